Background: an optimization exercise with open tools, aiming at small area. Do not read the settings as production practice.
RTL that was checked went through simulation tests only; none was proved equivalent to the original.
The runs stand in the order in which they began. Some may have run side by side, so a run need not build on the results above it, and the first need not be the original design.
Some runs may be left out. An edit can pass the tests and still lose a function that they never use.
No functional check of the RTL was part of run 4.

==> flow/design.v <==
module al864_ustep_table (
    input  wire [9:0]  idx,
    output reg  [11:0] mag
);
    always @(*) begin
        case (idx)
            10'd0: mag = 12'd3;
            10'd1: mag = 12'd9;
            10'd2: mag = 12'd16;
            10'd3: mag = 12'd22;
            10'd4: mag = 12'd28;
            10'd5: mag = 12'd35;
            10'd6: mag = 12'd41;
            10'd7: mag = 12'd47;
            10'd8: mag = 12'd53;
            10'd9: mag = 12'd60;
            10'd10: mag = 12'd66;
            10'd11: mag = 12'd72;
            10'd12: mag = 12'd79;
            10'd13: mag = 12'd85;
            10'd14: mag = 12'd91;
            10'd15: mag = 12'd97;
            10'd16: mag = 12'd104;
            10'd17: mag = 12'd110;
            10'd18: mag = 12'd116;
            10'd19: mag = 12'd122;
            10'd20: mag = 12'd129;
            10'd21: mag = 12'd135;
            10'd22: mag = 12'd141;
            10'd23: mag = 12'd148;
            10'd24: mag = 12'd154;
            10'd25: mag = 12'd160;
            10'd26: mag = 12'd166;
            10'd27: mag = 12'd173;
            10'd28: mag = 12'd179;
            10'd29: mag = 12'd185;
            10'd30: mag = 12'd192;
            10'd31: mag = 12'd198;
            10'd32: mag = 12'd204;
            10'd33: mag = 12'd210;
            10'd34: mag = 12'd217;
            10'd35: mag = 12'd223;
            10'd36: mag = 12'd229;
            10'd37: mag = 12'd235;
            10'd38: mag = 12'd242;
            10'd39: mag = 12'd248;
            10'd40: mag = 12'd254;
            10'd41: mag = 12'd261;
            10'd42: mag = 12'd267;
            10'd43: mag = 12'd273;
            10'd44: mag = 12'd279;
            10'd45: mag = 12'd286;
            10'd46: mag = 12'd292;
            10'd47: mag = 12'd298;
            10'd48: mag = 12'd304;
            10'd49: mag = 12'd311;
            10'd50: mag = 12'd317;
            10'd51: mag = 12'd323;
            10'd52: mag = 12'd329;
            10'd53: mag = 12'd336;
            10'd54: mag = 12'd342;
            10'd55: mag = 12'd348;
            10'd56: mag = 12'd354;
            10'd57: mag = 12'd361;
            10'd58: mag = 12'd367;
            10'd59: mag = 12'd373;
            10'd60: mag = 12'd379;
            10'd61: mag = 12'd386;
            10'd62: mag = 12'd392;
            10'd63: mag = 12'd398;
            10'd64: mag = 12'd405;
            10'd65: mag = 12'd411;
            10'd66: mag = 12'd417;
            10'd67: mag = 12'd423;
            10'd68: mag = 12'd430;
            10'd69: mag = 12'd436;
            10'd70: mag = 12'd442;
            10'd71: mag = 12'd448;
            10'd72: mag = 12'd454;
            10'd73: mag = 12'd461;
            10'd74: mag = 12'd467;
            10'd75: mag = 12'd473;
            10'd76: mag = 12'd479;
            10'd77: mag = 12'd486;
            10'd78: mag = 12'd492;
            10'd79: mag = 12'd498;
            10'd80: mag = 12'd504;
            10'd81: mag = 12'd511;
            10'd82: mag = 12'd517;
            10'd83: mag = 12'd523;
            10'd84: mag = 12'd529;
            10'd85: mag = 12'd536;
            10'd86: mag = 12'd542;
            10'd87: mag = 12'd548;
            10'd88: mag = 12'd554;
            10'd89: mag = 12'd560;
            10'd90: mag = 12'd567;
            10'd91: mag = 12'd573;
            10'd92: mag = 12'd579;
            10'd93: mag = 12'd585;
            10'd94: mag = 12'd592;
            10'd95: mag = 12'd598;
            10'd96: mag = 12'd604;
            10'd97: mag = 12'd610;
            10'd98: mag = 12'd616;
            10'd99: mag = 12'd623;
            10'd100: mag = 12'd629;
            10'd101: mag = 12'd635;
            10'd102: mag = 12'd641;
            10'd103: mag = 12'd647;
            10'd104: mag = 12'd654;
            10'd105: mag = 12'd660;
            10'd106: mag = 12'd666;
            10'd107: mag = 12'd672;
            10'd108: mag = 12'd678;
            10'd109: mag = 12'd685;
            10'd110: mag = 12'd691;
            10'd111: mag = 12'd697;
            10'd112: mag = 12'd703;
            10'd113: mag = 12'd709;
            10'd114: mag = 12'd716;
            10'd115: mag = 12'd722;
            10'd116: mag = 12'd728;
            10'd117: mag = 12'd734;
            10'd118: mag = 12'd740;
            10'd119: mag = 12'd746;
            10'd120: mag = 12'd753;
            10'd121: mag = 12'd759;
            10'd122: mag = 12'd765;
            10'd123: mag = 12'd771;
            10'd124: mag = 12'd777;
            10'd125: mag = 12'd783;
            10'd126: mag = 12'd790;
            10'd127: mag = 12'd796;
            10'd128: mag = 12'd802;
            10'd129: mag = 12'd808;
            10'd130: mag = 12'd814;
            10'd131: mag = 12'd820;
            10'd132: mag = 12'd827;
            10'd133: mag = 12'd833;
            10'd134: mag = 12'd839;
            10'd135: mag = 12'd845;
            10'd136: mag = 12'd851;
            10'd137: mag = 12'd857;
            10'd138: mag = 12'd863;
            10'd139: mag = 12'd870;
            10'd140: mag = 12'd876;
            10'd141: mag = 12'd882;
            10'd142: mag = 12'd888;
            10'd143: mag = 12'd894;
            10'd144: mag = 12'd900;
            10'd145: mag = 12'd906;
            10'd146: mag = 12'd913;
            10'd147: mag = 12'd919;
            10'd148: mag = 12'd925;
            10'd149: mag = 12'd931;
            10'd150: mag = 12'd937;
            10'd151: mag = 12'd943;
            10'd152: mag = 12'd949;
            10'd153: mag = 12'd955;
            10'd154: mag = 12'd961;
            10'd155: mag = 12'd968;
            10'd156: mag = 12'd974;
            10'd157: mag = 12'd980;
            10'd158: mag = 12'd986;
            10'd159: mag = 12'd992;
            10'd160: mag = 12'd998;
            10'd161: mag = 12'd1004;
            10'd162: mag = 12'd1010;
            10'd163: mag = 12'd1016;
            10'd164: mag = 12'd1022;
            10'd165: mag = 12'd1028;
            10'd166: mag = 12'd1035;
            10'd167: mag = 12'd1041;
            10'd168: mag = 12'd1047;
            10'd169: mag = 12'd1053;
            10'd170: mag = 12'd1059;
            10'd171: mag = 12'd1065;
            10'd172: mag = 12'd1071;
            10'd173: mag = 12'd1077;
            10'd174: mag = 12'd1083;
            10'd175: mag = 12'd1089;
            10'd176: mag = 12'd1095;
            10'd177: mag = 12'd1101;
            10'd178: mag = 12'd1107;
            10'd179: mag = 12'd1113;
            10'd180: mag = 12'd1119;
            10'd181: mag = 12'd1125;
            10'd182: mag = 12'd1131;
            10'd183: mag = 12'd1138;
            10'd184: mag = 12'd1144;
            10'd185: mag = 12'd1150;
            10'd186: mag = 12'd1156;
            10'd187: mag = 12'd1162;
            10'd188: mag = 12'd1168;
            10'd189: mag = 12'd1174;
            10'd190: mag = 12'd1180;
            10'd191: mag = 12'd1186;
            10'd192: mag = 12'd1192;
            10'd193: mag = 12'd1198;
            10'd194: mag = 12'd1204;
            10'd195: mag = 12'd1210;
            10'd196: mag = 12'd1216;
            10'd197: mag = 12'd1222;
            10'd198: mag = 12'd1228;
            10'd199: mag = 12'd1234;
            10'd200: mag = 12'd1240;
            10'd201: mag = 12'd1246;
            10'd202: mag = 12'd1252;
            10'd203: mag = 12'd1258;
            10'd204: mag = 12'd1264;
            10'd205: mag = 12'd1270;
            10'd206: mag = 12'd1276;
            10'd207: mag = 12'd1282;
            10'd208: mag = 12'd1288;
            10'd209: mag = 12'd1293;
            10'd210: mag = 12'd1299;
            10'd211: mag = 12'd1305;
            10'd212: mag = 12'd1311;
            10'd213: mag = 12'd1317;
            10'd214: mag = 12'd1323;
            10'd215: mag = 12'd1329;
            10'd216: mag = 12'd1335;
            10'd217: mag = 12'd1341;
            10'd218: mag = 12'd1347;
            10'd219: mag = 12'd1353;
            10'd220: mag = 12'd1359;
            10'd221: mag = 12'd1365;
            10'd222: mag = 12'd1371;
            10'd223: mag = 12'd1377;
            10'd224: mag = 12'd1383;
            10'd225: mag = 12'd1388;
            10'd226: mag = 12'd1394;
            10'd227: mag = 12'd1400;
            10'd228: mag = 12'd1406;
            10'd229: mag = 12'd1412;
            10'd230: mag = 12'd1418;
            10'd231: mag = 12'd1424;
            10'd232: mag = 12'd1430;
            10'd233: mag = 12'd1436;
            10'd234: mag = 12'd1441;
            10'd235: mag = 12'd1447;
            10'd236: mag = 12'd1453;
            10'd237: mag = 12'd1459;
            10'd238: mag = 12'd1465;
            10'd239: mag = 12'd1471;
            10'd240: mag = 12'd1477;
            10'd241: mag = 12'd1483;
            10'd242: mag = 12'd1488;
            10'd243: mag = 12'd1494;
            10'd244: mag = 12'd1500;
            10'd245: mag = 12'd1506;
            10'd246: mag = 12'd1512;
            10'd247: mag = 12'd1518;
            10'd248: mag = 12'd1523;
            10'd249: mag = 12'd1529;
            10'd250: mag = 12'd1535;
            10'd251: mag = 12'd1541;
            10'd252: mag = 12'd1547;
            10'd253: mag = 12'd1553;
            10'd254: mag = 12'd1558;
            10'd255: mag = 12'd1564;
            10'd256: mag = 12'd1570;
            10'd257: mag = 12'd1576;
            10'd258: mag = 12'd1582;
            10'd259: mag = 12'd1587;
            10'd260: mag = 12'd1593;
            10'd261: mag = 12'd1599;
            10'd262: mag = 12'd1605;
            10'd263: mag = 12'd1611;
            10'd264: mag = 12'd1616;
            10'd265: mag = 12'd1622;
            10'd266: mag = 12'd1628;
            10'd267: mag = 12'd1634;
            10'd268: mag = 12'd1639;
            10'd269: mag = 12'd1645;
            10'd270: mag = 12'd1651;
            10'd271: mag = 12'd1657;
            10'd272: mag = 12'd1662;
            10'd273: mag = 12'd1668;
            10'd274: mag = 12'd1674;
            10'd275: mag = 12'd1680;
            10'd276: mag = 12'd1685;
            10'd277: mag = 12'd1691;
            10'd278: mag = 12'd1697;
            10'd279: mag = 12'd1702;
            10'd280: mag = 12'd1708;
            10'd281: mag = 12'd1714;
            10'd282: mag = 12'd1720;
            10'd283: mag = 12'd1725;
            10'd284: mag = 12'd1731;
            10'd285: mag = 12'd1737;
            10'd286: mag = 12'd1742;
            10'd287: mag = 12'd1748;
            10'd288: mag = 12'd1754;
            10'd289: mag = 12'd1759;
            10'd290: mag = 12'd1765;
            10'd291: mag = 12'd1771;
            10'd292: mag = 12'd1776;
            10'd293: mag = 12'd1782;
            10'd294: mag = 12'd1788;
            10'd295: mag = 12'd1793;
            10'd296: mag = 12'd1799;
            10'd297: mag = 12'd1805;
            10'd298: mag = 12'd1810;
            10'd299: mag = 12'd1816;
            10'd300: mag = 12'd1821;
            10'd301: mag = 12'd1827;
            10'd302: mag = 12'd1833;
            10'd303: mag = 12'd1838;
            10'd304: mag = 12'd1844;
            10'd305: mag = 12'd1850;
            10'd306: mag = 12'd1855;
            10'd307: mag = 12'd1861;
            10'd308: mag = 12'd1866;
            10'd309: mag = 12'd1872;
            10'd310: mag = 12'd1878;
            10'd311: mag = 12'd1883;
            10'd312: mag = 12'd1889;
            10'd313: mag = 12'd1894;
            10'd314: mag = 12'd1900;
            10'd315: mag = 12'd1905;
            10'd316: mag = 12'd1911;
            10'd317: mag = 12'd1917;
            10'd318: mag = 12'd1922;
            10'd319: mag = 12'd1928;
            10'd320: mag = 12'd1933;
            10'd321: mag = 12'd1939;
            10'd322: mag = 12'd1944;
            10'd323: mag = 12'd1950;
            10'd324: mag = 12'd1955;
            10'd325: mag = 12'd1961;
            10'd326: mag = 12'd1966;
            10'd327: mag = 12'd1972;
            10'd328: mag = 12'd1977;
            10'd329: mag = 12'd1983;
            10'd330: mag = 12'd1988;
            10'd331: mag = 12'd1994;
            10'd332: mag = 12'd1999;
            10'd333: mag = 12'd2005;
            10'd334: mag = 12'd2010;
            10'd335: mag = 12'd2016;
            10'd336: mag = 12'd2021;
            10'd337: mag = 12'd2027;
            10'd338: mag = 12'd2032;
            10'd339: mag = 12'd2038;
            10'd340: mag = 12'd2043;
            10'd341: mag = 12'd2048;
            10'd342: mag = 12'd2054;
            10'd343: mag = 12'd2059;
            10'd344: mag = 12'd2065;
            10'd345: mag = 12'd2070;
            10'd346: mag = 12'd2076;
            10'd347: mag = 12'd2081;
            10'd348: mag = 12'd2086;
            10'd349: mag = 12'd2092;
            10'd350: mag = 12'd2097;
            10'd351: mag = 12'd2103;
            10'd352: mag = 12'd2108;
            10'd353: mag = 12'd2113;
            10'd354: mag = 12'd2119;
            10'd355: mag = 12'd2124;
            10'd356: mag = 12'd2129;
            10'd357: mag = 12'd2135;
            10'd358: mag = 12'd2140;
            10'd359: mag = 12'd2146;
            10'd360: mag = 12'd2151;
            10'd361: mag = 12'd2156;
            10'd362: mag = 12'd2162;
            10'd363: mag = 12'd2167;
            10'd364: mag = 12'd2172;
            10'd365: mag = 12'd2178;
            10'd366: mag = 12'd2183;
            10'd367: mag = 12'd2188;
            10'd368: mag = 12'd2193;
            10'd369: mag = 12'd2199;
            10'd370: mag = 12'd2204;
            10'd371: mag = 12'd2209;
            10'd372: mag = 12'd2215;
            10'd373: mag = 12'd2220;
            10'd374: mag = 12'd2225;
            10'd375: mag = 12'd2230;
            10'd376: mag = 12'd2236;
            10'd377: mag = 12'd2241;
            10'd378: mag = 12'd2246;
            10'd379: mag = 12'd2252;
            10'd380: mag = 12'd2257;
            10'd381: mag = 12'd2262;
            10'd382: mag = 12'd2267;
            10'd383: mag = 12'd2272;
            10'd384: mag = 12'd2278;
            10'd385: mag = 12'd2283;
            10'd386: mag = 12'd2288;
            10'd387: mag = 12'd2293;
            10'd388: mag = 12'd2299;
            10'd389: mag = 12'd2304;
            10'd390: mag = 12'd2309;
            10'd391: mag = 12'd2314;
            10'd392: mag = 12'd2319;
            10'd393: mag = 12'd2324;
            10'd394: mag = 12'd2330;
            10'd395: mag = 12'd2335;
            10'd396: mag = 12'd2340;
            10'd397: mag = 12'd2345;
            10'd398: mag = 12'd2350;
            10'd399: mag = 12'd2355;
            10'd400: mag = 12'd2361;
            10'd401: mag = 12'd2366;
            10'd402: mag = 12'd2371;
            10'd403: mag = 12'd2376;
            10'd404: mag = 12'd2381;
            10'd405: mag = 12'd2386;
            10'd406: mag = 12'd2391;
            10'd407: mag = 12'd2396;
            10'd408: mag = 12'd2401;
            10'd409: mag = 12'd2406;
            10'd410: mag = 12'd2412;
            10'd411: mag = 12'd2417;
            10'd412: mag = 12'd2422;
            10'd413: mag = 12'd2427;
            10'd414: mag = 12'd2432;
            10'd415: mag = 12'd2437;
            10'd416: mag = 12'd2442;
            10'd417: mag = 12'd2447;
            10'd418: mag = 12'd2452;
            10'd419: mag = 12'd2457;
            10'd420: mag = 12'd2462;
            10'd421: mag = 12'd2467;
            10'd422: mag = 12'd2472;
            10'd423: mag = 12'd2477;
            10'd424: mag = 12'd2482;
            10'd425: mag = 12'd2487;
            10'd426: mag = 12'd2492;
            10'd427: mag = 12'd2497;
            10'd428: mag = 12'd2502;
            10'd429: mag = 12'd2507;
            10'd430: mag = 12'd2512;
            10'd431: mag = 12'd2517;
            10'd432: mag = 12'd2522;
            10'd433: mag = 12'd2527;
            10'd434: mag = 12'd2532;
            10'd435: mag = 12'd2537;
            10'd436: mag = 12'd2542;
            10'd437: mag = 12'd2547;
            10'd438: mag = 12'd2551;
            10'd439: mag = 12'd2556;
            10'd440: mag = 12'd2561;
            10'd441: mag = 12'd2566;
            10'd442: mag = 12'd2571;
            10'd443: mag = 12'd2576;
            10'd444: mag = 12'd2581;
            10'd445: mag = 12'd2586;
            10'd446: mag = 12'd2591;
            10'd447: mag = 12'd2595;
            10'd448: mag = 12'd2600;
            10'd449: mag = 12'd2605;
            10'd450: mag = 12'd2610;
            10'd451: mag = 12'd2615;
            10'd452: mag = 12'd2620;
            10'd453: mag = 12'd2624;
            10'd454: mag = 12'd2629;
            10'd455: mag = 12'd2634;
            10'd456: mag = 12'd2639;
            10'd457: mag = 12'd2644;
            10'd458: mag = 12'd2648;
            10'd459: mag = 12'd2653;
            10'd460: mag = 12'd2658;
            10'd461: mag = 12'd2663;
            10'd462: mag = 12'd2668;
            10'd463: mag = 12'd2672;
            10'd464: mag = 12'd2677;
            10'd465: mag = 12'd2682;
            10'd466: mag = 12'd2687;
            10'd467: mag = 12'd2691;
            10'd468: mag = 12'd2696;
            10'd469: mag = 12'd2701;
            10'd470: mag = 12'd2706;
            10'd471: mag = 12'd2710;
            10'd472: mag = 12'd2715;
            10'd473: mag = 12'd2720;
            10'd474: mag = 12'd2724;
            10'd475: mag = 12'd2729;
            10'd476: mag = 12'd2734;
            10'd477: mag = 12'd2738;
            10'd478: mag = 12'd2743;
            10'd479: mag = 12'd2748;
            10'd480: mag = 12'd2752;
            10'd481: mag = 12'd2757;
            10'd482: mag = 12'd2762;
            10'd483: mag = 12'd2766;
            10'd484: mag = 12'd2771;
            10'd485: mag = 12'd2776;
            10'd486: mag = 12'd2780;
            10'd487: mag = 12'd2785;
            10'd488: mag = 12'd2789;
            10'd489: mag = 12'd2794;
            10'd490: mag = 12'd2799;
            10'd491: mag = 12'd2803;
            10'd492: mag = 12'd2808;
            10'd493: mag = 12'd2812;
            10'd494: mag = 12'd2817;
            10'd495: mag = 12'd2821;
            10'd496: mag = 12'd2826;
            10'd497: mag = 12'd2830;
            10'd498: mag = 12'd2835;
            10'd499: mag = 12'd2840;
            10'd500: mag = 12'd2844;
            10'd501: mag = 12'd2849;
            10'd502: mag = 12'd2853;
            10'd503: mag = 12'd2858;
            10'd504: mag = 12'd2862;
            10'd505: mag = 12'd2867;
            10'd506: mag = 12'd2871;
            10'd507: mag = 12'd2876;
            10'd508: mag = 12'd2880;
            10'd509: mag = 12'd2884;
            10'd510: mag = 12'd2889;
            10'd511: mag = 12'd2893;
            10'd512: mag = 12'd2898;
            10'd513: mag = 12'd2902;
            10'd514: mag = 12'd2907;
            10'd515: mag = 12'd2911;
            10'd516: mag = 12'd2916;
            10'd517: mag = 12'd2920;
            10'd518: mag = 12'd2924;
            10'd519: mag = 12'd2929;
            10'd520: mag = 12'd2933;
            10'd521: mag = 12'd2937;
            10'd522: mag = 12'd2942;
            10'd523: mag = 12'd2946;
            10'd524: mag = 12'd2951;
            10'd525: mag = 12'd2955;
            10'd526: mag = 12'd2959;
            10'd527: mag = 12'd2964;
            10'd528: mag = 12'd2968;
            10'd529: mag = 12'd2972;
            10'd530: mag = 12'd2977;
            10'd531: mag = 12'd2981;
            10'd532: mag = 12'd2985;
            10'd533: mag = 12'd2990;
            10'd534: mag = 12'd2994;
            10'd535: mag = 12'd2998;
            10'd536: mag = 12'd3002;
            10'd537: mag = 12'd3007;
            10'd538: mag = 12'd3011;
            10'd539: mag = 12'd3015;
            10'd540: mag = 12'd3019;
            10'd541: mag = 12'd3024;
            10'd542: mag = 12'd3028;
            10'd543: mag = 12'd3032;
            10'd544: mag = 12'd3036;
            10'd545: mag = 12'd3041;
            10'd546: mag = 12'd3045;
            10'd547: mag = 12'd3049;
            10'd548: mag = 12'd3053;
            10'd549: mag = 12'd3057;
            10'd550: mag = 12'd3061;
            10'd551: mag = 12'd3066;
            10'd552: mag = 12'd3070;
            10'd553: mag = 12'd3074;
            10'd554: mag = 12'd3078;
            10'd555: mag = 12'd3082;
            10'd556: mag = 12'd3086;
            10'd557: mag = 12'd3090;
            10'd558: mag = 12'd3095;
            10'd559: mag = 12'd3099;
            10'd560: mag = 12'd3103;
            10'd561: mag = 12'd3107;
            10'd562: mag = 12'd3111;
            10'd563: mag = 12'd3115;
            10'd564: mag = 12'd3119;
            10'd565: mag = 12'd3123;
            10'd566: mag = 12'd3127;
            10'd567: mag = 12'd3131;
            10'd568: mag = 12'd3135;
            10'd569: mag = 12'd3139;
            10'd570: mag = 12'd3143;
            10'd571: mag = 12'd3147;
            10'd572: mag = 12'd3151;
            10'd573: mag = 12'd3155;
            10'd574: mag = 12'd3159;
            10'd575: mag = 12'd3163;
            10'd576: mag = 12'd3167;
            10'd577: mag = 12'd3171;
            10'd578: mag = 12'd3175;
            10'd579: mag = 12'd3179;
            10'd580: mag = 12'd3183;
            10'd581: mag = 12'd3187;
            10'd582: mag = 12'd3191;
            10'd583: mag = 12'd3195;
            10'd584: mag = 12'd3199;
            10'd585: mag = 12'd3203;
            10'd586: mag = 12'd3207;
            10'd587: mag = 12'd3211;
            10'd588: mag = 12'd3215;
            10'd589: mag = 12'd3219;
            10'd590: mag = 12'd3222;
            10'd591: mag = 12'd3226;
            10'd592: mag = 12'd3230;
            10'd593: mag = 12'd3234;
            10'd594: mag = 12'd3238;
            10'd595: mag = 12'd3242;
            10'd596: mag = 12'd3246;
            10'd597: mag = 12'd3249;
            10'd598: mag = 12'd3253;
            10'd599: mag = 12'd3257;
            10'd600: mag = 12'd3261;
            10'd601: mag = 12'd3265;
            10'd602: mag = 12'd3268;
            10'd603: mag = 12'd3272;
            10'd604: mag = 12'd3276;
            10'd605: mag = 12'd3280;
            10'd606: mag = 12'd3284;
            10'd607: mag = 12'd3287;
            10'd608: mag = 12'd3291;
            10'd609: mag = 12'd3295;
            10'd610: mag = 12'd3298;
            10'd611: mag = 12'd3302;
            10'd612: mag = 12'd3306;
            10'd613: mag = 12'd3310;
            10'd614: mag = 12'd3313;
            10'd615: mag = 12'd3317;
            10'd616: mag = 12'd3321;
            10'd617: mag = 12'd3324;
            10'd618: mag = 12'd3328;
            10'd619: mag = 12'd3332;
            10'd620: mag = 12'd3335;
            10'd621: mag = 12'd3339;
            10'd622: mag = 12'd3343;
            10'd623: mag = 12'd3346;
            10'd624: mag = 12'd3350;
            10'd625: mag = 12'd3353;
            10'd626: mag = 12'd3357;
            10'd627: mag = 12'd3361;
            10'd628: mag = 12'd3364;
            10'd629: mag = 12'd3368;
            10'd630: mag = 12'd3371;
            10'd631: mag = 12'd3375;
            10'd632: mag = 12'd3378;
            10'd633: mag = 12'd3382;
            10'd634: mag = 12'd3386;
            10'd635: mag = 12'd3389;
            10'd636: mag = 12'd3393;
            10'd637: mag = 12'd3396;
            10'd638: mag = 12'd3400;
            10'd639: mag = 12'd3403;
            10'd640: mag = 12'd3407;
            10'd641: mag = 12'd3410;
            10'd642: mag = 12'd3414;
            10'd643: mag = 12'd3417;
            10'd644: mag = 12'd3420;
            10'd645: mag = 12'd3424;
            10'd646: mag = 12'd3427;
            10'd647: mag = 12'd3431;
            10'd648: mag = 12'd3434;
            10'd649: mag = 12'd3438;
            10'd650: mag = 12'd3441;
            10'd651: mag = 12'd3444;
            10'd652: mag = 12'd3448;
            10'd653: mag = 12'd3451;
            10'd654: mag = 12'd3455;
            10'd655: mag = 12'd3458;
            10'd656: mag = 12'd3461;
            10'd657: mag = 12'd3465;
            10'd658: mag = 12'd3468;
            10'd659: mag = 12'd3471;
            10'd660: mag = 12'd3475;
            10'd661: mag = 12'd3478;
            10'd662: mag = 12'd3481;
            10'd663: mag = 12'd3485;
            10'd664: mag = 12'd3488;
            10'd665: mag = 12'd3491;
            10'd666: mag = 12'd3495;
            10'd667: mag = 12'd3498;
            10'd668: mag = 12'd3501;
            10'd669: mag = 12'd3504;
            10'd670: mag = 12'd3508;
            10'd671: mag = 12'd3511;
            10'd672: mag = 12'd3514;
            10'd673: mag = 12'd3517;
            10'd674: mag = 12'd3520;
            10'd675: mag = 12'd3524;
            10'd676: mag = 12'd3527;
            10'd677: mag = 12'd3530;
            10'd678: mag = 12'd3533;
            10'd679: mag = 12'd3536;
            10'd680: mag = 12'd3540;
            10'd681: mag = 12'd3543;
            10'd682: mag = 12'd3546;
            10'd683: mag = 12'd3549;
            10'd684: mag = 12'd3552;
            10'd685: mag = 12'd3555;
            10'd686: mag = 12'd3558;
            10'd687: mag = 12'd3561;
            10'd688: mag = 12'd3565;
            10'd689: mag = 12'd3568;
            10'd690: mag = 12'd3571;
            10'd691: mag = 12'd3574;
            10'd692: mag = 12'd3577;
            10'd693: mag = 12'd3580;
            10'd694: mag = 12'd3583;
            10'd695: mag = 12'd3586;
            10'd696: mag = 12'd3589;
            10'd697: mag = 12'd3592;
            10'd698: mag = 12'd3595;
            10'd699: mag = 12'd3598;
            10'd700: mag = 12'd3601;
            10'd701: mag = 12'd3604;
            10'd702: mag = 12'd3607;
            10'd703: mag = 12'd3610;
            10'd704: mag = 12'd3613;
            10'd705: mag = 12'd3616;
            10'd706: mag = 12'd3619;
            10'd707: mag = 12'd3622;
            10'd708: mag = 12'd3625;
            10'd709: mag = 12'd3628;
            10'd710: mag = 12'd3631;
            10'd711: mag = 12'd3633;
            10'd712: mag = 12'd3636;
            10'd713: mag = 12'd3639;
            10'd714: mag = 12'd3642;
            10'd715: mag = 12'd3645;
            10'd716: mag = 12'd3648;
            10'd717: mag = 12'd3651;
            10'd718: mag = 12'd3654;
            10'd719: mag = 12'd3656;
            10'd720: mag = 12'd3659;
            10'd721: mag = 12'd3662;
            10'd722: mag = 12'd3665;
            10'd723: mag = 12'd3668;
            10'd724: mag = 12'd3670;
            10'd725: mag = 12'd3673;
            10'd726: mag = 12'd3676;
            10'd727: mag = 12'd3679;
            10'd728: mag = 12'd3681;
            10'd729: mag = 12'd3684;
            10'd730: mag = 12'd3687;
            10'd731: mag = 12'd3690;
            10'd732: mag = 12'd3692;
            10'd733: mag = 12'd3695;
            10'd734: mag = 12'd3698;
            10'd735: mag = 12'd3700;
            10'd736: mag = 12'd3703;
            10'd737: mag = 12'd3706;
            10'd738: mag = 12'd3709;
            10'd739: mag = 12'd3711;
            10'd740: mag = 12'd3714;
            10'd741: mag = 12'd3716;
            10'd742: mag = 12'd3719;
            10'd743: mag = 12'd3722;
            10'd744: mag = 12'd3724;
            10'd745: mag = 12'd3727;
            10'd746: mag = 12'd3730;
            10'd747: mag = 12'd3732;
            10'd748: mag = 12'd3735;
            10'd749: mag = 12'd3737;
            10'd750: mag = 12'd3740;
            10'd751: mag = 12'd3742;
            10'd752: mag = 12'd3745;
            10'd753: mag = 12'd3747;
            10'd754: mag = 12'd3750;
            10'd755: mag = 12'd3753;
            10'd756: mag = 12'd3755;
            10'd757: mag = 12'd3758;
            10'd758: mag = 12'd3760;
            10'd759: mag = 12'd3763;
            10'd760: mag = 12'd3765;
            10'd761: mag = 12'd3767;
            10'd762: mag = 12'd3770;
            10'd763: mag = 12'd3772;
            10'd764: mag = 12'd3775;
            10'd765: mag = 12'd3777;
            10'd766: mag = 12'd3780;
            10'd767: mag = 12'd3782;
            10'd768: mag = 12'd3784;
            10'd769: mag = 12'd3787;
            10'd770: mag = 12'd3789;
            10'd771: mag = 12'd3792;
            10'd772: mag = 12'd3794;
            10'd773: mag = 12'd3796;
            10'd774: mag = 12'd3799;
            10'd775: mag = 12'd3801;
            10'd776: mag = 12'd3803;
            10'd777: mag = 12'd3806;
            10'd778: mag = 12'd3808;
            10'd779: mag = 12'd3810;
            10'd780: mag = 12'd3813;
            10'd781: mag = 12'd3815;
            10'd782: mag = 12'd3817;
            10'd783: mag = 12'd3819;
            10'd784: mag = 12'd3822;
            10'd785: mag = 12'd3824;
            10'd786: mag = 12'd3826;
            10'd787: mag = 12'd3828;
            10'd788: mag = 12'd3831;
            10'd789: mag = 12'd3833;
            10'd790: mag = 12'd3835;
            10'd791: mag = 12'd3837;
            10'd792: mag = 12'd3839;
            10'd793: mag = 12'd3842;
            10'd794: mag = 12'd3844;
            10'd795: mag = 12'd3846;
            10'd796: mag = 12'd3848;
            10'd797: mag = 12'd3850;
            10'd798: mag = 12'd3852;
            10'd799: mag = 12'd3855;
            10'd800: mag = 12'd3857;
            10'd801: mag = 12'd3859;
            10'd802: mag = 12'd3861;
            10'd803: mag = 12'd3863;
            10'd804: mag = 12'd3865;
            10'd805: mag = 12'd3867;
            10'd806: mag = 12'd3869;
            10'd807: mag = 12'd3871;
            10'd808: mag = 12'd3873;
            10'd809: mag = 12'd3875;
            10'd810: mag = 12'd3877;
            10'd811: mag = 12'd3879;
            10'd812: mag = 12'd3881;
            10'd813: mag = 12'd3883;
            10'd814: mag = 12'd3885;
            10'd815: mag = 12'd3887;
            10'd816: mag = 12'd3889;
            10'd817: mag = 12'd3891;
            10'd818: mag = 12'd3893;
            10'd819: mag = 12'd3895;
            10'd820: mag = 12'd3897;
            10'd821: mag = 12'd3899;
            10'd822: mag = 12'd3901;
            10'd823: mag = 12'd3903;
            10'd824: mag = 12'd3905;
            10'd825: mag = 12'd3907;
            10'd826: mag = 12'd3909;
            10'd827: mag = 12'd3910;
            10'd828: mag = 12'd3912;
            10'd829: mag = 12'd3914;
            10'd830: mag = 12'd3916;
            10'd831: mag = 12'd3918;
            10'd832: mag = 12'd3920;
            10'd833: mag = 12'd3921;
            10'd834: mag = 12'd3923;
            10'd835: mag = 12'd3925;
            10'd836: mag = 12'd3927;
            10'd837: mag = 12'd3929;
            10'd838: mag = 12'd3930;
            10'd839: mag = 12'd3932;
            10'd840: mag = 12'd3934;
            10'd841: mag = 12'd3936;
            10'd842: mag = 12'd3937;
            10'd843: mag = 12'd3939;
            10'd844: mag = 12'd3941;
            10'd845: mag = 12'd3942;
            10'd846: mag = 12'd3944;
            10'd847: mag = 12'd3946;
            10'd848: mag = 12'd3947;
            10'd849: mag = 12'd3949;
            10'd850: mag = 12'd3951;
            10'd851: mag = 12'd3952;
            10'd852: mag = 12'd3954;
            10'd853: mag = 12'd3956;
            10'd854: mag = 12'd3957;
            10'd855: mag = 12'd3959;
            10'd856: mag = 12'd3961;
            10'd857: mag = 12'd3962;
            10'd858: mag = 12'd3964;
            10'd859: mag = 12'd3965;
            10'd860: mag = 12'd3967;
            10'd861: mag = 12'd3968;
            10'd862: mag = 12'd3970;
            10'd863: mag = 12'd3972;
            10'd864: mag = 12'd3973;
            10'd865: mag = 12'd3975;
            10'd866: mag = 12'd3976;
            10'd867: mag = 12'd3978;
            10'd868: mag = 12'd3979;
            10'd869: mag = 12'd3981;
            10'd870: mag = 12'd3982;
            10'd871: mag = 12'd3983;
            10'd872: mag = 12'd3985;
            10'd873: mag = 12'd3986;
            10'd874: mag = 12'd3988;
            10'd875: mag = 12'd3989;
            10'd876: mag = 12'd3991;
            10'd877: mag = 12'd3992;
            10'd878: mag = 12'd3993;
            10'd879: mag = 12'd3995;
            10'd880: mag = 12'd3996;
            10'd881: mag = 12'd3998;
            10'd882: mag = 12'd3999;
            10'd883: mag = 12'd4000;
            10'd884: mag = 12'd4002;
            10'd885: mag = 12'd4003;
            10'd886: mag = 12'd4004;
            10'd887: mag = 12'd4006;
            10'd888: mag = 12'd4007;
            10'd889: mag = 12'd4008;
            10'd890: mag = 12'd4009;
            10'd891: mag = 12'd4011;
            10'd892: mag = 12'd4012;
            10'd893: mag = 12'd4013;
            10'd894: mag = 12'd4014;
            10'd895: mag = 12'd4016;
            10'd896: mag = 12'd4017;
            10'd897: mag = 12'd4018;
            10'd898: mag = 12'd4019;
            10'd899: mag = 12'd4021;
            10'd900: mag = 12'd4022;
            10'd901: mag = 12'd4023;
            10'd902: mag = 12'd4024;
            10'd903: mag = 12'd4025;
            10'd904: mag = 12'd4026;
            10'd905: mag = 12'd4028;
            10'd906: mag = 12'd4029;
            10'd907: mag = 12'd4030;
            10'd908: mag = 12'd4031;
            10'd909: mag = 12'd4032;
            10'd910: mag = 12'd4033;
            10'd911: mag = 12'd4034;
            10'd912: mag = 12'd4035;
            10'd913: mag = 12'd4036;
            10'd914: mag = 12'd4037;
            10'd915: mag = 12'd4038;
            10'd916: mag = 12'd4039;
            10'd917: mag = 12'd4040;
            10'd918: mag = 12'd4041;
            10'd919: mag = 12'd4042;
            10'd920: mag = 12'd4043;
            10'd921: mag = 12'd4044;
            10'd922: mag = 12'd4045;
            10'd923: mag = 12'd4046;
            10'd924: mag = 12'd4047;
            10'd925: mag = 12'd4048;
            10'd926: mag = 12'd4049;
            10'd927: mag = 12'd4050;
            10'd928: mag = 12'd4051;
            10'd929: mag = 12'd4052;
            10'd930: mag = 12'd4053;
            10'd931: mag = 12'd4054;
            10'd932: mag = 12'd4055;
            10'd933: mag = 12'd4056;
            10'd934: mag = 12'd4056;
            10'd935: mag = 12'd4057;
            10'd936: mag = 12'd4058;
            10'd937: mag = 12'd4059;
            10'd938: mag = 12'd4060;
            10'd939: mag = 12'd4061;
            10'd940: mag = 12'd4061;
            10'd941: mag = 12'd4062;
            10'd942: mag = 12'd4063;
            10'd943: mag = 12'd4064;
            10'd944: mag = 12'd4065;
            10'd945: mag = 12'd4065;
            10'd946: mag = 12'd4066;
            10'd947: mag = 12'd4067;
            10'd948: mag = 12'd4068;
            10'd949: mag = 12'd4068;
            10'd950: mag = 12'd4069;
            10'd951: mag = 12'd4070;
            10'd952: mag = 12'd4070;
            10'd953: mag = 12'd4071;
            10'd954: mag = 12'd4072;
            10'd955: mag = 12'd4072;
            10'd956: mag = 12'd4073;
            10'd957: mag = 12'd4074;
            10'd958: mag = 12'd4074;
            10'd959: mag = 12'd4075;
            10'd960: mag = 12'd4076;
            10'd961: mag = 12'd4076;
            10'd962: mag = 12'd4077;
            10'd963: mag = 12'd4077;
            10'd964: mag = 12'd4078;
            10'd965: mag = 12'd4079;
            10'd966: mag = 12'd4079;
            10'd967: mag = 12'd4080;
            10'd968: mag = 12'd4080;
            10'd969: mag = 12'd4081;
            10'd970: mag = 12'd4081;
            10'd971: mag = 12'd4082;
            10'd972: mag = 12'd4082;
            10'd973: mag = 12'd4083;
            10'd974: mag = 12'd4083;
            10'd975: mag = 12'd4084;
            10'd976: mag = 12'd4084;
            10'd977: mag = 12'd4085;
            10'd978: mag = 12'd4085;
            10'd979: mag = 12'd4085;
            10'd980: mag = 12'd4086;
            10'd981: mag = 12'd4086;
            10'd982: mag = 12'd4087;
            10'd983: mag = 12'd4087;
            10'd984: mag = 12'd4087;
            10'd985: mag = 12'd4088;
            10'd986: mag = 12'd4088;
            10'd987: mag = 12'd4089;
            10'd988: mag = 12'd4089;
            10'd989: mag = 12'd4089;
            10'd990: mag = 12'd4090;
            10'd991: mag = 12'd4090;
            10'd992: mag = 12'd4090;
            10'd993: mag = 12'd4091;
            10'd994: mag = 12'd4091;
            10'd995: mag = 12'd4091;
            10'd996: mag = 12'd4091;
            10'd997: mag = 12'd4092;
            10'd998: mag = 12'd4092;
            10'd999: mag = 12'd4092;
            10'd1000: mag = 12'd4092;
            10'd1001: mag = 12'd4093;
            10'd1002: mag = 12'd4093;
            10'd1003: mag = 12'd4093;
            10'd1004: mag = 12'd4093;
            10'd1005: mag = 12'd4093;
            10'd1006: mag = 12'd4094;
            10'd1007: mag = 12'd4094;
            10'd1008: mag = 12'd4094;
            10'd1009: mag = 12'd4094;
            10'd1010: mag = 12'd4094;
            10'd1011: mag = 12'd4094;
            10'd1012: mag = 12'd4094;
            10'd1013: mag = 12'd4094;
            10'd1014: mag = 12'd4095;
            10'd1015: mag = 12'd4095;
            10'd1016: mag = 12'd4095;
            10'd1017: mag = 12'd4095;
            10'd1018: mag = 12'd4095;
            10'd1019: mag = 12'd4095;
            10'd1020: mag = 12'd4095;
            10'd1021: mag = 12'd4095;
            10'd1022: mag = 12'd4095;
            10'd1023: mag = 12'd4095;
            default: mag = 12'd0;
        endcase
    end
endmodule
module al864_ustep_engine (
    input  wire        clk,
    input  wire        rst,                
    input  wire        in_valid,
    input  wire [35:0] in_pos,             
    input  wire [47:0] in_vel,             
    input  wire [12:0] in_per,             
    input  wire        in_lead,            
    input  wire [11:0] in_eofs,            
    input  wire [7:0]  in_scale_ax,        
    input  wire [7:0]  in_scale_glob,      
    input  wire [7:0]  in_scale_derate,    
    input  wire [5:0]  in_hyst,            
    output reg         out_valid,
    output reg  [11:0] out_eidx,           
    output reg  [9:0]  out_a_upper,
    output reg  [9:0]  out_a_lower,
    output reg         out_a_neg,          
    output reg         out_a_zero,         
    output reg         out_a_clamp,        
    output reg  [9:0]  out_b_upper,
    output reg  [9:0]  out_b_lower,
    output reg         out_b_neg,
    output reg         out_b_zero,
    output reg         out_b_clamp
);
    reg        r_valid;
    reg [35:0] r_pos;
    reg [47:0] r_vel;
    reg [12:0] r_per;
    reg        r_lead;
    reg [11:0] r_eofs;
    reg [7:0]  r_scale_ax;
    reg [7:0]  r_scale_glob;
    reg [7:0]  r_scale_derate;
    reg [5:0]  r_hyst;
    always @(posedge clk) begin
        if (rst)
            r_valid <= 1'b0;
        else
            r_valid <= in_valid;
        if (in_valid) begin
            r_pos          <= in_pos;
            r_vel          <= in_vel;
            r_per          <= in_per;
            r_lead         <= in_lead;
            r_eofs         <= in_eofs;
            r_scale_ax     <= in_scale_ax;
            r_scale_glob   <= in_scale_glob;
            r_scale_derate <= in_scale_derate;
            r_hyst         <= in_hyst;
        end
    end
    wire signed [14:0] lead_ticks = {2'b00, r_per} + 15'sd16;     
    wire signed [62:0] lead_prod  = $signed(r_vel) * lead_ticks;
    wire        [44:0] pos_ext    = {r_pos, 9'b0};
    wire        [44:0] proj       = r_lead ? pos_ext + lead_prod[44:0] : pos_ext;
    wire        [11:0] mstep_idx  = proj[44:33];
    wire        [11:0] eidx       = mstep_idx + r_eofs;
    reg        e_valid;
    reg [11:0] e_idx;
    reg [7:0]  e_scale_ax;
    reg [7:0]  e_scale_glob;
    reg [7:0]  e_scale_derate;
    reg [5:0]  e_hyst;
    always @(posedge clk) begin
        if (rst)
            e_valid <= 1'b0;
        else
            e_valid <= r_valid;
        if (r_valid) begin
            e_idx          <= eidx;
            e_scale_ax     <= r_scale_ax;
            e_scale_glob   <= r_scale_glob;
            e_scale_derate <= r_scale_derate;
            e_hyst         <= r_hyst;
        end
    end
    wire [1:0] quad = e_idx[11:10];
    wire [9:0] offs = e_idx[9:0];
    wire [11:0] tab_fwd;    
    wire [11:0] tab_rev;    
    al864_ustep_table u_tab_fwd (.idx(offs),        .mag(tab_fwd));
    al864_ustep_table u_tab_rev (.idx(10'd1023 - offs), .mag(tab_rev));
    wire [11:0] t_a   = quad[0] ? tab_fwd : tab_rev;
    wire [11:0] t_b   = quad[0] ? tab_rev : tab_fwd;
    wire        neg_a = (quad == 2'd1) || (quad == 2'd2);
    wire        neg_b = (quad == 2'd2) || (quad == 2'd3);
    wire [7:0] scale_gl = (e_scale_glob < e_scale_derate) ? e_scale_glob : e_scale_derate;
    wire [8:0] fac_ax   = {1'b0, e_scale_ax} + 9'd1;
    wire [8:0] fac_gl   = {1'b0, scale_gl} + 9'd1;
    wire [29:0] prod_a = t_a * fac_ax * fac_gl;
    wire [29:0] prod_b = t_b * fac_ax * fac_gl;
    wire [8:0]  mag_a  = prod_a[27:19];
    wire [8:0]  mag_b  = prod_b[27:19];
    wire [9:0] up_a, lo_a, up_b, lo_b;
    wire       clamp_a, clamp_b;
    al864_ustep_window u_win_a (
        .mag(mag_a), .hyst(e_hyst), .neg(neg_a),
        .upper(up_a), .lower(lo_a), .clamp(clamp_a)
    );
    al864_ustep_window u_win_b (
        .mag(mag_b), .hyst(e_hyst), .neg(neg_b),
        .upper(up_b), .lower(lo_b), .clamp(clamp_b)
    );
    always @(posedge clk) begin
        if (rst)
            out_valid <= 1'b0;
        else
            out_valid <= e_valid;
        if (e_valid) begin
            out_eidx    <= e_idx;
            out_a_upper <= up_a;
            out_a_lower <= lo_a;
            out_a_neg   <= neg_a;
            out_a_zero  <= (mag_a == 9'd0);
            out_a_clamp <= clamp_a;
            out_b_upper <= up_b;
            out_b_lower <= lo_b;
            out_b_neg   <= neg_b;
            out_b_zero  <= (mag_b == 9'd0);
            out_b_clamp <= clamp_b;
        end
    end
endmodule
module al864_ustep_window (
    input  wire [8:0] mag,
    input  wire [5:0] hyst,
    input  wire       neg,
    output wire [9:0] upper,
    output wire [9:0] lower,
    output wire       clamp
);
    wire [9:0] sum   = {1'b0, mag} + {4'b0, hyst};
    wire [8:0] u_mag = (sum > 10'd511) ? 9'd511 : sum[8:0];
    wire [8:0] l_mag = (mag > {3'b0, hyst}) ? mag - {3'b0, hyst} : 9'd0;
    assign clamp = (sum > 10'd511);
    assign upper = neg ? 10'd512 - {1'b0, u_mag} : 10'd512 + {1'b0, u_mag};
    assign lower = neg ? 10'd512 - {1'b0, l_mag} : 10'd512 + {1'b0, l_mag};
endmodule
==> flow/run.sh <==
#!/bin/bash
# synth_recipe.tcl (not shown) runs the flow's synth.tcl, then flattens the netlist and writes it again
# the make line also repeats each setting of config.mk as NAME=value (left out here)
make -C /OpenROAD-flow-scripts/flow DESIGN_CONFIG=/design/flow/config.mk WORK_HOME=/design/flow/orfs CLKGATE_MAP_FILE= SYNTH_SCRIPT=/design/flow/synth_recipe.tcl finish
==> flow/config.mk <==
export PLATFORM = sky130hd
export DESIGN_NAME = al864_ustep_engine
export DESIGN_NICKNAME = al864_ustep_engine
export VERILOG_FILES = /design/flow/design.v
export SDC_FILE = /design/flow/constraint.sdc
export NUM_CORES = 4
export LEC_CHECK = 0
export CAP_MARGIN = 20
export CORE_MARGIN = 2
export CORE_UTILIZATION = 35
export SLEW_MARGIN = 20
export SYNTH_MEMORY_MAX_BITS = 32768
==> flow/constraint.sdc <==
create_clock -name core_clock -period 20.0 [get_ports {clk}]
set_input_delay 4.0000 -clock core_clock [delete_from_list [all_inputs] [get_ports {clk}]]
set_output_delay 4.0000 -clock core_clock [all_outputs]
set_load 0.01 [all_outputs]
==> impl_results.md, run 1 <==
* Syn nets at 8,719
* Share of layout cells above drive strength 1 at 4.56%
* CTS clk-pin slew, worst paths at 0.08 ns
* Largest stage delay on the critical path at 0.61 ns
* GRT overflow at 0
* I/O Buffers at 198
* Worst Setup End Kind: register
* H-tree levels at 2
* Die area at 0.173 mm²
* Unique masters post-synth at 107
* Fin crit period at 17.28 ns
* Pre-CTS setup slack at 2.99 ns
* CTS buffer count at 34
* Die height at 416 µm
* Most Frequent Cell on Critical Path: nor2_1
* # setup viols final at 0
* Post-route antenna net violation count at 0
* Crit. path cell count at 74
* Synthesis-to-layout area growth at 8.56%
* Global Route Usage Sum at 23.5%
* CP Max Fanout at 32
* Worst Tran Pin Value at between 1 and 1.5 ns
* Resized Gates After CTS at 0
* Async set or reset register ratio after synthesis at 0%
* Worst Setup Path Type: reg2reg
* Number of remaining DRC errors at 0
* Clock root buffer: clkbuf_16
* Post-route clock skew at 0.0564 ns
* Slew headroom at between 10% and 20%
* R2r setup slk at 2.72 ns
* Avg Cell Area, Syn at between 8 and 9 µm²
* Post-CTS Setup Inserts at 0
* Clock latency at the later pin of the worst-skew pair at 0.64 ns
* Vias in the first global route at roughly 55,000
* DP HPWL at 151 mm
* Pre-Repair DR Iteration Count at 8
* Wirelength, routed at between 200 and 250 mm
* CTS sink count at approximately 250
* Final setup margin at 2.72 ns
* Setup crit end: out_b_upper[8]$_DFFE_PP_
* Arr. time, crit path at 17.61 ns
* Hold Path Class: reg2reg
* Final period util at 86.4%
* Final nets at 8,558
* CP required at 20.34 ns
* Length in cells of the worst reg-to-reg path at 74
* Reg2Reg Capture Point: out_b_upper[8]$_DFFE_PP_
* Fmax at 0.0579 GHz
* Via/cell ratio at 5.69
* Post-Syn Instances at between 7,000 and 8,000
* Pin count of the biggest net entering global routing at around 150
* YS warnings at 2
* TNS Setup at 0 ns
* DR iter-0 viols at 6,314
* WL/cell at 21.8 µm
* Core Area at 0.169 mm²
* Clock Path Buffers at 3
* Initial antenna violation count at 10
* R2r startpoint: e_idx[1]$_DFFE_PP_
* Core Util, Final at 38.2%
* Final Max Slew Viols at 0
* Share of the yosys chip area belonging to registers at 12.5%
* First-pass GRT wire length at 322 mm
* Starting density of the core at 35.2%
* Setup crit start kind: register
* RSZ-0062 raised after global routing: no
* FP Rows at 151
* Yosys reg bits at approximately 250
* Mapped Area at 0.0595 mm²
* Worst Setup SP: e_idx[1]$_DFFE_PP_
* Crit path max-delay family: adder cells
* Die Wd at 416 µm
* Hold buffer count at CTS at 0
* Run status: timing/DRC/antenna clean
* TritonCTS clock tree: built
* Max Cap Viol at 0
* CP bufs+invs at 12
* Via Count at about 54,000
* Final hold vios at 0
* CP max-delay cell: o21ai_0
* IO Pins at 202
* GPL Wtd Cong at 0.976
* Top_reg_cell synth: edfxtp_1
* Number of synthesized flops with an enable pin at between 200 and 250
[state kept, by name, indices dropped and copies added (netlist names), 12 cells and up]
signal	cells
r_per	13
r_pos	36
out_eidx	12
r_vel	45
r_eofs	12
tab_fwd	12
e_idx	12
[cell usage in the layout (no fill, tap or decap), types with 60 or more instances in the layout]
cell | netlist | final
ha_1 | 349 | 349
a21o_1 | 61 | 60
nand2b_1 | 129 | 129
a31oi_1 | 81 | 80
and2_1 | 144 | 144
xnor2_1 | 115 | 110
o21ai_0 | 350 | 349
nand3_1 | 114 | 114
nor2_1 | 619 | 617
o211ai_1 | 123 | 123
a21oi_1 | 418 | 416
clkdlybuf4s50_1 | 0 | 197
nand2_1 | 972 | 972
fa_1 | 873 | 873
a211oi_1 | 95 | 94
buf_4 | 7 | 122
edfxtp_1 | 237 | 237
nor3_1 | 121 | 121
xor2_1 | 73 | 67
inv_1 | 1034 | 1032
nor2b_1 | 202 | 202
[cell usage after synthesis, types with 14 or more instances]
| cell | n | share of area [%] |
|---|---|---|
| clkbuf_1 | 389 | 2.5 |
| a31oi_1 | 81 | 0.85 |
| and2_1 | 144 | 1.5 |
| o221ai_1 | 34 | 0.50 |
| or2_2 | 34 | 0.36 |
| o31ai_1 | 22 | 0.28 |
| a21o_1 | 61 | 0.77 |
| or3_1 | 27 | 0.28 |
| nand2_1 | 972 | 6.1 |
| dfxtp_1 | 15 | 0.50 |
| nand4_1 | 18 | 0.19 |
| a221oi_1 | 28 | 0.41 |
| ha_1 | 349 | 7.3 |
| inv_1 | 1034 | 6.5 |
| o22ai_1 | 35 | 0.37 |
| and3_1 | 25 | 0.26 |
| o21a_1 | 19 | 0.24 |
| o311ai_0 | 53 | 0.78 |
| fa_1 | 873 | 29 |
| edfxtp_1 | 237 | 12 |
| nor2b_1 | 202 | 2.1 |
| nor3_1 | 121 | 1.0 |
| a211o_1 | 14 | 0.21 |
| mux2_2 | 28 | 0.53 |
| o21ai_0 | 350 | 2.9 |
| mux2i_1 | 36 | 0.61 |
| nor2_1 | 619 | 3.9 |
| buf_2 | 30 | 0.25 |
| a211oi_1 | 95 | 1.2 |
| a2111oi_0 | 15 | 0.22 |
| nand2b_1 | 129 | 1.4 |
| a311oi_1 | 46 | 0.68 |
| xnor2_1 | 115 | 1.7 |
| buf_1 | 88 | 0.56 |
| a21oi_1 | 418 | 3.5 |
| o211ai_1 | 123 | 1.6 |
| xor2_1 | 73 | 1.1 |
| nand3_1 | 114 | 0.96 |
| a22oi_1 | 14 | 0.18 |
| o21bai_1 | 20 | 0.25 |
[kinds of logic after synthesis]
logic type | synth area share [%]
adders and majority gates | 36.7
buffers and inverters | 10.1
muxes | 1.67
AOI/OAI and AO/OA | 17.0
xor gates and xnor gates | 2.89
DFF | 12.5
and+or+nand+nor | 19.1
[worst min-delay path by stage]
stage	from	endpoint	slack, ns	cells after the start
finish	r_hyst[0]$_DFFE_PP_	e_hyst[0]$_DFFE_PP_	0.41	0
floorplan	r_hyst[0]$_DFFE_PP_	e_hyst[0]$_DFFE_PP_	0.40	0
CTS	r_hyst[0]$_DFFE_PP_	e_hyst[0]$_DFFE_PP_	0.41	0
global placement	r_hyst[0]$_DFFE_PP_	e_hyst[0]$_DFFE_PP_	0.40	0
detailed placement	r_scale_derate[4]$_DFFE_PP_	e_scale_derate[4]$_DFFE_PP_	0.40	0
global route	r_scale_ax[3]$_DFFE_PP_	e_scale_ax[3]$_DFFE_PP_	0.42	0
[routing by layer]
| layer | track usage, % | vias up | routed length, µm |
|---|---|---|---|
| li1 | - | 24000 | - |
| met1 | 30.8 | 26500 | 83800 |
| met2 | 37.5 | 2642 | 94400 |
| met3 | 3.80 | 574 | 16400 |
| met4 | 11.8 | 14 | 11000 |
| met5 | 0.222 | - | 114 |
[stage by stage]
stage	area [µm²]	std cells	hold WS (ns)
2_1_floorplan	59500	7354	0.400
3_3_place_gp	63400	9375	0.401
3_5_place_dp	63400	9375	0.405
4_1_cts	64600	9436	0.407
5_1_grt	64600	9439	0.417
6_report	64600	9439	0.409
[final cells by class]
| cell class | instances | area [µm²] |
|---|---|---|
| Fill cell | 17400 | 105000 |
| Multi-Input combinational cell | 5538 | 46300 |
| Sequential cell | 252 | 7420 |
| Inverter | 1043 | 3920 |
| Timing Repair Buffer | 324 | 2980 |
| Tap cell | 2218 | 2780 |
| Clock buffer | 37 | 862 |
| Clock inverter | 24 | 298 |
| Antenna cell | 3 | 7.51 |
Power of run 1 is left out: the tool's default activity adds up to more than one toggle a clock period on the data nets, which glitch-free logic cannot reach.
==> run 2: too many edits to list; what changed since run 1 <==
flow/design.v: 1174 -> 3530 lines; modules unchanged: 0
  al864_ustep_table: edited, 1034 -> 523 lines
  al864_ustep_engine: edited, 125 -> 2992 lines, shown in part
  al864_ustep_window: edited, 15 -> 15 lines
==> module al864_ustep_table as of run 2 <==
module al864_ustep_table (
    input  wire [8:0]  idx,
    output reg  [11:0] s,
    output reg  [11:0] c
);
    always @(*) begin
        case (idx)
            9'd0: begin s = 12'd3; c = 12'd4095; end
            9'd1: begin s = 12'd9; c = 12'd4095; end
            9'd2: begin s = 12'd16; c = 12'd4095; end
            9'd3: begin s = 12'd22; c = 12'd4095; end
            9'd4: begin s = 12'd28; c = 12'd4095; end
            9'd5: begin s = 12'd35; c = 12'd4095; end
            9'd6: begin s = 12'd41; c = 12'd4095; end
            9'd7: begin s = 12'd47; c = 12'd4095; end
            9'd8: begin s = 12'd53; c = 12'd4095; end
            9'd9: begin s = 12'd60; c = 12'd4095; end
            9'd10: begin s = 12'd66; c = 12'd4094; end
            9'd11: begin s = 12'd72; c = 12'd4094; end
            9'd12: begin s = 12'd79; c = 12'd4094; end
            9'd13: begin s = 12'd85; c = 12'd4094; end
            9'd14: begin s = 12'd91; c = 12'd4094; end
            9'd15: begin s = 12'd97; c = 12'd4094; end
            9'd16: begin s = 12'd104; c = 12'd4094; end
            9'd17: begin s = 12'd110; c = 12'd4094; end
            9'd18: begin s = 12'd116; c = 12'd4093; end
            9'd19: begin s = 12'd122; c = 12'd4093; end
            9'd20: begin s = 12'd129; c = 12'd4093; end
            9'd21: begin s = 12'd135; c = 12'd4093; end
            9'd22: begin s = 12'd141; c = 12'd4093; end
            9'd23: begin s = 12'd148; c = 12'd4092; end
            9'd24: begin s = 12'd154; c = 12'd4092; end
            9'd25: begin s = 12'd160; c = 12'd4092; end
            9'd26: begin s = 12'd166; c = 12'd4092; end
            9'd27: begin s = 12'd173; c = 12'd4091; end
            9'd28: begin s = 12'd179; c = 12'd4091; end
            9'd29: begin s = 12'd185; c = 12'd4091; end
            9'd30: begin s = 12'd192; c = 12'd4091; end
            9'd31: begin s = 12'd198; c = 12'd4090; end
            9'd32: begin s = 12'd204; c = 12'd4090; end
            9'd33: begin s = 12'd210; c = 12'd4090; end
            9'd34: begin s = 12'd217; c = 12'd4089; end
            9'd35: begin s = 12'd223; c = 12'd4089; end
            9'd36: begin s = 12'd229; c = 12'd4089; end
            9'd37: begin s = 12'd235; c = 12'd4088; end
            9'd38: begin s = 12'd242; c = 12'd4088; end
            9'd39: begin s = 12'd248; c = 12'd4087; end
            9'd40: begin s = 12'd254; c = 12'd4087; end
            9'd41: begin s = 12'd261; c = 12'd4087; end
            9'd42: begin s = 12'd267; c = 12'd4086; end
            9'd43: begin s = 12'd273; c = 12'd4086; end
            9'd44: begin s = 12'd279; c = 12'd4085; end
            9'd45: begin s = 12'd286; c = 12'd4085; end
            9'd46: begin s = 12'd292; c = 12'd4085; end
            9'd47: begin s = 12'd298; c = 12'd4084; end
            9'd48: begin s = 12'd304; c = 12'd4084; end
            9'd49: begin s = 12'd311; c = 12'd4083; end
            9'd50: begin s = 12'd317; c = 12'd4083; end
            9'd51: begin s = 12'd323; c = 12'd4082; end
            9'd52: begin s = 12'd329; c = 12'd4082; end
            9'd53: begin s = 12'd336; c = 12'd4081; end
            9'd54: begin s = 12'd342; c = 12'd4081; end
            9'd55: begin s = 12'd348; c = 12'd4080; end
            9'd56: begin s = 12'd354; c = 12'd4080; end
            9'd57: begin s = 12'd361; c = 12'd4079; end
            9'd58: begin s = 12'd367; c = 12'd4079; end
            9'd59: begin s = 12'd373; c = 12'd4078; end
            9'd60: begin s = 12'd379; c = 12'd4077; end
            9'd61: begin s = 12'd386; c = 12'd4077; end
            9'd62: begin s = 12'd392; c = 12'd4076; end
            9'd63: begin s = 12'd398; c = 12'd4076; end
            9'd64: begin s = 12'd405; c = 12'd4075; end
            9'd65: begin s = 12'd411; c = 12'd4074; end
            9'd66: begin s = 12'd417; c = 12'd4074; end
            9'd67: begin s = 12'd423; c = 12'd4073; end
            9'd68: begin s = 12'd430; c = 12'd4072; end
            9'd69: begin s = 12'd436; c = 12'd4072; end
            9'd70: begin s = 12'd442; c = 12'd4071; end
            9'd71: begin s = 12'd448; c = 12'd4070; end
            9'd72: begin s = 12'd454; c = 12'd4070; end
            9'd73: begin s = 12'd461; c = 12'd4069; end
            9'd74: begin s = 12'd467; c = 12'd4068; end
            9'd75: begin s = 12'd473; c = 12'd4068; end
            9'd76: begin s = 12'd479; c = 12'd4067; end
            9'd77: begin s = 12'd486; c = 12'd4066; end
            9'd78: begin s = 12'd492; c = 12'd4065; end
            9'd79: begin s = 12'd498; c = 12'd4065; end
            9'd80: begin s = 12'd504; c = 12'd4064; end
            9'd81: begin s = 12'd511; c = 12'd4063; end
            9'd82: begin s = 12'd517; c = 12'd4062; end
            9'd83: begin s = 12'd523; c = 12'd4061; end
            9'd84: begin s = 12'd529; c = 12'd4061; end
            9'd85: begin s = 12'd536; c = 12'd4060; end
            9'd86: begin s = 12'd542; c = 12'd4059; end
            9'd87: begin s = 12'd548; c = 12'd4058; end
            9'd88: begin s = 12'd554; c = 12'd4057; end
            9'd89: begin s = 12'd560; c = 12'd4056; end
            9'd90: begin s = 12'd567; c = 12'd4056; end
            9'd91: begin s = 12'd573; c = 12'd4055; end
            9'd92: begin s = 12'd579; c = 12'd4054; end
            9'd93: begin s = 12'd585; c = 12'd4053; end
            9'd94: begin s = 12'd592; c = 12'd4052; end
            9'd95: begin s = 12'd598; c = 12'd4051; end
            9'd96: begin s = 12'd604; c = 12'd4050; end
            9'd97: begin s = 12'd610; c = 12'd4049; end
            9'd98: begin s = 12'd616; c = 12'd4048; end
            9'd99: begin s = 12'd623; c = 12'd4047; end
            9'd100: begin s = 12'd629; c = 12'd4046; end
            9'd101: begin s = 12'd635; c = 12'd4045; end
            9'd102: begin s = 12'd641; c = 12'd4044; end
            9'd103: begin s = 12'd647; c = 12'd4043; end
            9'd104: begin s = 12'd654; c = 12'd4042; end
            9'd105: begin s = 12'd660; c = 12'd4041; end
            9'd106: begin s = 12'd666; c = 12'd4040; end
            9'd107: begin s = 12'd672; c = 12'd4039; end
            9'd108: begin s = 12'd678; c = 12'd4038; end
            9'd109: begin s = 12'd685; c = 12'd4037; end
            9'd110: begin s = 12'd691; c = 12'd4036; end
            9'd111: begin s = 12'd697; c = 12'd4035; end
            9'd112: begin s = 12'd703; c = 12'd4034; end
            9'd113: begin s = 12'd709; c = 12'd4033; end
            9'd114: begin s = 12'd716; c = 12'd4032; end
            9'd115: begin s = 12'd722; c = 12'd4031; end
            9'd116: begin s = 12'd728; c = 12'd4030; end
            9'd117: begin s = 12'd734; c = 12'd4029; end
            9'd118: begin s = 12'd740; c = 12'd4028; end
            9'd119: begin s = 12'd746; c = 12'd4026; end
            9'd120: begin s = 12'd753; c = 12'd4025; end
            9'd121: begin s = 12'd759; c = 12'd4024; end
            9'd122: begin s = 12'd765; c = 12'd4023; end
            9'd123: begin s = 12'd771; c = 12'd4022; end
            9'd124: begin s = 12'd777; c = 12'd4021; end
            9'd125: begin s = 12'd783; c = 12'd4019; end
            9'd126: begin s = 12'd790; c = 12'd4018; end
            9'd127: begin s = 12'd796; c = 12'd4017; end
            9'd128: begin s = 12'd802; c = 12'd4016; end
            9'd129: begin s = 12'd808; c = 12'd4014; end
            9'd130: begin s = 12'd814; c = 12'd4013; end
            9'd131: begin s = 12'd820; c = 12'd4012; end
            9'd132: begin s = 12'd827; c = 12'd4011; end
            9'd133: begin s = 12'd833; c = 12'd4009; end
            9'd134: begin s = 12'd839; c = 12'd4008; end
            9'd135: begin s = 12'd845; c = 12'd4007; end
            9'd136: begin s = 12'd851; c = 12'd4006; end
            9'd137: begin s = 12'd857; c = 12'd4004; end
            9'd138: begin s = 12'd863; c = 12'd4003; end
            9'd139: begin s = 12'd870; c = 12'd4002; end
            9'd140: begin s = 12'd876; c = 12'd4000; end
            9'd141: begin s = 12'd882; c = 12'd3999; end
            9'd142: begin s = 12'd888; c = 12'd3998; end
            9'd143: begin s = 12'd894; c = 12'd3996; end
            9'd144: begin s = 12'd900; c = 12'd3995; end
            9'd145: begin s = 12'd906; c = 12'd3993; end
            9'd146: begin s = 12'd913; c = 12'd3992; end
            9'd147: begin s = 12'd919; c = 12'd3991; end
            9'd148: begin s = 12'd925; c = 12'd3989; end
            9'd149: begin s = 12'd931; c = 12'd3988; end
            9'd150: begin s = 12'd937; c = 12'd3986; end
            9'd151: begin s = 12'd943; c = 12'd3985; end
            9'd152: begin s = 12'd949; c = 12'd3983; end
            9'd153: begin s = 12'd955; c = 12'd3982; end
            9'd154: begin s = 12'd961; c = 12'd3981; end
            9'd155: begin s = 12'd968; c = 12'd3979; end
            9'd156: begin s = 12'd974; c = 12'd3978; end
            9'd157: begin s = 12'd980; c = 12'd3976; end
            9'd158: begin s = 12'd986; c = 12'd3975; end
            9'd159: begin s = 12'd992; c = 12'd3973; end
            9'd160: begin s = 12'd998; c = 12'd3972; end
            9'd161: begin s = 12'd1004; c = 12'd3970; end
            9'd162: begin s = 12'd1010; c = 12'd3968; end
            9'd163: begin s = 12'd1016; c = 12'd3967; end
            9'd164: begin s = 12'd1022; c = 12'd3965; end
            9'd165: begin s = 12'd1028; c = 12'd3964; end
            9'd166: begin s = 12'd1035; c = 12'd3962; end
            9'd167: begin s = 12'd1041; c = 12'd3961; end
            9'd168: begin s = 12'd1047; c = 12'd3959; end
            9'd169: begin s = 12'd1053; c = 12'd3957; end
            9'd170: begin s = 12'd1059; c = 12'd3956; end
            9'd171: begin s = 12'd1065; c = 12'd3954; end
            9'd172: begin s = 12'd1071; c = 12'd3952; end
            9'd173: begin s = 12'd1077; c = 12'd3951; end
            9'd174: begin s = 12'd1083; c = 12'd3949; end
            9'd175: begin s = 12'd1089; c = 12'd3947; end
            9'd176: begin s = 12'd1095; c = 12'd3946; end
            9'd177: begin s = 12'd1101; c = 12'd3944; end
            9'd178: begin s = 12'd1107; c = 12'd3942; end
            9'd179: begin s = 12'd1113; c = 12'd3941; end
            9'd180: begin s = 12'd1119; c = 12'd3939; end
            9'd181: begin s = 12'd1125; c = 12'd3937; end
            9'd182: begin s = 12'd1131; c = 12'd3936; end
            9'd183: begin s = 12'd1138; c = 12'd3934; end
            9'd184: begin s = 12'd1144; c = 12'd3932; end
            9'd185: begin s = 12'd1150; c = 12'd3930; end
            9'd186: begin s = 12'd1156; c = 12'd3929; end
            9'd187: begin s = 12'd1162; c = 12'd3927; end
            9'd188: begin s = 12'd1168; c = 12'd3925; end
            9'd189: begin s = 12'd1174; c = 12'd3923; end
            9'd190: begin s = 12'd1180; c = 12'd3921; end
            9'd191: begin s = 12'd1186; c = 12'd3920; end
            9'd192: begin s = 12'd1192; c = 12'd3918; end
            9'd193: begin s = 12'd1198; c = 12'd3916; end
            9'd194: begin s = 12'd1204; c = 12'd3914; end
            9'd195: begin s = 12'd1210; c = 12'd3912; end
            9'd196: begin s = 12'd1216; c = 12'd3910; end
            9'd197: begin s = 12'd1222; c = 12'd3909; end
            9'd198: begin s = 12'd1228; c = 12'd3907; end
            9'd199: begin s = 12'd1234; c = 12'd3905; end
            9'd200: begin s = 12'd1240; c = 12'd3903; end
            9'd201: begin s = 12'd1246; c = 12'd3901; end
            9'd202: begin s = 12'd1252; c = 12'd3899; end
            9'd203: begin s = 12'd1258; c = 12'd3897; end
            9'd204: begin s = 12'd1264; c = 12'd3895; end
            9'd205: begin s = 12'd1270; c = 12'd3893; end
            9'd206: begin s = 12'd1276; c = 12'd3891; end
            9'd207: begin s = 12'd1282; c = 12'd3889; end
            9'd208: begin s = 12'd1288; c = 12'd3887; end
            9'd209: begin s = 12'd1293; c = 12'd3885; end
            9'd210: begin s = 12'd1299; c = 12'd3883; end
            9'd211: begin s = 12'd1305; c = 12'd3881; end
            9'd212: begin s = 12'd1311; c = 12'd3879; end
            9'd213: begin s = 12'd1317; c = 12'd3877; end
            9'd214: begin s = 12'd1323; c = 12'd3875; end
            9'd215: begin s = 12'd1329; c = 12'd3873; end
            9'd216: begin s = 12'd1335; c = 12'd3871; end
            9'd217: begin s = 12'd1341; c = 12'd3869; end
            9'd218: begin s = 12'd1347; c = 12'd3867; end
            9'd219: begin s = 12'd1353; c = 12'd3865; end
            9'd220: begin s = 12'd1359; c = 12'd3863; end
            9'd221: begin s = 12'd1365; c = 12'd3861; end
            9'd222: begin s = 12'd1371; c = 12'd3859; end
            9'd223: begin s = 12'd1377; c = 12'd3857; end
            9'd224: begin s = 12'd1383; c = 12'd3855; end
            9'd225: begin s = 12'd1388; c = 12'd3852; end
            9'd226: begin s = 12'd1394; c = 12'd3850; end
            9'd227: begin s = 12'd1400; c = 12'd3848; end
            9'd228: begin s = 12'd1406; c = 12'd3846; end
            9'd229: begin s = 12'd1412; c = 12'd3844; end
            9'd230: begin s = 12'd1418; c = 12'd3842; end
            9'd231: begin s = 12'd1424; c = 12'd3839; end
            9'd232: begin s = 12'd1430; c = 12'd3837; end
            9'd233: begin s = 12'd1436; c = 12'd3835; end
            9'd234: begin s = 12'd1441; c = 12'd3833; end
            9'd235: begin s = 12'd1447; c = 12'd3831; end
            9'd236: begin s = 12'd1453; c = 12'd3828; end
            9'd237: begin s = 12'd1459; c = 12'd3826; end
            9'd238: begin s = 12'd1465; c = 12'd3824; end
            9'd239: begin s = 12'd1471; c = 12'd3822; end
            9'd240: begin s = 12'd1477; c = 12'd3819; end
            9'd241: begin s = 12'd1483; c = 12'd3817; end
            9'd242: begin s = 12'd1488; c = 12'd3815; end
            9'd243: begin s = 12'd1494; c = 12'd3813; end
            9'd244: begin s = 12'd1500; c = 12'd3810; end
            9'd245: begin s = 12'd1506; c = 12'd3808; end
            9'd246: begin s = 12'd1512; c = 12'd3806; end
            9'd247: begin s = 12'd1518; c = 12'd3803; end
            9'd248: begin s = 12'd1523; c = 12'd3801; end
            9'd249: begin s = 12'd1529; c = 12'd3799; end
            9'd250: begin s = 12'd1535; c = 12'd3796; end
            9'd251: begin s = 12'd1541; c = 12'd3794; end
            9'd252: begin s = 12'd1547; c = 12'd3792; end
            9'd253: begin s = 12'd1553; c = 12'd3789; end
            9'd254: begin s = 12'd1558; c = 12'd3787; end
            9'd255: begin s = 12'd1564; c = 12'd3784; end
            9'd256: begin s = 12'd1570; c = 12'd3782; end
            9'd257: begin s = 12'd1576; c = 12'd3780; end
            9'd258: begin s = 12'd1582; c = 12'd3777; end
            9'd259: begin s = 12'd1587; c = 12'd3775; end
            9'd260: begin s = 12'd1593; c = 12'd3772; end
            9'd261: begin s = 12'd1599; c = 12'd3770; end
            9'd262: begin s = 12'd1605; c = 12'd3767; end
            9'd263: begin s = 12'd1611; c = 12'd3765; end
            9'd264: begin s = 12'd1616; c = 12'd3763; end
            9'd265: begin s = 12'd1622; c = 12'd3760; end
            9'd266: begin s = 12'd1628; c = 12'd3758; end
            9'd267: begin s = 12'd1634; c = 12'd3755; end
            9'd268: begin s = 12'd1639; c = 12'd3753; end
            9'd269: begin s = 12'd1645; c = 12'd3750; end
            9'd270: begin s = 12'd1651; c = 12'd3747; end
            9'd271: begin s = 12'd1657; c = 12'd3745; end
            9'd272: begin s = 12'd1662; c = 12'd3742; end
            9'd273: begin s = 12'd1668; c = 12'd3740; end
            9'd274: begin s = 12'd1674; c = 12'd3737; end
            9'd275: begin s = 12'd1680; c = 12'd3735; end
            9'd276: begin s = 12'd1685; c = 12'd3732; end
            9'd277: begin s = 12'd1691; c = 12'd3730; end
            9'd278: begin s = 12'd1697; c = 12'd3727; end
            9'd279: begin s = 12'd1702; c = 12'd3724; end
            9'd280: begin s = 12'd1708; c = 12'd3722; end
            9'd281: begin s = 12'd1714; c = 12'd3719; end
            9'd282: begin s = 12'd1720; c = 12'd3716; end
            9'd283: begin s = 12'd1725; c = 12'd3714; end
            9'd284: begin s = 12'd1731; c = 12'd3711; end
            9'd285: begin s = 12'd1737; c = 12'd3709; end
            9'd286: begin s = 12'd1742; c = 12'd3706; end
            9'd287: begin s = 12'd1748; c = 12'd3703; end
            9'd288: begin s = 12'd1754; c = 12'd3700; end
            9'd289: begin s = 12'd1759; c = 12'd3698; end
            9'd290: begin s = 12'd1765; c = 12'd3695; end
            9'd291: begin s = 12'd1771; c = 12'd3692; end
            9'd292: begin s = 12'd1776; c = 12'd3690; end
            9'd293: begin s = 12'd1782; c = 12'd3687; end
            9'd294: begin s = 12'd1788; c = 12'd3684; end
            9'd295: begin s = 12'd1793; c = 12'd3681; end
            9'd296: begin s = 12'd1799; c = 12'd3679; end
            9'd297: begin s = 12'd1805; c = 12'd3676; end
            9'd298: begin s = 12'd1810; c = 12'd3673; end
            9'd299: begin s = 12'd1816; c = 12'd3670; end
            9'd300: begin s = 12'd1821; c = 12'd3668; end
            9'd301: begin s = 12'd1827; c = 12'd3665; end
            9'd302: begin s = 12'd1833; c = 12'd3662; end
            9'd303: begin s = 12'd1838; c = 12'd3659; end
            9'd304: begin s = 12'd1844; c = 12'd3656; end
            9'd305: begin s = 12'd1850; c = 12'd3654; end
            9'd306: begin s = 12'd1855; c = 12'd3651; end
            9'd307: begin s = 12'd1861; c = 12'd3648; end
            9'd308: begin s = 12'd1866; c = 12'd3645; end
            9'd309: begin s = 12'd1872; c = 12'd3642; end
            9'd310: begin s = 12'd1878; c = 12'd3639; end
            9'd311: begin s = 12'd1883; c = 12'd3636; end
            9'd312: begin s = 12'd1889; c = 12'd3633; end
            9'd313: begin s = 12'd1894; c = 12'd3631; end
            9'd314: begin s = 12'd1900; c = 12'd3628; end
            9'd315: begin s = 12'd1905; c = 12'd3625; end
            9'd316: begin s = 12'd1911; c = 12'd3622; end
            9'd317: begin s = 12'd1917; c = 12'd3619; end
            9'd318: begin s = 12'd1922; c = 12'd3616; end
            9'd319: begin s = 12'd1928; c = 12'd3613; end
            9'd320: begin s = 12'd1933; c = 12'd3610; end
            9'd321: begin s = 12'd1939; c = 12'd3607; end
            9'd322: begin s = 12'd1944; c = 12'd3604; end
            9'd323: begin s = 12'd1950; c = 12'd3601; end
            9'd324: begin s = 12'd1955; c = 12'd3598; end
            9'd325: begin s = 12'd1961; c = 12'd3595; end
            9'd326: begin s = 12'd1966; c = 12'd3592; end
            9'd327: begin s = 12'd1972; c = 12'd3589; end
            9'd328: begin s = 12'd1977; c = 12'd3586; end
            9'd329: begin s = 12'd1983; c = 12'd3583; end
            9'd330: begin s = 12'd1988; c = 12'd3580; end
            9'd331: begin s = 12'd1994; c = 12'd3577; end
            9'd332: begin s = 12'd1999; c = 12'd3574; end
            9'd333: begin s = 12'd2005; c = 12'd3571; end
            9'd334: begin s = 12'd2010; c = 12'd3568; end
            9'd335: begin s = 12'd2016; c = 12'd3565; end
            9'd336: begin s = 12'd2021; c = 12'd3561; end
            9'd337: begin s = 12'd2027; c = 12'd3558; end
            9'd338: begin s = 12'd2032; c = 12'd3555; end
            9'd339: begin s = 12'd2038; c = 12'd3552; end
            9'd340: begin s = 12'd2043; c = 12'd3549; end
            9'd341: begin s = 12'd2048; c = 12'd3546; end
            9'd342: begin s = 12'd2054; c = 12'd3543; end
            9'd343: begin s = 12'd2059; c = 12'd3540; end
            9'd344: begin s = 12'd2065; c = 12'd3536; end
            9'd345: begin s = 12'd2070; c = 12'd3533; end
            9'd346: begin s = 12'd2076; c = 12'd3530; end
            9'd347: begin s = 12'd2081; c = 12'd3527; end
            9'd348: begin s = 12'd2086; c = 12'd3524; end
            9'd349: begin s = 12'd2092; c = 12'd3520; end
            9'd350: begin s = 12'd2097; c = 12'd3517; end
            9'd351: begin s = 12'd2103; c = 12'd3514; end
            9'd352: begin s = 12'd2108; c = 12'd3511; end
            9'd353: begin s = 12'd2113; c = 12'd3508; end
            9'd354: begin s = 12'd2119; c = 12'd3504; end
            9'd355: begin s = 12'd2124; c = 12'd3501; end
            9'd356: begin s = 12'd2129; c = 12'd3498; end
            9'd357: begin s = 12'd2135; c = 12'd3495; end
            9'd358: begin s = 12'd2140; c = 12'd3491; end
            9'd359: begin s = 12'd2146; c = 12'd3488; end
            9'd360: begin s = 12'd2151; c = 12'd3485; end
            9'd361: begin s = 12'd2156; c = 12'd3481; end
            9'd362: begin s = 12'd2162; c = 12'd3478; end
            9'd363: begin s = 12'd2167; c = 12'd3475; end
            9'd364: begin s = 12'd2172; c = 12'd3471; end
            9'd365: begin s = 12'd2178; c = 12'd3468; end
            9'd366: begin s = 12'd2183; c = 12'd3465; end
            9'd367: begin s = 12'd2188; c = 12'd3461; end
            9'd368: begin s = 12'd2193; c = 12'd3458; end
            9'd369: begin s = 12'd2199; c = 12'd3455; end
            9'd370: begin s = 12'd2204; c = 12'd3451; end
            9'd371: begin s = 12'd2209; c = 12'd3448; end
            9'd372: begin s = 12'd2215; c = 12'd3444; end
            9'd373: begin s = 12'd2220; c = 12'd3441; end
            9'd374: begin s = 12'd2225; c = 12'd3438; end
            9'd375: begin s = 12'd2230; c = 12'd3434; end
            9'd376: begin s = 12'd2236; c = 12'd3431; end
            9'd377: begin s = 12'd2241; c = 12'd3427; end
            9'd378: begin s = 12'd2246; c = 12'd3424; end
            9'd379: begin s = 12'd2252; c = 12'd3420; end
            9'd380: begin s = 12'd2257; c = 12'd3417; end
            9'd381: begin s = 12'd2262; c = 12'd3414; end
            9'd382: begin s = 12'd2267; c = 12'd3410; end
            9'd383: begin s = 12'd2272; c = 12'd3407; end
            9'd384: begin s = 12'd2278; c = 12'd3403; end
            9'd385: begin s = 12'd2283; c = 12'd3400; end
            9'd386: begin s = 12'd2288; c = 12'd3396; end
            9'd387: begin s = 12'd2293; c = 12'd3393; end
            9'd388: begin s = 12'd2299; c = 12'd3389; end
            9'd389: begin s = 12'd2304; c = 12'd3386; end
            9'd390: begin s = 12'd2309; c = 12'd3382; end
            9'd391: begin s = 12'd2314; c = 12'd3378; end
            9'd392: begin s = 12'd2319; c = 12'd3375; end
            9'd393: begin s = 12'd2324; c = 12'd3371; end
            9'd394: begin s = 12'd2330; c = 12'd3368; end
            9'd395: begin s = 12'd2335; c = 12'd3364; end
            9'd396: begin s = 12'd2340; c = 12'd3361; end
            9'd397: begin s = 12'd2345; c = 12'd3357; end
            9'd398: begin s = 12'd2350; c = 12'd3353; end
            9'd399: begin s = 12'd2355; c = 12'd3350; end
            9'd400: begin s = 12'd2361; c = 12'd3346; end
            9'd401: begin s = 12'd2366; c = 12'd3343; end
            9'd402: begin s = 12'd2371; c = 12'd3339; end
            9'd403: begin s = 12'd2376; c = 12'd3335; end
            9'd404: begin s = 12'd2381; c = 12'd3332; end
            9'd405: begin s = 12'd2386; c = 12'd3328; end
            9'd406: begin s = 12'd2391; c = 12'd3324; end
            9'd407: begin s = 12'd2396; c = 12'd3321; end
            9'd408: begin s = 12'd2401; c = 12'd3317; end
            9'd409: begin s = 12'd2406; c = 12'd3313; end
            9'd410: begin s = 12'd2412; c = 12'd3310; end
            9'd411: begin s = 12'd2417; c = 12'd3306; end
            9'd412: begin s = 12'd2422; c = 12'd3302; end
            9'd413: begin s = 12'd2427; c = 12'd3298; end
            9'd414: begin s = 12'd2432; c = 12'd3295; end
            9'd415: begin s = 12'd2437; c = 12'd3291; end
            9'd416: begin s = 12'd2442; c = 12'd3287; end
            9'd417: begin s = 12'd2447; c = 12'd3284; end
            9'd418: begin s = 12'd2452; c = 12'd3280; end
            9'd419: begin s = 12'd2457; c = 12'd3276; end
            9'd420: begin s = 12'd2462; c = 12'd3272; end
            9'd421: begin s = 12'd2467; c = 12'd3268; end
            9'd422: begin s = 12'd2472; c = 12'd3265; end
            9'd423: begin s = 12'd2477; c = 12'd3261; end
            9'd424: begin s = 12'd2482; c = 12'd3257; end
            9'd425: begin s = 12'd2487; c = 12'd3253; end
            9'd426: begin s = 12'd2492; c = 12'd3249; end
            9'd427: begin s = 12'd2497; c = 12'd3246; end
            9'd428: begin s = 12'd2502; c = 12'd3242; end
            9'd429: begin s = 12'd2507; c = 12'd3238; end
            9'd430: begin s = 12'd2512; c = 12'd3234; end
            9'd431: begin s = 12'd2517; c = 12'd3230; end
            9'd432: begin s = 12'd2522; c = 12'd3226; end
            9'd433: begin s = 12'd2527; c = 12'd3222; end
            9'd434: begin s = 12'd2532; c = 12'd3219; end
            9'd435: begin s = 12'd2537; c = 12'd3215; end
            9'd436: begin s = 12'd2542; c = 12'd3211; end
            9'd437: begin s = 12'd2547; c = 12'd3207; end
            9'd438: begin s = 12'd2551; c = 12'd3203; end
            9'd439: begin s = 12'd2556; c = 12'd3199; end
            9'd440: begin s = 12'd2561; c = 12'd3195; end
            9'd441: begin s = 12'd2566; c = 12'd3191; end
            9'd442: begin s = 12'd2571; c = 12'd3187; end
            9'd443: begin s = 12'd2576; c = 12'd3183; end
            9'd444: begin s = 12'd2581; c = 12'd3179; end
            9'd445: begin s = 12'd2586; c = 12'd3175; end
            9'd446: begin s = 12'd2591; c = 12'd3171; end
            9'd447: begin s = 12'd2595; c = 12'd3167; end
            9'd448: begin s = 12'd2600; c = 12'd3163; end
            9'd449: begin s = 12'd2605; c = 12'd3159; end
            9'd450: begin s = 12'd2610; c = 12'd3155; end
            9'd451: begin s = 12'd2615; c = 12'd3151; end
            9'd452: begin s = 12'd2620; c = 12'd3147; end
            9'd453: begin s = 12'd2624; c = 12'd3143; end
            9'd454: begin s = 12'd2629; c = 12'd3139; end
            9'd455: begin s = 12'd2634; c = 12'd3135; end
            9'd456: begin s = 12'd2639; c = 12'd3131; end
            9'd457: begin s = 12'd2644; c = 12'd3127; end
            9'd458: begin s = 12'd2648; c = 12'd3123; end
            9'd459: begin s = 12'd2653; c = 12'd3119; end
            9'd460: begin s = 12'd2658; c = 12'd3115; end
            9'd461: begin s = 12'd2663; c = 12'd3111; end
            9'd462: begin s = 12'd2668; c = 12'd3107; end
            9'd463: begin s = 12'd2672; c = 12'd3103; end
            9'd464: begin s = 12'd2677; c = 12'd3099; end
            9'd465: begin s = 12'd2682; c = 12'd3095; end
            9'd466: begin s = 12'd2687; c = 12'd3090; end
            9'd467: begin s = 12'd2691; c = 12'd3086; end
            9'd468: begin s = 12'd2696; c = 12'd3082; end
            9'd469: begin s = 12'd2701; c = 12'd3078; end
            9'd470: begin s = 12'd2706; c = 12'd3074; end
            9'd471: begin s = 12'd2710; c = 12'd3070; end
            9'd472: begin s = 12'd2715; c = 12'd3066; end
            9'd473: begin s = 12'd2720; c = 12'd3061; end
            9'd474: begin s = 12'd2724; c = 12'd3057; end
            9'd475: begin s = 12'd2729; c = 12'd3053; end
            9'd476: begin s = 12'd2734; c = 12'd3049; end
            9'd477: begin s = 12'd2738; c = 12'd3045; end
            9'd478: begin s = 12'd2743; c = 12'd3041; end
            9'd479: begin s = 12'd2748; c = 12'd3036; end
            9'd480: begin s = 12'd2752; c = 12'd3032; end
            9'd481: begin s = 12'd2757; c = 12'd3028; end
            9'd482: begin s = 12'd2762; c = 12'd3024; end
            9'd483: begin s = 12'd2766; c = 12'd3019; end
            9'd484: begin s = 12'd2771; c = 12'd3015; end
            9'd485: begin s = 12'd2776; c = 12'd3011; end
            9'd486: begin s = 12'd2780; c = 12'd3007; end
            9'd487: begin s = 12'd2785; c = 12'd3002; end
            9'd488: begin s = 12'd2789; c = 12'd2998; end
            9'd489: begin s = 12'd2794; c = 12'd2994; end
            9'd490: begin s = 12'd2799; c = 12'd2990; end
            9'd491: begin s = 12'd2803; c = 12'd2985; end
            9'd492: begin s = 12'd2808; c = 12'd2981; end
            9'd493: begin s = 12'd2812; c = 12'd2977; end
            9'd494: begin s = 12'd2817; c = 12'd2972; end
            9'd495: begin s = 12'd2821; c = 12'd2968; end
            9'd496: begin s = 12'd2826; c = 12'd2964; end
            9'd497: begin s = 12'd2830; c = 12'd2959; end
            9'd498: begin s = 12'd2835; c = 12'd2955; end
            9'd499: begin s = 12'd2840; c = 12'd2951; end
            9'd500: begin s = 12'd2844; c = 12'd2946; end
            9'd501: begin s = 12'd2849; c = 12'd2942; end
            9'd502: begin s = 12'd2853; c = 12'd2937; end
            9'd503: begin s = 12'd2858; c = 12'd2933; end
            9'd504: begin s = 12'd2862; c = 12'd2929; end
            9'd505: begin s = 12'd2867; c = 12'd2924; end
            9'd506: begin s = 12'd2871; c = 12'd2920; end
            9'd507: begin s = 12'd2876; c = 12'd2916; end
            9'd508: begin s = 12'd2880; c = 12'd2911; end
            9'd509: begin s = 12'd2884; c = 12'd2907; end
            9'd510: begin s = 12'd2889; c = 12'd2902; end
            9'd511: begin s = 12'd2893; c = 12'd2898; end
            default: begin s = 12'd0; c = 12'd0; end
        endcase
    end
endmodule
==> module al864_ustep_engine, changes in run 2, first 53 of 3077 lines <==
@@ -13,113 +13,2980 @@
     input  wire [5:0]  in_hyst,            
     output reg         out_valid,
-    output reg  [11:0] out_eidx,           
-    output reg  [9:0]  out_a_upper,
-    output reg  [9:0]  out_a_lower,
-    output reg         out_a_neg,          
-    output reg         out_a_zero,         
-    output reg         out_a_clamp,        
-    output reg  [9:0]  out_b_upper,
-    output reg  [9:0]  out_b_lower,
-    output reg         out_b_neg,
-    output reg         out_b_zero,
-    output reg         out_b_clamp
+    output wire [11:0] out_eidx,           
+    output wire [9:0]  out_a_upper,
+    output wire [9:0]  out_a_lower,
+    output wire        out_a_neg,          
+    output wire        out_a_zero,         
+    output wire        out_a_clamp,        
+    output wire [9:0]  out_b_upper,
+    output wire [9:0]  out_b_lower,
+    output wire        out_b_neg,
+    output wire        out_b_zero,
+    output wire        out_b_clamp
 );
-    reg        r_valid;
-    reg [35:0] r_pos;
-    reg [47:0] r_vel;
-    reg [12:0] r_per;
-    reg        r_lead;
-    reg [11:0] r_eofs;
-    reg [7:0]  r_scale_ax;
-    reg [7:0]  r_scale_glob;
-    reg [7:0]  r_scale_derate;
-    reg [5:0]  r_hyst;
-    always @(posedge clk) begin
-        if (rst)
-            r_valid <= 1'b0;
-        else
-            r_valid <= in_valid;
-        if (in_valid) begin
-            r_pos          <= in_pos;
-            r_vel          <= in_vel;
-            r_per          <= in_per;
-            r_lead         <= in_lead;
-            r_eofs         <= in_eofs;
-            r_scale_ax     <= in_scale_ax;
-            r_scale_glob   <= in_scale_glob;
-            r_scale_derate <= in_scale_derate;
-            r_hyst         <= in_hyst;
-        end
-    end
==> module al864_ustep_window as of run 2 <==
module al864_ustep_window (
    input  wire [8:0] mag,
    input  wire [5:0] hyst,
    input  wire       neg,
    output wire [9:0] upper,
    output wire [9:0] lower,
    output wire       clamp
);
    wire [9:0] sum   = {1'b0, mag} + {4'b0, hyst};
    wire [8:0] u_mag = sum[9] ? 9'd511 : sum[8:0];
    wire [8:0] l_mag = (mag > {3'b0, hyst}) ? mag - {3'b0, hyst} : 9'd0;
    assign clamp = sum[9];
    assign upper = neg ? 10'd512 - {1'b0, u_mag} : 10'd512 + {1'b0, u_mag};
    assign lower = neg ? 10'd512 - {1'b0, l_mag} : 10'd512 + {1'b0, l_mag};
endmodule
--- a/flow/config.mk
+++ b/flow/config.mk
@@ -6,4 +6,5 @@
 export NUM_CORES = 4
 export LEC_CHECK = 0
+export ABC_AREA = 1
 export CAP_MARGIN = 20
 export CORE_MARGIN = 2
==> impl_results.md, run 2 <==
* Run status: timing/DRC/antenna clean (unchanged)
* Clock Path Buffers at 2 (was 3)
* IO Pins at 202 (unchanged)
* Post-Syn Instances at 4,366 (was 7,354)
* Post-route antenna net violation count at 0 (unchanged)
* Setup crit start kind: register (unchanged)
* Number of remaining DRC errors at 0 (unchanged)
* DP HPWL at 95.5 mm (was 151 mm)
* Synth area leaders: fa_1 39%, nand2_1 11%, xor2_1 8.4% (was fa_1 29%, edfxtp_1 12%, ha_1 7.3%)
* Worst Setup End Kind: output pin (was register)
* Most Frequent Cell on Critical Path: nand2_1 (was nor2_1)
* Async set or reset register ratio after synthesis at 0% (unchanged)
* Worst Tran Pin Value at 1.04 ns (was 1.20 ns)
* RSZ-0062 raised after global routing: no (unchanged)
* Crit path max-delay family: adder cells (unchanged)
* CP bufs+invs at 8 (was 12)
* Unique masters post-synth at 74 (was 107)
* Via/cell ratio at 5.49 (was 5.69)
* Max Cap Viol at 0 (unchanged)
* Starting density of the core at 35.2% (about the same)
* Hold Path Class: in2reg (was reg2reg)
* Largest family of logic cells by synthesized area: adder cells (unchanged)
* Fin crit period at 18.59 ns (was 17.28 ns)
* Global Route Usage Sum at 25.7% (was 23.5%)
* Post-synthesis xor/xnor area fraction at 9.43% (was 2.89%)
* Arr. time, crit path at 14.59 ns (was 17.61 ns)
* DP Area at 0.0359 mm² (was 0.0634 mm²)
* Via Count at 31,000 (was 53,700)
* GPL Wtd Cong at 0.990 (was 0.976)
* DR iter-0 viols at 3,066 (was 6,314)
* CTS clk-pin slew, worst paths at 0.09 ns (was 0.08 ns)
* CTS sink count at 36 (was 252)
* Largest Register: e_kfac (was r_vel)
* Compound-Gate Fraction of Synth Area at 13.8% (was 17.0%)
* Hold WS at 4.09 ns (was 0.409 ns)
* # fillers at 9,880 (was 17,400)
* Commonest non-fill, non-tap cell in the layout: nand2_1 (was inv_1)
* Pin count of the biggest net entering global routing at 44 (was 152)
* Regs by FF count: e_kfac (17), e_idx (12), e_hyst (6) (was r_vel (45), r_pos (36), r_per (13))
* Commonest cells in the netlist: 956 x nand2_1, 642 x fa_1, 639 x inv_1 (was 1,034 x inv_1, 972 x nand2_1, 873 x fa_1)
* Final Max Slew Viols at 0 (unchanged)
* Final hold vios at 0 (unchanged)
* Final period util at 92.9% (was 86.4%)
* GRT overflow at 0 (unchanged)
* Fmax at 0.0538 GHz (was 0.0579 GHz)
* CP Max Fanout at 25 (was 32)
* Vias in the first global route at 31,700 (was 54,900)
* YS warnings at 2 (unchanged)
* First-pass GRT wire length at 191 mm (was 322 mm)
* I/O Buffers at 198 (unchanged)
* TNS Setup at 0 ns (unchanged)
* Top cell type's share of synthesized area at 39.2% (was 29.4%)
* Slew headroom at 30.7% (was 19.1%)
* Share of the yosys chip area belonging to registers at 2.20% (was 12.5%)
* Initial antenna violation count at 5 (was 10)
* CP max-delay cell: dfxtp_2 (was o21ai_0)
* Design area at 0.0360 mm² (was 0.0646 mm²)
* Hold buffer count at CTS at 0 (unchanged)
* CP required at 16.00 ns (was 20.34 ns)
* H-tree levels at 2 (unchanged)
* CTS buffer count at 5 (was 34)
* Resized Gates After CTS at 0 (unchanged)
* Mux share of post-synthesis cell area at 0.305% (was 1.67%)
* Largest stage delay on the critical path at 0.96 ns (was 0.61 ns)
* TritonCTS clock tree: built (unchanged)
* Yosys reg bits at 36 (was 252)
* # setup viols final at 0 (unchanged)
* Pre-Repair DR Iteration Count at 8 (unchanged)
* Worst Setup Path Type: reg2out (was reg2reg)
* Die height at 310 µm (was 416 µm)
* FP Rows at 112 (was 151)
* Adder-Cell Fraction of Synth Area at 42.9% (was 36.7%)
* Simple-gate share of the synthesized area at 20.1% (was 19.1%)
* Die Wd at 310 µm (was 416 µm)
* Share of layout cells above drive strength 1 at 5.52% (was 4.56%)
* Syn nets at 5,248 (was 8,719)
* Top cell type by total area after synthesis: fa_1 (unchanged)
* Most common cell in the netlist: nand2_1 (was inv_1)
* Final nets at 5,281 (was 8,558)
* Avg Cell Area, Syn at 7.51 µm² (was 8.09 µm²)
* Wirelength, routed at 123 mm (was 206 mm)
* Synthesis-to-layout area growth at 9.85% (was 8.56%)
* Mapped Area at 0.0328 mm² (was 0.0595 mm²)
* Flip-flop count of the largest register after layout at 17 (was 45)
* Core Area at 0.0930 mm² (was 0.169 mm²)
* Die area at 0.0961 mm² (was 0.173 mm²)
* Number of synthesized flops with an enable pin at 0 (was 237)
* Core Util, Final at 38.7% (was 38.2%)
* Post-CTS Setup Inserts at 0 (unchanged)
* Most frequent cells in the layout: 952 x nand2_1, 642 x fa_1, 639 x inv_1 (was 1,032 x inv_1, 972 x nand2_1, 873 x fa_1)
* WL/cell at 21.8 µm (about the same)
* Top_reg_cell synth: dfxtp_1 (was edfxtp_1)
* Clock root buffer: clkbuf_16 (unchanged)
## run 2: cell count changes in the layout (fill, tap and decap cells not counted), sizes merged, moves of 231 or more
cell    previous run  this run
a21oi            422       136
edfxtp           237         0
fa               873       642
ha               349        97
inv             1042       676
nor2             624       353
o22ai             35       284
xor2              73       319
## run 2: area by class of cell
type                    instances  area [µm²]  share of cell area, %
repair buffers                270        2520                   7.00
flip-flops and latches         36         722                   2.00
multi-input cells            3399       28500                   79.0
inverters                     687        2580                   7.17
clock buffers                   5         125                  0.347
diodes                          1        2.50                0.00695
well taps                    1254        1570                   4.36
clock inverters                 3        21.3                 0.0591
## run 2: layer usage
layer  vias to the layer above  wire [µm]  share of wire, %  global-route usage [%]
met4                         8       4810               3.9                    8.77
met2                      1640      55600                45                    41.1
met5                         -         46             0.037                       0
li1                      13800          -                 -                       -
met1                     15300      50300                41                    34.4
met3                       275      12500                10                    5.82
## run 2: path summary, 6_finish.rpt
kind                              from  depth (start not counted)  slack (ns)                 to
worst min-delay path        in_hyst[4]                          1        4.09  e_hyst[4]$_DFF_P_
worst max-delay path  e_idx[9]$_DFF_P_                         52        1.41     out_b_lower[8]
## run 2: stage by stage
stage                     cells  setup WS [ns]
final                      5655           1.41
after global routing       5654          0.568
after CTS                  5654           1.32
after detailed placement   5646           1.73
after global placement     5646           1.82
after floorplan            4366           4.34
## run 2: kinds of logic after synthesis
logic type	after synthesis
multiplexers	10
adder cells (fa/ha/maj)	739
buffers and inverters	931
AO/OA/AOI/OAI	741
XOR/XNOR	342
AND/OR/NAND/NOR	1567
flip-flops	36
Power of run 2 is left out for the same reason.
==> run 3: too many edits to list; what changed since run 2 <==
flow/design.v: 3530 -> 2801 lines; modules unchanged: 2
  al864_ustep_engine: edited, 2992 -> 2263 lines, shown in part
==> module al864_ustep_engine as of run 3, first 38 of 2263 lines <==
module al864_ustep_engine (
    input  wire        clk,
    input  wire        rst,                
    input  wire        in_valid,
    input  wire [35:0] in_pos,             
    input  wire [47:0] in_vel,             
    input  wire [12:0] in_per,             
    input  wire        in_lead,            
    input  wire [11:0] in_eofs,            
    input  wire [7:0]  in_scale_ax,        
    input  wire [7:0]  in_scale_glob,      
    input  wire [7:0]  in_scale_derate,    
    input  wire [5:0]  in_hyst,            
    output reg         out_valid,
    output wire [11:0] out_eidx,           
    output wire [9:0]  out_a_upper,
    output wire [9:0]  out_a_lower,
    output wire        out_a_neg,          
    output wire        out_a_zero,         
    output wire        out_a_clamp,        
    output wire [9:0]  out_b_upper,
    output wire [9:0]  out_b_lower,
    output wire        out_b_neg,
    output wire        out_b_zero,
    output wire        out_b_clamp
);
    wire [7:0] scale_gl = (in_scale_glob < in_scale_derate) ? in_scale_glob : in_scale_derate;
    wire [13:0] m  = in_lead ? ({1'b0, in_per} + 14'd16) : 14'd0;
    wire [16:0] mx = {2'b00, m, 1'b0};
    wire bd0_one = mx[1] ^ mx[0];
    wire bd0_two = (mx[2] & ~mx[1] & ~mx[0]) | (~mx[2] & mx[1] & mx[0]);
    wire bd0_neg = mx[2];
    wire p0 = (bd0_one & in_vel[0]) ^ bd0_neg;
    wire p1 = ((bd0_one & in_vel[1]) | (bd0_two & in_vel[0])) ^ bd0_neg;
    wire p2 = ((bd0_one & in_vel[2]) | (bd0_two & in_vel[1])) ^ bd0_neg;
    wire p3 = ((bd0_one & in_vel[3]) | (bd0_two & in_vel[2])) ^ bd0_neg;
    wire p4 = ((bd0_one & in_vel[4]) | (bd0_two & in_vel[3])) ^ bd0_neg;
    wire p5 = ((bd0_one & in_vel[5]) | (bd0_two & in_vel[4])) ^ bd0_neg;
==> impl_results.md, run 3 <==
* # setup viols final at 0 (unchanged)
* CP required at 16.00 ns (about the same)
* WL/cell at 21.3 µm (was 21.8 µm)
* Post-route antenna net violation count at 0 (unchanged)
* Hold Path End: e_hyst[3]$_DFF_P_ (was e_hyst[4]$_DFF_P_)
* Uppermost routed layer: met5 (unchanged)
* TritonCTS clock tree: built (unchanged)
* Hold buffer count at CTS at 0 (unchanged)
* Worst Setup Path Type: reg2out (unchanged)
* DP HPWL at 90.8 mm (was 95.5 mm)
* CTS clk-pin slew, worst paths at 0.06 ns (was 0.09 ns)
* Most frequent cells in the layout: 842 x nand2_1, 631 x inv_1, 455 x fa_1 (was 952 x nand2_1, 642 x fa_1, 639 x inv_1)
* DR iter-0 viols at 3,928 (was 3,066)
* Initial antenna violation count at 4 (was 5)
* Synth area leaders: fa_1 30%, nand2_1 10%, xor2_1 8.9% (was fa_1 39%, nand2_1 11%, xor2_1 8.4%)
* Commonest cells in the netlist: 846 x nand2_1, 632 x inv_1, 455 x fa_1 (was 956 x nand2_1, 642 x fa_1, 639 x inv_1)
* CP Max Fanout at 18 (was 25)
* # fillers at 9,249 (was 9,880)
* Regs by FF count: e_kfac (17), e_idx (12), e_hyst (6) (unchanged)
* First-pass GRT wire length at 184 mm (was 191 mm)
* CTS buffer count at 5 (unchanged)
* Pin count of the biggest net entering global routing at 57 (was 44)
* Vias in the first global route at 31,300 (was 31,700)
* GRT overflow at 0 (unchanged)
* Final Max Slew Viols at 0 (unchanged)
* Post-Syn Instances at 4,376 (was 4,366)
* Yosys reg bits at 36 (unchanged)
* Final hold vios at 0 (unchanged)
* Top cell type's share of synthesized area at 29.8% (was 39.2%)
* Top cell type by total area after synthesis: fa_1 (unchanged)
* Fmax at 0.0543 GHz (was 0.0538 GHz)
* Setup crit start kind: register (unchanged)
* Met2 Wirelength at 54.0 mm (was 55.6 mm)
* Synthesis-to-layout area growth at 9.32% (was 9.85%)
* Global Route Usage Sum at 25.7% (about the same)
* Via Count at 31,700 (was 31,000)
* Clock Path Buffers at 2 (unchanged)
* FP Rows at 108 (was 112)
* Unique masters post-synth at 68 (was 74)
* Clock root buffer: clkbuf_16 (unchanged)
* Final period util at 92.1% (was 92.9%)
* Async set or reset register ratio after synthesis at 0% (unchanged)
* TNS Setup at 0 ns (unchanged)
* RSZ-0062 raised after global routing: no (unchanged)
* Arr. time, crit path at 14.43 ns (was 14.59 ns)
* Core Area at 0.0866 mm² (was 0.0930 mm²)
* Pre-Repair DR Iteration Count at 9 (was 8)
* Resized Gates After CTS at 0 (unchanged)
* Most Frequent Cell on Critical Path: nand2_1 (unchanged)
* YS warnings at 2 (unchanged)
* GPL Wtd Cong at 0.987 (was 0.990)
* Number of remaining DRC errors at 0 (unchanged)
* Commonest non-fill, non-tap cell in the layout: nand2_1 (unchanged)
* Share of layout cells above drive strength 1 at 4.47% (was 5.52%)
* CTS sink count at 36 (unchanged)
* Post-CTS Setup Inserts at 0 (unchanged)
* Number of synthesized flops with an enable pin at 0 (unchanged)
* Largest stage delay on the critical path at 0.57 ns (was 0.96 ns)
* WL met3 at 12.4 mm (was 12.5 mm)
* Flip-flop count of the largest register after layout at 17 (unchanged)
* I/O Buffers at 198 (unchanged)
* Die Wd at 299 µm (was 310 µm)
* Slew headroom at 28.9% (was 30.7%)
* H-tree levels at 2 (unchanged)
* Die height at 299 µm (was 310 µm)
* Hold Path Class: in2reg (unchanged)
* Top_reg_cell synth: dfxtp_1 (unchanged)
* Worst Tran Pin Value at 1.06 ns (was 1.04 ns)
* Fin crit period at 18.43 ns (was 18.59 ns)
* Share of the yosys chip area belonging to registers at 2.36% (was 2.20%)
* Syn nets at 5,090 (was 5,248)
* Worst Setup End Kind: output pin (unchanged)
* Run status: timing/DRC/antenna clean (unchanged)
* Hold Startpoint: in_hyst[3] (was in_hyst[4])
* Wirelength, routed at 118 mm (was 123 mm)
* Max Cap Viol at 0 (unchanged)
* CP max-delay cell: nor2_1 (was dfxtp_2)
* Avg Cell Area, Syn at 6.98 µm² (was 7.51 µm²)
* Most common cell in the netlist: nand2_1 (unchanged)
* Hold Path Stages at 1 (unchanged)
* Starting density of the core at 35.3% (was 35.2%)
* Mapped Area at 0.0306 mm² (was 0.0328 mm²)
* Final nets at 5,099 (was 5,281)
* Met1 wire length at 48.1 mm (was 50.3 mm)
* IO Pins at 202 (unchanged)
* Die area at 0.0897 mm² (was 0.0961 mm²)
* Via/cell ratio at 5.72 (was 5.49)
* Largest Register: e_kfac (unchanged)
==> run 3: cell types whose count changed after synthesis, sizes merged, moves of 21 or more <==
| cell | change |
|---|---|
| nand2 | -121 |
| clkbuf | -28 |
| o21ai | -21 |
| fa | -187 |
| a21oi | +121 |
| buf | +40 |
| inv | -23 |
| nand3 | +173 |
| nor2 | -71 |
| o22ai | +125 |
| o221ai | +23 |
==> run 3: worst max-delay path by stage <==
stage                     startpoint             end  slack, ns  cells past startpoint
floorplan           e_idx[9]$_DFF_P_  out_b_upper[8]       5.15                     61
global placement    e_idx[9]$_DFF_P_  out_a_lower[4]       2.28                     53
detailed placement  e_idx[9]$_DFF_P_  out_a_lower[4]       2.21                     53
CTS                 e_idx[9]$_DFF_P_  out_a_lower[4]       1.81                     53
global route        e_idx[9]$_DFF_P_  out_b_lower[6]       1.00                     55
finish              e_idx[9]$_DFF_P_  out_a_lower[4]       1.57                     53
==> run 3: logic make-up after synthesis <==
family	count (synthesis)	synth area share, %
AO/OA/AOI/OAI	968	19.1
XOR/XNOR	342	9.91
flip-flops	36	2.36
AND/OR/NAND/NOR	1521	21.4
multiplexers	11	0.360
adder cells (fa/ha/maj)	571	34.6
buffers and inverters	927	12.3
==> run 3: layout make-up <==
cell class	instances	area (µm²)	area share (%)
antenna	2	5.00	0.0150
clock buffer	5	125	0.375
clock inverter	3	18.8	0.0562
inverter	671	2520	7.55
multi-input combinational	3413	26100	78.2
sequential	36	721	2.16
tap	1155	1450	4.33
timing repair buffer	258	2430	7.28
==> run 3: metal layers <==
layer  up-vias  global-route usage (%)
met5         -                       0
li1      14300                       -
met3       279                    4.83
met1     15300                    35.1
met2      1846                    41.7
met4         2                    6.93
==> run 3: through the flow <==
step | std cells | cell area, µm² | hold WS (ns) | util (%) | setup slack, ns
floorplan | 4376 | 30600 | 4.03 | - | 5.15
global placement | 5533 | 33200 | 4.45 | 38.4 | 2.28
detailed placement | 5533 | 33200 | 4.45 | 38.4 | 2.21
CTS | 5541 | 33400 | 4.11 | 38.5 | 1.81
global route | 5541 | 33400 | 4.11 | 38.6 | 1.00
finish | 5543 | 33400 | 4.12 | 38.6 | 1.57
==> run 3: worst max-delay path: cells and delay by family (launching register included) <==
| kind | cells | cell delay, ns |
|---|---|---|
| buffers and inverters | 7 | 1.86 |
| adders and majority gates | 13 | 5.90 |
| xor gates and xnor gates | 1 | 0.19 |
| AOI/OAI and AO/OA | 6 | 1.29 |
| DFF | 1 | 0.30 |
| and+or+nand+nor | 26 | 4.54 |
Power of run 3 is left out for the same reason.
## Run 4: large edit since run 3, in outline
flow/design.v: 2801 -> 4052 lines; modules unchanged: 2
  al864_ustep_table: edited, 523 -> 1774 lines, shown in part
==> module al864_ustep_table as of run 4, first 114 of 1774 lines <==
module al864_ustep_table (input wire [8:0] idx, output wire [11:0] s, output wire [11:0] c);
  wire _0000_;
  wire _0001_;
  wire _0002_;
  wire _0003_;
  wire _0004_;
  wire _0005_;
  wire _0006_;
  wire _0007_;
  wire _0008_;
  wire _0009_;
  wire _0010_;
  wire _0011_;
  wire _0012_;
  wire _0013_;
  wire _0014_;
  wire _0015_;
  wire _0016_;
  wire _0017_;
  wire _0018_;
  wire _0019_;
  wire _0020_;
  wire _0021_;
  wire _0022_;
  wire _0023_;
  wire _0024_;
  wire _0025_;
  wire _0026_;
  wire _0027_;
  wire _0028_;
  wire _0029_;
  wire _0030_;
  wire _0031_;
  wire _0032_;
  wire _0033_;
  wire _0034_;
  wire _0035_;
  wire _0036_;
  wire _0037_;
  wire _0038_;
  wire _0039_;
  wire _0040_;
  wire _0041_;
  wire _0042_;
  wire _0043_;
  wire _0044_;
  wire _0045_;
  wire _0046_;
  wire _0047_;
  wire _0048_;
  wire _0049_;
  wire _0050_;
  wire _0051_;
  wire _0052_;
  wire _0053_;
  wire _0054_;
  wire _0055_;
  wire _0056_;
  wire _0057_;
  wire _0058_;
  wire _0059_;
  wire _0060_;
  wire _0061_;
  wire _0062_;
  wire _0063_;
  wire _0064_;
  wire _0065_;
  wire _0066_;
  wire _0067_;
  wire _0068_;
  wire _0069_;
  wire _0070_;
  wire _0071_;
  wire _0072_;
  wire _0073_;
  wire _0074_;
  wire _0075_;
  wire _0076_;
  wire _0077_;
  wire _0078_;
  wire _0079_;
  wire _0080_;
  wire _0081_;
  wire _0082_;
  wire _0083_;
  wire _0084_;
  wire _0085_;
  wire _0086_;
  wire _0087_;
  wire _0088_;
  wire _0089_;
  wire _0090_;
  wire _0091_;
  wire _0092_;
  wire _0093_;
  wire _0094_;
  wire _0095_;
  wire _0096_;
  wire _0097_;
  wire _0098_;
  wire _0099_;
  wire _0100_;
  wire _0101_;
  wire _0102_;
  wire _0103_;
  wire _0104_;
  wire _0105_;
  wire _0106_;
  wire _0107_;
  wire _0108_;
  wire _0109_;
  wire _0110_;
  wire _0111_;
  wire _0112_;
removed: flow/run.sh
==> flow/flow/run.sh (new file) <==
#!/bin/bash
# Standard layout, with the smallest buffer cell for the port buffers.
set -e
cp standard.sh standard_sh_copy.log
echo 'export BUFFER_PORTS_ARGS = -buffer_cell sky130_fd_sc_hd__buf_1' >> config.mk
bash standard.sh > standard.log 2>&1
==> flow/standard.sh (new file) <==
#!/bin/bash
# synth_recipe.tcl (not shown) runs the flow's synth.tcl, then flattens the netlist and writes it again
# the make line also repeats each setting of config.mk as NAME=value (left out here)
make -C /OpenROAD-flow-scripts/flow DESIGN_CONFIG=/design/flow/config.mk WORK_HOME=/design/flow/orfs CLKGATE_MAP_FILE= SYNTH_SCRIPT=/design/flow/synth_recipe.tcl "${@:-finish}"
--- a/flow/config.mk
+++ b/flow/config.mk
@@ -12,2 +12,3 @@
 export SLEW_MARGIN = 20
 export SYNTH_MEMORY_MAX_BITS = 32768
+export BUFFER_PORTS_ARGS = -buffer_cell sky130_fd_sc_hd__buf_1
==> impl_results.md, run 4 <==
* # fillers at 9,131 (was 9,249)
* Commonest cells in the netlist: 676 x nand2_1, 661 x inv_1, 456 x fa_1 (was 846 x nand2_1, 632 x inv_1, 455 x fa_1)
* # setup viols final at 0 (unchanged)
* RSZ-0062 raised after global routing: no (unchanged)
* Hold Path End: e_hyst[1]$_DFF_P_ (was e_hyst[3]$_DFF_P_)
* Avg Cell Area, Syn at 7.15 µm² (was 6.98 µm²)
* Via/cell ratio at 5.72 (about the same)
* Number of remaining DRC errors at 0 (unchanged)
* Mapped Area at 0.0297 mm² (was 0.0306 mm²)
* Initial antenna violation count at 1 (was 4)
* Regs by FF count: e_kfac (17), e_idx (12), e_hyst (6) (unchanged)
* Die Wd at 295 µm (was 299 µm)
* Pre-Repair DR Iteration Count at 8 (was 9)
* Die height at 295 µm (was 299 µm)
* YS warnings at 1 (was 2)
* Hold buffer count at CTS at 0 (unchanged)
* CP max-delay cell: nor2_1 (unchanged)
* # diodes at 0 (was 2)
* Hold Path Class: in2reg (unchanged)
* Yosys reg bits at 36 (unchanged)
* Synth area leaders: fa_1 31%, xor2_1 9.7%, o22ai_1 8.6% (was fa_1 30%, nand2_1 10%, xor2_1 8.9%)
* Worst Setup Path Type: reg2out (unchanged)
* Commonest non-fill, non-tap cell in the layout: nand2_1 (unchanged)
* Sequential Area at 722 µm² (was 721 µm²)
* Most frequent cells in the layout: 673 x nand2_1, 661 x inv_1, 456 x fa_1 (was 842 x nand2_1, 631 x inv_1, 455 x fa_1)
* Post-Syn Instances at 4,154 (was 4,376)
* TNS Setup at 0 ns (unchanged)
* CTS clk-pin slew, worst paths at 0.09 ns (was 0.06 ns)
* Max Cap Viol at 0 (unchanged)
* IO Pins at 202 (unchanged)
* Resized Gates After CTS at 0 (unchanged)
* Pin count of the biggest net entering global routing at 47 (was 57)
* CP bufs+invs at 7 (unchanged)
* Run status: timing/DRC/antenna clean (unchanged)
* Via Count at 30,400 (was 31,700)
* Fmax at 0.0561 GHz (was 0.0543 GHz)
* Global Route Usage Sum at 27.5% (was 25.7%)
* Share of layout cells above drive strength 1 at 5.06% (was 4.47%)
* Final nets at 4,897 (was 5,099)
* Post-route antenna net violation count at 0 (unchanged)
* Slew headroom at 23.0% (was 28.9%)
* H-tree levels at 2 (unchanged)
* Starting density of the core at 35.4% (was 35.3%)
* Unique masters post-synth at 65 (was 68)
* Most Frequent Cell on Critical Path: nand2_1 (unchanged)
* Top cell type by total area after synthesis: fa_1 (unchanged)
* DP HPWL at 92.8 mm (was 90.8 mm)
* Largest Register: e_kfac (unchanged)
* CTS sink count at 36 (unchanged)
* First-pass GRT wire length at 185 mm (was 184 mm)
* Fin crit period at 17.82 ns (was 18.43 ns)
* Die area at 0.0872 mm² (was 0.0897 mm²)
* Top_reg_cell synth: dfxtp_1 (unchanged)
* Multi-input logic area at 0.0254 mm² (was 0.0261 mm²)
* WL/cell at 22.7 µm (was 21.3 µm)
* DR iter-0 viols at 3,414 (was 3,928)
* Flip-flop count of the largest register after layout at 17 (unchanged)
* Final Max Slew Viols at 0 (unchanged)
* Syn nets at 4,866 (was 5,090)
* Wirelength, routed at 121 mm (was 118 mm)
* Most common cell in the netlist: nand2_1 (unchanged)
* Async set or reset register ratio after synthesis at 0% (unchanged)
* FP Rows at 106 (was 108)
* Share of the yosys chip area belonging to registers at 2.43% (was 2.36%)
* Largest stage delay on the critical path at 0.68 ns (was 0.57 ns)
* Arr. time, crit path at 13.82 ns (was 14.43 ns)
* Setup crit start kind: register (unchanged)
* Crit path max-delay family: adder cells (unchanged)
* Hold Path Stages at 1 (unchanged)
* CP Max Fanout at 15 (was 18)
* Number of synthesized flops with an enable pin at 0 (unchanged)
* Worst Tran Pin Value at 1.14 ns (was 1.06 ns)
* Top cell type's share of synthesized area at 30.8% (was 29.8%)
* Vias in the first global route at 29,800 (was 31,300)
* CP required at 16.00 ns (about the same)
* Clock Path Buffers at 2 (unchanged)
* Final hold vios at 0 (unchanged)
* Final period util at 89.1% (was 92.1%)
* Synthesis-to-layout area growth at 6.36% (was 9.32%)
* TritonCTS clock tree: built (unchanged)
* Core Area at 0.0838 mm² (was 0.0866 mm²)
* Clock root buffer: clkbuf_16 (unchanged)
* I/O Buffers at 198 (unchanged)
* GRT overflow at 0 (unchanged)
* Post-CTS Setup Inserts at 0 (unchanged)
* Hold Startpoint: in_hyst[1] (was in_hyst[3])
* Worst Setup End Kind: output pin (unchanged)
* CTS buffer count at 5 (unchanged)
* GPL Wtd Cong at 1.06 (was 0.987)
## run 4: cell count changes after synthesis, moves of 17 or more
cell / change
o21ai_0: +17
xor2_1: +18
nand2_1: -170
clkbuf_1: +36
buf_6: -18
buf_2: -19
inv_1: +29
nand3_1: -111
## run 4: metrics by stage
step           setup WS [ns]  std cells  hold slack, ns  util (%)  area, µm²
5_1_grt                 1.45       5320            3.75      37.7      31600
2_1_floorplan           5.55       4154            4.03         -      29700
3_5_place_dp            2.91       5312            4.10      37.5      31400
3_3_place_gp            2.88       5312            4.09      37.5      31400
6_report                2.18       5320            3.75      37.7      31600
4_1_cts                 2.50       5320            3.73      37.7      31600
## run 4: cell type report
class                      count  share of cell area, %
tap                         1134                   4.49
clock buffer                   5                  0.396
inverter                     697                   8.29
sequential                    36                   2.29
clock inverter                 3                  0.147
multi-input combinational   3182                   80.5
timing repair buffer         263                   3.90
## run 4: routing by layer
metal | GRT usage, % | wire [µm]
met1 | 38.0 | 50500
met2 | 42.5 | 53100
met3 | 4.98 | 11900
met4 | 10.8 | 5240
met5 | 0 | 13
## run 4: worst max path at each step
stage                startpoint                end  slack (ns)  cells past startpoint
2_1_floorplan         in_per[6]  e_idx[11]$_DFF_P_        5.55                     59
3_3_place_gp   e_idx[9]$_DFF_P_     out_b_lower[8]        2.88                     58
3_5_place_dp   e_idx[9]$_DFF_P_     out_b_lower[8]        2.91                     51
4_1_cts        e_idx[9]$_DFF_P_     out_b_lower[8]        2.50                     51
5_1_grt        e_idx[9]$_DFF_P_     out_b_lower[8]        1.45                     58
6_report       e_idx[9]$_DFF_P_     out_b_lower[8]        2.18                     51
## run 4: kinds of logic after synthesis
logic type / count (synthesis) / share of synthesized area [%]
flops: 36 / 2.43
compound gates: 1009 / 20.3
simple gates: 1233 / 18.1
fa+ha+maj: 569 / 35.5
xor+xnor: 361 / 11.1
mux: 10 / 0.337
buf+inv: 936 / 12.3
Power of run 4 is left out for the same reason.
==> run 5, diff against run 4 <==
--- a/flow/design.v
+++ b/flow/design.v
@@ -3001,295 +3001,294 @@
     wire p1176 = (p1104 & p1106) | (p1174 & p1173);
     wire [11:0] eidx = {p1175, p1172, p1169, p1166, p1163, p1160, p1157, p1154, p1151, p1148, p1145, p1142};
-    wire p1177 = in_scale_ax[0] & scale_gl[0];
-    wire p1178 = in_scale_ax[0] & scale_gl[1];
-    wire p1179 = in_scale_ax[0] & scale_gl[2];
-    wire p1180 = in_scale_ax[0] & scale_gl[3];
-    wire p1181 = in_scale_ax[0] & scale_gl[4];
-    wire p1182 = in_scale_ax[0] & scale_gl[5];
-    wire p1183 = in_scale_ax[0] & scale_gl[6];
-    wire p1184 = in_scale_ax[0] & scale_gl[7];
-    wire p1185 = in_scale_ax[1] & scale_gl[0];
-    wire p1186 = in_scale_ax[1] & scale_gl[1];
-    wire p1187 = in_scale_ax[1] & scale_gl[2];
-    wire p1188 = in_scale_ax[1] & scale_gl[3];
-    wire p1189 = in_scale_ax[1] & scale_gl[4];
-    wire p1190 = in_scale_ax[1] & scale_gl[5];
-    wire p1191 = in_scale_ax[1] & scale_gl[6];
-    wire p1192 = in_scale_ax[1] & scale_gl[7];
-    wire p1193 = in_scale_ax[2] & scale_gl[0];
-    wire p1194 = in_scale_ax[2] & scale_gl[1];
-    wire p1195 = in_scale_ax[2] & scale_gl[2];
-    wire p1196 = in_scale_ax[2] & scale_gl[3];
-    wire p1197 = in_scale_ax[2] & scale_gl[4];
-    wire p1198 = in_scale_ax[2] & scale_gl[5];
-    wire p1199 = in_scale_ax[2] & scale_gl[6];
-    wire p1200 = in_scale_ax[2] & scale_gl[7];
-    wire p1201 = in_scale_ax[3] & scale_gl[0];
-    wire p1202 = in_scale_ax[3] & scale_gl[1];
-    wire p1203 = in_scale_ax[3] & scale_gl[2];
-    wire p1204 = in_scale_ax[3] & scale_gl[3];
-    wire p1205 = in_scale_ax[3] & scale_gl[4];
-    wire p1206 = in_scale_ax[3] & scale_gl[5];
-    wire p1207 = in_scale_ax[3] & scale_gl[6];
-    wire p1208 = in_scale_ax[3] & scale_gl[7];
-    wire p1209 = in_scale_ax[4] & scale_gl[0];
-    wire p1210 = in_scale_ax[4] & scale_gl[1];
-    wire p1211 = in_scale_ax[4] & scale_gl[2];
-    wire p1212 = in_scale_ax[4] & scale_gl[3];
-    wire p1213 = in_scale_ax[4] & scale_gl[4];
-    wire p1214 = in_scale_ax[4] & scale_gl[5];
-    wire p1215 = in_scale_ax[4] & scale_gl[6];
-    wire p1216 = in_scale_ax[4] & scale_gl[7];
-    wire p1217 = in_scale_ax[5] & scale_gl[0];
-    wire p1218 = in_scale_ax[5] & scale_gl[1];
-    wire p1219 = in_scale_ax[5] & scale_gl[2];
-    wire p1220 = in_scale_ax[5] & scale_gl[3];
-    wire p1221 = in_scale_ax[5] & scale_gl[4];
-    wire p1222 = in_scale_ax[5] & scale_gl[5];
-    wire p1223 = in_scale_ax[5] & scale_gl[6];
-    wire p1224 = in_scale_ax[5] & scale_gl[7];
-    wire p1225 = in_scale_ax[6] & scale_gl[0];
-    wire p1226 = in_scale_ax[6] & scale_gl[1];
-    wire p1227 = in_scale_ax[6] & scale_gl[2];
-    wire p1228 = in_scale_ax[6] & scale_gl[3];
-    wire p1229 = in_scale_ax[6] & scale_gl[4];
-    wire p1230 = in_scale_ax[6] & scale_gl[5];
-    wire p1231 = in_scale_ax[6] & scale_gl[6];
-    wire p1232 = in_scale_ax[6] & scale_gl[7];
-    wire p1233 = in_scale_ax[7] & scale_gl[0];
-    wire p1234 = in_scale_ax[7] & scale_gl[1];
-    wire p1235 = in_scale_ax[7] & scale_gl[2];
-    wire p1236 = in_scale_ax[7] & scale_gl[3];
-    wire p1237 = in_scale_ax[7] & scale_gl[4];
-    wire p1238 = in_scale_ax[7] & scale_gl[5];
-    wire p1239 = in_scale_ax[7] & scale_gl[6];
-    wire p1240 = in_scale_ax[7] & scale_gl[7];
-    wire p1241 = p1184 ^ p1191;
-    wire p1242 = p1184 & p1191;
-    wire p1243 = p1181 ^ p1188;
-    wire p1244 = p1181 & p1188;
-    wire p1245 = p1182 ^ p1189;
-    wire p1246 = p1245 ^ p1196;
-    wire p1247 = (p1182 & p1189) | (p1245 & p1196);
-    wire p1248 = p1203 ^ p1210;
-    wire p1249 = p1203 & p1210;
-    wire p1250 = p1183 ^ p1190;
-    wire p1251 = p1250 ^ p1197;
-    wire p1252 = (p1183 & p1190) | (p1250 & p1197);
-    wire p1253 = p1204 ^ p1211;
-    wire p1254 = p1253 ^ p1218;
-    wire p1255 = (p1204 & p1211) | (p1253 & p1218);
-    wire p1256 = p1225 ^ in_scale_ax[6];
-    wire p1257 = p1225 & in_scale_ax[6];
-    wire p1258 = p1198 ^ p1205;
-    wire p1259 = p1258 ^ p1212;
-    wire p1260 = (p1198 & p1205) | (p1258 & p1212);
-    wire p1261 = p1219 ^ p1226;
-    wire p1262 = p1261 ^ p1233;
-    wire p1263 = (p1219 & p1226) | (p1261 & p1233);
-    wire p1264 = in_scale_ax[7] ^ scale_gl[7];
-    wire p1265 = p1264 ^ p1241;
-    wire p1266 = (in_scale_ax[7] & scale_gl[7]) | (p1264 & p1241);
-    wire p1267 = p1192 ^ p1199;
-    wire p1268 = p1267 ^ p1206;
-    wire p1269 = (p1192 & p1199) | (p1267 & p1206);
-    wire p1270 = p1213 ^ p1220;
-    wire p1271 = p1270 ^ p1227;
-    wire p1272 = (p1213 & p1220) | (p1270 & p1227);
-    wire p1273 = p1234 ^ p1242;
-    wire p1274 = p1234 & p1242;
-    wire p1275 = p1200 ^ p1207;
-    wire p1276 = p1275 ^ p1214;
-    wire p1277 = (p1200 & p1207) | (p1275 & p1214);
-    wire p1278 = p1221 ^ p1228;
-    wire p1279 = p1221 & p1228;
-    wire p1280 = p1208 ^ p1215;
-    wire p1281 = p1208 & p1215;
-    wire p1282 = p1179 ^ p1186;
-    wire p1283 = p1179 & p1186;
-    wire p1284 = p1180 ^ p1187;
-    wire p1285 = p1284 ^ p1194;
-    wire p1286 = (p1180 & p1187) | (p1284 & p1194);
-    wire p1287 = p1201 ^ in_scale_ax[3];
-    wire p1288 = p1201 & in_scale_ax[3];
-    wire p1289 = p1195 ^ p1202;
-    wire p1290 = p1289 ^ p1209;
-    wire p1291 = (p1195 & p1202) | (p1289 & p1209);
-    wire p1292 = in_scale_ax[4] ^ scale_gl[4];
-    wire p1293 = p1292 ^ p1243;
-    wire p1294 = (in_scale_ax[4] & scale_gl[4]) | (p1292 & p1243);
-    wire p1295 = p1217 ^ in_scale_ax[5];
-    wire p1296 = p1295 ^ scale_gl[5];
-    wire p1297 = (p1217 & in_scale_ax[5]) | (p1295 & scale_gl[5]);
-    wire p1298 = p1244 ^ p1246;
-    wire p1299 = p1298 ^ p1248;
-    wire p1300 = (p1244 & p1246) | (p1298 & p1248);
-    wire p1301 = scale_gl[6] ^ p1247;
-    wire p1302 = p1301 ^ p1249;
-    wire p1303 = (scale_gl[6] & p1247) | (p1301 & p1249);
-    wire p1304 = p1251 ^ p1254;
-    wire p1305 = p1304 ^ p1256;
-    wire p1306 = (p1251 & p1254) | (p1304 & p1256);
-    wire p1307 = p1252 ^ p1255;
-    wire p1308 = p1307 ^ p1257;
-    wire p1309 = (p1252 & p1255) | (p1307 & p1257);
-    wire p1310 = p1259 ^ p1262;
-    wire p1311 = p1310 ^ p1265;
-    wire p1312 = (p1259 & p1262) | (p1310 & p1265);
-    wire p1313 = p1260 ^ p1263;
-    wire p1314 = p1313 ^ p1266;
-    wire p1315 = (p1260 & p1263) | (p1313 & p1266);
-    wire p1316 = p1268 ^ p1271;
-    wire p1317 = p1316 ^ p1273;
-    wire p1318 = (p1268 & p1271) | (p1316 & p1273);
-    wire p1319 = p1235 ^ p1269;
-    wire p1320 = p1319 ^ p1272;
-    wire p1321 = (p1235 & p1269) | (p1319 & p1272);
-    wire p1322 = p1274 ^ p1276;
-    wire p1323 = p1322 ^ p1278;
-    wire p1324 = (p1274 & p1276) | (p1322 & p1278);
-    wire p1325 = p1222 ^ p1229;
-    wire p1326 = p1325 ^ p1236;
-    wire p1327 = (p1222 & p1229) | (p1325 & p1236);
-    wire p1328 = p1277 ^ p1279;
-    wire p1329 = p1328 ^ p1280;
-    wire p1330 = (p1277 & p1279) | (p1328 & p1280);
-    wire p1331 = p1216 ^ p1223;
-    wire p1332 = p1331 ^ p1230;
-    wire p1333 = (p1216 & p1223) | (p1331 & p1230);
-    wire p1334 = p1237 ^ p1281;
-    wire p1335 = p1237 & p1281;
-    wire p1336 = p1224 ^ p1231;
-    wire p1337 = p1224 & p1231;
-    wire p1338 = p1177 ^ in_scale_ax[0];
-    wire p1339 = p1177 & in_scale_ax[0];
-    wire p1340 = p1178 ^ p1185;
-    wire p1341 = p1340 ^ in_scale_ax[1];
-    wire p1342 = (p1178 & p1185) | (p1340 & in_scale_ax[1]);
-    wire p1343 = p1193 ^ in_scale_ax[2];
-    wire p1344 = p1343 ^ scale_gl[2];
-    wire p1345 = (p1193 & in_scale_ax[2]) | (p1343 & scale_gl[2]);
-    wire p1346 = scale_gl[3] ^ p1283;
-    wire p1347 = p1346 ^ p1285;
-    wire p1348 = (scale_gl[3] & p1283) | (p1346 & p1285);
-    wire p1349 = p1286 ^ p1288;
-    wire p1350 = p1349 ^ p1290;
-    wire p1351 = (p1286 & p1288) | (p1349 & p1290);
-    wire p1352 = p1291 ^ p1294;
-    wire p1353 = p1352 ^ p1296;
-    wire p1354 = (p1291 & p1294) | (p1352 & p1296);
-    wire p1355 = p1297 ^ p1300;
-    wire p1356 = p1355 ^ p1302;
-    wire p1357 = (p1297 & p1300) | (p1355 & p1302);
-    wire p1358 = p1303 ^ p1306;
-    wire p1359 = p1358 ^ p1308;
-    wire p1360 = (p1303 & p1306) | (p1358 & p1308);
-    wire p1361 = p1309 ^ p1312;
-    wire p1362 = p1361 ^ p1314;
-    wire p1363 = (p1309 & p1312) | (p1361 & p1314);
-    wire p1364 = p1315 ^ p1318;
-    wire p1365 = p1364 ^ p1320;
-    wire p1366 = (p1315 & p1318) | (p1364 & p1320);
-    wire p1367 = p1321 ^ p1324;
-    wire p1368 = p1367 ^ p1326;
-    wire p1369 = (p1321 & p1324) | (p1367 & p1326);
-    wire p1370 = p1327 ^ p1330;
-    wire p1371 = p1370 ^ p1332;
-    wire p1372 = (p1327 & p1330) | (p1370 & p1332);
-    wire p1373 = p1238 ^ p1333;
-    wire p1374 = p1373 ^ p1335;
-    wire p1375 = (p1238 & p1333) | (p1373 & p1335);
-    wire p1376 = p1232 ^ p1239;
-    wire p1377 = p1232 & p1239;
-    wire p1378 = scale_gl[0] ^ 1'b1;
-    wire p1379 = scale_gl[0] & 1'b1;
-    wire p1380 = scale_gl[1] ^ p1339;
-    wire p1381 = p1380 ^ p1341;
-    wire p1382 = (scale_gl[1] & p1339) | (p1380 & p1341);
-    wire p1383 = p1282 ^ p1342;
-    wire p1384 = p1383 ^ p1344;
-    wire p1385 = (p1282 & p1342) | (p1383 & p1344);
-    wire p1386 = p1287 ^ p1345;
-    wire p1387 = p1386 ^ p1347;
-    wire p1388 = (p1287 & p1345) | (p1386 & p1347);
-    wire p1389 = p1293 ^ p1348;
-    wire p1390 = p1389 ^ p1350;
-    wire p1391 = (p1293 & p1348) | (p1389 & p1350);
-    wire p1392 = p1299 ^ p1351;
-    wire p1393 = p1392 ^ p1353;
-    wire p1394 = (p1299 & p1351) | (p1392 & p1353);
-    wire p1395 = p1305 ^ p1354;
-    wire p1396 = p1395 ^ p1356;
-    wire p1397 = (p1305 & p1354) | (p1395 & p1356);
-    wire p1398 = p1311 ^ p1357;
-    wire p1399 = p1398 ^ p1359;
-    wire p1400 = (p1311 & p1357) | (p1398 & p1359);
-    wire p1401 = p1317 ^ p1360;
-    wire p1402 = p1401 ^ p1362;
-    wire p1403 = (p1317 & p1360) | (p1401 & p1362);
-    wire p1404 = p1323 ^ p1363;
-    wire p1405 = p1404 ^ p1365;
-    wire p1406 = (p1323 & p1363) | (p1404 & p1365);
-    wire p1407 = p1329 ^ p1366;
-    wire p1408 = p1407 ^ p1368;
-    wire p1409 = (p1329 & p1366) | (p1407 & p1368);
-    wire p1410 = p1334 ^ p1369;
-    wire p1411 = p1410 ^ p1371;
-    wire p1412 = (p1334 & p1369) | (p1410 & p1371);
-    wire p1413 = p1336 ^ p1372;
-    wire p1414 = p1413 ^ p1374;
-    wire p1415 = (p1336 & p1372) | (p1413 & p1374);
-    wire p1416 = p1337 ^ p1375;
-    wire p1417 = p1416 ^ p1376;
-    wire p1418 = (p1337 & p1375) | (p1416 & p1376);
-    wire p1419 = p1240 ^ p1377;
-    wire p1420 = p1240 & p1377;
-    wire p1421 = p1338 ^ p1378;
-    wire p1422 = p1338 & p1378;
-    wire p1423 = p1379 ^ p1381;
-    wire p1424 = p1423 ^ p1422;
-    wire p1425 = (p1379 & p1381) | (p1423 & p1422);
-    wire p1426 = p1382 ^ p1384;
-    wire p1427 = p1426 ^ p1425;
-    wire p1428 = (p1382 & p1384) | (p1426 & p1425);
-    wire p1429 = p1385 ^ p1387;
-    wire p1430 = p1429 ^ p1428;
-    wire p1431 = (p1385 & p1387) | (p1429 & p1428);
-    wire p1432 = p1388 ^ p1390;
-    wire p1433 = p1432 ^ p1431;
-    wire p1434 = (p1388 & p1390) | (p1432 & p1431);
-    wire p1435 = p1391 ^ p1393;
-    wire p1436 = p1435 ^ p1434;
-    wire p1437 = (p1391 & p1393) | (p1435 & p1434);
-    wire p1438 = p1394 ^ p1396;
-    wire p1439 = p1438 ^ p1437;
-    wire p1440 = (p1394 & p1396) | (p1438 & p1437);
-    wire p1441 = p1397 ^ p1399;
-    wire p1442 = p1441 ^ p1440;
-    wire p1443 = (p1397 & p1399) | (p1441 & p1440);
-    wire p1444 = p1400 ^ p1402;
-    wire p1445 = p1444 ^ p1443;
-    wire p1446 = (p1400 & p1402) | (p1444 & p1443);
-    wire p1447 = p1403 ^ p1405;
-    wire p1448 = p1447 ^ p1446;
-    wire p1449 = (p1403 & p1405) | (p1447 & p1446);
-    wire p1450 = p1406 ^ p1408;
-    wire p1451 = p1450 ^ p1449;
-    wire p1452 = (p1406 & p1408) | (p1450 & p1449);
-    wire p1453 = p1409 ^ p1411;
-    wire p1454 = p1453 ^ p1452;
-    wire p1455 = (p1409 & p1411) | (p1453 & p1452);
-    wire p1456 = p1412 ^ p1414;
-    wire p1457 = p1456 ^ p1455;
-    wire p1458 = (p1412 & p1414) | (p1456 & p1455);
-    wire p1459 = p1415 ^ p1417;
-    wire p1460 = p1459 ^ p1458;
-    wire p1461 = (p1415 & p1417) | (p1459 & p1458);
-    wire p1462 = p1418 ^ p1419;
-    wire p1463 = p1462 ^ p1461;
-    wire p1464 = (p1418 & p1419) | (p1462 & p1461);
-    wire p1465 = p1420 ^ p1464;
-    wire p1466 = p1420 & p1464;
-    wire [16:0] kfac = {p1466, p1465, p1463, p1460, p1457, p1454, p1451, p1448, p1445, p1442, p1439, p1436, p1433, p1430, p1427, p1424, p1421};
+    wire k0 = in_scale_ax[0] & scale_gl[0];
+    wire k1 = in_scale_ax[0] & scale_gl[1];
+    wire k2 = in_scale_ax[0] & scale_gl[2];
+    wire k3 = in_scale_ax[0] & scale_gl[3];
+    wire k4 = in_scale_ax[0] & scale_gl[4];
+    wire k5 = in_scale_ax[0] & scale_gl[5];
+    wire k6 = in_scale_ax[0] & scale_gl[6];
+    wire k7 = in_scale_ax[0] & scale_gl[7];
+    wire k8 = in_scale_ax[1] & scale_gl[0];
+    wire k9 = in_scale_ax[1] & scale_gl[1];
+    wire k10 = in_scale_ax[1] & scale_gl[2];
+    wire k11 = in_scale_ax[1] & scale_gl[3];
+    wire k12 = in_scale_ax[1] & scale_gl[4];
+    wire k13 = in_scale_ax[1] & scale_gl[5];
+    wire k14 = in_scale_ax[1] & scale_gl[6];
+    wire k15 = in_scale_ax[1] & scale_gl[7];
+    wire k16 = in_scale_ax[2] & scale_gl[0];
+    wire k17 = in_scale_ax[2] & scale_gl[1];
+    wire k18 = in_scale_ax[2] & scale_gl[2];
+    wire k19 = in_scale_ax[2] & scale_gl[3];
+    wire k20 = in_scale_ax[2] & scale_gl[4];
+    wire k21 = in_scale_ax[2] & scale_gl[5];
+    wire k22 = in_scale_ax[2] & scale_gl[6];
+    wire k23 = in_scale_ax[2] & scale_gl[7];
+    wire k24 = in_scale_ax[3] & scale_gl[0];
+    wire k25 = in_scale_ax[3] & scale_gl[1];
+    wire k26 = in_scale_ax[3] & scale_gl[2];
+    wire k27 = in_scale_ax[3] & scale_gl[3];
+    wire k28 = in_scale_ax[3] & scale_gl[4];
+    wire k29 = in_scale_ax[3] & scale_gl[5];
+    wire k30 = in_scale_ax[3] & scale_gl[6];
+    wire k31 = in_scale_ax[3] & scale_gl[7];
+    wire k32 = in_scale_ax[4] & scale_gl[0];
+    wire k33 = in_scale_ax[4] & scale_gl[1];
+    wire k34 = in_scale_ax[4] & scale_gl[2];
+    wire k35 = in_scale_ax[4] & scale_gl[3];
+    wire k36 = in_scale_ax[4] & scale_gl[4];
+    wire k37 = in_scale_ax[4] & scale_gl[5];
+    wire k38 = in_scale_ax[4] & scale_gl[6];
+    wire k39 = in_scale_ax[4] & scale_gl[7];
+    wire k40 = in_scale_ax[5] & scale_gl[0];
+    wire k41 = in_scale_ax[5] & scale_gl[1];
+    wire k42 = in_scale_ax[5] & scale_gl[2];
+    wire k43 = in_scale_ax[5] & scale_gl[3];
+    wire k44 = in_scale_ax[5] & scale_gl[4];
+    wire k45 = in_scale_ax[5] & scale_gl[5];
+    wire k46 = in_scale_ax[5] & scale_gl[6];
+    wire k47 = in_scale_ax[5] & scale_gl[7];
+    wire k48 = in_scale_ax[6] & scale_gl[0];
+    wire k49 = in_scale_ax[6] & scale_gl[1];
+    wire k50 = in_scale_ax[6] & scale_gl[2];
+    wire k51 = in_scale_ax[6] & scale_gl[3];
+    wire k52 = in_scale_ax[6] & scale_gl[4];
+    wire k53 = in_scale_ax[6] & scale_gl[5];
+    wire k54 = in_scale_ax[6] & scale_gl[6];
+    wire k55 = in_scale_ax[6] & scale_gl[7];
+    wire k56 = in_scale_ax[7] & scale_gl[0];
+    wire k57 = in_scale_ax[7] & scale_gl[1];
+    wire k58 = in_scale_ax[7] & scale_gl[2];
+    wire k59 = in_scale_ax[7] & scale_gl[3];
+    wire k60 = in_scale_ax[7] & scale_gl[4];
+    wire k61 = in_scale_ax[7] & scale_gl[5];
+    wire k62 = in_scale_ax[7] & scale_gl[6];
+    wire k63 = in_scale_ax[7] & scale_gl[7];
+    wire k64 = k7 ^ k14;
+    wire k65 = k7 & k14;
+    wire k66 = k4 ^ k11;
+    wire k67 = k4 & k11;
+    wire k68 = k5 ^ k12;
+    wire k69 = k68 ^ k19;
+    wire k70 = (k5 & k12) | (k68 & k19);
+    wire k71 = k26 ^ k33;
+    wire k72 = k26 & k33;
+    wire k73 = k6 ^ k13;
+    wire k74 = k73 ^ k20;
+    wire k75 = (k6 & k13) | (k73 & k20);
+    wire k76 = k27 ^ k34;
+    wire k77 = k76 ^ k41;
+    wire k78 = (k27 & k34) | (k76 & k41);
+    wire k79 = k48 ^ in_scale_ax[6];
+    wire k80 = k48 & in_scale_ax[6];
+    wire k81 = k21 ^ k28;
+    wire k82 = k81 ^ k35;
+    wire k83 = (k21 & k28) | (k81 & k35);
+    wire k84 = k42 ^ k49;
+    wire k85 = k84 ^ k56;
+    wire k86 = (k42 & k49) | (k84 & k56);
+    wire k87 = in_scale_ax[7] ^ scale_gl[7];
+    wire k88 = k87 ^ k64;
+    wire k89 = (in_scale_ax[7] & scale_gl[7]) | (k87 & k64);
+    wire k90 = k15 ^ k22;
+    wire k91 = k90 ^ k29;
+    wire k92 = (k15 & k22) | (k90 & k29);
+    wire k93 = k36 ^ k43;
+    wire k94 = k93 ^ k50;
+    wire k95 = (k36 & k43) | (k93 & k50);
+    wire k96 = k57 ^ k65;
+    wire k97 = k57 & k65;
+    wire k98 = k23 ^ k30;
+    wire k99 = k98 ^ k37;
+    wire k100 = (k23 & k30) | (k98 & k37);
+    wire k101 = k44 ^ k51;
+    wire k102 = k44 & k51;
+    wire k103 = k31 ^ k38;
+    wire k104 = k31 & k38;
+    wire k105 = k2 ^ k9;
+    wire k106 = k2 & k9;
+    wire k107 = k3 ^ k10;
+    wire k108 = k107 ^ k17;
+    wire k109 = (k3 & k10) | (k107 & k17);
+    wire k110 = k24 ^ in_scale_ax[3];
+    wire k111 = k24 & in_scale_ax[3];
+    wire k112 = k18 ^ k25;
+    wire k113 = k112 ^ k32;
+    wire k114 = (k18 & k25) | (k112 & k32);
+    wire k115 = in_scale_ax[4] ^ scale_gl[4];
+    wire k116 = k115 ^ k66;
+    wire k117 = (in_scale_ax[4] & scale_gl[4]) | (k115 & k66);
+    wire k118 = k40 ^ in_scale_ax[5];
+    wire k119 = k118 ^ scale_gl[5];
+    wire k120 = (k40 & in_scale_ax[5]) | (k118 & scale_gl[5]);
+    wire k121 = k67 ^ k69;
+    wire k122 = k121 ^ k71;
+    wire k123 = (k67 & k69) | (k121 & k71);
+    wire k124 = scale_gl[6] ^ k70;
+    wire k125 = k124 ^ k72;
+    wire k126 = (scale_gl[6] & k70) | (k124 & k72);
+    wire k127 = k74 ^ k77;
+    wire k128 = k127 ^ k79;
+    wire k129 = (k74 & k77) | (k127 & k79);
+    wire k130 = k75 ^ k78;
+    wire k131 = k130 ^ k80;
+    wire k132 = (k75 & k78) | (k130 & k80);
+    wire k133 = k82 ^ k85;
+    wire k134 = k133 ^ k88;
+    wire k135 = (k82 & k85) | (k133 & k88);
+    wire k136 = k83 ^ k86;
+    wire k137 = k136 ^ k89;
+    wire k138 = (k83 & k86) | (k136 & k89);
+    wire k139 = k91 ^ k94;
+    wire k140 = k139 ^ k96;
+    wire k141 = (k91 & k94) | (k139 & k96);
+    wire k142 = k58 ^ k92;
+    wire k143 = k142 ^ k95;
+    wire k144 = (k58 & k92) | (k142 & k95);
+    wire k145 = k97 ^ k99;
+    wire k146 = k145 ^ k101;
+    wire k147 = (k97 & k99) | (k145 & k101);
+    wire k148 = k45 ^ k52;
+    wire k149 = k148 ^ k59;
+    wire k150 = (k45 & k52) | (k148 & k59);
+    wire k151 = k100 ^ k102;
+    wire k152 = k151 ^ k103;
+    wire k153 = (k100 & k102) | (k151 & k103);
+    wire k154 = k39 ^ k46;
+    wire k155 = k154 ^ k53;
+    wire k156 = (k39 & k46) | (k154 & k53);
+    wire k157 = k60 ^ k104;
+    wire k158 = k60 & k104;
+    wire k159 = k47 ^ k54;
+    wire k160 = k47 & k54;
+    wire k161 = k0 ^ in_scale_ax[0];
+    wire k162 = k0 & in_scale_ax[0];
+    wire k163 = k1 ^ k8;
+    wire k164 = k163 ^ in_scale_ax[1];
+    wire k165 = (k1 & k8) | (k163 & in_scale_ax[1]);
+    wire k166 = k16 ^ in_scale_ax[2];
+    wire k167 = k166 ^ scale_gl[2];
+    wire k168 = (k16 & in_scale_ax[2]) | (k166 & scale_gl[2]);
+    wire k169 = scale_gl[3] ^ k106;
+    wire k170 = k169 ^ k108;
+    wire k171 = (scale_gl[3] & k106) | (k169 & k108);
+    wire k172 = k109 ^ k111;
+    wire k173 = k172 ^ k113;
+    wire k174 = (k109 & k111) | (k172 & k113);
+    wire k175 = k114 ^ k117;
+    wire k176 = k175 ^ k119;
+    wire k177 = (k114 & k117) | (k175 & k119);
+    wire k178 = k120 ^ k123;
+    wire k179 = k178 ^ k125;
+    wire k180 = (k120 & k123) | (k178 & k125);
+    wire k181 = k126 ^ k129;
+    wire k182 = k181 ^ k131;
+    wire k183 = (k126 & k129) | (k181 & k131);
+    wire k184 = k132 ^ k135;
+    wire k185 = k184 ^ k137;
+    wire k186 = (k132 & k135) | (k184 & k137);
+    wire k187 = k138 ^ k141;
+    wire k188 = k187 ^ k143;
+    wire k189 = (k138 & k141) | (k187 & k143);
+    wire k190 = k144 ^ k147;
+    wire k191 = k190 ^ k149;
+    wire k192 = (k144 & k147) | (k190 & k149);
+    wire k193 = k150 ^ k153;
+    wire k194 = k193 ^ k155;
+    wire k195 = (k150 & k153) | (k193 & k155);
+    wire k196 = k61 ^ k156;
+    wire k197 = k196 ^ k158;
+    wire k198 = (k61 & k156) | (k196 & k158);
+    wire k199 = k55 ^ k62;
+    wire k200 = k55 & k62;
+    wire k201 = ~scale_gl[0];
+    wire k202 = scale_gl[1] ^ k162;
+    wire k203 = k202 ^ k164;
+    wire k204 = (scale_gl[1] & k162) | (k202 & k164);
+    wire k205 = k105 ^ k165;
+    wire k206 = k205 ^ k167;
+    wire k207 = (k105 & k165) | (k205 & k167);
+    wire k208 = k110 ^ k168;
+    wire k209 = k208 ^ k170;
+    wire k210 = (k110 & k168) | (k208 & k170);
+    wire k211 = k116 ^ k171;
+    wire k212 = k211 ^ k173;
+    wire k213 = (k116 & k171) | (k211 & k173);
+    wire k214 = k122 ^ k174;
+    wire k215 = k214 ^ k176;
+    wire k216 = (k122 & k174) | (k214 & k176);
+    wire k217 = k128 ^ k177;
+    wire k218 = k217 ^ k179;
+    wire k219 = (k128 & k177) | (k217 & k179);
+    wire k220 = k134 ^ k180;
+    wire k221 = k220 ^ k182;
+    wire k222 = (k134 & k180) | (k220 & k182);
+    wire k223 = k140 ^ k183;
+    wire k224 = k223 ^ k185;
+    wire k225 = (k140 & k183) | (k223 & k185);
+    wire k226 = k146 ^ k186;
+    wire k227 = k226 ^ k188;
+    wire k228 = (k146 & k186) | (k226 & k188);
+    wire k229 = k152 ^ k189;
+    wire k230 = k229 ^ k191;
+    wire k231 = (k152 & k189) | (k229 & k191);
+    wire k232 = k157 ^ k192;
+    wire k233 = k232 ^ k194;
+    wire k234 = (k157 & k192) | (k232 & k194);
+    wire k235 = k159 ^ k195;
+    wire k236 = k235 ^ k197;
+    wire k237 = (k159 & k195) | (k235 & k197);
+    wire k238 = k160 ^ k198;
+    wire k239 = k238 ^ k199;
+    wire k240 = (k160 & k198) | (k238 & k199);
+    wire k241 = k63 ^ k200;
+    wire k242 = k63 & k200;
+    wire k243 = k161 ^ k201;
+    wire k244 = k161 & k201;
+    wire k245 = scale_gl[0] ^ k203;
+    wire k246 = k245 ^ k244;
+    wire k247 = (scale_gl[0] & k203) | (k245 & k244);
+    wire k248 = k204 ^ k206;
+    wire k249 = k248 ^ k247;
+    wire k250 = (k204 & k206) | (k248 & k247);
+    wire k251 = k207 ^ k209;
+    wire k252 = k251 ^ k250;
+    wire k253 = (k207 & k209) | (k251 & k250);
+    wire k254 = k210 ^ k212;
+    wire k255 = k254 ^ k253;
+    wire k256 = (k210 & k212) | (k254 & k253);
+    wire k257 = k213 ^ k215;
+    wire k258 = k257 ^ k256;
+    wire k259 = (k213 & k215) | (k257 & k256);
+    wire k260 = k216 ^ k218;
+    wire k261 = k260 ^ k259;
+    wire k262 = (k216 & k218) | (k260 & k259);
+    wire k263 = k219 ^ k221;
+    wire k264 = k263 ^ k262;
+    wire k265 = (k219 & k221) | (k263 & k262);
+    wire k266 = k222 ^ k224;
+    wire k267 = k266 ^ k265;
+    wire k268 = (k222 & k224) | (k266 & k265);
+    wire k269 = k225 ^ k227;
+    wire k270 = k269 ^ k268;
+    wire k271 = (k225 & k227) | (k269 & k268);
+    wire k272 = k228 ^ k230;
+    wire k273 = k272 ^ k271;
+    wire k274 = (k228 & k230) | (k272 & k271);
+    wire k275 = k231 ^ k233;
+    wire k276 = k275 ^ k274;
+    wire k277 = (k231 & k233) | (k275 & k274);
+    wire k278 = k234 ^ k236;
+    wire k279 = k278 ^ k277;
+    wire k280 = (k234 & k236) | (k278 & k277);
+    wire k281 = k237 ^ k239;
+    wire k282 = k281 ^ k280;
+    wire k283 = (k237 & k239) | (k281 & k280);
+    wire k284 = k240 ^ k241;
+    wire k285 = k284 ^ k283;
+    wire k286 = (k240 & k241) | (k284 & k283);
+    wire k287 = k242 ^ k286;
+    wire k288 = k242 & k286;
+    wire [16:0] kfac = {k288, k287, k285, k282, k279, k276, k273, k270, k267, k264, k261, k258, k255, k252, k249, k246, k243};
     reg [11:0] e_idx;
     reg [16:0] e_kfac;
@@ -4037,16 +4036,52 @@
 endmodule
 module al864_ustep_window (
-    input  wire [8:0] mag,
-    input  wire [5:0] hyst,
-    input  wire       neg,
-    output wire [9:0] upper,
-    output wire [9:0] lower,
-    output wire       clamp
+    input  wire [8:0] mag, input  wire [5:0] hyst, input  wire neg,
+    output wire [9:0] upper, output wire [9:0] lower, output wire clamp);
+    wire [9:0] cs, cd;
+    wire [8:0] s, d;
+    wire [8:0] hz = {3'b000, hyst};
+    assign cs[0] = 1'b0;
+    assign cd[0] = 1'b1;
+    genvar i;
+    generate for (i = 0; i < 9; i = i + 1) begin : g_add
+        assign s[i]    = mag[i] ^ hz[i] ^ cs[i];
+        assign cs[i+1] = (mag[i] & hz[i]) | (cs[i] & (mag[i] ^ hz[i]));
+        assign d[i]    = mag[i] ^ ~hz[i] ^ cd[i];
+        assign cd[i+1] = (mag[i] & ~hz[i]) | (cd[i] & (mag[i] ^ ~hz[i]));
+    end endgenerate
+    assign clamp = cs[9];
+    wire [8:0] u = s | {9{cs[9]}};       
+    wire [8:0] l = d & {9{cd[9]}};       
+    wire [9:0] cu, cl;
+    wire [8:0] xu = u ^ {9{neg}};
+    wire [8:0] xl = l ^ {9{neg}};
+    assign cu[0] = neg;
+    assign cl[0] = neg;
+    generate for (i = 0; i < 9; i = i + 1) begin : g_inc
+        assign upper[i] = xu[i] ^ cu[i];
+        assign cu[i+1]  = xu[i] & cu[i];
+        assign lower[i] = xl[i] ^ cl[i];
+        assign cl[i+1]  = xl[i] & cl[i];
+    end endgenerate
+    assign upper[9] = ~neg ^ cu[9];
+    assign lower[9] = ~neg ^ cl[9];
+endmodule
+module al864_csa_fa (
+    input  wire a,
+    input  wire b,
+    input  wire c,
+    output wire s,
+    output wire co
+);
+    assign s  = a ^ b ^ c;
+    assign co = (a & b) | (c & (a ^ b));
+endmodule
+module al864_csa_ha (
+    input  wire a,
+    input  wire b,
+    output wire s,
+    output wire co
 );
-    wire [9:0] sum   = {1'b0, mag} + {4'b0, hyst};
-    wire [8:0] u_mag = sum[9] ? 9'd511 : sum[8:0];
-    wire [8:0] l_mag = (mag > {3'b0, hyst}) ? mag - {3'b0, hyst} : 9'd0;
-    assign clamp = sum[9];
-    assign upper = neg ? 10'd512 - {1'b0, u_mag} : 10'd512 + {1'b0, u_mag};
-    assign lower = neg ? 10'd512 - {1'b0, l_mag} : 10'd512 + {1'b0, l_mag};
+    assign s  = a ^ b;
+    assign co = a & b;
 endmodule
==> flow/run.sh (new file) <==
#!/bin/bash
# synth_recipe.tcl (not shown) runs the flow's synth.tcl, then flattens the netlist and writes it again
# the make line also repeats each setting of config.mk as NAME=value (left out here)
make -C /OpenROAD-flow-scripts/flow DESIGN_CONFIG=/design/flow/config.mk WORK_HOME=/design/flow/orfs CLKGATE_MAP_FILE= SYNTH_SCRIPT=/design/flow/synth_recipe.tcl finish
--- a/flow/config.mk
+++ b/flow/config.mk
@@ -12,3 +12,2 @@
 export SLEW_MARGIN = 20
 export SYNTH_MEMORY_MAX_BITS = 32768
-export BUFFER_PORTS_ARGS = -buffer_cell sky130_fd_sc_hd__buf_1
removed: flow/flow/run.sh
removed: flow/standard.sh
==> impl_results.md, run 5 <==
* Die height at 294 µm (was 295 µm)
* Clock root buffer: clkbuf_16 (unchanged)
* Most frequent cells in the layout: 672 x nand2_1, 610 x inv_1, 472 x fa_1 (was 673 x nand2_1, 661 x inv_1, 456 x fa_1)
* CTS sink count at 36 (unchanged)
* Regs by FF count: e_kfac (17), e_idx (12), e_hyst (6) (unchanged)
* IO Pins at 202 (unchanged)
* Resized Gates After CTS at 0 (unchanged)
* GRT busiest layer: met2 (unchanged)
* Hold buffer count at CTS at 0 (unchanged)
* Arr. time, crit path at 14.30 ns (was 13.82 ns)
* CP max-delay cell: dfxtp_1 (was nor2_1)
* CTS buffer count at 5 (unchanged)
* GRT overflow at 0 (unchanged)
* Largest stage delay on the critical path at 0.67 ns (was 0.68 ns)
* Top cell type's share of synthesized area at 32.1% (was 30.8%)
* Avg Cell Area, Syn at 7.29 µm² (was 7.15 µm²)
* Compound-Gate Fraction of Synth Area at 19.3% (was 20.3%)
* Largest family of logic cells by synthesized area: adder cells (unchanged)
* DP HPWL at 88.7 mm (was 92.8 mm)
* Commonest cells in the netlist: 674 x nand2_1, 610 x inv_1, 472 x fa_1 (was 676 x nand2_1, 661 x inv_1, 456 x fa_1)
* First-pass GRT wire length at 179 mm (was 185 mm)
* Starting density of the core at 35.3% (was 35.4%)
* Number of synthesized flops with an enable pin at 0 (unchanged)
* CP Max Fanout at 13 (was 15)
* CP required at 16.00 ns (about the same)
* FP Rows at 106 (unchanged)
* Run status: timing/DRC/antenna clean (unchanged)
* Fin crit period at 18.30 ns (was 17.82 ns)
* Worst Tran Pin Value at 1.12 ns (was 1.14 ns)
* Syn nets at 4,784 (was 4,866)
* Worst Setup End Kind: output pin (unchanged)
* Final Max Slew Viols at 0 (unchanged)
* Share of layout cells above drive strength 1 at 5.12% (was 5.06%)
* Yosys reg bits at 36 (unchanged)
* Post-Syn Instances at 4,040 (was 4,154)
* Initial antenna violation count at 1 (unchanged)
* Setup crit start kind: register (unchanged)
* Vias in the first global route at 29,800 (about the same)
* YS warnings at 1 (unchanged)
* I/O Buffers at 198 (unchanged)
* H-tree levels at 2 (unchanged)
* Top cell type by total area after synthesis: fa_1 (unchanged)
* Met2 Resource Use GR at 42.0% (was 42.5%)
* Commonest non-fill, non-tap cell in the layout: nand2_1 (unchanged)
* Most common cell in the netlist: nand2_1 (unchanged)
* Most Frequent Cell on Critical Path: nand2_1 (unchanged)
* Simple-gate share of the synthesized area at 18.2% (was 18.1%)
* Via/cell ratio at 5.77 (was 5.72)
* TNS Setup at 0 ns (unchanged)
* GPL Wtd Cong at 1.05 (was 1.06)
* Hold Path Class: in2reg (unchanged)
* Post-CTS Setup Inserts at 0 (unchanged)
* Post-synthesis xor/xnor area fraction at 10.3% (was 11.1%)
* RSZ-0062 raised after global routing: no (unchanged)
* Max Cap Viol at 0 (unchanged)
* Largest Register: e_kfac (unchanged)
* Pin count of the biggest net entering global routing at 51 (was 47)
* Share of the yosys chip area belonging to registers at 2.45% (was 2.43%)
* Die Wd at 294 µm (was 295 µm)
* Async set or reset register ratio after synthesis at 0% (unchanged)
* Mux share of post-synthesis cell area at 0.0340% (was 0.337%)
* Global Route Usage Sum at 26.5% (was 27.5%)
* M1 GR Usage at 36.3% (was 38.0%)
* Number of remaining DRC errors at 0 (unchanged)
* Synth area leaders: fa_1 32%, xor2_1 9.6%, nand2_1 8.6% (was fa_1 31%, xor2_1 9.7%, o22ai_1 8.6%)
* Hold Path Stages at 1 (unchanged)
* Unique masters post-synth at 65 (unchanged)
* Top_reg_cell synth: dfxtp_1 (unchanged)
* # diodes at 0 (unchanged)
* WL/cell at 22.5 µm (was 22.7 µm)
* Final period util at 91.5% (was 89.1%)
* Final hold vios at 0 (unchanged)
* Core Area at 0.0834 mm² (was 0.0838 mm²)
* Via Count at 29,700 (was 30,400)
* Wirelength, routed at 115 mm (was 121 mm)
* TritonCTS clock tree: built (unchanged)
* Synthesis-to-layout area growth at 9.81% (was 6.36%)
* DR iter-0 viols at 3,418 (was 3,414)
* # setup viols final at 0 (unchanged)
* Die area at 0.0864 mm² (was 0.0872 mm²)
* Clock Path Buffers at 2 (unchanged)
* Fmax at 0.0546 GHz (was 0.0561 GHz)
* Adder-Cell Fraction of Synth Area at 37.6% (was 35.5%)
* Final nets at 4,802 (was 4,897)
* Flip-flop count of the largest register after layout at 17 (unchanged)
* Slew headroom at 25.0% (was 23.0%)
* Worst Setup Path Type: reg2out (unchanged)
* Pre-Repair DR Iteration Count at 6 (was 8)
* M3 GR Usage at 4.57% (was 4.98%)
* Post-route antenna net violation count at 0 (unchanged)
* Mapped Area at 0.0294 mm² (was 0.0297 mm²)
* CTS clk-pin slew, worst paths at 0.06 ns (was 0.09 ns)
run 5: worst paths after layout:
| path | slack (ns) | to | from |
|---|---|---|---|
| worst max-delay path | 1.70 | out_a_lower[8] | e_idx[9]$_DFF_P_ |
| worst min-delay path | 4.12 | e_hyst[5]$_DFF_P_ | in_hyst[5] |
run 5: worst max-delay path: cells and delay by family, from the launching register on:
kind	cells	cell delay, ns
buf+inv	8	1.74
fa+ha+maj	20	6.52
simple gates	21	3.20
flops	1	0.67
xor+xnor	3	0.54
compound gates	7	1.31
run 5: kinds of logic (layout without fill, tap and decap cells):
family,Yosys count,in the layout
flops,36,36
xor+xnor,344,344
buf+inv,897,916
mux,1,1
simple gates,1219,1219
compound gates,942,942
fa+ha+maj,601,601
run 5: cell type report:
class                           count  area (µm²)
Inverter                          656        2470
Clock buffer                        5         125
Timing Repair Buffer              252        2390
Fill cell                        8745       51100
Clock inverter                      3        42.5
Multi-Input combinational cell   3107       25200
Tap cell                         1080        1350
Sequential cell                    36         721
run 5: layer usage:
| layer | share of wire (%) | routed length [µm] |
|---|---|---|
| met4 | 3.7 | 4270 |
| met5 | 0 | 0 |
| met3 | 10 | 11600 |
| met2 | 45 | 51900 |
| met1 | 41 | 47700 |
run 5: stage by stage:
stage / hold slack (ns) / worst slack (ns) / instances / util (%) / instance area [µm²]
final: 4.12 / 1.70 / 5139 / 38.7 / 32300
after global routing: 4.12 / 0.879 / 5139 / 38.7 / 32300
after CTS: 4.11 / 1.84 / 5139 / 38.7 / 32300
after detailed placement: 4.46 / 2.16 / 5131 / 38.5 / 32100
after global placement: 4.45 / 2.30 / 5131 / 38.5 / 32100
after floorplan: 4.03 / 4.72 / 4040 / - / 29400
Power of run 5 is left out for the same reason.
==> run 6, diff against run 5 <==
==> flow/flow/run.sh (new file) <==
#!/bin/bash
# Standard layout, with the smallest buffer cell for the port buffers.
set -e

echo 'export BUFFER_PORTS_ARGS = -buffer_cell sky130_fd_sc_hd__buf_1' >> config.mk
bash standard.sh > standard.log 2>&1
==> flow/standard.sh (new file) <==
#!/bin/bash
# synth_recipe.tcl (not shown) runs the flow's synth.tcl, then flattens the netlist and writes it again
# the make line also repeats each setting of config.mk as NAME=value (left out here)
make -C /OpenROAD-flow-scripts/flow DESIGN_CONFIG=/design/flow/config.mk WORK_HOME=/design/flow/orfs CLKGATE_MAP_FILE= SYNTH_SCRIPT=/design/flow/synth_recipe.tcl "${@:-finish}"
--- a/flow/config.mk
+++ b/flow/config.mk
@@ -12,2 +12,3 @@
 export SLEW_MARGIN = 20
 export SYNTH_MEMORY_MAX_BITS = 32768
+export BUFFER_PORTS_ARGS = -buffer_cell sky130_fd_sc_hd__buf_1
removed: flow/run.sh
==> impl_results.md, run 6 <==
* Mapped Area at 0.0294 mm² (unchanged)
* TNS Setup at 0 ns (unchanged)
* # fillers at 8,899 (was 8,745)
* Multi-input logic area at 0.0252 mm² (about the same)
* CTS clk-pin slew, worst paths at 0.06 ns (about the same)
* CTS buffer count at 5 (unchanged)
* CP max-delay cell: nor2_1 (was dfxtp_1)
* DR iter-0 viols at 3,323 (was 3,418)
* Flip-flop count of the largest register after layout at 17 (unchanged)
* Fin crit period at 18.06 ns (was 18.30 ns)
* Unique masters post-synth at 65 (unchanged)
* Global Route Usage Sum at 25.9% (was 26.5%)
* H-tree levels at 2 (unchanged)
* GRT overflow at 0 (unchanged)
* Wirelength, routed at 113 mm (was 115 mm)
* Hold Path Class: in2reg (unchanged)
* Resized Gates After CTS at 0 (unchanged)
* Sequential Area at 721 µm² (unchanged)
* Clock root buffer: clkbuf_16 (unchanged)
* GPL Wtd Cong at 1.04 (was 1.05)
* Hold WS at 3.77 ns (was 4.12 ns)
* Starting density of the core at 35.3% (unchanged)
* Final nets at 4,800 (was 4,802)
* # diodes at 0 (unchanged)
* FP Rows at 106 (unchanged)
* Initial antenna violation count at 1 (unchanged)
* Async set or reset register ratio after synthesis at 0% (unchanged)
* CTS sink count at 36 (unchanged)
* Die area at 0.0864 mm² (unchanged)
* Worst Setup End Kind: output pin (unchanged)
* RSZ-0062 raised after global routing: no (unchanged)
* Syn nets at 4,784 (unchanged)
* Vias in the first global route at 29,500 (was 29,800)
* Non-filler cells in the finished layout at 5,137 (was 5,139)
* Post-route antenna net violation count at 0 (unchanged)
* IO Pins at 202 (unchanged)
* Pre-CTS setup slack at 2.41 ns (was 2.16 ns)
* Synth area leaders: fa_1 32%, xor2_1 9.6%, nand2_1 8.6% (unchanged)
* Largest stage delay on the critical path at 0.86 ns (was 0.67 ns)
* M3 GR Usage at 4.34% (was 4.57%)
* Regs by FF count: e_kfac (17), e_idx (12), e_hyst (6) (unchanged)
* Via/cell ratio at 5.79 (was 5.77)
* Core Area at 0.0834 mm² (unchanged)
* # setup viols final at 0 (unchanged)
* Post-Syn Instances at 4,040 (unchanged)
* Arr. time, crit path at 14.06 ns (was 14.30 ns)
* Synthesis-to-layout area growth at 5.42% (was 9.81%)
* CP required at 16.00 ns (about the same)
* Hold Path Stages at 1 (unchanged)
* Number of remaining DRC errors at 0 (unchanged)
* Yosys reg bits at 36 (unchanged)
* I/O Buffers at 198 (unchanged)
* Slew headroom at 25.9% (was 25.0%)
* Pre-Repair DR Iteration Count at 7 (was 6)
* Number of synthesized flops with an enable pin at 0 (unchanged)
* Pin count of the biggest net entering global routing at 64 (was 51)
* Worst Tran Pin Value at 1.10 ns (was 1.12 ns)
* Fmax at 0.0554 GHz (was 0.0546 GHz)
* DP HPWL at 86.3 mm (was 88.7 mm)
* Die height at 294 µm (unchanged)
* Share of the yosys chip area belonging to registers at 2.45% (unchanged)
* Hold Startpoint: in_hyst[1] (was in_hyst[5])
* Most frequent cells in the layout: 671 x nand2_1, 610 x inv_1, 472 x fa_1 (was 672 x nand2_1, 610 x inv_1, 472 x fa_1)
* Most Frequent Cell on Critical Path: nand2_1 (unchanged)
* Top cell type by total area after synthesis: fa_1 (unchanged)
* Commonest cells in the netlist: 674 x nand2_1, 610 x inv_1, 472 x fa_1 (unchanged)
* TritonCTS clock tree: built (unchanged)
* Largest Register: e_kfac (unchanged)
* Share of layout cells above drive strength 1 at 5.08% (was 5.12%)
* Post-CTS Setup Inserts at 0 (unchanged)
* First-pass GRT wire length at 176 mm (was 179 mm)
* Most common cell in the netlist: nand2_1 (unchanged)
* YS warnings at 1 (unchanged)
* Avg Cell Area, Syn at 7.29 µm² (unchanged)
* Final period util at 90.3% (was 91.5%)
* Final Max Slew Viols at 0 (unchanged)
* Worst Setup Path Type: reg2out (unchanged)
* Top_reg_cell synth: dfxtp_1 (unchanged)
* Clock Path Buffers at 2 (unchanged)
* GRT busiest layer: met2 (unchanged)
* Via Count at 29,800 (was 29,700)
* CP Max Fanout at 15 (was 13)
* Met2 Resource Use GR at 41.0% (was 42.0%)
* Top cell type's share of synthesized area at 32.1% (unchanged)
* M1 GR Usage at 35.6% (was 36.3%)
* Setup crit start kind: register (unchanged)
* Run status: timing/DRC/antenna clean (unchanged)
* Hold buffer count at CTS at 0 (unchanged)
* Final setup margin at 1.94 ns (was 1.70 ns)
* Final hold vios at 0 (unchanged)
* WL/cell at 22.1 µm (was 22.5 µm)
* Commonest non-fill, non-tap cell in the layout: nand2_1 (unchanged)
* Hold Path End: e_hyst[1]$_DFF_P_ (was e_hyst[5]$_DFF_P_)
* Max Cap Viol at 0 (unchanged)
* Inst Count DP at 5,129 (was 5,131)
* Die Wd at 294 µm (unchanged)
-- run 6: cell types whose count changed in the layout (fill, tap and decap cells not counted), sizes merged --
cell           change
buf              +196
bufinv             -1
clkbuf             +2
clkinv             -1
clkdlybuf4s50    -198
-- run 6: layout make-up --
type / instances / area share [%]
Inverter: 656 / 7.95
Timing Repair Buffer: 250 / 3.65
Multi-Input combinational cell: 3107 / 81.2
Clock inverter: 1 / 0.0242
Sequential cell: 36 / 2.32
Clock buffer: 7 / 0.460
Tap cell: 1080 / 4.36
-- run 6: metrics by stage --
stage | utilization, % | instance area (µm²)
6_report | 37.2 | 31000
5_1_grt | 37.2 | 31000
4_1_cts | 37.2 | 31000
3_5_place_dp | 37.0 | 30900
3_3_place_gp | 37.0 | 30900
2_1_floorplan | - | 29400
-- run 6: cell families after synthesis --
family                     Yosys count  synth area share [%]
and+or+nand+nor                   1219                  18.2
AOI/OAI and AO/OA                  942                  19.3
buffers and inverters              897                  12.1
adders and majority gates          601                  37.6
xor gates and xnor gates           344                  10.3
DFF                                 36                  2.45
muxes                                1                0.0340
-- run 6: worst max-delay path by stage --
stage                           from             end  slack [ns]  cells past startpoint
floorplan           e_idx[9]$_DFF_P_  out_a_lower[8]        4.72                     63
global placement    e_idx[9]$_DFF_P_  out_a_lower[8]        2.55                     59
detailed placement  e_idx[9]$_DFF_P_  out_a_lower[8]        2.41                     61
CTS                 e_idx[9]$_DFF_P_  out_a_lower[8]        2.07                     59
global route        e_idx[9]$_DFF_P_  out_a_lower[8]        1.16                     61
finish              e_idx[9]$_DFF_P_  out_a_lower[8]        1.94                     59
-- run 6: critical path, delay by kind of cell, from the launching register on --
| kind | cells | cell delay [ns] |
|---|---|---|
| compound gates | 3 | 0.68 |
| xor+xnor | 3 | 0.51 |
| fa+ha+maj | 20 | 6.66 |
| buf+inv | 7 | 1.21 |
| flops | 1 | 0.68 |
| simple gates | 26 | 3.95 |
-- run 6: routing by layer --
metal	routed length [µm]	vias up
met5	13	-
met4	4470	2
met3	11400	265
met2	50600	1713
met1	46800	14500
li1	-	13300
Power of run 6 is left out for the same reason.
==> run 7, diff against run 6 <==
--- a/flow/design.v
+++ b/flow/design.v
@@ -1801,5 +1801,5 @@
     wire [7:0] scale_gl = (in_scale_glob < in_scale_derate) ? in_scale_glob : in_scale_derate;
     wire [13:0] m  = in_lead ? ({1'b0, in_per} + 14'd16) : 14'd0;
-    wire [16:0] mx = {2'b00, m, 1'b0};
+    wire [14:0] mx = {m, 1'b0};
     wire bd0_one = mx[1] ^ mx[0];
     wire bd0_two = (mx[2] & ~mx[1] & ~mx[0]) | (~mx[2] & mx[1] & mx[0]);
@@ -2061,944 +2061,819 @@
     wire p239 = ((bd5_one & in_vel[34]) | (bd5_two & in_vel[33])) ^ bd5_neg;
     wire bd6_one = mx[13] ^ mx[12];
-    wire bd6_two = (mx[14] & ~mx[13] & ~mx[12]) | (~mx[14] & mx[13] & mx[12]);
-    wire bd6_neg = mx[14];
-    wire p240 = (bd6_one & in_vel[0]) ^ bd6_neg;
-    wire p241 = ((bd6_one & in_vel[1]) | (bd6_two & in_vel[0])) ^ bd6_neg;
-    wire p242 = ((bd6_one & in_vel[2]) | (bd6_two & in_vel[1])) ^ bd6_neg;
-    wire p243 = ((bd6_one & in_vel[3]) | (bd6_two & in_vel[2])) ^ bd6_neg;
-    wire p244 = ((bd6_one & in_vel[4]) | (bd6_two & in_vel[3])) ^ bd6_neg;
-    wire p245 = ((bd6_one & in_vel[5]) | (bd6_two & in_vel[4])) ^ bd6_neg;
-    wire p246 = ((bd6_one & in_vel[6]) | (bd6_two & in_vel[5])) ^ bd6_neg;
-    wire p247 = ((bd6_one & in_vel[7]) | (bd6_two & in_vel[6])) ^ bd6_neg;
-    wire p248 = ((bd6_one & in_vel[8]) | (bd6_two & in_vel[7])) ^ bd6_neg;
-    wire p249 = ((bd6_one & in_vel[9]) | (bd6_two & in_vel[8])) ^ bd6_neg;
-    wire p250 = ((bd6_one & in_vel[10]) | (bd6_two & in_vel[9])) ^ bd6_neg;
-    wire p251 = ((bd6_one & in_vel[11]) | (bd6_two & in_vel[10])) ^ bd6_neg;
-    wire p252 = ((bd6_one & in_vel[12]) | (bd6_two & in_vel[11])) ^ bd6_neg;
-    wire p253 = ((bd6_one & in_vel[13]) | (bd6_two & in_vel[12])) ^ bd6_neg;
-    wire p254 = ((bd6_one & in_vel[14]) | (bd6_two & in_vel[13])) ^ bd6_neg;
-    wire p255 = ((bd6_one & in_vel[15]) | (bd6_two & in_vel[14])) ^ bd6_neg;
-    wire p256 = ((bd6_one & in_vel[16]) | (bd6_two & in_vel[15])) ^ bd6_neg;
-    wire p257 = ((bd6_one & in_vel[17]) | (bd6_two & in_vel[16])) ^ bd6_neg;
-    wire p258 = ((bd6_one & in_vel[18]) | (bd6_two & in_vel[17])) ^ bd6_neg;
-    wire p259 = ((bd6_one & in_vel[19]) | (bd6_two & in_vel[18])) ^ bd6_neg;
-    wire p260 = ((bd6_one & in_vel[20]) | (bd6_two & in_vel[19])) ^ bd6_neg;
-    wire p261 = ((bd6_one & in_vel[21]) | (bd6_two & in_vel[20])) ^ bd6_neg;
-    wire p262 = ((bd6_one & in_vel[22]) | (bd6_two & in_vel[21])) ^ bd6_neg;
-    wire p263 = ((bd6_one & in_vel[23]) | (bd6_two & in_vel[22])) ^ bd6_neg;
-    wire p264 = ((bd6_one & in_vel[24]) | (bd6_two & in_vel[23])) ^ bd6_neg;
-    wire p265 = ((bd6_one & in_vel[25]) | (bd6_two & in_vel[24])) ^ bd6_neg;
-    wire p266 = ((bd6_one & in_vel[26]) | (bd6_two & in_vel[25])) ^ bd6_neg;
-    wire p267 = ((bd6_one & in_vel[27]) | (bd6_two & in_vel[26])) ^ bd6_neg;
-    wire p268 = ((bd6_one & in_vel[28]) | (bd6_two & in_vel[27])) ^ bd6_neg;
-    wire p269 = ((bd6_one & in_vel[29]) | (bd6_two & in_vel[28])) ^ bd6_neg;
-    wire p270 = ((bd6_one & in_vel[30]) | (bd6_two & in_vel[29])) ^ bd6_neg;
-    wire p271 = ((bd6_one & in_vel[31]) | (bd6_two & in_vel[30])) ^ bd6_neg;
-    wire p272 = ((bd6_one & in_vel[32]) | (bd6_two & in_vel[31])) ^ bd6_neg;
-    wire p273 = in_vel[0] & m[13];
-    wire p274 = in_vel[1] & m[13];
-    wire p275 = in_vel[2] & m[13];
-    wire p276 = in_vel[3] & m[13];
-    wire p277 = in_vel[4] & m[13];
-    wire p278 = in_vel[5] & m[13];
-    wire p279 = in_vel[6] & m[13];
-    wire p280 = in_vel[7] & m[13];
-    wire p281 = in_vel[8] & m[13];
-    wire p282 = in_vel[9] & m[13];
-    wire p283 = in_vel[10] & m[13];
-    wire p284 = in_vel[11] & m[13];
-    wire p285 = in_vel[12] & m[13];
-    wire p286 = in_vel[13] & m[13];
-    wire p287 = in_vel[14] & m[13];
-    wire p288 = in_vel[15] & m[13];
-    wire p289 = in_vel[16] & m[13];
-    wire p290 = in_vel[17] & m[13];
-    wire p291 = in_vel[18] & m[13];
-    wire p292 = in_vel[19] & m[13];
-    wire p293 = in_vel[20] & m[13];
-    wire p294 = in_vel[21] & m[13];
-    wire p295 = in_vel[22] & m[13];
-    wire p296 = in_vel[23] & m[13];
-    wire p297 = in_vel[24] & m[13];
-    wire p298 = in_vel[25] & m[13];
-    wire p299 = in_vel[26] & m[13];
-    wire p300 = in_vel[27] & m[13];
-    wire p301 = in_vel[28] & m[13];
-    wire p302 = in_vel[29] & m[13];
-    wire p303 = in_vel[30] & m[13];
-    wire p304 = p33 ^ p76;
-    wire p305 = p33 & p76;
-    wire p306 = p34 ^ p77;
-    wire p307 = p306 ^ p118;
-    wire p308 = (p34 & p77) | (p306 & p118);
-    wire p309 = p35 ^ p78;
-    wire p310 = p309 ^ p119;
-    wire p311 = (p35 & p78) | (p309 & p119);
-    wire p312 = p36 ^ p79;
-    wire p313 = p312 ^ p120;
-    wire p314 = (p36 & p79) | (p312 & p120);
-    wire p315 = p37 ^ p80;
-    wire p316 = p315 ^ p121;
-    wire p317 = (p37 & p80) | (p315 & p121);
-    wire p318 = p38 ^ p81;
-    wire p319 = p318 ^ p122;
-    wire p320 = (p38 & p81) | (p318 & p122);
-    wire p321 = p39 ^ p82;
-    wire p322 = p321 ^ p123;
-    wire p323 = (p39 & p82) | (p321 & p123);
-    wire p324 = p40 ^ p83;
-    wire p325 = p324 ^ p124;
-    wire p326 = (p40 & p83) | (p324 & p124);
-    wire p327 = p41 ^ p84;
-    wire p328 = p327 ^ p125;
-    wire p329 = (p41 & p84) | (p327 & p125);
-    wire p330 = p42 ^ p85;
-    wire p331 = p330 ^ p126;
-    wire p332 = (p42 & p85) | (p330 & p126);
-    wire p333 = p43 ^ p86;
-    wire p334 = p333 ^ p127;
-    wire p335 = (p43 & p86) | (p333 & p127);
-    wire p336 = p44 ^ p87;
-    wire p337 = p336 ^ p128;
-    wire p338 = (p44 & p87) | (p336 & p128);
-    wire p339 = p10 ^ p53;
-    wire p340 = p339 ^ p94;
-    wire p341 = (p10 & p53) | (p339 & p94);
-    wire p342 = p11 ^ p54;
-    wire p343 = p342 ^ p95;
-    wire p344 = (p11 & p54) | (p342 & p95);
-    wire p345 = p12 ^ p55;
-    wire p346 = p345 ^ p96;
-    wire p347 = (p12 & p55) | (p345 & p96);
-    wire p348 = p135 ^ p172;
-    wire p349 = p348 ^ p207;
-    wire p350 = (p135 & p172) | (p348 & p207);
-    wire p351 = p13 ^ p56;
-    wire p352 = p351 ^ p97;
-    wire p353 = (p13 & p56) | (p351 & p97);
-    wire p354 = p136 ^ p173;
-    wire p355 = p354 ^ p208;
-    wire p356 = (p136 & p173) | (p354 & p208);
-    wire p357 = p14 ^ p57;
-    wire p358 = p357 ^ p98;
-    wire p359 = (p14 & p57) | (p357 & p98);
-    wire p360 = p137 ^ p174;
-    wire p361 = p360 ^ p209;
-    wire p362 = (p137 & p174) | (p360 & p209);
-    wire p363 = p242 ^ p273;
-    wire p364 = p242 & p273;
-    wire p365 = p15 ^ p58;
-    wire p366 = p365 ^ p99;
-    wire p367 = (p15 & p58) | (p365 & p99);
-    wire p368 = p138 ^ p175;
-    wire p369 = p368 ^ p210;
-    wire p370 = (p138 & p175) | (p368 & p210);
-    wire p371 = p243 ^ p274;
-    wire p372 = p371 ^ in_pos[6];
-    wire p373 = (p243 & p274) | (p371 & in_pos[6]);
-    wire p374 = p16 ^ p59;
-    wire p375 = p374 ^ p100;
-    wire p376 = (p16 & p59) | (p374 & p100);
-    wire p377 = p139 ^ p176;
-    wire p378 = p377 ^ p211;
-    wire p379 = (p139 & p176) | (p377 & p211);
-    wire p380 = p244 ^ p275;
-    wire p381 = p380 ^ in_pos[7];
-    wire p382 = (p244 & p275) | (p380 & in_pos[7]);
-    wire p383 = p17 ^ p60;
-    wire p384 = p383 ^ p101;
-    wire p385 = (p17 & p60) | (p383 & p101);
-    wire p386 = p140 ^ p177;
-    wire p387 = p386 ^ p212;
-    wire p388 = (p140 & p177) | (p386 & p212);
-    wire p389 = p245 ^ p276;
-    wire p390 = p389 ^ in_pos[8];
-    wire p391 = (p245 & p276) | (p389 & in_pos[8]);
-    wire p392 = p18 ^ p61;
-    wire p393 = p392 ^ p102;
-    wire p394 = (p18 & p61) | (p392 & p102);
-    wire p395 = p141 ^ p178;
-    wire p396 = p395 ^ p213;
-    wire p397 = (p141 & p178) | (p395 & p213);
-    wire p398 = p246 ^ p277;
-    wire p399 = p398 ^ in_pos[9];
-    wire p400 = (p246 & p277) | (p398 & in_pos[9]);
-    wire p401 = p19 ^ p62;
-    wire p402 = p401 ^ p103;
-    wire p403 = (p19 & p62) | (p401 & p103);
-    wire p404 = p142 ^ p179;
-    wire p405 = p404 ^ p214;
-    wire p406 = (p142 & p179) | (p404 & p214);
-    wire p407 = p247 ^ p278;
-    wire p408 = p407 ^ in_pos[10];
-    wire p409 = (p247 & p278) | (p407 & in_pos[10]);
-    wire p410 = p20 ^ p63;
-    wire p411 = p410 ^ p104;
-    wire p412 = (p20 & p63) | (p410 & p104);
-    wire p413 = p143 ^ p180;
-    wire p414 = p413 ^ p215;
-    wire p415 = (p143 & p180) | (p413 & p215);
-    wire p416 = p248 ^ p279;
-    wire p417 = p416 ^ in_pos[11];
-    wire p418 = (p248 & p279) | (p416 & in_pos[11]);
-    wire p419 = p21 ^ p64;
-    wire p420 = p419 ^ p105;
-    wire p421 = (p21 & p64) | (p419 & p105);
-    wire p422 = p144 ^ p181;
-    wire p423 = p422 ^ p216;
-    wire p424 = (p144 & p181) | (p422 & p216);
-    wire p425 = p249 ^ p280;
-    wire p426 = p425 ^ in_pos[12];
-    wire p427 = (p249 & p280) | (p425 & in_pos[12]);
-    wire p428 = p22 ^ p65;
-    wire p429 = p428 ^ p106;
-    wire p430 = (p22 & p65) | (p428 & p106);
-    wire p431 = p145 ^ p182;
-    wire p432 = p431 ^ p217;
-    wire p433 = (p145 & p182) | (p431 & p217);
-    wire p434 = p250 ^ p281;
-    wire p435 = p434 ^ in_pos[13];
-    wire p436 = (p250 & p281) | (p434 & in_pos[13]);
-    wire p437 = p23 ^ p66;
-    wire p438 = p437 ^ p107;
-    wire p439 = (p23 & p66) | (p437 & p107);
-    wire p440 = p146 ^ p183;
-    wire p441 = p440 ^ p218;
-    wire p442 = (p146 & p183) | (p440 & p218);
-    wire p443 = p251 ^ p282;
-    wire p444 = p443 ^ in_pos[14];
-    wire p445 = (p251 & p282) | (p443 & in_pos[14]);
-    wire p446 = p24 ^ p67;
-    wire p447 = p446 ^ p108;
-    wire p448 = (p24 & p67) | (p446 & p108);
-    wire p449 = p147 ^ p184;
-    wire p450 = p449 ^ p219;
-    wire p451 = (p147 & p184) | (p449 & p219);
-    wire p452 = p252 ^ p283;
-    wire p453 = p452 ^ in_pos[15];
-    wire p454 = (p252 & p283) | (p452 & in_pos[15]);
-    wire p455 = p25 ^ p68;
-    wire p456 = p455 ^ p109;
-    wire p457 = (p25 & p68) | (p455 & p109);
-    wire p458 = p148 ^ p185;
-    wire p459 = p458 ^ p220;
-    wire p460 = (p148 & p185) | (p458 & p220);
-    wire p461 = p253 ^ p284;
-    wire p462 = p461 ^ in_pos[16];
-    wire p463 = (p253 & p284) | (p461 & in_pos[16]);
-    wire p464 = p26 ^ p69;
-    wire p465 = p464 ^ p110;
-    wire p466 = (p26 & p69) | (p464 & p110);
-    wire p467 = p149 ^ p186;
-    wire p468 = p467 ^ p221;
-    wire p469 = (p149 & p186) | (p467 & p221);
-    wire p470 = p254 ^ p285;
-    wire p471 = p470 ^ in_pos[17];
-    wire p472 = (p254 & p285) | (p470 & in_pos[17]);
-    wire p473 = p27 ^ p70;
-    wire p474 = p473 ^ p111;
-    wire p475 = (p27 & p70) | (p473 & p111);
-    wire p476 = p150 ^ p187;
-    wire p477 = p476 ^ p222;
-    wire p478 = (p150 & p187) | (p476 & p222);
-    wire p479 = p255 ^ p286;
-    wire p480 = p479 ^ in_pos[18];
-    wire p481 = (p255 & p286) | (p479 & in_pos[18]);
-    wire p482 = p28 ^ p71;
-    wire p483 = p482 ^ p112;
-    wire p484 = (p28 & p71) | (p482 & p112);
-    wire p485 = p151 ^ p188;
-    wire p486 = p485 ^ p223;
-    wire p487 = (p151 & p188) | (p485 & p223);
-    wire p488 = p256 ^ p287;
-    wire p489 = p488 ^ in_pos[19];
-    wire p490 = (p256 & p287) | (p488 & in_pos[19]);
-    wire p491 = p29 ^ p72;
-    wire p492 = p491 ^ p113;
-    wire p493 = (p29 & p72) | (p491 & p113);
-    wire p494 = p152 ^ p189;
-    wire p495 = p494 ^ p224;
-    wire p496 = (p152 & p189) | (p494 & p224);
-    wire p497 = p257 ^ p288;
-    wire p498 = p497 ^ in_pos[20];
-    wire p499 = (p257 & p288) | (p497 & in_pos[20]);
-    wire p500 = p30 ^ p73;
-    wire p501 = p500 ^ p114;
-    wire p502 = (p30 & p73) | (p500 & p114);
-    wire p503 = p153 ^ p190;
-    wire p504 = p503 ^ p225;
-    wire p505 = (p153 & p190) | (p503 & p225);
-    wire p506 = p258 ^ p289;
-    wire p507 = p506 ^ in_pos[21];
-    wire p508 = (p258 & p289) | (p506 & in_pos[21]);
-    wire p509 = p31 ^ p74;
-    wire p510 = p509 ^ p115;
-    wire p511 = (p31 & p74) | (p509 & p115);
-    wire p512 = p154 ^ p191;
-    wire p513 = p512 ^ p226;
-    wire p514 = (p154 & p191) | (p512 & p226);
-    wire p515 = p259 ^ p290;
-    wire p516 = p515 ^ in_pos[22];
-    wire p517 = (p259 & p290) | (p515 & in_pos[22]);
-    wire p518 = p32 ^ p75;
-    wire p519 = p518 ^ p116;
-    wire p520 = (p32 & p75) | (p518 & p116);
-    wire p521 = p155 ^ p192;
-    wire p522 = p521 ^ p227;
-    wire p523 = (p155 & p192) | (p521 & p227);
-    wire p524 = p260 ^ p291;
-    wire p525 = p524 ^ in_pos[23];
-    wire p526 = (p260 & p291) | (p524 & in_pos[23]);
-    wire p527 = p117 ^ p156;
-    wire p528 = p527 ^ p193;
-    wire p529 = (p117 & p156) | (p527 & p193);
-    wire p530 = p228 ^ p261;
-    wire p531 = p530 ^ p292;
-    wire p532 = (p228 & p261) | (p530 & p292);
-    wire p533 = in_pos[24] ^ in_eofs[0];
-    wire p534 = p533 ^ p304;
-    wire p535 = (in_pos[24] & in_eofs[0]) | (p533 & p304);
-    wire p536 = p157 ^ p194;
-    wire p537 = p536 ^ p229;
-    wire p538 = (p157 & p194) | (p536 & p229);
-    wire p539 = p262 ^ p293;
-    wire p540 = p539 ^ in_pos[25];
-    wire p541 = (p262 & p293) | (p539 & in_pos[25]);
-    wire p542 = in_eofs[1] ^ p305;
-    wire p543 = p542 ^ p307;
-    wire p544 = (in_eofs[1] & p305) | (p542 & p307);
-    wire p545 = p158 ^ p195;
-    wire p546 = p545 ^ p230;
-    wire p547 = (p158 & p195) | (p545 & p230);
-    wire p548 = p263 ^ p294;
-    wire p549 = p548 ^ in_pos[26];
-    wire p550 = (p263 & p294) | (p548 & in_pos[26]);
-    wire p551 = in_eofs[2] ^ p308;
-    wire p552 = p551 ^ p310;
-    wire p553 = (in_eofs[2] & p308) | (p551 & p310);
-    wire p554 = p159 ^ p196;
-    wire p555 = p554 ^ p231;
-    wire p556 = (p159 & p196) | (p554 & p231);
-    wire p557 = p264 ^ p295;
-    wire p558 = p557 ^ in_pos[27];
-    wire p559 = (p264 & p295) | (p557 & in_pos[27]);
-    wire p560 = in_eofs[3] ^ p311;
-    wire p561 = p560 ^ p313;
-    wire p562 = (in_eofs[3] & p311) | (p560 & p313);
-    wire p563 = p160 ^ p197;
-    wire p564 = p563 ^ p232;
-    wire p565 = (p160 & p197) | (p563 & p232);
-    wire p566 = p265 ^ p296;
-    wire p567 = p566 ^ in_pos[28];
-    wire p568 = (p265 & p296) | (p566 & in_pos[28]);
-    wire p569 = in_eofs[4] ^ p314;
-    wire p570 = p569 ^ p316;
-    wire p571 = (in_eofs[4] & p314) | (p569 & p316);
-    wire p572 = p161 ^ p198;
-    wire p573 = p572 ^ p233;
-    wire p574 = (p161 & p198) | (p572 & p233);
-    wire p575 = p266 ^ p297;
-    wire p576 = p575 ^ in_pos[29];
-    wire p577 = (p266 & p297) | (p575 & in_pos[29]);
-    wire p578 = in_eofs[5] ^ p317;
-    wire p579 = p578 ^ p319;
-    wire p580 = (in_eofs[5] & p317) | (p578 & p319);
-    wire p581 = p162 ^ p199;
-    wire p582 = p581 ^ p234;
-    wire p583 = (p162 & p199) | (p581 & p234);
-    wire p584 = p267 ^ p298;
-    wire p585 = p584 ^ in_pos[30];
-    wire p586 = (p267 & p298) | (p584 & in_pos[30]);
-    wire p587 = in_eofs[6] ^ p320;
-    wire p588 = p587 ^ p322;
-    wire p589 = (in_eofs[6] & p320) | (p587 & p322);
-    wire p590 = p163 ^ p200;
-    wire p591 = p590 ^ p235;
-    wire p592 = (p163 & p200) | (p590 & p235);
-    wire p593 = p268 ^ p299;
-    wire p594 = p593 ^ in_pos[31];
-    wire p595 = (p268 & p299) | (p593 & in_pos[31]);
-    wire p596 = in_eofs[7] ^ p323;
-    wire p597 = p596 ^ p325;
-    wire p598 = (in_eofs[7] & p323) | (p596 & p325);
-    wire p599 = p164 ^ p201;
-    wire p600 = p599 ^ p236;
-    wire p601 = (p164 & p201) | (p599 & p236);
-    wire p602 = p269 ^ p300;
-    wire p603 = p602 ^ in_pos[32];
-    wire p604 = (p269 & p300) | (p602 & in_pos[32]);
-    wire p605 = in_eofs[8] ^ p326;
-    wire p606 = p605 ^ p328;
-    wire p607 = (in_eofs[8] & p326) | (p605 & p328);
-    wire p608 = p165 ^ p202;
-    wire p609 = p608 ^ p237;
-    wire p610 = (p165 & p202) | (p608 & p237);
-    wire p611 = p270 ^ p301;
-    wire p612 = p611 ^ in_pos[33];
-    wire p613 = (p270 & p301) | (p611 & in_pos[33]);
-    wire p614 = in_eofs[9] ^ p329;
-    wire p615 = p614 ^ p331;
-    wire p616 = (in_eofs[9] & p329) | (p614 & p331);
-    wire p617 = p166 ^ p203;
-    wire p618 = p617 ^ p238;
-    wire p619 = (p166 & p203) | (p617 & p238);
-    wire p620 = p271 ^ p302;
-    wire p621 = p620 ^ in_pos[34];
-    wire p622 = (p271 & p302) | (p620 & in_pos[34]);
-    wire p623 = in_eofs[10] ^ p332;
-    wire p624 = p623 ^ p334;
-    wire p625 = (in_eofs[10] & p332) | (p623 & p334);
-    wire p626 = p167 ^ p204;
-    wire p627 = p626 ^ p239;
-    wire p628 = (p167 & p204) | (p626 & p239);
-    wire p629 = p272 ^ p303;
-    wire p630 = p629 ^ in_pos[35];
-    wire p631 = (p272 & p303) | (p629 & in_pos[35]);
-    wire p632 = in_eofs[11] ^ p335;
-    wire p633 = p632 ^ p337;
-    wire p634 = (in_eofs[11] & p335) | (p632 & p337);
-    wire p635 = p6 ^ p49;
-    wire p636 = p6 & p49;
-    wire p637 = p7 ^ p50;
-    wire p638 = p7 & p50;
-    wire p639 = p8 ^ p51;
-    wire p640 = p639 ^ p92;
-    wire p641 = (p8 & p51) | (p639 & p92);
-    wire p642 = p131 ^ p168;
-    wire p643 = p131 & p168;
-    wire p644 = p9 ^ p52;
-    wire p645 = p644 ^ p93;
-    wire p646 = (p9 & p52) | (p644 & p93);
-    wire p647 = p132 ^ p169;
-    wire p648 = p647 ^ in_pos[0];
-    wire p649 = (p132 & p169) | (p647 & in_pos[0]);
-    wire p650 = p133 ^ p170;
-    wire p651 = p650 ^ p205;
-    wire p652 = (p133 & p170) | (p650 & p205);
-    wire p653 = bd5_neg ^ in_pos[1];
-    wire p654 = p653 ^ p340;
-    wire p655 = (bd5_neg & in_pos[1]) | (p653 & p340);
-    wire p656 = p134 ^ p171;
-    wire p657 = p656 ^ p206;
-    wire p658 = (p134 & p171) | (p656 & p206);
-    wire p659 = in_pos[2] ^ p341;
-    wire p660 = p659 ^ p343;
-    wire p661 = (in_pos[2] & p341) | (p659 & p343);
-    wire p662 = p240 ^ bd6_neg;
-    wire p663 = p662 ^ in_pos[3];
-    wire p664 = (p240 & bd6_neg) | (p662 & in_pos[3]);
-    wire p665 = p344 ^ p346;
-    wire p666 = p665 ^ p349;
-    wire p667 = (p344 & p346) | (p665 & p349);
-    wire p668 = p241 ^ in_pos[4];
-    wire p669 = p668 ^ p347;
-    wire p670 = (p241 & in_pos[4]) | (p668 & p347);
-    wire p671 = p350 ^ p352;
-    wire p672 = p671 ^ p355;
-    wire p673 = (p350 & p352) | (p671 & p355);
-    wire p674 = in_pos[5] ^ p353;
-    wire p675 = p674 ^ p356;
-    wire p676 = (in_pos[5] & p353) | (p674 & p356);
-    wire p677 = p358 ^ p361;
-    wire p678 = p677 ^ p363;
-    wire p679 = (p358 & p361) | (p677 & p363);
-    wire p680 = p359 ^ p362;
-    wire p681 = p680 ^ p364;
-    wire p682 = (p359 & p362) | (p680 & p364);
-    wire p683 = p366 ^ p369;
-    wire p684 = p683 ^ p372;
-    wire p685 = (p366 & p369) | (p683 & p372);
-    wire p686 = p367 ^ p370;
-    wire p687 = p686 ^ p373;
-    wire p688 = (p367 & p370) | (p686 & p373);
-    wire p689 = p375 ^ p378;
-    wire p690 = p689 ^ p381;
-    wire p691 = (p375 & p378) | (p689 & p381);
-    wire p692 = p376 ^ p379;
-    wire p693 = p692 ^ p382;
-    wire p694 = (p376 & p379) | (p692 & p382);
-    wire p695 = p384 ^ p387;
-    wire p696 = p695 ^ p390;
-    wire p697 = (p384 & p387) | (p695 & p390);
-    wire p698 = p385 ^ p388;
-    wire p699 = p698 ^ p391;
-    wire p700 = (p385 & p388) | (p698 & p391);
-    wire p701 = p393 ^ p396;
-    wire p702 = p701 ^ p399;
-    wire p703 = (p393 & p396) | (p701 & p399);
-    wire p704 = p394 ^ p397;
-    wire p705 = p704 ^ p400;
-    wire p706 = (p394 & p397) | (p704 & p400);
-    wire p707 = p402 ^ p405;
-    wire p708 = p707 ^ p408;
-    wire p709 = (p402 & p405) | (p707 & p408);
-    wire p710 = p403 ^ p406;
-    wire p711 = p710 ^ p409;
-    wire p712 = (p403 & p406) | (p710 & p409);
-    wire p713 = p411 ^ p414;
-    wire p714 = p713 ^ p417;
-    wire p715 = (p411 & p414) | (p713 & p417);
-    wire p716 = p412 ^ p415;
-    wire p717 = p716 ^ p418;
-    wire p718 = (p412 & p415) | (p716 & p418);
-    wire p719 = p420 ^ p423;
-    wire p720 = p719 ^ p426;
-    wire p721 = (p420 & p423) | (p719 & p426);
-    wire p722 = p421 ^ p424;
-    wire p723 = p722 ^ p427;
-    wire p724 = (p421 & p424) | (p722 & p427);
-    wire p725 = p429 ^ p432;
-    wire p726 = p725 ^ p435;
-    wire p727 = (p429 & p432) | (p725 & p435);
-    wire p728 = p430 ^ p433;
-    wire p729 = p728 ^ p436;
-    wire p730 = (p430 & p433) | (p728 & p436);
-    wire p731 = p438 ^ p441;
-    wire p732 = p731 ^ p444;
-    wire p733 = (p438 & p441) | (p731 & p444);
-    wire p734 = p439 ^ p442;
-    wire p735 = p734 ^ p445;
-    wire p736 = (p439 & p442) | (p734 & p445);
-    wire p737 = p447 ^ p450;
-    wire p738 = p737 ^ p453;
-    wire p739 = (p447 & p450) | (p737 & p453);
-    wire p740 = p448 ^ p451;
-    wire p741 = p740 ^ p454;
-    wire p742 = (p448 & p451) | (p740 & p454);
-    wire p743 = p456 ^ p459;
-    wire p744 = p743 ^ p462;
-    wire p745 = (p456 & p459) | (p743 & p462);
-    wire p746 = p457 ^ p460;
-    wire p747 = p746 ^ p463;
-    wire p748 = (p457 & p460) | (p746 & p463);
-    wire p749 = p465 ^ p468;
-    wire p750 = p749 ^ p471;
-    wire p751 = (p465 & p468) | (p749 & p471);
-    wire p752 = p466 ^ p469;
-    wire p753 = p752 ^ p472;
-    wire p754 = (p466 & p469) | (p752 & p472);
-    wire p755 = p474 ^ p477;
-    wire p756 = p755 ^ p480;
-    wire p757 = (p474 & p477) | (p755 & p480);
-    wire p758 = p475 ^ p478;
-    wire p759 = p758 ^ p481;
-    wire p760 = (p475 & p478) | (p758 & p481);
-    wire p761 = p483 ^ p486;
-    wire p762 = p761 ^ p489;
-    wire p763 = (p483 & p486) | (p761 & p489);
-    wire p764 = p484 ^ p487;
-    wire p765 = p764 ^ p490;
-    wire p766 = (p484 & p487) | (p764 & p490);
-    wire p767 = p492 ^ p495;
-    wire p768 = p767 ^ p498;
-    wire p769 = (p492 & p495) | (p767 & p498);
-    wire p770 = p493 ^ p496;
-    wire p771 = p770 ^ p499;
-    wire p772 = (p493 & p496) | (p770 & p499);
-    wire p773 = p501 ^ p504;
-    wire p774 = p773 ^ p507;
-    wire p775 = (p501 & p504) | (p773 & p507);
-    wire p776 = p502 ^ p505;
-    wire p777 = p776 ^ p508;
-    wire p778 = (p502 & p505) | (p776 & p508);
-    wire p779 = p510 ^ p513;
-    wire p780 = p779 ^ p516;
-    wire p781 = (p510 & p513) | (p779 & p516);
-    wire p782 = p511 ^ p514;
-    wire p783 = p782 ^ p517;
-    wire p784 = (p511 & p514) | (p782 & p517);
-    wire p785 = p519 ^ p522;
-    wire p786 = p785 ^ p525;
-    wire p787 = (p519 & p522) | (p785 & p525);
-    wire p788 = p520 ^ p523;
-    wire p789 = p788 ^ p526;
-    wire p790 = (p520 & p523) | (p788 & p526);
-    wire p791 = p528 ^ p531;
-    wire p792 = p791 ^ p534;
-    wire p793 = (p528 & p531) | (p791 & p534);
-    wire p794 = p529 ^ p532;
-    wire p795 = p794 ^ p535;
-    wire p796 = (p529 & p532) | (p794 & p535);
-    wire p797 = p537 ^ p540;
-    wire p798 = p797 ^ p543;
-    wire p799 = (p537 & p540) | (p797 & p543);
-    wire p800 = p538 ^ p541;
-    wire p801 = p800 ^ p544;
-    wire p802 = (p538 & p541) | (p800 & p544);
-    wire p803 = p546 ^ p549;
-    wire p804 = p803 ^ p552;
-    wire p805 = (p546 & p549) | (p803 & p552);
-    wire p806 = p547 ^ p550;
-    wire p807 = p806 ^ p553;
-    wire p808 = (p547 & p550) | (p806 & p553);
-    wire p809 = p555 ^ p558;
-    wire p810 = p809 ^ p561;
-    wire p811 = (p555 & p558) | (p809 & p561);
-    wire p812 = p556 ^ p559;
-    wire p813 = p812 ^ p562;
-    wire p814 = (p556 & p559) | (p812 & p562);
-    wire p815 = p564 ^ p567;
-    wire p816 = p815 ^ p570;
-    wire p817 = (p564 & p567) | (p815 & p570);
-    wire p818 = p565 ^ p568;
-    wire p819 = p818 ^ p571;
-    wire p820 = (p565 & p568) | (p818 & p571);
-    wire p821 = p573 ^ p576;
-    wire p822 = p821 ^ p579;
-    wire p823 = (p573 & p576) | (p821 & p579);
-    wire p824 = p574 ^ p577;
-    wire p825 = p824 ^ p580;
-    wire p826 = (p574 & p577) | (p824 & p580);
-    wire p827 = p582 ^ p585;
-    wire p828 = p827 ^ p588;
-    wire p829 = (p582 & p585) | (p827 & p588);
-    wire p830 = p583 ^ p586;
-    wire p831 = p830 ^ p589;
-    wire p832 = (p583 & p586) | (p830 & p589);
-    wire p833 = p591 ^ p594;
-    wire p834 = p833 ^ p597;
-    wire p835 = (p591 & p594) | (p833 & p597);
-    wire p836 = p592 ^ p595;
-    wire p837 = p836 ^ p598;
-    wire p838 = (p592 & p595) | (p836 & p598);
-    wire p839 = p600 ^ p603;
-    wire p840 = p839 ^ p606;
-    wire p841 = (p600 & p603) | (p839 & p606);
-    wire p842 = p601 ^ p604;
-    wire p843 = p842 ^ p607;
-    wire p844 = (p601 & p604) | (p842 & p607);
-    wire p845 = p609 ^ p612;
-    wire p846 = p845 ^ p615;
-    wire p847 = (p609 & p612) | (p845 & p615);
-    wire p848 = p610 ^ p613;
-    wire p849 = p848 ^ p616;
-    wire p850 = (p610 & p613) | (p848 & p616);
-    wire p851 = p618 ^ p621;
-    wire p852 = p851 ^ p624;
-    wire p853 = (p618 & p621) | (p851 & p624);
-    wire p854 = p619 ^ p622;
-    wire p855 = p854 ^ p625;
-    wire p856 = (p619 & p622) | (p854 & p625);
-    wire p857 = p627 ^ p630;
-    wire p858 = p857 ^ p633;
-    wire p859 = (p627 & p630) | (p857 & p633);
-    wire p860 = p4 ^ p47;
-    wire p861 = p4 & p47;
-    wire p862 = p5 ^ p48;
-    wire p863 = p5 & p48;
-    wire p864 = p90 ^ p129;
-    wire p865 = p864 ^ bd3_neg;
-    wire p866 = (p90 & p129) | (p864 & bd3_neg);
-    wire p867 = p91 ^ p130;
-    wire p868 = p867 ^ p636;
-    wire p869 = (p91 & p130) | (p867 & p636);
-    wire p870 = bd4_neg ^ p638;
-    wire p871 = p870 ^ p640;
-    wire p872 = (bd4_neg & p638) | (p870 & p640);
-    wire p873 = p641 ^ p643;
-    wire p874 = p873 ^ p645;
-    wire p875 = (p641 & p643) | (p873 & p645);
-    wire p876 = p646 ^ p649;
-    wire p877 = p876 ^ p651;
-    wire p878 = (p646 & p649) | (p876 & p651);
-    wire p879 = p652 ^ p655;
-    wire p880 = p879 ^ p657;
-    wire p881 = (p652 & p655) | (p879 & p657);
-    wire p882 = p658 ^ p661;
-    wire p883 = p882 ^ p663;
-    wire p884 = (p658 & p661) | (p882 & p663);
-    wire p885 = p664 ^ p667;
-    wire p886 = p885 ^ p669;
-    wire p887 = (p664 & p667) | (p885 & p669);
-    wire p888 = p670 ^ p673;
-    wire p889 = p888 ^ p675;
-    wire p890 = (p670 & p673) | (p888 & p675);
-    wire p891 = p676 ^ p679;
-    wire p892 = p891 ^ p681;
-    wire p893 = (p676 & p679) | (p891 & p681);
-    wire p894 = p682 ^ p685;
-    wire p895 = p894 ^ p687;
-    wire p896 = (p682 & p685) | (p894 & p687);
-    wire p897 = p688 ^ p691;
-    wire p898 = p897 ^ p693;
-    wire p899 = (p688 & p691) | (p897 & p693);
-    wire p900 = p694 ^ p697;
-    wire p901 = p900 ^ p699;
-    wire p902 = (p694 & p697) | (p900 & p699);
-    wire p903 = p700 ^ p703;
-    wire p904 = p903 ^ p705;
-    wire p905 = (p700 & p703) | (p903 & p705);
-    wire p906 = p706 ^ p709;
-    wire p907 = p906 ^ p711;
-    wire p908 = (p706 & p709) | (p906 & p711);
-    wire p909 = p712 ^ p715;
-    wire p910 = p909 ^ p717;
-    wire p911 = (p712 & p715) | (p909 & p717);
-    wire p912 = p718 ^ p721;
-    wire p913 = p912 ^ p723;
-    wire p914 = (p718 & p721) | (p912 & p723);
-    wire p915 = p724 ^ p727;
-    wire p916 = p915 ^ p729;
-    wire p917 = (p724 & p727) | (p915 & p729);
-    wire p918 = p730 ^ p733;
-    wire p919 = p918 ^ p735;
-    wire p920 = (p730 & p733) | (p918 & p735);
-    wire p921 = p736 ^ p739;
-    wire p922 = p921 ^ p741;
-    wire p923 = (p736 & p739) | (p921 & p741);
-    wire p924 = p742 ^ p745;
-    wire p925 = p924 ^ p747;
-    wire p926 = (p742 & p745) | (p924 & p747);
-    wire p927 = p748 ^ p751;
-    wire p928 = p927 ^ p753;
-    wire p929 = (p748 & p751) | (p927 & p753);
-    wire p930 = p754 ^ p757;
-    wire p931 = p930 ^ p759;
-    wire p932 = (p754 & p757) | (p930 & p759);
-    wire p933 = p760 ^ p763;
-    wire p934 = p933 ^ p765;
-    wire p935 = (p760 & p763) | (p933 & p765);
-    wire p936 = p766 ^ p769;
-    wire p937 = p936 ^ p771;
-    wire p938 = (p766 & p769) | (p936 & p771);
-    wire p939 = p772 ^ p775;
-    wire p940 = p939 ^ p777;
-    wire p941 = (p772 & p775) | (p939 & p777);
-    wire p942 = p778 ^ p781;
-    wire p943 = p942 ^ p783;
-    wire p944 = (p778 & p781) | (p942 & p783);
-    wire p945 = p784 ^ p787;
-    wire p946 = p945 ^ p789;
-    wire p947 = (p784 & p787) | (p945 & p789);
-    wire p948 = p790 ^ p793;
-    wire p949 = p948 ^ p795;
-    wire p950 = (p790 & p793) | (p948 & p795);
-    wire p951 = p796 ^ p799;
-    wire p952 = p951 ^ p801;
-    wire p953 = (p796 & p799) | (p951 & p801);
-    wire p954 = p802 ^ p805;
-    wire p955 = p954 ^ p807;
-    wire p956 = (p802 & p805) | (p954 & p807);
-    wire p957 = p808 ^ p811;
-    wire p958 = p957 ^ p813;
-    wire p959 = (p808 & p811) | (p957 & p813);
-    wire p960 = p814 ^ p817;
-    wire p961 = p960 ^ p819;
-    wire p962 = (p814 & p817) | (p960 & p819);
-    wire p963 = p820 ^ p823;
-    wire p964 = p963 ^ p825;
-    wire p965 = (p820 & p823) | (p963 & p825);
-    wire p966 = p826 ^ p829;
-    wire p967 = p966 ^ p831;
-    wire p968 = (p826 & p829) | (p966 & p831);
-    wire p969 = p832 ^ p835;
-    wire p970 = p969 ^ p837;
-    wire p971 = (p832 & p835) | (p969 & p837);
-    wire p972 = p838 ^ p841;
-    wire p973 = p972 ^ p843;
-    wire p974 = (p838 & p841) | (p972 & p843);
-    wire p975 = p844 ^ p847;
+    wire bd6_two = mx[14] | (mx[13] & mx[12]);
+    wire p240 = bd6_one & in_vel[0];
+    wire p241 = (bd6_one & in_vel[1]) | (bd6_two & in_vel[0]);
+    wire p242 = (bd6_one & in_vel[2]) | (bd6_two & in_vel[1]);
+    wire p243 = (bd6_one & in_vel[3]) | (bd6_two & in_vel[2]);
+    wire p244 = (bd6_one & in_vel[4]) | (bd6_two & in_vel[3]);
+    wire p245 = (bd6_one & in_vel[5]) | (bd6_two & in_vel[4]);
+    wire p246 = (bd6_one & in_vel[6]) | (bd6_two & in_vel[5]);
+    wire p247 = (bd6_one & in_vel[7]) | (bd6_two & in_vel[6]);
+    wire p248 = (bd6_one & in_vel[8]) | (bd6_two & in_vel[7]);
+    wire p249 = (bd6_one & in_vel[9]) | (bd6_two & in_vel[8]);
+    wire p250 = (bd6_one & in_vel[10]) | (bd6_two & in_vel[9]);
+    wire p251 = (bd6_one & in_vel[11]) | (bd6_two & in_vel[10]);
+    wire p252 = (bd6_one & in_vel[12]) | (bd6_two & in_vel[11]);
+    wire p253 = (bd6_one & in_vel[13]) | (bd6_two & in_vel[12]);
+    wire p254 = (bd6_one & in_vel[14]) | (bd6_two & in_vel[13]);
+    wire p255 = (bd6_one & in_vel[15]) | (bd6_two & in_vel[14]);
+    wire p256 = (bd6_one & in_vel[16]) | (bd6_two & in_vel[15]);
+    wire p257 = (bd6_one & in_vel[17]) | (bd6_two & in_vel[16]);
+    wire p258 = (bd6_one & in_vel[18]) | (bd6_two & in_vel[17]);
+    wire p259 = (bd6_one & in_vel[19]) | (bd6_two & in_vel[18]);
+    wire p260 = (bd6_one & in_vel[20]) | (bd6_two & in_vel[19]);
+    wire p261 = (bd6_one & in_vel[21]) | (bd6_two & in_vel[20]);
+    wire p262 = (bd6_one & in_vel[22]) | (bd6_two & in_vel[21]);
+    wire p263 = (bd6_one & in_vel[23]) | (bd6_two & in_vel[22]);
+    wire p264 = (bd6_one & in_vel[24]) | (bd6_two & in_vel[23]);
+    wire p265 = (bd6_one & in_vel[25]) | (bd6_two & in_vel[24]);
+    wire p266 = (bd6_one & in_vel[26]) | (bd6_two & in_vel[25]);
+    wire p267 = (bd6_one & in_vel[27]) | (bd6_two & in_vel[26]);
+    wire p268 = (bd6_one & in_vel[28]) | (bd6_two & in_vel[27]);
+    wire p269 = (bd6_one & in_vel[29]) | (bd6_two & in_vel[28]);
+    wire p270 = (bd6_one & in_vel[30]) | (bd6_two & in_vel[29]);
+    wire p271 = (bd6_one & in_vel[31]) | (bd6_two & in_vel[30]);
+    wire p272 = (bd6_one & in_vel[32]) | (bd6_two & in_vel[31]);
+    wire p273 = p10 ^ p53;
+    wire p274 = p273 ^ p94;
+    wire p275 = (p10 & p53) | (p273 & p94);
+    wire p276 = p11 ^ p54;
+    wire p277 = p276 ^ p95;
+    wire p278 = (p11 & p54) | (p276 & p95);
+    wire p279 = p12 ^ p55;
+    wire p280 = p279 ^ p96;
+    wire p281 = (p12 & p55) | (p279 & p96);
+    wire p282 = p135 ^ p172;
+    wire p283 = p135 & p172;
+    wire p284 = p13 ^ p56;
+    wire p285 = p284 ^ p97;
+    wire p286 = (p13 & p56) | (p284 & p97);
+    wire p287 = p136 ^ p173;
+    wire p288 = p287 ^ p208;
+    wire p289 = (p136 & p173) | (p287 & p208);
+    wire p290 = p14 ^ p57;
+    wire p291 = p290 ^ p98;
+    wire p292 = (p14 & p57) | (p290 & p98);
+    wire p293 = p137 ^ p174;
+    wire p294 = p293 ^ p209;
+    wire p295 = (p137 & p174) | (p293 & p209);
+    wire p296 = p15 ^ p58;
+    wire p297 = p296 ^ p99;
+    wire p298 = (p15 & p58) | (p296 & p99);
+    wire p299 = p138 ^ p175;
+    wire p300 = p299 ^ p210;
+    wire p301 = (p138 & p175) | (p299 & p210);
+    wire p302 = p16 ^ p59;
+    wire p303 = p302 ^ p100;
+    wire p304 = (p16 & p59) | (p302 & p100);
+    wire p305 = p139 ^ p176;
+    wire p306 = p305 ^ p211;
+    wire p307 = (p139 & p176) | (p305 & p211);
+    wire p308 = p17 ^ p60;
+    wire p309 = p308 ^ p101;
+    wire p310 = (p17 & p60) | (p308 & p101);
+    wire p311 = p140 ^ p177;
+    wire p312 = p311 ^ p212;
+    wire p313 = (p140 & p177) | (p311 & p212);
+    wire p314 = p18 ^ p61;
+    wire p315 = p314 ^ p102;
+    wire p316 = (p18 & p61) | (p314 & p102);
+    wire p317 = p141 ^ p178;
+    wire p318 = p317 ^ p213;
+    wire p319 = (p141 & p178) | (p317 & p213);
+    wire p320 = p19 ^ p62;
+    wire p321 = p320 ^ p103;
+    wire p322 = (p19 & p62) | (p320 & p103);
+    wire p323 = p142 ^ p179;
+    wire p324 = p323 ^ p214;
+    wire p325 = (p142 & p179) | (p323 & p214);
+    wire p326 = p20 ^ p63;
+    wire p327 = p326 ^ p104;
+    wire p328 = (p20 & p63) | (p326 & p104);
+    wire p329 = p143 ^ p180;
+    wire p330 = p329 ^ p215;
+    wire p331 = (p143 & p180) | (p329 & p215);
+    wire p332 = p21 ^ p64;
+    wire p333 = p332 ^ p105;
+    wire p334 = (p21 & p64) | (p332 & p105);
+    wire p335 = p144 ^ p181;
+    wire p336 = p335 ^ p216;
+    wire p337 = (p144 & p181) | (p335 & p216);
+    wire p338 = p22 ^ p65;
+    wire p339 = p338 ^ p106;
+    wire p340 = (p22 & p65) | (p338 & p106);
+    wire p341 = p145 ^ p182;
+    wire p342 = p341 ^ p217;
+    wire p343 = (p145 & p182) | (p341 & p217);
+    wire p344 = p23 ^ p66;
+    wire p345 = p344 ^ p107;
+    wire p346 = (p23 & p66) | (p344 & p107);
+    wire p347 = p146 ^ p183;
+    wire p348 = p347 ^ p218;
+    wire p349 = (p146 & p183) | (p347 & p218);
+    wire p350 = p24 ^ p67;
+    wire p351 = p350 ^ p108;
+    wire p352 = (p24 & p67) | (p350 & p108);
+    wire p353 = p147 ^ p184;
+    wire p354 = p353 ^ p219;
+    wire p355 = (p147 & p184) | (p353 & p219);
+    wire p356 = p25 ^ p68;
+    wire p357 = p356 ^ p109;
+    wire p358 = (p25 & p68) | (p356 & p109);
+    wire p359 = p148 ^ p185;
+    wire p360 = p359 ^ p220;
+    wire p361 = (p148 & p185) | (p359 & p220);
+    wire p362 = p26 ^ p69;
+    wire p363 = p362 ^ p110;
+    wire p364 = (p26 & p69) | (p362 & p110);
+    wire p365 = p149 ^ p186;
+    wire p366 = p365 ^ p221;
+    wire p367 = (p149 & p186) | (p365 & p221);
+    wire p368 = p27 ^ p70;
+    wire p369 = p368 ^ p111;
+    wire p370 = (p27 & p70) | (p368 & p111);
+    wire p371 = p150 ^ p187;
+    wire p372 = p371 ^ p222;
+    wire p373 = (p150 & p187) | (p371 & p222);
+    wire p374 = p28 ^ p71;
+    wire p375 = p374 ^ p112;
+    wire p376 = (p28 & p71) | (p374 & p112);
+    wire p377 = p151 ^ p188;
+    wire p378 = p377 ^ p223;
+    wire p379 = (p151 & p188) | (p377 & p223);
+    wire p380 = p29 ^ p72;
+    wire p381 = p380 ^ p113;
+    wire p382 = (p29 & p72) | (p380 & p113);
+    wire p383 = p152 ^ p189;
+    wire p384 = p383 ^ p224;
+    wire p385 = (p152 & p189) | (p383 & p224);
+    wire p386 = p30 ^ p73;
+    wire p387 = p386 ^ p114;
+    wire p388 = (p30 & p73) | (p386 & p114);
+    wire p389 = p153 ^ p190;
+    wire p390 = p389 ^ p225;
+    wire p391 = (p153 & p190) | (p389 & p225);
+    wire p392 = p31 ^ p74;
+    wire p393 = p392 ^ p115;
+    wire p394 = (p31 & p74) | (p392 & p115);
+    wire p395 = p154 ^ p191;
+    wire p396 = p395 ^ p226;
+    wire p397 = (p154 & p191) | (p395 & p226);
+    wire p398 = p32 ^ p75;
+    wire p399 = p398 ^ p116;
+    wire p400 = (p32 & p75) | (p398 & p116);
+    wire p401 = p155 ^ p192;
+    wire p402 = p401 ^ p227;
+    wire p403 = (p155 & p192) | (p401 & p227);
+    wire p404 = p33 ^ p76;
+    wire p405 = p404 ^ p117;
+    wire p406 = (p33 & p76) | (p404 & p117);
+    wire p407 = p156 ^ p193;
+    wire p408 = p407 ^ p228;
+    wire p409 = (p156 & p193) | (p407 & p228);
+    wire p410 = p261 ^ in_pos[24];
+    wire p411 = p261 & in_pos[24];
+    wire p412 = p34 ^ p77;
+    wire p413 = p412 ^ p118;
+    wire p414 = (p34 & p77) | (p412 & p118);
+    wire p415 = p157 ^ p194;
+    wire p416 = p415 ^ p229;
+    wire p417 = (p157 & p194) | (p415 & p229);
+    wire p418 = p262 ^ in_pos[25];
+    wire p419 = p418 ^ in_eofs[1];
+    wire p420 = (p262 & in_pos[25]) | (p418 & in_eofs[1]);
+    wire p421 = p35 ^ p78;
+    wire p422 = p421 ^ p119;
+    wire p423 = (p35 & p78) | (p421 & p119);
+    wire p424 = p158 ^ p195;
+    wire p425 = p424 ^ p230;
+    wire p426 = (p158 & p195) | (p424 & p230);
+    wire p427 = p263 ^ in_pos[26];
+    wire p428 = p427 ^ in_eofs[2];
+    wire p429 = (p263 & in_pos[26]) | (p427 & in_eofs[2]);
+    wire p430 = p36 ^ p79;
+    wire p431 = p430 ^ p120;
+    wire p432 = (p36 & p79) | (p430 & p120);
+    wire p433 = p159 ^ p196;
+    wire p434 = p433 ^ p231;
+    wire p435 = (p159 & p196) | (p433 & p231);
+    wire p436 = p264 ^ in_pos[27];
+    wire p437 = p436 ^ in_eofs[3];
+    wire p438 = (p264 & in_pos[27]) | (p436 & in_eofs[3]);
+    wire p439 = p37 ^ p80;
+    wire p440 = p439 ^ p121;
+    wire p441 = (p37 & p80) | (p439 & p121);
+    wire p442 = p160 ^ p197;
+    wire p443 = p442 ^ p232;
+    wire p444 = (p160 & p197) | (p442 & p232);
+    wire p445 = p265 ^ in_pos[28];
+    wire p446 = p445 ^ in_eofs[4];
+    wire p447 = (p265 & in_pos[28]) | (p445 & in_eofs[4]);
+    wire p448 = p38 ^ p81;
+    wire p449 = p448 ^ p122;
+    wire p450 = (p38 & p81) | (p448 & p122);
+    wire p451 = p161 ^ p198;
+    wire p452 = p451 ^ p233;
+    wire p453 = (p161 & p198) | (p451 & p233);
+    wire p454 = p266 ^ in_pos[29];
+    wire p455 = p454 ^ in_eofs[5];
+    wire p456 = (p266 & in_pos[29]) | (p454 & in_eofs[5]);
+    wire p457 = p39 ^ p82;
+    wire p458 = p457 ^ p123;
+    wire p459 = (p39 & p82) | (p457 & p123);
+    wire p460 = p162 ^ p199;
+    wire p461 = p460 ^ p234;
+    wire p462 = (p162 & p199) | (p460 & p234);
+    wire p463 = p267 ^ in_pos[30];
+    wire p464 = p463 ^ in_eofs[6];
+    wire p465 = (p267 & in_pos[30]) | (p463 & in_eofs[6]);
+    wire p466 = p40 ^ p83;
+    wire p467 = p466 ^ p124;
+    wire p468 = (p40 & p83) | (p466 & p124);
+    wire p469 = p163 ^ p200;
+    wire p470 = p469 ^ p235;
+    wire p471 = (p163 & p200) | (p469 & p235);
+    wire p472 = p268 ^ in_pos[31];
+    wire p473 = p472 ^ in_eofs[7];
+    wire p474 = (p268 & in_pos[31]) | (p472 & in_eofs[7]);
+    wire p475 = p41 ^ p84;
+    wire p476 = p475 ^ p125;
+    wire p477 = (p41 & p84) | (p475 & p125);
+    wire p478 = p164 ^ p201;
+    wire p479 = p478 ^ p236;
+    wire p480 = (p164 & p201) | (p478 & p236);
+    wire p481 = p269 ^ in_pos[32];
+    wire p482 = p481 ^ in_eofs[8];
+    wire p483 = (p269 & in_pos[32]) | (p481 & in_eofs[8]);
+    wire p484 = p42 ^ p85;
+    wire p485 = p484 ^ p126;
+    wire p486 = (p42 & p85) | (p484 & p126);
+    wire p487 = p165 ^ p202;
+    wire p488 = p487 ^ p237;
+    wire p489 = (p165 & p202) | (p487 & p237);
+    wire p490 = p270 ^ in_pos[33];
+    wire p491 = p490 ^ in_eofs[9];
+    wire p492 = (p270 & in_pos[33]) | (p490 & in_eofs[9]);
+    wire p493 = p43 ^ p86;
+    wire p494 = p493 ^ p127;
+    wire p495 = (p43 & p86) | (p493 & p127);
+    wire p496 = p166 ^ p203;
+    wire p497 = p496 ^ p238;
+    wire p498 = (p166 & p203) | (p496 & p238);
+    wire p499 = p271 ^ in_pos[34];
+    wire p500 = p499 ^ in_eofs[10];
+    wire p501 = (p271 & in_pos[34]) | (p499 & in_eofs[10]);
+    wire p502 = p44 ^ p87;
+    wire p503 = p502 ^ p128;
+    wire p504 = (p44 & p87) | (p502 & p128);
+    wire p505 = p167 ^ p204;
+    wire p506 = p505 ^ p239;
+    wire p507 = (p167 & p204) | (p505 & p239);
+    wire p508 = p272 ^ in_pos[35];
+    wire p509 = p508 ^ in_eofs[11];
+    wire p510 = (p272 & in_pos[35]) | (p508 & in_eofs[11]);
+    wire p511 = p6 ^ p49;
+    wire p512 = p6 & p49;
+    wire p513 = p7 ^ p50;
+    wire p514 = p7 & p50;
+    wire p515 = p8 ^ p51;
+    wire p516 = p515 ^ p92;
+    wire p517 = (p8 & p51) | (p515 & p92);
+    wire p518 = p131 ^ p168;
+    wire p519 = p131 & p168;
+    wire p520 = p9 ^ p52;
+    wire p521 = p520 ^ p93;
+    wire p522 = (p9 & p52) | (p520 & p93);
+    wire p523 = p132 ^ p169;
+    wire p524 = p523 ^ in_pos[0];
+    wire p525 = (p132 & p169) | (p523 & in_pos[0]);
+    wire p526 = p133 ^ p170;
+    wire p527 = p526 ^ p205;
+    wire p528 = (p133 & p170) | (p526 & p205);
+    wire p529 = bd5_neg ^ in_pos[1];
+    wire p530 = p529 ^ p274;
+    wire p531 = (bd5_neg & in_pos[1]) | (p529 & p274);
+    wire p532 = p134 ^ p171;
+    wire p533 = p532 ^ p206;
+    wire p534 = (p134 & p171) | (p532 & p206);
+    wire p535 = in_pos[2] ^ p275;
+    wire p536 = p535 ^ p277;
+    wire p537 = (in_pos[2] & p275) | (p535 & p277);
+    wire p538 = p207 ^ p240;
+    wire p539 = p538 ^ in_pos[3];
+    wire p540 = (p207 & p240) | (p538 & in_pos[3]);
+    wire p541 = p278 ^ p280;
+    wire p542 = p541 ^ p282;
+    wire p543 = (p278 & p280) | (p541 & p282);
+    wire p544 = p241 ^ in_pos[4];
+    wire p545 = p544 ^ p281;
+    wire p546 = (p241 & in_pos[4]) | (p544 & p281);
+    wire p547 = p283 ^ p285;
+    wire p548 = p547 ^ p288;
+    wire p549 = (p283 & p285) | (p547 & p288);
+    wire p550 = p242 ^ in_pos[5];
+    wire p551 = p550 ^ p286;
+    wire p552 = (p242 & in_pos[5]) | (p550 & p286);
+    wire p553 = p289 ^ p291;
+    wire p554 = p553 ^ p294;
+    wire p555 = (p289 & p291) | (p553 & p294);
+    wire p556 = p243 ^ in_pos[6];
+    wire p557 = p556 ^ p292;
+    wire p558 = (p243 & in_pos[6]) | (p556 & p292);
+    wire p559 = p295 ^ p297;
+    wire p560 = p559 ^ p300;
+    wire p561 = (p295 & p297) | (p559 & p300);
+    wire p562 = p244 ^ in_pos[7];
+    wire p563 = p562 ^ p298;
+    wire p564 = (p244 & in_pos[7]) | (p562 & p298);
+    wire p565 = p301 ^ p303;
+    wire p566 = p565 ^ p306;
+    wire p567 = (p301 & p303) | (p565 & p306);
+    wire p568 = p245 ^ in_pos[8];
+    wire p569 = p568 ^ p304;
+    wire p570 = (p245 & in_pos[8]) | (p568 & p304);
+    wire p571 = p307 ^ p309;
+    wire p572 = p571 ^ p312;
+    wire p573 = (p307 & p309) | (p571 & p312);
+    wire p574 = p246 ^ in_pos[9];
+    wire p575 = p574 ^ p310;
+    wire p576 = (p246 & in_pos[9]) | (p574 & p310);
+    wire p577 = p313 ^ p315;
+    wire p578 = p577 ^ p318;
+    wire p579 = (p313 & p315) | (p577 & p318);
+    wire p580 = p247 ^ in_pos[10];
+    wire p581 = p580 ^ p316;
+    wire p582 = (p247 & in_pos[10]) | (p580 & p316);
+    wire p583 = p319 ^ p321;
+    wire p584 = p583 ^ p324;
+    wire p585 = (p319 & p321) | (p583 & p324);
+    wire p586 = p248 ^ in_pos[11];
+    wire p587 = p586 ^ p322;
+    wire p588 = (p248 & in_pos[11]) | (p586 & p322);
+    wire p589 = p325 ^ p327;
+    wire p590 = p589 ^ p330;
+    wire p591 = (p325 & p327) | (p589 & p330);
+    wire p592 = p249 ^ in_pos[12];
+    wire p593 = p592 ^ p328;
+    wire p594 = (p249 & in_pos[12]) | (p592 & p328);
+    wire p595 = p331 ^ p333;
+    wire p596 = p595 ^ p336;
+    wire p597 = (p331 & p333) | (p595 & p336);
+    wire p598 = p250 ^ in_pos[13];
+    wire p599 = p598 ^ p334;
+    wire p600 = (p250 & in_pos[13]) | (p598 & p334);
+    wire p601 = p337 ^ p339;
+    wire p602 = p601 ^ p342;
+    wire p603 = (p337 & p339) | (p601 & p342);
+    wire p604 = p251 ^ in_pos[14];
+    wire p605 = p604 ^ p340;
+    wire p606 = (p251 & in_pos[14]) | (p604 & p340);
+    wire p607 = p343 ^ p345;
+    wire p608 = p607 ^ p348;
+    wire p609 = (p343 & p345) | (p607 & p348);
+    wire p610 = p252 ^ in_pos[15];
+    wire p611 = p610 ^ p346;
+    wire p612 = (p252 & in_pos[15]) | (p610 & p346);
+    wire p613 = p349 ^ p351;
+    wire p614 = p613 ^ p354;
+    wire p615 = (p349 & p351) | (p613 & p354);
+    wire p616 = p253 ^ in_pos[16];
+    wire p617 = p616 ^ p352;
+    wire p618 = (p253 & in_pos[16]) | (p616 & p352);
+    wire p619 = p355 ^ p357;
+    wire p620 = p619 ^ p360;
+    wire p621 = (p355 & p357) | (p619 & p360);
+    wire p622 = p254 ^ in_pos[17];
+    wire p623 = p622 ^ p358;
+    wire p624 = (p254 & in_pos[17]) | (p622 & p358);
+    wire p625 = p361 ^ p363;
+    wire p626 = p625 ^ p366;
+    wire p627 = (p361 & p363) | (p625 & p366);
+    wire p628 = p255 ^ in_pos[18];
+    wire p629 = p628 ^ p364;
+    wire p630 = (p255 & in_pos[18]) | (p628 & p364);
+    wire p631 = p367 ^ p369;
+    wire p632 = p631 ^ p372;
+    wire p633 = (p367 & p369) | (p631 & p372);
+    wire p634 = p256 ^ in_pos[19];
+    wire p635 = p634 ^ p370;
+    wire p636 = (p256 & in_pos[19]) | (p634 & p370);
+    wire p637 = p373 ^ p375;
+    wire p638 = p637 ^ p378;
+    wire p639 = (p373 & p375) | (p637 & p378);
+    wire p640 = p257 ^ in_pos[20];
+    wire p641 = p640 ^ p376;
+    wire p642 = (p257 & in_pos[20]) | (p640 & p376);
+    wire p643 = p379 ^ p381;
+    wire p644 = p643 ^ p384;
+    wire p645 = (p379 & p381) | (p643 & p384);
+    wire p646 = p258 ^ in_pos[21];
+    wire p647 = p646 ^ p382;
+    wire p648 = (p258 & in_pos[21]) | (p646 & p382);
+    wire p649 = p385 ^ p387;
+    wire p650 = p649 ^ p390;
+    wire p651 = (p385 & p387) | (p649 & p390);
+    wire p652 = p259 ^ in_pos[22];
+    wire p653 = p652 ^ p388;
+    wire p654 = (p259 & in_pos[22]) | (p652 & p388);
+    wire p655 = p391 ^ p393;
+    wire p656 = p655 ^ p396;
+    wire p657 = (p391 & p393) | (p655 & p396);
+    wire p658 = p260 ^ in_pos[23];
+    wire p659 = p658 ^ p394;
+    wire p660 = (p260 & in_pos[23]) | (p658 & p394);
+    wire p661 = p397 ^ p399;
+    wire p662 = p661 ^ p402;
+    wire p663 = (p397 & p399) | (p661 & p402);
+    wire p664 = in_eofs[0] ^ p400;
+    wire p665 = p664 ^ p403;
+    wire p666 = (in_eofs[0] & p400) | (p664 & p403);
+    wire p667 = p405 ^ p408;
+    wire p668 = p667 ^ p410;
+    wire p669 = (p405 & p408) | (p667 & p410);
+    wire p670 = p406 ^ p409;
+    wire p671 = p670 ^ p411;
+    wire p672 = (p406 & p409) | (p670 & p411);
+    wire p673 = p413 ^ p416;
+    wire p674 = p673 ^ p419;
+    wire p675 = (p413 & p416) | (p673 & p419);
+    wire p676 = p414 ^ p417;
+    wire p677 = p676 ^ p420;
+    wire p678 = (p414 & p417) | (p676 & p420);
+    wire p679 = p422 ^ p425;
+    wire p680 = p679 ^ p428;
+    wire p681 = (p422 & p425) | (p679 & p428);
+    wire p682 = p423 ^ p426;
+    wire p683 = p682 ^ p429;
+    wire p684 = (p423 & p426) | (p682 & p429);
+    wire p685 = p431 ^ p434;
+    wire p686 = p685 ^ p437;
+    wire p687 = (p431 & p434) | (p685 & p437);
+    wire p688 = p432 ^ p435;
+    wire p689 = p688 ^ p438;
+    wire p690 = (p432 & p435) | (p688 & p438);
+    wire p691 = p440 ^ p443;
+    wire p692 = p691 ^ p446;
+    wire p693 = (p440 & p443) | (p691 & p446);
+    wire p694 = p441 ^ p444;
+    wire p695 = p694 ^ p447;
+    wire p696 = (p441 & p444) | (p694 & p447);
+    wire p697 = p449 ^ p452;
+    wire p698 = p697 ^ p455;
+    wire p699 = (p449 & p452) | (p697 & p455);
+    wire p700 = p450 ^ p453;
+    wire p701 = p700 ^ p456;
+    wire p702 = (p450 & p453) | (p700 & p456);
+    wire p703 = p458 ^ p461;
+    wire p704 = p703 ^ p464;
+    wire p705 = (p458 & p461) | (p703 & p464);
+    wire p706 = p459 ^ p462;
+    wire p707 = p706 ^ p465;
+    wire p708 = (p459 & p462) | (p706 & p465);
+    wire p709 = p467 ^ p470;
+    wire p710 = p709 ^ p473;
+    wire p711 = (p467 & p470) | (p709 & p473);
+    wire p712 = p468 ^ p471;
+    wire p713 = p712 ^ p474;
+    wire p714 = (p468 & p471) | (p712 & p474);
+    wire p715 = p476 ^ p479;
+    wire p716 = p715 ^ p482;
+    wire p717 = (p476 & p479) | (p715 & p482);
+    wire p718 = p477 ^ p480;
+    wire p719 = p718 ^ p483;
+    wire p720 = (p477 & p480) | (p718 & p483);
+    wire p721 = p485 ^ p488;
+    wire p722 = p721 ^ p491;
+    wire p723 = (p485 & p488) | (p721 & p491);
+    wire p724 = p486 ^ p489;
+    wire p725 = p724 ^ p492;
+    wire p726 = (p486 & p489) | (p724 & p492);
+    wire p727 = p494 ^ p497;
+    wire p728 = p727 ^ p500;
+    wire p729 = (p494 & p497) | (p727 & p500);
+    wire p730 = p495 ^ p498;
+    wire p731 = p730 ^ p501;
+    wire p732 = (p495 & p498) | (p730 & p501);
+    wire p733 = p503 ^ p506;
+    wire p734 = p733 ^ p509;
+    wire p735 = (p503 & p506) | (p733 & p509);
+    wire p736 = p4 ^ p47;
+    wire p737 = p4 & p47;
+    wire p738 = p5 ^ p48;
+    wire p739 = p5 & p48;
+    wire p740 = p90 ^ p129;
+    wire p741 = p740 ^ bd3_neg;
+    wire p742 = (p90 & p129) | (p740 & bd3_neg);
+    wire p743 = p91 ^ p130;
+    wire p744 = p743 ^ p512;
+    wire p745 = (p91 & p130) | (p743 & p512);
+    wire p746 = bd4_neg ^ p514;
+    wire p747 = p746 ^ p516;
+    wire p748 = (bd4_neg & p514) | (p746 & p516);
+    wire p749 = p517 ^ p519;
+    wire p750 = p749 ^ p521;
+    wire p751 = (p517 & p519) | (p749 & p521);
+    wire p752 = p522 ^ p525;
+    wire p753 = p752 ^ p527;
+    wire p754 = (p522 & p525) | (p752 & p527);
+    wire p755 = p528 ^ p531;
+    wire p756 = p755 ^ p533;
+    wire p757 = (p528 & p531) | (p755 & p533);
+    wire p758 = p534 ^ p537;
+    wire p759 = p758 ^ p539;
+    wire p760 = (p534 & p537) | (p758 & p539);
+    wire p761 = p540 ^ p543;
+    wire p762 = p761 ^ p545;
+    wire p763 = (p540 & p543) | (p761 & p545);
+    wire p764 = p546 ^ p549;
+    wire p765 = p764 ^ p551;
+    wire p766 = (p546 & p549) | (p764 & p551);
+    wire p767 = p552 ^ p555;
+    wire p768 = p767 ^ p557;
+    wire p769 = (p552 & p555) | (p767 & p557);
+    wire p770 = p558 ^ p561;
+    wire p771 = p770 ^ p563;
+    wire p772 = (p558 & p561) | (p770 & p563);
+    wire p773 = p564 ^ p567;
+    wire p774 = p773 ^ p569;
+    wire p775 = (p564 & p567) | (p773 & p569);
+    wire p776 = p570 ^ p573;
+    wire p777 = p776 ^ p575;
+    wire p778 = (p570 & p573) | (p776 & p575);
+    wire p779 = p576 ^ p579;
+    wire p780 = p779 ^ p581;
+    wire p781 = (p576 & p579) | (p779 & p581);
+    wire p782 = p582 ^ p585;
+    wire p783 = p782 ^ p587;
+    wire p784 = (p582 & p585) | (p782 & p587);
+    wire p785 = p588 ^ p591;
+    wire p786 = p785 ^ p593;
+    wire p787 = (p588 & p591) | (p785 & p593);
+    wire p788 = p594 ^ p597;
+    wire p789 = p788 ^ p599;
+    wire p790 = (p594 & p597) | (p788 & p599);
+    wire p791 = p600 ^ p603;
+    wire p792 = p791 ^ p605;
+    wire p793 = (p600 & p603) | (p791 & p605);
+    wire p794 = p606 ^ p609;
+    wire p795 = p794 ^ p611;
+    wire p796 = (p606 & p609) | (p794 & p611);
+    wire p797 = p612 ^ p615;
+    wire p798 = p797 ^ p617;
+    wire p799 = (p612 & p615) | (p797 & p617);
+    wire p800 = p618 ^ p621;
+    wire p801 = p800 ^ p623;
+    wire p802 = (p618 & p621) | (p800 & p623);
+    wire p803 = p624 ^ p627;
+    wire p804 = p803 ^ p629;
+    wire p805 = (p624 & p627) | (p803 & p629);
+    wire p806 = p630 ^ p633;
+    wire p807 = p806 ^ p635;
+    wire p808 = (p630 & p633) | (p806 & p635);
+    wire p809 = p636 ^ p639;
+    wire p810 = p809 ^ p641;
+    wire p811 = (p636 & p639) | (p809 & p641);
+    wire p812 = p642 ^ p645;
+    wire p813 = p812 ^ p647;
+    wire p814 = (p642 & p645) | (p812 & p647);
+    wire p815 = p648 ^ p651;
+    wire p816 = p815 ^ p653;
+    wire p817 = (p648 & p651) | (p815 & p653);
+    wire p818 = p654 ^ p657;
+    wire p819 = p818 ^ p659;
+    wire p820 = (p654 & p657) | (p818 & p659);
+    wire p821 = p660 ^ p663;
+    wire p822 = p821 ^ p665;
+    wire p823 = (p660 & p663) | (p821 & p665);
+    wire p824 = p666 ^ p669;
+    wire p825 = p824 ^ p671;
+    wire p826 = (p666 & p669) | (p824 & p671);
+    wire p827 = p672 ^ p675;
+    wire p828 = p827 ^ p677;
+    wire p829 = (p672 & p675) | (p827 & p677);
+    wire p830 = p678 ^ p681;
+    wire p831 = p830 ^ p683;
+    wire p832 = (p678 & p681) | (p830 & p683);
+    wire p833 = p684 ^ p687;
+    wire p834 = p833 ^ p689;
+    wire p835 = (p684 & p687) | (p833 & p689);
+    wire p836 = p690 ^ p693;
+    wire p837 = p836 ^ p695;
+    wire p838 = (p690 & p693) | (p836 & p695);
+    wire p839 = p696 ^ p699;
+    wire p840 = p839 ^ p701;
+    wire p841 = (p696 & p699) | (p839 & p701);
+    wire p842 = p702 ^ p705;
+    wire p843 = p842 ^ p707;
+    wire p844 = (p702 & p705) | (p842 & p707);
+    wire p845 = p708 ^ p711;
+    wire p846 = p845 ^ p713;
+    wire p847 = (p708 & p711) | (p845 & p713);
+    wire p848 = p714 ^ p717;
+    wire p849 = p848 ^ p719;
+    wire p850 = (p714 & p717) | (p848 & p719);
+    wire p851 = p720 ^ p723;
+    wire p852 = p851 ^ p725;
+    wire p853 = (p720 & p723) | (p851 & p725);
+    wire p854 = p726 ^ p729;
+    wire p855 = p854 ^ p731;
+    wire p856 = (p726 & p729) | (p854 & p731);
+    wire p857 = p2 ^ p45;
+    wire p858 = p2 & p45;
+    wire p859 = p3 ^ p46;
+    wire p860 = p3 & p46;
+    wire p861 = p88 ^ bd2_neg;
+    wire p862 = p861 ^ p736;
+    wire p863 = (p88 & bd2_neg) | (p861 & p736);
+    wire p864 = p89 ^ p737;
+    wire p865 = p864 ^ p738;
+    wire p866 = (p89 & p737) | (p864 & p738);
+    wire p867 = p511 ^ p739;
+    wire p868 = p867 ^ p741;
+    wire p869 = (p511 & p739) | (p867 & p741);
+    wire p870 = p513 ^ p742;
+    wire p871 = p870 ^ p744;
+    wire p872 = (p513 & p742) | (p870 & p744);
+    wire p873 = p518 ^ p745;
+    wire p874 = p873 ^ p747;
+    wire p875 = (p518 & p745) | (p873 & p747);
+    wire p876 = p524 ^ p748;
+    wire p877 = p876 ^ p750;
+    wire p878 = (p524 & p748) | (p876 & p750);
+    wire p879 = p530 ^ p751;
+    wire p880 = p879 ^ p753;
+    wire p881 = (p530 & p751) | (p879 & p753);
+    wire p882 = p536 ^ p754;
+    wire p883 = p882 ^ p756;
+    wire p884 = (p536 & p754) | (p882 & p756);
+    wire p885 = p542 ^ p757;
+    wire p886 = p885 ^ p759;
+    wire p887 = (p542 & p757) | (p885 & p759);
+    wire p888 = p548 ^ p760;
+    wire p889 = p888 ^ p762;
+    wire p890 = (p548 & p760) | (p888 & p762);
+    wire p891 = p554 ^ p763;
+    wire p892 = p891 ^ p765;
+    wire p893 = (p554 & p763) | (p891 & p765);
+    wire p894 = p560 ^ p766;
+    wire p895 = p894 ^ p768;
+    wire p896 = (p560 & p766) | (p894 & p768);
+    wire p897 = p566 ^ p769;
+    wire p898 = p897 ^ p771;
+    wire p899 = (p566 & p769) | (p897 & p771);
+    wire p900 = p572 ^ p772;
+    wire p901 = p900 ^ p774;
+    wire p902 = (p572 & p772) | (p900 & p774);
+    wire p903 = p578 ^ p775;
+    wire p904 = p903 ^ p777;
+    wire p905 = (p578 & p775) | (p903 & p777);
+    wire p906 = p584 ^ p778;
+    wire p907 = p906 ^ p780;
+    wire p908 = (p584 & p778) | (p906 & p780);
+    wire p909 = p590 ^ p781;
+    wire p910 = p909 ^ p783;
+    wire p911 = (p590 & p781) | (p909 & p783);
+    wire p912 = p596 ^ p784;
+    wire p913 = p912 ^ p786;
+    wire p914 = (p596 & p784) | (p912 & p786);
+    wire p915 = p602 ^ p787;
+    wire p916 = p915 ^ p789;
+    wire p917 = (p602 & p787) | (p915 & p789);
+    wire p918 = p608 ^ p790;
+    wire p919 = p918 ^ p792;
+    wire p920 = (p608 & p790) | (p918 & p792);
+    wire p921 = p614 ^ p793;
+    wire p922 = p921 ^ p795;
+    wire p923 = (p614 & p793) | (p921 & p795);
+    wire p924 = p620 ^ p796;
+    wire p925 = p924 ^ p798;
+    wire p926 = (p620 & p796) | (p924 & p798);
+    wire p927 = p626 ^ p799;
+    wire p928 = p927 ^ p801;
+    wire p929 = (p626 & p799) | (p927 & p801);
+    wire p930 = p632 ^ p802;
+    wire p931 = p930 ^ p804;
+    wire p932 = (p632 & p802) | (p930 & p804);
+    wire p933 = p638 ^ p805;
+    wire p934 = p933 ^ p807;
+    wire p935 = (p638 & p805) | (p933 & p807);
+    wire p936 = p644 ^ p808;
+    wire p937 = p936 ^ p810;
+    wire p938 = (p644 & p808) | (p936 & p810);
+    wire p939 = p650 ^ p811;
+    wire p940 = p939 ^ p813;
+    wire p941 = (p650 & p811) | (p939 & p813);
+    wire p942 = p656 ^ p814;
+    wire p943 = p942 ^ p816;
+    wire p944 = (p656 & p814) | (p942 & p816);
+    wire p945 = p662 ^ p817;
+    wire p946 = p945 ^ p819;
+    wire p947 = (p662 & p817) | (p945 & p819);
+    wire p948 = p668 ^ p820;
+    wire p949 = p948 ^ p822;
+    wire p950 = (p668 & p820) | (p948 & p822);
+    wire p951 = p674 ^ p823;
+    wire p952 = p951 ^ p825;
+    wire p953 = (p674 & p823) | (p951 & p825);
+    wire p954 = p680 ^ p826;
+    wire p955 = p954 ^ p828;
+    wire p956 = (p680 & p826) | (p954 & p828);
+    wire p957 = p686 ^ p829;
+    wire p958 = p957 ^ p831;
+    wire p959 = (p686 & p829) | (p957 & p831);
+    wire p960 = p692 ^ p832;
+    wire p961 = p960 ^ p834;
+    wire p962 = (p692 & p832) | (p960 & p834);
+    wire p963 = p698 ^ p835;
+    wire p964 = p963 ^ p837;
+    wire p965 = (p698 & p835) | (p963 & p837);
+    wire p966 = p704 ^ p838;
+    wire p967 = p966 ^ p840;
+    wire p968 = (p704 & p838) | (p966 & p840);
+    wire p969 = p710 ^ p841;
+    wire p970 = p969 ^ p843;
+    wire p971 = (p710 & p841) | (p969 & p843);
+    wire p972 = p716 ^ p844;
+    wire p973 = p972 ^ p846;
+    wire p974 = (p716 & p844) | (p972 & p846);
+    wire p975 = p722 ^ p847;
     wire p976 = p975 ^ p849;
-    wire p977 = (p844 & p847) | (p975 & p849);
-    wire p978 = p850 ^ p853;
-    wire p979 = p978 ^ p855;
-    wire p980 = (p850 & p853) | (p978 & p855);
-    wire p981 = p2 ^ p45;
-    wire p982 = p2 & p45;
-    wire p983 = p3 ^ p46;
-    wire p984 = p3 & p46;
-    wire p985 = p88 ^ bd2_neg;
-    wire p986 = p985 ^ p860;
-    wire p987 = (p88 & bd2_neg) | (p985 & p860);
-    wire p988 = p89 ^ p861;
-    wire p989 = p988 ^ p862;
-    wire p990 = (p89 & p861) | (p988 & p862);
-    wire p991 = p635 ^ p863;
-    wire p992 = p991 ^ p865;
-    wire p993 = (p635 & p863) | (p991 & p865);
-    wire p994 = p637 ^ p866;
-    wire p995 = p994 ^ p868;
-    wire p996 = (p637 & p866) | (p994 & p868);
-    wire p997 = p642 ^ p869;
-    wire p998 = p997 ^ p871;
-    wire p999 = (p642 & p869) | (p997 & p871);
-    wire p1000 = p648 ^ p872;
-    wire p1001 = p1000 ^ p874;
-    wire p1002 = (p648 & p872) | (p1000 & p874);
-    wire p1003 = p654 ^ p875;
-    wire p1004 = p1003 ^ p877;
-    wire p1005 = (p654 & p875) | (p1003 & p877);
-    wire p1006 = p660 ^ p878;
-    wire p1007 = p1006 ^ p880;
-    wire p1008 = (p660 & p878) | (p1006 & p880);
-    wire p1009 = p666 ^ p881;
-    wire p1010 = p1009 ^ p883;
-    wire p1011 = (p666 & p881) | (p1009 & p883);
-    wire p1012 = p672 ^ p884;
-    wire p1013 = p1012 ^ p886;
-    wire p1014 = (p672 & p884) | (p1012 & p886);
-    wire p1015 = p678 ^ p887;
-    wire p1016 = p1015 ^ p889;
-    wire p1017 = (p678 & p887) | (p1015 & p889);
-    wire p1018 = p684 ^ p890;
-    wire p1019 = p1018 ^ p892;
-    wire p1020 = (p684 & p890) | (p1018 & p892);
-    wire p1021 = p690 ^ p893;
-    wire p1022 = p1021 ^ p895;
-    wire p1023 = (p690 & p893) | (p1021 & p895);
-    wire p1024 = p696 ^ p896;
-    wire p1025 = p1024 ^ p898;
-    wire p1026 = (p696 & p896) | (p1024 & p898);
-    wire p1027 = p702 ^ p899;
-    wire p1028 = p1027 ^ p901;
-    wire p1029 = (p702 & p899) | (p1027 & p901);
-    wire p1030 = p708 ^ p902;
-    wire p1031 = p1030 ^ p904;
-    wire p1032 = (p708 & p902) | (p1030 & p904);
-    wire p1033 = p714 ^ p905;
-    wire p1034 = p1033 ^ p907;
-    wire p1035 = (p714 & p905) | (p1033 & p907);
-    wire p1036 = p720 ^ p908;
-    wire p1037 = p1036 ^ p910;
-    wire p1038 = (p720 & p908) | (p1036 & p910);
-    wire p1039 = p726 ^ p911;
-    wire p1040 = p1039 ^ p913;
-    wire p1041 = (p726 & p911) | (p1039 & p913);
-    wire p1042 = p732 ^ p914;
-    wire p1043 = p1042 ^ p916;
-    wire p1044 = (p732 & p914) | (p1042 & p916);
-    wire p1045 = p738 ^ p917;
-    wire p1046 = p1045 ^ p919;
-    wire p1047 = (p738 & p917) | (p1045 & p919);
-    wire p1048 = p744 ^ p920;
-    wire p1049 = p1048 ^ p922;
-    wire p1050 = (p744 & p920) | (p1048 & p922);
-    wire p1051 = p750 ^ p923;
-    wire p1052 = p1051 ^ p925;
-    wire p1053 = (p750 & p923) | (p1051 & p925);
-    wire p1054 = p756 ^ p926;
-    wire p1055 = p1054 ^ p928;
-    wire p1056 = (p756 & p926) | (p1054 & p928);
-    wire p1057 = p762 ^ p929;
-    wire p1058 = p1057 ^ p931;
-    wire p1059 = (p762 & p929) | (p1057 & p931);
-    wire p1060 = p768 ^ p932;
-    wire p1061 = p1060 ^ p934;
-    wire p1062 = (p768 & p932) | (p1060 & p934);
-    wire p1063 = p774 ^ p935;
-    wire p1064 = p1063 ^ p937;
-    wire p1065 = (p774 & p935) | (p1063 & p937);
-    wire p1066 = p780 ^ p938;
-    wire p1067 = p1066 ^ p940;
-    wire p1068 = (p780 & p938) | (p1066 & p940);
-    wire p1069 = p786 ^ p941;
-    wire p1070 = p1069 ^ p943;
-    wire p1071 = (p786 & p941) | (p1069 & p943);
-    wire p1072 = p792 ^ p944;
-    wire p1073 = p1072 ^ p946;
-    wire p1074 = (p792 & p944) | (p1072 & p946);
-    wire p1075 = p798 ^ p947;
-    wire p1076 = p1075 ^ p949;
-    wire p1077 = (p798 & p947) | (p1075 & p949);
-    wire p1078 = p804 ^ p950;
-    wire p1079 = p1078 ^ p952;
-    wire p1080 = (p804 & p950) | (p1078 & p952);
-    wire p1081 = p810 ^ p953;
-    wire p1082 = p1081 ^ p955;
-    wire p1083 = (p810 & p953) | (p1081 & p955);
-    wire p1084 = p816 ^ p956;
-    wire p1085 = p1084 ^ p958;
-    wire p1086 = (p816 & p956) | (p1084 & p958);
-    wire p1087 = p822 ^ p959;
-    wire p1088 = p1087 ^ p961;
-    wire p1089 = (p822 & p959) | (p1087 & p961);
-    wire p1090 = p828 ^ p962;
-    wire p1091 = p1090 ^ p964;
-    wire p1092 = (p828 & p962) | (p1090 & p964);
-    wire p1093 = p834 ^ p965;
-    wire p1094 = p1093 ^ p967;
-    wire p1095 = (p834 & p965) | (p1093 & p967);
-    wire p1096 = p840 ^ p968;
-    wire p1097 = p1096 ^ p970;
-    wire p1098 = (p840 & p968) | (p1096 & p970);
-    wire p1099 = p846 ^ p971;
-    wire p1100 = p1099 ^ p973;
-    wire p1101 = (p846 & p971) | (p1099 & p973);
-    wire p1102 = p852 ^ p974;
-    wire p1103 = p1102 ^ p976;
-    wire p1104 = (p852 & p974) | (p1102 & p976);
-    wire p1105 = p858 ^ p977;
-    wire p1106 = p1105 ^ p979;
-    wire p1107 = (p858 & p977) | (p1105 & p979);
-    wire p1108 = p0 & bd0_neg;
-    wire p1109 = p1 & p1108;
-    wire p1110 = (bd1_neg & p981) | (p1109 & (bd1_neg | p981));
-    wire p1111 = (p982 & p983) | (p1110 & (p982 | p983));
-    wire p1112 = (p984 & p986) | (p1111 & (p984 | p986));
-    wire p1113 = (p987 & p989) | (p1112 & (p987 | p989));
-    wire p1114 = (p990 & p992) | (p1113 & (p990 | p992));
-    wire p1115 = (p993 & p995) | (p1114 & (p993 | p995));
-    wire p1116 = (p996 & p998) | (p1115 & (p996 | p998));
-    wire p1117 = (p999 & p1001) | (p1116 & (p999 | p1001));
-    wire p1118 = (p1002 & p1004) | (p1117 & (p1002 | p1004));
-    wire p1119 = (p1005 & p1007) | (p1118 & (p1005 | p1007));
-    wire p1120 = (p1008 & p1010) | (p1119 & (p1008 | p1010));
-    wire p1121 = (p1011 & p1013) | (p1120 & (p1011 | p1013));
-    wire p1122 = (p1014 & p1016) | (p1121 & (p1014 | p1016));
-    wire p1123 = (p1017 & p1019) | (p1122 & (p1017 | p1019));
-    wire p1124 = (p1020 & p1022) | (p1123 & (p1020 | p1022));
-    wire p1125 = (p1023 & p1025) | (p1124 & (p1023 | p1025));
-    wire p1126 = (p1026 & p1028) | (p1125 & (p1026 | p1028));
-    wire p1127 = (p1029 & p1031) | (p1126 & (p1029 | p1031));
-    wire p1128 = (p1032 & p1034) | (p1127 & (p1032 | p1034));
-    wire p1129 = (p1035 & p1037) | (p1128 & (p1035 | p1037));
-    wire p1130 = (p1038 & p1040) | (p1129 & (p1038 | p1040));
-    wire p1131 = (p1041 & p1043) | (p1130 & (p1041 | p1043));
-    wire p1132 = (p1044 & p1046) | (p1131 & (p1044 | p1046));
-    wire p1133 = (p1047 & p1049) | (p1132 & (p1047 | p1049));
-    wire p1134 = (p1050 & p1052) | (p1133 & (p1050 | p1052));
-    wire p1135 = (p1053 & p1055) | (p1134 & (p1053 | p1055));
-    wire p1136 = (p1056 & p1058) | (p1135 & (p1056 | p1058));
-    wire p1137 = (p1059 & p1061) | (p1136 & (p1059 | p1061));
-    wire p1138 = (p1062 & p1064) | (p1137 & (p1062 | p1064));
-    wire p1139 = (p1065 & p1067) | (p1138 & (p1065 | p1067));
-    wire p1140 = (p1068 & p1070) | (p1139 & (p1068 | p1070));
-    wire p1141 = p1071 ^ p1073;
-    wire p1142 = p1141 ^ p1140;
-    wire p1143 = (p1071 & p1073) | (p1141 & p1140);
-    wire p1144 = p1074 ^ p1076;
-    wire p1145 = p1144 ^ p1143;
-    wire p1146 = (p1074 & p1076) | (p1144 & p1143);
-    wire p1147 = p1077 ^ p1079;
-    wire p1148 = p1147 ^ p1146;
-    wire p1149 = (p1077 & p1079) | (p1147 & p1146);
-    wire p1150 = p1080 ^ p1082;
-    wire p1151 = p1150 ^ p1149;
-    wire p1152 = (p1080 & p1082) | (p1150 & p1149);
-    wire p1153 = p1083 ^ p1085;
-    wire p1154 = p1153 ^ p1152;
-    wire p1155 = (p1083 & p1085) | (p1153 & p1152);
-    wire p1156 = p1086 ^ p1088;
-    wire p1157 = p1156 ^ p1155;
-    wire p1158 = (p1086 & p1088) | (p1156 & p1155);
-    wire p1159 = p1089 ^ p1091;
-    wire p1160 = p1159 ^ p1158;
-    wire p1161 = (p1089 & p1091) | (p1159 & p1158);
-    wire p1162 = p1092 ^ p1094;
-    wire p1163 = p1162 ^ p1161;
-    wire p1164 = (p1092 & p1094) | (p1162 & p1161);
-    wire p1165 = p1095 ^ p1097;
-    wire p1166 = p1165 ^ p1164;
-    wire p1167 = (p1095 & p1097) | (p1165 & p1164);
-    wire p1168 = p1098 ^ p1100;
-    wire p1169 = p1168 ^ p1167;
-    wire p1170 = (p1098 & p1100) | (p1168 & p1167);
-    wire p1171 = p1101 ^ p1103;
-    wire p1172 = p1171 ^ p1170;
-    wire p1173 = (p1101 & p1103) | (p1171 & p1170);
-    wire p1174 = p1104 ^ p1106;
-    wire p1175 = p1174 ^ p1173;
-    wire p1176 = (p1104 & p1106) | (p1174 & p1173);
-    wire [11:0] eidx = {p1175, p1172, p1169, p1166, p1163, p1160, p1157, p1154, p1151, p1148, p1145, p1142};
+    wire p977 = (p722 & p847) | (p975 & p849);
+    wire p978 = p728 ^ p850;
+    wire p979 = p978 ^ p852;
+    wire p980 = (p728 & p850) | (p978 & p852);
+    wire p981 = p734 ^ p853;
+    wire p982 = p981 ^ p855;
+    wire p983 = (p734 & p853) | (p981 & p855);
+    wire p984 = p0 & bd0_neg;
+    wire p985 = p1 & p984;
+    wire p986 = (bd1_neg & p857) | (p985 & (bd1_neg | p857));
+    wire p987 = (p858 & p859) | (p986 & (p858 | p859));
+    wire p988 = (p860 & p862) | (p987 & (p860 | p862));
+    wire p989 = (p863 & p865) | (p988 & (p863 | p865));
+    wire p990 = (p866 & p868) | (p989 & (p866 | p868));
+    wire p991 = (p869 & p871) | (p990 & (p869 | p871));
+    wire p992 = (p872 & p874) | (p991 & (p872 | p874));
+    wire p993 = (p875 & p877) | (p992 & (p875 | p877));
+    wire p994 = (p878 & p880) | (p993 & (p878 | p880));
+    wire p995 = (p881 & p883) | (p994 & (p881 | p883));
+    wire p996 = (p884 & p886) | (p995 & (p884 | p886));
+    wire p997 = (p887 & p889) | (p996 & (p887 | p889));
+    wire p998 = (p890 & p892) | (p997 & (p890 | p892));
+    wire p999 = (p893 & p895) | (p998 & (p893 | p895));
+    wire p1000 = (p896 & p898) | (p999 & (p896 | p898));
+    wire p1001 = (p899 & p901) | (p1000 & (p899 | p901));
+    wire p1002 = (p902 & p904) | (p1001 & (p902 | p904));
+    wire p1003 = (p905 & p907) | (p1002 & (p905 | p907));
+    wire p1004 = (p908 & p910) | (p1003 & (p908 | p910));
+    wire p1005 = (p911 & p913) | (p1004 & (p911 | p913));
+    wire p1006 = (p914 & p916) | (p1005 & (p914 | p916));
+    wire p1007 = (p917 & p919) | (p1006 & (p917 | p919));
+    wire p1008 = (p920 & p922) | (p1007 & (p920 | p922));
+    wire p1009 = (p923 & p925) | (p1008 & (p923 | p925));
+    wire p1010 = (p926 & p928) | (p1009 & (p926 | p928));
+    wire p1011 = (p929 & p931) | (p1010 & (p929 | p931));
+    wire p1012 = (p932 & p934) | (p1011 & (p932 | p934));
+    wire p1013 = (p935 & p937) | (p1012 & (p935 | p937));
+    wire p1014 = (p938 & p940) | (p1013 & (p938 | p940));
+    wire p1015 = (p941 & p943) | (p1014 & (p941 | p943));
+    wire p1016 = (p944 & p946) | (p1015 & (p944 | p946));
+    wire p1017 = p947 ^ p949;
+    wire p1018 = p1017 ^ p1016;
+    wire p1019 = (p947 & p949) | (p1017 & p1016);
+    wire p1020 = p950 ^ p952;
+    wire p1021 = p1020 ^ p1019;
+    wire p1022 = (p950 & p952) | (p1020 & p1019);
+    wire p1023 = p953 ^ p955;
+    wire p1024 = p1023 ^ p1022;
+    wire p1025 = (p953 & p955) | (p1023 & p1022);
+    wire p1026 = p956 ^ p958;
+    wire p1027 = p1026 ^ p1025;
+    wire p1028 = (p956 & p958) | (p1026 & p1025);
+    wire p1029 = p959 ^ p961;
+    wire p1030 = p1029 ^ p1028;
+    wire p1031 = (p959 & p961) | (p1029 & p1028);
+    wire p1032 = p962 ^ p964;
+    wire p1033 = p1032 ^ p1031;
+    wire p1034 = (p962 & p964) | (p1032 & p1031);
+    wire p1035 = p965 ^ p967;
+    wire p1036 = p1035 ^ p1034;
+    wire p1037 = (p965 & p967) | (p1035 & p1034);
+    wire p1038 = p968 ^ p970;
+    wire p1039 = p1038 ^ p1037;
+    wire p1040 = (p968 & p970) | (p1038 & p1037);
+    wire p1041 = p971 ^ p973;
+    wire p1042 = p1041 ^ p1040;
+    wire p1043 = (p971 & p973) | (p1041 & p1040);
+    wire p1044 = p974 ^ p976;
+    wire p1045 = p1044 ^ p1043;
+    wire p1046 = (p974 & p976) | (p1044 & p1043);
+    wire p1047 = p977 ^ p979;
+    wire p1048 = p1047 ^ p1046;
+    wire p1049 = (p977 & p979) | (p1047 & p1046);
+    wire p1050 = p980 ^ p982;
+    wire p1051 = p1050 ^ p1049;
+    wire p1052 = (p980 & p982) | (p1050 & p1049);
+    wire [11:0] eidx = {p1051, p1048, p1045, p1042, p1039, p1036, p1033, p1030, p1027, p1024, p1021, p1018};
     wire k0 = in_scale_ax[0] & scale_gl[0];
     wire k1 = in_scale_ax[0] & scale_gl[1];
==> impl_results.md, run 7 <==
* Via/cell ratio at 5.85 (was 5.79)
* GRT overflow at 0 (unchanged)
* Final nets at 4,723 (was 4,800)
* Largest stage delay on the critical path at 0.63 ns (was 0.86 ns)
* Mux share of post-synthesis cell area at 0% (was 0.0340%)
* FP Rows at 104 (was 106)
* Wirelength, routed at 111 mm (was 113 mm)
* CTS buffer count at 5 (unchanged)
* CP Max Fanout at 14 (was 15)
* Number of remaining DRC errors at 0 (unchanged)
* Most Frequent Cell on Critical Path: nand2_1 (unchanged)
* Syn nets at 4,705 (was 4,784)
* Hold Path Class: in2reg (unchanged)
* Arr. time, crit path at 14.49 ns (was 14.06 ns)
* Starting density of the core at 35.5% (was 35.3%)
* Commonest non-fill, non-tap cell in the layout: nand2_1 (unchanged)
* Via Count at 29,700 (was 29,800)
* Final hold vios at 0 (unchanged)
* TNS Setup at 0 ns (unchanged)
* # fillers at 8,665 (was 8,899)
* Slew headroom at 17.9% (was 25.9%)
* First-pass GRT wire length at 172 mm (was 176 mm)
* Hold buffer count at CTS at 0 (unchanged)
* Top_reg_cell synth: dfxtp_1 (unchanged)
* YS warnings at 1 (unchanged)
* Initial antenna violation count at 2 (was 1)
* Non-filler cells in the finished layout at 5,069 (was 5,137)
* Regs by FF count: e_kfac (17), e_idx (12), e_hyst (6) (unchanged)
* DR iter-0 viols at 3,625 (was 3,323)
* Die height at 290 µm (was 294 µm)
* DP Area at 0.0301 mm² (was 0.0309 mm²)
* Most common cell in the netlist: nand2_1 (unchanged)
* Synth area leaders: fa_1 31%, xor2_1 8.8%, nand2_1 8.7% (was fa_1 32%, xor2_1 9.6%, nand2_1 8.6%)
* I/O Buffers at 198 (unchanged)
* Fin crit period at 18.49 ns (was 18.06 ns)
* Die area at 0.0842 mm² (was 0.0864 mm²)
* Resized Gates After CTS at 0 (unchanged)
* Pre-Repair DR Iteration Count at 7 (unchanged)
* TritonCTS clock tree: built (unchanged)
* CP max-delay cell: dfxtp_1 (was nor2_1)
* Async set or reset register ratio after synthesis at 0% (unchanged)
* Share of layout cells above drive strength 1 at 5.01% (was 5.08%)
* Pin count of the biggest net entering global routing at 65 (was 64)
* Adder-Cell Fraction of Synth Area at 36.6% (was 37.6%)
* Run status: timing/DRC/antenna clean (unchanged)
* CP required at 16.00 ns (about the same)
* Worst Setup Path Type: reg2out (unchanged)
* Largest Register: e_kfac (unchanged)
* Core Area at 0.0808 mm² (was 0.0834 mm²)
* Setup crit start kind: register (unchanged)
* Unique masters post-synth at 60 (was 65)
* Post-CTS Setup Inserts at 0 (unchanged)
* Clock Path Buffers at 2 (unchanged)
* Post-synthesis xor/xnor area fraction at 9.63% (was 10.3%)
* Most frequent cells in the layout: 660 x nand2_1, 632 x inv_1, 443 x fa_1 (was 671 x nand2_1, 610 x inv_1, 472 x fa_1)
* Final Max Slew Viols at 0 (unchanged)
* Simple-gate share of the synthesized area at 19.1% (was 18.2%)
* Worst Setup End Kind: output pin (unchanged)
* Global Route Usage Sum at 25.7% (was 25.9%)
* Top cell type's share of synthesized area at 30.9% (was 32.1%)
* Max Cap Viol at 0 (unchanged)
* CTS clk-pin slew, worst paths at 0.06 ns (about the same)
* Post-Syn Instances at 3,989 (was 4,040)
* Flip-flop count of the largest register after layout at 17 (unchanged)
* Top cell type by total area after synthesis: fa_1 (unchanged)
* Yosys reg bits at 36 (unchanged)
* Vias in the first global route at 29,000 (was 29,500)
* H-tree levels at 2 (unchanged)
* Largest family of logic cells by synthesized area: adder cells (unchanged)
* Commonest cells in the netlist: 663 x nand2_1, 632 x inv_1, 443 x fa_1 (was 674 x nand2_1, 610 x inv_1, 472 x fa_1)
* WL/cell at 21.9 µm (was 22.1 µm)
* Clock root buffer: clkbuf_16 (unchanged)
* CTS sink count at 36 (unchanged)
* Inst Count DP at 5,060 (was 5,129)
* Number of synthesized flops with an enable pin at 0 (unchanged)
* GPL Wtd Cong at 1.03 (was 1.04)
* Fmax at 0.0541 GHz (was 0.0554 GHz)
* RSZ-0062 raised after global routing: no (unchanged)
* Compound-Gate Fraction of Synth Area at 19.4% (was 19.3%)
* Die Wd at 290 µm (was 294 µm)
* Mapped Area at 0.0287 mm² (was 0.0294 mm²)
* Share of the yosys chip area belonging to registers at 2.51% (was 2.45%)
* Worst Tran Pin Value at 1.23 ns (was 1.10 ns)
* Post-route antenna net violation count at 0 (unchanged)
* IO Pins at 202 (unchanged)
* DP HPWL at 83.6 mm (was 86.3 mm)
* Final period util at 92.4% (was 90.3%)
* Design area at 0.0303 mm² (was 0.0310 mm²)
* Synthesis-to-layout area growth at 5.59% (was 5.42%)
* # setup viols final at 0 (unchanged)
* Avg Cell Area, Syn at 7.19 µm² (was 7.29 µm²)
## run 7: area by class of cell
cell class,instances,area (µm²),area share (%)
flip-flops and latches,36,721,2.38
clock inverters,3,42.5,0.141
well taps,1060,1330,4.38
multi-input cells,3035,24400,80.5
repair buffers,253,1160,3.82
clock buffers,5,125,0.413
inverters,676,2540,8.40
diodes,1,2.50,0.00827
## run 7: worst paths after layout
check | cells after the start | endpoint | startpoint | slack [ns]
worst min-delay path | 1 | e_hyst[4]$_DFF_P_ | in_hyst[4] | 3.77
worst max-delay path | 60 | out_a_lower[8] | e_idx[9]$_DFF_P_ | 1.51
## run 7: per-stage QoR
step / hold slack [ns] / utilization [%] / setup slack [ns]
after floorplan: 4.03 / - / 4.54
after global placement: 4.09 / 37.2 / 2.06
after detailed placement: 4.09 / 37.2 / 1.94
after CTS: 3.76 / 37.5 / 1.62
after global routing: 3.77 / 37.5 / 0.723
final: 3.77 / 37.5 / 1.51
## run 7: worst max-delay path, delay by kind of cell (launching register included)
family | cells | cell delay, ns
flops | 1 | 0.63
compound gates | 5 | 0.97
buf+inv | 8 | 1.98
xor+xnor | 2 | 0.37
simple gates | 23 | 3.14
fa+ha+maj | 22 | 7.08
## run 7: per-layer routing
| metal | global-route usage, % | vias to the layer above | wire, µm |
|---|---|---|---|
| li1 | - | 13100 | - |
| met1 | 35.5 | 14400 | 45300 |
| met2 | 40.3 | 1855 | 49100 |
| met3 | 4.62 | 296 | 12300 |
| met4 | 8.70 | 4 | 4110 |
| met5 | 0 | - | 28 |
## run 7: cells by family after synthesis
kind of cell | count (synthesis)
buffers and inverters | 918
AND/OR/NAND/NOR | 1223
AO/OA/AOI/OAI | 929
adder cells (fa/ha/maj) | 573
XOR/XNOR | 310
flip-flops | 36
Power of run 7 is left out for the same reason.
==> run 8, diff against run 7 <==
==> flow/flow/run.sh (replaced) <==
#!/bin/bash
# Layout flow: the standard flow, with two changes.
# 1. The combinational logic of the standard synthesis netlist is re-mapped by ABC
#    with an area-oriented script (flow/remap.sh); flip-flops (same names and cells),
#    full/half adders and tie cells are kept.
# 2. The port buffers use the smallest buffer cell (buf_1).
set -e
SIDES=1
echo 'export BUFFER_PORTS_ARGS = -buffer_cell sky130_fd_sc_hd__buf_1' >> config.mk
bash standard.sh synth > standard_synth.log 2>&1
R=orfs/results/sky130hd/al864_ustep_engine/base
cp $R/1_2_yosys.v $R/1_2_yosys_standard.v
bash flow/remap.sh $R/1_2_yosys_standard.v $R/1_2_yosys.v $SIDES > remap.log 2>&1
rm -f $R/1_synth.odb $R/1_synth.sdc
bash standard.sh > standard.log 2>&1
==> flow/flow/dontuse.txt (new file) <==
-dont_use sky130_fd_sc_hd__lpflow_bleeder_1 -dont_use sky130_fd_sc_hd__lpflow_clkbufkapwr_1 -dont_use sky130_fd_sc_hd__lpflow_clkbufkapwr_16 -dont_use sky130_fd_sc_hd__lpflow_clkbufkapwr_2 -dont_use sky130_fd_sc_hd__lpflow_clkbufkapwr_4 -dont_use sky130_fd_sc_hd__lpflow_clkbufkapwr_8 -dont_use sky130_fd_sc_hd__lpflow_clkinvkapwr_1 -dont_use sky130_fd_sc_hd__lpflow_clkinvkapwr_16 -dont_use sky130_fd_sc_hd__lpflow_clkinvkapwr_2 -dont_use sky130_fd_sc_hd__lpflow_clkinvkapwr_4 -dont_use sky130_fd_sc_hd__lpflow_clkinvkapwr_8 -dont_use sky130_fd_sc_hd__lpflow_decapkapwr_12 -dont_use sky130_fd_sc_hd__lpflow_decapkapwr_3 -dont_use sky130_fd_sc_hd__lpflow_decapkapwr_4 -dont_use sky130_fd_sc_hd__lpflow_decapkapwr_6 -dont_use sky130_fd_sc_hd__lpflow_decapkapwr_8 -dont_use sky130_fd_sc_hd__lpflow_inputiso0n_1 -dont_use sky130_fd_sc_hd__lpflow_inputiso0p_1 -dont_use sky130_fd_sc_hd__lpflow_inputiso1n_1 -dont_use sky130_fd_sc_hd__lpflow_inputiso1p_1 -dont_use sky130_fd_sc_hd__lpflow_inputisolatch_1 -dont_use sky130_fd_sc_hd__lpflow_isobufsrc_1 -dont_use sky130_fd_sc_hd__lpflow_isobufsrc_16 -dont_use sky130_fd_sc_hd__lpflow_isobufsrc_2 -dont_use sky130_fd_sc_hd__lpflow_isobufsrc_4 -dont_use sky130_fd_sc_hd__lpflow_isobufsrc_8 -dont_use sky130_fd_sc_hd__lpflow_isobufsrckapwr_16 -dont_use sky130_fd_sc_hd__lpflow_lsbuf_lh_hl_isowell_tap_1 -dont_use sky130_fd_sc_hd__lpflow_lsbuf_lh_hl_isowell_tap_2 -dont_use sky130_fd_sc_hd__lpflow_lsbuf_lh_hl_isowell_tap_4 -dont_use sky130_fd_sc_hd__lpflow_lsbuf_lh_isowell_4 -dont_use sky130_fd_sc_hd__lpflow_lsbuf_lh_isowell_tap_1 -dont_use sky130_fd_sc_hd__lpflow_lsbuf_lh_isowell_tap_2 -dont_use sky130_fd_sc_hd__lpflow_lsbuf_lh_isowell_tap_4 -dont_use sky130_fd_sc_hd__probe_p_8 -dont_use sky130_fd_sc_hd__probec_p_8 
==> flow/flow/partition.py (new file) <==
# Usage: partition.py netlist.v SIDE > cells.txt
# SIDE 1: lists the combinational cells that are NOT in the fan-in cone of the
# flip-flop D pins (to keep them when re-mapping side 1, the logic feeding the
# flip-flops). SIDE 2: lists the cells that ARE in that cone (to keep them when
# re-mapping side 2, the logic from the flip-flops to the outputs).
import re, sys, collections
txt = open(sys.argv[1]).read()
cells = re.findall(r'(sky130_fd_sc_hd__\w+)\s+(\\?\S+)\s*\((.*?)\);', txt, re.S)
outs = {'Y', 'X', 'SUM', 'COUT', 'Q', 'HI', 'LO', 'Q_N'}
drv = {}
ins = {}
for typ, name, body in cells:
    pins = re.findall(r'\.(\w+)\(([^()]*(?:\([^()]*\))?[^()]*)\)', body)
    ins[name] = []
    for pin, net in pins:
        net = net.strip()
        if pin in outs:
            drv[net] = name
        else:
            ins[name].append((pin, net))
typ_of = {name: typ for typ, name, body in cells}
ffs = [n for n in typ_of if 'dfxtp' in typ_of[n]]
seen = set()
stack = []
for f in ffs:
    for pin, net in ins[f]:
        if pin == 'D':
            stack.append(net)
while stack:
    net = stack.pop()
    c = drv.get(net)
    if c is None or c in seen or 'dfxtp' in typ_of[c]:
        continue
    seen.add(c)
    for pin, n in ins[c]:
        stack.append(n)
side2 = sys.argv[2] == "2"
for n in typ_of:
    if 'dfxtp' in typ_of[n]:
        continue
    if (n in seen) == side2:
        print(n)
sys.stderr.write("stage1 %d cells, stage2 %d cells\n" % (len(seen), len(typ_of) - len(seen) - len(ffs)))
==> flow/flow/remap.script (new file) <==
strash
&get -n
&dch -f
&nf -R 1000
&put
topo
==> flow/flow/remap.sh (new file) <==
#!/bin/bash
# remap.sh IN.v OUT.v SIDES: re-map the combinational logic of the standard synthesis
# netlist IN.v with ABC (script remap.script, area-oriented) and write OUT.v.
# SIDES: "1" re-maps the logic that feeds the flip-flops, "2" the logic they feed,
# "12" both. Flip-flops, full and half adders and tie cells are kept as they are
# (same instances and names); only the other gates are re-mapped.
set -e
IN=$1; OUT=$2; SIDES=$3
HERE=$(cd $(dirname $0) && pwd)
LIB=/OpenROAD-flow-scripts/flow/platforms/sky130hd/lib/sky130_fd_sc_hd__tt_025C_1v80.lib
YOSYS=/OpenROAD-flow-scripts/tools/install/yosys/bin/yosys
DU=$(cat $HERE/dontuse.txt)
W=$(dirname $OUT)
python3 $HERE/partition.py $IN 1 > $W/remap_side1_cells.txt
python3 $HERE/partition.py $IN 2 > $W/remap_side2_cells.txt
{
  echo "read_liberty -ignore_miss_func $LIB"
  echo "read_verilog $IN"
  echo "hierarchy -top al864_ustep_engine"
  echo "setattr -mod -set keep_hierarchy 1 sky130_fd_sc_hd__fa_1 sky130_fd_sc_hd__ha_1 sky130_fd_sc_hd__dfxtp_1 sky130_fd_sc_hd__conb_1"
  # cells of the side that is not re-mapped stay as they are
  case $SIDES in
    1) awk '{printf "setattr -set keep_hierarchy 1 al864_ustep_engine/%s\n", $1}' $W/remap_side1_cells.txt ;;
    2) awk '{printf "setattr -set keep_hierarchy 1 al864_ustep_engine/%s\n", $1}' $W/remap_side2_cells.txt ;;
  esac
  echo "flatten"
  echo "opt_clean -purge"
  echo "abc -script $HERE/remap.script -liberty $LIB $DU"
  echo "splitnets"
  echo "opt_clean -purge"
  echo "hilomap -singleton -hicell sky130_fd_sc_hd__conb_1 HI -locell sky130_fd_sc_hd__conb_1 LO"
  echo "insbuf -buf sky130_fd_sc_hd__buf_4 A X"
  echo "tee -o $W/remap_stat.txt stat -liberty $LIB"
  echo "select al864_ustep_engine"
  echo "write_verilog -noattr -nohex -nodec -selected $OUT"
} > $W/remap.ys
$YOSYS -s $W/remap.ys
==> impl_results.md, run 8 <==
* Starting density of the core at 35.2% (was 35.5%)
* CTS sink count at 36 (unchanged)
* Setup crit start kind: register (unchanged)
* Clock root buffer: clkbuf_16 (unchanged)
* Most Frequent Cell on Critical Path: nand2_1 (unchanged)
* Avg Cell Area, Syn at 7.59 µm² (was 7.19 µm²)
* Worst Setup End Kind: output pin (unchanged)
* Final period util at 90.1% (was 92.4%)
* Final nets at 4,577 (was 4,723)
* GPL Wtd Cong at 1.05 (was 1.03)
* CTS clk-pin slew, worst paths at 0.07 ns (was 0.06 ns)
* Run status: timing/DRC/antenna clean (unchanged)
* Flip-flop count of the largest register after layout at 17 (unchanged)
* TNS Setup at 0 ns (unchanged)
* Regs by FF count: e_kfac (17), e_idx (12), e_hyst (6) (unchanged)
* Die area at 0.0830 mm² (was 0.0842 mm²)
* RSZ-0062 raised after global routing: no (unchanged)
* GRT overflow at 0 (unchanged)
* Mapped Area at 0.0282 mm² (was 0.0287 mm²)
* Syn nets at 4,439 (was 4,705)
* Pin count of the biggest net entering global routing at 65 (unchanged)
* Hold Startpoint: in_hyst[4] (unchanged)
* I/O Buffers at 198 (unchanged)
* Worst Tran Pin Value at 1.12 ns (was 1.23 ns)
* Share of layout cells above drive strength 1 at 5.49% (was 5.01%)
* Post-Syn Instances at 3,723 (was 3,989)
* Die Wd at 288 µm (was 290 µm)
* Vias in the first global route at 28,400 (was 29,000)
* CP required at 16.00 ns (about the same)
* Fin crit period at 18.02 ns (was 18.49 ns)
* Pre-Repair DR Iteration Count at 8 (was 7)
* WL/cell at 22.8 µm (was 21.9 µm)
* Multi-input logic area at 0.0248 mm² (was 0.0244 mm²)
* Hold buffer count at CTS at 0 (unchanged)
* Hold Path Stages at 1 (unchanged)
* Sequential Area at 721 µm² (unchanged)
* Synthesis-to-layout area growth at 7.58% (was 5.59%)
* CP max-delay cell: nor2_1 (was dfxtp_1)
* Commonest non-fill, non-tap cell in the layout: nand2_1 (unchanged)
* Largest Register: e_kfac (unchanged)
* FP Rows at 104 (unchanged)
* GRT busiest layer: met2 (unchanged)
* Met2 Resource Use GR at 42.2% (was 40.3%)
* Most frequent cells in the layout: 601 x nand2_1, 443 x fa_1, 318 x inv_1 (was 660 x nand2_1, 632 x inv_1, 443 x fa_1)
* # fillers at 8,678 (was 8,665)
* Via/cell ratio at 5.90 (was 5.85)
* Worst Setup Path Type: reg2out (unchanged)
* Hold Path Class: in2reg (unchanged)
* Number of remaining DRC errors at 0 (unchanged)
* Wirelength, routed at 112 mm (was 111 mm)
* Largest stage delay on the critical path at 0.70 ns (was 0.63 ns)
* DR iter-0 viols at 3,388 (was 3,625)
* Initial antenna violation count at 9 (was 2)
* H-tree levels at 2 (unchanged)
* CTS buffer count at 5 (unchanged)
* # setup viols final at 0 (unchanged)
* Max Cap Viol at 0 (unchanged)
* YS warnings at 1 (unchanged)
* CP bufs+invs at 6 (was 8)
* Crit path max-delay family: adder cells (unchanged)
* M1 GR Usage at 36.9% (was 35.5%)
* Resized Gates After CTS at 0 (unchanged)
* Clock Path Buffers at 2 (unchanged)
* Global Route Usage Sum at 26.8% (was 25.7%)
* Final hold vios at 0 (unchanged)
* Hold Path End: e_hyst[4]$_DFF_P_ (unchanged)
* First-pass GRT wire length at 173 mm (was 172 mm)
* TritonCTS clock tree: built (unchanged)
* Slew headroom at 24.7% (was 17.9%)
* Post-CTS Setup Inserts at 0 (unchanged)
* Core Area at 0.0802 mm² (was 0.0808 mm²)
* Die height at 288 µm (was 290 µm)
* DP HPWL at 86.2 mm (was 83.6 mm)
* Arr. time, crit path at 14.02 ns (was 14.49 ns)
* Fmax at 0.0555 GHz (was 0.0541 GHz)
* IO Pins at 202 (unchanged)
* Via Count at 29,100 (was 29,700)
* M3 GR Usage at 4.35% (was 4.62%)
* CP Max Fanout at 17 (was 14)
* Final Max Slew Viols at 0 (unchanged)
* Post-route antenna net violation count at 0 (unchanged)
[run 8: how the worst max path moves through the flow]
stage / start / end / slack (ns) / depth (start not counted)
after floorplan: in_per[5] / e_idx[11]$_DFF_P_ / 2.83 / 45
after global placement: e_idx[9]$_DFF_P_ / out_a_lower[8] / 2.54 / 55
after detailed placement: e_idx[9]$_DFF_P_ / out_a_upper[8] / 2.47 / 60
after CTS: e_idx[9]$_DFF_P_ / out_a_upper[8] / 2.19 / 60
after global routing: e_idx[9]$_DFF_P_ / out_a_upper[8] / 1.33 / 60
final: e_idx[9]$_DFF_P_ / out_b_lower[8] / 1.98 / 56
[run 8: cell type report]
type	instances	area share (%)
clock inverters	3	0.140
repair buffers	264	4.08
diodes	1	0.00824
multi-input cells	2984	81.6
inverters	570	7.05
flip-flops and latches	36	2.37
clock buffers	5	0.412
well taps	1060	4.36
[run 8: through the flow]
step                util, %  worst slack, ns  hold slack [ns]  instance area [µm²]  instances
finish                 37.9             1.98             3.76                30400       4923
global route           37.9             1.33             3.78                30400       4922
CTS                    37.9             2.19             3.75                30400       4921
detailed placement     37.7             2.47             4.09                30200       4913
global placement       37.7             2.54             4.09                30200       4913
floorplan                 -             2.83             4.03                28200       3723
[run 8: routing by layer]
metal / wire length [µm] / vias up
li1: - / 12900
met1: 45900 / 14100
met2: 50500 / 1698
met3: 11200 / 298
met4: 4610 / 16
met5: 115 / -
Power of run 8 is left out for the same reason.
==> run 9, diff against run 8 <==
--- a/flow/flow/run.sh
+++ b/flow/flow/run.sh
@@ -6,5 +6,5 @@
 # 2. The port buffers use the smallest buffer cell (buf_1).
 set -e
-SIDES=1
+SIDES=12
 echo 'export BUFFER_PORTS_ARGS = -buffer_cell sky130_fd_sc_hd__buf_1' >> config.mk
 bash standard.sh synth > standard_synth.log 2>&1
==> impl_results.md, run 9 <==
* Run status: timing/DRC/antenna clean (unchanged)
* Clock root buffer: clkbuf_16 (unchanged)
* Vias in the first global route at 27,400 (was 28,400)
* CP Max Fanout at 17 (unchanged)
* Final Max Slew Viols at 0 (unchanged)
* WL/cell at 24.2 µm (was 22.8 µm)
* Setup crit end: out_b_lower[8] (unchanged)
* H-tree levels at 2 (unchanged)
* Worst Tran Pin Value at 1.13 ns (was 1.12 ns)
* Fin crit period at 18.95 ns (was 18.02 ns)
* Hold buffer count at CTS at 0 (unchanged)
* CTS sink count at 36 (unchanged)
* Die height at 277 µm (was 288 µm)
* Regs by FF count: e_kfac (17), e_idx (12), e_hyst (6) (unchanged)
* # diodes at 0 (was 1)
* Worst Setup SP: e_idx[9]$_DFF_P_ (unchanged)
* DP HPWL at 74.9 mm (was 86.2 mm)
* Hold Path Class: in2reg (unchanged)
* Syn nets at 3,713 (was 4,439)
* Max Cap Viol at 0 (unchanged)
* Pre-Repair DR Iteration Count at 14 (was 8)
* Resized Gates After CTS at 0 (unchanged)
* First-pass GRT wire length at 163 mm (was 173 mm)
* Largest stage delay on the critical path at 0.84 ns (was 0.70 ns)
* Worst Setup End Kind: output pin (unchanged)
* Post-CTS Setup Inserts at 0 (unchanged)
* Final hold vios at 0 (unchanged)
* Share of layout cells above drive strength 1 at 5.94% (was 5.49%)
* Via Count at 27,400 (was 29,100)
* Crit path max-delay family: adder cells (unchanged)
* Slew headroom at 24.5% (was 24.7%)
* Met2 Resource Use GR at 42.4% (was 42.2%)
* RSZ-0062 raised after global routing: no (unchanged)
* Crit. path cell count at 50 (was 56)
* Global Route Usage Sum at 26.7% (was 26.8%)
* Final nets at 4,065 (was 4,577)
* M1 GR Usage at 35.9% (was 36.9%)
* GRT overflow at 0 (unchanged)
* FP Rows at 100 (was 104)
* Core Area at 0.0741 mm² (was 0.0802 mm²)
* I/O Buffers at 198 (unchanged)
* CP max-delay cell: o41ai_1 (was nor2_1)
* Starting density of the core at 35.2% (about the same)
* IO Pins at 202 (unchanged)
* TNS Setup at 0 ns (unchanged)
* Largest Register: e_kfac (unchanged)
* Wirelength, routed at 104 mm (was 112 mm)
* GPL Wtd Cong at 1.04 (was 1.05)
* DR iter-0 viols at 3,689 (was 3,388)
* Commonest non-fill, non-tap cell in the layout: fa_1 (was nand2_1)
* Most frequent cells in the layout: 443 x fa_1, 345 x clkinv_1, 249 x xnor2_1 (was 601 x nand2_1, 443 x fa_1, 318 x inv_1)
* CP bufs+invs at 5 (was 6)
* TritonCTS clock tree: built (unchanged)
* Worst Setup Path Type: reg2out (unchanged)
* M3 GR Usage at 4.78% (was 4.35%)
* Multi-input logic area at 0.0241 mm² (was 0.0248 mm²)
* Die area at 0.0766 mm² (was 0.0830 mm²)
* Die Wd at 277 µm (was 288 µm)
* CTS clk-pin slew, worst paths at 0.06 ns (was 0.07 ns)
* Fmax at 0.0528 GHz (was 0.0555 GHz)
* CP required at 16.00 ns (about the same)
* # fillers at 7,687 (was 8,678)
* Most Frequent Cell on Critical Path: fa_1 (was nand2_1)
* Mapped Area at 0.0261 mm² (was 0.0282 mm²)
* GRT busiest layer: met2 (unchanged)
* Synthesis-to-layout area growth at 13.1% (was 7.58%)
* Hold WS at 3.79 ns (was 3.76 ns)
* Flip-flop count of the largest register after layout at 17 (unchanged)
* Number of remaining DRC errors at 0 (unchanged)
* Final period util at 94.8% (was 90.1%)
* YS warnings at 1 (unchanged)
* Clock Path Buffers at 2 (unchanged)
* Sequential Area at 722 µm² (was 721 µm²)
* # setup viols final at 0 (unchanged)
* Avg Cell Area, Syn at 8.69 µm² (was 7.59 µm²)
* Setup crit start kind: register (unchanged)
* CTS buffer count at 5 (unchanged)
* Post-route antenna net violation count at 0 (unchanged)
* Post-Syn Instances at 2,997 (was 3,723)
* Initial antenna violation count at 4 (was 9)
* Pin count of the biggest net entering global routing at 83 (was 65)
* Arr. time, crit path at 14.95 ns (was 14.02 ns)
* Via/cell ratio at 6.35 (was 5.90)
## run 9: cell type report
cell class              count  area share (%)
clock buffers               5           0.425
clock inverters             3           0.157
inverters                 346            4.41
multi-input cells        2603            81.9
flip-flops and latches     36            2.45
well taps                 969            4.11
repair buffers            357            6.57
## run 9: worst min path at each step
| stage | start | to | slack (ns) | depth (start not counted) |
|---|---|---|---|---|
| after CTS | in_hyst[4] | e_hyst[4]$_DFF_P_ | 3.79 | 1 |
| after floorplan | in_hyst[0] | e_hyst[0]$_DFF_P_ | 4.03 | 0 |
| after detailed placement | in_hyst[4] | e_hyst[4]$_DFF_P_ | 4.10 | 1 |
| after global placement | in_hyst[4] | e_hyst[4]$_DFF_P_ | 4.09 | 1 |
| after global routing | in_hyst[4] | e_hyst[4]$_DFF_P_ | 3.79 | 1 |
| final | in_hyst[4] | e_hyst[4]$_DFF_P_ | 3.79 | 1 |
## run 9: metrics by stage
| stage | instances | util, % | instance area (µm²) | setup WS [ns] |
|---|---|---|---|---|
| 2_1_floorplan | 2997 | - | 26100 | 1.03 |
| 3_3_place_gp | 4311 | 39.5 | 29300 | 1.78 |
| 3_5_place_dp | 4311 | 39.5 | 29300 | 1.80 |
| 4_1_cts | 4319 | 39.8 | 29500 | 1.39 |
| 5_1_grt | 4319 | 39.8 | 29500 | 0.477 |
| 6_report | 4319 | 39.8 | 29500 | 1.05 |
## run 9: metal layers
layer / up-vias / part of all wire, % / wire length (µm)
met3: 377 / 11 / 11600
met4: 4 / 4.7 / 4940
li1: 11800 / - / -
met2: 1872 / 44 / 46400
met1: 13300 / 40 / 41400
met5: - / 0.028 / 29
Power of run 9 is left out for the same reason.
==> run 10, diff against run 9 <==
==> flow/flow/run.sh (replaced) <==
#!/bin/bash
# Layout flow: the standard flow, with these changes.
# 1. After the standard synthesis, the netlist is rewritten:
#    - faflip.py runs some full adders on complemented signals (a full adder is
#      self-dual) to cancel inverters between full adders;
#    - remap.sh re-maps all combinational logic except full/half adders, flip-flops
#      and tie cells with an area-oriented ABC script; flip-flops keep their names
#      and cells;
#    - unbuf.py removes the buffers ABC leaves where logic reduced to a wire.
# 2. The port buffers use the smallest buffer cell (buf_1).
set -e
echo 'export BUFFER_PORTS_ARGS = -buffer_cell sky130_fd_sc_hd__buf_1' >> config.mk
bash standard.sh synth > standard_synth.log 2>&1
R=orfs/results/sky130hd/al864_ustep_engine/base
cp $R/1_2_yosys.v $R/1_2_yosys_standard.v
python3 flow/faflip.py $R/1_2_yosys_standard.v $R/1_2_yosys_faflip.v > faflip.log 2>&1
bash flow/remap.sh $R/1_2_yosys_faflip.v $R/1_2_yosys_remap.v 12 > remap.log 2>&1
python3 flow/unbuf.py $R/1_2_yosys_remap.v $R/1_2_yosys.v > unbuf.log 2>&1
rm -f $R/1_synth.odb $R/1_synth.sdc
bash standard.sh > standard.log 2>&1
==> flow/flow/faflip.py (new file) <==
# Usage: faflip.py IN.v OUT.v
# Full adders are self-dual: FA(~a, ~b, ~c) = (~s, ~co). This pass picks, for each
# sky130 fa_1 cell, whether to run it on complemented signals, so as to cancel
# inverters between full adders (and between full adders and flip-flops or ports).
# A flipped full adder gets an inverter on each input and each output; the
# following ABC re-mapping removes the inverter pairs this creates.
import re, sys, collections
src = open(sys.argv[1]).read()
cellre = re.compile(r'(sky130_fd_sc_hd__\w+)\s+(\\?\S+)\s*\((.*?)\);', re.S)
pinre = re.compile(r'\.(\w+)\(\s*([^()]*?)\s*\)')
OUTP = {'Y', 'X', 'SUM', 'COUT', 'Q', 'HI', 'LO'}
cells = []
for m in cellre.finditer(src):
    typ, name, body = m.groups()
    pins = dict(pinre.findall(body))
    cells.append((typ, name, pins, m.start(), m.end()))
drv = {}
loads = collections.defaultdict(list)
for idx, (typ, name, pins, s, e) in enumerate(cells):
    for p, n in pins.items():
        if p in OUTP:
            drv[n] = (idx, p)
        else:
            loads[n].append((idx, p))
isinv = lambda t: re.match(r'(clk)?inv_\d+$', t) is not None
isfa = lambda t: t == 'fa_1'
def source(net):
    """Follow inverters back: (root net, parity)."""
    par = 0
    seen = 0
    while net in drv and isinv(cells[drv[net][0]][0][len('sky130_fd_sc_hd__'):]) and seen < 10:
        net = cells[drv[net][0]][2]['A']
        par ^= 1
        seen += 1
    return net, par
fas = [i for i, c in enumerate(cells) if isfa(c[0][len('sky130_fd_sc_hd__'):])]
fa_of_net = {}
for i in fas:
    for p in ('SUM', 'COUT'):
        fa_of_net[cells[i][2][p]] = i
# edges: (i, j, parity, weight) between FAs; unary: (i, parity, weight)
FIXED_W = 1.0
LOGIC_W = 0.25    # other logic can usually absorb an inversion
pair = collections.defaultdict(float)
unary = collections.defaultdict(lambda: [0.0, 0.0])
def fixed_driver(net):
    if net not in drv:
        return True          # port
    t = cells[drv[net][0]][0][len('sky130_fd_sc_hd__'):]
    return t.startswith('dfxtp') or t.startswith('ha_') or t.startswith('conb')
for i in fas:
    for p in ('A', 'B', 'CIN'):
        root, par = source(cells[i][2][p])
        if root in fa_of_net:
            j = fa_of_net[root]
            pair[(i, j, par)] += 1.0
        else:
            w = FIXED_W if fixed_driver(root) else LOGIC_W
            # f=0 needs an inversion iff par, f=1 iff not par
            unary[i][1 - par] += w
for i in fas:
    for p in ('SUM', 'COUT'):
        net = cells[i][2][p]
        for (k, q) in loads[net]:
            t = cells[k][0][len('sky130_fd_sc_hd__'):]
            if isinv(t) or isfa(t):
                continue          # inverter chains are counted from the load side
            w = FIXED_W if (t.startswith('dfxtp') or t.startswith('ha_')) else LOGIC_W
            unary[i][1] += w      # flipped output needs an inverter
        # inverted copies of this output feeding non-FA loads
        for (k, q) in loads[net]:
            t = cells[k][0][len('sky130_fd_sc_hd__'):]
            if isinv(t):
                for (k2, q2) in loads[cells[k][2]['Y']]:
                    t2 = cells[k2][0][len('sky130_fd_sc_hd__'):]
                    if not isfa(t2) and not isinv(t2):
                        w = FIXED_W if (t2.startswith('dfxtp') or t2.startswith('ha_')) else LOGIC_W
                        unary[i][0] += w
# port outputs driven by FA (through inverters) are ignored (rare)
f = {i: 0 for i in fas}
nbr = collections.defaultdict(list)
for (i, j, par), w in pair.items():
    nbr[i].append((j, par, w))
    nbr[j].append((i, par, w))
def local_cost(i, fi):
    c = unary[i][fi]
    for j, par, w in nbr[i]:
        fj = fi if j == i else f[j]
        c += w * (par ^ fi ^ fj)
    return c
def total():
    c = sum(unary[i][f[i]] for i in fas)
    c += sum(w * (par ^ f[i] ^ f[j]) for (i, j, par), w in pair.items())
    return c
before = total()
changed = True
it = 0
while changed and it < 100:
    changed = False
    it += 1
    for i in fas:
        if local_cost(i, 1 - f[i]) < local_cost(i, f[i]) - 1e-9:
            f[i] = 1 - f[i]
            changed = True
after = total()
nflip = sum(f.values())
sys.stderr.write("faflip: %d full adders, %d flipped, cost %.1f -> %.1f\n" % (len(fas), nflip, before, after))
# rewrite
out = []
last = 0
extra = []
wires = []
k = 0
for idx, (typ, name, pins, s, e) in enumerate(cells):
    if idx in f and f[idx]:
        out.append(src[last:s])
        newpins = {}
        for p in ('A', 'B', 'CIN'):
            k += 1
            w = "faflip_n%d" % k
            wires.append(w)
            extra.append("  sky130_fd_sc_hd__inv_1 faflip_i%d (.A(%s), .Y(%s));" % (k, pins[p], w))
            newpins[p] = w
        for p in ('SUM', 'COUT'):
            k += 1
            w = "faflip_n%d" % k
            wires.append(w)
            extra.append("  sky130_fd_sc_hd__inv_1 faflip_i%d (.A(%s), .Y(%s));" % (k, w, pins[p]))
            newpins[p] = w
        out.append("%s %s (\n%s\n  );" % (typ, name, ",\n".join("    .%s(%s)" % (p, newpins[p]) for p in ('A', 'B', 'CIN', 'COUT', 'SUM'))))
        last = e + 1 if src[e:e+1] == ';' else e
        if src[last - 1] != ';':
            pass
    else:
        continue
out.append(src[last:])
res = "".join(out)
endm = res.rindex("endmodule")
res = res[:endm] + "".join("  wire %s;\n" % w for w in wires) + "\n".join(extra) + "\n" + res[endm:]
open(sys.argv[2], "w").write(res)
==> flow/flow/unbuf.py (new file) <==
# Usage: unbuf.py IN.v OUT.v
# Removes sky130 buf_* cells whose output is not a module port: their loads are
# connected to the buffer's input net instead. (ABC leaves such buffers where
# the re-mapped logic reduces to a wire between two kept cells.)
import re, sys
src = open(sys.argv[1]).read()
m = re.search(r'module\s+\w+\s*\((.*?)\);', src, re.S)
ports = set(p.strip() for p in m.group(1).split(','))
cellre = re.compile(r'\n\s*sky130_fd_sc_hd__buf_\d+\s+(\\?\S+)\s*\(\s*\.A\(\s*([^()]*?)\s*\)\s*,\s*\.X\(\s*([^()]*?)\s*\)\s*\);', re.S)
alias = {}
def base(n):
    return re.sub(r'\s*\[.*$', '', n)
out = []
last = 0
removed = 0
for mm in cellre.finditer(src):
    name, a, x = mm.groups()
    if base(x) in ports or base(x).lstrip('\\') in ports:
        continue
    alias[x] = a
    out.append(src[last:mm.start()])
    last = mm.end()
    removed += 1
out.append(src[last:])
res = "".join(out)
def resolve(n):
    seen = 0
    while n in alias and seen < 100:
        n = alias[n]
        seen += 1
    return n
pinre = re.compile(r'(\.\w+\()\s*([^()]*?)\s*(\))')
def esc(n):
    return n + ' ' if n.startswith('\\') else n
def fix(mm):
    n = mm.group(2)
    return mm.group(1) + esc(resolve(n)) + mm.group(3) if n in alias else mm.group(0)
res = pinre.sub(fix, res)
# assigns: "assign x = y;" right-hand sides
res = re.sub(r'(assign\s+[^=]+=\s*)([^;]+?)(\s*;)', lambda mm: mm.group(1) + (esc(resolve(mm.group(2).strip())) if mm.group(2).strip() in alias else mm.group(2)) + mm.group(3), res)
open(sys.argv[2], 'w').write(res)
sys.stderr.write("unbuf: removed %d buffers\n" % removed)
==> impl_results.md, run 10 <==
* Syn nets at 3,562 (was 3,713)
* Number of remaining DRC errors at 0 (unchanged)
* Largest stage delay on the critical path at 0.62 ns (was 0.84 ns)
* Core Util, Final at 40.0% (was 39.8%)
* Die area at 0.0748 mm² (was 0.0766 mm²)
* Worst Tran Pin Value at 1.13 ns (about the same)
* DP Area at 0.0285 mm² (was 0.0293 mm²)
* Hold Path Class: in2reg (unchanged)
* CP Max Fanout at 16 (was 17)
* CTS clk-pin slew, worst paths at 0.08 ns (was 0.06 ns)
* Die height at 274 µm (was 277 µm)
* Fmax at 0.0529 GHz (was 0.0528 GHz)
* # diodes at 0 (unchanged)
* Max Cap Viol at 0 (unchanged)
* Most frequent cells in the layout: 443 x fa_1, 254 x a22oi_1, 240 x xnor2_1 (was 443 x fa_1, 345 x clkinv_1, 249 x xnor2_1)
* Mapped Area at 0.0254 mm² (was 0.0261 mm²)
* TritonCTS clock tree: built (unchanged)
* Setup crit start kind: register (unchanged)
* CTS sink count at 36 (unchanged)
* Initial antenna violation count at 0 (was 4)
* I/O Buffers at 198 (unchanged)
* Post-route antenna net violation count at 0 (unchanged)
* GPL Wtd Cong at 1.06 (was 1.04)
* Final nets at 3,891 (was 4,065)
* Via Count at 26,400 (was 27,400)
* Worst Setup Path Type: reg2out (unchanged)
* DR iter-0 viols at 3,847 (was 3,689)
* Die Wd at 274 µm (was 277 µm)
* GRT busiest layer: met2 (unchanged)
* Avg Cell Area, Syn at 8.94 µm² (was 8.69 µm²)
* DP HPWL at 71.9 mm (was 74.9 mm)
* # setup viols final at 0 (unchanged)
* Met2 Resource Use GR at 41.7% (was 42.4%)
* Post-CTS Setup Inserts at 0 (unchanged)
* Via/cell ratio at 6.40 (was 6.35)
* Post-Syn Instances at 2,846 (was 2,997)
* Multi-input logic area at 0.0241 mm² (about the same)
* Core Area at 0.0717 mm² (was 0.0741 mm²)
* Most Frequent Cell on Critical Path: ha_1 (was fa_1)
* Resized Gates After CTS at 0 (unchanged)
* Slew headroom at 24.2% (was 24.5%)
* Hold buffer count at CTS at 0 (unchanged)
* Clock Path Buffers at 2 (unchanged)
* Commonest non-fill, non-tap cell in the layout: fa_1 (unchanged)
* M1 GR Usage at 35.9% (about the same)
* Regs by FF count: e_kfac (17), e_idx (12), e_hyst (6) (unchanged)
* Largest Register: e_kfac (unchanged)
* Sequential Area at 722 µm² (unchanged)
* Pin count of the biggest net entering global routing at 91 (was 83)
* CP max-delay cell: nor2_1 (was o41ai_1)
* Arr. time, crit path at 14.91 ns (was 14.95 ns)
* Clock root buffer: clkbuf_16 (unchanged)
* Worst Setup End Kind: output pin (unchanged)
* Run status: timing/DRC/antenna clean (unchanged)
* Final hold vios at 0 (unchanged)
* Fin crit period at 18.91 ns (was 18.95 ns)
* Design area at 0.0287 mm² (was 0.0295 mm²)
* Vias in the first global route at 26,500 (was 27,400)
* FP Rows at 98 (was 100)
* Final Max Slew Viols at 0 (unchanged)
* WL/cell at 24.5 µm (was 24.2 µm)
* First-pass GRT wire length at 157 mm (was 163 mm)
* Starting density of the core at 35.5% (was 35.2%)
* Flip-flop count of the largest register after layout at 17 (unchanged)
* Wirelength, routed at 101 mm (was 104 mm)
* CTS buffer count at 5 (unchanged)
* TNS Setup at 0 ns (unchanged)
* YS warnings at 1 (unchanged)
* Share of layout cells above drive strength 1 at 5.60% (was 5.94%)
* GRT overflow at 0 (unchanged)
* H-tree levels at 2 (unchanged)
* Final period util at 94.6% (was 94.8%)
* M3 GR Usage at 5.25% (was 4.78%)
* IO Pins at 202 (unchanged)
* Global Route Usage Sum at 26.5% (was 26.7%)
* RSZ-0062 raised after global routing: no (unchanged)
* Pre-Repair DR Iteration Count at 8 (was 14)
* # fillers at 7,386 (was 7,687)
* Synthesis-to-layout area growth at 12.8% (was 13.1%)
* CP required at 16.00 ns (about the same)
## run 10: final timing paths
| path | from | endpoint | slack [ns] | cells after the start |
|---|---|---|---|---|
| setup / recovery | e_idx[9]$_DFF_P_ | out_b_lower[8] | 1.09 | 51 |
| hold / removal | in_hyst[2] | e_hyst[2]$_DFF_P_ | 3.78 | 1 |
## run 10: per-layer routing
metal / part of all wire, % / routed length, µm
met1: 40 / 40300
met2: 45 / 45400
met3: 11 / 11300
met4: 3.9 / 3890
met5: 0 / 0
## run 10: layout make-up
| cell class | count | share of cell area (%) |
|---|---|---|
| repair buffers | 334 | 6.24 |
| clock buffers | 5 | 0.436 |
| multi-input cells | 2618 | 84.1 |
| clock inverters | 3 | 0.161 |
| flip-flops and latches | 36 | 2.52 |
| well taps | 950 | 4.14 |
| inverters | 180 | 2.36 |
## run 10: worst max-delay path: cells and delay by family, from the launching register on
kind | cells | cell delay [ns]
adder cells (fa/ha/maj) | 21 | 6.64
multiplexers | 1 | 0.40
AO/OA/AOI/OAI | 12 | 2.43
XOR/XNOR | 3 | 0.47
buffers and inverters | 6 | 1.53
flip-flops | 1 | 0.42
AND/OR/NAND/NOR | 8 | 2.69
## run 10: metrics by stage
step                      cells  hold slack (ns)  setup slack [ns]
after floorplan            2846             4.03              1.02
after global placement     4118             4.09              1.77
after detailed placement   4118             4.10              1.63
after CTS                  4126             3.77              1.20
after global routing       4126             3.78            0.0755
final                      4126             3.78              1.09
Power of run 10 is left out for the same reason.
==> run 11, diff against run 10 <==
--- a/flow/flow/run.sh
+++ b/flow/flow/run.sh
@@ -4,5 +4,5 @@
 #    - faflip.py runs some full adders on complemented signals (a full adder is
 #      self-dual) to cancel inverters between full adders;
-#    - remap.sh re-maps all combinational logic except full/half adders, flip-flops
+#    - remap.sh re-maps all combinational logic except full adders, flip-flops
 #      and tie cells with an area-oriented ABC script; flip-flops keep their names
 #      and cells;
--- a/flow/flow/faflip.py
+++ b/flow/flow/faflip.py
@@ -1,3 +1,4 @@
 # Usage: faflip.py IN.v OUT.v
+# (Half adders are re-mapped as plain logic afterwards, so they count as logic.)
 # Full adders are self-dual: FA(~a, ~b, ~c) = (~s, ~co). This pass picks, for each
 # sky130 fa_1 cell, whether to run it on complemented signals, so as to cancel
@@ -48,5 +49,5 @@
         return True          # port
     t = cells[drv[net][0]][0][len('sky130_fd_sc_hd__'):]
-    return t.startswith('dfxtp') or t.startswith('ha_') or t.startswith('conb')
+    return t.startswith('dfxtp') or t.startswith('conb')
 for i in fas:
     for p in ('A', 'B', 'CIN'):
@@ -66,5 +67,5 @@
             if isinv(t) or isfa(t):
                 continue          # inverter chains are counted from the load side
-            w = FIXED_W if (t.startswith('dfxtp') or t.startswith('ha_')) else LOGIC_W
+            w = FIXED_W if t.startswith('dfxtp') else LOGIC_W
             unary[i][1] += w      # flipped output needs an inverter
         # inverted copies of this output feeding non-FA loads
@@ -75,5 +76,5 @@
                     t2 = cells[k2][0][len('sky130_fd_sc_hd__'):]
                     if not isfa(t2) and not isinv(t2):
-                        w = FIXED_W if (t2.startswith('dfxtp') or t2.startswith('ha_')) else LOGIC_W
+                        w = FIXED_W if t2.startswith('dfxtp') else LOGIC_W
                         unary[i][0] += w
 # port outputs driven by FA (through inverters) are ignored (rare)
--- a/flow/flow/remap.sh
+++ b/flow/flow/remap.sh
@@ -3,6 +3,6 @@
 # netlist IN.v with ABC (script remap.script, area-oriented) and write OUT.v.
 # SIDES: "1" re-maps the logic that feeds the flip-flops, "2" the logic they feed,
-# "12" both. Flip-flops, full and half adders and tie cells are kept as they are
-# (same instances and names); only the other gates are re-mapped.
+# "12" both. Flip-flops, full adders and tie cells are kept as they are
+# (same instances and names); half adders and all other gates are re-mapped.
 set -e
 IN=$1; OUT=$2; SIDES=$3
@@ -18,5 +18,5 @@
   echo "read_verilog $IN"
   echo "hierarchy -top al864_ustep_engine"
-  echo "setattr -mod -set keep_hierarchy 1 sky130_fd_sc_hd__fa_1 sky130_fd_sc_hd__ha_1 sky130_fd_sc_hd__dfxtp_1 sky130_fd_sc_hd__conb_1"
+  echo "setattr -mod -set keep_hierarchy 1 sky130_fd_sc_hd__fa_1 sky130_fd_sc_hd__dfxtp_1 sky130_fd_sc_hd__conb_1"
   # cells of the side that is not re-mapped stay as they are
   case $SIDES in
==> impl_results.md, run 11 <==
* Run status: timing/DRC/antenna clean (unchanged)
* Most Frequent Cell on Critical Path: fa_1 (was ha_1)
* Hold Startpoint: in_hyst[1] (was in_hyst[2])
* CP required at 16.00 ns (about the same)
* YS warnings at 1 (unchanged)
* # setup viols final at 0 (unchanged)
* Avg Cell Area, Syn at 8.56 µm² (was 8.94 µm²)
* H-tree levels at 2 (unchanged)
* CTS sink count at 36 (unchanged)
* Fin crit period at 18.02 ns (was 18.91 ns)
* TritonCTS clock tree: built (unchanged)
* Die area at 0.0727 mm² (was 0.0748 mm²)
* Global Route Usage Sum at 27.0% (was 26.5%)
* DP HPWL at 74.2 mm (was 71.9 mm)
* RSZ-0062 raised after global routing: no (unchanged)
* Arr. time, crit path at 14.02 ns (was 14.91 ns)
* Starting density of the core at 35.3% (was 35.5%)
* Number of remaining DRC errors at 0 (unchanged)
* Pin count of the biggest net entering global routing at 83 (was 91)
* Commonest non-fill, non-tap cell in the layout: fa_1 (unchanged)
* FP Rows at 97 (was 98)
* Final nets at 3,844 (was 3,891)
* Synthesis-to-layout area growth at 14.6% (was 12.8%)
* Hold buffer count at CTS at 0 (unchanged)
* Die Wd at 270 µm (was 274 µm)
* Wirelength, routed at 100 mm (was 101 mm)
* Hold Path Class: in2reg (unchanged)
* TNS Setup at 0 ns (unchanged)
* Final hold vios at 0 (unchanged)
* I/O Buffers at 198 (unchanged)
* CP max-delay cell: xnor2_1 (was nor2_1)
* Max Cap Viol at 0 (unchanged)
* GPL Wtd Cong at 1.03 (was 1.06)
* Hold Path Stages at 1 (unchanged)
* Mapped Area at 0.0247 mm² (was 0.0254 mm²)
* CP Max Fanout at 16 (unchanged)
* Vias in the first global route at 26,400 (was 26,500)
* Clock Path Buffers at 2 (unchanged)
* Most frequent cells in the layout: 443 x fa_1, 346 x nand2_1, 287 x xnor2_1 (was 443 x fa_1, 254 x a22oi_1, 240 x xnor2_1)
* Pre-Repair DR Iteration Count at 10 (was 8)
* Largest Register: e_kfac (unchanged)
* DR iter-0 viols at 3,979 (was 3,847)
* Regs by FF count: e_kfac (17), e_idx (12), e_hyst (6) (unchanged)
* # diodes at 0 (unchanged)
* Setup crit start kind: register (unchanged)
* CTS buffer count at 5 (unchanged)
* Via/cell ratio at 6.40 (about the same)
* Syn nets at 3,472 (was 3,562)
* Initial antenna violation count at 0 (unchanged)
* GRT overflow at 0 (unchanged)
* Die height at 270 µm (was 274 µm)
* Fmax at 0.0555 GHz (was 0.0529 GHz)
* Worst Setup End Kind: output pin (unchanged)
* Post-route antenna net violation count at 0 (unchanged)
* Final period util at 90.1% (was 94.6%)
* IO Pins at 202 (unchanged)
* Post-CTS Setup Inserts at 0 (unchanged)
* Share of layout cells above drive strength 1 at 6.81% (was 5.60%)
* Resized Gates After CTS at 0 (unchanged)
* Hold Path End: e_hyst[1]$_DFF_P_ (was e_hyst[2]$_DFF_P_)
* CTS clk-pin slew, worst paths at 0.06 ns (was 0.08 ns)
* Core Area at 0.0699 mm² (was 0.0717 mm²)
* Largest stage delay on the critical path at 0.65 ns (was 0.62 ns)
* Via Count at 26,900 (was 26,400)
* Flip-flop count of the largest register after layout at 17 (unchanged)
* Clock root buffer: clkbuf_16 (unchanged)
* WL/cell at 23.9 µm (was 24.5 µm)
* Post-Syn Instances at 2,886 (was 2,846)
* Worst Setup Path Type: reg2out (unchanged)
* Final Max Slew Viols at 0 (unchanged)
* First-pass GRT wire length at 158 mm (was 157 mm)
* Worst Tran Pin Value at 1.17 ns (was 1.13 ns)
* Slew headroom at 21.4% (was 24.2%)
run 11: critical path: cells and delay by family, from the launching register on:
kind,cells,cell delay [ns]
AO/OA/AOI/OAI,14,3.05
XOR/XNOR,3,0.98
adder cells (fa/ha/maj),11,4.83
buffers and inverters,7,1.57
flip-flops,1,0.35
multiplexers,1,0.13
AND/OR/NAND/NOR,14,2.80
run 11: layout make-up:
type                       instances  area [µm²]
fill                            7323       41600
timing repair buffer             377        2100
sequential                        36         722
multi-input combinational       2719       23700
inverter                         119         447
clock buffer                       5         125
clock inverter                     3        42.5
tap                              940        1180
run 11: metal layers:
layer	wire length (µm)	GRT usage, %	vias up
met5	0	0	-
met3	11300	4.96	298
met1	40500	37.6	13100
met4	4090	9.43	0
li1	-	-	11700
met2	44500	41.9	1815
run 11: metrics by stage:
step / hold slack, ns / area (µm²) / worst slack, ns / instances / utilization, %
2_1_floorplan: 4.03 / 24700 / 1.15 / 2886 / -
3_3_place_gp: 4.09 / 28100 / 2.55 / 4191 / 40.2
3_5_place_dp: 4.10 / 28100 / 2.53 / 4191 / 40.2
4_1_cts: 3.78 / 28300 / 2.15 / 4199 / 40.5
5_1_grt: 3.79 / 28300 / 1.22 / 4199 / 40.5
6_report: 3.79 / 28300 / 1.98 / 4199 / 40.5
run 11: how the worst max path moves through the flow:
| stage | start | to | slack, ns | cells after the start |
|---|---|---|---|---|
| final | e_idx[1]$_DFF_P_ | out_a_lower[8] | 1.98 | 50 |
| after global routing | e_idx[9]$_DFF_P_ | out_b_upper[9] | 1.22 | 49 |
| after CTS | e_idx[9]$_DFF_P_ | out_a_lower[8] | 2.15 | 50 |
| after detailed placement | e_idx[9]$_DFF_P_ | out_a_lower[8] | 2.53 | 50 |
| after global placement | e_idx[9]$_DFF_P_ | out_a_lower[8] | 2.55 | 50 |
| after floorplan | e_idx[9]$_DFF_P_ | out_a_lower[9] | 1.15 | 41 |
Power of run 11 is left out for the same reason.
==> run 12, diff against run 11 <==
--- a/flow/config.mk
+++ b/flow/config.mk
@@ -9,5 +9,5 @@
 export CAP_MARGIN = 20
 export CORE_MARGIN = 2
-export CORE_UTILIZATION = 35
+export CORE_UTILIZATION = 55
 export SLEW_MARGIN = 20
 export SYNTH_MEMORY_MAX_BITS = 32768
==> impl_results.md, run 12 <==
* Hold buffer count at CTS at 0 (unchanged)
* CTS sink count at 36 (unchanged)
* Avg Cell Area, Syn at 8.56 µm² (unchanged)
* CTS clk-pin slew, worst paths at 0.06 ns (about the same)
* Final nets at 3,802 (was 3,844)
* Post-route antenna net violation count at 0 (unchanged)
* Final period util at 92.9% (was 90.1%)
* Pin count of the biggest net entering global routing at 83 (unchanged)
* Most frequent cells in the layout: 443 x fa_1, 346 x nand2_1, 289 x xnor2_1 (was 443 x fa_1, 346 x nand2_1, 287 x xnor2_1)
* Core Area at 0.0443 mm² (was 0.0699 mm²)
* TritonCTS clock tree: built (unchanged)
* Max Cap Viol at 0 (unchanged)
* Global Route Usage Sum at 44.4% (was 27.0%)
* YS warnings at 1 (unchanged)
* Final setup margin at 1.42 ns (was 1.98 ns)
* CP max-delay cell: nor2_1 (was xnor2_1)
* Pre-Repair DR Iteration Count at 14 (was 10)
* Synthesis-to-layout area growth at 11.5% (was 14.6%)
* Clock root buffer: clkbuf_16 (unchanged)
* Regs by FF count: e_kfac (17), e_idx (12), e_hyst (6) (unchanged)
* Final hold vios at 0 (unchanged)
* Number of remaining DRC errors at 0 (unchanged)
* Worst Setup Path Type: reg2out (unchanged)
* Die area at 0.0466 mm² (was 0.0727 mm²)
* Wirelength, routed at 104 mm (was 100 mm)
* Sequential Area at 722 µm² (unchanged)
* Most Frequent Cell on Critical Path: fa_1 (unchanged)
* CP required at 16.00 ns (about the same)
* Worst Tran Pin Value at 1.20 ns (was 1.17 ns)
* Largest Register: e_kfac (unchanged)
* Resized Gates After CTS at 0 (unchanged)
* Clock Path Buffers at 2 (unchanged)
* WL/cell at 27.3 µm (was 23.9 µm)
* GRT overflow at 0 (unchanged)
* Slew headroom at 19.9% (was 21.4%)
* Flip-flop count of the largest register after layout at 17 (unchanged)
* H-tree levels at 2 (unchanged)
* Hold WS at 3.80 ns (was 3.79 ns)
* Pre-CTS setup slack at 2.12 ns (was 2.53 ns)
* Fmax at 0.0538 GHz (was 0.0555 GHz)
* Initial antenna violation count at 3 (was 0)
* TNS Setup at 0 ns (unchanged)
* Hold Path Class: in2reg (unchanged)
* Setup crit start kind: register (unchanged)
* Run status: timing/DRC/antenna clean (unchanged)
* Via/cell ratio at 7.43 (was 6.40)
* Multi-input logic area at 0.0237 mm² (about the same)
* First-pass GRT wire length at 163 mm (was 158 mm)
* Syn nets at 3,472 (unchanged)
* Via Count at 28,300 (was 26,900)
* GPL Wtd Cong at 1.02 (was 1.03)
* Arr. time, crit path at 14.58 ns (was 14.02 ns)
* Die Wd at 216 µm (was 270 µm)
* # fillers at 3,951 (was 7,323)
* Mapped Area at 0.0247 mm² (unchanged)
* # setup viols final at 0 (unchanged)
* Vias in the first global route at 28,500 (was 26,400)
* Post-Syn Instances at 2,886 (unchanged)
* Post-CTS Setup Inserts at 0 (unchanged)
* FP Rows at 77 (was 97)
* RSZ-0062 raised after global routing: no (unchanged)
* Fin crit period at 18.58 ns (was 18.02 ns)
* CTS buffer count at 5 (unchanged)
* Core Util, Final at 62.1% (was 40.5%)
* IO Pins at 202 (unchanged)
* Die height at 216 µm (was 270 µm)
* DR iter-0 viols at 5,738 (was 3,979)
* Starting density of the core at 55.7% (was 35.3%)
* Worst Setup End Kind: output pin (unchanged)
* CP Max Fanout at 14 (was 16)
* Share of layout cells above drive strength 1 at 5.66% (was 6.81%)
* I/O Buffers at 198 (unchanged)
* DP HPWL at 74.9 mm (was 74.2 mm)
* Final Max Slew Viols at 0 (unchanged)
* Largest stage delay on the critical path at 0.90 ns (was 0.65 ns)
* Commonest non-fill, non-tap cell in the layout: fa_1 (unchanged)
[run 12: cell count changes in the layout (fill, tap and decap cells not counted), moves of 2 or more]
cell,previous run,this run
a21oi_4,3,1
buf_4,178,136
diode_2,0,2
nor2_2,2,4
nor2b_1,26,24
nor2b_2,1,3
xnor2_1,287,289
xnor2_2,9,7
xor2_1,56,53
xor2_2,2,5
[run 12: final timing paths]
path | start | end | slack [ns] | cells after the start
min | in_hyst[4] | e_hyst[4]$_DFF_P_ | 3.80 | 1
max | e_idx[2]$_DFF_P_ | out_a_lower[8] | 1.42 | 49
[run 12: per-stage QoR]
stage          instances  instance area (µm²)
3_5_place_dp        3801                27300
5_1_grt             3810                27500
6_report            3811                27500
4_1_cts             3809                27500
3_3_place_gp        3801                27300
2_1_floorplan       2886                24700
[run 12: final cells by class]
| class | instances | share of cell area (%) |
|---|---|---|
| well taps | 592 | 2.69 |
| flip-flops and latches | 36 | 2.62 |
| clock inverters | 2 | 0.127 |
| repair buffers | 335 | 6.48 |
| clock buffers | 6 | 0.468 |
| diodes | 2 | 0.0182 |
| multi-input cells | 2719 | 86.0 |
| inverters | 119 | 1.62 |
[run 12: worst max-delay path, delay by kind of cell, from the launching register on]
| kind | cells | cell delay (ns) |
|---|---|---|
| AOI/OAI and AO/OA | 12 | 2.76 |
| xor gates and xnor gates | 2 | 0.23 |
| adders and majority gates | 11 | 4.83 |
| muxes | 1 | 0.21 |
| buffers and inverters | 6 | 1.17 |
| DFF | 1 | 0.54 |
| and+or+nand+nor | 17 | 4.52 |
[run 12: routing by layer]
layer / GRT usage (%) / part of all wire, % / wire length [µm]
met3: 12.1 / 15 / 15600
met4: 20.0 / 5.9 / 6090
met1: 58.8 / 36 / 36900
met2: 68.0 / 44 / 45300
met5: 0 / 0 / 0
Power of run 12 is left out for the same reason.
==> run 13, diff against run 12 <==
--- a/flow/config.mk
+++ b/flow/config.mk
@@ -7,8 +7,8 @@
 export LEC_CHECK = 0
 export ABC_AREA = 1
-export CAP_MARGIN = 20
+export CAP_MARGIN = 10
 export CORE_MARGIN = 2
-export CORE_UTILIZATION = 55
-export SLEW_MARGIN = 20
+export CORE_UTILIZATION = 60
+export SLEW_MARGIN = 10
 export SYNTH_MEMORY_MAX_BITS = 32768
 export BUFFER_PORTS_ARGS = -buffer_cell sky130_fd_sc_hd__buf_1
==> impl_results.md, run 13 <==
* Hold Path Stages at 1 (unchanged)
* # diodes at 0 (was 2)
* Regs by FF count: e_kfac (17), e_idx (12), e_hyst (6) (unchanged)
* Max Cap Viol at 0 (unchanged)
* Synthesis-to-layout area growth at 11.8% (was 11.5%)
* DP Area at 0.0275 mm² (was 0.0273 mm²)
* Largest Register: e_kfac (unchanged)
* Die area at 0.0428 mm² (was 0.0466 mm²)
* GPL Wtd Cong at 1.03 (was 1.02)
* Design area at 0.0276 mm² (was 0.0275 mm²)
* IO Pins at 202 (unchanged)
* Run status: timing/DRC/antenna clean (unchanged)
* Multi-input logic area at 0.0237 mm² (about the same)
* CTS buffer count at 5 (unchanged)
* DP HPWL at 77.6 mm (was 74.9 mm)
* H-tree levels at 2 (unchanged)
* Wirelength, routed at 108 mm (was 104 mm)
* Fmax at 0.0533 GHz (was 0.0538 GHz)
* Hold buffer count at CTS at 0 (unchanged)
* Post-CTS Setup Inserts at 0 (unchanged)
* CTS sink count at 36 (unchanged)
* Final period util at 93.7% (was 92.9%)
* DR iter-0 viols at 6,436 (was 5,738)
* Worst Setup End Kind: output pin (unchanged)
* Pre-Repair DR Iteration Count at 17 (was 14)
* Hold Path Class: in2reg (unchanged)
* Mapped Area at 0.0247 mm² (unchanged)
* Post-Syn Instances at 2,886 (unchanged)
* # setup viols final at 0 (unchanged)
* CP max-delay cell: o21ai_0 (was nor2_1)
* Worst Tran Pin Value at 1.26 ns (was 1.20 ns)
* Die height at 207 µm (was 216 µm)
* Arr. time, crit path at 14.74 ns (was 14.58 ns)
* Share of layout cells above drive strength 1 at 6.44% (was 5.66%)
* TNS Setup at 0 ns (unchanged)
* Syn nets at 3,472 (unchanged)
* Most Frequent Cell on Critical Path: fa_1 (unchanged)
* FP Rows at 74 (was 77)
* WL/cell at 28.5 µm (was 27.3 µm)
* Global Route Usage Sum at 50.2% (was 44.4%)
* Commonest non-fill, non-tap cell in the layout: fa_1 (unchanged)
* CTS clk-pin slew, worst paths at 0.07 ns (was 0.06 ns)
* Final nets at 3,831 (was 3,802)
* Pre-CTS setup slack at 1.93 ns (was 2.12 ns)
* Post-route antenna net violation count at 0 (unchanged)
* First-pass GRT wire length at 167 mm (was 163 mm)
* Clock Path Buffers at 2 (unchanged)
* Clock root buffer: clkbuf_16 (unchanged)
* CP Max Fanout at 17 (was 14)
* Worst Setup Path Type: reg2out (unchanged)
* TritonCTS clock tree: built (unchanged)
* Sequential Area at 722 µm² (unchanged)
* Hold Path End: e_hyst[4]$_DFF_P_ (unchanged)
* Final hold vios at 0 (unchanged)
* # fillers at 3,115 (was 3,951)
* GRT overflow at 0 (unchanged)
* Die Wd at 207 µm (was 216 µm)
* CP required at 16.00 ns (about the same)
* RSZ-0062 raised after global routing: no (unchanged)
* Initial antenna violation count at 1 (was 3)
* Resized Gates After CTS at 0 (unchanged)
* Vias in the first global route at 29,800 (was 28,500)
* I/O Buffers at 198 (unchanged)
* Final Max Slew Viols at 0 (unchanged)
* Most frequent cells in the layout: 443 x fa_1, 346 x nand2_1, 288 x xnor2_1 (was 443 x fa_1, 346 x nand2_1, 289 x xnor2_1)
* Number of remaining DRC errors at 0 (unchanged)
* Via/cell ratio at 7.83 (was 7.43)
* Pin count of the biggest net entering global routing at 67 (was 83)
* Core Area at 0.0407 mm² (was 0.0443 mm²)
* Fin crit period at 18.74 ns (was 18.58 ns)
* Via Count at 29,600 (was 28,300)
* Flip-flop count of the largest register after layout at 17 (unchanged)
* Slew headroom at 15.9% (was 19.9%)
* Largest stage delay on the critical path at 0.79 ns (was 0.90 ns)
* Setup crit start kind: register (unchanged)
* Avg Cell Area, Syn at 8.56 µm² (unchanged)
* Hold Startpoint: in_hyst[4] (unchanged)
* Starting density of the core at 60.6% (was 55.7%)
* YS warnings at 1 (unchanged)
* Final setup margin at 1.26 ns (was 1.42 ns)
## run 13: cell types whose count changed in the layout (fill, tap and decap cells not counted), moves of 2 or more
cell / change
buf_4: +30
diode_2: -2
nor2b_1: +2
nor2b_2: -2
xor2_1: +2
xor2_2: -2
## run 13: cell type report
class                      count  share of cell area (%)
clock buffer                   5                   0.453
clock inverter                 3                  0.0679
tap                          532                    2.41
timing repair buffer         364                    7.20
multi-input combinational   2719                    85.6
inverter                     119                    1.62
sequential                    36                    2.61
## run 13: routing by layer
metal  share of wire (%)  vias to the layer above  GRT usage (%)
li1                    -                    11600              -
met1                  33                    13700           62.9
met2                  43                     3294           76.3
met3                  16                      931           16.6
met4                 7.8                        2           28.3
met5               0.048                        -           1.15
## run 13: worst max-delay path, delay by kind of cell, from the launching register on
| family | cells | cell delay [ns] |
|---|---|---|
| AND/OR/NAND/NOR | 13 | 2.72 |
| AO/OA/AOI/OAI | 19 | 4.55 |
| flip-flops | 1 | 0.63 |
| XOR/XNOR | 3 | 0.53 |
| adder cells (fa/ha/maj) | 11 | 4.89 |
| buffers and inverters | 3 | 1.07 |
## run 13: worst max-delay path by stage
stage | from | endpoint | slack, ns | cells past startpoint
finish | e_idx[9]$_DFF_P_ | out_a_lower[8] | 1.26 | 49
floorplan | e_idx[9]$_DFF_P_ | out_a_lower[9] | 1.15 | 41
detailed placement | e_idx[9]$_DFF_P_ | out_a_lower[8] | 1.93 | 48
global placement | e_idx[9]$_DFF_P_ | out_a_lower[8] | 2.41 | 48
CTS | e_idx[9]$_DFF_P_ | out_a_lower[8] | 1.67 | 48
global route | e_idx[9]$_DFF_P_ | out_a_lower[8] | 0.34 | 49
## run 13: per-stage QoR
stage	cells	hold slack, ns	util (%)
floorplan	2886	4.03	-
global placement	3770	4.10	67.4
detailed placement	3770	4.09	67.4
CTS	3778	3.80	67.7
global route	3778	3.81	67.8
finish	3778	3.79	67.8
Power of run 13 is left out for the same reason.
==> run 14, diff against run 13 <==
--- a/flow/config.mk
+++ b/flow/config.mk
@@ -9,5 +9,5 @@
 export CAP_MARGIN = 10
 export CORE_MARGIN = 2
-export CORE_UTILIZATION = 60
+export CORE_UTILIZATION = 55
 export SLEW_MARGIN = 10
 export SYNTH_MEMORY_MAX_BITS = 32768
==> impl_results.md, run 14 <==
* Run status: timing/DRC/antenna clean (unchanged)
* CP Max Fanout at 14 (was 17)
* Design area at 0.0275 mm² (was 0.0276 mm²)
* Setup crit start kind: register (unchanged)
* Die height at 216 µm (was 207 µm)
* Global Route Usage Sum at 44.4% (was 50.2%)
* Fmax at 0.0536 GHz (was 0.0533 GHz)
* IO Pins at 202 (unchanged)
* H-tree levels at 2 (unchanged)
* Largest stage delay on the critical path at 0.92 ns (was 0.79 ns)
* Clock Path Buffers at 2 (unchanged)
* First-pass GRT wire length at 163 mm (was 167 mm)
* YS warnings at 1 (unchanged)
* Number of remaining DRC errors at 0 (unchanged)
* Hold Startpoint: in_hyst[4] (unchanged)
* Flip-flop count of the largest register after layout at 17 (unchanged)
* Final hold vios at 0 (unchanged)
* Via/cell ratio at 7.42 (was 7.83)
* # setup viols final at 0 (unchanged)
* Hold buffer count at CTS at 0 (unchanged)
* Commonest non-fill, non-tap cell in the layout: fa_1 (unchanged)
* Starting density of the core at 55.7% (was 60.6%)
* Hold Path Stages at 1 (unchanged)
* DP Area at 0.0273 mm² (was 0.0275 mm²)
* Via Count at 28,300 (was 29,600)
* Initial antenna violation count at 3 (was 1)
* Synthesis-to-layout area growth at 11.4% (was 11.8%)
* # fillers at 3,951 (was 3,115)
* FP Rows at 77 (was 74)
* Post-route antenna net violation count at 0 (unchanged)
* Final nets at 3,802 (was 3,831)
* Avg Cell Area, Syn at 8.56 µm² (unchanged)
* Most Frequent Cell on Critical Path: fa_1 (unchanged)
* Wirelength, routed at 104 mm (was 108 mm)
* DR iter-0 viols at 5,521 (was 6,436)
* Post-CTS Setup Inserts at 0 (unchanged)
* Die area at 0.0466 mm² (was 0.0428 mm²)
* Hold WS at 3.80 ns (was 3.79 ns)
* Most frequent cells in the layout: 443 x fa_1, 346 x nand2_1, 289 x xnor2_1 (was 443 x fa_1, 346 x nand2_1, 288 x xnor2_1)
* CP required at 16.00 ns (about the same)
* Final Max Slew Viols at 0 (unchanged)
* TNS Setup at 0 ns (unchanged)
* Largest Register: e_kfac (unchanged)
* Slew headroom at 8.46% (was 15.9%)
* Regs by FF count: e_kfac (17), e_idx (12), e_hyst (6) (unchanged)
* Pre-Repair DR Iteration Count at 13 (was 17)
* CTS buffer count at 5 (unchanged)
* DP HPWL at 74.9 mm (was 77.6 mm)
* CTS sink count at 36 (unchanged)
* Core Area at 0.0443 mm² (was 0.0407 mm²)
* Arr. time, crit path at 14.65 ns (was 14.74 ns)
* Post-Syn Instances at 2,886 (unchanged)
* Syn nets at 3,472 (unchanged)
* I/O Buffers at 198 (unchanged)
* Resized Gates After CTS at 0 (unchanged)
* Worst Setup End Kind: output pin (unchanged)
* Worst Setup Path Type: reg2out (unchanged)
* TritonCTS clock tree: built (unchanged)
* Fin crit period at 18.65 ns (was 18.74 ns)
* Worst Tran Pin Value at 1.37 ns (was 1.26 ns)
* Max Cap Viol at 0 (unchanged)
* CP max-delay cell: nor2_1 (was o21ai_0)
* Die Wd at 216 µm (was 207 µm)
* Pin count of the biggest net entering global routing at 83 (was 67)
* Mapped Area at 0.0247 mm² (unchanged)
* WL/cell at 27.3 µm (was 28.5 µm)
* Final period util at 93.3% (was 93.7%)
* Hold Path Class: in2reg (unchanged)
* GRT overflow at 0 (unchanged)
* Vias in the first global route at 28,500 (was 29,800)
* RSZ-0062 raised after global routing: no (unchanged)
* Clock root buffer: clkbuf_16 (unchanged)
* GPL Wtd Cong at 1.02 (was 1.03)
* CTS clk-pin slew, worst paths at 0.06 ns (was 0.07 ns)
* Hold Path End: e_hyst[4]$_DFF_P_ (unchanged)
* Share of layout cells above drive strength 1 at 5.53% (was 6.44%)
## run 14: layout make-up
class	instances	area [µm²]	share of cell area [%]
Antenna cell	1	2.50	0.00909
Tap cell	592	741	2.69
Sequential cell	36	722	2.62
Multi-Input combinational cell	2719	23700	86.0
Clock buffer	6	129	0.468
Timing Repair Buffer	335	1780	6.48
Clock inverter	2	35.0	0.127
Inverter	119	447	1.62
## run 14: layer usage
metal / track usage [%] / routed length [µm] / vias to the layer above
li1: - / - / 11600
met1: 58.8 / 37100 / 13500
met2: 68.0 / 45500 / 2648
met3: 12.1 / 15300 / 578
met4: 20.0 / 6100 / 2
met5: 0 / 11 / -
## run 14: worst max path at each step
| stage | start | endpoint | depth (start not counted) |
|---|---|---|---|
| after floorplan | e_idx[9]$_DFF_P_ | out_a_lower[9] | 41 |
| after global placement | e_idx[2]$_DFF_P_ | out_a_lower[8] | 48 |
| after detailed placement | e_idx[2]$_DFF_P_ | out_a_lower[8] | 48 |
| after CTS | e_idx[2]$_DFF_P_ | out_a_lower[8] | 48 |
| after global routing | e_idx[0]$_DFF_P_ | out_a_lower[8] | 46 |
| final | e_idx[2]$_DFF_P_ | out_a_lower[8] | 51 |
## run 14: metrics by stage
stage,std cells,util [%],setup WS [ns]
floorplan,2886,-,1.15
global placement,3801,61.7,2.35
detailed placement,3801,61.7,2.12
CTS,3809,62.1,1.83
global route,3810,62.1,0.692
finish,3810,62.1,1.35
## run 14: worst max-delay path: cells and delay by family, from the launching register on
family / cells / cell delay (ns)
xor gates and xnor gates: 2 / 0.23
AOI/OAI and AO/OA: 14 / 3.00
and+or+nand+nor: 17 / 4.56
DFF: 1 / 0.54
muxes: 1 / 0.21
buffers and inverters: 7 / 1.45
adders and majority gates: 10 / 4.33
Power of run 14 is left out for the same reason.

[static timing again, ports no longer ideal]
No port has a modelled driver above. Below, the same layouts with a new extraction and two added sets of constraints.
Step 1 (the two cells are an assumption about what drives the block):
set clk [get_ports {clk}]
set_driving_cell -lib_cell sky130_fd_sc_hd__clkbuf_16 $clk
set_driving_cell -lib_cell sky130_fd_sc_hd__buf_2 [delete_from_list [all_inputs] $clk]
Step 2, shift: input delay + t, output delay - t, t = (earliest + latest rising clock arrival at the registers) / 2. This alone moves slack from input paths to output paths.
Three values: ideal ports, drivers, drivers and shift; two values: the first two.
run	shift t [ns]	setup WS [ns]	clock arrival spread, ns	worst data-port slew with drivers (ns)
run 1	0.699	2.724 / 2.724 / 2.724	0.057 / 0.057	0.16
run 2	0.393	1.414 / 1.362 / 1.755	0.030 / 0.030	0.08
run 3	0.366	1.574 / 1.526 / 1.892	0.028 / 0.028	0.15
run 4	0.386	2.179 / 2.131 / 2.517	0.023 / 0.023	0.22
run 5	0.365	1.700 / 1.653 / 2.019	0.024 / 0.025	0.11
run 6	0.369	1.940 / 1.891 / 2.260	0.022 / 0.022	0.12
run 7	0.364	1.512 / 1.468 / 1.833	0.022 / 0.023	0.09
run 8	0.374	1.978 / 1.930 / 2.305	0.023 / 0.023	0.09
run 9	0.340	1.048 / 1.002 / 1.341	0.008 / 0.007	0.07
run 10	0.350	1.087 / 1.048 / 1.398	0.019 / 0.019	0.06
run 11	0.353	1.977 / 1.921 / 2.274	0.009 / 0.009	0.05
run 12	0.325	1.424 / 1.381 / 1.705	0.008 / 0.007	0.08
run 13	0.331	1.255 / 1.210 / 1.541	0.012 / 0.012	0.08
run 14	0.325	1.348 / 1.305 / 1.630	0.007 / 0.007	0.08
After both steps every run listed still meets setup and hold.
